This is an optimization exercise on Yosys and OpenROAD, whose aim is small area, a short achievable clock period and few clock cycles, not a production implementation. RTL that was checked went through simulation tests only; none was proved equivalent to the original. The runs stand in the order in which they began. Some may have run side by side, so a run need not build on the results above it, and the first need not be the original design. Not every run is shown, and edits may drop behaviour that the tests do not exercise. The RTL of runs 2 to 8, 12 to 15 and 19 was laid out without a check of its function.

File: flow/design.v
module canopy_fec_tx (
    input  wire        clk,
    input  wire        rst,         
    input  wire        start,
    input  wire [30:0] seed,
    input  wire        in_valid,
    output wire        in_ready,
    input  wire [9:0]  in_sym,
    output reg         out_valid,
    input  wire        out_ready,
    output reg  [13:0] out_trits,
    output reg         out_first    
);
    localparam integer K = 528;
    localparam integer N = 544;
    localparam integer GROUPS_PER_SF = 5440;
    function [9:0] gf_mul(input [9:0] a, input [9:0] b);
        integer i;
        reg [9:0] acc;
        reg [9:0] sh;
        begin
            acc = 10'd0;
            sh  = a;
            for (i = 0; i < 10; i = i + 1) begin
                if (b[i])
                    acc = acc ^ sh;
                sh = {sh[8:0], 1'b0} ^ (sh[9] ? 10'h009 : 10'h000);
            end
            gf_mul = acc;
        end
    endfunction
    function [9:0] gen_coef(input integer i);
        case (i)
            0:  gen_coef = 10'h378;
            1:  gen_coef = 10'h3c0;
            2:  gen_coef = 10'h2ea;
            3:  gen_coef = 10'h1cd;
            4:  gen_coef = 10'h253;
            5:  gen_coef = 10'h0da;
            6:  gen_coef = 10'h269;
            7:  gen_coef = 10'h0cc;
            8:  gen_coef = 10'h01b;
            9:  gen_coef = 10'h2e8;
            10: gen_coef = 10'h3ed;
            11: gen_coef = 10'h28a;
            12: gen_coef = 10'h2d4;
            13: gen_coef = 10'h2ec;
            14: gen_coef = 10'h226;
            default: gen_coef = 10'h238;
        endcase
    endfunction
    reg  [20:0] bit_buf;
    reg  [4:0]  bit_cnt;
    wire        pop   = (bit_cnt >= 5'd11) && (!out_valid || out_ready) && !start;
    wire [4:0]  after_pop = pop ? bit_cnt - 5'd11 : bit_cnt;
    wire        room  = (after_pop <= 5'd11);
    reg  [9:0] par [0:15];
    reg  [9:0] pos;                        
    wire       in_data_phase = (pos < K);
    assign     in_ready      = in_data_phase && room && !start;
    wire       push          = room && !start && (in_data_phase ? in_valid : 1'b1);
    wire [9:0] cw_sym        = in_data_phase ? in_sym : par[15];
    wire [9:0] fb            = in_sym ^ par[15];
    integer i;
    always @(posedge clk) begin
        if (rst || start) begin
            pos <= 10'd0;
            for (i = 0; i < 16; i = i + 1)
                par[i] <= 10'd0;
        end else if (push) begin
            if (in_data_phase) begin
                par[0] <= gf_mul(fb, gen_coef(0));
                for (i = 1; i < 16; i = i + 1)
                    par[i] <= par[i-1] ^ gf_mul(fb, gen_coef(i));
            end else begin
                par[0] <= 10'd0;
                for (i = 1; i < 16; i = i + 1)
                    par[i] <= par[i-1];
            end
            pos <= (pos == N - 1) ? 10'd0 : pos + 10'd1;
        end
    end
    reg  [30:0] scr;
    reg  [30:0] scr_next;
    reg  [9:0]  key;
    integer b;
    always @(*) begin
        scr_next = scr;
        for (b = 9; b >= 0; b = b - 1) begin
            key[b]   = scr_next[30] ^ scr_next[27];
            scr_next = {scr_next[29:0], key[b]};
        end
    end
    always @(posedge clk) begin
        if (rst)
            scr <= 31'd0;
        else if (start)
            scr <= seed;
        else if (push)
            scr <= scr_next;
    end
    wire [9:0] scr_sym = cw_sym ^ key;
    reg [20:0] buf_next;
    always @(*) begin
        buf_next = pop ? {bit_buf[9:0], 11'd0} : bit_buf;
        if (push)
            buf_next = buf_next | ({scr_sym, 11'd0} >> after_pop);
    end
    always @(posedge clk) begin
        if (rst || start) begin
            bit_buf <= 21'd0;
            bit_cnt <= 5'd0;
        end else begin
            bit_buf <= buf_next;
            bit_cnt <= after_pop + (push ? 5'd10 : 5'd0);
        end
    end
    wire [10:0] group = bit_buf[20:10];
    reg  [13:0] trits;
    reg  [10:0] v;
    integer t;
    always @(*) begin
        v = group;
        for (t = 0; t < 7; t = t + 1) begin
            trits[2*t +: 2] = v % 3;
            v = v / 3;
        end
    end
    reg [12:0] grp_cnt;
    always @(posedge clk) begin
        if (rst || start) begin
            out_valid <= 1'b0;
            out_trits <= 14'd0;
            out_first <= 1'b0;
            grp_cnt   <= 13'd0;
        end else if (pop) begin
            out_valid <= 1'b1;
            out_trits <= trits;
            out_first <= (grp_cnt == 13'd0);
            grp_cnt   <= (grp_cnt == GROUPS_PER_SF - 1) ? 13'd0 : grp_cnt + 13'd1;
        end else if (out_ready) begin
            out_valid <= 1'b0;
        end
    end
endmodule
File: flow/run.sh
#!/bin/bash
# synth_recipe.tcl (not shown) runs the flow's synth.tcl, then flattens the netlist and writes it again
# the make line also repeats each setting of config.mk as NAME=value (left out here)
make -C /OpenROAD-flow-scripts/flow DESIGN_CONFIG=/design/flow/config.mk WORK_HOME=/design/flow/orfs CLKGATE_MAP_FILE= SYNTH_SCRIPT=/design/flow/synth_recipe.tcl finish
File: flow/config.mk
export PLATFORM = sky130hd
export DESIGN_NAME = canopy_fec_tx
export DESIGN_NICKNAME = canopy_fec_tx
export VERILOG_FILES = /design/flow/design.v
export SDC_FILE = /design/flow/constraint.sdc
export NUM_CORES = 4
export LEC_CHECK = 0
export CAP_MARGIN = 20
export CORE_MARGIN = 2
export CORE_UTILIZATION = 40
export SLEW_MARGIN = 20
File: flow/constraint.sdc
create_clock -name core_clock -period 13.0 [get_ports {clk}]
set_input_delay 2.6000 -clock core_clock [delete_from_list [all_inputs] [get_ports {clk}]]
set_output_delay 2.6000 -clock core_clock [all_outputs]
set_load 0.01 [all_outputs]
==> out/qor.yml, run 1 <==
skew_ns: 0.0282
diodes: 0
drv_cap: 0
gp_congestion: 0.922
cp_slowest_stage_delay_ns: 0.58
ant_nets: 0
io_buffer_count: 62
hold_ws_ns: 0.453
yosysUniqueCellTypes: 112
io_pins: 63
cp_data_required_time_ns: 13.47
critPathKind: "register to register"
path_buf_inv: 1
period_share_pct: 95.5
core_area_um2: 47400
synthTopCellsByArea: "dfxtp_1, xnor2_1, nor2_1, xor2_1, a211oi_1"
critPathMaxFanout: 22
clock-root-buffer: "clkbuf_16"
clk_latency_ns: 0.58
finalWirelength_mm: 57.5
syn2layout_area_growth_pct: 15.4
setup_viol: 0
start_kind: "register"
tightestPinTransition_ns: 1.11
relSlewSlack_pct: 25.7
syn-num-nets: 2575
rows: 80
clkSlewWorstSetupHoldPaths_ns: 0.06
grtUsageMet3_pct: 1.94
place_inst: 3094
top_usage_layer: "met2"
yosys.area.top_type: "dfxtp_1"
met1_usage_pct: 29.9
synth.cell_area_um2: 19100
tritoncts: "done"
end_kind: "register"
die_area_um2: 49400
dr.pass1.iters: 5
status: "finished clean"
cp_common_cell: "xnor2_2"
place_ws_ns: -0.0933
wire_per_inst_um: 18.1
layout_commonest_cell: "nor2_1"
fin_crit_ns: 12.42
antenna_found_initial: 0
drv_slew: 0
fmax_mhz: 80.5
dpl.hpwl_mm: 40.9
clk_path_buf_depth: 3
die_y_um: 222
postCtsHoldBufs: 0
yosysWarningCount: 2
grt_pass1_vias: 16877
critPathTopFamily: "compound AO/OA/AOI/OAI gates"
crit_slowest_cell: "or4_4"
cts_htree_levels: 1
cp.arrival_ns: 12.89
syn_area_per_cell_um2: 7.64
syn-instance-count: 2496
viasPerCell: 5.71
async_flop_share_pct: 0
tns_ns: 0
overflow: 0
initial_core_util_pct: 40.2
synth-seq-cells: 256
stdcell_count: 3167
grt_first_pass_wirelength_mm: 91.6
synth_top_area_share_pct: 26.9
drc_errors: 0
numCtsBuffers: 29
drt_iter0_drc: 1478
grt.total_usage_pct: 22.4
vias: 18089
setup_slack_ns: 0.584
cts.sinks: 256
holdCritPathClass: "register to register"
synth_ff_type: "dfxtp_1"
layout.nets: 2611
grt_max_degree: 156
drive_gt1_share_pct: 10.3
synth_seq_area_share_pct: 26.9
hold_violations: 0
grt.met2_usage_pct: 38.4
synth_edf_count: 0
die_w_um: 222
final_cell_mix: "nor2_1, dfxtp_1, xnor2_1, nand2_1, xor2_1"
[Yosys cell counts (6+ instances only)]
master and instances:
ha_1 33, o21ai_0 63, nand4b_1 6, a211o_1 10, nor2_1 424, a31oi_1 32, dfxtp_1 256, inv_1 33
nor2b_1 14, a22oi_1 45, xor2_1 179, a221oi_1 6, clkbuf_1 133, a21oi_1 118, and3_1 15, o21a_1 10
buf_2 12, a221o_1 7, nor3_1 35, or3_1 16, mux2i_1 27, o31ai_1 12, o211ai_1 23, and2_1 14
a211oi_1 180, nor4_1 11, buf_1 8, nand2b_1 15, o21ai_1 14, a21o_1 9, xnor2_1 262, nand4_1 18
or2_2 8, o22ai_1 15, nand3_1 53, nand2_1 226
[timing repair]
item	4_1_cts	5_1_grt
setup buffers	0	22
setup endpoints to repair	2	4
gates resized for setup	2	32
pin swaps	0	27
[final timing paths]
kind	end	slack (ns)	depth (start not counted)	from
setup / recovery	out_trits[13]	0.58	56	bit_buf[19]
setup reg to reg	out_trits[13]	0.58	56	bit_buf[19]
hold / removal	out_first	0.45	2	out_first
hold reg to reg	out_first	0.45	2	out_first
[cell type report]
type	instances	area, um2
fillers	4755	25400
repair buffers	165	1410
multi-input cells	2045	13600
well taps	615	769
clock buffers	43	858
inverters	35	139
clock inverters	8	105
flip-flops and latches	256	5130
[cells by family after synthesis]
kind of cell	count (synthesis)	synth area share, %
adder cells (fa/ha/maj)	34	2.22
buffers and inverters	195	4.11
flip-flops	256	26.9
multiplexers	33	1.79
XOR/XNOR	442	20.3
AO/OA/AOI/OAI	637	23.5
AND/OR/NAND/NOR	899	21.2
[metal layers]
metal / routed length (um) / share of wire [%]
met5: 0 / 0
met4: 1620 / 2.8
met3: 2410 / 4.2
met2: 27500 / 48
met1: 26000 / 45
[sequential cells by signal, summed over array words and instances (netlist names)]
signal	count
par	160
out_trits	14
out_first	1
bit_buf	21
bit_cnt	5
pos	10
grp_cnt	13
out_valid	1
scr	31
[tightest hold or removal path: cells and delay by family, from the launching register on]
kind	cells	cell delay, ns
DFF	1	0.31
AOI/OAI and AO/OA	1	0.05
and+or+nand+nor	1	0.05
[per-stage QoR]
step / cell area, um2 / utilization, %
detailed placement: 20700 / 43.6
global placement: 20700 / 43.5
global route: 22000 / 46.4
finish: 22000 / 46.4
floorplan: 19300 / -
CTS: 21600 / 45.6
Testbench counts, summed over its fixed seeds: cycles 52,240.
Power of run 1 is not shown: the default activity estimate is doubtful for this run.
==> run 2: changes to the inputs <==
==> flow/design.v (replaced) <==
module canopy_fec_tx (
    input  wire        clk,
    input  wire        rst,         
    input  wire        start,
    input  wire [30:0] seed,
    input  wire        in_valid,
    output wire        in_ready,
    input  wire [9:0]  in_sym,
    output reg         out_valid,
    input  wire        out_ready,
    output reg  [13:0] out_trits,
    output reg         out_first    
);
    localparam integer K = 528;
    localparam integer GROUPS_PER_SF = 5440;
    function [9:0] gf_mul(input [9:0] a, input [9:0] b);
        integer i;
        reg [9:0] acc;
        reg [9:0] sh;
        begin
            acc = 10'd0;
            sh  = a;
            for (i = 0; i < 10; i = i + 1) begin
                if (b[i])
                    acc = acc ^ sh;
                sh = {sh[8:0], 1'b0} ^ (sh[9] ? 10'h009 : 10'h000);
            end
            gf_mul = acc;
        end
    endfunction
    function [9:0] gen_coef(input integer i);
        case (i)
            0:  gen_coef = 10'h378;
            1:  gen_coef = 10'h3c0;
            2:  gen_coef = 10'h2ea;
            3:  gen_coef = 10'h1cd;
            4:  gen_coef = 10'h253;
            5:  gen_coef = 10'h0da;
            6:  gen_coef = 10'h269;
            7:  gen_coef = 10'h0cc;
            8:  gen_coef = 10'h01b;
            9:  gen_coef = 10'h2e8;
            10: gen_coef = 10'h3ed;
            11: gen_coef = 10'h28a;
            12: gen_coef = 10'h2d4;
            13: gen_coef = 10'h2ec;
            14: gen_coef = 10'h226;
            default: gen_coef = 10'h238;
        endcase
    endfunction
    reg        in_ready_r;
    reg  [9:0] sym_q;           
    reg        v_q;
    reg  [9:0] acnt;            
    reg  [3:0] pcnt;            
    reg        flush;           
    reg  [9:0] par [0:15];
    reg [30:0] scr;
    reg [19:0] gw;              
    reg  [4:0] cnt;
    reg [10:0] e_q;             
    reg        e_v, e_first;
    reg [12:0] grp_cnt;
    assign in_ready = in_ready_r;
    wire acc       = in_valid & in_ready_r & ~start & ~rst;
    wire room      = (cnt <= 5'd10);
    wire par_phase = (acnt == K[9:0]) & ~v_q;
    wire push_d    = v_q & room;
    wire push_p    = par_phase & (flush | room);
    wire push      = push_d | push_p;
    wire push_w    = push & ~flush;
    wire wrap      = push_p & (pcnt == 4'd15);
    wire [9:0] fb     = v_q ? (sym_q ^ par[15]) : 10'd0;
    wire [9:0] cw_sym = v_q ? sym_q : par[15];
    reg  [9:0] key;
    integer b;
    always @(*)
        for (b = 0; b < 10; b = b + 1)
            key[9-b] = scr[30-b] ^ scr[27-b];
    wire [9:0] s = cw_sym ^ key;
    wire [29:0] z = {gw, s};
    wire [10:0] grp = z[cnt + 5'd9 -: 11];
    wire        have = push_w ? (cnt != 5'd0) : (cnt >= 5'd11);
    wire adv_out = ~out_valid | out_ready;
    wire adv_e   = ~e_v | adv_out;
    wire pop     = adv_e & have;
    wire [4:0] cnt_next = cnt + (push_w ? 5'd10 : 5'd0) - (pop ? 5'd11 : 5'd0);
    wire [9:0] acnt_base = wrap ? 10'd0 : acnt;
    wire [9:0] acnt_next = acnt_base + {9'd0, acc};
    wire       v_next    = acc | (v_q & ~push_d);
    wire       room_next = (cnt_next <= 5'd10);
    wire [3:0] pcnt_next = push_p ? pcnt + 4'd1 : pcnt;
    wire       flush_next = flush & ~wrap;
    wire       par_next  = (acnt_next == K[9:0]) & ~v_next;
    wire       ready_next =
        ((acnt_next != K[9:0]) & (~v_next | room_next)) |
        (par_next & (pcnt_next == 4'd15) & (flush_next | room_next));
    integer i;
    always @(posedge clk) begin
        sym_q <= acc ? in_sym : sym_q;
        if (push) begin
            par[0] <= gf_mul(fb, gen_coef(0));
            for (i = 1; i < 16; i = i + 1)
                par[i] <= par[i-1] ^ gf_mul(fb, gen_coef(i));
        end
        if (push_w)
            gw <= {gw[9:0], s};
        if (start)
            scr <= seed;
        else if (push_w)
            scr <= {scr[20:0], key};
    end
    always @(posedge clk) begin
        if (rst || start) begin
            in_ready_r <= 1'b0;
            v_q        <= 1'b0;
            acnt       <= K[9:0];
            pcnt       <= 4'd0;
            flush      <= 1'b1;
            cnt        <= 5'd0;
        end else begin
            in_ready_r <= ready_next;
            v_q        <= v_next;
            acnt       <= acnt_next;
            pcnt       <= pcnt_next;
            flush      <= flush_next;
            cnt        <= cnt_next;
        end
    end
    reg  [13:0] trits;
    reg  [10:0] v;
    integer t;
    always @(*) begin
        v = e_q;
        for (t = 0; t < 7; t = t + 1) begin
            trits[2*t +: 2] = v % 3;
            v = v / 3;
        end
    end
    always @(posedge clk) begin
        if (rst || start) begin
            e_v       <= 1'b0;
            out_valid <= 1'b0;
            grp_cnt   <= 13'd0;
        end else begin
            if (adv_e) begin
                e_v <= have;
                if (have) begin
                    e_q     <= grp;
                    e_first <= (grp_cnt == 13'd0);
                    grp_cnt <= (grp_cnt == GROUPS_PER_SF - 1) ? 13'd0 : grp_cnt + 13'd1;
                end
            end
            if (adv_out) begin
                out_valid <= e_v;
                out_trits <= trits;
                out_first <= e_first;
            end
        end
    end
endmodule
--- a/flow/config.mk
+++ b/flow/config.mk
@@ -5,6 +5,7 @@
 export SDC_FILE = /design/flow/constraint.sdc
 export NUM_CORES = 4
 export LEC_CHECK = 0
+export ABC_CLOCK_PERIOD_IN_PS = 3500
 export CAP_MARGIN = 20
 export CORE_MARGIN = 2
 export CORE_UTILIZATION = 40
==> run 2 against run 1 <==
Compared with the run above:
- critical path type unchanged
- sequential share of layout area grew 11 points
- die area grew 8.2%
- worst setup slack improved by 0.13 ns
- still clean on timing, DRC and antenna
- design area rose by 7.3%
- area after synthesis rose by 8.3%
- routed wire length is 8.4% lower
- largest cell class unchanged
- critical path depth grew 3
- hold slack got worse by 0.022 ns
- non-clock buffer count is 27 lower
- sequential cell count increased by 29
- utilization is 0.28 points lower
==> out/qor.yml, run 2 <==
status: "finished clean"
path_buf_inv: 4  # +3
gp_congestion: 0.896  # -2.8%
syn-num-nets: 2156  # -16%
fillerInstances: 4777  # +0.46%
wire_per_inst_um: 18.5  # +2.0%
start_kind: "register"
end_kind: "register"
grt_first_pass_wirelength_mm: 84.4  # -7.8%
synth_top_area_share_pct: 36.0  # +9.2 points
clk_latency_ns: 0.56  # -0.02 ns
syn_area_per_cell_um2: 9.99  # +31%
dpl.hpwl_mm: 38.1  # -6.9%
tightestPinTransition_ns: 1.13  # +0.0138 ns
hold_violations: 0  # unchanged
drc_errors: 0  # unchanged
final_cell_mix: "xnor2_1, edfxtp_1, xor2_1, nor2_1, nand2_1"
grt.total_usage_pct: 19.7  # -2.7 points
dr.pass1.iters: 5  # unchanged
top_regs: "par x160, scr x31, gw x20"
synth_edf_count: 248  # +248
top_register: "par"
critPathTopFamily: "compound AO/OA/AOI/OAI gates"
die_y_um: 231  # +4.0%
skew_ns: 0.0330  # +0.00479 ns
layout.nets: 2226  # -15%
async_flop_share_pct: 0  # unchanged
drive_gt1_share_pct: 12.6  # +2.3 points
cp_slowest_stage_delay_ns: 0.48  # -0.10 ns
antenna_found_initial: 0  # unchanged
viasPerCell: 5.50  # -3.7%
fin_crit_ns: 12.28  # -0.134 ns
cts.sinks: 285  # +11%
initial_core_util_pct: 40.4  # +0.15 points
drv_cap: 0  # unchanged
rows: 83  # +3.8%
clock-root-buffer: "clkbuf_16"
numCtsBuffers: 35  # +21%
stdcell_count: 2844  # -10%
grt_pass1_vias: 15375  # -8.9%
crit_slowest_cell: "a2111oi_4"
critPathKind: "register to register"
diodes: 0  # unchanged
vias: 15649  # -13%
cts_htree_levels: 2  # +1
period_share_pct: 94.5  # -1.0 points
largest_reg_flops: 160  # unchanged
relSlewSlack_pct: 24.7  # -0.93 points
cp.arrival_ns: 12.57  # -0.32 ns
critPathMaxFanout: 8  # -64%
yosysWarningCount: 2  # unchanged
die_area_um2: 53500  # +8.2%
ys_top_cells_by_count: "xnor2_1, edfxtp_1, xor2_1"
ant_nets: 0  # unchanged
layout_commonest_cell: "xnor2_1"
holdCritPathClass: "register to register"
cp_data_required_time_ns: 13.29  # -0.18 ns
die_w_um: 231  # +4.0%
tritoncts: "done"
io_buffer_count: 62  # unchanged
synth_seq_area_share_pct: 39.6  # +13 points
synth.most_common_cell: "xnor2_1"
yosys.area.top_type: "edfxtp_1"
clk_path_buf_depth: 3  # unchanged
yosysUniqueCellTypes: 106  # -5.4%
setup_viol: 0  # unchanged
postCtsHoldBufs: 0  # unchanged
fmax_mhz: 81.4  # +1.1%
cp_common_cell: "ha_1"
drv_slew: 0  # unchanged
synth_ff_type: "edfxtp_1"
core_area_um2: 51200  # +7.9%
overflow: 0  # unchanged
io_pins: 63  # unchanged
place_inst: 2763  # -11%
synth-seq-cells: 285  # +11%
drt_iter0_drc: 1216  # -18%
syn2layout_area_growth_pct: 14.2
syn-instance-count: 2068  # -17%
clkSlewWorstSetupHoldPaths_ns: 0.06  # about the same
synthTopCellsByArea: "edfxtp_1, xnor2_1, xor2_1, dfxtp_1, nor2_1"
finalWirelength_mm: 52.7  # -8.4%
synth.cell_area_um2: 20700  # +8.3%
grt_max_degree: 77  # -51%
==> run 2: changes by cell type after synthesis, sizes merged, moves of 66 or more <==
cell | before | now
dfxtp | 256 | 37
edfxtp | 0 | 248
nand2 | 226 | 149
clkbuf | 133 | 67
nor2 | 426 | 164
a211oi | 182 | 28
==> run 2: area by class of cell <==
cell class / count / area, um2 / share of cell area [%]
multi-input combinational: 1620 / 12000 / 51.0
clock inverter: 21 / 194 / 0.822
clock buffer: 42 / 916 / 3.88
timing repair buffer: 138 / 1210 / 5.12
tap: 680 / 851 / 3.60
sequential: 285 / 8190 / 34.7
inverter: 58 / 218 / 0.922
==> run 2: routing by layer <==
metal	global-route usage (%)	vias to the layer above	share of wire, %
met2	32.6	435	47
met4	4.72	0	2.0
met5	0	-	0
met1	26.7	7533	46
met3	3.36	68	5.4
li1	-	7613	-
==> run 2: logic make-up (layout without fill, tap and decap cells) <==
kind of cell    after synthesis  in the layout  share of synthesized area, %
simple gates                538            538                          12.3
mux                         111            111                          5.97
fa+ha+maj                    42             42                          2.65
flops                       285            285                          39.6
compound gates              444            444                          15.6
buf+inv                     163            259                          3.28
xor+xnor                    485            485                          20.6
==> run 2: per-stage QoR <==
stage               TNS [ns]  setup WS, ns  utilization [%]  cell area (um2)  hold WS (ns)
floorplan                  0         0.411                -            20700         0.400
global placement           0        0.0631             43.2            22100         0.417
detailed placement    -0.705        -0.442             43.2            22100         0.412
CTS                        0      0.000145             45.5            23300         0.426
global route         -0.0597       -0.0597             46.1            23600         0.456
finish                     0         0.718             46.1            23600         0.431
==> run 2: path summary, 6_finish.rpt <==
check / start / to / slack (ns) / cells past startpoint
worst min register to register: e_first / out_first / 0.43 / 0
worst max-delay path: e_q[10] / out_trits[13] / 0.72 / 59
worst max register to register: e_q[10] / out_trits[13] / 0.72 / 59
worst min-delay path: e_first / out_first / 0.43 / 0
==> run 2: what timing repair did <==
action	4_1_cts	5_1_grt
pin swaps	0	12
endpoints found under the setup margin	2	4
setup buffers	1	16
resized for setup	5	38
Power of run 2 is not shown: the default activity estimate is doubtful for this run.
==> run 3: changes to the inputs <==
--- a/flow/config.mk
+++ b/flow/config.mk
@@ -5,7 +5,7 @@
 export SDC_FILE = /design/flow/constraint.sdc
 export NUM_CORES = 4
 export LEC_CHECK = 0
-export ABC_CLOCK_PERIOD_IN_PS = 3500
+export ABC_AREA = 1
 export CAP_MARGIN = 20
 export CORE_MARGIN = 2
 export CORE_UTILIZATION = 40
==> run 3 against run 2 <==
Compared with the run above:
- still clean on timing, DRC and antenna
- cell count increased by 10%
- count of clock-buffer cells in the layout increased by 6
- non-clock buffer count decreased by 18
- area after synthesis decreased by 3.9%
- global-route usage decreased by 0.21 points
- via count decreased by 0.45%
- hold slack improved by 0.0050 ns
- sequential cell count unchanged
- first-iteration DRC count decreased by 13%
- worst setup slack improved by 0.31 ns
- critical path depth increased by 28
- utilization increased by 0.31 points
==> out/qor.yml, run 3 <==
startpoint: "e_q[10]"
io_pins: 63  # unchanged
cts_htree_levels: 2  # unchanged
status: "finished clean"
yosys.area.top_type: "edfxtp_1"
syn-instance-count: 2345  # +13%
top_register: "par"
dpl.hpwl_mm: 36.6  # -4.1%
cp_common_cell: "nand2_1"
grt_max_degree: 161  # +110%
final_util_pct: 46.4  # +0.31 points
tns_ns: 0  # unchanged
synth_seq_area_share_pct: 41.2  # +1.6 points
cp_slowest_stage_delay_ns: 0.41  # -0.07 ns
wire_per_inst_um: 15.9  # -14%
synth_compound_area_share_pct: 6.78  # -8.8 points
wl_met2_mm: 23.1  # -6.8%
synth_adder_area_share_pct: 2.76  # +0.11 points
critPathMaxFanout: 9  # +1
final_cell_mix: "nand2_1, xor2_1, inv_1, edfxtp_1, nor2_1"
finalWirelength_mm: 49.9  # -5.3%
overflow: 0  # unchanged
cp_data_required_time_ns: 13.30  # about the same
seq_area_um2: 8190  # about the same
grt_pass1_vias: 14957  # -2.7%
synth_comb_area_leader: "simple AND/OR/NAND/NOR gates"
layout_commonest_cell: "nand2_1"
dr.pass1.iters: 6  # +1
grt.total_usage_pct: 19.5  # -0.21 points
initial_core_util_pct: 40.6  # +0.22 points
critPathKind: "register to register"
synth_edf_count: 248  # unchanged
gp_congestion: 0.888  # -0.92%
m1WireLength_mm: 22.8  # -5.0%
worstHoldStart: "e_first"
cts.sinks: 285  # unchanged
synth-simple-area-share_pct: 22.7  # +10 points
skew_ns: 0.0201  # -0.0129 ns
fin_crit_ns: 11.97  # -0.307 ns
synthMuxAreaShare_pct: 0.372  # -5.6 points
yosysUniqueCellTypes: 60  # -43%
syn_area_per_cell_um2: 8.47  # -15%
drt_iter0_drc: 1054  # -13%
setup_viol: 0  # unchanged
relSlewSlack_pct: 25.1  # +0.38 points
synth.most_common_cell: "nand2_1"
tightestPinTransition_ns: 1.12  # -0.00567 ns
synth.cell_area_um2: 19900  # -3.9%
top_layer: "met4"
yosysWarningCount: 2  # unchanged
multi_input_area_um2: 10400  # -13%
hold_violations: 0  # unchanged
vias: 15578  # -0.45%
end_kind: "register"
numCtsBuffers: 34  # -2.9%
drv_cap: 0  # unchanged
postCtsHoldBufs: 0  # unchanged
grt_first_pass_wirelength_mm: 78.7  # -6.7%
top_regs: "par x160, scr x31, gw x20"
cp.arrival_ns: 12.27  # -0.30 ns
drv_slew: 0  # unchanged
period_share_pct: 92.1  # -2.4 points
die_y_um: 227  # -1.9%
synth_ff_type: "edfxtp_1"
holdCritPathClass: "register to register"
synthTopCellsByArea: "edfxtp_1, xor2_1, nand2_1, xnor2_1, inv_1"
viasPerCell: 4.97  # -9.7%
die_area_um2: 51500  # -3.8%
drc_errors: 0  # unchanged
syn2layout_area_growth_pct: 14.4
ys_top_cells_by_count: "nand2_1, xor2_1, inv_1"
rows: 81  # -2.4%
clkSlewWorstSetupHoldPaths_ns: 0.06  # about the same
post-route-cell-area_um2: 22700  # -3.7%
antenna_found_initial: 4  # +4
layout.nets: 2534  # +14%
clk_latency_ns: 0.55  # about the same
clk_path_buf_depth: 3  # unchanged
r2r-start: "e_q[10]"
async_flop_share_pct: 0  # unchanged
placed_area_um2: 21300  # -4.0%
rrSetupSlack_ns: 1.03  # +0.31 ns
synth-seq-cells: 285  # unchanged
tritoncts: "done"
fmax_mhz: 83.5  # +2.6%
syn-num-nets: 2433  # +13%
ant_nets: 0  # unchanged
clock-root-buffer: "clkbuf_16"
fillerInstances: 4652  # -2.6%
drive_gt1_share_pct: 10.7  # -1.9 points
core_area_um2: 49000  # -4.4%
die_w_um: 227  # -1.9%
hold_ws_ns: 0.436  # +0.00499 ns
synth_xor_area_share_pct: 19.1  # -1.5 points
synth_top_area_share_pct: 37.5  # +1.4 points
start_kind: "register"
largest_reg_flops: 160  # unchanged
dr_wl_met3_mm: 2.37  # -17%
crit_slowest_cell: "edfxtp_1"
io_buffer_count: 62  # unchanged
==> run 3: cell types whose count changed after synthesis, sizes merged, moves of 27 or more <==
cell,change
xor2,+75
o21ai,+28
xnor2,-127
buf,-27
nand3,+56
nand2,+429
nand4,+33
inv,+239
a21oi,-42
nor2,+33
mux2i,-52
mux2,-49
==> run 3: cells by family after synthesis <==
logic type      Yosys count
xor+xnor                433
buf+inv                 366
mux                       7
flops                   285
simple gates            978
fa+ha+maj                42
compound gates          234
==> run 3: final timing paths <==
path,to,cells after the start
setup / recovery,out_trits[13],87
hold / removal,out_first,0
setup reg to reg,out_trits[13],87
hold reg to reg,out_first,0
==> run 3: layout make-up <==
cell class	count	area share [%]
timing repair buffer	120	4.70
sequential	285	36.0
inverter	310	5.12
clock inverter	12	0.490
antenna	2	0.0220
multi-input combinational	1695	45.9
tap	664	3.66
clock buffer	48	4.11
==> run 3: per-stage QoR <==
step,cells,worst slack (ns)
floorplan,2345,1.58
global placement,3035,0.531
detailed placement,3035,-0.164
CTS,3099,0.0203
global route,3136,-0.155
finish,3136,1.03
==> run 3: what timing repair did <==
action / 4_1_cts / 5_1_grt
pin swaps: 2 / 23
gates cloned: 0 / 1
gates resized for setup: 1 / 30
endpoints found under the setup margin: 2 / 4
setup buffers: 4 / 33
==> run 3: routing by layer <==
layer | track usage (%) | vias up
met3 | 3.03 | 90
met2 | 31.7 | 347
li1 | - | 7799
met1 | 26.1 | 7342
met4 | 7.26 | 0
met5 | 0 | -
==> run 3: worst max-delay path, delay by kind of cell (launching register included) <==
kind	cells	cell delay (ns)
and+or+nand+nor	57	6.86
adders and majority gates	10	2.17
buffers and inverters	14	1.43
xor gates and xnor gates	3	0.45
AOI/OAI and AO/OA	3	0.41
DFF	1	0.41
Power of run 3 is left out: the tool's default activity adds up to more than one toggle a clock period on the data nets, which glitch-free logic cannot reach.
==> run 4: changes to the inputs <==
==> flow/design.v (replaced) <==
module canopy_fec_tx (
    input  wire        clk,
    input  wire        rst,         
    input  wire        start,
    input  wire [30:0] seed,
    input  wire        in_valid,
    output wire        in_ready,
    input  wire [9:0]  in_sym,
    output reg         out_valid,
    input  wire        out_ready,
    output reg  [13:0] out_trits,
    output reg         out_first    
);
    function [159:0] rs_prod(input [9:0] f);
        reg [75:0] x;
        begin
            x[0] = f[0];
            x[1] = f[1];
            x[2] = f[2];
            x[3] = f[3];
            x[4] = f[4];
            x[5] = f[5];
            x[6] = f[6];
            x[7] = f[7];
            x[8] = f[8];
            x[9] = f[9];
            x[10] = x[3] ^ x[7];
            x[11] = x[5] ^ x[9];
            x[12] = x[2] ^ x[6];
            x[13] = x[4] ^ x[8];
            x[14] = x[0] ^ x[1];
            x[15] = x[9] ^ x[10];
            x[16] = x[1] ^ x[11];
            x[17] = x[8] ^ x[12];
            x[18] = x[13] ^ x[14];
            x[19] = x[0] ^ x[13];
            x[20] = x[4] ^ x[12];
            x[21] = x[3] ^ x[5];
            x[22] = x[4] ^ x[6];
            x[23] = x[3] ^ x[11];
            x[24] = x[5] ^ x[7];
            x[25] = x[5] ^ x[10];
            x[26] = x[2] ^ x[4];
            x[27] = x[7] ^ x[14];
            x[28] = x[10] ^ x[11];
            x[29] = x[2] ^ x[13];
            x[30] = x[12] ^ x[13];
            x[31] = x[6] ^ x[18];
            x[32] = x[6] ^ x[8];
            x[33] = x[0] ^ x[20];
            x[34] = x[11] ^ x[27];
            x[35] = x[2] ^ x[8];
            x[36] = x[1] ^ x[17];
            x[37] = x[1] ^ x[20];
            x[38] = x[2] ^ x[19];
            x[39] = x[7] ^ x[16];
            x[40] = x[10] ^ x[16];
            x[41] = x[3] ^ x[9];
            x[42] = x[7] ^ x[9];
            x[43] = x[0] ^ x[12];
            x[44] = x[0] ^ x[22];
            x[45] = x[12] ^ x[15];
            x[46] = x[0] ^ x[6];
            x[47] = x[10] ^ x[14];
            x[48] = x[14] ^ x[21];
            x[49] = x[1] ^ x[15];
            x[50] = x[1] ^ x[25];
            x[51] = x[3] ^ x[16];
            x[52] = x[14] ^ x[23];
            x[53] = x[0] ^ x[2];
            x[54] = x[0] ^ x[21];
            x[55] = x[0] ^ x[35];
            x[56] = x[1] ^ x[21];
            x[57] = x[1] ^ x[22];
            x[58] = x[1] ^ x[24];
            x[59] = x[11] ^ x[12];
            x[60] = x[0] ^ x[17];
            x[61] = x[1] ^ x[29];
            x[62] = x[3] ^ x[18];
            x[63] = x[6] ^ x[19];
            x[64] = x[14] ^ x[15];
            x[65] = x[15] ^ x[44];
            x[66] = x[16] ^ x[17];
            x[67] = x[17] ^ x[21];
            x[68] = x[18] ^ x[24];
            x[69] = x[32] ^ x[54];
            x[70] = x[3] ^ x[31];
            x[71] = x[10] ^ x[36];
            x[72] = x[11] ^ x[33];
            x[73] = x[13] ^ x[51];
            x[74] = x[15] ^ x[38];
            x[75] = x[26] ^ x[39];
            rs_prod[0] = x[30] ^ x[39];
            rs_prod[1] = x[17] ^ x[28];
            rs_prod[2] = x[6] ^ x[13] ^ x[15];
            rs_prod[3] = x[12] ^ x[14];
            rs_prod[4] = x[2] ^ x[47];
            rs_prod[5] = x[2] ^ x[62];
            rs_prod[6] = x[26] ^ x[52];
            rs_prod[7] = x[21] ^ x[37];
            rs_prod[8] = x[25] ^ x[33];
            rs_prod[9] = x[25] ^ x[31];
            rs_prod[10] = x[41] ^ x[61];
            rs_prod[11] = x[26] ^ x[23];
            rs_prod[12] = x[21] ^ x[22];
            rs_prod[13] = x[17] ^ x[40];
            rs_prod[14] = x[15] ^ x[30];
            rs_prod[15] = x[13] ^ x[28];
            rs_prod[16] = x[11] ^ x[63];
            rs_prod[17] = x[6] ^ x[34];
            rs_prod[18] = x[17] ^ x[27];
            rs_prod[19] = x[35] ^ x[64];
            rs_prod[20] = x[13] ^ x[40];
            rs_prod[21] = x[19] ^ x[59];
            rs_prod[22] = x[6] ^ x[40];
            rs_prod[23] = x[12] ^ x[52];
            rs_prod[24] = x[10] ^ x[37];
            rs_prod[25] = x[25] ^ x[38];
            rs_prod[26] = x[23] ^ x[31];
            rs_prod[27] = x[20] ^ x[34];
            rs_prod[28] = x[25] ^ x[36];
            rs_prod[29] = x[19] ^ x[45];
            rs_prod[30] = x[74];
            rs_prod[31] = x[73];
            rs_prod[32] = x[72];
            rs_prod[33] = x[18] ^ x[59];
            rs_prod[34] = x[12] ^ x[40];
            rs_prod[35] = x[10] ^ x[30];
            rs_prod[36] = x[19] ^ x[28];
            rs_prod[37] = x[11] ^ x[31];
            rs_prod[38] = x[12] ^ x[34];
            rs_prod[39] = x[71];
            rs_prod[40] = x[9] ^ x[31];
            rs_prod[41] = x[2] ^ x[34];
            rs_prod[42] = x[3] ^ x[36];
            rs_prod[43] = x[71];
            rs_prod[44] = x[74];
            rs_prod[45] = x[73];
            rs_prod[46] = x[72];
            rs_prod[47] = x[6] ^ x[50];
            rs_prod[48] = x[7] ^ x[30];
            rs_prod[49] = x[0] ^ x[8] ^ x[28];
            rs_prod[50] = x[22] ^ x[15];
            rs_prod[51] = x[24] ^ x[19];
            rs_prod[52] = x[32] ^ x[16];
            rs_prod[53] = x[0] ^ x[3] ^ x[26];
            rs_prod[54] = x[4] ^ x[48];
            rs_prod[55] = x[5] ^ x[37];
            rs_prod[56] = x[43] ^ x[25];
            rs_prod[57] = x[10] ^ x[31];
            rs_prod[58] = x[29] ^ x[39];
            rs_prod[59] = x[17] ^ x[23];
            rs_prod[60] = x[68];
            rs_prod[61] = x[66];
            rs_prod[62] = x[45];
            rs_prod[63] = x[48];
            rs_prod[64] = x[37];
            rs_prod[65] = x[53] ^ x[25];
            rs_prod[66] = x[70];
            rs_prod[67] = x[75];
            rs_prod[68] = x[67];
            rs_prod[69] = x[65];
            rs_prod[70] = x[10] ^ x[13];
            rs_prod[71] = x[11] ^ x[13];
            rs_prod[72] = x[11] ^ x[46];
            rs_prod[73] = x[70];
            rs_prod[74] = x[75];
            rs_prod[75] = x[67];
            rs_prod[76] = x[65];
            rs_prod[77] = x[68];
            rs_prod[78] = x[66];
            rs_prod[79] = x[45];
            rs_prod[80] = x[42] ^ x[46];
            rs_prod[81] = x[8] ^ x[27];
            rs_prod[82] = x[1] ^ x[9] ^ x[35];
            rs_prod[83] = x[10] ^ x[43];
            rs_prod[84] = x[10] ^ x[18];
            rs_prod[85] = x[16] ^ x[29];
            rs_prod[86] = x[12] ^ x[23];
            rs_prod[87] = x[22] ^ x[10];
            rs_prod[88] = x[24] ^ x[13];
            rs_prod[89] = x[32] ^ x[11];
            rs_prod[90] = x[13] ^ x[50];
            rs_prod[91] = x[11] ^ x[30];
            rs_prod[92] = x[6] ^ x[28];
            rs_prod[93] = x[6] ^ x[48];
            rs_prod[94] = x[7] ^ x[37];
            rs_prod[95] = x[55] ^ x[25];
            rs_prod[96] = x[41] ^ x[31];
            rs_prod[97] = x[26] ^ x[34];
            rs_prod[98] = x[21] ^ x[36];
            rs_prod[99] = x[15] ^ x[33];
            rs_prod[100] = x[14] ^ x[26] ^ x[28];
            rs_prod[101] = x[56] ^ x[30];
            rs_prod[102] = x[28] ^ x[33];
            rs_prod[103] = x[9] ^ x[60];
            rs_prod[104] = x[49];
            rs_prod[105] = x[38];
            rs_prod[106] = x[52];
            rs_prod[107] = x[14] ^ x[20];
            rs_prod[108] = x[2] ^ x[14] ^ x[25];
            rs_prod[109] = x[12] ^ x[62];
            rs_prod[110] = x[8] ^ x[49];
            rs_prod[111] = x[9] ^ x[38];
            rs_prod[112] = x[51];
            rs_prod[113] = x[18] ^ x[45];
            rs_prod[114] = x[29] ^ x[40];
            rs_prod[115] = x[23] ^ x[30];
            rs_prod[116] = x[22] ^ x[28];
            rs_prod[117] = x[24] ^ x[63];
            rs_prod[118] = x[32] ^ x[39];
            rs_prod[119] = x[42] ^ x[60];
            rs_prod[120] = x[3] ^ x[57];
            rs_prod[121] = x[24] ^ x[26];
            rs_prod[122] = x[69];
            rs_prod[123] = x[15];
            rs_prod[124] = x[19];
            rs_prod[125] = x[16];
            rs_prod[126] = x[43];
            rs_prod[127] = x[47];
            rs_prod[128] = x[61];
            rs_prod[129] = x[53] ^ x[23];
            rs_prod[130] = x[4] ^ x[50];
            rs_prod[131] = x[5] ^ x[30];
            rs_prod[132] = x[46] ^ x[28];
            rs_prod[133] = x[69];
            rs_prod[134] = x[42] ^ x[57];
            rs_prod[135] = x[24] ^ x[55];
            rs_prod[136] = x[32] ^ x[41] ^ x[14];
            rs_prod[137] = x[9] ^ x[26] ^ x[27];
            rs_prod[138] = x[35] ^ x[56];
            rs_prod[139] = x[41] ^ x[33];
            rs_prod[140] = x[16];
            rs_prod[141] = x[43];
            rs_prod[142] = x[47];
            rs_prod[143] = x[11] ^ x[29];
            rs_prod[144] = x[6] ^ x[23];
            rs_prod[145] = x[7] ^ x[44];
            rs_prod[146] = x[8] ^ x[58];
            rs_prod[147] = x[9] ^ x[17];
            rs_prod[148] = x[15];
            rs_prod[149] = x[19];
            rs_prod[150] = x[32] ^ x[58];
            rs_prod[151] = x[42] ^ x[17];
            rs_prod[152] = x[8] ^ x[15];
            rs_prod[153] = x[22] ^ x[34];
            rs_prod[154] = x[14] ^ x[24] ^ x[17];
            rs_prod[155] = x[17] ^ x[64];
            rs_prod[156] = x[29] ^ x[49];
            rs_prod[157] = x[23] ^ x[29];
            rs_prod[158] = x[22] ^ x[23];
            rs_prod[159] = x[24] ^ x[44];
        end
    endfunction
    function [13:0] b3_hi(input [4:0] x);
        begin
            b3_hi[0] = (x == 5'd1) |
                (x == 5'd4) |
                (x == 5'd7) |
                (x == 5'd10) |
                (x == 5'd13) |
                (x == 5'd16) |
                (x == 5'd19) |
                (x == 5'd22) |
                (x == 5'd25) |
                (x == 5'd28) |
                (x == 5'd31);
            b3_hi[1] = (x == 5'd2) |
                (x == 5'd5) |
                (x == 5'd8) |
                (x == 5'd11) |
                (x == 5'd14) |
                (x == 5'd17) |
                (x == 5'd20) |
                (x == 5'd23) |
                (x == 5'd26) |
                (x == 5'd29);
            b3_hi[2] = (x == 5'd3) |
                (x == 5'd4) |
                (x == 5'd5) |
                (x == 5'd12) |
                (x == 5'd13) |
                (x == 5'd14) |
                (x == 5'd21) |
                (x == 5'd22) |
                (x == 5'd23) |
                (x == 5'd30) |
                (x == 5'd31);
            b3_hi[3] = (x == 5'd6) |
                (x == 5'd7) |
                (x == 5'd8) |
                (x == 5'd15) |
                (x == 5'd16) |
                (x == 5'd17) |
                (x == 5'd24) |
                (x == 5'd25) |
                (x == 5'd26);
            b3_hi[4] = (x == 5'd1) |
                (x == 5'd4) |
                (x == 5'd7) |
                (x == 5'd9) |
                (x == 5'd12) |
                (x == 5'd15) |
                (x == 5'd20) |
                (x == 5'd23) |
                (x == 5'd26) |
                (x == 5'd28) |
                (x == 5'd31);
            b3_hi[5] = (x == 5'd2) |
                (x == 5'd5) |
                (x == 5'd8) |
                (x == 5'd10) |
                (x == 5'd13) |
                (x == 5'd16) |
                (x == 5'd18) |
                (x == 5'd21) |
                (x == 5'd24) |
                (x == 5'd29);
            b3_hi[6] = (x == 5'd2) |
                (x == 5'd3) |
                (x == 5'd7) |
                (x == 5'd12) |
                (x == 5'd16) |
                (x == 5'd17) |
                (x == 5'd21) |
                (x == 5'd22) |
                (x == 5'd26) |
                (x == 5'd27) |
                (x == 5'd31);
            b3_hi[7] = (x == 5'd1) |
                (x == 5'd5) |
                (x == 5'd6) |
                (x == 5'd10) |
                (x == 5'd11) |
                (x == 5'd15) |
                (x == 5'd20) |
                (x == 5'd24) |
                (x == 5'd25) |
                (x == 5'd29) |
                (x == 5'd30);
            b3_hi[8] = (x == 5'd2) |
                (x == 5'd6) |
                (x == 5'd9) |
                (x == 5'd10) |
                (x == 5'd13) |
                (x == 5'd17) |
                (x == 5'd21) |
                (x == 5'd25) |
                (x == 5'd28) |
                (x == 5'd29);
            b3_hi[9] = (x == 5'd3) |
                (x == 5'd7) |
                (x == 5'd11) |
                (x == 5'd14) |
                (x == 5'd15) |
                (x == 5'd18) |
                (x == 5'd22) |
                (x == 5'd26) |
                (x == 5'd30);
            b3_hi[10] = (x == 5'd4) |
                (x == 5'd5) |
                (x == 5'd6) |
                (x == 5'd7) |
                (x == 5'd16) |
                (x == 5'd17) |
                (x == 5'd18) |
                (x == 5'd27) |
                (x == 5'd28) |
                (x == 5'd29) |
                (x == 5'd30);
            b3_hi[11] = (x == 5'd8) |
                (x == 5'd9) |
                (x == 5'd10) |
                (x == 5'd11) |
                (x == 5'd19) |
                (x == 5'd20) |
                (x == 5'd21) |
                (x == 5'd22) |
                (x == 5'd31);
            b3_hi[12] = (x == 5'd12) |
                (x == 5'd13) |
                (x == 5'd14) |
                (x == 5'd15) |
                (x == 5'd16) |
                (x == 5'd17) |
                (x == 5'd18) |
                (x == 5'd19) |
                (x == 5'd20) |
                (x == 5'd21) |
                (x == 5'd22);
            b3_hi[13] = (x == 5'd23) |
                (x == 5'd24) |
                (x == 5'd25) |
                (x == 5'd26) |
                (x == 5'd27) |
                (x == 5'd28) |
                (x == 5'd29) |
                (x == 5'd30) |
                (x == 5'd31);
        end
    endfunction
    function [7:0] b3_lo(input [5:0] x);
        begin
            b3_lo[0] = (x == 6'd1) |
                (x == 6'd4) |
                (x == 6'd7) |
                (x == 6'd10) |
                (x == 6'd13) |
                (x == 6'd16) |
                (x == 6'd19) |
                (x == 6'd22) |
                (x == 6'd25) |
                (x == 6'd28) |
                (x == 6'd31) |
                (x == 6'd34) |
                (x == 6'd37) |
                (x == 6'd40) |
                (x == 6'd43) |
                (x == 6'd46) |
                (x == 6'd49) |
                (x == 6'd52) |
                (x == 6'd55) |
                (x == 6'd58) |
                (x == 6'd61);
            b3_lo[1] = (x == 6'd2) |
                (x == 6'd5) |
                (x == 6'd8) |
                (x == 6'd11) |
                (x == 6'd14) |
                (x == 6'd17) |
                (x == 6'd20) |
                (x == 6'd23) |
                (x == 6'd26) |
                (x == 6'd29) |
                (x == 6'd32) |
                (x == 6'd35) |
                (x == 6'd38) |
                (x == 6'd41) |
                (x == 6'd44) |
                (x == 6'd47) |
                (x == 6'd50) |
                (x == 6'd53) |
                (x == 6'd56) |
                (x == 6'd59) |
                (x == 6'd62);
            b3_lo[2] = (x == 6'd3) |
                (x == 6'd4) |
                (x == 6'd5) |
                (x == 6'd12) |
                (x == 6'd13) |
                (x == 6'd14) |
                (x == 6'd21) |
                (x == 6'd22) |
                (x == 6'd23) |
                (x == 6'd30) |
                (x == 6'd31) |
                (x == 6'd32) |
                (x == 6'd39) |
                (x == 6'd40) |
                (x == 6'd41) |
                (x == 6'd48) |
                (x == 6'd49) |
                (x == 6'd50) |
                (x == 6'd57) |
                (x == 6'd58) |
                (x == 6'd59);
            b3_lo[3] = (x == 6'd6) |
                (x == 6'd7) |
                (x == 6'd8) |
                (x == 6'd15) |
                (x == 6'd16) |
                (x == 6'd17) |
                (x == 6'd24) |
                (x == 6'd25) |
                (x == 6'd26) |
                (x == 6'd33) |
                (x == 6'd34) |
                (x == 6'd35) |
                (x == 6'd42) |
                (x == 6'd43) |
                (x == 6'd44) |
                (x == 6'd51) |
                (x == 6'd52) |
                (x == 6'd53) |
                (x == 6'd60) |
                (x == 6'd61) |
                (x == 6'd62);
            b3_lo[4] = (x == 6'd9) |
                (x == 6'd10) |
                (x == 6'd11) |
                (x == 6'd12) |
                (x == 6'd13) |
                (x == 6'd14) |
                (x == 6'd15) |
                (x == 6'd16) |
                (x == 6'd17) |
                (x == 6'd36) |
                (x == 6'd37) |
                (x == 6'd38) |
                (x == 6'd39) |
                (x == 6'd40) |
                (x == 6'd41) |
                (x == 6'd42) |
                (x == 6'd43) |
                (x == 6'd44) |
                (x == 6'd63);
            b3_lo[5] = (x == 6'd18) |
                (x == 6'd19) |
                (x == 6'd20) |
                (x == 6'd21) |
                (x == 6'd22) |
                (x == 6'd23) |
                (x == 6'd24) |
                (x == 6'd25) |
                (x == 6'd26) |
                (x == 6'd45) |
                (x == 6'd46) |
                (x == 6'd47) |
                (x == 6'd48) |
                (x == 6'd49) |
                (x == 6'd50) |
                (x == 6'd51) |
                (x == 6'd52) |
                (x == 6'd53);
            b3_lo[6] = (x == 6'd27) |
                (x == 6'd28) |
                (x == 6'd29) |
                (x == 6'd30) |
                (x == 6'd31) |
                (x == 6'd32) |
                (x == 6'd33) |
                (x == 6'd34) |
                (x == 6'd35) |
                (x == 6'd36) |
                (x == 6'd37) |
                (x == 6'd38) |
                (x == 6'd39) |
                (x == 6'd40) |
                (x == 6'd41) |
                (x == 6'd42) |
                (x == 6'd43) |
                (x == 6'd44) |
                (x == 6'd45) |
                (x == 6'd46) |
                (x == 6'd47) |
                (x == 6'd48) |
                (x == 6'd49) |
                (x == 6'd50) |
                (x == 6'd51) |
                (x == 6'd52) |
                (x == 6'd53);
            b3_lo[7] = (x == 6'd54) |
                (x == 6'd55) |
                (x == 6'd56) |
                (x == 6'd57) |
                (x == 6'd58) |
                (x == 6'd59) |
                (x == 6'd60) |
                (x == 6'd61) |
                (x == 6'd62) |
                (x == 6'd63);
        end
    endfunction
    reg        in_ready_r;
    reg  [9:0] sym_q;           
    reg        v_q;
    reg  [9:0] ccnt;            
    reg        flush;           
    reg        sof;             
    reg  [3:0] cwi;             
    reg        fpend;           
    reg  [9:0] par [0:15];
    reg [30:0] scr;
    reg [19:0] gw;              
    reg  [4:0] cnt;
    reg [10:0] e_q;             
    reg        e_v, e_first;
    assign in_ready = in_ready_r;
    wire clr       = rst | start;
    wire acc       = in_valid & in_ready_r & ~clr;
    wire room      = (cnt <= 5'd10);
    wire hold      = v_q & ~room;
    wire push_d    = v_q & room;
    wire par_phase = (ccnt[9:4] == 6'b100001) & ~v_q;
    wire push_p    = par_phase & (flush | room);
    wire push_w    = push_d | (push_p & ~flush);
    wire wrap      = push_p & (ccnt[3:0] == 4'hf);
    wire [9:0]   fb     = v_q ? (sym_q ^ par[15]) : 10'd0;
    wire [9:0]   cw_sym = v_q ? sym_q : par[15];
    wire [159:0] prod   = rs_prod(fb);
    reg  [9:0] key;
    integer b;
    always @(*)
        for (b = 0; b < 10; b = b + 1)
            key[9-b] = scr[30-b] ^ scr[27-b];
    wire [9:0] s = cw_sym ^ key;
    wire [29:0] z = {gw, s};
    wire [10:0] grp = z[cnt + 5'd9 -: 11];
    wire        have = push_w ? (cnt != 5'd0) : (cnt >= 5'd11);
    wire adv_out = ~out_valid | out_ready;
    wire adv_e   = ~e_v | adv_out;
    wire pop     = adv_e & have;
    wire [4:0] cnt_pw   = cnt + (push_w ? 5'd10 : 5'd0);
    wire [4:0] cnt_next = pop ? cnt_pw - 5'd11 : cnt_pw;
    wire [9:0] ccnt_b     = wrap ? 10'd0 : ccnt + {9'd0, push_p};
    wire       lt0        = (ccnt_b < 10'd528);
    wire       lt1        = (ccnt_b < 10'd527);
    wire       last0      = (ccnt_b == 10'd543);
    wire       flush_next = flush & ~wrap;
    wire       room_np    = (cnt_pw <= 5'd10);
    wire       room_p     = (cnt_pw <= 5'd21);
    wire       r00 = (lt0 & (~hold | room_np)) | (last0 & (flush_next | room_np));
    wire       r01 = (lt0 & (~hold | room_p))  | (last0 & (flush_next | room_p));
    wire       r10 = lt1 & room_np;
    wire       r11 = lt1 & room_p;
    wire       ready_next = pop ? (acc ? r11 : r01) : (acc ? r10 : r00);
    always @(posedge clk) begin
        if (!hold)
            sym_q <= in_sym;
        if (push_d | push_p) begin
            par[0] <= prod[9:0];
            for (b = 1; b < 16; b = b + 1)
                par[b] <= par[b-1] ^ prod[10*b +: 10];
        end
        if (push_w)
            gw <= {gw[9:0], s};
        if (start)
            scr <= seed;
        else if (push_w)
            scr <= {scr[20:0], key};
    end
    always @(posedge clk) begin
        if (clr) begin
            in_ready_r <= 1'b0;
            v_q        <= 1'b0;
            ccnt       <= 10'd528;
            flush      <= 1'b1;
            sof        <= 1'b1;
            cwi        <= 4'd0;
            fpend      <= 1'b0;
            cnt        <= 5'd0;
        end else begin
            in_ready_r <= ready_next;
            v_q        <= acc | hold;
            ccnt       <= ccnt_b + {9'd0, acc};
            flush      <= flush_next;
            if (push_d)
                sof <= 1'b0;
            else if (wrap)
                sof <= 1'b1;
            if (wrap & ~flush)
                cwi <= (cwi == 4'd10) ? 4'd0 : cwi + 4'd1;
            if (push_d & sof & (cwi == 4'd0))
                fpend <= 1'b1;
            else if (pop)
                fpend <= 1'b0;
            cnt        <= cnt_next;
        end
    end
    reg  [13:0] ta;
    reg  [7:0]  tb;
    reg  [7:0]  c;
    reg  [2:0]  sd, sm;
    reg  [13:0] trits;
    integer t;
    always @(*) begin
        ta   = b3_hi(e_q[10:6]);
        tb   = b3_lo(e_q[5:0]);
        c[0] = 1'b0;
        for (t = 0; t < 7; t = t + 1) begin
            sd     = {1'b0, ta[2*t +: 2]} + ((t < 4) ? {1'b0, tb[2*t +: 2]} : 3'd0);
            c[t+1] = (sd >= 3'd3) | ((sd == 3'd2) & c[t]);
            sm     = sd + {2'b0, c[t]};
            trits[2*t +: 2] = (sm >= 3'd3) ? sm[1:0] - 2'd3 : sm[1:0];
        end
    end
    always @(posedge clk) begin
        if (clr) begin
            e_v       <= 1'b0;
            out_valid <= 1'b0;
        end else begin
            if (adv_e) begin
                e_v     <= have;
                e_q     <= grp;
                e_first <= fpend;
            end
            if (adv_out) begin
                out_valid <= e_v;
                out_trits <= trits;
                out_first <= e_first;
            end
        end
    end
endmodule
--- a/flow/config.mk
+++ b/flow/config.mk
@@ -5,7 +5,7 @@
 export SDC_FILE = /design/flow/constraint.sdc
 export NUM_CORES = 4
 export LEC_CHECK = 0
-export ABC_AREA = 1
+export ABC_CLOCK_PERIOD_IN_PS = 4000
 export CAP_MARGIN = 20
 export CORE_MARGIN = 2
 export CORE_UTILIZATION = 40
==> run 4 against run 3 <==
Compared with the run above:
- critical path depth is 67 lower
- first-iteration DRC count is 12% lower
- routed wire length is 20% lower
- still clean on timing, DRC and antenna
- global-route usage is 1.1 points lower
==> out/qor.yml, run 4 <==
cts.sinks: 274  # -3.9%
syn2layout_area_growth_pct: 12.5
tns_ns: 0  # unchanged
drc_errors: 0  # unchanged
syn_area_per_cell_um2: 11.6  # +37%
vias: 10896  # -30%
postCtsHoldBufs: 0  # unchanged
io_pins: 63  # unchanged
grt_pass1_vias: 10956  # -27%
overflow: 0  # unchanged
r2r_cells: 20  # -77%
top_regs: "par x160, scr x31, gw x20"
top_register: "par"
hold_violations: 0  # unchanged
start_kind: "register"
synth-seq-cells: 274  # -3.9%
die_y_um: 210  # -7.3%
gp_congestion: 0.894  # +0.72%
cp.arrival_ns: 5.78  # -6.49 ns
layout.nets: 1592  # -37%
worstHoldStart: "fpend"
clk_path_buf_depth: 3  # unchanged
yosysUniqueCellTypes: 81  # +35%
clock-root-buffer: "clkbuf_16"
fmax_mhz: 182  # +120%
fin_crit_ns: 5.48  # -6.49 ns
drv_cap: 0  # unchanged
synth_seq_area_share_pct: 46.8  # +5.6 points
grt_setup_unrepaired: "no"
cts_setup_buffers: 0  # -4
tritoncts: "done"
skew_ns: 0.0216  # +0.00155 ns
yosys.area.top_type: "edfxtp_1"
seq_area_um2: 7970  # -2.7%
startpoint: "e_q[7]"
place_ws_ns: 7.59  # +7.75 ns
async_flop_share_pct: 0  # unchanged
die_w_um: 210  # -7.3%
synth_edf_count: 248  # unchanged
synth.most_common_cell: "edfxtp_1"
ctsResizeCount: 0  # -1
synthTopCellsByArea: "edfxtp_1, xnor2_1, xor2_1, mux2_2, dfxtp_1"
core_area_um2: 41900  # -14%
status: "finished clean"
setup_slack_ns: 7.52  # +6.49 ns
r2r-end: "out_trits[13]"
rows: 75  # -7.4%
setup_viol: 0  # unchanged
syn-instance-count: 1468  # -37%
drv_slew: 0  # unchanged
r2r-start: "e_q[7]"
tightestPinTransition_ns: 0.983  # -0.137 ns
final_cell_mix: "edfxtp_1, xnor2_1, xor2_1, nand2_1, nor2_1"
largest_reg_flops: 160  # unchanged
holdCritPathClass: "register to register"
wire_per_inst_um: 19.2  # +21%
dpl.hpwl_mm: 27.7  # -24%
syn-num-nets: 1554  # -36%
grt_max_degree: 68  # -58%
grt_first_pass_wirelength_mm: 62.7  # -20%
numCtsBuffers: 34  # unchanged
end_kind: "register"
synth_top_area_share_pct: 43.8  # +6.3 points
yosysWarningCount: 2  # unchanged
cp_data_required_time_ns: 13.29  # about the same
drt_iter0_drc: 927  # -12%
synth_ff_type: "edfxtp_1"
critPathKind: "register to register"
grt.total_usage_pct: 18.3  # -1.1 points
drive_gt1_share_pct: 11.2  # +0.49 points
clkSlewWorstSetupHoldPaths_ns: 0.05  # about the same
multi_input_area_um2: 8630  # -17%
critPathMaxFanout: 15  # +6
ant_nets: 0  # unchanged
dr.pass1.iters: 5  # -1
diodes: 0  # -2
rrSetupSlack_ns: 7.52  # +6.49 ns
viasPerCell: 5.27  # +6.0%
cts_htree_levels: 2  # unchanged
synth.cell_area_um2: 17000  # -14%
hold-path-endpoint: "e_first"
whs_path_depth: 0  # unchanged
period_share_pct: 42.2  # -50 points
layout_commonest_cell: "edfxtp_1"
relSlewSlack_pct: 34.3  # +9.2 points
io_buffer_count: 62  # unchanged
fillerInstances: 3818  # -18%
ys_top_cells_by_count: "edfxtp_1, xnor2_1, xor2_1"
die_area_um2: 44200  # -14%
clk_latency_ns: 0.56  # about the same
finalWirelength_mm: 39.8  # -20%
antenna_found_initial: 0  # -4
initial_core_util_pct: 40.6  # about the same
==> run 4: final cells by class <==
type | instances | share of cell area [%]
Sequential cell | 274 | 41.6
Clock inverter | 15 | 0.745
Multi-Input combinational cell | 1092 | 45.1
Clock buffer | 45 | 4.71
Timing Repair Buffer | 75 | 3.73
Inverter | 29 | 0.569
Tap cell | 539 | 3.52
==> run 4: cell families (layout without fill, tap and decap cells) <==
logic type	after synthesis	count (layout)	share of synthesized area (%)
AND/OR/NAND/NOR	327	327	9.28
multiplexers	101	101	7.10
AO/OA/AOI/OAI	208	208	7.85
buffers and inverters	102	164	2.55
XOR/XNOR	414	414	23.0
adder cells (fa/ha/maj)	42	42	3.37
flip-flops	274	274	46.8
==> run 4: worst max path at each step <==
stage                               end  slack [ns]  depth (start not counted)
after global routing      out_trits[13]        7.10                         20
after detailed placement  out_trits[13]        7.59                         20
final                     out_trits[13]        7.52                         20
after CTS                 out_trits[13]        7.55                         20
after global placement    out_trits[13]        7.67                         20
after floorplan               par[0][0]        7.08                          9
==> run 4: per-stage QoR <==
stage	hold WS, ns	cell area (um2)	cells	utilization (%)
2_1_floorplan	0.400	17000	1468	-
3_3_place_gp	0.410	18100	2009	43.1
3_5_place_dp	0.422	18100	2009	43.1
4_1_cts	0.434	19100	2069	45.6
5_1_grt	0.452	19100	2069	45.6
6_report	0.435	19100	2069	45.6
==> run 4: metal layers <==
layer | share of wire [%] | GRT usage, % | vias to the layer above
met5 | 0 | 0 | -
met4 | 2.5 | 6.31 | 0
met3 | 4.2 | 2.92 | 67
met2 | 49 | 30.8 | 241
met1 | 45 | 24.1 | 5333
li1 | - | - | 5255
==> run 4: critical path, cell delays in order, from the launching register on <==
cell and delay (ns):
edfxtp_1 0.64, nand2b_1 0.33, nand2_1 0.16, or3b_2 0.45
o2111ai_1 0.10, o21a_1 0.16, ha_1 0.14, inv_1 0.05
fa_1 0.49, inv_1 0.05, ha_1 0.18, nand2b_1 0.21
o21ai_0 0.22, nor3b_1 0.22, o21ai_0 0.13, o21ai_0 0.25
a31oi_1 0.16, o21a_1 0.20, ha_1 0.34, fa_1 0.48
mux2_2 0.29
Power of run 4 is not shown: the default activity estimate is doubtful for this run.
==> run 5: changes to the inputs <==
--- a/flow/config.mk
+++ b/flow/config.mk
@@ -5,7 +5,7 @@
 export SDC_FILE = /design/flow/constraint.sdc
 export NUM_CORES = 4
 export LEC_CHECK = 0
-export ABC_CLOCK_PERIOD_IN_PS = 4000
+export ABC_AREA = 1
 export CAP_MARGIN = 20
 export CORE_MARGIN = 2
 export CORE_UTILIZATION = 40
==> run 5 against run 4 <==
Compared with the run above:
- design area is 4.9% higher
- cell count up 27%
- via count grew 24%
- sequential share of layout area decreased by 1.9 points
- global-route usage increased by 2.1 points
==> out/qor.yml, run 5 <==
die_area_um2: 46300  # +4.7%
r2r-end: "e_q[9]"
status: "finished clean"
viasPerCell: 5.14  # -2.3%
grtUsageMet3_pct: 2.14  # -0.78 points
cp-endpoint: "e_q[9]"
syn2layout_area_growth_pct: 12.5  # about the same
async_flop_share_pct: 0  # unchanged
cts_htree_levels: 1  # -1
path_depth: 10  # -50%
diodes: 0  # unchanged
wire_per_inst_um: 18.0  # -6.2%
overflow: 0  # unchanged
tightestPinTransition_ns: 1.09  # +0.110 ns
final_cell_mix: "nand2_1, edfxtp_1, xor2_1, nand3_1, inv_1"
synth-seq-cells: 274  # unchanged
path_buf_inv: 5  # +3
antenna_found_initial: 0  # unchanged
ctsResizeCount: 0  # unchanged
relSlewSlack_pct: 27.0  # -7.4 points
start_kind: "register"
clkSlewWorstSetupHoldPaths_ns: 0.07  # +0.02 ns
met1_usage_pct: 26.7  # +2.5 points
cp_data_required_time_ns: 13.34  # +0.05 ns
synth_ff_type: "edfxtp_1"
finalWirelength_mm: 47.6  # +20%
numCtsBuffers: 31  # -8.8%
ys_top_cells_by_count: "nand2_1, edfxtp_1, xor2_1"
die_w_um: 215  # +2.3%
ant_nets: 0  # unchanged
stdcell_count: 2636  # +27%
drv_slew: 0  # unchanged
grt_max_degree: 66  # -2.9%
rows: 77  # +2.7%
top_regs: "par x160, scr x31, gw x20"
synthTopCellsByArea: "edfxtp_1, xor2_1, nand2_1, nand3_1, xnor2_1"
fin_crit_ns: 6.07  # +0.589 ns
crit_slowest_cell: "clkinv_1"
postCtsHoldBufs: 0  # unchanged
drc_errors: 0  # unchanged
synth_seq_area_share_pct: 44.7  # -2.1 points
grt.met2_usage_pct: 35.2  # +4.4 points
cp_slowest_stage_delay_ns: 0.96  # +0.32 ns
fmax_mhz: 165  # -9.7%
dpl.hpwl_mm: 34.4  # +24%
yosysWarningCount: 2  # unchanged
drive_gt1_share_pct: 7.00  # -4.2 points
layout_commonest_cell: "nand2_1"
layout.nets: 2105  # +32%
top_usage_layer: "met2"
yosysUniqueCellTypes: 57  # -30%
synth_edf_count: 248  # unchanged
syn-instance-count: 1966  # +34%
hold_violations: 0  # unchanged
syn-num-nets: 2052  # +32%
drt_iter0_drc: 1123  # +21%
grt_setup_unrepaired: "no"
core_area_um2: 44100  # +5.2%
critPathTopFamily: "buffers and inverters"
tritoncts: "done"
die_y_um: 215  # +2.3%
top_register: "par"
critical_path.cell_chain: "inv_1, ha_2, clkinv_1, ha_1, buf_4, clkinv_1, nor2_1, inv_1, o211ai_1, nand2_1"
clock-root-buffer: "clkbuf_16"
grt.total_usage_pct: 20.4  # +2.1 points
skew_ns: 0.0197  # -0.00192 ns
synth.cell_area_um2: 17800  # +4.8%
period_share_pct: 46.7  # +4.5 points
critPathMaxFanout: 36  # +21
place_inst: 2578  # +28%
grt_pass1_vias: 13345  # +22%
largest_reg_flops: 160  # unchanged
synth_top_area_share_pct: 41.7  # -2.0 points
clk_path_buf_depth: 3  # unchanged
vias: 13557  # +24%
rrSetupSlack_ns: 6.93  # -0.59 ns
r2r-start: "cnt[0]"
setup_viol: 0  # unchanged
critPathKind: "register to register"
dr.pass1.iters: 5  # unchanged
holdCritPathClass: "register to register"
initial_core_util_pct: 40.4  # -0.15 points
hold_ws_ns: 0.433  # -0.00208 ns
yosys.area.top_type: "edfxtp_1"
cts.sinks: 274  # unchanged
end_kind: "register"
r2r_cells: 10  # -50%
cts_setup_buffers: 0  # unchanged
synth.most_common_cell: "nand2_1"
syn_area_per_cell_um2: 9.07  # -22%
grt_first_pass_wirelength_mm: 74.8  # +19%
clk_latency_ns: 0.60  # +0.04 ns
cp.arrival_ns: 6.42  # +0.64 ns
startpoint: "cnt[0]"
io_pins: 63  # unchanged
gp_congestion: 0.892  # -0.19%
io_buffer_count: 62  # unchanged
tns_ns: 0  # unchanged
drv_cap: 0  # unchanged
## run 5: cell count changes after synthesis, moves of 26 or more
| cell | before | now |
|---|---|---|
| inv_1 | 27 | 187 |
| mux2i_1 | 42 | 0 |
| nand3_1 | 20 | 216 |
| nand2_1 | 103 | 486 |
| nand2b_1 | 26 | 0 |
| mux2_2 | 48 | 6 |
| xnor2_1 | 200 | 92 |
| xor2_1 | 185 | 226 |
## run 5: per-stage QoR
stage	cell area [um2]	utilization [%]	setup slack (ns)
floorplan	17800	-	7.60
global placement	19000	43.1	6.69
detailed placement	19000	43.1	6.62
CTS	20100	45.5	6.63
global route	20100	45.5	6.45
finish	20100	45.5	6.93
## run 5: routing by layer
metal / wire length (um) / vias to the layer above / part of all wire [%]
met5: 0 / - / 0
met2: 22800 / 369 / 48
li1: - / 6601 / -
met4: 1520 / 0 / 3.2
met1: 21100 / 6494 / 44
met3: 2100 / 93 / 4.4
## run 5: final cells by class
cell class	count	area, um2
fill	4238	24100
multi-input combinational	1433	8830
sequential	274	7970
clock buffer	33	783
inverter	201	757
timing repair buffer	78	741
tap	592	741
clock inverter	25	253
## run 5: worst min-delay path by stage
stage | start | to | slack, ns | depth (start not counted)
after global routing | fpend | e_first | 0.46 | 0
after detailed placement | fpend | e_first | 0.42 | 0
after global placement | fpend | e_first | 0.42 | 0
after CTS | fpend | e_first | 0.44 | 0
after floorplan | e_first | out_first | 0.40 | 0
final | fpend | e_first | 0.43 | 0
## run 5: kinds of logic after synthesis
| family | share of synthesized area [%] |
|---|---|
| AO/OA/AOI/OAI | 4.35 |
| XOR/XNOR | 19.2 |
| adder cells (fa/ha/maj) | 3.10 |
| buffers and inverters | 5.97 |
| flip-flops | 44.7 |
| multiplexers | 0.379 |
| AND/OR/NAND/NOR | 22.3 |
## run 5: worst reg2reg max path: cells and delay by family, from the launching register on
family	cells	cell delay [ns]
AOI/OAI and AO/OA	1	0.22
and+or+nand+nor	2	0.93
buffers and inverters	5	2.93
DFF	1	0.31
adders and majority gates	2	1.43
Power of run 5 is not shown: the default activity estimate is doubtful for this run.
==> run 6: changes to the inputs <==
==> flow/flow/run.sh (new file) <==
#!/bin/bash
# Own layout flow: the standard synthesis and layout, with the timing
# repair asked to keep a setup margin so that paths end up well below the
# 13 ns clock period the layout is constrained and signed off at.
set -euo pipefail
bash standard.sh synth > synth.log 2>&1
bash standard.sh finish SETUP_SLACK_MARGIN=9.2 > layout.log 2>&1
==> flow/standard.sh (new file) <==
#!/bin/bash
# synth_recipe.tcl (not shown) runs the flow's synth.tcl, then flattens the netlist and writes it again
# the make line also repeats each setting of config.mk as NAME=value (left out here)
make -C /OpenROAD-flow-scripts/flow DESIGN_CONFIG=/design/flow/config.mk WORK_HOME=/design/flow/orfs CLKGATE_MAP_FILE= SYNTH_SCRIPT=/design/flow/synth_recipe.tcl "${@:-finish}"
--- a/flow/config.mk
+++ b/flow/config.mk
@@ -5,7 +5,7 @@
 export SDC_FILE = /design/flow/constraint.sdc
 export NUM_CORES = 4
 export LEC_CHECK = 0
-export ABC_AREA = 1
+export ABC_CLOCK_PERIOD_IN_PS = 4000
 export CAP_MARGIN = 20
 export CORE_MARGIN = 2
 export CORE_UTILIZATION = 40
removed: flow/run.sh
==> run 6 against run 5 <==
Compared with the run above:
- global-route usage decreased by 1.2 points
- fmax increased by 33%
- register-to-register slack improved by 1.5 ns
- first-iteration DRC count decreased by 26%
- area after synthesis decreased by 4.6%
- worst setup slack improved by 1.5 ns
- hold slack got worse by 0.014 ns
- critical path depth increased by 10
- cell count decreased by 20%
- highest routed layer unchanged
==> out/qor.yml, run 6 <==
start_kind: "register"
tightestPinTransition_ns: 1.06  # -0.0349 ns
relSlewSlack_pct: 29.5  # +2.5 points
grt_pass1_vias: 11338  # -15%
drive_gt1_share_pct: 18.3  # +11 points
drt_iter0_drc: 832  # -26%
top_register: "par"
synth.cell_area_um2: 17000  # -4.6%
clk_latency_ns: 0.56  # -0.04 ns
layout_commonest_cell: "edfxtp_1"
fmax_mhz: 218  # +33%
ys_top_cells_by_count: "edfxtp_1, xnor2_1, xor2_1"
synth_ff_type: "edfxtp_1"
dr.pass1.iters: 5  # unchanged
met1_usage_pct: 25.3  # -1.3 points
die_area_um2: 44200  # -4.5%
ant_nets: 0  # unchanged
setup_viol: 0  # unchanged
place_inst: 2008  # -22%
wire_per_inst_um: 19.9  # +10%
synth_xor_area_share_pct: 23.0  # +3.8 points
cts.sinks: 274  # unchanged
worstHoldStart: "e_first"
clkSlewWorstSetupHoldPaths_ns: 0.05  # -0.02 ns
largest_reg_flops: 160  # unchanged
grt_first_pass_wirelength_mm: 65.4  # -13%
cts_htree_levels: 2  # +1
place_ws_ns: 8.01  # +1.39 ns
die_y_um: 210  # -2.3%
end_kind: "register"
r2r-start: "e_q[2]"
vias: 11234  # -17%
rows: 75  # -2.6%
grt_setup_unrepaired: "yes"
status: "finished clean"
yosys.area.top_type: "edfxtp_1"
synth.most_common_cell: "edfxtp_1"
yosysUniqueCellTypes: 81  # +42%
critPathMaxFanout: 6  # -83%
cp.arrival_ns: 4.86  # -1.56 ns
top_usage_layer: "met2"
synth-seq-cells: 274  # unchanged
io_buffer_count: 62  # unchanged
final_cell_mix: "edfxtp_1, xnor2_1, xor2_1, nand2_1, nor2_1"
drv_cap: 0  # unchanged
drv_slew: 0  # unchanged
postCtsHoldBufs: 0  # unchanged
syn-instance-count: 1468  # -25%
hold_ws_ns: 0.419  # -0.0138 ns
tns_ns: 0  # unchanged
core_area_um2: 41900  # -4.9%
critPathKind: "register to register"
io_pins: 63  # unchanged
synth_seq_area_share_pct: 46.8  # +2.1 points
top_regs: "par x160, scr x31, gw x20"
period_share_pct: 35.2  # -11 points
clock-root-buffer: "clkbuf_16"
synth_top_area_share_pct: 43.8  # +2.0 points
overflow: 0  # unchanged
antenna_found_initial: 0  # unchanged
tritoncts: "done"
synth_comb_area_leader: "XOR/XNOR gates"
numCtsBuffers: 34  # +9.7%
die_w_um: 210  # -2.3%
layout.nets: 1642  # -22%
diodes: 0  # unchanged
async_flop_share_pct: 0  # unchanged
synth_edf_count: 248  # unchanged
drc_errors: 0  # unchanged
initial_core_util_pct: 40.6  # +0.15 points
synth_adder_area_share_pct: 3.37  # +0.27 points
syn-num-nets: 1554  # -24%
grt.total_usage_pct: 19.2  # -1.2 points
yosysWarningCount: 2  # unchanged
finalWirelength_mm: 42.1  # -11%
viasPerCell: 5.30  # +3.0%
cp_data_required_time_ns: 13.28  # -0.06 ns
skew_ns: 0.0366  # +0.0169 ns
hold_violations: 0  # unchanged
grt.met2_usage_pct: 31.8  # -3.4 points
gp_congestion: 0.879  # -1.5%
synth_compound_area_share_pct: 7.85  # +3.5 points
startpoint: "e_q[2]"
dpl.hpwl_mm: 27.7  # -19%
synth-simple-area-share_pct: 9.28  # -13 points
synthTopCellsByArea: "edfxtp_1, xnor2_1, xor2_1, mux2_2, dfxtp_1"
stdcell_count: 2120  # -20%
grt_max_degree: 82  # +24%
clk_path_buf_depth: 3  # unchanged
holdCritPathClass: "register to register"
setup_slack_ns: 8.42  # +1.49 ns
synthMuxAreaShare_pct: 7.10  # +6.7 points
grtUsageMet3_pct: 3.28  # +1.1 points
fin_crit_ns: 4.58  # -1.49 ns
syn_area_per_cell_um2: 11.6  # +28%
syn2layout_area_growth_pct: 18.2
## run 6: changes by cell type after synthesis, sizes merged, moves of 42 or more
cell	change
inv	-169
mux2	+42
mux2i	+42
nand2	-385
nand3	-200
xnor2	+116
xor2	-52
## run 6: worst max-delay path, cell delays in order, from the launching register on
cell and delay [ns]:
edfxtp_1 0.46, buf_6 0.17, buf_4 0.16, nor4_4 0.28
a41oi_2 0.08, o2111ai_2 0.22, ha_2 0.20, inv_2 0.03
fa_1 0.49, inv_1 0.05, ha_2 0.16, nand2b_4 0.15
o21ai_4 0.12, nor3b_2 0.19, o21ai_2 0.08, o21ai_2 0.17
a31oi_2 0.12, o21a_1 0.22, ha_4 0.28, fa_2 0.42
mux2_4 0.26
## run 6: path summary, 6_finish.rpt
check / to / slack, ns / cells past startpoint
hold reg to reg: out_first / 0.42 / 0
setup / recovery: out_trits[13] / 8.42 / 20
setup reg to reg: out_trits[13] / 8.42 / 20
hold / removal: out_first / 0.42 / 0
## run 6: per-stage QoR
step,area [um2],utilization [%]
global route,20100,48.0
detailed placement,18300,43.5
finish,20100,48.0
floorplan,17300,-
global placement,18300,43.5
CTS,19900,47.4
## run 6: what timing repair did
action,CTS,global route
endpoints found under the hold margin,0,0
endpoints found under the setup margin,159,28
gates cloned,4,1
setup buffers,34,12
gates resized for setup,75,34
pin swaps,16,14
## run 6: cell type report
| cell class | instances | area (um2) |
|---|---|---|
| Multi-Input combinational cell | 1094 | 9080 |
| Fill cell | 3755 | 21800 |
| Inverter | 29 | 120 |
| Tap cell | 539 | 674 |
| Clock buffer | 39 | 870 |
| Sequential cell | 274 | 7970 |
| Timing Repair Buffer | 123 | 1180 |
| Clock inverter | 22 | 228 |
## run 6: cell families after synthesis
| group | Yosys count |
|---|---|
| and+or+nand+nor | 327 |
| xor gates and xnor gates | 414 |
| buffers and inverters | 102 |
| muxes | 101 |
| adders and majority gates | 42 |
| AOI/OAI and AO/OA | 208 |
| DFF | 274 |
## run 6: layer usage
layer	routed length (um)	up-vias
met5	0	-
met4	1500	0
met3	1990	88
met2	20100	272
met1	18500	5505
li1	-	5369
Power of run 6 is not shown: the default activity estimate is doubtful for this run.
==> run 7: changes to the inputs <==
--- a/flow/design.v
+++ b/flow/design.v
@@ -561,6 +561,49 @@
                 (x == 6'd63);
         end
     endfunction
+    function [3:0] dig_add(input [3:0] x);
+        begin
+            dig_add[0] = (x == 4'd1) |
+                (x == 4'd4) |
+                (x == 4'd10);
+            dig_add[1] = (x == 4'd2) |
+                (x == 4'd5) |
+                (x == 4'd8);
+            dig_add[2] = (x == 4'd6) |
+                (x == 4'd9) |
+                (x == 4'd10);
+            dig_add[3] = (x == 4'd2) |
+                (x == 4'd5) |
+                (x == 4'd8);
+        end
+    endfunction
+    function [13:0] to_trits(input [10:0] v);
+        reg [13:0] a;
+        reg [7:0]  b;
+        reg [13:0] u;
+        reg [6:0]  g, p, c;
+        integer k;
+        begin
+            a = b3_hi(v[10:6]);
+            b = b3_lo(v[5:0]);
+            for (k = 0; k < 4; k = k + 1)
+                {p[k], g[k], u[2*k +: 2]} = dig_add({b[2*k +: 2], a[2*k +: 2]});
+            for (k = 4; k < 7; k = k + 1) begin
+                u[2*k +: 2] = a[2*k +: 2];
+                g[k] = 1'b0;
+                p[k] = a[2*k+1];
+            end
+            c[0] = 1'b0;
+            c[1] = g[0];
+            c[2] = g[1] | (p[1] & g[0]);
+            c[3] = g[2] | (p[2] & g[1]) | (p[2] & p[1] & g[0]);
+            c[4] = g[3] | (p[3] & g[2]) | (p[3] & p[2] & g[1]) | (p[3] & p[2] & p[1] & g[0]);
+            c[5] = p[4] & c[4];
+            c[6] = p[5] & p[4] & c[4];
+            for (k = 0; k < 7; k = k + 1)
+                to_trits[2*k +: 2] = c[k] ? {u[2*k], ~u[2*k+1] & ~u[2*k]} : u[2*k +: 2];
+        end
+    endfunction
     reg        in_ready_r;
     reg  [9:0] sym_q;           
     reg        v_q;
@@ -572,13 +615,13 @@
     reg  [9:0] par [0:15];
     reg [30:0] scr;
     reg [19:0] gw;              
-    reg  [4:0] cnt;
+    reg  [4:0] d;               
     reg [10:0] e_q;             
     reg        e_v, e_first;
     assign in_ready = in_ready_r;
     wire clr       = rst | start;
     wire acc       = in_valid & in_ready_r & ~clr;
-    wire room      = (cnt <= 5'd10);
+    wire room      = (d <= 5'd9) | (d == 5'd31);
     wire hold      = v_q & ~room;
     wire push_d    = v_q & room;
     wire par_phase = (ccnt[9:4] == 6'b100001) & ~v_q;
@@ -595,20 +638,21 @@
             key[9-b] = scr[30-b] ^ scr[27-b];
     wire [9:0] s = cw_sym ^ key;
     wire [29:0] z = {gw, s};
-    wire [10:0] grp = z[cnt + 5'd9 -: 11];
-    wire        have = push_w ? (cnt != 5'd0) : (cnt >= 5'd11);
+    wire [10:0] grp = z[d +: 11];
+    wire        have = push_w ? (d != 5'd31) : ((d >= 5'd10) & (d != 5'd31));
     wire adv_out = ~out_valid | out_ready;
     wire adv_e   = ~e_v | adv_out;
     wire pop     = adv_e & have;
-    wire [4:0] cnt_pw   = cnt + (push_w ? 5'd10 : 5'd0);
-    wire [4:0] cnt_next = pop ? cnt_pw - 5'd11 : cnt_pw;
+    wire [4:0] d_pw   = d + (push_w ? 5'd10 : 5'd0);
+    wire [4:0] d_next = pop ? d_pw - 5'd11 : d_pw;
     wire [9:0] ccnt_b     = wrap ? 10'd0 : ccnt + {9'd0, push_p};
+    wire [9:0] ccnt_b1    = ccnt_b + 10'd1;
     wire       lt0        = (ccnt_b < 10'd528);
     wire       lt1        = (ccnt_b < 10'd527);
     wire       last0      = (ccnt_b == 10'd543);
     wire       flush_next = flush & ~wrap;
-    wire       room_np    = (cnt_pw <= 5'd10);
-    wire       room_p     = (cnt_pw <= 5'd21);
+    wire       room_np    = (d_pw <= 5'd9) | (d_pw == 5'd31);
+    wire       room_p     = (d_pw <= 5'd20) | (d_pw == 5'd31);
     wire       r00 = (lt0 & (~hold | room_np)) | (last0 & (flush_next | room_np));
     wire       r01 = (lt0 & (~hold | room_p))  | (last0 & (flush_next | room_p));
     wire       r10 = lt1 & room_np;
@@ -638,11 +682,11 @@
             sof        <= 1'b1;
             cwi        <= 4'd0;
             fpend      <= 1'b0;
-            cnt        <= 5'd0;
+            d          <= 5'd31;
         end else begin
             in_ready_r <= ready_next;
             v_q        <= acc | hold;
-            ccnt       <= ccnt_b + {9'd0, acc};
+            ccnt       <= acc ? ccnt_b1 : ccnt_b;
             flush      <= flush_next;
             if (push_d)
                 sof <= 1'b0;
@@ -654,26 +698,10 @@
                 fpend <= 1'b1;
             else if (pop)
                 fpend <= 1'b0;
-            cnt        <= cnt_next;
-        end
-    end
-    reg  [13:0] ta;
-    reg  [7:0]  tb;
-    reg  [7:0]  c;
-    reg  [2:0]  sd, sm;
-    reg  [13:0] trits;
-    integer t;
-    always @(*) begin
-        ta   = b3_hi(e_q[10:6]);
-        tb   = b3_lo(e_q[5:0]);
-        c[0] = 1'b0;
-        for (t = 0; t < 7; t = t + 1) begin
-            sd     = {1'b0, ta[2*t +: 2]} + ((t < 4) ? {1'b0, tb[2*t +: 2]} : 3'd0);
-            c[t+1] = (sd >= 3'd3) | ((sd == 3'd2) & c[t]);
-            sm     = sd + {2'b0, c[t]};
-            trits[2*t +: 2] = (sm >= 3'd3) ? sm[1:0] - 2'd3 : sm[1:0];
+            d          <= d_next;
         end
     end
+    wire [13:0] trits = to_trits(e_q);
     always @(posedge clk) begin
         if (clr) begin
             e_v       <= 1'b0;
==> flow/run.sh (new file) <==
#!/bin/bash
# synth_recipe.tcl (not shown) runs the flow's synth.tcl, then flattens the netlist and writes it again
# the make line also repeats each setting of config.mk as NAME=value (left out here)
make -C /OpenROAD-flow-scripts/flow DESIGN_CONFIG=/design/flow/config.mk WORK_HOME=/design/flow/orfs CLKGATE_MAP_FILE= SYNTH_SCRIPT=/design/flow/synth_recipe.tcl finish
removed: flow/flow/run.sh
removed: flow/standard.sh
==> run 7 against run 6 <==
Compared with the run above:
- area after synthesis decreased by 7.3%
- utilization decreased by 1.8 points
- design area decreased by 11%
- hold slack improved by 0.021 ns
- fmax increased by 2.9%
- cell count decreased by 8.4%
- synthesized cell count decreased by 7.4%
- via count decreased by 9.7%
- sequential share of layout area increased by 4.8 points
- register-to-register slack improved by 0.13 ns
- worst setup slack improved by 0.13 ns
- first-iteration DRC count decreased by 21%
==> out/qor.yml, run 7 <==
tightestPinTransition_ns: 0.944  # -0.114 ns
io_pins: 63  # unchanged
yosysWarningCount: 2  # unchanged
synth.most_common_cell: "edfxtp_1"
io_buffer_count: 62  # unchanged
tritoncts: "done"
drv_slew: 0  # unchanged
clock-root-buffer: "clkbuf_16"
r2r_cells: 12  # -40%
skew_ns: 0.00812  # -0.0285 ns
tns_ns: 0  # unchanged
cts_htree_levels: 1  # -1
cts.sinks: 274  # unchanged
syn-instance-count: 1359  # -7.4%
clk_path_buf_depth: 3  # unchanged
yosys.area.top_type: "edfxtp_1"
diodes: 0  # unchanged
status: "finished clean"
dr.pass1.iters: 4  # -1
numCtsBuffers: 31  # -8.8%
final_cell_mix: "edfxtp_1, xnor2_1, xor2_1, nand2_1, nor2_1"
largest_reg_flops: 160  # unchanged
relSlewSlack_pct: 37.0  # +7.6 points
syn_area_per_cell_um2: 11.6  # +0.11%
vias: 10149  # -9.7%
die_w_um: 203  # -3.7%
drc_errors: 0  # unchanged
synth.cell_area_um2: 15800  # -7.3%
synth-seq-cells: 274  # unchanged
grt_setup_unrepaired: "no"
postCtsHoldBufs: 0  # unchanged
yosysUniqueCellTypes: 82  # +1.2%
grt_pass1_vias: 9972  # -12%
async_flop_share_pct: 0  # unchanged
m1WireLength_mm: 16.4  # -11%
antenna_found_initial: 0  # unchanged
finalWirelength_mm: 36.0  # -15%
critPathMaxFanout: 27  # +21
synth_ff_type: "edfxtp_1"
synth_seq_area_share_pct: 50.5  # +3.7 points
drt_iter0_drc: 655  # -21%
overflow: 0  # unchanged
top_register: "par"
setup_viol: 0  # unchanged
initial_core_util_pct: 40.6  # +0.050 points
wire_per_inst_um: 18.5  # -6.8%
top_regs: "par x160, scr x31, gw x20"
synth_top_area_share_pct: 47.2  # +3.5 points
drv_cap: 0  # unchanged
grt_first_pass_wirelength_mm: 56.7  # -13%
cp.arrival_ns: 4.75  # -0.11 ns
clkSlewWorstSetupHoldPaths_ns: 0.06  # about the same
whs_path_depth: 0  # unchanged
wl_met2_mm: 17.3  # -14%
die_y_um: 203  # -3.7%
end_kind: "register"
holdCritPathClass: "register to register"
fmax_mhz: 225  # +2.9%
cp_data_required_time_ns: 13.30  # +0.02 ns
setup_slack_ns: 8.55  # +0.131 ns
core_area_um2: 38800  # -7.4%
ys_top_cells_by_count: "edfxtp_1, xnor2_1, xor2_1"
fin_crit_ns: 4.45  # -0.131 ns
place_ws_ns: 7.90  # -0.118 ns
rows: 72  # -4.0%
grt_max_degree: 161  # +96%
ctsResizeCount: 0  # -100%
critPathKind: "register to register"
drive_gt1_share_pct: 8.29  # -10 points
layout_commonest_cell: "edfxtp_1"
gp_congestion: 0.831  # -5.5%
start_kind: "register"
clk_latency_ns: 0.58  # +0.02 ns
dpl.hpwl_mm: 24.5  # -12%
layout.nets: 1453  # -12%
syn-num-nets: 1413  # -9.1%
cts_setup_buffers: 0  # -100%
synth_edf_count: 248  # unchanged
syn2layout_area_growth_pct: 13.6
period_share_pct: 34.2  # -1.0 points
viasPerCell: 5.23  # -1.4%
grt.total_usage_pct: 17.5  # -1.7 points
ant_nets: 0  # unchanged
dr_wl_met3_mm: 1.34  # -32%
die_area_um2: 41000  # -7.2%
synthTopCellsByArea: "edfxtp_1, xnor2_1, xor2_1, dfxtp_1, mux2i_1"
top_layer: "met4"
hold_violations: 0  # unchanged
## run 7: metal layers
| layer | global-route usage (%) | vias to the layer above |
|---|---|---|
| li1 | - | 4913 |
| met1 | 23.9 | 4967 |
| met2 | 29.3 | 209 |
| met3 | 2.17 | 60 |
| met4 | 4.98 | 0 |
| met5 | 0 | - |
## run 7: cell families (layout without fill, tap and decap cells)
| kind of cell | count (synthesis) | in the layout | synth area share [%] |
|---|---|---|---|
| compound gates | 191 | 191 | 8.11 |
| xor+xnor | 397 | 397 | 22.0 |
| fa+ha+maj | 10 | 10 | 0.769 |
| buf+inv | 88 | 153 | 2.29 |
| flops | 274 | 274 | 50.5 |
| mux | 97 | 97 | 7.04 |
| simple gates | 302 | 302 | 9.24 |
## run 7: per-stage QoR
step,std cells,hold slack [ns],instance area (um2),util (%)
3_3_place_gp,1884,0.417,16900,43.5
5_1_grt,1942,0.450,17900,46.1
6_report,1942,0.439,17900,46.1
3_5_place_dp,1884,0.430,16900,43.5
4_1_cts,1942,0.444,17900,46.1
2_1_floorplan,1359,0.400,15800,-
## run 7: layout make-up
type / count / area, um2
Inverter: 18 / 67.6
Clock inverter: 15 / 181
Fill cell: 3563 / 20900
Sequential cell: 274 / 7970
Multi-Input combinational cell: 997 / 7480
Timing Repair Buffer: 77 / 746
Tap cell: 518 / 648
Clock buffer: 43 / 831
## run 7: final timing paths
path	from	endpoint	slack, ns
worst min register to register	e_first	out_first	0.44
worst max-delay path	e_q[2]	out_trits[11]	8.55
worst max register to register	e_q[2]	out_trits[11]	8.55
worst min-delay path	e_first	out_first	0.44
## run 7: worst max-delay path, stage by stage, from the launching register on
cell and delay, ns:
edfxtp_1 0.88, nor3b_1 0.27, a211oi_1 0.07, a2111oi_0 0.69, nor3_1 0.25, a21o_1 0.32, a2bb2oi_4 0.29, o21ai_4 0.14
maj3_2 0.34, o22ai_4 0.40, o21ai_2 0.11, a31oi_1 0.25, o211ai_2 0.13
Power of run 7 is not shown: the default activity estimate is doubtful for this run.
==> run 8: changes to the inputs <==
==> flow/flow/run.sh (new file) <==
#!/bin/bash
# Own layout flow: the standard synthesis and layout, with the timing
# repair asked to keep a setup margin so that paths end up well below the
# 13 ns clock period the layout is constrained and signed off at.
set -euo pipefail
bash standard.sh synth > synth.log 2>&1
bash standard.sh finish SETUP_SLACK_MARGIN=9.4 > layout.log 2>&1
==> flow/standard.sh (new file) <==
#!/bin/bash
# synth_recipe.tcl (not shown) runs the flow's synth.tcl, then flattens the netlist and writes it again
# the make line also repeats each setting of config.mk as NAME=value (left out here)
make -C /OpenROAD-flow-scripts/flow DESIGN_CONFIG=/design/flow/config.mk WORK_HOME=/design/flow/orfs CLKGATE_MAP_FILE= SYNTH_SCRIPT=/design/flow/synth_recipe.tcl "${@:-finish}"
removed: flow/run.sh
==> run 8 against run 7 <==
Compared with the run above:
- synthesized cell count stayed put
- largest cell class unchanged
- still clean on timing, DRC and antenna
- first-iteration DRC count fell by 19%
- sequential share of layout area is 2.2 points lower
- count of clock-buffer cells in the layout shrank 7
==> out/qor.yml, run 8 <==
critPathKind: "register to output port"
end_kind: "output port"
yosys.area.top_type: "edfxtp_1"
diodes: 0  # unchanged
die_area_um2: 41000  # unchanged
period_share_pct: 28.7  # -5.6 points
place_inst: 1884  # unchanged
die_y_um: 203  # unchanged
synth_seq_area_share_pct: 50.5  # unchanged
synth-seq-cells: 274  # unchanged
grt.total_usage_pct: 18.0  # +0.46 points
place_ws_ns: 8.19  # +0.293 ns
cp_data_required_time_ns: 10.40  # -2.90 ns
startpoint: "out_trits[11]"
gp_congestion: 0.853  # +2.7%
viasPerCell: 5.19  # -0.78%
r2r_cells: 14  # +2
stdcell_count: 2014  # +3.7%
syn-num-nets: 1413  # unchanged
top_regs: "par x160, scr x31, gw x20"
syn2layout_area_growth_pct: 19.8
cts_htree_levels: 1  # unchanged
drive_gt1_share_pct: 18.2  # +9.9 points
numCtsBuffers: 31  # unchanged
cts.sinks: 274  # unchanged
rrSetupSlack_ns: 9.37  # +0.82 ns
tightestPinTransition_ns: 0.940  # -0.00402 ns
syn-instance-count: 1359  # unchanged
cp.arrival_ns: 1.12  # -3.63 ns
fmax_mhz: 268  # +19%
critical_path.cell_chain: "buf_2"
die_w_um: 203  # unchanged
grt_first_pass_wirelength_mm: 58.0  # +2.3%
core_area_um2: 38800  # unchanged
synth_ff_type: "edfxtp_1"
finalWirelength_mm: 37.7  # +4.7%
final_cell_mix: "edfxtp_1, xnor2_1, xor2_1, nand2_1, buf_4"
dpl.hpwl_mm: 24.5  # -0.17%
drv_slew: 0  # unchanged
crit_slowest_cell: "edfxtp_1"
clk_path_buf_depth: 3  # unchanged
syn_area_per_cell_um2: 11.6  # unchanged
initial_core_util_pct: 40.6  # unchanged
hold_violations: 0  # unchanged
path_depth: 1  # -11
tns_ns: 0  # unchanged
rows: 72  # unchanged
holdCritPathClass: "register to register"
clkSlewWorstSetupHoldPaths_ns: 0.07  # about the same
status: "finished clean"
clk_latency_ns: 0.59  # about the same
setup_slack_ns: 9.28  # +0.724 ns
start_kind: "register"
io_buffer_count: 62  # unchanged
overflow: 0  # unchanged
yosysUniqueCellTypes: 82  # unchanged
synth_edf_count: 248  # unchanged
yosysWarningCount: 2  # unchanged
drt_iter0_drc: 532  # -19%
drv_cap: 0  # unchanged
synth.most_common_cell: "edfxtp_1"
top_register: "par"
synth.cell_area_um2: 15800  # unchanged
path_buf_inv: 1  # +1
grt_max_degree: 75  # -53%
r2r-end: "out_trits[11]"
vias: 10443  # +2.9%
critPathTopFamily: "flip-flops"
layout_commonest_cell: "edfxtp_1"
async_flop_share_pct: 0  # unchanged
synthTopCellsByArea: "edfxtp_1, xnor2_1, xor2_1, dfxtp_1, mux2i_1"
synth_top_area_share_pct: 47.2  # unchanged
postCtsHoldBufs: 0  # unchanged
cp_slowest_stage_delay_ns: 0.40  # -0.48 ns
cp-endpoint: "out_trits[11]"
wire_per_inst_um: 18.7  # +0.93%
worstHoldStart: "e_first"
ys_top_cells_by_count: "edfxtp_1, xnor2_1, xor2_1"
clock-root-buffer: "clkbuf_16"
drc_errors: 0  # unchanged
ant_nets: 0  # unchanged
antenna_found_initial: 0  # unchanged
tritoncts: "done"
critPathMaxFanout: 1  # -96%
setup_viol: 0  # unchanged
skew_ns: 0.0296  # +0.0215 ns
r2r-start: "e_q[2]"
dr.pass1.iters: 5  # +1
io_pins: 63  # unchanged
whs_path_depth: 0  # unchanged
fin_crit_ns: 3.72  # -0.724 ns
largest_reg_flops: 160  # unchanged
layout.nets: 1527  # +5.1%
grt_pass1_vias: 10214  # +2.4%
relSlewSlack_pct: 37.2  # +0.12 points
grt_setup_unrepaired: "yes"
run 8: cell families after synthesis:
logic type                 after synthesis  synth area share (%)
adders and majority gates               10                 0.769
DFF                                    274                  50.5
and+or+nand+nor                        302                  9.24
buffers and inverters                   88                  2.29
muxes                                   97                  7.04
AOI/OAI and AO/OA                      191                  8.11
xor gates and xnor gates               397                  22.0
run 8: what timing repair did:
| action | in CTS | in global routing |
|---|---|---|
| resized for setup | 99 | 53 |
| setup endpoints to repair | 165 | 129 |
| setup buffers | 37 | 34 |
| cloned | 1 | 2 |
| pin swaps | 11 | 24 |
| endpoints found under the hold margin | 0 | 0 |
run 8: stage by stage:
stage	hold WS, ns	instance area (um2)	util (%)
6_report	0.435	18900	48.7
5_1_grt	0.433	18900	48.7
4_1_cts	0.437	18400	47.3
3_5_place_dp	0.425	16900	43.6
3_3_place_gp	0.422	16900	43.6
2_1_floorplan	0.400	15900	-
run 8: final cells by class:
| class | count | area, um2 |
|---|---|---|
| clock inverters | 20 | 248 |
| multi-input cells | 998 | 7810 |
| inverters | 18 | 67.6 |
| well taps | 518 | 648 |
| repair buffers | 150 | 1340 |
| fillers | 3438 | 19900 |
| flip-flops and latches | 274 | 7980 |
| clock buffers | 36 | 805 |
run 8: worst min-delay path by stage:
| stage | endpoint | slack (ns) |
|---|---|---|
| global route | out_first | 0.43 |
| detailed placement | e_first | 0.43 |
| finish | out_first | 0.44 |
| CTS | out_first | 0.44 |
| global placement | out_first | 0.42 |
| floorplan | out_first | 0.40 |
run 8: routing by layer:
metal | GRT usage [%] | up-vias | wire length (um)
li1 | - | 5053 | -
met1 | 23.8 | 5144 | 16800
met2 | 31.0 | 198 | 18600
met3 | 2.25 | 48 | 1490
met4 | 4.95 | 0 | 830
met5 | 0 | - | 0
Power of run 8 is not shown: the default activity estimate is doubtful for this run.
==> run 9: changes to the inputs <==
--- a/flow/design.v
+++ b/flow/design.v
@@ -620,7 +620,7 @@
     reg        e_v, e_first;
     assign in_ready = in_ready_r;
     wire clr       = rst | start;
-    wire acc       = in_valid & in_ready_r & ~clr;
+    wire acc       = in_valid & in_ready_r;    
     wire room      = (d <= 5'd9) | (d == 5'd31);
     wire hold      = v_q & ~room;
     wire push_d    = v_q & room;
--- a/flow/config.mk
+++ b/flow/config.mk
@@ -8,5 +8,5 @@
 export ABC_CLOCK_PERIOD_IN_PS = 4000
 export CAP_MARGIN = 20
 export CORE_MARGIN = 2
-export CORE_UTILIZATION = 40
+export CORE_UTILIZATION = 55
 export SLEW_MARGIN = 20
==> run 9 against run 8 <==
Compared with the run above:
- still clean on timing, DRC and antenna
- worst setup slack better by 0.029 ns
- hold slack worse by 0.0071 ns
- register-to-register slack improved by 0.20 ns
- utilization increased by 15 points
- routed wire length rose by 0.83%
- fmax up 0.79%
- area after synthesis grew 0.82%
- non-clock buffer count down 27
- critical path depth is the same
- design area shrank 3.1%
- sequential share of layout area increased by 1.4 points
==> out/qor.yml, run 9 <==
status: "finished clean"
antenna_found_initial: 0  # unchanged
tightestPinTransition_ns: 0.910  # -0.0299 ns
postCtsHoldBufs: 0  # unchanged
syn2layout_area_growth_pct: 15.1
drc_errors: 0  # unchanged
cp_data_required_time_ns: 10.40  # about the same
core_area_um2: 28600  # -26%
ant_nets: 0  # unchanged
grt_pass1_vias: 10212  # -0.020%
final_cell_mix: "edfxtp_1, xnor2_1, xor2_1, nand2_1, nor2_1"
worstHoldStart: "e_first"
drv_slew: 0  # unchanged
die_area_um2: 30300  # -26%
setup_viol: 0  # unchanged
dpl.hpwl_mm: 25.3  # +3.6%
syn_area_per_cell_um2: 11.8  # +1.6%
initial_core_util_pct: 55.6  # +15 points
multi_input_area_um2: 7720  # -1.2%
die_y_um: 174  # -14%
grt_max_degree: 92  # +23%
syn-instance-count: 1349  # -0.74%
drt_iter0_drc: 727  # +37%
r2r_cells: 12  # -2
finalWirelength_mm: 38.0  # +0.83%
synthMuxAreaShare_pct: 7.21  # +0.17 points
hold_violations: 0  # unchanged
cts_htree_levels: 1  # unchanged
async_flop_share_pct: 0  # unchanged
seq_area_um2: 7980  # about the same
r2r-start: "e_q[2]"
grt_first_pass_wirelength_mm: 58.7  # +1.2%
rows: 62  # -14%
cp_slowest_stage_delay_ns: 0.39  # about the same
top_register: "par"
clock-root-buffer: "clkbuf_16"
grt_setup_unrepaired: "yes"
synth.most_common_cell: "edfxtp_1"
crit_slowest_cell: "edfxtp_1"
cp.arrival_ns: 1.10  # -0.02 ns
numCtsBuffers: 31  # unchanged
start_kind: "register"
gp_congestion: 0.848  # -0.60%
synth.cell_area_um2: 15900  # +0.82%
critPathTopFamily: "flip-flops"
fmax_mhz: 271  # +0.79%
synth_comb_area_leader: "XOR/XNOR gates"
whs_path_depth: 0  # unchanged
synth_top_area_share_pct: 46.8  # -0.38 points
viasPerCell: 5.56  # +7.3%
synth-simple-area-share_pct: 9.30  # +0.059 points
tns_ns: 0  # unchanged
synth_adder_area_share_pct: 0.692  # -0.077 points
clk_latency_ns: 0.56  # -0.03 ns
hold-path-endpoint: "out_first"
drv_cap: 0  # unchanged
rrSetupSlack_ns: 9.57  # +0.20 ns
critPathKind: "register to output port"
synth-seq-cells: 274  # unchanged
clkSlewWorstSetupHoldPaths_ns: 0.06  # about the same
diodes: 0  # unchanged
relSlewSlack_pct: 39.1  # +1.9 points
yosys.area.top_type: "edfxtp_1"
overflow: 0  # unchanged
largest_reg_flops: 160  # unchanged
critical_path.cell_chain: "buf_2"
synth_xor_area_share_pct: 22.0  # about the same
r2r-end: "out_trits[10]"
tritoncts: "done"
layout_commonest_cell: "edfxtp_1"
vias: 10285  # -1.5%
critPathMaxFanout: 1  # unchanged
fillerInstances: 2265  # -34%
wire_per_inst_um: 20.5  # +9.8%
yosysUniqueCellTypes: 87  # +6.1%
die_w_um: 174  # -14%
holdCritPathClass: "register to register"
top_regs: "par x160, scr x31, gw x20"
path_buf_inv: 1  # unchanged
synth_seq_area_share_pct: 50.1  # -0.41 points
end_kind: "output port"
syn-num-nets: 1403  # -0.71%
io_buffer_count: 62  # unchanged
synthTopCellsByArea: "edfxtp_1, xnor2_1, xor2_1, dfxtp_1, mux2_2"
clk_path_buf_depth: 3  # unchanged
skew_ns: 0.0144  # -0.0152 ns
ys_top_cells_by_count: "edfxtp_1, xnor2_1, xor2_1"
synth_compound_area_share_pct: 8.40  # +0.29 points
drive_gt1_share_pct: 15.6  # -2.6 points
dr.pass1.iters: 5  # unchanged
grt.total_usage_pct: 25.1  # +7.1 points
synth_edf_count: 248  # unchanged
period_share_pct: 28.4  # -0.22 points
cts.sinks: 274  # unchanged
yosysWarningCount: 2  # unchanged
layout.nets: 1495  # -2.1%
synth_ff_type: "edfxtp_1"
fin_crit_ns: 3.70  # -0.0292 ns
io_pins: 63  # unchanged
-- run 9: changes by cell type after synthesis, sizes merged, moves of 5 or more --
cell    delta
o21a       -7
nand2     -19
nor4       +5
nor2b      +9
nor3       +5
o22ai      -6
clkbuf    -17
o21ai     +11
buf       +12
-- run 9: final cells by class --
cell class	instances	area share, %
Multi-Input combinational cell	997	42.1
Clock inverter	16	0.888
Inverter	14	0.287
Timing Repair Buffer	123	5.98
Tap cell	384	2.62
Clock buffer	41	4.50
Sequential cell	274	43.6
-- run 9: kinds of logic after synthesis --
kind of cell | after synthesis
xor gates and xnor gates | 400
and+or+nand+nor | 294
DFF | 274
AOI/OAI and AO/OA | 195
muxes | 98
buffers and inverters | 79
adders and majority gates | 9
-- run 9: how the worst max path moves through the flow --
stage                     cells after the start       endpoint  slack, ns           from
after CTS                                     1  out_trits[10]       9.29  out_trits[10]
after global routing                          1   out_trits[0]       9.28   out_trits[0]
final                                         1   out_trits[0]       9.30   out_trits[0]
after floorplan                               5      out_first       9.16          start
after detailed placement                      4  out_trits[10]       8.50          start
after global placement                        4  out_trits[10]       8.53          start
-- run 9: metrics by stage --
stage | util, % | std cells | hold WS, ns | setup WS [ns] | cell area [um2]
after floorplan | - | 1349 | 0.400 | 9.16 | 16000
after global placement | 59.0 | 1748 | 0.415 | 8.53 | 16900
after detailed placement | 59.0 | 1748 | 0.407 | 8.50 | 16900
after CTS | 63.1 | 1827 | 0.421 | 9.29 | 18100
after global routing | 64.0 | 1849 | 0.435 | 9.28 | 18300
final | 64.0 | 1849 | 0.428 | 9.30 | 18300
-- run 9: layer usage --
layer | vias up | track usage (%) | share of wire, %
met3 | 62 | 2.84 | 3.0
met2 | 180 | 44.9 | 51
li1 | 4999 | - | -
met5 | - | 0 | 0
met1 | 5044 | 32.1 | 43
met4 | 0 | 7.42 | 2.8
-- run 9: what timing repair did --
action	in CTS	in global routing
endpoints found under the setup margin	186	40
pin swaps	3	3
gates cloned	2	0
setup buffers	20	22
resized for setup	86	18
Testbench counts for the RTL of run 9, summed over its fixed seeds: cycles 52,368.
Power of run 9 is not shown: the default activity estimate is doubtful for this run.
==> run 10: changes to the inputs <==
--- a/flow/config.mk
+++ b/flow/config.mk
@@ -9,4 +9,7 @@
 export CAP_MARGIN = 20
 export CORE_MARGIN = 2
 export CORE_UTILIZATION = 55
+export CTS_BUF_LIST = sky130_fd_sc_hd__clkbuf_8
+export CTS_CLUSTER_DIAMETER = 50
+export CTS_CLUSTER_SIZE = 14
 export SLEW_MARGIN = 20
==> run 10 against run 9 <==
Compared with the run above:
- area after synthesis stayed put
- register-to-register slack improved by 0.03 ns
- utilization fell by 1.1 points
- synthesized cell count did not move
- highest routed layer unchanged
- fmax fell by 1.4%
- clock skew grew 0.020 ns
- die area stayed put
- hold slack is essentially flat
- critical path depth unchanged
==> out/qor.yml, run 10 <==
async_flop_share_pct: 0  # unchanged
dpl.hpwl_mm: 25.3  # unchanged
synth.cell_area_um2: 15900  # unchanged
cts.sinks: 274  # unchanged
grt_pass1_vias: 10124  # -0.86%
critPathKind: "register to output port"
path_buf_inv: 1  # unchanged
io_buffer_count: 62  # unchanged
cts_htree_levels: 1  # unchanged
tritoncts: "done"
hold_violations: 0  # unchanged
top_register: "par"
critical_path.cell_chain: "buf_2"
critPathTopFamily: "flip-flops"
grt_first_pass_wirelength_mm: 58.4  # -0.45%
tightestPinTransition_ns: 0.939  # +0.0285 ns
top_usage_layer: "met2"
grt_setup_unrepaired: "yes"
final_util_pct: 62.9  # -1.1 points
cp_data_required_time_ns: 10.40  # about the same
gp_congestion: 0.848  # unchanged
die_w_um: 174  # unchanged
end_kind: "output port"
drc_errors: 0  # unchanged
clock-root-buffer: "clkbuf_8"
tns_ns: 0  # unchanged
grt.total_usage_pct: 25.0  # -0.050 points
critPathMaxFanout: 1  # unchanged
syn2layout_area_growth_pct: 13.2
ys_top_cells_by_count: "edfxtp_1, xnor2_1, xor2_1"
largest_reg_flops: 160  # unchanged
synth_edf_count: 248  # unchanged
syn-instance-count: 1349  # unchanged
synthTopCellsByArea: "edfxtp_1, xnor2_1, xor2_1, dfxtp_1, mux2_2"
relSlewSlack_pct: 37.4  # -1.7 points
placed_area_um2: 16900  # unchanged
die_y_um: 174  # unchanged
io_pins: 63  # unchanged
yosysWarningCount: 2  # unchanged
die_area_um2: 30300  # unchanged
grt.met2_usage_pct: 45.2  # +0.32 points
grtUsageMet3_pct: 2.69  # -0.15 points
overflow: 0  # unchanged
synth_ff_type: "edfxtp_1"
antenna_found_initial: 0  # unchanged
vias: 10348  # +0.61%
drv_cap: 0  # unchanged
setup_slack_ns: 9.25  # -0.0533 ns
place_ws_ns: 8.50  # unchanged
rrSetupSlack_ns: 9.60  # +0.03 ns
synth.most_common_cell: "edfxtp_1"
clk_latency_ns: 0.62  # +0.06 ns
drive_gt1_share_pct: 16.2  # +0.57 points
synth_seq_area_share_pct: 50.1  # unchanged
layout_commonest_cell: "edfxtp_1"
syn-num-nets: 1403  # unchanged
clk_path_buf_depth: 3  # unchanged
syn_area_per_cell_um2: 11.8  # unchanged
fin_crit_ns: 3.75  # +0.0533 ns
cp_slowest_stage_delay_ns: 0.39  # about the same
setup_viol: 0  # unchanged
crit_slowest_cell: "edfxtp_1"
ant_nets: 0  # unchanged
initial_core_util_pct: 55.6  # unchanged
top_regs: "par x160, scr x31, gw x20"
layout.nets: 1499  # +0.27%
yosysUniqueCellTypes: 87  # unchanged
final_cell_mix: "edfxtp_1, xnor2_1, xor2_1, nand2_1, nor2_1"
met1_usage_pct: 32.0  # -0.063 points
rows: 62  # unchanged
synth_top_area_share_pct: 46.8  # unchanged
wire_per_inst_um: 20.6  # +0.39%
finalWirelength_mm: 38.2  # +0.60%
cp.arrival_ns: 1.15  # +0.05 ns
clkSlewWorstSetupHoldPaths_ns: 0.09  # +0.03 ns
dr.pass1.iters: 4  # -1
core_area_um2: 28600  # unchanged
grt_max_degree: 92  # unchanged
skew_ns: 0.0340  # +0.0196 ns
diodes: 0  # unchanged
holdCritPathClass: "register to register"
synth-seq-cells: 274  # unchanged
period_share_pct: 28.8  # +0.41 points
drv_slew: 0  # unchanged
fmax_mhz: 267  # -1.4%
drt_iter0_drc: 774  # +6.5%
status: "finished clean"
post-route-cell-area_um2: 18000  # -1.7%
yosys.area.top_type: "edfxtp_1"
viasPerCell: 5.58  # +0.40%
start_kind: "register"
numCtsBuffers: 31  # unchanged
run 10: cell counts after synthesis:
No cell type changed its count.
run 10: path summary, 6_finish.rpt:
check | from | end | cells past startpoint
worst min register to register | e_first | out_first | 0
worst max-delay path | out_trits[1] | out_trits[1] | 1
worst max register to register | e_q[2] | out_trits[10] | 12
worst min-delay path | e_first | out_first | 0
run 10: layout make-up:
cell class	instances	area (um2)
Clock buffer	31	427
Clock inverter	26	224
Fill cell	2302	10600
Inverter	14	52.6
Multi-Input combinational cell	998	7720
Sequential cell	274	7980
Tap cell	384	480
Timing Repair Buffer	126	1110
run 10: routing by layer:
metal / share of wire [%] / wire, um
met5: 0 / 0
met4: 2.6 / 988
met2: 51 / 19600
met3: 3.0 / 1130
met1: 43 / 16500
run 10: what timing repair did:
item	in CTS	in global routing
endpoints found under the hold margin	0	0
hold buffers	0	0
resized for setup	83	23
pin swaps	2	5
setup buffers	12	33
gates cloned	1	2
endpoints found under the setup margin	183	191
run 10: cells by family after synthesis:
family | count (synthesis) | synth area share, %
xor gates and xnor gates | 400 | 22.0
and+or+nand+nor | 294 | 9.30
DFF | 274 | 50.1
AOI/OAI and AO/OA | 195 | 8.40
muxes | 98 | 7.21
buffers and inverters | 79 | 2.27
adders and majority gates | 9 | 0.692
run 10: per-stage QoR:
step	hold slack [ns]	std cells
final	0.428	1853
after global routing	0.443	1853
after CTS	0.428	1818
after detailed placement	0.407	1748
after global placement	0.415	1748
after floorplan	0.400	1349
Power of run 10 is not shown: the default activity estimate is doubtful for this run.
==> run 11: changes to the inputs <==
--- a/flow/config.mk
+++ b/flow/config.mk
@@ -5,7 +5,7 @@
 export SDC_FILE = /design/flow/constraint.sdc
 export NUM_CORES = 4
 export LEC_CHECK = 0
-export ABC_CLOCK_PERIOD_IN_PS = 4000
+export ABC_AREA = 1
 export CAP_MARGIN = 20
 export CORE_MARGIN = 2
 export CORE_UTILIZATION = 55
==> run 11 against run 10 <==
Compared with the run above:
- fmax increased by 1.4%
- via count rose by 17%
- routed wire length increased by 8.6%
- first-iteration DRC count grew 69%
- still clean on timing, DRC and antenna
- area after synthesis rose by 4.7%
- utilization shrank 0.97 points
- hold slack improved by 0.021 ns
- count of clock-buffer cells in the layout is 1 lower
==> out/qor.yml, run 11 <==
fmax_mhz: 271  # +1.4%
cp.arrival_ns: 1.10  # -0.05 ns
worstHoldStart: "fpend"
final_cell_mix: "nand2_1, edfxtp_1, xor2_1, inv_1, nor2_1"
layout_commonest_cell: "nand2_1"
drive_gt1_share_pct: 9.49  # -6.7 points
holdCritPathClass: "register to register"
rrSetupSlack_ns: 9.51  # -0.09 ns
clk_path_buf_depth: 3  # unchanged
clk_latency_ns: 0.62  # about the same
critPathTopFamily: "flip-flops"
yosys.area.top_type: "edfxtp_1"
cts_htree_levels: 1  # unchanged
fillerInstances: 2523  # +9.6%
syn2layout_area_growth_pct: 10.5
critPathMaxFanout: 1  # unchanged
postCtsHoldBufs: 0  # unchanged
antenna_found_initial: 0  # unchanged
dr.pass1.iters: 5  # +1
startpoint: "out_trits[10]"
finalWirelength_mm: 41.5  # +8.6%
top_regs: "par x160, scr x31, gw x20"
period_share_pct: 28.4  # -0.40 points
dpl.hpwl_mm: 30.0  # +18%
r2r-start: "d[4]"
syn-instance-count: 1791  # +33%
end_kind: "output port"
core_area_um2: 29700  # +3.8%
rows: 63  # +1.6%
drv_slew: 0  # unchanged
diodes: 0  # unchanged
synth_seq_area_share_pct: 47.8  # -2.3 points
cp_data_required_time_ns: 10.40  # about the same
clock-root-buffer: "clkbuf_8"
skew_ns: 0.0443  # +0.0103 ns
drc_errors: 0  # unchanged
async_flop_share_pct: 0  # unchanged
vias: 12138  # +17%
gp_congestion: 0.922  # +8.8%
critPathKind: "register to output port"
place_inst: 2202  # +26%
io_pins: 63  # unchanged
synth.most_common_cell: "nand2_1"
critical_path.cell_chain: "buf_2"
status: "finished clean"
die_w_um: 178  # +2.3%
hold_violations: 0  # unchanged
yosysUniqueCellTypes: 51  # -41%
wire_per_inst_um: 18.3  # -11%
place_ws_ns: 8.22  # -0.282 ns
tns_ns: 0  # unchanged
relSlewSlack_pct: 40.8  # +3.4 points
grt_pass1_vias: 11585  # +14%
clkSlewWorstSetupHoldPaths_ns: 0.08  # about the same
synth_edf_count: 248  # unchanged
layout.nets: 1908  # +27%
numCtsBuffers: 30  # -3.2%
tightestPinTransition_ns: 0.888  # -0.0512 ns
overflow: 0  # unchanged
grt.total_usage_pct: 26.3  # +1.2 points
die_area_um2: 31700  # +4.6%
setup_slack_ns: 9.30  # +0.0520 ns
start_kind: "register"
stdcell_count: 2265  # +22%
ys_top_cells_by_count: "nand2_1, edfxtp_1, xor2_1"
io_buffer_count: 62  # unchanged
viasPerCell: 5.36  # -4.0%
setup_viol: 0  # unchanged
top_register: "par"
initial_core_util_pct: 56.1  # +0.50 points
syn_area_per_cell_um2: 9.30  # -21%
cp_slowest_stage_delay_ns: 0.37  # -0.02 ns
fin_crit_ns: 3.70  # -0.0520 ns
ant_nets: 0  # unchanged
yosysWarningCount: 2  # unchanged
synth.cell_area_um2: 16700  # +4.7%
drt_iter0_drc: 1310  # +69%
tritoncts: "done"
grt_setup_unrepaired: "yes"
crit_slowest_cell: "edfxtp_1"
largest_reg_flops: 160  # unchanged
synthTopCellsByArea: "edfxtp_1, xor2_1, nand2_1, xnor2_1, inv_1"
syn-num-nets: 1845  # +32%
synth-seq-cells: 274  # unchanged
grt_first_pass_wirelength_mm: 63.6  # +8.9%
die_y_um: 178  # +2.3%
path_buf_inv: 1  # unchanged
multi_input_area_um2: 7920  # +2.5%
synth_top_area_share_pct: 44.7  # -2.1 points
synth_ff_type: "edfxtp_1"
cts.sinks: 274  # unchanged
seq_area_um2: 7980  # -0.11%
grt_max_degree: 87  # -5.4%
drv_cap: 0  # unchanged
run 11: changes by cell type after synthesis, sizes merged, moves of 22 or more:
cell,before,now
inv,13,157
mux2,42,1
mux2i,47,5
nand2,89,489
nand3,21,108
nor2,71,126
nor2b,22,0
o21ai,54,85
xnor2,210,121
xor2,190,242
run 11: layout make-up:
cell class	instances	share of cell area, %
flip-flops and latches	274	43.3
multi-input cells	1306	43.0
repair buffers	77	3.90
inverters	164	3.52
well taps	390	2.65
clock buffers	30	2.24
clock inverters	23	1.26
repair inverters	1	0.0408
run 11: through the flow:
step / hold slack [ns] / utilization [%] / instance area [um2]
2_1_floorplan: 0.400 / - / 16700
3_3_place_gp: 0.427 / 59.3 / 17600
3_5_place_dp: 0.426 / 59.3 / 17600
4_1_cts: 0.451 / 61.6 / 18300
5_1_grt: 0.469 / 61.9 / 18400
6_report: 0.449 / 61.9 / 18400
run 11: routing by layer:
metal	vias to the layer above	part of all wire [%]	GRT usage, %
li1	5973	-	-
met1	5769	41	32.7
met2	327	51	47.4
met3	69	4.5	3.01
met4	0	3.3	8.78
met5	-	0	0
run 11: timing repair:
action	in CTS	in global routing
gates cloned	3	2
pin swaps	3	1
setup buffers	4	1
setup endpoints to repair	191	163
resized for setup	84	18
run 11: cells by family (layout without fill, tap and decap cells):
logic type	after synthesis	in the layout	share of synthesized area, %
DFF	274	274	47.8
AOI/OAI and AO/OA	155	155	5.15
xor gates and xnor gates	363	363	21.1
muxes	6	6	0.368
and+or+nand+nor	771	774	19.6
adders and majority gates	8	8	0.601
buffers and inverters	214	295	5.36
run 11: final timing paths:
path,end,cells past startpoint
setup / recovery,out_trits[10],1
hold / removal,e_first,0
setup reg to reg,in_ready_r,18
hold reg to reg,e_first,0
Power of run 11 is not shown: the default activity estimate is doubtful for this run.
==> run 12: changes to the inputs <==
--- a/flow/design.v
+++ b/flow/design.v
@@ -616,6 +616,7 @@
     reg [30:0] scr;
     reg [19:0] gw;              
     reg  [4:0] d;               
+    reg  [3:0] ph;              
     reg [10:0] e_q;             
     reg        e_v, e_first;
     assign in_ready = in_ready_r;
@@ -637,8 +638,8 @@
         for (b = 0; b < 10; b = b + 1)
             key[9-b] = scr[30-b] ^ scr[27-b];
     wire [9:0] s = cw_sym ^ key;
-    wire [29:0] z = {gw, s};
-    wire [10:0] grp = z[d +: 11];
+    wire [19:0] win = room ? {gw[9:0], s} : gw;
+    wire [10:0] grp = win[ph +: 11];
     wire        have = push_w ? (d != 5'd31) : ((d >= 5'd10) & (d != 5'd31));
     wire adv_out = ~out_valid | out_ready;
     wire adv_e   = ~e_v | adv_out;
@@ -683,6 +684,7 @@
             cwi        <= 4'd0;
             fpend      <= 1'b0;
             d          <= 5'd31;
+            ph         <= 4'd9;
         end else begin
             in_ready_r <= ready_next;
             v_q        <= acc | hold;
@@ -699,6 +701,8 @@
             else if (pop)
                 fpend <= 1'b0;
             d          <= d_next;
+            if (pop)
+                ph <= (ph == 4'd0) ? 4'd9 : ph - 4'd1;
         end
     end
     wire [13:0] trits = to_trits(e_q);
==> flow/flow/run.sh (replaced) <==
#!/bin/bash
# Own layout flow: the standard synthesis and layout, with the timing
# repair asked to keep a setup margin so that paths end up well below the
# 13 ns clock period the layout is constrained and signed off at, and the
# port buffers made of the smallest buffer (timing repair resizes the ones
# on critical paths).
set -euo pipefail
bash standard.sh synth > synth.log 2>&1
bash standard.sh finish SETUP_SLACK_MARGIN=9.4 "BUFFER_PORTS_ARGS=-buffer_cell sky130_fd_sc_hd__buf_1" > layout.log 2>&1
--- a/flow/config.mk
+++ b/flow/config.mk
@@ -5,7 +5,7 @@
 export SDC_FILE = /design/flow/constraint.sdc
 export NUM_CORES = 4
 export LEC_CHECK = 0
-export ABC_AREA = 1
+export ABC_CLOCK_PERIOD_IN_PS = 4000
 export CAP_MARGIN = 20
 export CORE_MARGIN = 2
 export CORE_UTILIZATION = 55
==> run 12 against run 11 <==
Compared with the run above:
- non-clock buffer count rose by 40
- worst setup slack gained 0.036 ns
- still clean
- global-route usage down 2.0 points
- utilization rose by 0.71 points
==> out/qor.yml, run 12 <==
grt_first_pass_wirelength_mm: 57.6  # -9.5%
async_flop_share_pct: 0  # unchanged
grt.total_usage_pct: 24.3  # -2.0 points
synth_top_area_share_pct: 46.4  # +1.7 points
end_kind: "output port"
core_area_um2: 28700  # -3.4%
rows: 62  # -1.6%
finalWirelength_mm: 36.8  # -11%
cts_htree_levels: 2  # +1
top_regs: "par x160, scr x31, gw x20"
critPathTopFamily: "flip-flops"
clock-root-buffer: "clkbuf_8"
cp_data_required_time_ns: 10.40  # about the same
start_kind: "register"
synth.most_common_cell: "edfxtp_1"
fin_crit_ns: 3.66  # -0.0358 ns
drv_slew: 0  # unchanged
synthTopCellsByArea: "edfxtp_1, xnor2_1, xor2_1, mux2i_1, dfxtp_1"
tns_ns: 0  # unchanged
diodes: 0  # unchanged
grt_max_degree: 89  # +2.3%
layout_commonest_cell: "edfxtp_1"
clkSlewWorstSetupHoldPaths_ns: 0.07  # about the same
drive_gt1_share_pct: 16.6  # +7.1 points
critPathKind: "register to output port"
holdCritPathClass: "register to register"
drc_errors: 0  # unchanged
setup_viol: 0  # unchanged
clk_path_buf_depth: 3  # unchanged
critical_path.cell_chain: "clkbuf_2"
clk_latency_ns: 0.56  # -0.06 ns
synth_ff_type: "edfxtp_1"
dpl.hpwl_mm: 24.2  # -20%
yosys.area.top_type: "edfxtp_1"
yosysWarningCount: 2  # unchanged
final_cell_mix: "edfxtp_1, xnor2_1, xor2_1, nand2_1, mux2i_1"
vias: 10264  # -15%
ant_nets: 0  # unchanged
cp_slowest_stage_delay_ns: 0.39  # +0.02 ns
hold_violations: 0  # unchanged
viasPerCell: 5.58  # +4.1%
io_buffer_count: 62  # unchanged
cp.arrival_ns: 1.06  # -0.04 ns
synth.cell_area_um2: 16100  # -3.6%
status: "finished clean"
syn-instance-count: 1338  # -25%
wire_per_inst_um: 20.0  # +9.3%
syn_area_per_cell_um2: 12.0  # +29%
numCtsBuffers: 36  # +20%
post-route-cell-area_um2: 18000  # -2.3%
syn2layout_area_growth_pct: 11.9
tightestPinTransition_ns: 1.02  # +0.131 ns
antenna_found_initial: 0  # unchanged
top_register: "par"
syn-num-nets: 1392  # -25%
synth_edf_count: 248  # unchanged
period_share_pct: 28.2  # -0.28 points
crit_slowest_cell: "edfxtp_1"
tritoncts: "done"
overflow: 0  # unchanged
final_util_pct: 62.6  # +0.71 points
grt_pass1_vias: 10161  # -12%
fmax_mhz: 273  # +0.98%
cts.sinks: 278  # +1.5%
die_area_um2: 30600  # -3.5%
drv_cap: 0  # unchanged
synth_seq_area_share_pct: 50.1  # +2.3 points
skew_ns: 0.0393  # -0.00505 ns
path_buf_inv: 1  # unchanged
die_w_um: 175  # -1.8%
io_pins: 63  # unchanged
yosysUniqueCellTypes: 88  # +73%
placed_area_um2: 16600  # -5.5%
dr.pass1.iters: 5  # unchanged
relSlewSlack_pct: 31.8  # -9.0 points
critPathMaxFanout: 1  # unchanged
layout.nets: 1483  # -22%
ys_top_cells_by_count: "edfxtp_1, xnor2_1, xor2_1"
grt_setup_unrepaired: "yes"
drt_iter0_drc: 753  # -43%
die_y_um: 175  # -1.8%
synth-seq-cells: 278  # +1.5%
gp_congestion: 0.847  # -8.2%
initial_core_util_pct: 56.0  # -0.084 points
largest_reg_flops: 160  # unchanged
run 12: cell types whose count changed after synthesis, moves of 58 or more:
cell     delta
xnor2_1   +104
mux2i_1    +58
nor2_1     -60
nand2_1   -386
nand3_1    -93
inv_1     -133
run 12: worst paths after layout:
| kind | from | to | slack (ns) | cells after the start |
|---|---|---|---|---|
| max | out_first | out_first | 9.34 | 1 |
| min reg2reg | e_first | out_first | 0.43 | 0 |
| min | e_first | out_first | 0.43 | 0 |
| max reg2reg | e_q[9] | out_trits[10] | 9.55 | 10 |
run 12: cell type report:
class | count | area, um2
fill | 2343 | 10700
sequential | 278 | 8050
multi-input combinational | 975 | 7760
timing repair buffer | 117 | 727
clock buffer | 37 | 509
tap | 384 | 480
clock inverter | 28 | 362
inverter | 20 | 78.8
timing repair inverter | 1 | 5.00
run 12: repair_timing:
item	4_1_cts	5_1_grt
pin swaps	1	2
gates resized for setup	11	23
hold buffers	0	0
cloned	1	0
setup buffers	14	27
setup endpoints to repair	60	57
run 12: routing by layer:
layer	vias up	part of all wire, %	GRT usage [%]
met2	253	51	42.3
met5	-	0	0
met3	66	3.9	3.11
met1	4994	43	31.9
met4	0	2.7	7.05
li1	4951	-	-
run 12: logic make-up after synthesis:
| logic type | count (synthesis) | share of synthesized area, % |
|---|---|---|
| compound gates | 173 | 7.63 |
| xor+xnor | 411 | 22.5 |
| fa+ha+maj | 10 | 0.755 |
| buf+inv | 85 | 2.54 |
| flops | 278 | 50.1 |
| mux | 119 | 8.13 |
| simple gates | 262 | 8.30 |
run 12: per-stage QoR:
stage	std cells	setup slack, ns	hold slack [ns]
after floorplan	1338	9.27	0.400
after global placement	1733	8.58	0.405
after detailed placement	1733	8.58	0.411
after CTS	1813	9.29	0.430
after global routing	1840	9.28	0.432
final	1840	9.34	0.428
Power of run 12 is not shown: the default activity estimate is doubtful for this run.
==> run 13: changes to the inputs <==
==> flow/flow/run.sh (replaced) <==
#!/bin/bash
# Own layout flow: the standard synthesis and layout, with the timing
# repair asked to keep a setup margin so that paths end up well below the
# 13 ns clock period the layout is constrained and signed off at.
set -euo pipefail
bash standard.sh synth > synth.log 2>&1
bash standard.sh finish SETUP_SLACK_MARGIN=9.3 > layout.log 2>&1
--- a/flow/config.mk
+++ b/flow/config.mk
@@ -9,7 +9,7 @@
 export CAP_MARGIN = 20
 export CORE_MARGIN = 2
 export CORE_UTILIZATION = 55
-export CTS_BUF_LIST = sky130_fd_sc_hd__clkbuf_8
-export CTS_CLUSTER_DIAMETER = 50
-export CTS_CLUSTER_SIZE = 14
+export CTS_BUF_LIST = sky130_fd_sc_hd__clkbuf_16
+export CTS_CLUSTER_DIAMETER = 70
+export CTS_CLUSTER_SIZE = 24
 export SLEW_MARGIN = 20
==> run 13 against run 12 <==
Compared with the run above:
- routed wire length is 0.92% higher
- utilization increased by 0.80 points
- hold slack got worse by 0.0057 ns
- area after synthesis unchanged
- critical path depth did not move
- worst setup slack worse by 0.0035 ns
- critical path type unchanged
- largest cell class unchanged
- non-clock buffer count increased by 6
- global-route usage about the same
- register-to-register slack got worse by 0.07 ns
- count of clock-buffer cells in the layout shrank 14
- sequential cell count did not move
- clock skew fell by 0.020 ns
==> out/qor.yml, run 13 <==
status: "finished clean"
critPathMaxFanout: 1  # unchanged
top_regs: "par x160, scr x31, gw x20"
top_register: "par"
synth.most_common_cell: "edfxtp_1"
ys_top_cells_by_count: "edfxtp_1, xnor2_1, xor2_1"
wire_per_inst_um: 20.4  # +1.7%
synthTopCellsByArea: "edfxtp_1, xnor2_1, xor2_1, mux2i_1, dfxtp_1"
crit_slowest_cell: "edfxtp_1"
core_area_um2: 28700  # unchanged
critPathTopFamily: "flip-flops"
synth-seq-cells: 278  # unchanged
grt_setup_unrepaired: "yes"
synth_xor_area_share_pct: 22.5  # unchanged
seq_area_um2: 8050  # unchanged
clk_latency_ns: 0.54  # -0.02 ns
tns_ns: 0  # unchanged
end_kind: "output port"
setup_viol: 0  # unchanged
yosys.area.top_type: "edfxtp_1"
io_pins: 63  # unchanged
ant_nets: 0  # unchanged
rrSetupSlack_ns: 9.48  # -0.07 ns
synth_seq_area_share_pct: 50.1  # unchanged
holdCritPathClass: "register to register"
synth_compound_area_share_pct: 7.63  # unchanged
relSlewSlack_pct: 29.6  # -2.2 points
critical_path.cell_chain: "buf_2"
syn_area_per_cell_um2: 12.0  # unchanged
die_y_um: 175  # unchanged
clk_path_buf_depth: 3  # unchanged
grt_pass1_vias: 10157  # -0.039%
yosysUniqueCellTypes: 88  # unchanged
path_buf_inv: 1  # unchanged
tightestPinTransition_ns: 1.05  # +0.0294 ns
dr.pass1.iters: 5  # unchanged
grt_max_degree: 96  # +7.9%
synthMuxAreaShare_pct: 8.13  # unchanged
vias: 10328  # +0.62%
antenna_found_initial: 0  # unchanged
initial_core_util_pct: 56.0  # unchanged
cp.arrival_ns: 1.06  # about the same
critPathKind: "register to output port"
die_w_um: 175  # unchanged
cp_slowest_stage_delay_ns: 0.38  # about the same
async_flop_share_pct: 0  # unchanged
io_buffer_count: 62  # unchanged
drt_iter0_drc: 802  # +6.5%
largest_reg_flops: 160  # unchanged
period_share_pct: 28.2  # about the same
synth_comb_area_leader: "XOR/XNOR gates"
dpl.hpwl_mm: 24.1  # -0.21%
cts_htree_levels: 1  # -1
synth.cell_area_um2: 16100  # unchanged
drc_errors: 0  # unchanged
viasPerCell: 5.66  # +1.5%
yosysWarningCount: 2  # unchanged
tritoncts: "done"
synth_adder_area_share_pct: 0.755  # unchanged
multi_input_area_um2: 7800  # +0.44%
syn-instance-count: 1338  # unchanged
gp_congestion: 0.852  # +0.61%
grt.total_usage_pct: 24.3  # +0.028 points
layout_commonest_cell: "edfxtp_1"
final_cell_mix: "edfxtp_1, xnor2_1, xor2_1, nand2_1, mux2i_1"
postCtsHoldBufs: 0  # unchanged
drv_slew: 0  # unchanged
skew_ns: 0.0197  # -0.0195 ns
synth_edf_count: 248  # unchanged
numCtsBuffers: 23  # -36%
fillerInstances: 2267  # -3.2%
finalWirelength_mm: 37.2  # +0.92%
cts.sinks: 278  # unchanged
synth-simple-area-share_pct: 8.30  # unchanged
fmax_mhz: 273  # about the same
clock-root-buffer: "clkbuf_16"
grt_first_pass_wirelength_mm: 57.8  # +0.31%
syn2layout_area_growth_pct: 13.3
drv_cap: 0  # unchanged
start_kind: "register"
rows: 62  # unchanged
hold_violations: 0  # unchanged
synth_ff_type: "edfxtp_1"
synth_top_area_share_pct: 46.4  # unchanged
drive_gt1_share_pct: 15.8  # -0.87 points
die_area_um2: 30600  # unchanged
layout.nets: 1479  # -0.27%
overflow: 0  # unchanged
cp_data_required_time_ns: 10.40  # about the same
fin_crit_ns: 3.66  # +0.00354 ns
clkSlewWorstSetupHoldPaths_ns: 0.08  # about the same
syn-num-nets: 1392  # unchanged
diodes: 0  # unchanged
## run 13: metal layers
| metal | up-vias | wire [um] | share of wire (%) | track usage, % |
|---|---|---|---|---|
| li1 | 4953 | - | - | - |
| met1 | 5119 | 16100 | 43 | 32.1 |
| met2 | 204 | 18700 | 50 | 42.9 |
| met3 | 52 | 1550 | 4.2 | 2.65 |
| met4 | 0 | 889 | 2.4 | 6.35 |
| met5 | - | 0 | 0 | 0 |
## run 13: stage by stage
step / hold WS, ns / area [um2] / utilization, % / setup WS, ns / cells
2_1_floorplan: 0.400 / 16200 / - / 9.27 / 1338
4_1_cts: 0.427 / 17900 / 62.4 / 9.20 / 1795
6_report: 0.423 / 18200 / 63.4 / 9.34 / 1825
5_1_grt: 0.440 / 18200 / 63.4 / 9.16 / 1825
3_3_place_gp: 0.403 / 17000 / 59.4 / 8.54 / 1737
3_5_place_dp: 0.409 / 17000 / 59.4 / 8.50 / 1737
## run 13: final cells by class
cell class / instances / share of cell area, %
repair buffers: 123 / 5.62
flip-flops and latches: 278 / 44.2
inverters: 20 / 0.433
clock inverters: 18 / 1.07
multi-input cells: 978 / 42.8
repair inverters: 1 / 0.0275
well taps: 384 / 2.64
clock buffers: 23 / 3.16
## run 13: cell families (layout without fill, tap and decap cells)
family / Yosys count / in the layout
xor gates and xnor gates: 411 / 411
muxes: 119 / 119
and+or+nand+nor: 262 / 264
AOI/OAI and AO/OA: 173 / 174
adders and majority gates: 10 / 10
buffers and inverters: 85 / 185
DFF: 278 / 278
## run 13: path summary, 6_finish.rpt
| path | startpoint | to | depth (start not counted) |
|---|---|---|---|
| max | out_trits[12] | out_trits[12] | 1 |
| min | e_first | out_first | 0 |
| max reg2reg | e_q[5] | out_trits[11] | 9 |
| min reg2reg | e_first | out_first | 0 |
## run 13: what timing repair did
action,CTS,global route
cloned,4,0
endpoints found under the setup margin,96,61
pin swaps,4,2
gates resized for setup,76,14
setup buffers,13,30
## run 13: worst register-to-register path: stages (launching register included)
cell and delay (ns):
edfxtp_1 0.66, and3b_4 0.29, a221oi_1 0.31, a31oi_1 0.12, nor3_2 0.36, a221oi_1 0.20
o31a_1 0.37, a211o_1 0.34, or4_1 0.49, a41oi_1 0.22
Power of run 13 is not shown: the default activity estimate is doubtful for this run.
==> run 14: changes to the inputs <==
==> flow/flow/run.sh (replaced) <==
#!/bin/bash
# Own layout flow: the standard synthesis and layout, with
# - the timing repair asked to keep a setup margin, so that paths end up
#   well below the 13 ns clock period the layout is constrained and signed
#   off at;
# - the port buffers made of the smallest buffer (timing repair resizes the
#   ones on critical paths);
# - clock tree synthesis without dummy load cells.
set -euo pipefail
bash standard.sh synth > synth.log 2>&1
bash standard.sh finish SETUP_SLACK_MARGIN=9.3 \
    "BUFFER_PORTS_ARGS=-buffer_cell sky130_fd_sc_hd__buf_1" \
    "CTS_ARGS=-sink_clustering_enable -repair_clock_nets -buf_list sky130_fd_sc_hd__clkbuf_8 -sink_clustering_size 14 -sink_clustering_max_diameter 50 -dont_use_dummy_load" \
    > layout.log 2>&1
--- a/flow/config.mk
+++ b/flow/config.mk
@@ -9,7 +9,7 @@
 export CAP_MARGIN = 20
 export CORE_MARGIN = 2
 export CORE_UTILIZATION = 55
-export CTS_BUF_LIST = sky130_fd_sc_hd__clkbuf_16
-export CTS_CLUSTER_DIAMETER = 70
-export CTS_CLUSTER_SIZE = 24
+export CTS_BUF_LIST = sky130_fd_sc_hd__clkbuf_8
+export CTS_CLUSTER_DIAMETER = 50
+export CTS_CLUSTER_SIZE = 14
 export SLEW_MARGIN = 20
==> run 14 against run 13 <==
Compared with the run above:
- still clean
- utilization shrank 2.5 points
- sequential cell count is the same
- non-clock buffer count shrank 11
- fmax grew 0.99%
- worst setup slack gained 0.036 ns
==> out/qor.yml, run 14 <==
hold-path-endpoint: "out_first"
vias: 10209  # -1.2%
fmax_mhz: 276  # +0.99%
syn-instance-count: 1338  # unchanged
finalWirelength_mm: 36.5  # -1.9%
yosys.area.top_type: "edfxtp_1"
die_area_um2: 30600  # unchanged
ant_nets: 0  # unchanged
fillerInstances: 2402  # +6.0%
cts.sinks: 278  # unchanged
status: "finished clean"
grt_pass1_vias: 9923  # -2.3%
clk_latency_ns: 0.55  # about the same
async_flop_share_pct: 0  # unchanged
drv_slew: 0  # unchanged
place_ws_ns: 8.57  # +0.0649 ns
synth.most_common_cell: "edfxtp_1"
syn2layout_area_growth_pct: 8.78
diodes: 0  # unchanged
yosysWarningCount: 2  # unchanged
largest_reg_flops: 160  # unchanged
overflow: 0  # unchanged
cts_htree_levels: 2  # +1
io_buffer_count: 62  # unchanged
start_kind: "register"
core_area_um2: 28700  # unchanged
placed_area_um2: 16600  # -2.4%
top_regs: "par x160, scr x31, gw x20"
cp_data_required_time_ns: 10.40  # about the same
ys_top_cells_by_count: "edfxtp_1, xnor2_1, xor2_1"
synth_ff_type: "edfxtp_1"
clkSlewWorstSetupHoldPaths_ns: 0.08  # about the same
gp_congestion: 0.830  # -2.6%
drt_iter0_drc: 791  # -1.4%
yosysUniqueCellTypes: 88  # unchanged
post-route-cell-area_um2: 17500  # -4.0%
wire_per_inst_um: 20.2  # -0.86%
skew_ns: 0.0785  # +0.0587 ns
critical_path.cell_chain: "buf_2"
whs_path_depth: 0  # unchanged
grt_max_degree: 95  # -1.0%
viasPerCell: 5.65  # -0.11%
setup_viol: 0  # unchanged
synth_top_area_share_pct: 46.4  # unchanged
setup_slack_ns: 9.37  # +0.0358 ns
grt.total_usage_pct: 23.9  # -0.45 points
drive_gt1_share_pct: 13.5  # -2.3 points
initial_core_util_pct: 56.0  # unchanged
r2r_cells: 10  # +1
clock-root-buffer: "clkbuf_8"
drv_cap: 0  # unchanged
syn_area_per_cell_um2: 12.0  # unchanged
synth-seq-cells: 278  # unchanged
hold_ws_ns: 0.428  # +0.00481 ns
dpl.hpwl_mm: 24.0  # -0.48%
synth_edf_count: 248  # unchanged
tritoncts: "done"
synthTopCellsByArea: "edfxtp_1, xnor2_1, xor2_1, mux2i_1, dfxtp_1"
period_share_pct: 27.9  # -0.28 points
rrSetupSlack_ns: 9.45  # -0.03 ns
critPathTopFamily: "flip-flops"
end_kind: "output port"
drc_errors: 0  # unchanged
grt_setup_unrepaired: "no"
cp_slowest_stage_delay_ns: 0.36  # -0.02 ns
postCtsHoldBufs: 0  # unchanged
tns_ns: 0  # unchanged
die_y_um: 175  # unchanged
tightestPinTransition_ns: 1.04  # -0.0112 ns
critPathMaxFanout: 4  # +3
layout.nets: 1478  # -0.068%
r2r-start: "e_q[8]"
antenna_found_initial: 0  # unchanged
cp.arrival_ns: 1.03  # -0.03 ns
hold_violations: 0  # unchanged
top_register: "par"
crit_slowest_cell: "dfxtp_2"
r2r-end: "out_trits[11]"
layout_commonest_cell: "edfxtp_1"
clk_path_buf_depth: 3  # unchanged
die_w_um: 175  # unchanged
numCtsBuffers: 36  # +57%
final_cell_mix: "edfxtp_1, xnor2_1, xor2_1, nand2_1"
worstHoldStart: "e_first"
relSlewSlack_pct: 30.3  # +0.75 points
rows: 62  # unchanged
syn-num-nets: 1392  # unchanged
critPathKind: "register to output port"
synth_seq_area_share_pct: 50.1  # unchanged
grt_first_pass_wirelength_mm: 56.4  # -2.4%
path_buf_inv: 1  # unchanged
dr.pass1.iters: 5  # unchanged
io_pins: 63  # unchanged
synth.cell_area_um2: 16100  # unchanged
fin_crit_ns: 3.63  # -0.0358 ns
holdCritPathClass: "register to register"
==> run 14: changes by cell type in the layout (fill, tap and decap cells not counted), moves of 3 or more <==
cell             previous run  this run
clkinv_4                    3         0
clkinv_8                    6         0
clkdlybuf4s50_1            43         0
buf_2                      16         1
clkbuf_16                  23         0
buf_4                      58        47
clkbuf_8                    0        36
buf_1                       0        60
clkinv_2                    3         0
==> run 14: worst max path at each step <==
stage | start | end | slack [ns] | depth (start not counted)
global route | e_q[2] | out_trits[11] | 9.28 | 9
detailed placement | start | out_trits[8] | 8.57 | 3
floorplan | start | e_first | 9.27 | 4
global placement | start | out_trits[12] | 8.57 | 3
CTS | e_q[6] | out_trits[12] | 9.31 | 9
finish | in_ready_r | in_ready | 9.37 | 1
==> run 14: cell families after synthesis <==
group,Yosys count,share of synthesized area [%]
simple gates,262,8.30
compound gates,173,7.63
buf+inv,85,2.54
xor+xnor,411,22.5
fa+ha+maj,10,0.755
flops,278,50.1
mux,119,8.13
==> run 14: cell type report <==
class	instances	area (um2)	share of cell area [%]
clock buffers	36	495	2.84
inverters	20	78.8	0.451
multi-input cells	975	7730	44.3
flip-flops and latches	278	8050	46.1
well taps	384	480	2.75
repair buffers	112	633	3.62
repair inverters	1	5.00	0.0286
==> run 14: timing repair <==
action,4_1_cts,5_1_grt
gates resized for setup,6,9
pin swaps,0,1
setup buffers,7,29
setup endpoints to repair,39,25
cloned,1,0
==> run 14: through the flow <==
stage | utilization [%] | std cells
3_3_place_gp | 57.9 | 1733
4_1_cts | 59.9 | 1777
2_1_floorplan | - | 1338
3_5_place_dp | 57.9 | 1733
6_report | 60.9 | 1806
5_1_grt | 60.9 | 1806
==> run 14: per-layer routing <==
metal / GRT usage, % / vias up / part of all wire [%]
met5: 0 / - / 0
met4: 6.49 / 0 / 2.3
met3: 3.26 / 60 / 3.8
met2: 41.3 / 236 / 51
met1: 31.6 / 4989 / 43
li1: - / 4924 / -
Power of run 14 is not shown: the default activity estimate is doubtful for this run.
==> run 15: changes to the inputs <==
--- a/flow/flow/run.sh
+++ b/flow/flow/run.sh
@@ -8,7 +8,7 @@
 # - clock tree synthesis without dummy load cells.
 set -euo pipefail
 bash standard.sh synth > synth.log 2>&1
-bash standard.sh finish SETUP_SLACK_MARGIN=9.3 \
+bash standard.sh finish SETUP_SLACK_MARGIN=9.4 \
     "BUFFER_PORTS_ARGS=-buffer_cell sky130_fd_sc_hd__buf_1" \
     "CTS_ARGS=-sink_clustering_enable -repair_clock_nets -buf_list sky130_fd_sc_hd__clkbuf_8 -sink_clustering_size 14 -sink_clustering_max_diameter 50 -dont_use_dummy_load" \
     > layout.log 2>&1
==> run 15 against run 14 <==
Compared with the run above:
- sequential share of layout area is 0.46 points lower
- area after synthesis unchanged
- sequential cell count unchanged
- critical path type unchanged
- still clean
- non-clock buffer count rose by 11
- highest routed layer unchanged
- count of clock-buffer cells in the layout stayed put
==> out/qor.yml, run 15 <==
status: "finished clean"
finalWirelength_mm: 36.7  # +0.65%
vias: 10223  # +0.14%
setup_slack_ns: 9.36  # -0.0121 ns
drc_errors: 0  # unchanged
die_y_um: 175  # unchanged
gp_congestion: 0.847  # +2.0%
multi_input_area_um2: 7770  # +0.52%
top_register: "par"
die_area_um2: 30600  # unchanged
crit_slowest_cell: "edfxtp_1"
yosys.area.top_type: "edfxtp_1"
io_pins: 63  # unchanged
dr.pass1.iters: 5  # unchanged
relSlewSlack_pct: 32.7  # +2.3 points
ant_nets: 0  # unchanged
seq_area_um2: 8050  # about the same
synth.cell_area_um2: 16100  # unchanged
core_area_um2: 28700  # unchanged
tns_ns: 0  # unchanged
syn2layout_area_growth_pct: 9.90
synth_ff_type: "edfxtp_1"
die_w_um: 175  # unchanged
yosysUniqueCellTypes: 88  # unchanged
viasPerCell: 5.63  # -0.47%
dpl.hpwl_mm: 24.2  # +0.69%
critical_path.cell_chain: "clkbuf_2"
synthTopCellsByArea: "edfxtp_1, xnor2_1, xor2_1, mux2i_1, dfxtp_1"
cp_slowest_stage_delay_ns: 0.38  # +0.02 ns
skew_ns: 0.0707  # -0.00782 ns
diodes: 0  # unchanged
final_cell_mix: "edfxtp_1, xnor2_1, xor2_1, nand2_1, mux2i_1"
place_ws_ns: 8.58  # +0.00977 ns
fillerInstances: 2363  # -1.6%
top_regs: "par x160, scr x31, gw x20"
grt_first_pass_wirelength_mm: 57.3  # +1.6%
holdCritPathClass: "register to register"
critPathMaxFanout: 1  # -3
synth_seq_area_share_pct: 50.1  # unchanged
period_share_pct: 28.0  # +0.093 points
final_util_pct: 61.5  # +0.63 points
tritoncts: "done"
syn-instance-count: 1338  # unchanged
drv_slew: 0  # unchanged
path_buf_inv: 1  # unchanged
cts.sinks: 278  # unchanged
synth_top_area_share_pct: 46.4  # unchanged
syn_area_per_cell_um2: 12.0  # unchanged
antenna_found_initial: 0  # unchanged
setup_viol: 0  # unchanged
largest_reg_flops: 160  # unchanged
cts_htree_levels: 2  # unchanged
io_buffer_count: 62  # unchanged
synth-seq-cells: 278  # unchanged
grt.total_usage_pct: 24.2  # +0.28 points
numCtsBuffers: 36  # unchanged
grt_pass1_vias: 10120  # +2.0%
async_flop_share_pct: 0  # unchanged
layout.nets: 1489  # +0.74%
fmax_mhz: 275  # -0.33%
critPathKind: "register to output port"
synth_edf_count: 248  # unchanged
clk_latency_ns: 0.56  # about the same
critPathTopFamily: "flip-flops"
tightestPinTransition_ns: 1.01  # -0.0312 ns
drt_iter0_drc: 682  # -14%
start_kind: "register"
grt_setup_unrepaired: "yes"
cp.arrival_ns: 1.04  # about the same
layout_commonest_cell: "edfxtp_1"
grt_max_degree: 89  # -6.3%
hold_violations: 0  # unchanged
clk_path_buf_depth: 3  # unchanged
overflow: 0  # unchanged
rows: 62  # unchanged
ys_top_cells_by_count: "edfxtp_1, xnor2_1, xor2_1"
fin_crit_ns: 3.64  # +0.0121 ns
synth.most_common_cell: "edfxtp_1"
drive_gt1_share_pct: 15.8  # +2.3 points
syn-num-nets: 1392  # unchanged
drv_cap: 0  # unchanged
clkSlewWorstSetupHoldPaths_ns: 0.07  # about the same
wire_per_inst_um: 20.2  # about the same
clock-root-buffer: "clkbuf_8"
yosysWarningCount: 2  # unchanged
end_kind: "output port"
cp_data_required_time_ns: 10.40  # about the same
initial_core_util_pct: 56.0  # unchanged
[run 15: cell counts after synthesis]
Identical to the previous run, type by type.
[run 15: kinds of logic (layout without fill, tap and decap cells)]
family	count (synthesis)	count (layout)	share of synthesized area [%]
buffers and inverters	85	180	2.54
and+or+nand+nor	262	262	8.30
AOI/OAI and AO/OA	173	173	7.63
DFF	278	278	50.1
xor gates and xnor gates	411	411	22.5
adders and majority gates	10	10	0.755
muxes	119	119	8.13
[run 15: per-stage QoR]
stage / cell area (um2) / hold slack (ns) / cells
floorplan: 16200 / 0.400 / 1338
global placement: 16600 / 0.405 / 1733
detailed placement: 16600 / 0.411 / 1733
CTS: 17300 / 0.428 / 1785
global route: 17700 / 0.431 / 1817
finish: 17700 / 0.426 / 1817
[run 15: worst register-to-register path, stage by stage (launching register included)]
cell and delay, ns:
edfxtp_1 0.46, buf_4 0.21, or3b_1 0.44, a31oi_1 0.23
a22oi_2 0.11, o41a_2 0.43, a221o_1 0.32, a311o_1 0.36
a21o_1 0.23, a311oi_1 0.37, a221oi_2 0.06
[run 15: cell type report]
cell class                 instances  area share, %
multi-input combinational        975           44.0
clock buffer                      36           2.81
timing repair inverter             1         0.0283
inverter                          20          0.446
tap                              384           2.72
timing repair buffer             123           4.37
sequential                       278           45.6
[run 15: final timing paths]
path | slack [ns] | to | cells past startpoint | start
max | 9.36 | out_first | 1 | out_first
min | 0.43 | out_first | 0 | e_first
max reg2reg | 9.53 | out_trits[10] | 10 | e_q[9]
min reg2reg | 0.43 | out_first | 0 | e_first
[run 15: timing repair]
item,in CTS,in global routing
hold buffers,0,0
gates resized for setup,9,28
gates cloned,1,0
setup buffers,15,32
setup endpoints to repair,76,44
pin swaps,2,2
[run 15: layer usage]
layer  GRT usage, %  part of all wire (%)
met1           31.7                    43
met4           7.08                   2.7
met2           42.0                    51
met3           3.20                   3.6
met5              0                     0
Power of run 15 is not shown: the default activity estimate is doubtful for this run.
==> run 16: changes to the inputs <==
--- a/flow/design.v
+++ b/flow/design.v
@@ -615,14 +615,14 @@
     reg  [9:0] par [0:15];
     reg [30:0] scr;
     reg [19:0] gw;              
-    reg  [4:0] d;               
+    reg        emp, hi;
     reg  [3:0] ph;              
     reg [10:0] e_q;             
     reg        e_v, e_first;
     assign in_ready = in_ready_r;
     wire clr       = rst | start;
     wire acc       = in_valid & in_ready_r;    
-    wire room      = (d <= 5'd9) | (d == 5'd31);
+    wire room      = emp | ~hi;            
     wire hold      = v_q & ~room;
     wire push_d    = v_q & room;
     wire par_phase = (ccnt[9:4] == 6'b100001) & ~v_q;
@@ -640,24 +640,24 @@
     wire [9:0] s = cw_sym ^ key;
     wire [19:0] win = room ? {gw[9:0], s} : gw;
     wire [10:0] grp = win[ph +: 11];
-    wire        have = push_w ? (d != 5'd31) : ((d >= 5'd10) & (d != 5'd31));
+    wire        have = push_w ? ~emp : hi;   
     wire adv_out = ~out_valid | out_ready;
     wire adv_e   = ~e_v | adv_out;
     wire pop     = adv_e & have;
-    wire [4:0] d_pw   = d + (push_w ? 5'd10 : 5'd0);
-    wire [4:0] d_next = pop ? d_pw - 5'd11 : d_pw;
+    wire borrow  = (ph == 4'd0);
+    wire hi_next = pop ? (push_w & hi & ~borrow) : (push_w ? ~emp : hi);
+    wire emp_next = pop ? (borrow & ~(push_w & hi)) : (emp & ~push_w);
     wire [9:0] ccnt_b     = wrap ? 10'd0 : ccnt + {9'd0, push_p};
     wire [9:0] ccnt_b1    = ccnt_b + 10'd1;
     wire       lt0        = (ccnt_b < 10'd528);
     wire       lt1        = (ccnt_b < 10'd527);
     wire       last0      = (ccnt_b == 10'd543);
     wire       flush_next = flush & ~wrap;
-    wire       room_np    = (d_pw <= 5'd9) | (d_pw == 5'd31);
-    wire       room_p     = (d_pw <= 5'd20) | (d_pw == 5'd31);
+    wire       room_np    = push_w ? emp : room;    
     wire       r00 = (lt0 & (~hold | room_np)) | (last0 & (flush_next | room_np));
-    wire       r01 = (lt0 & (~hold | room_p))  | (last0 & (flush_next | room_p));
+    wire       r01 = lt0 | last0;                    
     wire       r10 = lt1 & room_np;
-    wire       r11 = lt1 & room_p;
+    wire       r11 = lt1;
     wire       ready_next = pop ? (acc ? r11 : r01) : (acc ? r10 : r00);
     always @(posedge clk) begin
         if (!hold)
@@ -683,7 +683,8 @@
             sof        <= 1'b1;
             cwi        <= 4'd0;
             fpend      <= 1'b0;
-            d          <= 5'd31;
+            emp        <= 1'b1;
+            hi         <= 1'b0;
             ph         <= 4'd9;
         end else begin
             in_ready_r <= ready_next;
@@ -700,7 +701,8 @@
                 fpend <= 1'b1;
             else if (pop)
                 fpend <= 1'b0;
-            d          <= d_next;
+            emp        <= emp_next;
+            hi         <= hi_next;
             if (pop)
                 ph <= (ph == 4'd0) ? 4'd9 : ph - 4'd1;
         end
--- a/flow/flow/run.sh
+++ b/flow/flow/run.sh
@@ -8,7 +8,7 @@
 # - clock tree synthesis without dummy load cells.
 set -euo pipefail
 bash standard.sh synth > synth.log 2>&1
-bash standard.sh finish SETUP_SLACK_MARGIN=9.4 \
+bash standard.sh finish SETUP_SLACK_MARGIN=9.2 \
     "BUFFER_PORTS_ARGS=-buffer_cell sky130_fd_sc_hd__buf_1" \
     "CTS_ARGS=-sink_clustering_enable -repair_clock_nets -buf_list sky130_fd_sc_hd__clkbuf_8 -sink_clustering_size 14 -sink_clustering_max_diameter 50 -dont_use_dummy_load" \
     > layout.log 2>&1
==> run 16 against run 15 <==
Compared with the run above:
- critical endpoint is now out_trits[12]
- critical path depth grew 11
- die area shrank 3.5%
- area after synthesis shrank 3.5%
- hold slack gained 0.0014 ns
- register-to-register slack lost 0.26 ns
- count of clock-buffer cells in the layout shrank 2
- design area shrank 3.7%
- fmax shrank 2.5%
==> out/qor.yml, run 16 <==
critPathMaxFanout: 11  # +10
r2r_cells: 12  # +2
fmax_mhz: 268  # -2.5%
drt_iter0_drc: 740  # +8.5%
fillerInstances: 2319  # -1.9%
cts.sinks: 275  # -1.1%
synth.cell_area_um2: 15500  # -3.5%
clk_latency_ns: 0.56  # about the same
top_register: "par"
synth_seq_area_share_pct: 51.5  # +1.5 points
antenna_found_initial: 0  # unchanged
clkSlewWorstSetupHoldPaths_ns: 0.07  # about the same
dpl.hpwl_mm: 23.1  # -4.3%
tightestPinTransition_ns: 0.995  # -0.0111 ns
diodes: 0  # unchanged
grt_max_degree: 74  # -17%
drv_cap: 0  # unchanged
grt_pass1_vias: 9485  # -6.3%
synth-seq-cells: 275  # -1.1%
dr.pass1.iters: 5  # unchanged
syn_area_per_cell_um2: 11.9  # -0.80%
tns_ns: 0  # unchanged
yosysWarningCount: 2  # unchanged
ys_top_cells_by_count: "edfxtp_1, xnor2_1, xor2_1"
status: "finished clean"
async_flop_share_pct: 0  # unchanged
numCtsBuffers: 34  # -5.6%
cts_htree_levels: 2  # unchanged
holdCritPathClass: "register to register"
rows: 61  # -1.6%
io_buffer_count: 62  # unchanged
relSlewSlack_pct: 33.5  # +0.80 points
die_area_um2: 29500  # -3.5%
gp_congestion: 0.855  # +0.92%
overflow: 0  # unchanged
r2r-end: "out_trits[12]"
ant_nets: 0  # unchanged
tritoncts: "done"
yosys.area.top_type: "edfxtp_1"
layout_commonest_cell: "edfxtp_1"
synth_ff_type: "edfxtp_1"
skew_ns: 0.0498  # -0.0209 ns
rrSetupSlack_ns: 9.27  # -0.26 ns
syn2layout_area_growth_pct: 9.73
fin_crit_ns: 3.73  # +0.0923 ns
yosysUniqueCellTypes: 84  # -4.5%
end_kind: "register"
synthTopCellsByArea: "edfxtp_1, xnor2_1, xor2_1, dfxtp_1, mux2i_1"
whs_path_depth: 0  # unchanged
hold-path-endpoint: "out_first"
synth_top_area_share_pct: 48.1  # +1.7 points
r2r-start: "e_q[2]"
vias: 9858  # -3.6%
core_area_um2: 27800  # -3.2%
die_w_um: 172  # -1.7%
final_util_pct: 61.2  # -0.31 points
synth_edf_count: 248  # unchanged
hold_violations: 0  # unchanged
initial_core_util_pct: 55.8  # -0.19 points
drc_errors: 0  # unchanged
cp.arrival_ns: 3.99  # +2.95 ns
die_y_um: 172  # -1.7%
syn-instance-count: 1301  # -2.8%
start_kind: "register"
grt_first_pass_wirelength_mm: 52.8  # -7.8%
cp_data_required_time_ns: 13.26  # +2.86 ns
finalWirelength_mm: 34.6  # -5.8%
period_share_pct: 28.7  # +0.71 points
largest_reg_flops: 160  # unchanged
synth.most_common_cell: "edfxtp_1"
drv_slew: 0  # unchanged
layout.nets: 1449  # -2.7%
grt_setup_unrepaired: "yes"
clk_path_buf_depth: 3  # unchanged
critPathKind: "register to register"
setup_viol: 0  # unchanged
wire_per_inst_um: 19.5  # -3.7%
grt.total_usage_pct: 23.7  # -0.45 points
worstHoldStart: "e_first"
io_pins: 63  # unchanged
top_regs: "par x160, scr x31, gw x20"
clock-root-buffer: "clkbuf_8"
final_cell_mix: "edfxtp_1, xnor2_1, xor2_1, nand2_1, nor2_1"
viasPerCell: 5.55  # -1.3%
syn-num-nets: 1350  # -3.0%
drive_gt1_share_pct: 12.3  # -3.5 points
-- run 16: worst max path at each step --
stage | start | endpoint | slack, ns | depth (start not counted)
6_report | e_q[2] | out_trits[12] | 9.27 | 12
5_1_grt | e_q[9] | out_trits[12] | 9.10 | 12
3_3_place_gp | start | out_trits[9] | 8.51 | 4
4_1_cts | e_q[8] | out_trits[12] | 9.21 | 12
3_5_place_dp | start | out_trits[8] | 8.51 | 4
2_1_floorplan | start | out_first | 9.19 | 4
-- run 16: per-stage QoR --
step	setup WS (ns)	cell area [um2]	instances	hold slack (ns)
finish	9.27	17000	1776	0.428
global route	9.10	17000	1776	0.457
CTS	9.21	16700	1748	0.432
detailed placement	8.51	16100	1697	0.415
global placement	8.51	16100	1697	0.414
floorplan	9.19	15500	1301	0.400
-- run 16: cells by family (layout without fill, tap and decap cells) --
group	after synthesis	after routing	share of synthesized area, %
simple gates	301	301	9.37
compound gates	155	155	7.20
xor+xnor	399	399	22.6
fa+ha+maj	4	4	0.307
buf+inv	71	168	1.99
mux	96	96	6.98
flops	275	275	51.5
-- run 16: what timing repair did --
item                       CTS  global route
hold buffers                 0             0
pin swaps                    2             1
setup endpoints to repair  106            95
cloned                       0             0
setup buffers               17            28
gates resized for setup      6             9
-- run 16: metal layers --
metal	part of all wire (%)	wire length (um)	GRT usage, %	vias to the layer above
met5	0	0	0	-
met4	2.6	893	7.12	0
li1	-	-	-	4775
met1	43	14900	31.4	4810
met3	4.9	1690	3.07	57
met2	49	17100	40.8	216
-- run 16: worst max-delay path: stages (launching register included) --
cell and delay, ns:
edfxtp_1 0.54, nor2b_1 0.21, a32o_1 0.28, o22a_1 0.22, o41a_1 0.53, a21oi_2 0.35
o22ai_4 0.17, a221oi_4 0.31, buf_4 0.20, a31o_4 0.20, o21ai_1 0.13, o21ba_2 0.23
o2bb2ai_1 0.12
-- run 16: final cells by class --
type,count,area [um2],area share [%]
Inverter,10,37.5,0.221
Timing Repair Buffer,124,722,4.25
Sequential cell,275,7990,47.0
Multi-Input combinational cell,955,7320,43.0
Tap cell,378,473,2.78
Clock buffer,34,468,2.75
Testbench counts for the RTL of run 16, summed over its fixed seeds: cycles 52,368.
Power of run 16 is not shown: the default activity estimate is doubtful for this run.
==> run 17: changes to the inputs <==
--- a/flow/flow/run.sh
+++ b/flow/flow/run.sh
@@ -8,7 +8,7 @@
 # - clock tree synthesis without dummy load cells.
 set -euo pipefail
 bash standard.sh synth > synth.log 2>&1
-bash standard.sh finish SETUP_SLACK_MARGIN=9.2 \
+bash standard.sh finish SETUP_SLACK_MARGIN=9.3 \
     "BUFFER_PORTS_ARGS=-buffer_cell sky130_fd_sc_hd__buf_1" \
     "CTS_ARGS=-sink_clustering_enable -repair_clock_nets -buf_list sky130_fd_sc_hd__clkbuf_8 -sink_clustering_size 14 -sink_clustering_max_diameter 50 -dont_use_dummy_load" \
     > layout.log 2>&1
==> run 17 against run 16 <==
Compared with the run above:
- register-to-register slack better by 0.17 ns
- synthesized cell count stayed put
- utilization increased by 0.46 points
- clock skew is 0.014 ns higher
- global-route usage up 0.50 points
- critical path depth fell by 11
- die area stayed put
- first-iteration DRC count decreased by 15%
- cell count rose by 0.73%
- worst setup slack improved by 0.056 ns
- area after synthesis unchanged
- critical path type is now register to output port
==> out/qor.yml, run 17 <==
synth.most_common_cell: "edfxtp_1"
grt.total_usage_pct: 24.2  # +0.50 points
grt_first_pass_wirelength_mm: 54.2  # +2.6%
cp_data_required_time_ns: 10.40  # -2.86 ns
grt.met2_usage_pct: 41.7  # +0.89 points
drc_errors: 0  # unchanged
crit_slowest_cell: "edfxtp_1"
clk_path_buf_depth: 3  # unchanged
largest_reg_flops: 160  # unchanged
end_kind: "output port"
yosysUniqueCellTypes: 84  # unchanged
overflow: 0  # unchanged
cts.sinks: 275  # unchanged
initial_core_util_pct: 55.8  # unchanged
die_w_um: 172  # unchanged
met1_usage_pct: 32.5  # +1.1 points
viasPerCell: 5.52  # -0.46%
drt_iter0_drc: 627  # -15%
wire_per_inst_um: 19.7  # +1.2%
hold_ws_ns: 0.416  # -0.0114 ns
layout.nets: 1462  # +0.90%
rrSetupSlack_ns: 9.44  # +0.17 ns
hold_violations: 0  # unchanged
status: "finished clean"
relSlewSlack_pct: 29.6  # -3.9 points
skew_ns: 0.0635  # +0.0138 ns
core_area_um2: 27800  # unchanged
startpoint: "out_trits[8]"
tns_ns: 0  # unchanged
dr.pass1.iters: 4  # -1
synth-seq-cells: 275  # unchanged
grt_max_degree: 63  # -15%
fillerInstances: 2321  # +0.086%
critPathTopFamily: "flip-flops"
period_share_pct: 28.3  # -0.43 points
yosys.area.top_type: "edfxtp_1"
cp_slowest_stage_delay_ns: 0.42  # -0.12 ns
numCtsBuffers: 35  # +2.9%
tritoncts: "done"
final_cell_mix: "edfxtp_1, xnor2_1, xor2_1, nand2_1, nor2_1"
syn-num-nets: 1350  # unchanged
ant_nets: 0  # unchanged
synth_ff_type: "edfxtp_1"
yosysWarningCount: 2  # unchanged
cts_htree_levels: 2  # unchanged
clkSlewWorstSetupHoldPaths_ns: 0.07  # about the same
drive_gt1_share_pct: 13.5  # +1.2 points
fmax_mhz: 272  # +1.5%
syn_area_per_cell_um2: 11.9  # unchanged
grt_setup_unrepaired: "yes"
async_flop_share_pct: 0  # unchanged
holdCritPathClass: "register to register"
antenna_found_initial: 1  # +1
r2r-start: "par[15][6]"
grt_pass1_vias: 9866  # +4.0%
start_kind: "register"
critPathMaxFanout: 1  # -10
gp_congestion: 0.823  # -3.7%
tightestPinTransition_ns: 1.05  # +0.0581 ns
critPathKind: "register to output port"
fin_crit_ns: 3.68  # -0.0560 ns
path_buf_inv: 1  # unchanged
rows: 61  # unchanged
synthTopCellsByArea: "edfxtp_1, xnor2_1, xor2_1, dfxtp_1, mux2i_1"
layout_commonest_cell: "edfxtp_1"
drv_cap: 0  # unchanged
grtUsageMet3_pct: 3.27  # +0.21 points
setup_viol: 0  # unchanged
top_register: "par"
die_area_um2: 29500  # unchanged
die_y_um: 172  # unchanged
vias: 9884  # +0.26%
cp.arrival_ns: 1.08  # -2.91 ns
synth_seq_area_share_pct: 51.5  # unchanged
io_pins: 63  # unchanged
diodes: 0  # unchanged
clk_latency_ns: 0.55  # about the same
io_buffer_count: 62  # unchanged
syn2layout_area_growth_pct: 10.6
top_usage_layer: "met2"
drv_slew: 0  # unchanged
worstHoldStart: "e_first"
ys_top_cells_by_count: "edfxtp_1, xnor2_1, xor2_1"
critical_path.cell_chain: "clkbuf_2"
synth_edf_count: 248  # unchanged
synth.cell_area_um2: 15500  # unchanged
synth_top_area_share_pct: 48.1  # unchanged
clock-root-buffer: "clkbuf_8"
top_regs: "par x160, scr x31, gw x20"
syn-instance-count: 1301  # unchanged
finalWirelength_mm: 35.2  # +1.9%
dpl.hpwl_mm: 23.2  # +0.57%
==> run 17: cell counts after synthesis <==
Identical to the previous run, type by type.
==> run 17: area by class of cell <==
| type | count | area [um2] | share of cell area [%] |
|---|---|---|---|
| flip-flops and latches | 275 | 7990 | 46.6 |
| inverters | 10 | 37.5 | 0.219 |
| clock buffers | 35 | 482 | 2.81 |
| repair buffers | 136 | 808 | 4.72 |
| multi-input cells | 955 | 7340 | 42.9 |
| well taps | 378 | 473 | 2.76 |
==> run 17: kinds of logic after synthesis <==
group                      share of synthesized area [%]
and+or+nand+nor                                     9.37
muxes                                               6.98
adders and majority gates                          0.307
xor gates and xnor gates                            22.6
DFF                                                 51.5
buffers and inverters                               1.99
AOI/OAI and AO/OA                                   7.20
==> run 17: path summary, 6_finish.rpt <==
check / endpoint / cells after the start
worst max register to register: par[4][3] / 8
worst min register to register: out_first / 0
worst min-delay path: out_first / 0
worst max-delay path: out_trits[8] / 1
==> run 17: what timing repair did <==
action,4_1_cts,5_1_grt
setup buffers,43,11
endpoints found under the setup margin,41,18
gates resized for setup,5,15
endpoints found under the hold margin,0,0
hold buffers,0,0
pin swaps,3,4
==> run 17: metrics by stage <==
step                cell area [um2]  utilization, %  setup slack [ns]  instances
global route                  17100            61.7              9.28       1789
global placement              16100            58.0              8.55       1699
floorplan                     15600               -              9.25       1301
finish                        17100            61.7              9.32       1789
CTS                           17000            61.0              9.31       1777
detailed placement            16100            58.0              8.52       1699
==> run 17: routing by layer <==
layer	part of all wire, %	routed length (um)
met5	0.037	13
met4	2.0	697
met3	3.0	1060
met2	50	17600
met1	45	15900
Power of run 17 is not shown: the default activity estimate is doubtful for this run.
==> run 18: changes to the inputs <==
--- a/flow/flow/run.sh
+++ b/flow/flow/run.sh
@@ -10,5 +10,5 @@
 bash standard.sh synth > synth.log 2>&1
 bash standard.sh finish SETUP_SLACK_MARGIN=9.3 \
     "BUFFER_PORTS_ARGS=-buffer_cell sky130_fd_sc_hd__buf_1" \
-    "CTS_ARGS=-sink_clustering_enable -repair_clock_nets -buf_list sky130_fd_sc_hd__clkbuf_8 -sink_clustering_size 14 -sink_clustering_max_diameter 50 -dont_use_dummy_load" \
+    "CTS_ARGS=-sink_clustering_enable -repair_clock_nets -buf_list sky130_fd_sc_hd__clkbuf_16 -sink_clustering_size 30 -sink_clustering_max_diameter 100 -dont_use_dummy_load" \
     > layout.log 2>&1
--- a/flow/config.mk
+++ b/flow/config.mk
@@ -9,7 +9,7 @@
 export CAP_MARGIN = 20
 export CORE_MARGIN = 2
 export CORE_UTILIZATION = 55
-export CTS_BUF_LIST = sky130_fd_sc_hd__clkbuf_8
-export CTS_CLUSTER_DIAMETER = 50
-export CTS_CLUSTER_SIZE = 14
+export CTS_BUF_LIST = sky130_fd_sc_hd__clkbuf_16
+export CTS_CLUSTER_DIAMETER = 100
+export CTS_CLUSTER_SIZE = 30
 export SLEW_MARGIN = 20
==> run 18 against run 17 <==
Compared with the run above:
- hold slack improved by 0.0095 ns
- count of clock-buffer cells in the layout fell by 21
- still clean
- die area did not move
- worst setup slack barely moved
- utilization fell by 0.46 points
- cell count fell by 1.2%
- global-route usage fell by 0.48 points
- synthesized cell count did not move
- non-clock buffer count fell by 1
- routed wire length fell by 1.2%
==> out/qor.yml, run 18 <==
status: "finished clean"
antenna_found_initial: 1  # unchanged
r2r_cells: 13  # +5
numCtsBuffers: 14  # -60%
relSlewSlack_pct: 32.0  # +2.4 points
synth-seq-cells: 275  # unchanged
path_depth: 1  # unchanged
wire_per_inst_um: 19.7  # about the same
multi_input_area_um2: 7340  # about the same
stdcell_count: 1767  # -1.2%
yosysWarningCount: 2  # unchanged
rrSetupSlack_ns: 9.44  # about the same
postCtsHoldBufs: 0  # unchanged
die_y_um: 172  # unchanged
syn-num-nets: 1350  # unchanged
finalWirelength_mm: 34.8  # -1.2%
ys_top_cells_by_count: "edfxtp_1, xnor2_1, xor2_1"
drc_errors: 0  # unchanged
clkSlewWorstSetupHoldPaths_ns: 0.11  # +0.04 ns
top_register: "par"
clk_latency_ns: 0.49  # -0.06 ns
fillerInstances: 2324  # +0.13%
seq_area_um2: 7990  # unchanged
r2r-start: "e_q[9]"
core_area_um2: 27800  # unchanged
grt_pass1_vias: 9582  # -2.9%
dr.pass1.iters: 8  # +4
syn2layout_area_growth_pct: 9.73
synth_seq_area_share_pct: 51.5  # unchanged
drv_cap: 0  # unchanged
tritoncts: "done"
largest_reg_flops: 160  # unchanged
viasPerCell: 5.54  # +0.36%
clock-root-buffer: "clkbuf_16"
synth.most_common_cell: "edfxtp_1"
place_inst: 1699  # unchanged
cts_htree_levels: 1  # -1
syn_area_per_cell_um2: 11.9  # unchanged
synth_compound_area_share_pct: 7.20  # unchanged
fin_crit_ns: 3.68  # -0.000340 ns
critical_path.cell_chain: "clkbuf_2"
synth_comb_area_leader: "XOR/XNOR gates"
critPathTopFamily: "flip-flops"
synth_edf_count: 248  # unchanged
yosysUniqueCellTypes: 84  # unchanged
overflow: 0  # unchanged
synth_ff_type: "edfxtp_1"
diodes: 0  # unchanged
ant_nets: 0  # unchanged
end_kind: "output port"
layout_commonest_cell: "edfxtp_1"
cp_slowest_stage_delay_ns: 0.44  # +0.02 ns
gp_congestion: 0.823  # unchanged
drv_slew: 0  # unchanged
die_area_um2: 29500  # unchanged
cp_data_required_time_ns: 10.40  # about the same
setup_viol: 0  # unchanged
vias: 9798  # -0.87%
syn-instance-count: 1301  # unchanged
critPathKind: "register to output port"
tns_ns: 0  # unchanged
cts.sinks: 275  # unchanged
tightestPinTransition_ns: 1.02  # -0.0360 ns
clk_path_buf_depth: 3  # unchanged
start_kind: "register"
synth_adder_area_share_pct: 0.307  # unchanged
synth_top_area_share_pct: 48.1  # unchanged
die_w_um: 172  # unchanged
critPathMaxFanout: 1  # unchanged
grt_first_pass_wirelength_mm: 53.3  # -1.7%
grt.total_usage_pct: 23.7  # -0.48 points
async_flop_share_pct: 0  # unchanged
final_cell_mix: "edfxtp_1, xnor2_1, xor2_1, nand2_1, nor2_1"
layout.nets: 1440  # -1.5%
startpoint: "out_trits[8]"
crit_slowest_cell: "edfxtp_1"
cp-endpoint: "out_trits[8]"
synth_xor_area_share_pct: 22.6  # unchanged
fmax_mhz: 272  # about the same
skew_ns: 0.0616  # -0.00195 ns
grt_setup_unrepaired: "yes"
grt_max_degree: 63  # unchanged
period_share_pct: 28.3  # about the same
synth-simple-area-share_pct: 9.37  # unchanged
drive_gt1_share_pct: 12.0  # -1.4 points
cp.arrival_ns: 1.08  # about the same
r2r-end: "out_trits[8]"
rows: 61  # unchanged
top_regs: "par x160, scr x31, gw x20"
synth.cell_area_um2: 15500  # unchanged
drt_iter0_drc: 668  # +6.5%
synthMuxAreaShare_pct: 6.98  # unchanged
synthTopCellsByArea: "edfxtp_1, xnor2_1, xor2_1, dfxtp_1, mux2i_1"
path_buf_inv: 1  # unchanged
io_buffer_count: 62  # unchanged
hold_violations: 0  # unchanged
dpl.hpwl_mm: 23.2  # unchanged
initial_core_util_pct: 55.8  # unchanged
holdCritPathClass: "register to register"
yosys.area.top_type: "edfxtp_1"
io_pins: 63  # unchanged
-- run 18: worst min-delay path by stage --
stage,start,to,slack [ns],cells after the start
2_1_floorplan,e_first,out_first,0.40,0
3_3_place_gp,e_first,out_first,0.41,0
3_5_place_dp,e_first,out_first,0.40,0
4_1_cts,e_first,out_first,0.43,0
5_1_grt,e_first,out_first,0.45,0
6_report,e_first,out_first,0.43,0
-- run 18: through the flow --
step                      instance area, um2  worst slack [ns]  utilization (%)  hold slack [ns]
after floorplan                        15600              9.25                -            0.400
after global placement                 16100              8.55             58.0            0.412
after detailed placement               16100              8.52             58.0            0.405
after CTS                              16800              9.30             60.4            0.428
after global routing                   17000              9.27             61.2            0.452
final                                  17000              9.32             61.2            0.426
-- run 18: layout make-up --
class	count	share of cell area, %
multi-input cells	955	43.2
repair buffers	135	4.78
clock buffers	14	2.06
flip-flops and latches	275	47.0
inverters	10	0.221
well taps	378	2.78
-- run 18: logic make-up after synthesis --
group	count (synthesis)
xor+xnor	399
simple gates	301
flops	275
compound gates	155
mux	96
buf+inv	71
fa+ha+maj	4
-- run 18: what timing repair did --
item | in CTS | in global routing
setup buffers | 36 | 17
pin swaps | 3 | 4
endpoints found under the setup margin | 45 | 21
resized for setup | 5 | 14
-- run 18: layer usage --
layer | vias up | track usage, % | routed length [um]
met5 | - | 0 | 13
met4 | 2 | 5.01 | 724
met3 | 41 | 2.31 | 1020
met2 | 170 | 41.3 | 17300
met1 | 4827 | 32.4 | 15700
li1 | 4758 | - | -
Power of run 18 is not shown: the default activity estimate is doubtful for this run.
==> run 19: changes to the inputs <==
--- a/flow/design.v
+++ b/flow/design.v
@@ -617,8 +617,6 @@
     reg [19:0] gw;              
     reg        emp, hi;
     reg  [3:0] ph;              
-    reg [10:0] e_q;             
-    reg        e_v, e_first;
     assign in_ready = in_ready_r;
     wire clr       = rst | start;
     wire acc       = in_valid & in_ready_r;    
@@ -642,8 +640,7 @@
     wire [10:0] grp = win[ph +: 11];
     wire        have = push_w ? ~emp : hi;   
     wire adv_out = ~out_valid | out_ready;
-    wire adv_e   = ~e_v | adv_out;
-    wire pop     = adv_e & have;
+    wire pop     = adv_out & have;
     wire borrow  = (ph == 4'd0);
     wire hi_next = pop ? (push_w & hi & ~borrow) : (push_w ? ~emp : hi);
     wire emp_next = pop ? (borrow & ~(push_w & hi)) : (emp & ~push_w);
@@ -707,21 +704,15 @@
                 ph <= (ph == 4'd0) ? 4'd9 : ph - 4'd1;
         end
     end
-    wire [13:0] trits = to_trits(e_q);
+    wire [13:0] trits = to_trits(grp);
     always @(posedge clk) begin
         if (clr) begin
-            e_v       <= 1'b0;
             out_valid <= 1'b0;
         end else begin
-            if (adv_e) begin
-                e_v     <= have;
-                e_q     <= grp;
-                e_first <= fpend;
-            end
             if (adv_out) begin
-                out_valid <= e_v;
+                out_valid <= have;
                 out_trits <= trits;
-                out_first <= e_first;
+                out_first <= fpend;
             end
         end
     end
--- a/flow/flow/run.sh
+++ b/flow/flow/run.sh
@@ -10,5 +10,5 @@
 bash standard.sh synth > synth.log 2>&1
 bash standard.sh finish SETUP_SLACK_MARGIN=9.3 \
     "BUFFER_PORTS_ARGS=-buffer_cell sky130_fd_sc_hd__buf_1" \
-    "CTS_ARGS=-sink_clustering_enable -repair_clock_nets -buf_list sky130_fd_sc_hd__clkbuf_16 -sink_clustering_size 30 -sink_clustering_max_diameter 100 -dont_use_dummy_load" \
+    "CTS_ARGS=-sink_clustering_enable -repair_clock_nets -buf_list sky130_fd_sc_hd__clkbuf_8 -sink_clustering_size 14 -sink_clustering_max_diameter 50 -dont_use_dummy_load" \
     > layout.log 2>&1
--- a/flow/config.mk
+++ b/flow/config.mk
@@ -9,7 +9,7 @@
 export CAP_MARGIN = 20
 export CORE_MARGIN = 2
 export CORE_UTILIZATION = 55
-export CTS_BUF_LIST = sky130_fd_sc_hd__clkbuf_16
-export CTS_CLUSTER_DIAMETER = 100
-export CTS_CLUSTER_SIZE = 30
+export CTS_BUF_LIST = sky130_fd_sc_hd__clkbuf_8
+export CTS_CLUSTER_DIAMETER = 50
+export CTS_CLUSTER_SIZE = 14
 export SLEW_MARGIN = 20
==> run 19 against run 18 <==
Compared with the run above:
- critical path type is now register to register
- still clean
- clock skew rose by 0.015 ns
- routed wire length rose by 16%
- fmax fell by 26%
- global-route usage rose by 3.6 points
- cell count rose by 3.3%
==> out/qor.yml, run 19 <==
synthTopCellsByArea: "edfxtp_1, xnor2_1, xor2_1, dfxtp_1, mux2_2"
synth_top_area_share_pct: 45.7  # -2.3 points
initial_core_util_pct: 55.8  # about the same
rrSetupSlack_ns: 8.01  # -1.43 ns
die_y_um: 172  # about the same
die_area_um2: 29500  # about the same
core_area_um2: 27800  # unchanged
rows: 61  # unchanged
tns_ns: 0  # unchanged
startpoint: "scr[24]"
cts_htree_levels: 1  # unchanged
status: "finished clean"
clkSlewWorstSetupHoldPaths_ns: 0.09  # -0.02 ns
fillerInstances: 2210  # -4.9%
dr.pass1.iters: 5  # -3
critPathMaxFanout: 10  # +9
synth.cell_area_um2: 15500  # about the same
top_layer: "met4"
drive_gt1_share_pct: 23.3  # +11 points
relSlewSlack_pct: 35.5  # +3.5 points
critPathKind: "register to register"
overflow: 0  # unchanged
final_cell_mix: "edfxtp_1, xnor2_1, xor2_1, nand2_1, buf_4"
drv_cap: 0  # unchanged
io_buffer_count: 62  # unchanged
synth_seq_area_share_pct: 49.1  # -2.5 points
period_share_pct: 38.4  # +10 points
fin_crit_ns: 4.99  # +1.32 ns
synth_edf_count: 236  # -4.8%
placed_area_um2: 16200  # +0.62%
die_w_um: 172  # about the same
syn2layout_area_growth_pct: 15.7
wire_per_inst_um: 22.0  # +12%
top_register: "par"
clk_path_buf_depth: 3  # unchanged
tritoncts: "done"
cp.arrival_ns: 5.28  # +4.20 ns
yosysWarningCount: 2  # unchanged
synth_ff_type: "edfxtp_1"
yosys.area.top_type: "edfxtp_1"
cp_data_required_time_ns: 13.28  # +2.88 ns
vias: 10755  # +9.8%
grt_first_pass_wirelength_mm: 61.8  # +16%
r2r_cells: 17  # +4
io_pins: 63  # unchanged
tightestPinTransition_ns: 0.960  # -0.0573 ns
dpl.hpwl_mm: 26.3  # +13%
synth.most_common_cell: "edfxtp_1"
drc_errors: 0  # unchanged
layout_commonest_cell: "edfxtp_1"
syn-instance-count: 1317  # +1.2%
clock-root-buffer: "clkbuf_8"
cp-endpoint: "out_trits[9]"
start_kind: "register"
clk_latency_ns: 0.62  # +0.13 ns
setup_viol: 0  # unchanged
async_flop_share_pct: 0  # unchanged
ant_nets: 0  # unchanged
drv_slew: 0  # unchanged
post-route-cell-area_um2: 17900  # +5.5%
postCtsHoldBufs: 0  # unchanged
skew_ns: 0.0769  # +0.0153 ns
m1WireLength_mm: 17.0  # +8.3%
end_kind: "register"
layout.nets: 1499  # +4.1%
grt_pass1_vias: 10654  # +11%
fmax_mhz: 200  # -26%
diodes: 0  # unchanged
largest_reg_flops: 160  # unchanged
synth-seq-cells: 262  # -4.7%
hold_ws_ns: 0.435  # +0.00902 ns
cts.sinks: 262  # -4.7%
numCtsBuffers: 31  # +17
dr_wl_met3_mm: 1.90  # +87%
wl_met2_mm: 20.5  # +18%
grt_setup_unrepaired: "yes"
drt_iter0_drc: 1109  # +66%
yosysUniqueCellTypes: 86  # +2.4%
syn-num-nets: 1366  # +1.2%
antenna_found_initial: 0  # -1
hold_violations: 0  # unchanged
finalWirelength_mm: 40.2  # +16%
gp_congestion: 0.899  # +9.2%
viasPerCell: 5.89  # +6.2%
r2r-end: "out_trits[9]"
r2r-start: "scr[24]"
holdCritPathClass: "register to register"
top_regs: "par x160, scr x31, gw x20"
ys_top_cells_by_count: "edfxtp_1, xnor2_1, xor2_1"
syn_area_per_cell_um2: 11.8  # -1.2%
grt_max_degree: 101  # +60%
grt.total_usage_pct: 27.4  # +3.6 points
==> run 19: cell count changes in the layout (fill, tap and decap cells not counted), moves of 13 or more <==
cell,before,now
mux2i_1,53,21
clkbuf_8,0,31
nand3_1,6,29
xnor2_1,244,225
clkbuf_16,14,0
buf_4,69,82
==> run 19: area by class of cell <==
class / instances / area [um2] / share of cell area [%]
sequential: 262 / 7620 / 42.5
tap: 378 / 473 / 2.64
timing repair inverter: 1 / 5.00 / 0.0279
multi-input combinational: 988 / 8370 / 46.7
inverter: 12 / 48.8 / 0.272
timing repair buffer: 154 / 996 / 5.55
clock buffer: 31 / 427 / 2.38
==> run 19: worst min path at each step <==
stage          startpoint         to  slack [ns]  cells past startpoint
2_1_floorplan       fpend  out_first        0.41                      0
3_3_place_gp        fpend  out_first        0.43                      0
3_5_place_dp        fpend  out_first        0.42                      0
4_1_cts             fpend  out_first        0.43                      0
5_1_grt             fpend  out_first        0.44                      0
6_report            fpend  out_first        0.43                      0
==> run 19: timing repair <==
action / 4_1_cts / 5_1_grt
pin swaps: 38 / 18
setup buffers: 51 / 19
setup endpoints to repair: 48 / 65
cloned: 4 / 1
resized for setup: 83 / 62
==> run 19: through the flow <==
step,util [%],setup slack (ns),cells
floorplan,-,8.44,1317
global placement,58.4,7.28,1720
detailed placement,58.4,7.09,1720
CTS,63.1,8.16,1806
global route,64.6,7.85,1826
finish,64.6,8.01,1826
==> run 19: kinds of logic after synthesis <==
| logic type | share of synthesized area, % |
|---|---|
| compound gates | 9.70 |
| simple gates | 9.09 |
| fa+ha+maj | 0.242 |
| xor+xnor | 22.6 |
| mux | 7.19 |
| buf+inv | 2.06 |
| flops | 49.1 |
==> run 19: metal layers <==
| metal | vias up | global-route usage (%) |
|---|---|---|
| li1 | 5015 | - |
| met1 | 5324 | 36.2 |
| met2 | 350 | 48.6 |
| met3 | 66 | 3.14 |
| met4 | 0 | 6.14 |
| met5 | - | 0 |
==> run 19: critical path: stages, from the launching register on <==
cell	delay, ns
edfxtp_1	0.49
xor2_2	0.25
xor2_2	0.21
buf_4	0.14
a2111oi_1	0.77
a2111oi_4	0.12
and3_2	0.31
nor2_4	0.28
nand3_1	0.14
a21oi_2	0.30
o31ai_2	0.12
a211oi_2	0.30
o22ai_4	0.15
o311ai_4	0.31
o21ai_4	0.12
or2_4	0.31
a31oi_1	0.19
o211ai_1	0.12
Power of run 19 is not shown: the default activity estimate is doubtful for this run.
==> run 20: changes to the inputs <==
--- a/flow/design.v
+++ b/flow/design.v
@@ -617,6 +617,8 @@
     reg [19:0] gw;              
     reg        emp, hi;
     reg  [3:0] ph;              
+    reg [10:0] e_q;             
+    reg        e_v, e_first;
     assign in_ready = in_ready_r;
     wire clr       = rst | start;
     wire acc       = in_valid & in_ready_r;    
@@ -640,7 +642,8 @@
     wire [10:0] grp = win[ph +: 11];
     wire        have = push_w ? ~emp : hi;   
     wire adv_out = ~out_valid | out_ready;
-    wire pop     = adv_out & have;
+    wire adv_e   = ~e_v | adv_out;
+    wire pop     = adv_e & have;
     wire borrow  = (ph == 4'd0);
     wire hi_next = pop ? (push_w & hi & ~borrow) : (push_w ? ~emp : hi);
     wire emp_next = pop ? (borrow & ~(push_w & hi)) : (emp & ~push_w);
@@ -704,15 +707,21 @@
                 ph <= (ph == 4'd0) ? 4'd9 : ph - 4'd1;
         end
     end
-    wire [13:0] trits = to_trits(grp);
+    wire [13:0] trits = to_trits(e_q);
     always @(posedge clk) begin
         if (clr) begin
+            e_v       <= 1'b0;
             out_valid <= 1'b0;
         end else begin
+            if (adv_e) begin
+                e_v     <= have;
+                e_q     <= grp;
+                e_first <= fpend;
+            end
             if (adv_out) begin
-                out_valid <= have;
+                out_valid <= e_v;
                 out_trits <= trits;
-                out_first <= fpend;
+                out_first <= e_first;
             end
         end
     end
--- a/flow/config.mk
+++ b/flow/config.mk
@@ -5,7 +5,7 @@
 export SDC_FILE = /design/flow/constraint.sdc
 export NUM_CORES = 4
 export LEC_CHECK = 0
-export ABC_CLOCK_PERIOD_IN_PS = 4000
+export ABC_CLOCK_PERIOD_IN_PS = 5500
 export CAP_MARGIN = 20
 export CORE_MARGIN = 2
 export CORE_UTILIZATION = 55
==> run 20 against run 19 <==
Compared with the run above:
- still clean
- register-to-register slack gained 1.4 ns
- sequential cell count up 13
- routed wire length shrank 12%
- global-route usage fell by 3.2 points
- critical path depth down 16
- hold slack worse by 0.019 ns
- die area about the same
- design area is 4.5% lower
- sequential share of layout area increased by 4.2 points
- utilization down 2.9 points
==> out/qor.yml, run 20 <==
synthTopCellsByArea: "edfxtp_1, xnor2_1, xor2_1, dfxtp_1, mux2i_1"
async_flop_share_pct: 0  # unchanged
worstHoldStart: "e_first"
fin_crit_ns: 3.68  # -1.32 ns
grt_pass1_vias: 9866  # -7.4%
syn_area_per_cell_um2: 11.9  # +1.2%
wire_per_inst_um: 19.7  # -11%
tns_ns: 0  # unchanged
initial_core_util_pct: 55.8  # about the same
synth-seq-cells: 275  # +5.0%
critPathTopFamily: "flip-flops"
grt_first_pass_wirelength_mm: 54.2  # -12%
finalWirelength_mm: 35.2  # -12%
cts_htree_levels: 2  # +1
die_y_um: 172  # about the same
setup_slack_ns: 9.32  # +1.32 ns
clkSlewWorstSetupHoldPaths_ns: 0.07  # -0.02 ns
viasPerCell: 5.52  # -6.2%
drt_iter0_drc: 627  # -43%
yosysUniqueCellTypes: 84  # -2.3%
synth_edf_count: 248  # +5.1%
path_buf_inv: 1  # unchanged
critPathKind: "register to output port"
cp_data_required_time_ns: 10.40  # -2.88 ns
whs_path_depth: 0  # unchanged
grt.total_usage_pct: 24.2  # -3.2 points
vias: 9884  # -8.1%
syn-instance-count: 1301  # -1.2%
ant_nets: 0  # unchanged
top_register: "par"
dr.pass1.iters: 4  # -1
place_inst: 1699  # -1.2%
clk_path_buf_depth: 3  # unchanged
synth.cell_area_um2: 15500  # about the same
drv_cap: 0  # unchanged
clk_latency_ns: 0.55  # -0.07 ns
synth_ff_type: "edfxtp_1"
syn2layout_area_growth_pct: 10.6
clock-root-buffer: "clkbuf_8"
drc_errors: 0  # unchanged
io_buffer_count: 62  # unchanged
die_area_um2: 29500  # about the same
drv_slew: 0  # unchanged
dpl.hpwl_mm: 23.2  # -12%
multi_input_area_um2: 7340  # -12%
yosys.area.top_type: "edfxtp_1"
grt_max_degree: 63  # -38%
fillerInstances: 2321  # +5.0%
tritoncts: "done"
layout.nets: 1462  # -2.5%
r2r-start: "par[15][6]"
final_util_pct: 61.7  # -2.9 points
antenna_found_initial: 1  # +1
skew_ns: 0.0635  # -0.0134 ns
start_kind: "register"
synth_top_area_share_pct: 48.1  # +2.3 points
layout_commonest_cell: "edfxtp_1"
place_ws_ns: 8.52  # +1.43 ns
r2r_cells: 8  # -9
stdcell_count: 1789  # -2.0%
top_regs: "par x160, scr x31, gw x20"
die_w_um: 172  # about the same
postCtsHoldBufs: 0  # unchanged
setup_viol: 0  # unchanged
cts.sinks: 275  # +5.0%
critical_path.cell_chain: "clkbuf_2"
cp_slowest_stage_delay_ns: 0.42  # -0.35 ns
r2r-end: "par[4][3]"
yosysWarningCount: 2  # unchanged
fmax_mhz: 272  # +36%
holdCritPathClass: "register to register"
synth_seq_area_share_pct: 51.5  # +2.5 points
tightestPinTransition_ns: 1.05  # +0.0932 ns
diodes: 0  # unchanged
status: "finished clean"
rrSetupSlack_ns: 9.44  # +1.43 ns
io_pins: 63  # unchanged
crit_slowest_cell: "edfxtp_1"
gp_congestion: 0.823  # -8.5%
end_kind: "output port"
rows: 61  # unchanged
critPathMaxFanout: 1  # -9
seq_area_um2: 7990  # +4.9%
drive_gt1_share_pct: 13.5  # -9.8 points
core_area_um2: 27800  # unchanged
syn-num-nets: 1350  # -1.2%
largest_reg_flops: 160  # unchanged
hold-path-endpoint: "out_first"
numCtsBuffers: 35  # +13%
ys_top_cells_by_count: "edfxtp_1, xnor2_1, xor2_1"
overflow: 0  # unchanged
grt_setup_unrepaired: "yes"
period_share_pct: 28.3  # -10 points
synth.most_common_cell: "edfxtp_1"
cp.arrival_ns: 1.08  # -4.20 ns
hold_violations: 0  # unchanged
final_cell_mix: "edfxtp_1, xnor2_1, xor2_1, nand2_1, nor2_1"
relSlewSlack_pct: 29.6  # -5.9 points
-- run 20: cell types whose count changed in the layout (fill, tap and decap cells not counted), sizes merged, moves of 9 or more --
cell and delta:
nor3 -12, mux2i +26, and2 +10, xnor2 +9
edfxtp +12, nand3 -24, mux4 -12, xor2 -10
a22oi -11
-- run 20: kinds of logic (layout without fill, tap and decap cells) --
kind of cell | Yosys count | count (layout) | share of synthesized area, %
AOI/OAI and AO/OA | 155 | 155 | 7.20
xor gates and xnor gates | 399 | 399 | 22.6
adders and majority gates | 4 | 4 | 0.307
buffers and inverters | 71 | 181 | 1.99
DFF | 275 | 275 | 51.5
muxes | 96 | 96 | 6.98
and+or+nand+nor | 301 | 301 | 9.37
-- run 20: per-stage QoR --
step	hold slack [ns]	instance area (um2)
global route	0.438	17100
floorplan	0.400	15600
detailed placement	0.405	16100
global placement	0.412	16100
CTS	0.418	17000
finish	0.416	17100
-- run 20: final cells by class --
type                    instances  share of cell area, %
clock buffers                  35                   2.81
well taps                     378                   2.76
repair buffers                136                   4.72
multi-input cells             955                   42.9
inverters                      10                  0.219
flip-flops and latches        275                   46.6
-- run 20: worst max path at each step --
stage	cells past startpoint	startpoint	end	slack (ns)
4_1_cts	1	out_trits[8]	out_trits[8]	9.31
5_1_grt	13	e_q[1]	out_trits[8]	9.28
6_report	1	out_trits[8]	out_trits[8]	9.32
3_3_place_gp	3	start	out_trits[8]	8.55
3_5_place_dp	3	start	out_trits[13]	8.52
2_1_floorplan	7	in_valid	ccnt[9]	9.25
-- run 20: routing by layer --
| metal | vias up | global-route usage, % | share of wire, % |
|---|---|---|---|
| li1 | 4805 | - | - |
| met1 | 4872 | 32.5 | 45 |
| met2 | 154 | 41.7 | 50 |
| met3 | 51 | 3.27 | 3.0 |
| met4 | 2 | 6.03 | 2.0 |
| met5 | - | 0 | 0.037 |
-- run 20: timing repair --
| action | 4_1_cts | 5_1_grt |
|---|---|---|
| hold endpoints to repair | 0 | 0 |
| pin swaps | 3 | 4 |
| endpoints found under the setup margin | 41 | 18 |
| cloned | 0 | 0 |
| setup buffers | 43 | 11 |
| gates resized for setup | 5 | 15 |
Testbench counts for the RTL of run 20, summed over its fixed seeds: cycles 52,368.
Power of run 20 is not shown: the default activity estimate is doubtful for this run.
==> run 21: changes to the inputs <==
--- a/flow/config.mk
+++ b/flow/config.mk
@@ -5,11 +5,12 @@
 export SDC_FILE = /design/flow/constraint.sdc
 export NUM_CORES = 4
 export LEC_CHECK = 0
-export ABC_CLOCK_PERIOD_IN_PS = 5500
+export ABC_CLOCK_PERIOD_IN_PS = 4000
 export CAP_MARGIN = 20
 export CORE_MARGIN = 2
-export CORE_UTILIZATION = 55
+export CORE_UTILIZATION = 68
 export CTS_BUF_LIST = sky130_fd_sc_hd__clkbuf_8
 export CTS_CLUSTER_DIAMETER = 50
 export CTS_CLUSTER_SIZE = 14
+export PLACE_DENSITY = 0.74
 export SLEW_MARGIN = 20
==> run 21 against run 20 <==
Compared with the run above:
- critical path depth did not move
- die area shrank 19%
- synthesized cell count unchanged
- clock skew increased by 0.014 ns
- cell count fell by 5.9%
- area after synthesis stayed put
- global-route usage is 3.7 points higher
- worst setup slack got worse by 0.027 ns
- via count up 0.94%
- hold slack better by 0.0032 ns
- design area fell by 1.3%
- highest routed layer is now met4
==> out/qor.yml, run 21 <==
status: "finished clean"
syn2layout_area_growth_pct: 9.13
synth_seq_area_share_pct: 51.5  # unchanged
synth-seq-cells: 275  # unchanged
largest_reg_flops: 160  # unchanged
critPathTopFamily: "flip-flops"
yosysUniqueCellTypes: 84  # unchanged
grt_first_pass_wirelength_mm: 52.1  # -3.9%
tritoncts: "done"
clk_path_buf_depth: 3  # unchanged
final_cell_mix: "edfxtp_1, xnor2_1, xor2_1, nand2_1, nor2_1"
grt_max_degree: 60  # -4.8%
start_kind: "register"
hold_ws_ns: 0.419  # +0.00322 ns
die_y_um: 155  # -9.8%
yosys.area.top_type: "edfxtp_1"
vias: 9977  # +0.94%
cp_data_required_time_ns: 10.40  # about the same
seq_area_um2: 7990  # unchanged
dr.pass1.iters: 5  # +1
tns_ns: 0  # unchanged
cp_slowest_stage_delay_ns: 0.41  # about the same
io_pins: 63  # unchanged
layout_commonest_cell: "edfxtp_1"
wire_per_inst_um: 20.0  # +1.6%
multi_input_area_um2: 7380  # +0.49%
synth.most_common_cell: "edfxtp_1"
gp_congestion: 0.835  # +1.4%
clkSlewWorstSetupHoldPaths_ns: 0.07  # about the same
drc_errors: 0  # unchanged
critPathKind: "register to output port"
m1WireLength_mm: 14.1  # -11%
synth_edf_count: 248  # unchanged
dpl.hpwl_mm: 22.2  # -4.5%
synth_top_area_share_pct: 48.1  # unchanged
die_w_um: 155  # -9.8%
cts_htree_levels: 1  # -1
critPathMaxFanout: 1  # unchanged
async_flop_share_pct: 0  # unchanged
clock-root-buffer: "clkbuf_8"
synth.cell_area_um2: 15500  # unchanged
initial_core_util_pct: 68.9  # +13 points
drv_slew: 0  # unchanged
grt_pass1_vias: 9684  # -1.8%
syn-instance-count: 1301  # unchanged
yosysWarningCount: 2  # unchanged
postCtsHoldBufs: 0  # unchanged
io_buffer_count: 62  # unchanged
rows: 55  # -9.8%
stdcell_count: 1683  # -5.9%
whs_path_depth: 0  # unchanged
end_kind: "output port"
drt_iter0_drc: 723  # +15%
syn_area_per_cell_um2: 11.9  # unchanged
ys_top_cells_by_count: "edfxtp_1, xnor2_1, xor2_1"
grt_setup_unrepaired: "yes"
tightestPinTransition_ns: 1.07  # +0.0192 ns
ant_nets: 0  # unchanged
crit_slowest_cell: "edfxtp_1"
r2r_cells: 12  # +4
period_share_pct: 28.5  # +0.21 points
synthTopCellsByArea: "edfxtp_1, xnor2_1, xor2_1, dfxtp_1, mux2i_1"
place_inst: 1603  # -5.7%
holdCritPathClass: "register to register"
antenna_found_initial: 0  # -1
finalWirelength_mm: 33.7  # -4.4%
critical_path.cell_chain: "clkbuf_2"
path_depth: 1  # unchanged
top_regs: "par x160, scr x31, gw x20"
diodes: 0  # unchanged
core_area_um2: 22500  # -19%
numCtsBuffers: 29  # -17%
fin_crit_ns: 3.70  # +0.0269 ns
relSlewSlack_pct: 28.3  # -1.4 points
overflow: 0  # unchanged
synth_ff_type: "edfxtp_1"
dr_wl_met3_mm: 1.75  # +65%
drive_gt1_share_pct: 12.9  # -0.52 points
viasPerCell: 5.93  # +7.3%
top_layer: "met4"
fmax_mhz: 270  # -0.73%
cp.arrival_ns: 1.10  # +0.02 ns
top_register: "par"
hold_violations: 0  # unchanged
setup_viol: 0  # unchanged
path_buf_inv: 1  # unchanged
drv_cap: 0  # unchanged
cts.sinks: 275  # unchanged
clk_latency_ns: 0.60  # +0.05 ns
fillerInstances: 1539  # -34%
die_area_um2: 24000  # -19%
wl_met2_mm: 16.9  # -3.9%
grt.total_usage_pct: 27.9  # +3.7 points
syn-num-nets: 1350  # unchanged
skew_ns: 0.0777  # +0.0142 ns
layout.nets: 1449  # -0.89%
## run 21: cell counts after synthesis
Identical to the previous run, type by type.
## run 21: layout make-up
cell class / instances / area share [%]
flip-flops and latches: 275 / 47.2
repair buffers: 129 / 4.43
well taps: 285 / 2.11
multi-input cells: 955 / 43.6
clock buffers: 29 / 2.36
inverters: 10 / 0.222
## run 21: layer usage
metal	vias to the layer above	track usage (%)
met5	-	0
met3	69	3.96
met1	4869	36.7
met4	0	7.72
li1	4760	-
met2	279	48.8
## run 21: cell families (layout without fill, tap and decap cells)
family          after synthesis  count (layout)  share of synthesized area, %
compound gates              155             155                          7.20
xor+xnor                    399             399                          22.6
fa+ha+maj                     4               4                         0.307
flops                       275             275                          51.5
buf+inv                      71             168                          1.99
mux                          96              96                          6.98
simple gates                301             301                          9.37
## run 21: through the flow
step	setup WS, ns	instance area [um2]	util (%)
finish	9.30	16900	75.2
global route	9.25	16900	75.2
CTS	9.26	16600	74.0
detailed placement	8.59	16000	71.0
global placement	8.60	16000	71.0
floorplan	9.25	15600	-
## run 21: final timing paths
| kind | slack [ns] | from | endpoint |
|---|---|---|---|
| min reg2reg | 0.42 | e_first | out_first |
| max | 9.30 | out_trits[8] | out_trits[8] |
| max reg2reg | 9.44 | e_q[6] | out_trits[12] |
| min | 0.42 | e_first | out_first |
## run 21: timing repair
item,4_1_cts,5_1_grt
setup buffers,29,22
hold endpoints to repair,0,0
resized for setup,6,19
endpoints found under the setup margin,29,21
pin swaps,2,3
Power of run 21 is not shown: the default activity estimate is doubtful for this run.
==> run 22: changes to the inputs <==
--- a/flow/flow/run.sh
+++ b/flow/flow/run.sh
@@ -8,7 +8,7 @@
 # - clock tree synthesis without dummy load cells.
 set -euo pipefail
 bash standard.sh synth > synth.log 2>&1
-bash standard.sh finish SETUP_SLACK_MARGIN=9.3 \
+bash standard.sh finish SETUP_SLACK_MARGIN=9.4 \
     "BUFFER_PORTS_ARGS=-buffer_cell sky130_fd_sc_hd__buf_1" \
-    "CTS_ARGS=-sink_clustering_enable -repair_clock_nets -buf_list sky130_fd_sc_hd__clkbuf_8 -sink_clustering_size 14 -sink_clustering_max_diameter 50 -dont_use_dummy_load" \
+    "CTS_ARGS=-sink_clustering_enable -repair_clock_nets -buf_list sky130_fd_sc_hd__clkbuf_16 -sink_clustering_size 20 -sink_clustering_max_diameter 60 -dont_use_dummy_load" \
     > layout.log 2>&1
==> flow/config.mk (replaced) <==
export PLATFORM = sky130hd
export DESIGN_NAME = canopy_fec_tx
export DESIGN_NICKNAME = canopy_fec_tx
export VERILOG_FILES = /design/flow/design.v
export SDC_FILE = /design/flow/constraint.sdc
export NUM_CORES = 4
export LEC_CHECK = 0
export ABC_CLOCK_PERIOD_IN_PS = 4000
export CAP_MARGIN = 20
export CORE_MARGIN = 2
export CORE_UTILIZATION = 55
export CTS_BUF_LIST = sky130_fd_sc_hd__clkbuf_16
export CTS_CLUSTER_DIAMETER = 60
export CTS_CLUSTER_SIZE = 20
export SLEW_MARGIN = 20
==> run 22 against run 21 <==
Compared with the run above:
- cell count increased by 6.3%
- count of clock-buffer cells in the layout decreased by 3
- clock skew decreased by 0.034 ns
- critical path type unchanged
==> out/qor.yml, run 22 <==
drv_cap: 0  # unchanged
r2r_cells: 14  # +2
holdCritPathClass: "register to register"
critPathKind: "register to output port"
cp.arrival_ns: 1.11  # about the same
synth-seq-cells: 275  # unchanged
grt_max_degree: 58  # -3.3%
top_regs: "par x160, scr x31, gw x20"
drt_iter0_drc: 742  # +2.6%
ant_nets: 0  # unchanged
fmax_mhz: 270  # -0.11%
layout_commonest_cell: "edfxtp_1"
gp_congestion: 0.826  # -1.1%
rows: 61  # +11%
grt.total_usage_pct: 24.4  # -3.5 points
clk_path_buf_depth: 3  # unchanged
fin_crit_ns: 3.71  # +0.00404 ns
cp_data_required_time_ns: 10.40  # about the same
die_w_um: 172  # +11%
top_register: "par"
clkSlewWorstSetupHoldPaths_ns: 0.07  # about the same
drive_gt1_share_pct: 15.5  # +2.5 points
final_cell_mix: "edfxtp_1, xnor2_1, xor2_1, nand2_1, nor2_1"
yosysUniqueCellTypes: 84  # unchanged
clock-root-buffer: "clkbuf_16"
synth.most_common_cell: "edfxtp_1"
synth_edf_count: 248  # unchanged
vias: 10033  # +0.56%
r2r-start: "e_q[1]"
ys_top_cells_by_count: "edfxtp_1, xnor2_1, xor2_1"
wire_per_inst_um: 19.9  # -0.39%
cts.sinks: 275  # unchanged
synth_seq_area_share_pct: 51.5  # unchanged
yosysWarningCount: 2  # unchanged
drc_errors: 0  # unchanged
start_kind: "register"
layout.nets: 1462  # +0.90%
path_buf_inv: 1  # unchanged
critPathMaxFanout: 1  # unchanged
overflow: 0  # unchanged
numCtsBuffers: 26  # -10%
die_y_um: 172  # +11%
postCtsHoldBufs: 0  # unchanged
synth.cell_area_um2: 15500  # unchanged
crit_slowest_cell: "edfxtp_1"
skew_ns: 0.0441  # -0.0337 ns
synth_ff_type: "edfxtp_1"
dpl.hpwl_mm: 23.2  # +4.3%
setup_viol: 0  # unchanged
cp_slowest_stage_delay_ns: 0.41  # about the same
whs_path_depth: 0  # unchanged
tritoncts: "done"
yosys.area.top_type: "edfxtp_1"
die_area_um2: 29500  # +23%
relSlewSlack_pct: 39.1  # +11 points
seq_area_um2: 7990  # about the same
finalWirelength_mm: 35.7  # +5.9%
syn-num-nets: 1350  # unchanged
grt_first_pass_wirelength_mm: 54.5  # +4.8%
r2r-end: "out_trits[12]"
end_kind: "output port"
rrSetupSlack_ns: 9.48  # +0.04 ns
status: "finished clean"
core_area_um2: 27800  # +23%
syn_area_per_cell_um2: 11.9  # unchanged
async_flop_share_pct: 0  # unchanged
syn-instance-count: 1301  # unchanged
drv_slew: 0  # unchanged
tightestPinTransition_ns: 0.912  # -0.160 ns
fillerInstances: 2246  # +46%
critical_path.cell_chain: "clkbuf_2"
diodes: 0  # unchanged
multi_input_area_um2: 7440  # +0.83%
initial_core_util_pct: 55.8  # -13 points
io_buffer_count: 62  # unchanged
period_share_pct: 28.5  # +0.031 points
grt_setup_unrepaired: "yes"
cts_htree_levels: 1  # unchanged
worstHoldStart: "e_first"
largest_reg_flops: 160  # unchanged
antenna_found_initial: 0  # unchanged
critPathTopFamily: "flip-flops"
viasPerCell: 5.61  # -5.4%
synth_top_area_share_pct: 48.1  # unchanged
syn2layout_area_growth_pct: 13.0
dr.pass1.iters: 5  # unchanged
hold-path-endpoint: "out_first"
hold_violations: 0  # unchanged
synthTopCellsByArea: "edfxtp_1, xnor2_1, xor2_1, dfxtp_1, mux2i_1"
clk_latency_ns: 0.55  # -0.05 ns
grt_pass1_vias: 9686  # +0.021%
io_pins: 63  # unchanged
tns_ns: 0  # unchanged
## run 22: cell count changes in the layout (fill, tap and decap cells not counted), sizes merged
cell / previous run / this run
clkbuf: 34 / 43
buf: 124 / 127
nand2b: 17 / 18
## run 22: layout make-up
class                   count  share of cell area (%)
flip-flops and latches    275                    45.6
inverters                  10                   0.214
well taps                 378                    2.70
repair buffers            144                    5.24
clock buffers              26                    3.72
multi-input cells         956                    42.5
## run 22: how the worst max path moves through the flow
stage                    endpoint  cells after the start         start  slack, ns
detailed placement  out_trits[11]                      3         start       8.53
global placement     out_trits[8]                      3         start       8.55
floorplan                 ccnt[9]                      7      in_valid       9.25
finish               out_trits[8]                      1  out_trits[8]       9.29
global route         out_trits[8]                      1  out_trits[8]       9.28
CTS                  out_trits[8]                      1  out_trits[8]       9.29
## run 22: timing repair
action	CTS	global route
setup buffers	45	18
setup endpoints to repair	135	96
pin swaps	3	12
resized for setup	16	46
hold endpoints to repair	0	0
cloned	1	0
## run 22: logic make-up (layout without fill, tap and decap cells)
| kind of cell | count (synthesis) | in the layout | synth area share, % |
|---|---|---|---|
| adders and majority gates | 4 | 4 | 0.307 |
| AOI/OAI and AO/OA | 155 | 155 | 7.20 |
| DFF | 275 | 275 | 51.5 |
| buffers and inverters | 71 | 180 | 1.99 |
| and+or+nand+nor | 301 | 302 | 9.37 |
| muxes | 96 | 96 | 6.98 |
| xor gates and xnor gates | 399 | 399 | 22.6 |
## run 22: routing by layer
layer	GRT usage [%]	up-vias	wire, um
met4	5.26	0	634
li1	-	4798	-
met1	32.8	4974	15700
met5	0	-	0
met2	43.0	217	18000
met3	2.52	44	1350
## run 22: metrics by stage
step,area (um2),hold slack (ns),instances,utilization [%],setup WS [ns]
CTS,17200,0.431,1771,61.9,9.29
global route,17500,0.448,1789,63.0,9.28
global placement,16100,0.414,1699,58.0,8.55
floorplan,15600,0.400,1301,-,9.25
detailed placement,16100,0.413,1699,58.0,8.53
finish,17500,0.427,1789,63.0,9.29
Power of run 22 is not shown: the default activity estimate is doubtful for this run.
==> run 23: changes to the inputs <==
--- a/flow/flow/run.sh
+++ b/flow/flow/run.sh
@@ -8,7 +8,7 @@
 # - clock tree synthesis without dummy load cells.
 set -euo pipefail
 bash standard.sh synth > synth.log 2>&1
-bash standard.sh finish SETUP_SLACK_MARGIN=9.4 \
+bash standard.sh finish SETUP_SLACK_MARGIN=9.3 \
     "BUFFER_PORTS_ARGS=-buffer_cell sky130_fd_sc_hd__buf_1" \
-    "CTS_ARGS=-sink_clustering_enable -repair_clock_nets -buf_list sky130_fd_sc_hd__clkbuf_16 -sink_clustering_size 20 -sink_clustering_max_diameter 60 -dont_use_dummy_load" \
+    "CTS_ARGS=-sink_clustering_enable -repair_clock_nets -buf_list sky130_fd_sc_hd__clkbuf_8 -sink_clustering_size 14 -sink_clustering_max_diameter 50 -dont_use_dummy_load" \
     > layout.log 2>&1
==> flow/config.mk (replaced) <==
export PLATFORM = sky130hd
export DESIGN_NAME = canopy_fec_tx
export DESIGN_NICKNAME = canopy_fec_tx
export VERILOG_FILES = /design/flow/design.v
export SDC_FILE = /design/flow/constraint.sdc
export NUM_CORES = 4
export LEC_CHECK = 0
export ABC_CLOCK_PERIOD_IN_PS = 4000
export CAP_MARGIN = 5
export CORE_MARGIN = 2
export CORE_UTILIZATION = 55
export CTS_BUF_LIST = sky130_fd_sc_hd__clkbuf_8
export CTS_CLUSTER_DIAMETER = 50
export CTS_CLUSTER_SIZE = 14
export SLEW_MARGIN = 5
==> run 23 against run 22 <==
Compared with the run above:
- sequential cell count did not move
- cell count barely moved
- critical path depth unchanged
- via count is 0.98% lower
- synthesized cell count did not move
- global-route usage decreased by 0.20 points
- fmax increased by 0.75%
- non-clock buffer count decreased by 9
- register-to-register slack worse by 0.06 ns
- design area down 2.1%
- area after synthesis stayed put
- utilization fell by 1.3 points
==> out/qor.yml, run 23 <==
layout_commonest_cell: "edfxtp_1"
crit_slowest_cell: "edfxtp_1"
final_cell_mix: "edfxtp_1, xnor2_1, xor2_1, nand2_1, nor2_1"
clkSlewWorstSetupHoldPaths_ns: 0.07  # about the same
vias: 9935  # -0.98%
dr.pass1.iters: 5  # unchanged
grt_max_degree: 63  # +8.6%
holdCritPathClass: "register to register"
grt_first_pass_wirelength_mm: 54.2  # -0.63%
period_share_pct: 28.3  # -0.21 points
viasPerCell: 5.56  # -0.92%
ant_nets: 0  # unchanged
tns_ns: 0  # unchanged
synth.most_common_cell: "edfxtp_1"
ys_top_cells_by_count: "edfxtp_1, xnor2_1, xor2_1"
drive_gt1_share_pct: 13.5  # -1.9 points
place_ws_ns: 8.52  # -0.00960 ns
async_flop_share_pct: 0  # unchanged
cp_slowest_stage_delay_ns: 0.42  # about the same
fin_crit_ns: 3.68  # -0.0276 ns
yosys.area.top_type: "edfxtp_1"
initial_core_util_pct: 55.8  # unchanged
critPathTopFamily: "flip-flops"
critPathKind: "register to output port"
end_kind: "output port"
final_util_pct: 61.7  # -1.3 points
worstHoldStart: "e_first"
cts.sinks: 275  # unchanged
path_buf_inv: 1  # unchanged
grt_setup_unrepaired: "yes"
yosysWarningCount: 2  # unchanged
synth-seq-cells: 275  # unchanged
antenna_found_initial: 1  # +1
core_area_um2: 27800  # unchanged
fmax_mhz: 272  # +0.75%
dpl.hpwl_mm: 23.2  # +0.36%
syn-num-nets: 1350  # unchanged
drc_errors: 0  # unchanged
postCtsHoldBufs: 0  # unchanged
top_register: "par"
gp_congestion: 0.823  # -0.33%
skew_ns: 0.0576  # +0.0135 ns
clock-root-buffer: "clkbuf_8"
die_y_um: 172  # unchanged
synth_top_area_share_pct: 48.1  # unchanged
die_area_um2: 29500  # unchanged
diodes: 0  # unchanged
drt_iter0_drc: 595  # -20%
tritoncts: "done"
startpoint: "out_trits[8]"
critPathMaxFanout: 1  # unchanged
wire_per_inst_um: 19.6  # -1.5%
clk_path_buf_depth: 3  # unchanged
setup_slack_ns: 9.32  # +0.0276 ns
synthTopCellsByArea: "edfxtp_1, xnor2_1, xor2_1, dfxtp_1, mux2i_1"
hold_ws_ns: 0.417  # -0.00997 ns
r2r-end: "par[4][3]"
critical_path.cell_chain: "clkbuf_2"
rows: 61  # unchanged
io_pins: 63  # unchanged
syn_area_per_cell_um2: 11.9  # unchanged
setup_viol: 0  # unchanged
whs_path_depth: 0  # unchanged
die_w_um: 172  # unchanged
synth.cell_area_um2: 15500  # unchanged
start_kind: "register"
grt.total_usage_pct: 24.2  # -0.20 points
rrSetupSlack_ns: 9.42  # -0.06 ns
overflow: 0  # unchanged
status: "finished clean"
synth_edf_count: 248  # unchanged
relSlewSlack_pct: 29.0  # -10 points
r2r_cells: 8  # -6
layout.nets: 1461  # -0.068%
drv_slew: 0  # unchanged
syn-instance-count: 1301  # unchanged
tightestPinTransition_ns: 1.06  # +0.150 ns
finalWirelength_mm: 35.1  # -1.5%
yosysUniqueCellTypes: 84  # unchanged
drv_cap: 0  # unchanged
syn2layout_area_growth_pct: 10.6
synth_seq_area_share_pct: 51.5  # unchanged
hold_violations: 0  # unchanged
hold-path-endpoint: "out_first"
cp.arrival_ns: 1.08  # -0.03 ns
r2r-start: "par[15][6]"
fillerInstances: 2322  # +3.4%
cp_data_required_time_ns: 10.40  # about the same
io_buffer_count: 62  # unchanged
numCtsBuffers: 35  # +35%
synth_ff_type: "edfxtp_1"
grt_pass1_vias: 9866  # +1.9%
clk_latency_ns: 0.54  # about the same
cts_htree_levels: 2  # +1
largest_reg_flops: 160  # unchanged
top_regs: "par x160, scr x31, gw x20"
run 23: area by class of cell:
cell class                 count  area (um2)  area share, %
sequential                   275        7990           46.6
multi-input combinational    955        7360           42.9
timing repair buffer         135         801           4.67
clock buffer                  35         482           2.81
tap                          378         473           2.76
inverter                      10        37.5          0.219
run 23: worst max-delay path by stage:
stage / to / cells past startpoint
after global routing: out_trits[8] / 13
after detailed placement: out_trits[13] / 3
final: out_trits[8] / 1
after floorplan: ccnt[9] / 7
after global placement: out_trits[8] / 3
after CTS: out_trits[8] / 1
run 23: kinds of logic after synthesis:
logic type / Yosys count / share of synthesized area [%]
adder cells (fa/ha/maj): 4 / 0.307
multiplexers: 96 / 6.98
AND/OR/NAND/NOR: 301 / 9.37
AO/OA/AOI/OAI: 155 / 7.20
XOR/XNOR: 399 / 22.6
flip-flops: 275 / 51.5
buffers and inverters: 71 / 1.99
run 23: repair_timing:
action / 4_1_cts / 5_1_grt
setup buffers: 43 / 11
pin swaps: 3 / 4
resized for setup: 5 / 17
setup endpoints to repair: 41 / 20
run 23: per-layer routing:
layer / vias up / GRT usage [%] / part of all wire, %
met3: 60 / 3.27 / 3.4
met1: 4884 / 32.5 / 45
li1: 4798 / - / -
met5: - / 0 / 0.031
met4: 2 / 6.03 / 2.2
met2: 191 / 41.7 / 49
run 23: metrics by stage:
| step | cell area, um2 | std cells |
|---|---|---|
| 2_1_floorplan | 15600 | 1301 |
| 3_3_place_gp | 16100 | 1699 |
| 3_5_place_dp | 16100 | 1699 |
| 4_1_cts | 17000 | 1777 |
| 5_1_grt | 17100 | 1788 |
| 6_report | 17100 | 1788 |
Power of run 23 is not shown: the default activity estimate is doubtful for this run.
==> run 24: changes to the inputs <==
--- a/flow/design.v
+++ b/flow/design.v
@@ -629,8 +629,8 @@
     wire push_p    = par_phase & (flush | room);
     wire push_w    = push_d | (push_p & ~flush);
     wire wrap      = push_p & (ccnt[3:0] == 4'hf);
-    wire [9:0]   fb     = v_q ? (sym_q ^ par[15]) : 10'd0;
     wire [9:0]   cw_sym = v_q ? sym_q : par[15];
+    wire [9:0]   fb     = cw_sym ^ par[15];     
     wire [159:0] prod   = rs_prod(fb);
     reg  [9:0] key;
     integer b;
--- a/flow/config.mk
+++ b/flow/config.mk
@@ -6,10 +6,10 @@
 export NUM_CORES = 4
 export LEC_CHECK = 0
 export ABC_CLOCK_PERIOD_IN_PS = 4000
-export CAP_MARGIN = 5
+export CAP_MARGIN = 20
 export CORE_MARGIN = 2
 export CORE_UTILIZATION = 55
 export CTS_BUF_LIST = sky130_fd_sc_hd__clkbuf_8
 export CTS_CLUSTER_DIAMETER = 50
 export CTS_CLUSTER_SIZE = 14
-export SLEW_MARGIN = 5
+export SLEW_MARGIN = 20
==> run 24 against run 23 <==
Compared with the run above:
- non-clock buffer count shrank 13
- count of clock-buffer cells in the layout is 1 lower
- global-route usage down 0.29 points
- sequential cell count did not move
- cell count down 1.8%
- critical path depth stayed put
- synthesized cell count fell by 1.2%
- critical path type unchanged
- hold slack improved by 0.012 ns
- routed wire length is 1.6% lower
==> out/qor.yml, run 24 <==
fillerInstances: 2333  # +0.47%
clkSlewWorstSetupHoldPaths_ns: 0.07  # about the same
drc_errors: 0  # unchanged
r2r_cells: 11  # +3
die_area_um2: 29600  # +0.37%
worstHoldStart: "e_first"
synth_ff_type: "edfxtp_1"
die_y_um: 172  # +0.18%
ant_nets: 0  # unchanged
top_register: "par"
initial_core_util_pct: 56.0  # +0.21 points
critPathMaxFanout: 1  # unchanged
setup_viol: 0  # unchanged
gp_congestion: 0.809  # -1.7%
path_buf_inv: 1  # unchanged
drt_iter0_drc: 683  # +15%
dpl.hpwl_mm: 23.1  # -0.60%
seq_area_um2: 7990  # unchanged
ys_top_cells_by_count: "xnor2_1, edfxtp_1, xor2_1"
syn2layout_area_growth_pct: 9.61
tns_ns: 0  # unchanged
grt_first_pass_wirelength_mm: 53.7  # -0.85%
top_regs: "par x160, scr x31, gw x20"
path_depth: 1  # unchanged
io_buffer_count: 62  # unchanged
crit_slowest_cell: "edfxtp_1"
critical_path.cell_chain: "clkbuf_2"
dr.pass1.iters: 5  # unchanged
synth.most_common_cell: "xnor2_1"
r2r-start: "e_q[4]"
drv_slew: 0  # unchanged
tritoncts: "done"
yosysWarningCount: 2  # unchanged
whs_path_depth: 0  # unchanged
io_pins: 63  # unchanged
vias: 9830  # -1.1%
hold_violations: 0  # unchanged
fin_crit_ns: 3.65  # -0.0290 ns
synth_seq_area_share_pct: 51.4  # -0.19 points
synth_edf_count: 248  # unchanged
cp_data_required_time_ns: 10.40  # about the same
viasPerCell: 5.60  # +0.75%
synthTopCellsByArea: "edfxtp_1, xnor2_1, xor2_1, dfxtp_1, mux2i_1"
cp_slowest_stage_delay_ns: 0.40  # -0.02 ns
numCtsBuffers: 34  # -2.9%
synth_top_area_share_pct: 47.9  # -0.18 points
syn-num-nets: 1334  # -1.2%
startpoint: "out_trits[11]"
relSlewSlack_pct: 33.1  # +4.0 points
drive_gt1_share_pct: 13.5  # -0.048 points
clk_latency_ns: 0.54  # about the same
core_area_um2: 27800  # unchanged
cts_htree_levels: 2  # unchanged
clk_path_buf_depth: 3  # unchanged
rows: 61  # unchanged
yosys.area.top_type: "edfxtp_1"
critPathKind: "register to output port"
grt_setup_unrepaired: "yes"
grt.total_usage_pct: 23.9  # -0.29 points
die_w_um: 172  # +0.18%
yosysUniqueCellTypes: 77  # -8.3%
layout_commonest_cell: "xnor2_1"
grt_pass1_vias: 9499  # -3.7%
postCtsHoldBufs: 0  # unchanged
antenna_found_initial: 0  # -1
status: "finished clean"
holdCritPathClass: "register to register"
end_kind: "output port"
multi_input_area_um2: 7370  # +0.10%
tightestPinTransition_ns: 1.00  # -0.0615 ns
critPathTopFamily: "flip-flops"
largest_reg_flops: 160  # unchanged
finalWirelength_mm: 34.6  # -1.6%
synth.cell_area_um2: 15600  # +0.38%
drv_cap: 0  # unchanged
async_flop_share_pct: 0  # unchanged
skew_ns: 0.0643  # +0.00670 ns
diodes: 0  # unchanged
syn_area_per_cell_um2: 12.1  # +1.6%
period_share_pct: 28.1  # -0.22 points
grt_max_degree: 68  # +7.9%
cts.sinks: 275  # unchanged
clock-root-buffer: "clkbuf_8"
layout.nets: 1429  # -2.2%
syn-instance-count: 1285  # -1.2%
synth-seq-cells: 275  # unchanged
cp.arrival_ns: 1.05  # -0.03 ns
final_cell_mix: "xnor2_1, edfxtp_1, xor2_1, nand2_1, nor2_1"
start_kind: "register"
wire_per_inst_um: 19.7  # +0.20%
fmax_mhz: 274  # +0.79%
overflow: 0  # unchanged
run 24: changes by cell type after synthesis, moves of 4 or more:
cell / change
a221o_1: +4
and3_1: +5
buf_2: +10
clkbuf_1: -11
nand2_1: -20
nand2b_1: -5
nand3_1: +7
nor2_1: -12
xnor2_1: +23
xor2_1: -28
xor2_2: +4
run 24: kinds of logic (layout without fill, tap and decap cells):
logic type,after synthesis,in the layout,share of synthesized area (%)
AO/OA/AOI/OAI,157,157,7.47
XOR/XNOR,398,398,22.7
adder cells (fa/ha/maj),4,4,0.314
buffers and inverters,73,166,2.11
flip-flops,275,275,51.4
multiplexers,97,97,7.02
AND/OR/NAND/NOR,281,281,9.08
run 24: final cells by class:
cell class / count / area share (%)
Tap cell: 378 / 2.77
Timing Repair Buffer: 122 / 4.18
Inverter: 10 / 0.242
Sequential cell: 275 / 46.9
Clock buffer: 34 / 2.74
Multi-Input combinational cell: 937 / 43.2
run 24: what timing repair did:
| item | CTS | global route |
|---|---|---|
| pin swaps | 0 | 1 |
| setup buffers | 14 | 23 |
| resized for setup | 5 | 9 |
| setup endpoints to repair | 36 | 32 |
run 24: per-layer routing:
layer  vias up  wire, um  GRT usage (%)
met5         -         0              0
met3        49      1040           2.75
met4         0       651           5.12
met2       174     16700           40.5
met1      4864     16100           33.4
li1       4743         -              -
run 24: stage by stage:
| step | utilization (%) | instance area [um2] | hold slack (ns) | worst slack (ns) | std cells |
|---|---|---|---|---|---|
| finish | 61.4 | 17100 | 0.429 | 9.35 | 1756 |
| global route | 61.4 | 17100 | 0.454 | 9.25 | 1756 |
| CTS | 60.5 | 16800 | 0.432 | 9.30 | 1733 |
| detailed placement | 58.3 | 16200 | 0.414 | 8.57 | 1685 |
| global placement | 58.3 | 16200 | 0.415 | 8.57 | 1685 |
| floorplan | - | 15600 | 0.400 | 9.09 | 1285 |
run 24: path summary, 6_finish.rpt:
| kind | slack, ns | endpoint |
|---|---|---|
| min reg2reg | 0.43 | out_first |
| min | 0.43 | out_first |
| max | 9.35 | out_trits[11] |
| max reg2reg | 9.46 | out_trits[10] |
Testbench counts for the RTL of run 24, summed over its fixed seeds: cycles 52,368.
Power of run 24 is not shown: the default activity estimate is doubtful for this run.
==> run 25: changes to the inputs <==
--- a/flow/design.v
+++ b/flow/design.v
@@ -629,8 +629,8 @@
     wire push_p    = par_phase & (flush | room);
     wire push_w    = push_d | (push_p & ~flush);
     wire wrap      = push_p & (ccnt[3:0] == 4'hf);
+    wire [9:0]   fb     = v_q ? (sym_q ^ par[15]) : 10'd0;
     wire [9:0]   cw_sym = v_q ? sym_q : par[15];
-    wire [9:0]   fb     = cw_sym ^ par[15];     
     wire [159:0] prod   = rs_prod(fb);
     reg  [9:0] key;
     integer b;
--- a/flow/flow/run.sh
+++ b/flow/flow/run.sh
@@ -10,5 +10,5 @@
 bash standard.sh synth > synth.log 2>&1
 bash standard.sh finish SETUP_SLACK_MARGIN=9.3 \
     "BUFFER_PORTS_ARGS=-buffer_cell sky130_fd_sc_hd__buf_1" \
-    "CTS_ARGS=-sink_clustering_enable -repair_clock_nets -buf_list sky130_fd_sc_hd__clkbuf_8 -sink_clustering_size 14 -sink_clustering_max_diameter 50 -dont_use_dummy_load" \
+    "CTS_ARGS=-sink_clustering_enable -repair_clock_nets -buf_list sky130_fd_sc_hd__clkbuf_8 -root_buf sky130_fd_sc_hd__clkbuf_16 -tree_buf sky130_fd_sc_hd__clkbuf_16 -sink_clustering_size 14 -sink_clustering_max_diameter 50 -dont_use_dummy_load" \
     > layout.log 2>&1
==> run 25 against run 24 <==
Compared with the run above:
- via count increased by 0.78%
- synthesized cell count up 1.2%
- area after synthesis decreased by 0.38%
- worst setup slack better by 0.0067 ns
- global-route usage grew 0.35 points
- clock skew shrank 0.021 ns
- critical path depth did not move
- design area increased by 0.79%
- sequential share of layout area down 0.38 points
- critical path type unchanged
- fmax is 0.19% higher
==> out/qor.yml, run 25 <==
critPathMaxFanout: 3  # +2
core_area_um2: 27800  # unchanged
io_buffer_count: 62  # unchanged
diodes: 0  # unchanged
cts_htree_levels: 2  # unchanged
setup_slack_ns: 9.36  # +0.00674 ns
grt_first_pass_wirelength_mm: 54.1  # +0.66%
fin_crit_ns: 3.64  # -0.00674 ns
synth.cell_area_um2: 15500  # -0.38%
syn-num-nets: 1350  # +1.2%
tritoncts: "done"
viasPerCell: 5.54  # -1.1%
setup_viol: 0  # unchanged
die_y_um: 172  # -0.18%
synthTopCellsByArea: "edfxtp_1, xnor2_1, xor2_1, dfxtp_1, mux2i_1"
layout.nets: 1462  # +2.3%
wire_per_inst_um: 19.6  # -0.19%
drt_iter0_drc: 600  # -12%
initial_core_util_pct: 55.8  # -0.21 points
cp_data_required_time_ns: 10.40  # about the same
status: "finished clean"
overflow: 0  # unchanged
critPathTopFamily: "flip-flops"
yosysWarningCount: 2  # unchanged
seq_area_um2: 7990  # about the same
top_regs: "par x160, scr x31, gw x20"
end_kind: "output port"
synth_edf_count: 248  # unchanged
dpl.hpwl_mm: 23.2  # +0.60%
place_ws_ns: 8.52  # -0.0565 ns
finalWirelength_mm: 35.1  # +1.7%
rows: 61  # unchanged
relSlewSlack_pct: 30.9  # -2.1 points
path_buf_inv: 1  # unchanged
die_area_um2: 29500  # -0.37%
ant_nets: 0  # unchanged
grt_pass1_vias: 9834  # +3.5%
numCtsBuffers: 35  # +2.9%
post-route-cell-area_um2: 17200  # +0.79%
die_w_um: 172  # -0.18%
fmax_mhz: 274  # +0.19%
drive_gt1_share_pct: 13.3  # -0.24 points
synth_ff_type: "edfxtp_1"
yosys.area.top_type: "edfxtp_1"
synth_top_area_share_pct: 48.1  # +0.18 points
yosysUniqueCellTypes: 84  # +9.1%
drc_errors: 0  # unchanged
io_pins: 63  # unchanged
ys_top_cells_by_count: "edfxtp_1, xnor2_1, xor2_1"
grt_setup_unrepaired: "no"
syn2layout_area_growth_pct: 10.9
clock-root-buffer: "clkbuf_16"
period_share_pct: 28.0  # -0.052 points
largest_reg_flops: 160  # unchanged
synth-seq-cells: 275  # unchanged
top_register: "par"
clkSlewWorstSetupHoldPaths_ns: 0.07  # about the same
postCtsHoldBufs: 0  # unchanged
critPathKind: "register to output port"
synth_seq_area_share_pct: 51.5  # +0.19 points
multi_input_area_um2: 7340  # -0.31%
vias: 9907  # +0.78%
cp_slowest_stage_delay_ns: 0.39  # about the same
tns_ns: 0  # unchanged
syn-instance-count: 1301  # +1.2%
synth.most_common_cell: "edfxtp_1"
tightestPinTransition_ns: 1.03  # +0.0329 ns
drv_cap: 0  # unchanged
start_kind: "register"
cp.arrival_ns: 1.04  # about the same
critical_path.cell_chain: "buf_1"
clk_latency_ns: 0.49  # -0.05 ns
clk_path_buf_depth: 3  # unchanged
placed_area_um2: 16100  # -0.54%
grt.total_usage_pct: 24.3  # +0.35 points
drv_slew: 0  # unchanged
final_cell_mix: "edfxtp_1, xnor2_1, xor2_1, nand2_1, nor2_1"
syn_area_per_cell_um2: 11.9  # -1.6%
layout_commonest_cell: "edfxtp_1"
cts.sinks: 275  # unchanged
grt_max_degree: 63  # -7.4%
hold_violations: 0  # unchanged
antenna_found_initial: 1  # +1
fillerInstances: 2314  # -0.81%
gp_congestion: 0.823  # +1.7%
skew_ns: 0.0428  # -0.0215 ns
crit_slowest_cell: "dfxtp_1"
dr.pass1.iters: 5  # unchanged
async_flop_share_pct: 0  # unchanged
holdCritPathClass: "register to register"
## run 25: changes by cell type in the layout (fill, tap and decap cells not counted), sizes merged, moves of 4 or more
cell | before | now
nand2 | 79 | 96
buf | 120 | 135
xor2 | 131 | 155
a221o | 5 | 1
nand3 | 13 | 6
a21oi | 35 | 39
nor2 | 75 | 86
nand2b | 12 | 17
xnor2 | 267 | 244
and3 | 7 | 2
## run 25: through the flow
step	cells	utilization, %	hold slack [ns]
after floorplan	1301	-	0.400
after global placement	1699	58.0	0.412
after detailed placement	1699	58.0	0.405
after CTS	1777	61.2	0.418
after global routing	1789	61.9	0.438
final	1789	61.9	0.418
## run 25: cells by family after synthesis
logic type	Yosys count	synth area share (%)
AO/OA/AOI/OAI	155	7.20
XOR/XNOR	399	22.6
adder cells (fa/ha/maj)	4	0.307
buffers and inverters	71	1.99
flip-flops	275	51.5
multiplexers	96	6.98
AND/OR/NAND/NOR	301	9.37
## run 25: repair_timing
item / CTS / global route
resized for setup: 4 / 13
setup buffers: 43 / 11
pin swaps: 3 / 4
setup endpoints to repair: 40 / 16
## run 25: worst register-to-register path: cells and delay by family, from the launching register on
| family | cells | cell delay, ns |
|---|---|---|
| and+or+nand+nor | 1 | 0.08 |
| DFF | 1 | 0.49 |
| AOI/OAI and AO/OA | 10 | 2.44 |
| buffers and inverters | 2 | 0.35 |
## run 25: path summary, 6_finish.rpt
check	end	start	slack [ns]	cells after the start
max	in_ready	in_ready_r	9.36	1
min	out_first	e_first	0.42	0
max reg2reg	out_trits[8]	e_q[1]	9.45	13
min reg2reg	out_first	e_first	0.42	0
## run 25: area by class of cell
class                      count  area share, %
sequential                   275           46.5
multi-input combinational    955           42.7
timing repair buffer         136           4.69
clock buffer                  35           3.13
tap                          378           2.75
inverter                      10          0.218
## run 25: routing by layer
metal | wire length, um | vias to the layer above | global-route usage (%)
met1 | 15600 | 4850 | 32.4
met2 | 17300 | 191 | 41.5
li1 | - | 4798 | -
met5 | 11 | - | 0
met3 | 1240 | 66 | 3.27
met4 | 925 | 2 | 7.01
Testbench counts for the RTL of run 25, summed over its fixed seeds: cycles 52,368.
Power of run 25 is not shown: the default activity estimate is doubtful for this run.
==> run 26: changes to the inputs <==
==> flow/run.sh (new file) <==
#!/bin/bash
# synth_recipe.tcl (not shown) runs the flow's synth.tcl, then flattens the netlist and writes it again
# the make line also repeats each setting of config.mk as NAME=value (left out here)
make -C /OpenROAD-flow-scripts/flow DESIGN_CONFIG=/design/flow/config.mk WORK_HOME=/design/flow/orfs CLKGATE_MAP_FILE= SYNTH_SCRIPT=/design/flow/synth_recipe.tcl finish
removed: flow/flow/run.sh
removed: flow/standard.sh
==> run 26 against run 25 <==
Compared with the run above:
- cell count decreased by 1.7%
- area after synthesis unchanged
- die area unchanged
- critical endpoint is now e_q[10]
- largest cell class unchanged
==> out/qor.yml, run 26 <==
ys_top_cells_by_count: "edfxtp_1, xnor2_1, xor2_1"
synth_adder_area_share_pct: 0.307  # unchanged
finalWirelength_mm: 34.2  # -2.6%
synth.most_common_cell: "edfxtp_1"
die_area_um2: 29500  # unchanged
synth_ff_type: "edfxtp_1"
start_kind: "primary input"
wire_per_inst_um: 19.5  # -0.91%
period_share_pct: 33.3  # +5.3 points
synth_xor_area_share_pct: 22.6  # unchanged
critPathKind: "primary input to register"
vias: 9678  # -2.3%
diodes: 0  # unchanged
dr.pass1.iters: 6  # +1
layout.nets: 1407  # -3.8%
grt_first_pass_wirelength_mm: 52.6  # -2.8%
setup_viol: 0  # unchanged
yosysWarningCount: 2  # unchanged
gp_congestion: 0.842  # +2.2%
numCtsBuffers: 34  # -2.9%
cp-endpoint: "e_q[10]"
clk_latency_ns: 0.54  # +0.05 ns
syn-instance-count: 1301  # unchanged
top_regs: "par x160, scr x31, gw x20"
yosysUniqueCellTypes: 84  # unchanged
tns_ns: 0  # unchanged
dpl.hpwl_mm: 23.6  # +1.7%
hold_violations: 0  # unchanged
status: "finished clean"
end_kind: "register"
skew_ns: 0.0448  # +0.00207 ns
grt_max_degree: 66  # +4.8%
io_buffer_count: 62  # unchanged
clkSlewWorstSetupHoldPaths_ns: 0.09  # +0.02 ns
fin_crit_ns: 4.33  # +0.686 ns
clock-root-buffer: "clkbuf_8"
viasPerCell: 5.50  # -0.65%
cts_htree_levels: 2  # unchanged
overflow: 0  # unchanged
grt_pass1_vias: 9416  # -4.3%
holdCritPathClass: "register to register"
syn_area_per_cell_um2: 11.9  # unchanged
synthMuxAreaShare_pct: 6.98  # unchanged
r2r-start: "e_q[2]"
core_area_um2: 27800  # unchanged
ant_nets: 0  # unchanged
die_w_um: 172  # unchanged
cp_data_required_time_ns: 13.13  # +2.73 ns
syn2layout_area_growth_pct: 11.0
synth_edf_count: 248  # unchanged
tightestPinTransition_ns: 1.04  # +0.00565 ns
cts.sinks: 275  # unchanged
tritoncts: "done"
synth-simple-area-share_pct: 9.37  # unchanged
fmax_mhz: 231  # -16%
drive_gt1_share_pct: 9.92  # -3.3 points
synth_compound_area_share_pct: 7.20  # unchanged
async_flop_share_pct: 0  # unchanged
antenna_found_initial: 0  # -1
critPathMaxFanout: 34  # +31
die_y_um: 172  # unchanged
yosys.area.top_type: "edfxtp_1"
clk_path_buf_depth: 3  # unchanged
postCtsHoldBufs: 0  # unchanged
final_cell_mix: "edfxtp_1, xnor2_1, xor2_1, nand2_1, nor2_1"
synth.cell_area_um2: 15500  # unchanged
io_pins: 63  # unchanged
drt_iter0_drc: 696  # +16%
grt.total_usage_pct: 23.5  # -0.74 points
top_register: "par"
synth_seq_area_share_pct: 51.5  # unchanged
initial_core_util_pct: 55.8  # unchanged
ctsResizeCount: 0  # -4
rrSetupSlack_ns: 8.71  # -0.74 ns
synth_top_area_share_pct: 48.1  # unchanged
drv_slew: 0  # unchanged
fillerInstances: 2307  # -0.30%
synth_comb_area_leader: "XOR/XNOR gates"
startpoint: "start"
drc_errors: 0  # unchanged
syn-num-nets: 1350  # unchanged
rows: 61  # unchanged
synth-seq-cells: 275  # unchanged
largest_reg_flops: 160  # unchanged
cp.arrival_ns: 4.46  # +3.42 ns
synthTopCellsByArea: "edfxtp_1, xnor2_1, xor2_1, dfxtp_1, mux2i_1"
layout_commonest_cell: "edfxtp_1"
grt_setup_unrepaired: "no"
r2r_cells: 11  # -2
relSlewSlack_pct: 30.5  # -0.44 points
r2r-end: "out_trits[12]"
cts_setup_buffers: 0  # -100%
drv_cap: 0  # unchanged
[run 26: final cells by class]
type                            instances  area, um2  area share (%)
Clock buffer                           35        482            2.80
Clock inverter                         24        236            1.37
Inverter                               10       37.5           0.218
Multi-Input combinational cell        955       7220            41.9
Sequential cell                       275       7990            46.4
Tap cell                              378        473            2.75
Timing Repair Buffer                   82        771            4.48
[run 26: critical path: stages]
cell and delay, ns:
clkdlybuf4s50_1 0.39, buf_4 0.26, or2_0 0.26, buf_4 0.21, nor2_1 0.71
[run 26: how the worst min path moves through the flow]
stage               depth (start not counted)   endpoint  slack [ns]  startpoint
global placement                            0  out_first        0.40     e_first
detailed placement                          0  out_first        0.41     e_first
finish                                      0  out_first        0.43     e_first
CTS                                         0  out_first        0.43     e_first
global route                                0  out_first        0.44     e_first
floorplan                                   0  out_first        0.40     e_first
[run 26: metal layers]
metal  wire length (um)  vias up  GRT usage (%)
li1                   -     4711              -
met1              14900     4734           29.9
met2              17300      185           42.0
met3               1340       48           3.34
met4                777        0           6.50
met5                  0        -              0
[run 26: per-stage QoR]
step / setup WS, ns / instance area (um2) / utilization [%] / instances / hold WS (ns)
finish: 8.67 / 17200 / 61.9 / 1759 / 0.432
global route: 8.38 / 17200 / 61.9 / 1759 / 0.436
CTS: 8.68 / 17200 / 61.9 / 1759 / 0.428
detailed placement: 8.13 / 16500 / 59.3 / 1700 / 0.407
global placement: 8.17 / 16500 / 59.3 / 1700 / 0.405
floorplan: 7.51 / 15500 / - / 1301 / 0.400
[run 26: cells by family after synthesis]
family	after synthesis
compound gates	155
xor+xnor	399
fa+ha+maj	4
buf+inv	71
flops	275
mux	96
simple gates	301
Power of run 26 is not shown: the default activity estimate is doubtful for this run.
==> run 27: changes to the inputs <==
==> flow/flow/run.sh (new file) <==
#!/bin/bash
# Own layout flow: the standard synthesis and layout, with
# - the timing repair asked to keep a setup margin, so that paths end up
#   well below the 13 ns clock period the layout is constrained and signed
#   off at;
# - the port buffers made of the smallest buffer (timing repair resizes the
#   ones on critical paths);
# - clock tree synthesis without dummy load cells.
set -euo pipefail
bash standard.sh synth > synth.log 2>&1
bash standard.sh finish SETUP_SLACK_MARGIN=9.35 \
    "BUFFER_PORTS_ARGS=-buffer_cell sky130_fd_sc_hd__buf_1" \
    "CTS_ARGS=-sink_clustering_enable -repair_clock_nets -buf_list sky130_fd_sc_hd__clkbuf_8 -sink_clustering_size 14 -sink_clustering_max_diameter 50 -dont_use_dummy_load" \
    > layout.log 2>&1
==> flow/standard.sh (new file) <==
#!/bin/bash
# synth_recipe.tcl (not shown) runs the flow's synth.tcl, then flattens the netlist and writes it again
# the make line also repeats each setting of config.mk as NAME=value (left out here)
make -C /OpenROAD-flow-scripts/flow DESIGN_CONFIG=/design/flow/config.mk WORK_HOME=/design/flow/orfs CLKGATE_MAP_FILE= SYNTH_SCRIPT=/design/flow/synth_recipe.tcl "${@:-finish}"
removed: flow/run.sh
==> run 27 against run 26 <==
Compared with the run above:
- highest routed layer unchanged
- hold slack worse by 0.037 ns
- still clean
- via count up 3.3%
- cell count up 1.8%
- utilization up 0.067 points
- area after synthesis unchanged
==> out/qor.yml, run 27 <==
start_kind: "register"
period_share_pct: 28.6  # -4.7 points
wire_per_inst_um: 19.8  # +1.5%
diodes: 0  # unchanged
rrSetupSlack_ns: 9.48  # +0.77 ns
skew_ns: 0.0633  # +0.0185 ns
postCtsHoldBufs: 0  # unchanged
critPathMaxFanout: 1  # -97%
rows: 61  # unchanged
io_buffer_count: 62  # unchanged
antenna_found_initial: 0  # unchanged
critPathKind: "register to output port"
grt_pass1_vias: 9597  # +1.9%
drv_cap: 0  # unchanged
status: "finished clean"
path_depth: 1  # -4
clk_latency_ns: 0.62  # +0.08 ns
crit_slowest_cell: "edfxtp_1"
async_flop_share_pct: 0  # unchanged
end_kind: "output port"
syn-num-nets: 1350  # unchanged
fin_crit_ns: 3.72  # -0.612 ns
r2r-start: "e_q[5]"
viasPerCell: 5.58  # +1.5%
r2r_cells: 13  # +2
fillerInstances: 2284  # -1.0%
syn_area_per_cell_um2: 11.9  # unchanged
holdCritPathClass: "register to register"
ys_top_cells_by_count: "edfxtp_1, xnor2_1, xor2_1"
tritoncts: "done"
worstHoldStart: "e_first"
finalWirelength_mm: 35.4  # +3.3%
yosysWarningCount: 2  # unchanged
final_util_pct: 62.0  # +0.067 points
cts.sinks: 275  # unchanged
relSlewSlack_pct: 38.6  # +8.1 points
critPathTopFamily: "flip-flops"
cp.arrival_ns: 1.12  # -3.34 ns
tns_ns: 0  # unchanged
synth_edf_count: 248  # unchanged
clock-root-buffer: "clkbuf_8"
setup_viol: 0  # unchanged
hold_violations: 0  # unchanged
ant_nets: 0  # unchanged
tightestPinTransition_ns: 0.914  # -0.125 ns
cts_htree_levels: 1  # -1
numCtsBuffers: 31  # -8.8%
drt_iter0_drc: 814  # +17%
syn-instance-count: 1301  # unchanged
placed_area_um2: 16100  # -2.2%
largest_reg_flops: 160  # unchanged
syn2layout_area_growth_pct: 11.1
clk_path_buf_depth: 3  # unchanged
die_w_um: 172  # unchanged
final_cell_mix: "edfxtp_1, xnor2_1, xor2_1, nand2_1, nor2_1"
drv_slew: 0  # unchanged
cp_slowest_stage_delay_ns: 0.40  # -0.31 ns
gp_congestion: 0.826  # -1.9%
r2r-end: "out_trits[8]"
overflow: 0  # unchanged
grt_first_pass_wirelength_mm: 53.9  # +2.6%
yosys.area.top_type: "edfxtp_1"
synth_seq_area_share_pct: 51.5  # unchanged
path_buf_inv: 1  # -2
grt_max_degree: 58  # -12%
post-route-cell-area_um2: 17200  # +0.11%
clkSlewWorstSetupHoldPaths_ns: 0.09  # about the same
io_pins: 63  # unchanged
synth_top_area_share_pct: 48.1  # unchanged
vias: 9993  # +3.3%
critical_path.cell_chain: "clkbuf_2"
synth.most_common_cell: "edfxtp_1"
whs_path_depth: 0  # unchanged
synthTopCellsByArea: "edfxtp_1, xnor2_1, xor2_1, dfxtp_1, mux2i_1"
layout.nets: 1463  # +4.0%
core_area_um2: 27800  # unchanged
yosysUniqueCellTypes: 84  # unchanged
top_register: "par"
grt_setup_unrepaired: "yes"
grt.total_usage_pct: 24.1  # +0.61 points
drive_gt1_share_pct: 15.2  # +5.3 points
top_regs: "par x160, scr x31, gw x20"
die_y_um: 172  # unchanged
synth_ff_type: "edfxtp_1"
synth.cell_area_um2: 15500  # unchanged
hold-path-endpoint: "out_first"
dpl.hpwl_mm: 23.2  # -2.0%
dr.pass1.iters: 5  # -1
cp_data_required_time_ns: 10.40  # -2.73 ns
layout_commonest_cell: "edfxtp_1"
fmax_mhz: 269  # +16%
drc_errors: 0  # unchanged
initial_core_util_pct: 55.8  # unchanged
die_area_um2: 29500  # unchanged
synth-seq-cells: 275  # unchanged
run 27: cells by family (layout without fill, tap and decap cells):
| family | count (synthesis) | in the layout | synth area share [%] |
|---|---|---|---|
| xor gates and xnor gates | 399 | 399 | 22.6 |
| and+or+nand+nor | 301 | 302 | 9.37 |
| DFF | 275 | 275 | 51.5 |
| AOI/OAI and AO/OA | 155 | 155 | 7.20 |
| muxes | 96 | 96 | 6.98 |
| buffers and inverters | 71 | 181 | 1.99 |
| adders and majority gates | 4 | 4 | 0.307 |
run 27: timing repair:
item / 4_1_cts / 5_1_grt
resized for setup: 13 / 41
pin swaps: 2 / 9
gates cloned: 1 / 0
setup buffers: 39 / 20
setup endpoints to repair: 116 / 112
run 27: worst max-delay path by stage:
stage                       from             to  slack [ns]
global route           out_first      out_first        9.24
global placement           start   out_trits[8]        8.55
floorplan               in_valid        ccnt[9]        9.25
CTS                 out_trits[8]   out_trits[8]        9.25
finish              out_trits[8]   out_trits[8]        9.28
detailed placement         start  out_trits[11]        8.53
run 27: per-stage QoR:
| stage | hold WS, ns | cells | setup WS [ns] |
|---|---|---|---|
| final | 0.395 | 1790 | 9.28 |
| after global routing | 0.415 | 1790 | 9.24 |
| after CTS | 0.404 | 1770 | 9.25 |
| after detailed placement | 0.413 | 1699 | 8.53 |
| after global placement | 0.414 | 1699 | 8.55 |
| after floorplan | 0.400 | 1301 | 9.25 |
run 27: area by class of cell:
class / count / area (um2) / share of cell area [%]
clock buffers: 31 / 427 / 2.48
flip-flops and latches: 275 / 7990 / 46.4
repair buffers: 140 / 885 / 5.14
well taps: 378 / 473 / 2.75
inverters: 10 / 37.5 / 0.218
multi-input cells: 956 / 7410 / 43.0
run 27: metal layers:
layer	up-vias	part of all wire (%)	GRT usage [%]
li1	4786	-	-
met1	4966	44	32.5
met2	193	50	42.2
met3	48	3.5	2.43
met4	0	2.3	5.85
met5	-	0	0
Power of run 27 is not shown: the default activity estimate is doubtful for this run.
==> run 28: changes to the inputs <==
--- a/flow/design.v
+++ b/flow/design.v
@@ -609,7 +609,6 @@
     reg        v_q;
     reg  [9:0] ccnt;            
     reg        flush;           
-    reg        sof;             
     reg  [3:0] cwi;             
     reg        fpend;           
     reg  [9:0] par [0:15];
@@ -680,7 +679,6 @@
             v_q        <= 1'b0;
             ccnt       <= 10'd528;
             flush      <= 1'b1;
-            sof        <= 1'b1;
             cwi        <= 4'd0;
             fpend      <= 1'b0;
             emp        <= 1'b1;
@@ -691,13 +689,9 @@
             v_q        <= acc | hold;
             ccnt       <= acc ? ccnt_b1 : ccnt_b;
             flush      <= flush_next;
-            if (push_d)
-                sof <= 1'b0;
-            else if (wrap)
-                sof <= 1'b1;
             if (wrap & ~flush)
                 cwi <= (cwi == 4'd10) ? 4'd0 : cwi + 4'd1;
-            if (push_d & sof & (cwi == 4'd0))
+            if (push_d & (ccnt == 10'd1) & (cwi == 4'd0))
                 fpend <= 1'b1;
             else if (pop)
                 fpend <= 1'b0;
--- a/flow/flow/run.sh
+++ b/flow/flow/run.sh
@@ -8,7 +8,7 @@
 # - clock tree synthesis without dummy load cells.
 set -euo pipefail
 bash standard.sh synth > synth.log 2>&1
-bash standard.sh finish SETUP_SLACK_MARGIN=9.35 \
+bash standard.sh finish SETUP_SLACK_MARGIN=9.3 \
     "BUFFER_PORTS_ARGS=-buffer_cell sky130_fd_sc_hd__buf_1" \
     "CTS_ARGS=-sink_clustering_enable -repair_clock_nets -buf_list sky130_fd_sc_hd__clkbuf_8 -sink_clustering_size 14 -sink_clustering_max_diameter 50 -dont_use_dummy_load" \
     > layout.log 2>&1
==> run 28 against run 27 <==
Compared with the run above:
- first-iteration DRC count down 24%
- critical path depth unchanged
- hold slack better by 0.023 ns
- critical path type unchanged
- largest cell class unchanged
==> out/qor.yml, run 28 <==
status: "finished clean"
critPathKind: "register to output port"
grt.total_usage_pct: 23.7  # -0.48 points
ant_nets: 0  # unchanged
largest_reg_flops: 160  # unchanged
top_regs: "par x160, scr x31, gw x20"
syn-num-nets: 1333  # -1.3%
met1_usage_pct: 32.1  # -0.37 points
synth_top_area_share_pct: 47.7  # -0.37 points
async_flop_share_pct: 0  # unchanged
layout_commonest_cell: "edfxtp_1"
drv_cap: 0  # unchanged
clkSlewWorstSetupHoldPaths_ns: 0.08  # about the same
holdCritPathClass: "register to register"
synth_edf_count: 248  # unchanged
finalWirelength_mm: 34.6  # -2.1%
cp.arrival_ns: 1.08  # -0.04 ns
end_kind: "output port"
cp_data_required_time_ns: 10.40  # about the same
grt.met2_usage_pct: 40.3  # -1.9 points
ys_top_cells_by_count: "edfxtp_1, xnor2_1, xor2_1"
relSlewSlack_pct: 33.6  # -5.0 points
io_pins: 63  # unchanged
path_buf_inv: 1  # unchanged
critPathMaxFanout: 1  # unchanged
synth_ff_type: "edfxtp_1"
dpl.hpwl_mm: 23.6  # +1.8%
critPathTopFamily: "flip-flops"
start_kind: "register"
cp_slowest_stage_delay_ns: 0.41  # about the same
rows: 61  # unchanged
drt_iter0_drc: 619  # -24%
tns_ns: 0  # unchanged
yosysWarningCount: 2  # unchanged
synthTopCellsByArea: "edfxtp_1, xnor2_1, xor2_1, mux2i_1, dfxtp_1"
syn-instance-count: 1284  # -1.3%
stdcell_count: 1713  # -4.3%
grt_pass1_vias: 9285  # -3.3%
drv_slew: 0  # unchanged
final_cell_mix: "edfxtp_1, xnor2_1, xor2_1, nand2_1, mux2i_1"
synth-seq-cells: 274  # -0.36%
grt_max_degree: 58  # unchanged
skew_ns: 0.0529  # -0.0104 ns
viasPerCell: 5.61  # +0.47%
synth_seq_area_share_pct: 51.0  # -0.52 points
grt_first_pass_wirelength_mm: 53.0  # -1.7%
yosys.area.top_type: "edfxtp_1"
postCtsHoldBufs: 0  # unchanged
clk_path_buf_depth: 3  # unchanged
fillerInstances: 2338  # +2.4%
grtUsageMet3_pct: 2.95  # +0.53 points
die_area_um2: 29800  # +0.75%
fmax_mhz: 272  # +1.1%
fin_crit_ns: 3.68  # -0.0393 ns
place_inst: 1673  # -1.5%
gp_congestion: 0.811  # -1.8%
syn2layout_area_growth_pct: 7.51
syn_area_per_cell_um2: 12.2  # +2.1%
diodes: 0  # unchanged
wire_per_inst_um: 20.2  # +2.3%
die_y_um: 172  # +0.37%
setup_viol: 0  # unchanged
crit_slowest_cell: "edfxtp_1"
initial_core_util_pct: 56.1  # +0.27 points
layout.nets: 1386  # -5.3%
period_share_pct: 28.3  # -0.30 points
critical_path.cell_chain: "clkbuf_2"
synth.cell_area_um2: 15600  # +0.77%
synth.most_common_cell: "edfxtp_1"
dr.pass1.iters: 5  # unchanged
io_buffer_count: 62  # unchanged
clk_latency_ns: 0.55  # -0.07 ns
drc_errors: 0  # unchanged
top_usage_layer: "met2"
top_register: "par"
clock-root-buffer: "clkbuf_8"
drive_gt1_share_pct: 11.1  # -4.1 points
cts_htree_levels: 2  # +1
cts.sinks: 274  # -0.36%
grt_setup_unrepaired: "yes"
antenna_found_initial: 0  # unchanged
vias: 9608  # -3.9%
numCtsBuffers: 35  # +13%
core_area_um2: 27900  # +0.28%
hold_violations: 0  # unchanged
die_w_um: 172  # +0.37%
tritoncts: "done"
yosysUniqueCellTypes: 87  # +3.6%
tightestPinTransition_ns: 0.989  # +0.0746 ns
overflow: 0  # unchanged
run 28: changes by cell type after synthesis, moves of 6 or more:
cell	before	now
buf_2	9	15
nor2b_1	19	9
o32ai_1	1	7
nor2_1	86	49
a21oi_1	37	44
clkbuf_1	37	25
xor2_1	154	186
mux2i_1	53	64
o21a_1	1	7
nand2_1	95	80
xnor2_1	244	214
nand3_1	6	15
run 28: path summary, 6_finish.rpt:
| check | endpoint | slack (ns) | from | cells past startpoint |
|---|---|---|---|---|
| max | out_trits[0] | 9.32 | out_trits[0] | 1 |
| min | out_first | 0.42 | e_first | 0 |
| max reg2reg | par[4][3] | 9.43 | par[15][2] | 8 |
| min reg2reg | out_first | 0.42 | e_first | 0 |
run 28: cells by family after synthesis:
group           synth area share [%]
xor+xnor                        22.6
flops                           51.0
simple gates                    8.68
compound gates                  7.57
mux                             7.49
buf+inv                         2.28
fa+ha+maj                      0.305
run 28: layer usage:
| metal | share of wire, % | vias to the layer above |
|---|---|---|
| li1 | - | 4666 |
| met1 | 45 | 4727 |
| met2 | 49 | 160 |
| met3 | 3.0 | 55 |
| met4 | 2.1 | 0 |
| met5 | 0 | - |
run 28: area by class of cell:
class	count	area [um2]	share of cell area [%]
Tap cell	378	473	2.82
Clock buffer	35	482	2.87
Inverter	11	41.3	0.246
Sequential cell	274	7970	47.5
Multi-Input combinational cell	936	7420	44.2
Timing Repair Buffer	79	402	2.39
run 28: stage by stage:
stage	utilization (%)	hold WS, ns	area [um2]	setup slack, ns
after floorplan	-	0.400	15700	9.06
after global placement	58.0	0.406	16200	8.55
after detailed placement	58.0	0.405	16200	8.55
after CTS	59.9	0.420	16700	9.20
after global routing	60.3	0.436	16800	9.25
final	60.3	0.419	16800	9.32
run 28: what timing repair did:
action / 4_1_cts / 5_1_grt
pin swaps: 0 / 3
setup endpoints to repair: 92 / 86
resized for setup: 9 / 12
setup buffers: 0 / 5
Testbench counts for the RTL of run 28, summed over its fixed seeds: cycles 52,368.
Power of run 28 is not shown: the default activity estimate is doubtful for this run.
==> run 29: changes to the inputs <==
--- a/flow/design.v
+++ b/flow/design.v
@@ -646,11 +646,11 @@
     wire borrow  = (ph == 4'd0);
     wire hi_next = pop ? (push_w & hi & ~borrow) : (push_w ? ~emp : hi);
     wire emp_next = pop ? (borrow & ~(push_w & hi)) : (emp & ~push_w);
-    wire [9:0] ccnt_b     = wrap ? 10'd0 : ccnt + {9'd0, push_p};
-    wire [9:0] ccnt_b1    = ccnt_b + 10'd1;
-    wire       lt0        = (ccnt_b < 10'd528);
-    wire       lt1        = (ccnt_b < 10'd527);
-    wire       last0      = (ccnt_b == 10'd543);
+    wire [9:0] ccnt_inc   = ccnt + 10'd1;
+    wire [9:0] ccnt_nx    = wrap ? {9'd0, acc} : ((acc | push_p) ? ccnt_inc : ccnt);
+    wire       lt0        = wrap | (~push_p & (ccnt < 10'd528));
+    wire       lt1        = wrap | (~push_p & (ccnt < 10'd527));
+    wire       last0      = ~wrap & (push_p ? (ccnt == 10'd542) : (ccnt == 10'd543));
     wire       flush_next = flush & ~wrap;
     wire       room_np    = push_w ? emp : room;    
     wire       r00 = (lt0 & (~hold | room_np)) | (last0 & (flush_next | room_np));
@@ -687,7 +687,7 @@
         end else begin
             in_ready_r <= ready_next;
             v_q        <= acc | hold;
-            ccnt       <= acc ? ccnt_b1 : ccnt_b;
+            ccnt       <= ccnt_nx;
             flush      <= flush_next;
             if (wrap & ~flush)
                 cwi <= (cwi == 4'd10) ? 4'd0 : cwi + 4'd1;
==> run 29 against run 28 <==
Compared with the run above:
- first-iteration DRC count increased by 24%
- largest cell class unchanged
- hold slack improved by 0.011 ns
- die area fell by 0.96%
- still clean
- synthesized cell count fell by 2.0%
- critical path type unchanged
- count of clock-buffer cells in the layout is 4 lower
==> out/qor.yml, run 29 <==
fmax_mhz: 269  # -1.2%
critPathMaxFanout: 1  # unchanged
drv_cap: 0  # unchanged
cts_htree_levels: 1  # -1
layout_commonest_cell: "edfxtp_1"
syn2layout_area_growth_pct: 6.98
final_cell_mix: "edfxtp_1, xnor2_1, xor2_1, nand2_1, mux2i_1"
top_usage_layer: "met2"
clkSlewWorstSetupHoldPaths_ns: 0.08  # about the same
relSlewSlack_pct: 32.8  # -0.83 points
synth-seq-cells: 274  # unchanged
drv_slew: 0  # unchanged
place_ws_ns: 8.58  # +0.0357 ns
path_buf_inv: 1  # unchanged
ys_top_cells_by_count: "edfxtp_1, xnor2_1, xor2_1"
rows: 61  # unchanged
r2r-start: "v_q"
period_share_pct: 28.6  # +0.34 points
r2r-end: "par[10][8]"
dr.pass1.iters: 6  # +1
rrSetupSlack_ns: 9.51  # +0.08 ns
core_area_um2: 27700  # -0.55%
status: "finished clean"
start_kind: "register"
die_area_um2: 29500  # -0.96%
die_w_um: 172  # -0.48%
grt.total_usage_pct: 23.2  # -0.50 points
antenna_found_initial: 0  # unchanged
grt_max_degree: 91  # +57%
grt_pass1_vias: 9226  # -0.64%
synth_seq_area_share_pct: 51.5  # +0.51 points
fin_crit_ns: 3.72  # +0.0444 ns
syn-instance-count: 1258  # -2.0%
clk_path_buf_depth: 3  # unchanged
viasPerCell: 5.61  # about the same
diodes: 0  # unchanged
setup_viol: 0  # unchanged
critical_path.cell_chain: "clkbuf_2"
grt.met2_usage_pct: 39.0  # -1.3 points
numCtsBuffers: 31  # -11%
top_register: "par"
met1_usage_pct: 31.7  # -0.39 points
wire_per_inst_um: 20.1  # -0.66%
fillerInstances: 2319  # -0.81%
overflow: 0  # unchanged
drt_iter0_drc: 768  # +24%
drive_gt1_share_pct: 11.6  # +0.48 points
crit_slowest_cell: "edfxtp_1"
synth_edf_count: 248  # unchanged
largest_reg_flops: 160  # unchanged
cp_slowest_stage_delay_ns: 0.41  # about the same
setup_slack_ns: 9.28  # -0.0444 ns
whs_path_depth: 0  # unchanged
tns_ns: 0  # unchanged
gp_congestion: 0.802  # -1.1%
yosysUniqueCellTypes: 86  # -1.1%
end_kind: "output port"
drc_errors: 0  # unchanged
top_regs: "par x160, scr x31, gw x20"
hold_violations: 0  # unchanged
final_util_pct: 59.7  # -0.56 points
syn-num-nets: 1306  # -2.0%
tightestPinTransition_ns: 1.01  # +0.0171 ns
tritoncts: "done"
finalWirelength_mm: 33.8  # -2.4%
yosysWarningCount: 2  # unchanged
holdCritPathClass: "register to register"
grtUsageMet3_pct: 2.62  # -0.33 points
critPathKind: "register to output port"
synth_top_area_share_pct: 48.2  # +0.47 points
io_pins: 63  # unchanged
grt_setup_unrepaired: "yes"
r2r_cells: 5  # -3
clock-root-buffer: "clkbuf_8"
io_buffer_count: 62  # unchanged
ant_nets: 0  # unchanged
clk_latency_ns: 0.60  # +0.05 ns
critPathTopFamily: "flip-flops"
initial_core_util_pct: 55.8  # -0.25 points
synthTopCellsByArea: "edfxtp_1, xnor2_1, xor2_1, mux2i_1, dfxtp_1"
die_y_um: 172  # -0.48%
synth_ff_type: "edfxtp_1"
grt_first_pass_wirelength_mm: 51.8  # -2.3%
vias: 9443  # -1.7%
synth.most_common_cell: "edfxtp_1"
cts.sinks: 274  # unchanged
syn_area_per_cell_um2: 12.3  # +1.1%
skew_ns: 0.0595  # +0.00662 ns
dpl.hpwl_mm: 22.9  # -2.8%
hold-path-endpoint: "out_first"
cp.arrival_ns: 1.12  # +0.04 ns
worstHoldStart: "e_first"
layout.nets: 1355  # -2.2%
async_flop_share_pct: 0  # unchanged
yosys.area.top_type: "edfxtp_1"
cp_data_required_time_ns: 10.40  # about the same
synth.cell_area_um2: 15500  # -0.99%
[run 29: cell count changes after synthesis, moves of 4 or more]
| cell | before | now |
|---|---|---|
| xnor2_1 | 214 | 200 |
| nand2_1 | 80 | 74 |
| nor3b_1 | 2 | 8 |
| xor2_1 | 186 | 191 |
| a211oi_1 | 9 | 4 |
| and2_1 | 10 | 3 |
| o21ai_0 | 25 | 34 |
| buf_2 | 15 | 21 |
| o32ai_1 | 7 | 3 |
| buf_1 | 12 | 6 |
[run 29: worst max-delay path by stage]
| stage | from | end | slack [ns] | depth (start not counted) |
|---|---|---|---|---|
| after floorplan | start | e_first | 9.15 | 5 |
| final | out_trits[1] | out_trits[1] | 9.28 | 1 |
| after global routing | out_trits[1] | out_trits[1] | 9.22 | 1 |
| after global placement | start | out_trits[10] | 8.58 | 3 |
| after CTS | out_trits[1] | out_trits[1] | 9.25 | 1 |
| after detailed placement | start | out_trits[10] | 8.58 | 3 |
[run 29: per-stage QoR]
| stage | cell area, um2 | hold WS [ns] | cells |
|---|---|---|---|
| floorplan | 15500 | 0.400 | 1258 |
| global placement | 16000 | 0.407 | 1646 |
| detailed placement | 16000 | 0.405 | 1646 |
| CTS | 16400 | 0.425 | 1677 |
| global route | 16500 | 0.432 | 1683 |
| finish | 16500 | 0.430 | 1683 |
[run 29: kinds of logic after synthesis]
| group | after synthesis | synth area share (%) |
|---|---|---|
| AO/OA/AOI/OAI | 159 | 7.24 |
| flip-flops | 274 | 51.5 |
| adder cells (fa/ha/maj) | 3 | 0.227 |
| XOR/XNOR | 395 | 22.6 |
| buffers and inverters | 74 | 2.38 |
| AND/OR/NAND/NOR | 243 | 8.22 |
| multiplexers | 110 | 7.83 |
[run 29: layout make-up]
type | instances | area, um2 | share of cell area [%]
clock buffer | 31 | 427 | 2.58
inverter | 11 | 41.3 | 0.250
multi-input combinational | 910 | 7220 | 43.7
sequential | 274 | 7970 | 48.2
tap | 378 | 473 | 2.86
timing repair buffer | 79 | 404 | 2.44
[run 29: worst reg2reg max path: stages (launching register included)]
cell	delay, ns
dfxtp_1	0.60
buf_4	0.45
nand2_1	0.70
xor2_1	0.97
xnor2_1	0.28
xnor2_1	0.19
[run 29: what timing repair did]
action	CTS	global route
hold buffers	0	0
gates resized for setup	8	17
endpoints found under the setup margin	31	99
setup buffers	0	6
[run 29: routing by layer]
metal | share of wire (%) | up-vias
li1 | - | 4548
met2 | 48 | 210
met4 | 2.7 | 0
met5 | 0 | -
met1 | 45 | 4628
met3 | 4.4 | 57
Testbench counts for the RTL of run 29, summed over its fixed seeds: cycles 52,368.
Power of run 29 is not shown: the default activity estimate is doubtful for this run.
==> run 30: changes to the inputs <==
--- a/flow/flow/run.sh
+++ b/flow/flow/run.sh
@@ -8,7 +8,7 @@
 # - clock tree synthesis without dummy load cells.
 set -euo pipefail
 bash standard.sh synth > synth.log 2>&1
-bash standard.sh finish SETUP_SLACK_MARGIN=9.3 \
+bash standard.sh finish SETUP_SLACK_MARGIN=9.4 \
     "BUFFER_PORTS_ARGS=-buffer_cell sky130_fd_sc_hd__buf_1" \
-    "CTS_ARGS=-sink_clustering_enable -repair_clock_nets -buf_list sky130_fd_sc_hd__clkbuf_8 -sink_clustering_size 14 -sink_clustering_max_diameter 50 -dont_use_dummy_load" \
+    "CTS_ARGS=-sink_clustering_enable -repair_clock_nets -buf_list sky130_fd_sc_hd__clkbuf_8 -root_buf sky130_fd_sc_hd__clkbuf_16 -tree_buf sky130_fd_sc_hd__clkbuf_16 -sink_clustering_size 14 -sink_clustering_max_diameter 50 -dont_use_dummy_load" \
     > layout.log 2>&1
==> run 30 against run 29 <==
Compared with the run above:
- still clean on timing, DRC and antenna
- sequential share of layout area down 0.22 points
- hold slack worse by 0.011 ns
- fmax up 3.3%
- sequential cell count unchanged
- worst setup slack better by 0.12 ns
- die area unchanged
- first-iteration DRC count down 12%
- cell count up 0.36%
- non-clock buffer count up 6
- register-to-register slack better by 0.08 ns
- utilization up 0.24 points
- critical endpoint is now out_trits[11]
- critical path type unchanged
==> out/qor.yml, run 30 <==
tns_ns: 0  # unchanged
hold_violations: 0  # unchanged
grt_pass1_vias: 9083  # -1.5%
syn2layout_area_growth_pct: 7.40
syn_area_per_cell_um2: 12.3  # unchanged
fillerInstances: 2309  # -0.43%
cts.sinks: 274  # unchanged
die_w_um: 172  # unchanged
finalWirelength_mm: 33.8  # about the same
drt_iter0_drc: 675  # -12%
die_area_um2: 29500  # unchanged
clk_latency_ns: 0.53  # -0.07 ns
yosys.area.top_type: "edfxtp_1"
whs_path_depth: 0  # unchanged
period_share_pct: 27.7  # -0.91 points
synth_adder_area_share_pct: 0.227  # unchanged
initial_core_util_pct: 55.8  # unchanged
synth_xor_area_share_pct: 22.6  # unchanged
tightestPinTransition_ns: 1.04  # +0.0385 ns
yosysWarningCount: 2  # unchanged
top_register: "par"
grt_setup_unrepaired: "yes"
stdcell_count: 1689  # +0.36%
layout_commonest_cell: "edfxtp_1"
synth_compound_area_share_pct: 7.24  # unchanged
clock-root-buffer: "clkbuf_16"
setup_viol: 0  # unchanged
cp-endpoint: "out_trits[11]"
drive_gt1_share_pct: 12.1  # +0.48 points
tritoncts: "done"
critPathTopFamily: "flip-flops"
synth_comb_area_leader: "XOR/XNOR gates"
synth-simple-area-share_pct: 8.22  # unchanged
async_flop_share_pct: 0  # unchanged
cp_slowest_stage_delay_ns: 0.36  # -0.05 ns
synth_top_area_share_pct: 48.2  # unchanged
critical_path.cell_chain: "clkbuf_2"
drv_cap: 0  # unchanged
path_depth: 1  # unchanged
clkSlewWorstSetupHoldPaths_ns: 0.06  # -0.02 ns
gp_congestion: 0.820  # +2.2%
antenna_found_initial: 0  # unchanged
top_regs: "par x160, scr x31, gw x20"
drv_slew: 0  # unchanged
grt_first_pass_wirelength_mm: 52.1  # +0.45%
relSlewSlack_pct: 29.9  # -2.9 points
numCtsBuffers: 31  # unchanged
start_kind: "register"
synthTopCellsByArea: "edfxtp_1, xnor2_1, xor2_1, mux2i_1, dfxtp_1"
grt_max_degree: 104  # +14%
drc_errors: 0  # unchanged
wire_per_inst_um: 20.0  # -0.43%
path_buf_inv: 1  # unchanged
r2r_cells: 9  # +4
dr.pass1.iters: 5  # -1
viasPerCell: 5.61  # about the same
grt.total_usage_pct: 23.4  # +0.19 points
yosysUniqueCellTypes: 86  # unchanged
critPathKind: "register to output port"
vias: 9471  # +0.30%
syn-instance-count: 1258  # unchanged
layout.nets: 1361  # +0.44%
synth_ff_type: "edfxtp_1"
rows: 61  # unchanged
core_area_um2: 27700  # unchanged
status: "finished clean"
holdCritPathClass: "register to register"
clk_path_buf_depth: 3  # unchanged
end_kind: "output port"
synthMuxAreaShare_pct: 7.83  # unchanged
synth-seq-cells: 274  # unchanged
rrSetupSlack_ns: 9.59  # +0.08 ns
io_buffer_count: 62  # unchanged
critPathMaxFanout: 1  # unchanged
synth.most_common_cell: "edfxtp_1"
fmax_mhz: 277  # +3.3%
final_cell_mix: "edfxtp_1, xnor2_1, xor2_1, nand2_1, mux2i_1"
io_pins: 63  # unchanged
skew_ns: 0.0432  # -0.0163 ns
ys_top_cells_by_count: "edfxtp_1, xnor2_1, xor2_1"
crit_slowest_cell: "edfxtp_1"
startpoint: "out_trits[11]"
overflow: 0  # unchanged
ant_nets: 0  # unchanged
syn-num-nets: 1306  # unchanged
synth.cell_area_um2: 15500  # unchanged
largest_reg_flops: 160  # unchanged
dpl.hpwl_mm: 22.9  # -0.21%
synth_seq_area_share_pct: 51.5  # unchanged
die_y_um: 172  # unchanged
r2r-end: "out_trits[6]"
place_inst: 1649  # +0.18%
fin_crit_ns: 3.61  # -0.118 ns
cp.arrival_ns: 1.01  # -0.11 ns
synth_edf_count: 248  # unchanged
cp_data_required_time_ns: 10.40  # about the same
cts_htree_levels: 1  # unchanged
diodes: 0  # unchanged
r2r-start: "e_q[5]"
[run 30: area by class of cell]
cell class / instances / area, um2 / area share, %
Multi-Input combinational cell: 910 / 7190 / 43.3
Timing Repair Buffer: 85 / 475 / 2.86
Tap cell: 378 / 473 / 2.85
Clock buffer: 31 / 460 / 2.77
Inverter: 11 / 41.3 / 0.249
Sequential cell: 274 / 7970 / 48.0
[run 30: cell families (layout without fill, tap and decap cells)]
family          count (synthesis)  after routing
flops                         274            274
mux                           110            110
fa+ha+maj                       3              3
xor+xnor                      395            395
buf+inv                        74            127
simple gates                  243            243
compound gates                159            159
[run 30: worst min-delay path by stage]
stage                        from         to  slack, ns
final                     e_first  out_first       0.42
after floorplan           e_first  out_first       0.40
after CTS                 e_first  out_first       0.42
after detailed placement  e_first  out_first       0.41
after global routing      e_first  out_first       0.42
after global placement    e_first  out_first       0.41
[run 30: timing repair]
item	CTS	global route
pin swaps	1	0
gates resized for setup	4	20
hold buffers	0	0
endpoints found under the setup margin	81	96
setup buffers	1	8
endpoints found under the hold margin	0	0
[run 30: per-layer routing]
layer	track usage, %	wire length (um)	vias to the layer above
met3	2.74	1140	43
met2	39.8	16700	160
li1	-	-	4561
met5	0	0	-
met4	4.94	634	0
met1	32.3	15300	4707
[run 30: through the flow]
stage / cell area, um2 / utilization [%] / hold slack, ns / setup slack [ns]
after floorplan: 15500 / - / 0.400 / 9.15
after global placement: 16000 / 57.7 / 0.407 / 8.59
final: 16600 / 59.9 / 0.419 / 9.39
after CTS: 16500 / 59.5 / 0.421 / 9.36
after detailed placement: 16000 / 57.7 / 0.405 / 8.58
after global routing: 16600 / 59.9 / 0.424 / 9.34
Power of run 30 is not shown: the default activity estimate is doubtful for this run.
==> run 31: changes to the inputs <==
--- a/flow/flow/run.sh
+++ b/flow/flow/run.sh
@@ -8,7 +8,7 @@
 # - clock tree synthesis without dummy load cells.
 set -euo pipefail
 bash standard.sh synth > synth.log 2>&1
-bash standard.sh finish SETUP_SLACK_MARGIN=9.4 \
+bash standard.sh finish SETUP_SLACK_MARGIN=9.5 \
     "BUFFER_PORTS_ARGS=-buffer_cell sky130_fd_sc_hd__buf_1" \
     "CTS_ARGS=-sink_clustering_enable -repair_clock_nets -buf_list sky130_fd_sc_hd__clkbuf_8 -root_buf sky130_fd_sc_hd__clkbuf_16 -tree_buf sky130_fd_sc_hd__clkbuf_16 -sink_clustering_size 14 -sink_clustering_max_diameter 50 -dont_use_dummy_load" \
     > layout.log 2>&1
==> run 31 against run 30 <==
Compared with the run above:
- via count rose by 0.51%
- register-to-register slack improved by 0.08 ns
- global-route usage rose by 0.29 points
- sequential share of layout area fell by 0.60 points
- worst setup slack got worse by 0.026 ns
- largest cell class unchanged
- design area rose by 1.3%
- routed wire length rose by 3.6%
- first-iteration DRC count rose by 11%
- synthesized cell count did not move
- utilization rose by 0.76 points
==> out/qor.yml, run 31 <==
status: "finished clean"
relSlewSlack_pct: 35.2  # +5.3 points
viasPerCell: 5.59  # -0.26%
clkSlewWorstSetupHoldPaths_ns: 0.09  # +0.03 ns
grt_pass1_vias: 9264  # +2.0%
drv_slew: 0  # unchanged
yosys.area.top_type: "edfxtp_1"
finalWirelength_mm: 35.0  # +3.6%
critical_path.cell_chain: "buf_1"
cp_data_required_time_ns: 10.40  # about the same
gp_congestion: 0.786  # -4.1%
clk_latency_ns: 0.50  # -0.03 ns
grt_setup_unrepaired: "yes"
clk_path_buf_depth: 3  # unchanged
end_kind: "output port"
drv_cap: 0  # unchanged
hold_violations: 0  # unchanged
tritoncts: "done"
cp.arrival_ns: 1.03  # +0.02 ns
synthMuxAreaShare_pct: 7.83  # unchanged
synthTopCellsByArea: "edfxtp_1, xnor2_1, xor2_1, mux2i_1, dfxtp_1"
grt_max_degree: 84  # -19%
synth_xor_area_share_pct: 22.6  # unchanged
synth-seq-cells: 274  # unchanged
ys_top_cells_by_count: "edfxtp_1, xnor2_1, xor2_1"
syn-instance-count: 1258  # unchanged
holdCritPathClass: "register to register"
synth.most_common_cell: "edfxtp_1"
layout_commonest_cell: "edfxtp_1"
syn_area_per_cell_um2: 12.3  # unchanged
ant_nets: 0  # unchanged
numCtsBuffers: 37  # +19%
async_flop_share_pct: 0  # unchanged
wire_per_inst_um: 20.6  # +2.8%
yosysWarningCount: 2  # unchanged
layout.nets: 1374  # +0.96%
antenna_found_initial: 1  # +1
synth_top_area_share_pct: 48.2  # unchanged
grt.total_usage_pct: 23.6  # +0.29 points
clock-root-buffer: "clkbuf_16"
die_w_um: 172  # unchanged
path_buf_inv: 1  # unchanged
dr.pass1.iters: 5  # unchanged
synth-simple-area-share_pct: 8.22  # unchanged
core_area_um2: 27700  # unchanged
synth_seq_area_share_pct: 51.5  # unchanged
critPathMaxFanout: 1  # unchanged
initial_core_util_pct: 55.8  # unchanged
syn-num-nets: 1306  # unchanged
synth_edf_count: 248  # unchanged
fmax_mhz: 275  # -0.71%
drc_errors: 0  # unchanged
overflow: 0  # unchanged
die_y_um: 172  # unchanged
die_area_um2: 29500  # unchanged
io_pins: 63  # unchanged
dpl.hpwl_mm: 22.9  # about the same
start_kind: "register"
synth_compound_area_share_pct: 7.24  # unchanged
top_regs: "par x160, scr x31, gw x20"
synth_adder_area_share_pct: 0.227  # unchanged
diodes: 0  # unchanged
tns_ns: 0  # unchanged
syn2layout_area_growth_pct: 8.77
crit_slowest_cell: "edfxtp_1"
cts_htree_levels: 2  # +1
cp_slowest_stage_delay_ns: 0.40  # +0.04 ns
largest_reg_flops: 160  # unchanged
drive_gt1_share_pct: 13.4  # +1.3 points
skew_ns: 0.0525  # +0.00926 ns
critPathKind: "register to output port"
setup_viol: 0  # unchanged
top_register: "par"
io_buffer_count: 62  # unchanged
synth_comb_area_leader: "XOR/XNOR gates"
fin_crit_ns: 3.63  # +0.0260 ns
rows: 61  # unchanged
drt_iter0_drc: 747  # +11%
yosysUniqueCellTypes: 86  # unchanged
period_share_pct: 27.9  # +0.20 points
cts.sinks: 274  # unchanged
critPathTopFamily: "flip-flops"
final_cell_mix: "edfxtp_1, xnor2_1, xor2_1, nand2_1, mux2i_1"
synth_ff_type: "edfxtp_1"
tightestPinTransition_ns: 0.972  # -0.0717 ns
grt_first_pass_wirelength_mm: 52.4  # +0.62%
synth.cell_area_um2: 15500  # unchanged
vias: 9519  # +0.51%
run 31: metal layers:
layer | GRT usage (%) | part of all wire [%] | wire length [um] | vias to the layer above
met5 | 0 | 0 | 0 | -
met4 | 6.04 | 1.8 | 634 | 0
met3 | 3.22 | 3.9 | 1370 | 50
met2 | 40.9 | 50 | 17400 | 208
met1 | 31.4 | 45 | 15600 | 4674
li1 | - | - | - | 4587
run 31: layout make-up:
| cell class | instances | area (um2) |
|---|---|---|
| Clock buffer | 37 | 566 |
| Timing Repair Buffer | 92 | 532 |
| Sequential cell | 274 | 7970 |
| Tap cell | 378 | 473 |
| Inverter | 11 | 41.3 |
| Multi-Input combinational cell | 910 | 7240 |
| Fill cell | 2281 | 10900 |
run 31: cells by family (layout without fill, tap and decap cells):
kind of cell | count (synthesis) | in the layout
xor gates and xnor gates | 395 | 395
adders and majority gates | 3 | 3
DFF | 274 | 274
and+or+nand+nor | 243 | 243
AOI/OAI and AO/OA | 159 | 159
muxes | 110 | 110
buffers and inverters | 74 | 140
run 31: worst paths after layout:
kind,start,to,slack (ns),depth (start not counted)
worst max-delay path,out_trits[0],out_trits[0],9.37,1
worst min-delay path,e_first,out_first,0.41,0
worst max register to register,emp,par[6][6],9.67,6
worst min register to register,e_first,out_first,0.41,0
run 31: worst reg2reg max path, stage by stage (launching register included):
cell and delay, ns:
dfxtp_1 0.48, nand2b_1 0.15, buf_4 0.34, nor2_1 0.16, or3_1 0.51, nand2_8 0.52
buf_6 0.71
run 31: what timing repair did:
item	in CTS	in global routing
pin swaps	2	0
endpoints found under the hold margin	0	0
hold buffers	0	0
setup endpoints to repair	163	51
setup buffers	5	13
resized for setup	9	20
run 31: through the flow:
stage | hold slack (ns) | area (um2) | std cells | setup WS, ns | util (%)
6_report | 0.414 | 16800 | 1702 | 9.37 | 60.7
5_1_grt | 0.434 | 16800 | 1702 | 9.34 | 60.7
4_1_cts | 0.415 | 16700 | 1689 | 9.36 | 60.1
3_5_place_dp | 0.415 | 16000 | 1647 | 8.58 | 57.7
3_3_place_gp | 0.403 | 16000 | 1647 | 8.56 | 57.7
2_1_floorplan | 0.400 | 15600 | 1258 | 9.15 | -
Power of run 31 is not shown: the default activity estimate is doubtful for this run.
==> run 32: changes to the inputs <==
--- a/flow/flow/run.sh
+++ b/flow/flow/run.sh
@@ -5,10 +5,13 @@
 #   off at;
 # - the port buffers made of the smallest buffer (timing repair resizes the
 #   ones on critical paths);
-# - clock tree synthesis without dummy load cells.
+# - clock tree synthesis with clkbuf_16 root and tree buffers, clkbuf_8
+#   sink buffers and no dummy load cells.
+# Each make run's full output goes to its own log here (synth.log,
+# layout.log); ORFS's per-step logs are under orfs/logs/.
 set -euo pipefail
 bash standard.sh synth > synth.log 2>&1
-bash standard.sh finish SETUP_SLACK_MARGIN=9.5 \
+bash standard.sh finish SETUP_SLACK_MARGIN=9.4 \
     "BUFFER_PORTS_ARGS=-buffer_cell sky130_fd_sc_hd__buf_1" \
     "CTS_ARGS=-sink_clustering_enable -repair_clock_nets -buf_list sky130_fd_sc_hd__clkbuf_8 -root_buf sky130_fd_sc_hd__clkbuf_16 -tree_buf sky130_fd_sc_hd__clkbuf_16 -sink_clustering_size 14 -sink_clustering_max_diameter 50 -dont_use_dummy_load" \
     > layout.log 2>&1
==> run 32 against run 31 <==
Compared with the run above:
- still clean on timing, DRC and antenna
- register-to-register slack got worse by 0.08 ns
- routed wire length is 3.5% lower
- design area decreased by 1.3%
- fmax up 0.72%
- die area is the same
- first-iteration DRC count fell by 9.6%
- area after synthesis stayed put
- cell count fell by 0.76%
==> out/qor.yml, run 32 <==
status: "finished clean"
layout.nets: 1361  # -0.95%
drc_errors: 0  # unchanged
grt_max_degree: 104  # +24%
yosysWarningCount: 2  # unchanged
cp_slowest_stage_delay_ns: 0.36  # -0.04 ns
r2r_cells: 9  # +3
synthTopCellsByArea: "edfxtp_1, xnor2_1, xor2_1, mux2i_1, dfxtp_1"
rrSetupSlack_ns: 9.59  # -0.08 ns
yosysUniqueCellTypes: 86  # unchanged
cp.arrival_ns: 1.01  # -0.02 ns
start_kind: "register"
numCtsBuffers: 31  # -16%
synth_seq_area_share_pct: 51.5  # unchanged
final_cell_mix: "edfxtp_1, xnor2_1, xor2_1, nand2_1, mux2i_1"
postCtsHoldBufs: 0  # unchanged
vias: 9471  # -0.50%
grt.total_usage_pct: 23.4  # -0.29 points
worstHoldStart: "e_first"
initial_core_util_pct: 55.8  # unchanged
largest_reg_flops: 160  # unchanged
die_area_um2: 29500  # unchanged
r2r-start: "e_q[5]"
critPathKind: "register to output port"
drive_gt1_share_pct: 12.1  # -1.3 points
viasPerCell: 5.61  # +0.26%
fin_crit_ns: 3.61  # -0.0260 ns
syn-instance-count: 1258  # unchanged
period_share_pct: 27.7  # -0.20 points
io_pins: 63  # unchanged
synth_ff_type: "edfxtp_1"
tightestPinTransition_ns: 1.04  # +0.0717 ns
clock-root-buffer: "clkbuf_16"
finalWirelength_mm: 33.8  # -3.5%
layout_commonest_cell: "edfxtp_1"
synth.cell_area_um2: 15500  # unchanged
critPathTopFamily: "flip-flops"
grt_pass1_vias: 9083  # -2.0%
path_buf_inv: 1  # unchanged
synth_top_area_share_pct: 48.2  # unchanged
hold_ws_ns: 0.419  # +0.00489 ns
crit_slowest_cell: "edfxtp_1"
synth.most_common_cell: "edfxtp_1"
ys_top_cells_by_count: "edfxtp_1, xnor2_1, xor2_1"
antenna_found_initial: 0  # -1
clk_latency_ns: 0.53  # +0.03 ns
rows: 61  # unchanged
fmax_mhz: 277  # +0.72%
critical_path.cell_chain: "clkbuf_2"
syn-num-nets: 1306  # unchanged
top_register: "par"
cts.sinks: 274  # unchanged
tritoncts: "done"
cts_htree_levels: 1  # -1
die_y_um: 172  # unchanged
async_flop_share_pct: 0  # unchanged
clkSlewWorstSetupHoldPaths_ns: 0.06  # -0.03 ns
drv_slew: 0  # unchanged
hold_violations: 0  # unchanged
syn2layout_area_growth_pct: 7.40
wire_per_inst_um: 20.0  # -2.8%
hold-path-endpoint: "out_first"
overflow: 0  # unchanged
io_buffer_count: 62  # unchanged
core_area_um2: 27700  # unchanged
drt_iter0_drc: 675  # -9.6%
relSlewSlack_pct: 29.9  # -5.3 points
r2r-end: "out_trits[6]"
diodes: 0  # unchanged
gp_congestion: 0.820  # +4.3%
dpl.hpwl_mm: 22.9  # about the same
whs_path_depth: 0  # unchanged
die_w_um: 172  # unchanged
holdCritPathClass: "register to register"
synth-seq-cells: 274  # unchanged
top_regs: "par x160, scr x31, gw x20"
tns_ns: 0  # unchanged
end_kind: "output port"
cp_data_required_time_ns: 10.40  # about the same
grt_setup_unrepaired: "yes"
syn_area_per_cell_um2: 12.3  # unchanged
drv_cap: 0  # unchanged
yosys.area.top_type: "edfxtp_1"
synth_edf_count: 248  # unchanged
clk_path_buf_depth: 3  # unchanged
dr.pass1.iters: 5  # unchanged
fillerInstances: 2309  # +1.2%
critPathMaxFanout: 1  # unchanged
skew_ns: 0.0432  # -0.00926 ns
setup_viol: 0  # unchanged
grt_first_pass_wirelength_mm: 52.1  # -0.62%
ant_nets: 0  # unchanged
## run 32: changes by cell type in the layout (fill, tap and decap cells not counted), moves of 2 or more
cell | previous run | this run
clkbuf_2 | 13 | 16
buf_1 | 46 | 44
xor2_1 | 186 | 190
clkbuf_16 | 5 | 3
buf_4 | 26 | 18
clkbuf_8 | 33 | 29
xor2_2 | 8 | 4
## run 32: worst max path at each step
| stage | from | to | slack, ns | cells past startpoint |
|---|---|---|---|---|
| floorplan | start | e_first | 9.15 | 5 |
| detailed placement | start | out_trits[11] | 8.58 | 3 |
| CTS | out_trits[11] | out_trits[11] | 9.36 | 1 |
| finish | out_trits[11] | out_trits[11] | 9.39 | 1 |
| global placement | start | out_trits[10] | 8.59 | 3 |
| global route | out_trits[5] | out_trits[5] | 9.34 | 1 |
## run 32: cells by family (layout without fill, tap and decap cells)
group	after synthesis	count (layout)	synth area share [%]
simple gates	243	243	8.22
mux	110	110	7.83
xor+xnor	395	395	22.6
flops	274	274	51.5
buf+inv	74	127	2.38
compound gates	159	159	7.24
fa+ha+maj	3	3	0.227
## run 32: cell type report
type,count,area (um2),area share (%)
clock buffers,31,460,2.77
inverters,11,41.3,0.249
multi-input cells,910,7190,43.3
flip-flops and latches,274,7970,48.0
well taps,378,473,2.85
repair buffers,85,475,2.86
## run 32: metrics by stage
step | instances | utilization, % | worst slack [ns] | cell area, um2
2_1_floorplan | 1258 | - | 9.15 | 15500
3_3_place_gp | 1649 | 57.7 | 8.59 | 16000
3_5_place_dp | 1649 | 57.7 | 8.58 | 16000
4_1_cts | 1681 | 59.5 | 9.36 | 16500
5_1_grt | 1689 | 59.9 | 9.34 | 16600
6_report | 1689 | 59.9 | 9.39 | 16600
## run 32: what timing repair did
item,CTS,global route
resized for setup,4,20
pin swaps,1,0
setup endpoints to repair,81,96
setup buffers,1,8
## run 32: metal layers
layer / global-route usage (%) / vias to the layer above / share of wire [%]
li1: - / 4561 / -
met1: 32.3 / 4707 / 45
met2: 39.8 / 160 / 49
met3: 2.74 / 43 / 3.4
met4: 4.94 / 0 / 1.9
met5: 0 / - / 0
Power of run 32 is not shown: the default activity estimate is doubtful for this run.
==> run 33: changes to the inputs <==
==> flow/flow/run.sh (replaced) <==
#!/bin/bash
# Own layout flow: the standard synthesis and layout, with
# - the timing repair asked to keep a setup margin, so that paths end up
#   well below the 13 ns clock period the layout is constrained and signed
#   off at;
# - the port buffers made of the smallest buffer (timing repair resizes the
#   ones on critical paths);
# - clock tree synthesis with clkbuf_16 root and tree buffers, clkbuf_16
#   sink buffers and no dummy load cells.
# Each make run's full output goes to its own log here (synth.log,
# layout.log); ORFS's per-step logs are under orfs/logs/.
set -euo pipefail
bash standard.sh synth > synth.log 2>&1
bash standard.sh finish SETUP_SLACK_MARGIN=9.4 \
    "BUFFER_PORTS_ARGS=-buffer_cell sky130_fd_sc_hd__buf_1" \
    "CTS_ARGS=-sink_clustering_enable -repair_clock_nets -buf_list sky130_fd_sc_hd__clkbuf_16 -root_buf sky130_fd_sc_hd__clkbuf_16 -tree_buf sky130_fd_sc_hd__clkbuf_16 -sink_clustering_size 20 -sink_clustering_max_diameter 60 -dont_use_dummy_load" \
    > layout.log 2>&1
--- a/flow/config.mk
+++ b/flow/config.mk
@@ -9,7 +9,7 @@
 export CAP_MARGIN = 20
 export CORE_MARGIN = 2
 export CORE_UTILIZATION = 55
-export CTS_BUF_LIST = sky130_fd_sc_hd__clkbuf_8
-export CTS_CLUSTER_DIAMETER = 50
-export CTS_CLUSTER_SIZE = 14
+export CTS_BUF_LIST = sky130_fd_sc_hd__clkbuf_16
+export CTS_CLUSTER_DIAMETER = 60
+export CTS_CLUSTER_SIZE = 20
 export SLEW_MARGIN = 20
==> run 33 against run 32 <==
Compared with the run above:
- still clean on timing, DRC and antenna
- first-iteration DRC count increased by 16%
- worst setup slack got worse by 0.016 ns
- utilization increased by 0.76 points
- register-to-register slack about the same
- critical path depth unchanged
- critical endpoint is now out_first
- highest routed layer unchanged
==> out/qor.yml, run 33 <==
status: "finished clean"
cp_data_required_time_ns: 10.40  # about the same
end_kind: "output port"
syn-num-nets: 1306  # unchanged
rows: 61  # unchanged
largest_reg_flops: 160  # unchanged
yosys.area.top_type: "edfxtp_1"
clkSlewWorstSetupHoldPaths_ns: 0.05  # about the same
synth-seq-cells: 274  # unchanged
overflow: 0  # unchanged
drv_slew: 0  # unchanged
critPathTopFamily: "flip-flops"
io_buffer_count: 62  # unchanged
final_cell_mix: "edfxtp_1, xnor2_1, xor2_1, nand2_1, mux2i_1"
diodes: 0  # unchanged
async_flop_share_pct: 0  # unchanged
crit_slowest_cell: "edfxtp_1"
grt_first_pass_wirelength_mm: 51.9  # -0.32%
die_area_um2: 29500  # unchanged
finalWirelength_mm: 33.9  # +0.28%
cts.sinks: 274  # unchanged
postCtsHoldBufs: 0  # unchanged
clk_path_buf_depth: 3  # unchanged
dpl.hpwl_mm: 22.9  # unchanged
yosysUniqueCellTypes: 86  # unchanged
period_share_pct: 27.9  # +0.12 points
viasPerCell: 5.64  # +0.50%
dr.pass1.iters: 5  # unchanged
grt_max_degree: 104  # unchanged
gp_congestion: 0.820  # unchanged
path_buf_inv: 1  # unchanged
holdCritPathClass: "register to register"
setup_viol: 0  # unchanged
grt.total_usage_pct: 23.2  # -0.11 points
tritoncts: "done"
clk_latency_ns: 0.56  # +0.03 ns
io_pins: 63  # unchanged
fmax_mhz: 276  # -0.44%
top_regs: "par x160, scr x31, gw x20"
syn-instance-count: 1258  # unchanged
drt_iter0_drc: 782  # +16%
drive_gt1_share_pct: 11.9  # -0.19 points
critical_path.cell_chain: "clkbuf_2"
synth_top_area_share_pct: 48.2  # unchanged
drc_errors: 0  # unchanged
layout_commonest_cell: "edfxtp_1"
vias: 9496  # +0.26%
synth-simple-area-share_pct: 8.22  # unchanged
grt_setup_unrepaired: "yes"
tightestPinTransition_ns: 1.06  # +0.0162 ns
synthTopCellsByArea: "edfxtp_1, xnor2_1, xor2_1, mux2i_1, dfxtp_1"
ant_nets: 0  # unchanged
initial_core_util_pct: 55.8  # unchanged
synth_adder_area_share_pct: 0.227  # unchanged
clock-root-buffer: "clkbuf_16"
synth_edf_count: 248  # unchanged
top_register: "par"
synth_seq_area_share_pct: 51.5  # unchanged
ys_top_cells_by_count: "edfxtp_1, xnor2_1, xor2_1"
antenna_found_initial: 0  # unchanged
critPathKind: "register to output port"
die_y_um: 172  # unchanged
critPathMaxFanout: 1  # unchanged
synth_compound_area_share_pct: 7.24  # unchanged
synth.cell_area_um2: 15500  # unchanged
syn2layout_area_growth_pct: 8.76
synth_ff_type: "edfxtp_1"
cp.arrival_ns: 1.02  # about the same
synth_comb_area_leader: "XOR/XNOR gates"
wire_per_inst_um: 20.1  # +0.52%
synth_xor_area_share_pct: 22.6  # unchanged
skew_ns: 0.0421  # -0.00114 ns
core_area_um2: 27700  # unchanged
cts_htree_levels: 1  # unchanged
hold_violations: 0  # unchanged
yosysWarningCount: 2  # unchanged
cp_slowest_stage_delay_ns: 0.35  # about the same
drv_cap: 0  # unchanged
layout.nets: 1357  # -0.29%
syn_area_per_cell_um2: 12.3  # unchanged
die_w_um: 172  # unchanged
synthMuxAreaShare_pct: 7.83  # unchanged
relSlewSlack_pct: 29.2  # -0.68 points
grt_pass1_vias: 9064  # -0.21%
synth.most_common_cell: "edfxtp_1"
start_kind: "register"
numCtsBuffers: 27  # -13%
tns_ns: 0  # unchanged
fin_crit_ns: 3.62  # +0.0161 ns
run 33: area by class of cell:
class                           instances  area, um2
Fill cell                            2287      10900
Timing Repair Buffer                   85        469
Inverter                               11       41.3
Tap cell                              378        473
Sequential cell                       274       7970
Clock buffer                           27        676
Multi-Input combinational cell        910       7190
run 33: final timing paths:
kind	startpoint	end	slack [ns]	cells after the start
hold reg to reg	e_first	out_first	0.42	0
hold / removal	e_first	out_first	0.42	0
setup reg to reg	sym_q[9]	par[6][7]	9.60	7
setup / recovery	out_first	out_first	9.38	1
run 33: what timing repair did:
item,CTS,global route
setup endpoints to repair,79,88
pin swaps,1,0
gates resized for setup,5,21
hold endpoints to repair,0,0
setup buffers,1,8
run 33: logic make-up after synthesis:
| group | after synthesis |
|---|---|
| adder cells (fa/ha/maj) | 3 |
| multiplexers | 110 |
| AND/OR/NAND/NOR | 243 |
| XOR/XNOR | 395 |
| AO/OA/AOI/OAI | 159 |
| buffers and inverters | 74 |
| flip-flops | 274 |
run 33: per-layer routing:
layer | part of all wire, % | global-route usage, % | up-vias | wire, um
met5 | 0 | 0 | - | 0
met4 | 2.1 | 4.86 | 0 | 713
met3 | 3.9 | 2.32 | 48 | 1310
met2 | 50 | 40.1 | 200 | 16800
met1 | 44 | 32.0 | 4687 | 15000
li1 | - | - | 4561 | -
run 33: stage by stage:
stage / instance area (um2) / instances / worst slack [ns] / hold slack [ns] / utilization (%)
final: 16800 / 1685 / 9.38 / 0.416 / 60.7
after CTS: 16700 / 1677 / 9.35 / 0.419 / 60.3
after global routing: 16800 / 1685 / 9.33 / 0.421 / 60.7
after detailed placement: 16000 / 1649 / 8.58 / 0.405 / 57.7
after global placement: 16000 / 1649 / 8.59 / 0.407 / 57.7
after floorplan: 15500 / 1258 / 9.15 / 0.400 / -
Power of run 33 is not shown: the default activity estimate is doubtful for this run.
==> run 34: changes to the inputs <==
==> flow/run.sh (new file) <==
#!/bin/bash
# synth_recipe.tcl (not shown) runs the flow's synth.tcl, then flattens the netlist and writes it again
# the make line also repeats each setting of config.mk as NAME=value (left out here)
make -C /OpenROAD-flow-scripts/flow DESIGN_CONFIG=/design/flow/config.mk WORK_HOME=/design/flow/orfs CLKGATE_MAP_FILE= SYNTH_SCRIPT=/design/flow/synth_recipe.tcl finish
--- a/flow/config.mk
+++ b/flow/config.mk
@@ -9,7 +9,7 @@
 export CAP_MARGIN = 20
 export CORE_MARGIN = 2
 export CORE_UTILIZATION = 55
-export CTS_BUF_LIST = sky130_fd_sc_hd__clkbuf_16
-export CTS_CLUSTER_DIAMETER = 60
-export CTS_CLUSTER_SIZE = 20
+export CTS_BUF_LIST = sky130_fd_sc_hd__clkbuf_8
+export CTS_CLUSTER_DIAMETER = 50
+export CTS_CLUSTER_SIZE = 14
 export SLEW_MARGIN = 20
removed: flow/flow/run.sh
removed: flow/standard.sh
==> run 34 against run 33 <==
Compared with the run above:
- still clean
- synthesized cell count unchanged
- via count up 0.39%
- critical path depth grew 4
- area after synthesis stayed put
- highest routed layer is now met5
==> out/qor.yml, run 34 <==
grt_setup_unrepaired: "no"
crit_slowest_cell: "or2_2"
synth_seq_area_share_pct: 51.5  # unchanged
status: "finished clean"
grt.total_usage_pct: 23.3  # about the same
critical_path.cell_chain: "clkdlybuf4s50_1, buf_4, or2_2, a21oi_1, clkbuf_4"
holdCritPathClass: "register to register"
cts_htree_levels: 2  # +1
clk_latency_ns: 0.55  # about the same
drt_iter0_drc: 657  # -16%
die_w_um: 172  # unchanged
async_flop_share_pct: 0  # unchanged
grt_pass1_vias: 9249  # +2.0%
critPathMaxFanout: 34  # +33
synth-simple-area-share_pct: 8.22  # unchanged
numCtsBuffers: 34  # +26%
fin_crit_ns: 4.23  # +0.612 ns
hold_ws_ns: 0.424  # +0.00770 ns
cp.arrival_ns: 4.47  # +3.45 ns
synth_ff_type: "edfxtp_1"
skew_ns: 0.0295  # -0.0125 ns
yosys.area.top_type: "edfxtp_1"
ys_top_cells_by_count: "edfxtp_1, xnor2_1, xor2_1"
largest_reg_flops: 160  # unchanged
synth_xor_area_share_pct: 22.6  # unchanged
layout.nets: 1359  # +0.15%
io_pins: 63  # unchanged
viasPerCell: 5.57  # -1.3%
finalWirelength_mm: 33.4  # -1.3%
synth-seq-cells: 274  # unchanged
gp_congestion: 0.801  # -2.3%
die_y_um: 172  # unchanged
ant_nets: 0  # unchanged
clk_path_buf_depth: 3  # unchanged
period_share_pct: 32.6  # +4.7 points
wire_per_inst_um: 19.5  # -2.9%
die_area_um2: 29500  # unchanged
rows: 61  # unchanged
cp_data_required_time_ns: 13.23  # +2.83 ns
synth_adder_area_share_pct: 0.227  # unchanged
ctsResizeCount: 0  # -5
setup_viol: 0  # unchanged
drv_cap: 0  # unchanged
final_util_pct: 61.5  # +0.83 points
clock-root-buffer: "clkbuf_8"
synth.most_common_cell: "edfxtp_1"
critPathKind: "primary input to register"
syn-num-nets: 1306  # unchanged
synth.cell_area_um2: 15500  # unchanged
io_buffer_count: 62  # unchanged
dr.pass1.iters: 5  # unchanged
tightestPinTransition_ns: 1.08  # +0.0230 ns
synthMuxAreaShare_pct: 7.83  # unchanged
core_area_um2: 27700  # unchanged
placed_area_um2: 16400  # +2.3%
initial_core_util_pct: 55.8  # unchanged
top_regs: "par x160, scr x31, gw x20"
antenna_found_initial: 1  # +1
drc_errors: 0  # unchanged
syn2layout_area_growth_pct: 10.2
cts.sinks: 274  # unchanged
grt_max_degree: 81  # -22%
syn-instance-count: 1258  # unchanged
layout_commonest_cell: "edfxtp_1"
grt_first_pass_wirelength_mm: 51.9  # about the same
final_cell_mix: "edfxtp_1, xnor2_1, xor2_1, nand2_1, mux2i_1"
post-route-cell-area_um2: 17000  # +1.4%
tns_ns: 0  # unchanged
seq_area_um2: 7970  # about the same
vias: 9533  # +0.39%
synthTopCellsByArea: "edfxtp_1, xnor2_1, xor2_1, mux2i_1, dfxtp_1"
fillerInstances: 2255  # -1.4%
postCtsHoldBufs: 0  # unchanged
cts_setup_buffers: 0  # -1
yosysUniqueCellTypes: 86  # unchanged
overflow: 0  # unchanged
dpl.hpwl_mm: 22.9  # +0.26%
diodes: 0  # unchanged
fmax_mhz: 236  # -14%
synth_comb_area_leader: "XOR/XNOR gates"
drv_slew: 0  # unchanged
end_kind: "register"
syn_area_per_cell_um2: 12.3  # unchanged
drive_gt1_share_pct: 11.2  # -0.70 points
synth_edf_count: 248  # unchanged
tritoncts: "done"
synth_top_area_share_pct: 48.2  # unchanged
synth_compound_area_share_pct: 7.24  # unchanged
hold_violations: 0  # unchanged
top_register: "par"
cp_slowest_stage_delay_ns: 0.49  # +0.14 ns
start_kind: "primary input"
relSlewSlack_pct: 27.7  # -1.5 points
yosysWarningCount: 2  # unchanged
multi_input_area_um2: 7130  # -0.73%
clkSlewWorstSetupHoldPaths_ns: 0.08  # +0.03 ns
[run 34: cell counts after synthesis]
No cell type changed its count.
[run 34: per-stage QoR]
| stage | worst slack (ns) | std cells |
|---|---|---|
| 2_1_floorplan | 7.71 | 1258 |
| 3_3_place_gp | 7.96 | 1652 |
| 3_5_place_dp | 7.92 | 1652 |
| 4_1_cts | 8.49 | 1712 |
| 5_1_grt | 8.70 | 1713 |
| 6_report | 8.77 | 1713 |
[run 34: metal layers]
metal	vias up	wire (um)	global-route usage [%]
met5	-	13	0
met4	2	546	5.53
met3	45	1260	3.57
met2	165	16700	40.0
met1	4726	14900	31.0
li1	4595	-	-
[run 34: cells by family (layout without fill, tap and decap cells)]
logic type	after synthesis	count (layout)
AND/OR/NAND/NOR	243	243
flip-flops	274	274
multiplexers	110	110
buffers and inverters	74	151
XOR/XNOR	395	395
AO/OA/AOI/OAI	159	159
adder cells (fa/ha/maj)	3	3
[run 34: final cells by class]
| type | instances | area share [%] |
|---|---|---|
| Clock buffer | 34 | 2.75 |
| Clock inverter | 26 | 1.21 |
| Inverter | 11 | 0.242 |
| Multi-Input combinational cell | 910 | 41.8 |
| Sequential cell | 274 | 46.7 |
| Tap cell | 378 | 2.77 |
| Timing Repair Buffer | 80 | 4.43 |
[run 34: worst max-delay path, delay by kind of cell]
kind / cells / cell delay [ns]
buffers and inverters: 3 / 0.98
AND/OR/NAND/NOR: 1 / 0.49
AO/OA/AOI/OAI: 1 / 0.38
[run 34: final timing paths]
path         startpoint         to  slack [ns]  depth (start not counted)
max               start     e_q[8]        8.77                          5
min             e_first  out_first        0.42                          0
max reg2reg  par[15][5]  par[6][7]        9.49                          7
min reg2reg     e_first  out_first        0.42                          0
Power of run 34 is not shown: the default activity estimate is doubtful for this run.

[re-timing with driven ports]
In the flow no input, the clock included, has a driving cell. The finished layouts below were timed again as built, in two steps. Step 1: set_driving_cell puts a clkbuf_16 on clk and a buf_2 on each other input, an assumption about the parent block. Step 2 also shifts input and output timing later by t, the mid clock arrival at the registers, as if the neighbouring blocks saw the same clock. a / b / c = ideal / step 1 / step 2; a / b = the first two.
| run | t, ns | slack for setup (ns) | worst setup path at the end | clock arrival spread, ns |
|---|---|---|---|---|
| run 1 | 0.617 | 0.584 / 0.584 / 0.584 | register to register | 0.029 / 0.029 |
| run 2 | 0.595 | 0.718 / 0.718 / 0.718 | register to register | 0.033 / 0.033 |
| run 3 | 0.585 | 1.025 / 1.025 / 1.025 | register to register | 0.021 / 0.021 |
| run 4 | 0.599 | 7.515 / 7.515 / 7.515 | register to register | 0.023 / 0.022 |
| run 5 | 0.637 | 6.926 / 6.926 / 6.926 | register to register | 0.020 / 0.020 |
| run 6 | 0.597 | 8.421 / 8.421 / 8.421 | register to register | 0.040 / 0.039 |
| run 7 | 0.624 | 8.552 / 8.552 / 8.107 | input to register | 0.009 / 0.008 |
| run 8 | 0.629 | 9.275 / 9.226 / 8.902 | input to register | 0.030 / 0.030 |
| run 9 | 0.605 | 9.305 / 9.254 / 8.967 | input to register | 0.015 / 0.014 |
| run 10 | 0.657 | 9.251 / 9.203 / 8.899 | input to register | 0.036 / 0.036 |
| run 11 | 0.642 | 9.303 / 9.257 / 8.827 | input to register | 0.048 / 0.048 |
| run 12 | 0.587 | 9.339 / 9.292 / 8.975 | input to register | 0.045 / 0.045 |
| run 13 | 0.581 | 9.336 / 9.287 / 8.821 | input to register | 0.022 / 0.022 |
| run 14 | 0.555 | 9.371 / 9.327 / 8.866 | input to register | 0.081 / 0.081 |
| run 15 | 0.569 | 9.359 / 9.312 / 8.947 | input to register | 0.078 / 0.078 |
| run 16 | 0.563 | 9.267 / 9.267 / 8.866 | input to register | 0.072 / 0.072 |
| run 17 | 0.561 | 9.323 / 9.277 / 8.919 | input to register | 0.065 / 0.065 |
| run 18 | 0.519 | 9.323 / 9.273 / 8.951 | input to register | 0.076 / 0.076 |
| run 19 | 0.627 | 8.007 / 8.007 / 8.007 | register to register | 0.077 / 0.076 |
| run 20 | 0.561 | 9.323 / 9.277 / 8.919 | input to register | 0.065 / 0.065 |
| run 21 | 0.608 | 9.296 / 9.253 / 8.810 | input to register | 0.077 / 0.078 |
| run 22 | 0.577 | 9.292 / 9.241 / 8.979 | input to register | 0.044 / 0.044 |
| run 23 | 0.560 | 9.320 / 9.273 / 8.924 | input to register | 0.059 / 0.059 |
| run 24 | 0.561 | 9.349 / 9.299 / 8.891 | input to register | 0.066 / 0.066 |
| run 25 | 0.520 | 9.355 / 9.302 / 8.928 | input to register | 0.045 / 0.044 |
| run 26 | 0.570 | 8.669 / 8.694 / 8.124 | input to register | 0.049 / 0.049 |
| run 27 | 0.626 | 9.282 / 9.235 / 8.956 | input to register | 0.082 / 0.082 |
| run 28 | 0.559 | 9.321 / 9.273 / 8.810 | input to register | 0.079 / 0.079 |
| run 29 | 0.623 | 9.277 / 9.227 / 8.827 | input to register | 0.062 / 0.062 |
| run 30 | 0.561 | 9.395 / 9.341 / 9.025 | input to register | 0.043 / 0.044 |
| run 31 | 0.518 | 9.369 / 9.320 / 9.120 | input to register | 0.069 / 0.069 |
| run 32 | 0.561 | 9.395 / 9.341 / 9.025 | input to register | 0.043 / 0.044 |
| run 33 | 0.583 | 9.379 / 9.327 / 8.947 | input to register | 0.049 / 0.050 |
| run 34 | 0.579 | 8.767 / 8.793 / 8.214 | input to register | 0.039 / 0.039 |
After both steps every run listed still meets setup and hold. The setup slack of run 34, which loses most, moves by +0.026 ns with the drivers and by -0.553 ns with both steps.
